What follows belongs to an exercise in optimizing a design on an open flow for small area; a production flow would make more cautious choices.
At most, simulation tests tie the RTL to the original design; equivalence was not proved.
The runs stand in the order in which they began. Some may have run side by side, so a run need not build on the results above it, and the first need not be the original design.
Some runs may be left out. An edit can pass the tests and still lose a function that they never use.
The RTL of runs 4 to 6 was laid out without a check of its function.
No driver is modelled on the clock port, so clocking that relies on it looks cheaper here than on a real chip.
Power and IR drop assume default switching activity.

--- flow/run.sh ---
#!/bin/bash
# synth_recipe.tcl (not shown) runs the flow's synth.tcl, then flattens the netlist and writes it again
# the make line also repeats each setting of config.mk as NAME=value (left out here)
make -C /OpenROAD-flow-scripts/flow DESIGN_CONFIG=/design/flow/config.mk WORK_HOME=/design/flow/orfs CLKGATE_MAP_FILE= SYNTH_SCRIPT=/design/flow/synth_recipe.tcl finish
--- flow/config.mk ---
export PLATFORM = sky130hd
export DESIGN_NAME = jet_slot
export DESIGN_NICKNAME = jet_slot
export VERILOG_FILES = /design/flow/design.v
export SDC_FILE = /design/flow/constraint.sdc
export NUM_CORES = 8
export LEC_CHECK = 0
export CAP_MARGIN = 20
export CORE_MARGIN = 2
export CORE_UTILIZATION = 30
export PLACE_DENSITY = 0.38
export SLEW_MARGIN = 20
--- flow/constraint.sdc ---
create_clock -name core_clock -period 30.0 [get_ports {clk}]
set_input_delay 6.0000 -clock core_clock [delete_from_list [all_inputs] [get_ports {clk}]]
set_output_delay 6.0000 -clock core_clock [all_outputs]
set_load 0.01 [all_outputs]
--- flow/design.v ---
module jet_lane #(
    parameter W = 32
) (
    input  wire [W-1:0] a,
    input  wire [W-1:0] b,
    input  wire [W-1:0] c,
    input  wire [3:0]   grp,
    input  wire [3:0]   fn,
    input  wire         sgn,
    input  wire         sat,
    input  wire [7:0]   aux,
    output reg  [W-1:0] r,        
    output wire         truth,    
    output reg  [W-1:0] cnt,      
    output wire [W-1:0] absd      
);
    localparam SW = $clog2(W);
    localparam signed [W+1:0] SMAX = (1 <<< (W-1)) - 1;
    localparam signed [W+1:0] SMIN = -(1 <<< (W-1));
    localparam signed [W+1:0] UMAX = (1 <<< W) - 1;
    wire signed [W+1:0] va = sgn ? {{2{a[W-1]}}, a} : {2'b00, a};
    wire signed [W+1:0] vb = sgn ? {{2{b[W-1]}}, b} : {2'b00, b};
    wire signed [W+1:0] vc = sgn ? {{2{c[W-1]}}, c} : {2'b00, c};
    wire signed [W+1:0] sum  = va + vb;
    wire signed [W+1:0] dif  = va - vb;
    wire signed [W+1:0] neg  = -va;
    wire signed [W+1:0] avg2 = va + vb + 1;
    wire        [W-1:0] avg  = avg2[W:1];
    reg [W-1:0] sum_f, dif_f, neg_f;
    always @* begin
        sum_f = sum[W-1:0];
        dif_f = dif[W-1:0];
        neg_f = neg[W-1:0];
        if (sat) begin
            if (sgn) begin
                if (sum > SMAX) sum_f = SMAX[W-1:0];
                if (sum < SMIN) sum_f = SMIN[W-1:0];
                if (dif > SMAX) dif_f = SMAX[W-1:0];
                if (dif < SMIN) dif_f = SMIN[W-1:0];
                if (neg > SMAX) neg_f = SMAX[W-1:0];
                if (neg < SMIN) neg_f = SMIN[W-1:0];
            end else begin
                if (sum > UMAX) sum_f = UMAX[W-1:0];
                if (sum < 0)    sum_f = {W{1'b0}};
                if (dif > UMAX) dif_f = UMAX[W-1:0];
                if (dif < 0)    dif_f = {W{1'b0}};
                if (neg > UMAX) neg_f = UMAX[W-1:0];
                if (neg < 0)    neg_f = {W{1'b0}};
            end
        end
    end
    wire [4:0]    sh_full = aux[7] ? aux[4:0] : b[4:0];
    wire [SW-1:0] sh      = sh_full[SW-1:0];
    wire signed [2*W:0] shl_wide = {{(W+1){a[W-1] & sgn}}, a} <<< sh;
    reg  [W-1:0] shl_f;
    always @* begin
        shl_f = shl_wide[W-1:0];
        if (sat) begin
            if (sgn) begin
                if (shl_wide > $signed({{(W+2){1'b0}}, SMAX[W-1:0]}))
                    shl_f = SMAX[W-1:0];
                if (shl_wide < $signed({{(W+1){1'b1}}, SMIN[W-1:0]}))
                    shl_f = SMIN[W-1:0];
            end else begin
                if (shl_wide[2*W:W] != 0)
                    shl_f = UMAX[W-1:0];
            end
        end
    end
    wire [W-1:0]   shr_u = a >> sh;
    wire [W-1:0]   shr_s = $signed(a) >>> sh;
    wire [W-1:0]   shr_f = sgn ? shr_s : shr_u;
    wire [2*W-1:0] rol_w = {a, a} << sh;
    wire [2*W-1:0] ror_w = {a, a} >> sh;
    wire [W-1:0]   rol_f = rol_w[2*W-1:W];
    wire [W-1:0]   ror_f = ror_w[W-1:0];
    wire eq = (a == b);
    wire lt = (va < vb);
    assign truth = (fn == 4'h0) ? eq :
                   (fn == 4'h1) ? !eq :
                   (fn == 4'h2) ? lt :
                                  (lt | eq);
    wire [W-1:0] min_f = lt ? a : b;
    wire [W-1:0] max_f = lt ? b : a;
    wire signed [W+1:0] vmax = lt ? vb : va;
    wire [W-1:0] clamp_f = (vc < vmax) ? c : max_f;
    wire [W-1:0] cls_y = a[W-1] ? ~a : a;
    reg  [SW:0]  clz_f, clz_y, popc_f;
    reg          seen_a, seen_y;
    integer i;
    always @* begin
        clz_f  = 0;
        clz_y  = 0;
        popc_f = 0;
        seen_a = 1'b0;
        seen_y = 1'b0;
        for (i = W-1; i >= 0; i = i - 1) begin
            if (a[i]) seen_a = 1'b1;
            if (!seen_a) clz_f = clz_f + 1'b1;
            if (cls_y[i]) seen_y = 1'b1;
            if (!seen_y) clz_y = clz_y + 1'b1;
            popc_f = popc_f + {{SW{1'b0}}, a[i]};
        end
    end
    always @* begin
        case (fn)
            4'h0:    cnt = {{(W-SW-1){1'b0}}, clz_f};
            4'h1:    cnt = {{(W-SW-1){1'b0}}, clz_y - 1'b1};
            default: cnt = {{(W-SW-1){1'b0}}, popc_f};
        endcase
    end
    wire signed [W+1:0] adif = (dif < 0) ? -dif : dif;
    assign absd = adif[W-1:0];
    always @* begin
        r = {W{1'b0}};
        case (grp)
            4'h0: case (fn)
                      4'h0:    r = sum_f;
                      4'h1:    r = dif_f;
                      4'h4:    r = neg_f;
                      default: r = avg;
                  endcase
            4'h2: case (fn)
                      4'h0:    r = shl_f;
                      4'h1:    r = shr_f;
                      4'h2:    r = rol_f;
                      default: r = ror_f;
                  endcase
            4'h3: case (fn)
                      4'h4:    r = min_f;
                      4'h5:    r = max_f;
                      4'h6:    r = clamp_f;
                      default: r = truth ? {W{1'b1}} : {W{1'b0}};
                  endcase
            4'h5: r = cnt;
            4'h6: r = absd;
            default: r = {W{1'b0}};
        endcase
    end
endmodule
module jet_slot (
    input  wire        clk,
    input  wire        rst,         
    input  wire        head,        
    input  wire        in_valid,    
    input  wire        end_set,     
    input  wire [63:0] insn,
    input  wire [31:0] tok_n,
    input  wire [31:0] tok_e,
    input  wire [31:0] tok_s,
    input  wire [31:0] tok_w,
    input  wire [31:0] k0,
    input  wire [31:0] k1,
    input  wire [31:0] k2,
    input  wire [31:0] k3,
    input  wire        carry_in,    
    output reg         res_valid,   
    output reg  [31:0] result,
    output reg         send_valid,  
    output reg         send_carry,
    output reg  [31:0] w0,
    output reg  [31:0] w1,
    output reg  [31:0] w2,
    output reg  [31:0] w3,
    output reg  [47:0] acc,
    output reg         c_flag,
    output reg         p_flag
);
    wire        f_v    = insn[63];
    wire [3:0]  f_grp  = insn[62:59];
    wire [3:0]  f_fn   = insn[58:55];
    wire [1:0]  f_lane = insn[54:53];
    wire        f_sgn  = insn[52];
    wire        f_sat  = insn[51];
    wire [1:0]  f_pred = insn[50:49];
    wire        f_setf = insn[48];
    wire [1:0]  f_chain= insn[47:46];
    wire [3:0]  f_sa   = insn[45:42];
    wire [3:0]  f_sb   = insn[41:38];
    wire [3:0]  f_sc   = insn[37:34];
    wire [3:0]  f_dst  = insn[33:30];
    wire [7:0]  f_aux  = insn[23:16];
    wire [15:0] f_imm  = insn[15:0];
    wire [31:0] acc_hi = f_sgn ? {{16{acc[47]}}, acc[47:32]} : {16'h0000, acc[47:32]};
    wire [31:0] imm_x  = f_sgn ? {{16{f_imm[15]}}, f_imm} : {16'h0000, f_imm};
    reg [31:0] opa, opb, opc;
    always @* begin
        case (f_sa)
            4'h1: opa = tok_n;   4'h2: opa = tok_e;   4'h3: opa = tok_s;  4'h4: opa = tok_w;
            4'h5: opa = w0;      4'h6: opa = w1;      4'h7: opa = w2;     4'h8: opa = w3;
            4'h9: opa = acc[31:0];                    4'hA: opa = acc_hi;
            4'hB: opa = k0;      4'hC: opa = k1;      4'hD: opa = k2;     4'hE: opa = k3;
            4'hF: opa = imm_x;   default: opa = 32'h0;
        endcase
        case (f_sb)
            4'h1: opb = tok_n;   4'h2: opb = tok_e;   4'h3: opb = tok_s;  4'h4: opb = tok_w;
            4'h5: opb = w0;      4'h6: opb = w1;      4'h7: opb = w2;     4'h8: opb = w3;
            4'h9: opb = acc[31:0];                    4'hA: opb = acc_hi;
            4'hB: opb = k0;      4'hC: opb = k1;      4'hD: opb = k2;     4'hE: opb = k3;
            4'hF: opb = imm_x;   default: opb = 32'h0;
        endcase
        case (f_sc)
            4'h1: opc = tok_n;   4'h2: opc = tok_e;   4'h3: opc = tok_s;  4'h4: opc = tok_w;
            4'h5: opc = w0;      4'h6: opc = w1;      4'h7: opc = w2;     4'h8: opc = w3;
            4'h9: opc = acc[31:0];                    4'hA: opc = acc_hi;
            4'hB: opc = k0;      4'hC: opc = k1;      4'hD: opc = k2;     4'hE: opc = k3;
            4'hF: opc = imm_x;   default: opc = 32'h0;
        endcase
    end
    wire in_slot = in_valid && f_v && (end_set == (f_pred == 2'b11));
    wire runs    = in_slot && ((f_pred == 2'b11) || (f_pred == 2'b00) ||
                               (f_pred == 2'b01 && p_flag) || (f_pred == 2'b10 && !p_flag));
    wire is_arith = (f_grp == 4'h0);
    wire is_logic = (f_grp == 4'h1);
    wire is_shift = (f_grp == 4'h2);
    wire is_cmp   = (f_grp == 4'h3);
    wire is_sel   = (f_grp == 4'h4);
    wire is_cnt   = (f_grp == 4'h5);
    wire is_absd  = (f_grp == 4'h6);
    wire is_mac   = (f_grp == 4'h7);
    wire is_emit  = (f_grp == 4'h9) && (f_fn == 4'h6);
    wire is_carry_op = is_arith && (f_fn <= 4'h3);         
    wire is_rel      = is_cmp && (f_fn <= 4'h3);           
    wire is_acc_only = is_mac && (f_fn >= 4'h1) && (f_fn <= 4'h3);   
    wire [31:0] r32, r16, r8;
    wire [31:0] cnt32, cnt16, cnt8;
    wire [31:0] ad32, ad16, ad8;
    wire        t32;
    wire [1:0]  t16;
    wire [3:0]  t8;
    jet_lane #(.W(32)) u_l32 (
        .a(opa), .b(opb), .c(opc), .grp(f_grp), .fn(f_fn), .sgn(f_sgn), .sat(f_sat),
        .aux(f_aux), .r(r32), .truth(t32), .cnt(cnt32), .absd(ad32));
    genvar g;
    generate
        for (g = 0; g < 2; g = g + 1) begin : g16
            jet_lane #(.W(16)) u_l16 (
                .a(opa[16*g+15:16*g]), .b(opb[16*g+15:16*g]), .c(opc[16*g+15:16*g]),
                .grp(f_grp), .fn(f_fn), .sgn(f_sgn), .sat(f_sat), .aux(f_aux),
                .r(r16[16*g+15:16*g]), .truth(t16[g]), .cnt(cnt16[16*g+15:16*g]),
                .absd(ad16[16*g+15:16*g]));
        end
        for (g = 0; g < 4; g = g + 1) begin : g8
            jet_lane #(.W(8)) u_l8 (
                .a(opa[8*g+7:8*g]), .b(opb[8*g+7:8*g]), .c(opc[8*g+7:8*g]),
                .grp(f_grp), .fn(f_fn), .sgn(f_sgn), .sat(f_sat), .aux(f_aux),
                .r(r8[8*g+7:8*g]), .truth(t8[g]), .cnt(cnt8[8*g+7:8*g]),
                .absd(ad8[8*g+7:8*g]));
        end
    endgenerate
    reg [31:0] lane_r;
    reg        all_true;
    reg [31:0] cnt_sum;
    reg [31:0] sad_sum;
    always @* begin
        case (f_lane)
            2'b01: begin
                lane_r   = r16;
                all_true = &t16;
                cnt_sum  = cnt16[15:0] + cnt16[31:16];
                sad_sum  = ad16[15:0] + ad16[31:16];
            end
            2'b10: begin
                lane_r   = r8;
                all_true = &t8;
                cnt_sum  = cnt8[7:0] + cnt8[15:8] + cnt8[23:16] + cnt8[31:24];
                sad_sum  = ad8[7:0] + ad8[15:8] + ad8[23:16] + ad8[31:24];
            end
            default: begin
                lane_r   = r32;
                all_true = t32;
                cnt_sum  = cnt32;
                sad_sum  = ad32;
            end
        endcase
    end
    wire        cin   = f_chain[0] ? carry_in : c_flag;
    wire [32:0] addu  = {1'b0, opa} + {1'b0, opb};
    wire [32:0] addcu = {1'b0, opa} + {1'b0, opb} + {32'h0, cin};
    wire [32:0] subcu = {1'b0, opa} - {1'b0, opb} - {32'h0, !cin};
    wire signed [33:0] va34 = f_sgn ? {{2{opa[31]}}, opa} : {2'b00, opa};
    wire signed [33:0] vb34 = f_sgn ? {{2{opb[31]}}, opb} : {2'b00, opb};
    wire signed [33:0] addc_v = va34 + vb34 + {33'h0, cin};
    wire signed [33:0] subc_v = va34 - vb34 - {33'h0, !cin};
    reg [31:0] addc_f, subc_f;
    always @* begin
        addc_f = addc_v[31:0];
        subc_f = subc_v[31:0];
        if (f_sat) begin
            if (f_sgn) begin
                if (addc_v > 34'sh0_7FFF_FFFF)  addc_f = 32'h7FFF_FFFF;
                if (addc_v < -34'sh0_8000_0000) addc_f = 32'h8000_0000;
                if (subc_v > 34'sh0_7FFF_FFFF)  subc_f = 32'h7FFF_FFFF;
                if (subc_v < -34'sh0_8000_0000) subc_f = 32'h8000_0000;
            end else begin
                if (addc_v > 34'sh0_FFFF_FFFF)  addc_f = 32'hFFFF_FFFF;
                if (addc_v < 0)                 addc_f = 32'h0;
                if (subc_v > 34'sh0_FFFF_FFFF)  subc_f = 32'hFFFF_FFFF;
                if (subc_v < 0)                 subc_f = 32'h0;
            end
        end
    end
    reg carry_out;
    always @* begin
        case (f_fn)
            4'h0:    carry_out = addu[32];              
            4'h1:    carry_out = (opa >= opb);          
            4'h2:    carry_out = addcu[32];             
            default: carry_out = !subcu[32];            
        endcase
    end
    wire [4:0]  fun_sh = f_aux[7] ? f_aux[4:0] : opb[4:0];
    wire [63:0] fun_w  = {opa, opb} >> fun_sh;
    wire signed [16:0] ma16 = f_sgn ? {opa[15], opa[15:0]} : {1'b0, opa[15:0]};
    wire signed [16:0] mb16 = f_sgn ? {opb[15], opb[15:0]} : {1'b0, opb[15:0]};
    wire signed [8:0]  ma0  = f_sgn ? {opa[7],  opa[7:0]}  : {1'b0, opa[7:0]};
    wire signed [8:0]  mb0  = f_sgn ? {opb[7],  opb[7:0]}  : {1'b0, opb[7:0]};
    wire signed [8:0]  ma1  = f_sgn ? {opa[15], opa[15:8]} : {1'b0, opa[15:8]};
    wire signed [8:0]  mb1  = f_sgn ? {opb[15], opb[15:8]} : {1'b0, opb[15:8]};
    wire signed [33:0] prod16 = ma16 * mb16;
    wire signed [17:0] prod8a = ma0 * mb0;
    wire signed [17:0] prod8b = ma1 * mb1;
    wire signed [18:0] prod8x2 = prod8a + prod8b;
    wire signed [49:0] acc_v = f_sgn ? {{2{acc[47]}}, acc} : {2'b00, acc};
    reg  signed [49:0] mac_v;
    always @* begin
        case (f_fn)
            4'h1:    mac_v = acc_v + prod16;
            4'h2:    mac_v = acc_v - prod16;
            default: mac_v = acc_v + prod8x2;
        endcase
    end
    reg [47:0] mac_f;
    always @* begin
        mac_f = mac_v[47:0];
        if (f_sat) begin
            if (f_sgn) begin
                if (mac_v > 50'sh0_7FFF_FFFF_FFFF)  mac_f = 48'h7FFF_FFFF_FFFF;
                if (mac_v < -50'sh0_8000_0000_0000) mac_f = 48'h8000_0000_0000;
            end else begin
                if (mac_v > 50'sh0_FFFF_FFFF_FFFF)  mac_f = 48'hFFFF_FFFF_FFFF;
                if (mac_v < 0)                      mac_f = 48'h0;
            end
        end
    end
    wire signed [49:0] accrd_v = acc_v >>> f_aux[5:0];
    reg [31:0] accrd_f;
    always @* begin
        accrd_f = accrd_v[31:0];
        if (f_sat) begin
            if (f_sgn) begin
                if (accrd_v > 50'sh0_0000_7FFF_FFFF)  accrd_f = 32'h7FFF_FFFF;
                if (accrd_v < -50'sh0_0000_8000_0000) accrd_f = 32'h8000_0000;
            end else begin
                if (accrd_v > 50'sh0_0000_FFFF_FFFF)  accrd_f = 32'hFFFF_FFFF;
            end
        end
    end
    reg [31:0] res;
    always @* begin
        res = 32'h0;
        if (is_arith) begin
            case (f_fn)
                4'h2:    res = addc_f;
                4'h3:    res = subc_f;
                default: res = lane_r;
            endcase
        end else if (is_logic) begin
            case (f_fn)
                4'h0:    res = opa & opb;
                4'h1:    res = opa | opb;
                4'h2:    res = opa ^ opb;
                4'h3:    res = opa & ~opb;
                4'h4:    res = ~opa;
                default: res = opa;
            endcase
        end else if (is_shift) begin
            res = (f_fn == 4'h4) ? fun_w[31:0] : lane_r;
        end else if (is_cmp || is_cnt || is_absd) begin
            res = (is_absd && f_fn == 4'h1) ? sad_sum : lane_r;
        end else if (is_sel) begin
            res = (f_fn == 4'h0) ? (p_flag ? opa : opb) : ((opa & opc) | (opb & ~opc));
        end else if (is_mac) begin
            case (f_fn)
                4'h0:    res = prod16[31:0];
                4'h4:    res = accrd_f;
                default: res = mac_f[31:0];
            endcase
        end else if (is_emit) begin
            res = opa;
        end
    end
    reg [47:0] acc_n;
    always @* begin
        acc_n = acc;
        if (is_cnt && f_aux[0])
            acc_n = acc + {16'h0, cnt_sum};
        if (is_absd && f_fn == 4'h1 && f_aux[0])
            acc_n = acc + {16'h0, sad_sum};
        if (is_acc_only)
            acc_n = mac_f;
        if (f_dst == 4'h9 && !is_acc_only && !is_emit)
            acc_n = f_sgn ? {{16{res[31]}}, res} : {16'h0, res};
    end
    always @(posedge clk) begin
        if (rst || head) begin
            w0         <= 32'h0;
            w1         <= 32'h0;
            w2         <= 32'h0;
            w3         <= 32'h0;
            acc        <= 48'h0;
            c_flag     <= 1'b0;
            p_flag     <= 1'b0;
            res_valid  <= 1'b0;
            result     <= 32'h0;
            send_valid <= 1'b0;
            send_carry <= 1'b0;
        end else begin
            res_valid  <= runs;
            send_valid <= in_slot && f_chain[1];
            send_carry <= runs && f_chain[1] && is_carry_op && carry_out;
            if (runs) begin
                result <= res;
                if (!is_emit) begin
                    case (f_dst)
                        4'h5: if (!is_acc_only) w0 <= res;
                        4'h6: if (!is_acc_only) w1 <= res;
                        4'h7: if (!is_acc_only) w2 <= res;
                        4'h8: if (!is_acc_only) w3 <= res;
                        default: ;
                    endcase
                    acc <= acc_n;
                    if (is_carry_op && f_lane == 2'b00)
                        c_flag <= carry_out;
                    if (is_rel)
                        p_flag <= all_true;
                    else if (f_setf)
                        p_flag <= (res != 32'h0);
                end
            end
        end
    end
endmodule
==> out/results.txt, run 1 <==
Die height: 615.7 um
Power Density: 97.57 nW/um^2
Fin crit share: 0.9662
Dpl hpwl: 811300 um
Post-Synthesis Cells: 16530
CP most frequent cell: ha_1
Post-synth cell types: 144
Final setup violation count: 0
First-pass GRT wire length: 1312000 um
Status: timing/DRC/antenna clean
Design area: 132200 sq um
R2R cell count: 151
Sequential fraction of the synthesis area: 0.03798
Drt total wl: 1005000 um
GP Congestion: 1.163
Htree depth: 1
Clock power share: 0.028
Die area: 379100 sq um
Worst path top cell family by delay: compound AO/OA/AOI/OAI gates
Net Sw Power: 8.572 mW
Synth top area share: 0.1186
Mean Syn Cell Area: 6.790 sq um
Dpl ws: -1.076 ns
Layout cell share with drive strength beyond 1: 0.1229
Post-synthesis register bit count: 213
Synthesized cell area: 112300 sq um
Area occupied by multi-input gates: 100600 sq um
Buffers on Ports: 531
HP Class: flop to flop
Worst Tran Pin Value: 1.405 ns
Reg2reg start: acc[47]
Worst Path Max Fanout: 5
WL/cell: 45.10 um
Iteration-0 DRC Markers: 24860
Max stage delay on crit path: 0.66 ns
Total power: 12.90 mW
Global route overflow: 0
Post-Route Utilization: 0.3549
Required time worst endpoint: 30.55 ns
Startpoint Class: input port
Clock transition at path regs: 0.07 ns
Num CTS Buffers: 24
Most area-consuming cells after synthesis: fa_1 (12%), ha_1 (8.5%), a21oi_1 (7.9%)
P&R area growth vs syn: 17.76%
Worst Setup SP: tok_w[29]
Main flop type after synthesis: dfxtp_1
Die W: 615.7 um
Clk root buf: clkbuf_16
Layout Cells excl Fill: 22270
Final hold vios: 0
Pin count of the biggest net entering global routing: 137
Synth cell count leaders: nand2_1 (1939), a21oi_1 (1768), nor2_1 (1572)
End of the critical path: acc[42]
Rows: 224
Initial antenna violation count: 155
Critical path class: input port to flop
Sw Ratio: 0.6645
Fin Clk Skew: 0.04241 ns
CTS Sinks: 213
Yosys warnings: 4
Final nets: 18950
# IOs: 539
Internal: 4.327 mW
EDFF count, synth: 0
Antenna viol nets, final: 0
Relative slew slack: 0.06024
Slew Limit Fails: 0
Register area: 4268 sq um
Slowest-stage cell, CP: or4_4
R2R setup slack: 6.23 ns
Clk buf depth: 3
Hold Slack: 0.4631 ns
Count leader, synth: nand2_1
VDD IR max: 0.2959 mV
Fillers: 41330
Gate power share: 0.950
TritonCTS clock tree: built
Initial Utilization: 0.3014
Achievable Freq: 0.03450 GHz
Clock latency (worst-skew pair): 0.67 ns
Crit. path cell count: 149
Core outline area: 372500 sq um
Final WS setup: 1.014 ns
Post-placement cell area: 130100 sq um
Worst r2r dst: acc[42]
CP Buf/Inv Count: 17
Post-synth ARST share: 0
Setup crit end kind: flop
Tmin final: 28.99 ns
Reg power frac: 0.022
Vias in the first global route: 138300
CP Data Arrival Time: 29.53 ns
Post-Place Cells: 22100
DRC Markers: 0
Vias per cell: 6.769
TNS Setup: 0 ns
Post-synth top area cell: fa_1
P_leak: 54.70 nW
Vias: 150700
Total GRT Usage: 0.5068
First-pass iteration count of the detailed router: 9
Max-cap violations: 0
==> state kept, by name, indices dropped and copies added, names as in the netlist <==
name and flops:
acc 48, c_flag 1, p_flag 1, res_valid 1, result 32, send_carry 1, send_valid 1, w0 32
w1 32, w2 32, w3 32
==> kinds of logic after synthesis <==
family                     share of synthesized area
AOI/OAI and AO/OA                             0.3281
and+or+nand+nor                               0.2139
buffers and inverters                        0.08209
adders and majority gates                     0.2041
xor gates and xnor gates                     0.07911
muxes                                        0.05475
DFF                                          0.03798
==> tightest hold or removal path, delay by kind of cell (launching register included) <==
family	cells	cell delay [ns]
AND/OR/NAND/NOR	1	0.05
AO/OA/AOI/OAI	1	0.06
flip-flops	1	0.31
==> area by class of cell <==
type | count | area share
Sequential cell | 213 | 0.03228
Inverter | 1089 | 0.03103
Timing Repair Buffer | 1882 | 0.1201
Multi-Input combinational cell | 13980 | 0.7612
Clock buffer | 29 | 0.004761
Clock inverter | 15 | 0.001950
Tap cell | 4972 | 0.04706
Antenna cell | 88 | 0.001666
==> timing repair <==
action,in CTS,in global routing
gates cloned,0,1
setup buffers,1,33
setup endpoints to repair,17,31
gates resized for setup,17,134
pin swaps,0,80
hold buffers,0,0
==> per-layer routing <==
metal | track usage | vias to the layer above | share of wire
met2 | 0.6992 | 11780 | 0.39
met5 | 0.002020 | - | 0.00074
met4 | 0.3922 | 88 | 0.095
met1 | 0.6148 | 74680 | 0.38
li1 | - | 61060 | -
met3 | 0.2148 | 3138 | 0.14
==> how the worst min path moves through the flow <==
stage / endpoint / start / depth (start not counted) / slack [ns]
finish: result[1] / result[1] / 2 / 0.46
global route: result[26] / result[26] / 2 / 0.48
floorplan: result[10] / result[10] / 2 / 0.48
CTS: result[28] / result[28] / 2 / 0.46
detailed placement: result[28] / result[28] / 2 / 0.45
global placement: result[2] / result[2] / 2 / 0.44
==> power by group through the flow <==
stage | sequential, mW | clock [mW] | combinational, mW
2_1_floorplan | 0.291 | 0 | 6.22
3_3_place_gp | 0.292 | 0 | 11.6
3_5_place_dp | 0.292 | 0 | 11.6
4_1_cts | 0.285 | 0.363 | 11.6
5_1_grt | 0.285 | 0.374 | 12.7
6_report | 0.285 | 0.363 | 12.3
==> cells in the final DEF, fill, tap and decap left out, drive strengths merged, types with 182 or more instances in the layout <==
cell           count
nand2           1942
a21oi           1770
nor2            1574
o21ai           1459
buf             1364
inv             1070
ha               761
xnor2            684
fa               665
clkdlybuf4s50    516
mux2i            384
nand3            373
a22oi            366
nor3             298
xor2             242
a211oi           240
dfxtp            213
o221ai           199
a21o             182
a31oi            182
==> run 2, diff against run 1 <==
==> flow/design.v (replaced) <==
module jet_mtree (
    input  wire [15:0] x,      
    input  wire [15:0] xd,     
    input  wire [15:0] y,      
    input  wire        nb,     
    input  wire        n16,    
    input  wire        n8,     
    output wire [49:0] s,
    output wire [49:0] c
);
    wire pp_0_0 = (xd[0] & y[0]);
    wire pp_0_1 = (xd[0] & y[1]);
    wire pp_0_2 = (xd[0] & y[2]);
    wire pp_0_3 = (xd[0] & y[3]);
    wire pp_0_4 = (xd[0] & y[4]);
    wire pp_0_5 = (xd[0] & y[5]);
    wire pp_0_6 = (xd[0] & y[6]);
    wire pp_0_7 = (xd[0] & y[7]);
    wire pp_0_8 = (x[0] & y[8]);
    wire pp_0_9 = (x[0] & y[9]);
    wire pp_0_10 = (x[0] & y[10]);
    wire pp_0_11 = (x[0] & y[11]);
    wire pp_0_12 = (x[0] & y[12]);
    wire pp_0_13 = (x[0] & y[13]);
    wire pp_0_14 = (x[0] & y[14]);
    wire pp_0_15 = ((x[0] & y[15]) ^ nb);
    wire pp_1_0 = (xd[1] & y[0]);
    wire pp_1_1 = (xd[1] & y[1]);
    wire pp_1_2 = (xd[1] & y[2]);
    wire pp_1_3 = (xd[1] & y[3]);
    wire pp_1_4 = (xd[1] & y[4]);
    wire pp_1_5 = (xd[1] & y[5]);
    wire pp_1_6 = (xd[1] & y[6]);
    wire pp_1_7 = (xd[1] & y[7]);
    wire pp_1_8 = (x[1] & y[8]);
    wire pp_1_9 = (x[1] & y[9]);
    wire pp_1_10 = (x[1] & y[10]);
    wire pp_1_11 = (x[1] & y[11]);
    wire pp_1_12 = (x[1] & y[12]);
    wire pp_1_13 = (x[1] & y[13]);
    wire pp_1_14 = (x[1] & y[14]);
    wire pp_1_15 = ((x[1] & y[15]) ^ nb);
    wire pp_2_0 = (xd[2] & y[0]);
    wire pp_2_1 = (xd[2] & y[1]);
    wire pp_2_2 = (xd[2] & y[2]);
    wire pp_2_3 = (xd[2] & y[3]);
    wire pp_2_4 = (xd[2] & y[4]);
    wire pp_2_5 = (xd[2] & y[5]);
    wire pp_2_6 = (xd[2] & y[6]);
    wire pp_2_7 = (xd[2] & y[7]);
    wire pp_2_8 = (x[2] & y[8]);
    wire pp_2_9 = (x[2] & y[9]);
    wire pp_2_10 = (x[2] & y[10]);
    wire pp_2_11 = (x[2] & y[11]);
    wire pp_2_12 = (x[2] & y[12]);
    wire pp_2_13 = (x[2] & y[13]);
    wire pp_2_14 = (x[2] & y[14]);
    wire pp_2_15 = ((x[2] & y[15]) ^ nb);
    wire pp_3_0 = (xd[3] & y[0]);
    wire pp_3_1 = (xd[3] & y[1]);
    wire pp_3_2 = (xd[3] & y[2]);
    wire pp_3_3 = (xd[3] & y[3]);
    wire pp_3_4 = (xd[3] & y[4]);
    wire pp_3_5 = (xd[3] & y[5]);
    wire pp_3_6 = (xd[3] & y[6]);
    wire pp_3_7 = (xd[3] & y[7]);
    wire pp_3_8 = (x[3] & y[8]);
    wire pp_3_9 = (x[3] & y[9]);
    wire pp_3_10 = (x[3] & y[10]);
    wire pp_3_11 = (x[3] & y[11]);
    wire pp_3_12 = (x[3] & y[12]);
    wire pp_3_13 = (x[3] & y[13]);
    wire pp_3_14 = (x[3] & y[14]);
    wire pp_3_15 = ((x[3] & y[15]) ^ nb);
    wire pp_4_0 = (xd[4] & y[0]);
    wire pp_4_1 = (xd[4] & y[1]);
    wire pp_4_2 = (xd[4] & y[2]);
    wire pp_4_3 = (xd[4] & y[3]);
    wire pp_4_4 = (xd[4] & y[4]);
    wire pp_4_5 = (xd[4] & y[5]);
    wire pp_4_6 = (xd[4] & y[6]);
    wire pp_4_7 = (xd[4] & y[7]);
    wire pp_4_8 = (x[4] & y[8]);
    wire pp_4_9 = (x[4] & y[9]);
    wire pp_4_10 = (x[4] & y[10]);
    wire pp_4_11 = (x[4] & y[11]);
    wire pp_4_12 = (x[4] & y[12]);
    wire pp_4_13 = (x[4] & y[13]);
    wire pp_4_14 = (x[4] & y[14]);
    wire pp_4_15 = ((x[4] & y[15]) ^ nb);
    wire pp_5_0 = (xd[5] & y[0]);
    wire pp_5_1 = (xd[5] & y[1]);
    wire pp_5_2 = (xd[5] & y[2]);
    wire pp_5_3 = (xd[5] & y[3]);
    wire pp_5_4 = (xd[5] & y[4]);
    wire pp_5_5 = (xd[5] & y[5]);
    wire pp_5_6 = (xd[5] & y[6]);
    wire pp_5_7 = (xd[5] & y[7]);
    wire pp_5_8 = (x[5] & y[8]);
    wire pp_5_9 = (x[5] & y[9]);
    wire pp_5_10 = (x[5] & y[10]);
    wire pp_5_11 = (x[5] & y[11]);
    wire pp_5_12 = (x[5] & y[12]);
    wire pp_5_13 = (x[5] & y[13]);
    wire pp_5_14 = (x[5] & y[14]);
    wire pp_5_15 = ((x[5] & y[15]) ^ nb);
    wire pp_6_0 = (xd[6] & y[0]);
    wire pp_6_1 = (xd[6] & y[1]);
    wire pp_6_2 = (xd[6] & y[2]);
    wire pp_6_3 = (xd[6] & y[3]);
    wire pp_6_4 = (xd[6] & y[4]);
    wire pp_6_5 = (xd[6] & y[5]);
    wire pp_6_6 = (xd[6] & y[6]);
    wire pp_6_7 = (xd[6] & y[7]);
    wire pp_6_8 = (x[6] & y[8]);
    wire pp_6_9 = (x[6] & y[9]);
    wire pp_6_10 = (x[6] & y[10]);
    wire pp_6_11 = (x[6] & y[11]);
    wire pp_6_12 = (x[6] & y[12]);
    wire pp_6_13 = (x[6] & y[13]);
    wire pp_6_14 = (x[6] & y[14]);
    wire pp_6_15 = ((x[6] & y[15]) ^ nb);
    wire pp_7_0 = (xd[7] & y[0]);
    wire pp_7_1 = (xd[7] & y[1]);
    wire pp_7_2 = (xd[7] & y[2]);
    wire pp_7_3 = (xd[7] & y[3]);
    wire pp_7_4 = (xd[7] & y[4]);
    wire pp_7_5 = (xd[7] & y[5]);
    wire pp_7_6 = (xd[7] & y[6]);
    wire pp_7_7 = (xd[7] & y[7]);
    wire pp_7_8 = ((x[7] & y[8]) ^ n8);
    wire pp_7_9 = ((x[7] & y[9]) ^ n8);
    wire pp_7_10 = ((x[7] & y[10]) ^ n8);
    wire pp_7_11 = ((x[7] & y[11]) ^ n8);
    wire pp_7_12 = ((x[7] & y[12]) ^ n8);
    wire pp_7_13 = ((x[7] & y[13]) ^ n8);
    wire pp_7_14 = ((x[7] & y[14]) ^ n8);
    wire pp_7_15 = ((x[7] & y[15]) ^ n16);
    wire pp_8_0 = (x[8] & y[0]);
    wire pp_8_1 = (x[8] & y[1]);
    wire pp_8_2 = (x[8] & y[2]);
    wire pp_8_3 = (x[8] & y[3]);
    wire pp_8_4 = (x[8] & y[4]);
    wire pp_8_5 = (x[8] & y[5]);
    wire pp_8_6 = (x[8] & y[6]);
    wire pp_8_7 = ((x[8] & y[7]) ^ n8);
    wire pp_8_8 = (xd[8] & y[8]);
    wire pp_8_9 = (xd[8] & y[9]);
    wire pp_8_10 = (xd[8] & y[10]);
    wire pp_8_11 = (xd[8] & y[11]);
    wire pp_8_12 = (xd[8] & y[12]);
    wire pp_8_13 = (xd[8] & y[13]);
    wire pp_8_14 = (xd[8] & y[14]);
    wire pp_8_15 = ((xd[8] & y[15]) ^ n16);
    wire pp_9_0 = (x[9] & y[0]);
    wire pp_9_1 = (x[9] & y[1]);
    wire pp_9_2 = (x[9] & y[2]);
    wire pp_9_3 = (x[9] & y[3]);
    wire pp_9_4 = (x[9] & y[4]);
    wire pp_9_5 = (x[9] & y[5]);
    wire pp_9_6 = (x[9] & y[6]);
    wire pp_9_7 = ((x[9] & y[7]) ^ n8);
    wire pp_9_8 = (xd[9] & y[8]);
    wire pp_9_9 = (xd[9] & y[9]);
    wire pp_9_10 = (xd[9] & y[10]);
    wire pp_9_11 = (xd[9] & y[11]);
    wire pp_9_12 = (xd[9] & y[12]);
    wire pp_9_13 = (xd[9] & y[13]);
    wire pp_9_14 = (xd[9] & y[14]);
    wire pp_9_15 = ((xd[9] & y[15]) ^ n16);
    wire pp_10_0 = (x[10] & y[0]);
    wire pp_10_1 = (x[10] & y[1]);
    wire pp_10_2 = (x[10] & y[2]);
    wire pp_10_3 = (x[10] & y[3]);
    wire pp_10_4 = (x[10] & y[4]);
    wire pp_10_5 = (x[10] & y[5]);
    wire pp_10_6 = (x[10] & y[6]);
    wire pp_10_7 = ((x[10] & y[7]) ^ n8);
    wire pp_10_8 = (xd[10] & y[8]);
    wire pp_10_9 = (xd[10] & y[9]);
    wire pp_10_10 = (xd[10] & y[10]);
    wire pp_10_11 = (xd[10] & y[11]);
    wire pp_10_12 = (xd[10] & y[12]);
    wire pp_10_13 = (xd[10] & y[13]);
    wire pp_10_14 = (xd[10] & y[14]);
    wire pp_10_15 = ((xd[10] & y[15]) ^ n16);
    wire pp_11_0 = (x[11] & y[0]);
    wire pp_11_1 = (x[11] & y[1]);
    wire pp_11_2 = (x[11] & y[2]);
    wire pp_11_3 = (x[11] & y[3]);
    wire pp_11_4 = (x[11] & y[4]);
    wire pp_11_5 = (x[11] & y[5]);
    wire pp_11_6 = (x[11] & y[6]);
    wire pp_11_7 = ((x[11] & y[7]) ^ n8);
    wire pp_11_8 = (xd[11] & y[8]);
    wire pp_11_9 = (xd[11] & y[9]);
    wire pp_11_10 = (xd[11] & y[10]);
    wire pp_11_11 = (xd[11] & y[11]);
    wire pp_11_12 = (xd[11] & y[12]);
    wire pp_11_13 = (xd[11] & y[13]);
    wire pp_11_14 = (xd[11] & y[14]);
    wire pp_11_15 = ((xd[11] & y[15]) ^ n16);
    wire pp_12_0 = (x[12] & y[0]);
    wire pp_12_1 = (x[12] & y[1]);
    wire pp_12_2 = (x[12] & y[2]);
    wire pp_12_3 = (x[12] & y[3]);
    wire pp_12_4 = (x[12] & y[4]);
    wire pp_12_5 = (x[12] & y[5]);
    wire pp_12_6 = (x[12] & y[6]);
    wire pp_12_7 = ((x[12] & y[7]) ^ n8);
    wire pp_12_8 = (xd[12] & y[8]);
    wire pp_12_9 = (xd[12] & y[9]);
    wire pp_12_10 = (xd[12] & y[10]);
    wire pp_12_11 = (xd[12] & y[11]);
    wire pp_12_12 = (xd[12] & y[12]);
    wire pp_12_13 = (xd[12] & y[13]);
    wire pp_12_14 = (xd[12] & y[14]);
    wire pp_12_15 = ((xd[12] & y[15]) ^ n16);
    wire pp_13_0 = (x[13] & y[0]);
    wire pp_13_1 = (x[13] & y[1]);
    wire pp_13_2 = (x[13] & y[2]);
    wire pp_13_3 = (x[13] & y[3]);
    wire pp_13_4 = (x[13] & y[4]);
    wire pp_13_5 = (x[13] & y[5]);
    wire pp_13_6 = (x[13] & y[6]);
    wire pp_13_7 = ((x[13] & y[7]) ^ n8);
    wire pp_13_8 = (xd[13] & y[8]);
    wire pp_13_9 = (xd[13] & y[9]);
    wire pp_13_10 = (xd[13] & y[10]);
    wire pp_13_11 = (xd[13] & y[11]);
    wire pp_13_12 = (xd[13] & y[12]);
    wire pp_13_13 = (xd[13] & y[13]);
    wire pp_13_14 = (xd[13] & y[14]);
    wire pp_13_15 = ((xd[13] & y[15]) ^ n16);
    wire pp_14_0 = (x[14] & y[0]);
    wire pp_14_1 = (x[14] & y[1]);
    wire pp_14_2 = (x[14] & y[2]);
    wire pp_14_3 = (x[14] & y[3]);
    wire pp_14_4 = (x[14] & y[4]);
    wire pp_14_5 = (x[14] & y[5]);
    wire pp_14_6 = (x[14] & y[6]);
    wire pp_14_7 = ((x[14] & y[7]) ^ n8);
    wire pp_14_8 = (xd[14] & y[8]);
    wire pp_14_9 = (xd[14] & y[9]);
    wire pp_14_10 = (xd[14] & y[10]);
    wire pp_14_11 = (xd[14] & y[11]);
    wire pp_14_12 = (xd[14] & y[12]);
    wire pp_14_13 = (xd[14] & y[13]);
    wire pp_14_14 = (xd[14] & y[14]);
    wire pp_14_15 = ((xd[14] & y[15]) ^ n16);
    wire pp_15_0 = ((x[15] & y[0]) ^ nb);
    wire pp_15_1 = ((x[15] & y[1]) ^ nb);
    wire pp_15_2 = ((x[15] & y[2]) ^ nb);
    wire pp_15_3 = ((x[15] & y[3]) ^ nb);
    wire pp_15_4 = ((x[15] & y[4]) ^ nb);
    wire pp_15_5 = ((x[15] & y[5]) ^ nb);
    wire pp_15_6 = ((x[15] & y[6]) ^ nb);
    wire pp_15_7 = ((x[15] & y[7]) ^ n16);
    wire pp_15_8 = ((xd[15] & y[8]) ^ n16);
    wire pp_15_9 = ((xd[15] & y[9]) ^ n16);
    wire pp_15_10 = ((xd[15] & y[10]) ^ n16);
    wire pp_15_11 = ((xd[15] & y[11]) ^ n16);
    wire pp_15_12 = ((xd[15] & y[12]) ^ n16);
    wire pp_15_13 = ((xd[15] & y[13]) ^ n16);
    wire pp_15_14 = ((xd[15] & y[14]) ^ n16);
    wire pp_15_15 = (xd[15] & y[15]);
    wire fs0 = pp_0_2 ^ pp_1_1 ^ pp_2_0;
    wire fc0 = (pp_0_2 & pp_1_1) | (pp_0_2 & pp_2_0) | (pp_1_1 & pp_2_0);
    wire fs1 = pp_0_3 ^ pp_1_2 ^ pp_2_1;
    wire fc1 = (pp_0_3 & pp_1_2) | (pp_0_3 & pp_2_1) | (pp_1_2 & pp_2_1);
    wire fs2 = pp_3_0 ^ fc0 ^ fs1;
    wire fc2 = (pp_3_0 & fc0) | (pp_3_0 & fs1) | (fc0 & fs1);
    wire fs3 = pp_0_4 ^ pp_1_3 ^ pp_2_2;
    wire fc3 = (pp_0_4 & pp_1_3) | (pp_0_4 & pp_2_2) | (pp_1_3 & pp_2_2);
    wire fs4 = pp_3_1 ^ pp_4_0 ^ fc1;
    wire fc4 = (pp_3_1 & pp_4_0) | (pp_3_1 & fc1) | (pp_4_0 & fc1);
    wire fs5 = fs3 ^ fc2 ^ fs4;
    wire fc5 = (fs3 & fc2) | (fs3 & fs4) | (fc2 & fs4);
    wire fs6 = pp_0_5 ^ pp_1_4 ^ pp_2_3;
    wire fc6 = (pp_0_5 & pp_1_4) | (pp_0_5 & pp_2_3) | (pp_1_4 & pp_2_3);
    wire fs7 = pp_3_2 ^ pp_4_1 ^ pp_5_0;
    wire fc7 = (pp_3_2 & pp_4_1) | (pp_3_2 & pp_5_0) | (pp_4_1 & pp_5_0);
    wire fs8 = fc3 ^ fs6 ^ fs7;
    wire fc8 = (fc3 & fs6) | (fc3 & fs7) | (fs6 & fs7);
    wire fs9 = fc4 ^ fs8 ^ fc5;
    wire fc9 = (fc4 & fs8) | (fc4 & fc5) | (fs8 & fc5);
    wire fs10 = pp_0_6 ^ pp_1_5 ^ pp_2_4;
    wire fc10 = (pp_0_6 & pp_1_5) | (pp_0_6 & pp_2_4) | (pp_1_5 & pp_2_4);
    wire fs11 = pp_3_3 ^ pp_4_2 ^ pp_5_1;
    wire fc11 = (pp_3_3 & pp_4_2) | (pp_3_3 & pp_5_1) | (pp_4_2 & pp_5_1);
    wire fs12 = pp_6_0 ^ fc6 ^ fc7;
    wire fc12 = (pp_6_0 & fc6) | (pp_6_0 & fc7) | (fc6 & fc7);
    wire fs13 = fs10 ^ fs11 ^ fc8;
    wire fc13 = (fs10 & fs11) | (fs10 & fc8) | (fs11 & fc8);
    wire fs14 = fs12 ^ fs13 ^ fc9;
    wire fc14 = (fs12 & fs13) | (fs12 & fc9) | (fs13 & fc9);
    wire fs15 = pp_0_7 ^ pp_1_6 ^ pp_2_5;
    wire fc15 = (pp_0_7 & pp_1_6) | (pp_0_7 & pp_2_5) | (pp_1_6 & pp_2_5);
    wire fs16 = pp_3_4 ^ pp_4_3 ^ pp_5_2;
    wire fc16 = (pp_3_4 & pp_4_3) | (pp_3_4 & pp_5_2) | (pp_4_3 & pp_5_2);
    wire fs17 = pp_6_1 ^ pp_7_0 ^ fc10;
    wire fc17 = (pp_6_1 & pp_7_0) | (pp_6_1 & fc10) | (pp_7_0 & fc10);
    wire fs18 = fc11 ^ fs15 ^ fs16;
    wire fc18 = (fc11 & fs15) | (fc11 & fs16) | (fs15 & fs16);
    wire fs19 = fc12 ^ fs17 ^ fs18;
    wire fc19 = (fc12 & fs17) | (fc12 & fs18) | (fs17 & fs18);
    wire fs20 = fc13 ^ fs19 ^ fc14;
    wire fc20 = (fc13 & fs19) | (fc13 & fc14) | (fs19 & fc14);
    wire fs21 = pp_0_8 ^ pp_1_7 ^ pp_2_6;
    wire fc21 = (pp_0_8 & pp_1_7) | (pp_0_8 & pp_2_6) | (pp_1_7 & pp_2_6);
    wire fs22 = pp_3_5 ^ pp_4_4 ^ pp_5_3;
    wire fc22 = (pp_3_5 & pp_4_4) | (pp_3_5 & pp_5_3) | (pp_4_4 & pp_5_3);
    wire fs23 = pp_6_2 ^ pp_7_1 ^ pp_8_0;
    wire fc23 = (pp_6_2 & pp_7_1) | (pp_6_2 & pp_8_0) | (pp_7_1 & pp_8_0);
    wire fs24 = fc15 ^ fc16 ^ fs21;
    wire fc24 = (fc15 & fc16) | (fc15 & fs21) | (fc16 & fs21);
    wire fs25 = fs22 ^ fs23 ^ fc17;
    wire fc25 = (fs22 & fs23) | (fs22 & fc17) | (fs23 & fc17);
    wire fs26 = fc18 ^ fs24 ^ fs25;
    wire fc26 = (fc18 & fs24) | (fc18 & fs25) | (fs24 & fs25);
    wire fs27 = fc19 ^ fs26 ^ fc20;
    wire fc27 = (fc19 & fs26) | (fc19 & fc20) | (fs26 & fc20);
    wire fs28 = pp_0_9 ^ pp_1_8 ^ pp_2_7;
    wire fc28 = (pp_0_9 & pp_1_8) | (pp_0_9 & pp_2_7) | (pp_1_8 & pp_2_7);
    wire fs29 = pp_3_6 ^ pp_4_5 ^ pp_5_4;
    wire fc29 = (pp_3_6 & pp_4_5) | (pp_3_6 & pp_5_4) | (pp_4_5 & pp_5_4);
    wire fs30 = pp_6_3 ^ pp_7_2 ^ pp_8_1;
    wire fc30 = (pp_6_3 & pp_7_2) | (pp_6_3 & pp_8_1) | (pp_7_2 & pp_8_1);
    wire fs31 = pp_9_0 ^ fc21 ^ fc22;
    wire fc31 = (pp_9_0 & fc21) | (pp_9_0 & fc22) | (fc21 & fc22);
    wire fs32 = fc23 ^ fs28 ^ fs29;
    wire fc32 = (fc23 & fs28) | (fc23 & fs29) | (fs28 & fs29);
    wire fs33 = fs30 ^ fc24 ^ fs31;
    wire fc33 = (fs30 & fc24) | (fs30 & fs31) | (fc24 & fs31);
    wire fs34 = fs32 ^ fc25 ^ fs33;
    wire fc34 = (fs32 & fc25) | (fs32 & fs33) | (fc25 & fs33);
    wire fs35 = fc26 ^ fs34 ^ fc27;
    wire fc35 = (fc26 & fs34) | (fc26 & fc27) | (fs34 & fc27);
    wire fs36 = pp_0_10 ^ pp_1_9 ^ pp_2_8;
    wire fc36 = (pp_0_10 & pp_1_9) | (pp_0_10 & pp_2_8) | (pp_1_9 & pp_2_8);
    wire fs37 = pp_3_7 ^ pp_4_6 ^ pp_5_5;
    wire fc37 = (pp_3_7 & pp_4_6) | (pp_3_7 & pp_5_5) | (pp_4_6 & pp_5_5);
    wire fs38 = pp_6_4 ^ pp_7_3 ^ pp_8_2;
    wire fc38 = (pp_6_4 & pp_7_3) | (pp_6_4 & pp_8_2) | (pp_7_3 & pp_8_2);
    wire fs39 = pp_9_1 ^ pp_10_0 ^ fc28;
    wire fc39 = (pp_9_1 & pp_10_0) | (pp_9_1 & fc28) | (pp_10_0 & fc28);
    wire fs40 = fc29 ^ fc30 ^ fs36;
    wire fc40 = (fc29 & fc30) | (fc29 & fs36) | (fc30 & fs36);
    wire fs41 = fs37 ^ fs38 ^ fc31;
    wire fc41 = (fs37 & fs38) | (fs37 & fc31) | (fs38 & fc31);
    wire fs42 = fc32 ^ fs39 ^ fs40;
    wire fc42 = (fc32 & fs39) | (fc32 & fs40) | (fs39 & fs40);
    wire fs43 = fc33 ^ fs41 ^ fs42;
    wire fc43 = (fc33 & fs41) | (fc33 & fs42) | (fs41 & fs42);
    wire fs44 = fc34 ^ fs43 ^ fc35;
    wire fc44 = (fc34 & fs43) | (fc34 & fc35) | (fs43 & fc35);
    wire fs45 = pp_0_11 ^ pp_1_10 ^ pp_2_9;
    wire fc45 = (pp_0_11 & pp_1_10) | (pp_0_11 & pp_2_9) | (pp_1_10 & pp_2_9);
    wire fs46 = pp_3_8 ^ pp_4_7 ^ pp_5_6;
    wire fc46 = (pp_3_8 & pp_4_7) | (pp_3_8 & pp_5_6) | (pp_4_7 & pp_5_6);
    wire fs47 = pp_6_5 ^ pp_7_4 ^ pp_8_3;
    wire fc47 = (pp_6_5 & pp_7_4) | (pp_6_5 & pp_8_3) | (pp_7_4 & pp_8_3);
    wire fs48 = pp_9_2 ^ pp_10_1 ^ pp_11_0;
    wire fc48 = (pp_9_2 & pp_10_1) | (pp_9_2 & pp_11_0) | (pp_10_1 & pp_11_0);
    wire fs49 = fc36 ^ fc37 ^ fc38;
    wire fc49 = (fc36 & fc37) | (fc36 & fc38) | (fc37 & fc38);
    wire fs50 = fs45 ^ fs46 ^ fs47;
    wire fc50 = (fs45 & fs46) | (fs45 & fs47) | (fs46 & fs47);
    wire fs51 = fs48 ^ fc39 ^ fc40;
    wire fc51 = (fs48 & fc39) | (fs48 & fc40) | (fc39 & fc40);
    wire fs52 = fs49 ^ fs50 ^ fc41;
    wire fc52 = (fs49 & fs50) | (fs49 & fc41) | (fs50 & fc41);
    wire fs53 = fc42 ^ fs51 ^ fs52;
    wire fc53 = (fc42 & fs51) | (fc42 & fs52) | (fs51 & fs52);
    wire fs54 = fc43 ^ fs53 ^ fc44;
    wire fc54 = (fc43 & fs53) | (fc43 & fc44) | (fs53 & fc44);
    wire fs55 = pp_0_12 ^ pp_1_11 ^ pp_2_10;
    wire fc55 = (pp_0_12 & pp_1_11) | (pp_0_12 & pp_2_10) | (pp_1_11 & pp_2_10);
    wire fs56 = pp_3_9 ^ pp_4_8 ^ pp_5_7;
    wire fc56 = (pp_3_9 & pp_4_8) | (pp_3_9 & pp_5_7) | (pp_4_8 & pp_5_7);
    wire fs57 = pp_6_6 ^ pp_7_5 ^ pp_8_4;
    wire fc57 = (pp_6_6 & pp_7_5) | (pp_6_6 & pp_8_4) | (pp_7_5 & pp_8_4);
    wire fs58 = pp_9_3 ^ pp_10_2 ^ pp_11_1;
    wire fc58 = (pp_9_3 & pp_10_2) | (pp_9_3 & pp_11_1) | (pp_10_2 & pp_11_1);
    wire fs59 = pp_12_0 ^ fc45 ^ fc46;
    wire fc59 = (pp_12_0 & fc45) | (pp_12_0 & fc46) | (fc45 & fc46);
    wire fs60 = fc47 ^ fc48 ^ fs55;
    wire fc60 = (fc47 & fc48) | (fc47 & fs55) | (fc48 & fs55);
    wire fs61 = fs56 ^ fs57 ^ fs58;
    wire fc61 = (fs56 & fs57) | (fs56 & fs58) | (fs57 & fs58);
    wire fs62 = fc49 ^ fc50 ^ fs59;
    wire fc62 = (fc49 & fc50) | (fc49 & fs59) | (fc50 & fs59);
    wire fs63 = fs60 ^ fs61 ^ fc51;
    wire fc63 = (fs60 & fs61) | (fs60 & fc51) | (fs61 & fc51);
    wire fs64 = fs62 ^ fc52 ^ fs63;
    wire fc64 = (fs62 & fc52) | (fs62 & fs63) | (fc52 & fs63);
    wire fs65 = fc53 ^ fs64 ^ fc54;
    wire fc65 = (fc53 & fs64) | (fc53 & fc54) | (fs64 & fc54);
    wire fs66 = pp_0_13 ^ pp_1_12 ^ pp_2_11;
    wire fc66 = (pp_0_13 & pp_1_12) | (pp_0_13 & pp_2_11) | (pp_1_12 & pp_2_11);
    wire fs67 = pp_3_10 ^ pp_4_9 ^ pp_5_8;
    wire fc67 = (pp_3_10 & pp_4_9) | (pp_3_10 & pp_5_8) | (pp_4_9 & pp_5_8);
    wire fs68 = pp_6_7 ^ pp_7_6 ^ pp_8_5;
    wire fc68 = (pp_6_7 & pp_7_6) | (pp_6_7 & pp_8_5) | (pp_7_6 & pp_8_5);
    wire fs69 = pp_9_4 ^ pp_10_3 ^ pp_11_2;
    wire fc69 = (pp_9_4 & pp_10_3) | (pp_9_4 & pp_11_2) | (pp_10_3 & pp_11_2);
    wire fs70 = pp_12_1 ^ pp_13_0 ^ fc55;
    wire fc70 = (pp_12_1 & pp_13_0) | (pp_12_1 & fc55) | (pp_13_0 & fc55);
    wire fs71 = fc56 ^ fc57 ^ fc58;
    wire fc71 = (fc56 & fc57) | (fc56 & fc58) | (fc57 & fc58);
    wire fs72 = fs66 ^ fs67 ^ fs68;
    wire fc72 = (fs66 & fs67) | (fs66 & fs68) | (fs67 & fs68);
    wire fs73 = fs69 ^ fc59 ^ fc60;
    wire fc73 = (fs69 & fc59) | (fs69 & fc60) | (fc59 & fc60);
    wire fs74 = fc61 ^ fs70 ^ fs71;
    wire fc74 = (fc61 & fs70) | (fc61 & fs71) | (fs70 & fs71);
    wire fs75 = fs72 ^ fc62 ^ fs73;
    wire fc75 = (fs72 & fc62) | (fs72 & fs73) | (fc62 & fs73);
    wire fs76 = fs74 ^ fc63 ^ fs75;
    wire fc76 = (fs74 & fc63) | (fs74 & fs75) | (fc63 & fs75);
    wire fs77 = fc64 ^ fs76 ^ fc65;
    wire fc77 = (fc64 & fs76) | (fc64 & fc65) | (fs76 & fc65);
    wire fs78 = pp_0_14 ^ pp_1_13 ^ pp_2_12;
    wire fc78 = (pp_0_14 & pp_1_13) | (pp_0_14 & pp_2_12) | (pp_1_13 & pp_2_12);
    wire fs79 = pp_3_11 ^ pp_4_10 ^ pp_5_9;
    wire fc79 = (pp_3_11 & pp_4_10) | (pp_3_11 & pp_5_9) | (pp_4_10 & pp_5_9);
    wire fs80 = pp_6_8 ^ pp_7_7 ^ pp_8_6;
    wire fc80 = (pp_6_8 & pp_7_7) | (pp_6_8 & pp_8_6) | (pp_7_7 & pp_8_6);
    wire fs81 = pp_9_5 ^ pp_10_4 ^ pp_11_3;
    wire fc81 = (pp_9_5 & pp_10_4) | (pp_9_5 & pp_11_3) | (pp_10_4 & pp_11_3);
    wire fs82 = pp_12_2 ^ pp_13_1 ^ pp_14_0;
    wire fc82 = (pp_12_2 & pp_13_1) | (pp_12_2 & pp_14_0) | (pp_13_1 & pp_14_0);
    wire fs83 = fc66 ^ fc67 ^ fc68;
    wire fc83 = (fc66 & fc67) | (fc66 & fc68) | (fc67 & fc68);
    wire fs84 = fc69 ^ fs78 ^ fs79;
    wire fc84 = (fc69 & fs78) | (fc69 & fs79) | (fs78 & fs79);
    wire fs85 = fs80 ^ fs81 ^ fs82;
    wire fc85 = (fs80 & fs81) | (fs80 & fs82) | (fs81 & fs82);
    wire fs86 = fc70 ^ fc71 ^ fc72;
    wire fc86 = (fc70 & fc71) | (fc70 & fc72) | (fc71 & fc72);
    wire fs87 = fs83 ^ fs84 ^ fs85;
    wire fc87 = (fs83 & fs84) | (fs83 & fs85) | (fs84 & fs85);
    wire fs88 = fc73 ^ fc74 ^ fs86;
    wire fc88 = (fc73 & fc74) | (fc73 & fs86) | (fc74 & fs86);
    wire fs89 = fs87 ^ fc75 ^ fs88;
    wire fc89 = (fs87 & fc75) | (fs87 & fs88) | (fc75 & fs88);
    wire fs90 = fc76 ^ fs89 ^ fc77;
    wire fc90 = (fc76 & fs89) | (fc76 & fc77) | (fs89 & fc77);
    wire fs91 = pp_0_15 ^ pp_1_14 ^ pp_2_13;
    wire fc91 = (pp_0_15 & pp_1_14) | (pp_0_15 & pp_2_13) | (pp_1_14 & pp_2_13);
    wire fs92 = pp_3_12 ^ pp_4_11 ^ pp_5_10;
    wire fc92 = (pp_3_12 & pp_4_11) | (pp_3_12 & pp_5_10) | (pp_4_11 & pp_5_10);
    wire fs93 = pp_6_9 ^ pp_7_8 ^ pp_8_7;
    wire fc93 = (pp_6_9 & pp_7_8) | (pp_6_9 & pp_8_7) | (pp_7_8 & pp_8_7);
    wire fs94 = pp_9_6 ^ pp_10_5 ^ pp_11_4;
    wire fc94 = (pp_9_6 & pp_10_5) | (pp_9_6 & pp_11_4) | (pp_10_5 & pp_11_4);
    wire fs95 = pp_12_3 ^ pp_13_2 ^ pp_14_1;
    wire fc95 = (pp_12_3 & pp_13_2) | (pp_12_3 & pp_14_1) | (pp_13_2 & pp_14_1);
    wire fs96 = pp_15_0 ^ fc78 ^ fc79;
    wire fc96 = (pp_15_0 & fc78) | (pp_15_0 & fc79) | (fc78 & fc79);
    wire fs97 = fc80 ^ fc81 ^ fc82;
    wire fc97 = (fc80 & fc81) | (fc80 & fc82) | (fc81 & fc82);
    wire fs98 = fs91 ^ fs92 ^ fs93;
    wire fc98 = (fs91 & fs92) | (fs91 & fs93) | (fs92 & fs93);
    wire fs99 = fs94 ^ fs95 ^ fc83;
    wire fc99 = (fs94 & fs95) | (fs94 & fc83) | (fs95 & fc83);
    wire fs100 = fc84 ^ fc85 ^ fs96;
    wire fc100 = (fc84 & fc85) | (fc84 & fs96) | (fc85 & fs96);
    wire fs101 = fs97 ^ fs98 ^ fc86;
    wire fc101 = (fs97 & fs98) | (fs97 & fc86) | (fs98 & fc86);
    wire fs102 = fs99 ^ fc87 ^ fs100;
    wire fc102 = (fs99 & fc87) | (fs99 & fs100) | (fc87 & fs100);
    wire fs103 = fc88 ^ fs101 ^ fs102;
    wire fc103 = (fc88 & fs101) | (fc88 & fs102) | (fs101 & fs102);
    wire fs104 = fc89 ^ fs103 ^ fc90;
    wire fc104 = (fc89 & fs103) | (fc89 & fc90) | (fs103 & fc90);
    wire fs105 = pp_1_15 ^ pp_2_14 ^ pp_3_13;
    wire fc105 = (pp_1_15 & pp_2_14) | (pp_1_15 & pp_3_13) | (pp_2_14 & pp_3_13);
    wire fs106 = pp_4_12 ^ pp_5_11 ^ pp_6_10;
    wire fc106 = (pp_4_12 & pp_5_11) | (pp_4_12 & pp_6_10) | (pp_5_11 & pp_6_10);
    wire fs107 = pp_7_9 ^ pp_8_8 ^ pp_9_7;
    wire fc107 = (pp_7_9 & pp_8_8) | (pp_7_9 & pp_9_7) | (pp_8_8 & pp_9_7);
    wire fs108 = pp_10_6 ^ pp_11_5 ^ pp_12_4;
    wire fc108 = (pp_10_6 & pp_11_5) | (pp_10_6 & pp_12_4) | (pp_11_5 & pp_12_4);
    wire fs109 = pp_13_3 ^ pp_14_2 ^ pp_15_1;
    wire fc109 = (pp_13_3 & pp_14_2) | (pp_13_3 & pp_15_1) | (pp_14_2 & pp_15_1);
    wire fs110 = n16 ^ fc91 ^ fc92;
    wire fc110 = (n16 & fc91) | (n16 & fc92) | (fc91 & fc92);
    wire fs111 = fc93 ^ fc94 ^ fc95;
    wire fc111 = (fc93 & fc94) | (fc93 & fc95) | (fc94 & fc95);
    wire fs112 = fs105 ^ fs106 ^ fs107;
    wire fc112 = (fs105 & fs106) | (fs105 & fs107) | (fs106 & fs107);
    wire fs113 = fs108 ^ fs109 ^ fc96;
    wire fc113 = (fs108 & fs109) | (fs108 & fc96) | (fs109 & fc96);
    wire fs114 = fc97 ^ fc98 ^ fs110;
    wire fc114 = (fc97 & fc98) | (fc97 & fs110) | (fc98 & fs110);
    wire fs115 = fs111 ^ fs112 ^ fc99;
    wire fc115 = (fs111 & fs112) | (fs111 & fc99) | (fs112 & fc99);
    wire fs116 = fc100 ^ fs113 ^ fs114;
    wire fc116 = (fc100 & fs113) | (fc100 & fs114) | (fs113 & fs114);
    wire fs117 = fc101 ^ fs115 ^ fc102;
    wire fc117 = (fc101 & fs115) | (fc101 & fc102) | (fs115 & fc102);
    wire fs118 = fs116 ^ fc103 ^ fs117;
    wire fc118 = (fs116 & fc103) | (fs116 & fs117) | (fc103 & fs117);
    wire fs119 = pp_2_15 ^ pp_3_14 ^ pp_4_13;
    wire fc119 = (pp_2_15 & pp_3_14) | (pp_2_15 & pp_4_13) | (pp_3_14 & pp_4_13);
    wire fs120 = pp_5_12 ^ pp_6_11 ^ pp_7_10;
    wire fc120 = (pp_5_12 & pp_6_11) | (pp_5_12 & pp_7_10) | (pp_6_11 & pp_7_10);
    wire fs121 = pp_8_9 ^ pp_9_8 ^ pp_10_7;
    wire fc121 = (pp_8_9 & pp_9_8) | (pp_8_9 & pp_10_7) | (pp_9_8 & pp_10_7);
    wire fs122 = pp_11_6 ^ pp_12_5 ^ pp_13_4;
    wire fc122 = (pp_11_6 & pp_12_5) | (pp_11_6 & pp_13_4) | (pp_12_5 & pp_13_4);
    wire fs123 = pp_14_3 ^ pp_15_2 ^ n8;
    wire fc123 = (pp_14_3 & pp_15_2) | (pp_14_3 & n8) | (pp_15_2 & n8);
    wire fs124 = fc105 ^ fc106 ^ fc107;
    wire fc124 = (fc105 & fc106) | (fc105 & fc107) | (fc106 & fc107);
    wire fs125 = fc108 ^ fc109 ^ fs119;
    wire fc125 = (fc108 & fc109) | (fc108 & fs119) | (fc109 & fs119);
    wire fs126 = fs120 ^ fs121 ^ fs122;
    wire fc126 = (fs120 & fs121) | (fs120 & fs122) | (fs121 & fs122);
    wire fs127 = fs123 ^ fc110 ^ fc111;
    wire fc127 = (fs123 & fc110) | (fs123 & fc111) | (fc110 & fc111);
    wire fs128 = fc112 ^ fs124 ^ fs125;
    wire fc128 = (fc112 & fs124) | (fc112 & fs125) | (fs124 & fs125);
    wire fs129 = fs126 ^ fc113 ^ fc114;
    wire fc129 = (fs126 & fc113) | (fs126 & fc114) | (fc113 & fc114);
    wire fs130 = fs127 ^ fs128 ^ fc115;
    wire fc130 = (fs127 & fs128) | (fs127 & fc115) | (fs128 & fc115);
    wire fs131 = fc116 ^ fs129 ^ fs130;
    wire fc131 = (fc116 & fs129) | (fc116 & fs130) | (fs129 & fs130);
    wire fs132 = fc117 ^ fs131 ^ fc118;
    wire fc132 = (fc117 & fs131) | (fc117 & fc118) | (fs131 & fc118);
    wire fs133 = pp_3_15 ^ pp_4_14 ^ pp_5_13;
    wire fc133 = (pp_3_15 & pp_4_14) | (pp_3_15 & pp_5_13) | (pp_4_14 & pp_5_13);
    wire fs134 = pp_6_12 ^ pp_7_11 ^ pp_8_10;
    wire fc134 = (pp_6_12 & pp_7_11) | (pp_6_12 & pp_8_10) | (pp_7_11 & pp_8_10);
    wire fs135 = pp_9_9 ^ pp_10_8 ^ pp_11_7;
    wire fc135 = (pp_9_9 & pp_10_8) | (pp_9_9 & pp_11_7) | (pp_10_8 & pp_11_7);
    wire fs136 = pp_12_6 ^ pp_13_5 ^ pp_14_4;
    wire fc136 = (pp_12_6 & pp_13_5) | (pp_12_6 & pp_14_4) | (pp_13_5 & pp_14_4);
    wire fs137 = pp_15_3 ^ fc119 ^ fc120;
    wire fc137 = (pp_15_3 & fc119) | (pp_15_3 & fc120) | (fc119 & fc120);
    wire fs138 = fc121 ^ fc122 ^ fc123;
    wire fc138 = (fc121 & fc122) | (fc121 & fc123) | (fc122 & fc123);
    wire fs139 = fs133 ^ fs134 ^ fs135;
    wire fc139 = (fs133 & fs134) | (fs133 & fs135) | (fs134 & fs135);
    wire fs140 = fs136 ^ fc124 ^ fc125;
    wire fc140 = (fs136 & fc124) | (fs136 & fc125) | (fc124 & fc125);
    wire fs141 = fc126 ^ fs137 ^ fs138;
    wire fc141 = (fc126 & fs137) | (fc126 & fs138) | (fs137 & fs138);
    wire fs142 = fs139 ^ fc127 ^ fc128;
    wire fc142 = (fs139 & fc127) | (fs139 & fc128) | (fc127 & fc128);
    wire fs143 = fs140 ^ fs141 ^ fc129;
    wire fc143 = (fs140 & fs141) | (fs140 & fc129) | (fs141 & fc129);
    wire fs144 = fs142 ^ fc130 ^ fs143;
    wire fc144 = (fs142 & fc130) | (fs142 & fs143) | (fc130 & fs143);
    wire fs145 = fc131 ^ fs144 ^ fc132;
    wire fc145 = (fc131 & fs144) | (fc131 & fc132) | (fs144 & fc132);
    wire fs146 = pp_4_15 ^ pp_5_14 ^ pp_6_13;
    wire fc146 = (pp_4_15 & pp_5_14) | (pp_4_15 & pp_6_13) | (pp_5_14 & pp_6_13);
    wire fs147 = pp_7_12 ^ pp_8_11 ^ pp_9_10;
    wire fc147 = (pp_7_12 & pp_8_11) | (pp_7_12 & pp_9_10) | (pp_8_11 & pp_9_10);
    wire fs148 = pp_10_9 ^ pp_11_8 ^ pp_12_7;
    wire fc148 = (pp_10_9 & pp_11_8) | (pp_10_9 & pp_12_7) | (pp_11_8 & pp_12_7);
    wire fs149 = pp_13_6 ^ pp_14_5 ^ pp_15_4;
    wire fc149 = (pp_13_6 & pp_14_5) | (pp_13_6 & pp_15_4) | (pp_14_5 & pp_15_4);
    wire fs150 = fc133 ^ fc134 ^ fc135;
    wire fc150 = (fc133 & fc134) | (fc133 & fc135) | (fc134 & fc135);
    wire fs151 = fc136 ^ fs146 ^ fs147;
    wire fc151 = (fc136 & fs146) | (fc136 & fs147) | (fs146 & fs147);
    wire fs152 = fs148 ^ fs149 ^ fc137;
    wire fc152 = (fs148 & fs149) | (fs148 & fc137) | (fs149 & fc137);
    wire fs153 = fc138 ^ fc139 ^ fs150;
    wire fc153 = (fc138 & fc139) | (fc138 & fs150) | (fc139 & fs150);
    wire fs154 = fs151 ^ fc140 ^ fc141;
    wire fc154 = (fs151 & fc140) | (fs151 & fc141) | (fc140 & fc141);
    wire fs155 = fs152 ^ fs153 ^ fc142;
    wire fc155 = (fs152 & fs153) | (fs152 & fc142) | (fs153 & fc142);
    wire fs156 = fs154 ^ fc143 ^ fs155;
    wire fc156 = (fs154 & fc143) | (fs154 & fs155) | (fc143 & fs155);
    wire fs157 = fc144 ^ fs156 ^ fc145;
    wire fc157 = (fc144 & fs156) | (fc144 & fc145) | (fs156 & fc145);
    wire fs158 = pp_5_15 ^ pp_6_14 ^ pp_7_13;
    wire fc158 = (pp_5_15 & pp_6_14) | (pp_5_15 & pp_7_13) | (pp_6_14 & pp_7_13);
    wire fs159 = pp_8_12 ^ pp_9_11 ^ pp_10_10;
    wire fc159 = (pp_8_12 & pp_9_11) | (pp_8_12 & pp_10_10) | (pp_9_11 & pp_10_10);
    wire fs160 = pp_11_9 ^ pp_12_8 ^ pp_13_7;
    wire fc160 = (pp_11_9 & pp_12_8) | (pp_11_9 & pp_13_7) | (pp_12_8 & pp_13_7);
    wire fs161 = pp_14_6 ^ pp_15_5 ^ fc146;
    wire fc161 = (pp_14_6 & pp_15_5) | (pp_14_6 & fc146) | (pp_15_5 & fc146);
    wire fs162 = fc147 ^ fc148 ^ fc149;
    wire fc162 = (fc147 & fc148) | (fc147 & fc149) | (fc148 & fc149);
    wire fs163 = fs158 ^ fs159 ^ fs160;
    wire fc163 = (fs158 & fs159) | (fs158 & fs160) | (fs159 & fs160);
    wire fs164 = fc150 ^ fc151 ^ fs161;
    wire fc164 = (fc150 & fc151) | (fc150 & fs161) | (fc151 & fs161);
    wire fs165 = fs162 ^ fs163 ^ fc152;
    wire fc165 = (fs162 & fs163) | (fs162 & fc152) | (fs163 & fc152);
    wire fs166 = fc153 ^ fs164 ^ fc154;
    wire fc166 = (fc153 & fs164) | (fc153 & fc154) | (fs164 & fc154);
    wire fs167 = fs165 ^ fc155 ^ fs166;
    wire fc167 = (fs165 & fc155) | (fs165 & fs166) | (fc155 & fs166);
    wire fs168 = fc156 ^ fs167 ^ fc157;
    wire fc168 = (fc156 & fs167) | (fc156 & fc157) | (fs167 & fc157);
    wire fs169 = pp_6_15 ^ pp_7_14 ^ pp_8_13;
    wire fc169 = (pp_6_15 & pp_7_14) | (pp_6_15 & pp_8_13) | (pp_7_14 & pp_8_13);
    wire fs170 = pp_9_12 ^ pp_10_11 ^ pp_11_10;
    wire fc170 = (pp_9_12 & pp_10_11) | (pp_9_12 & pp_11_10) | (pp_10_11 & pp_11_10);
    wire fs171 = pp_12_9 ^ pp_13_8 ^ pp_14_7;
    wire fc171 = (pp_12_9 & pp_13_8) | (pp_12_9 & pp_14_7) | (pp_13_8 & pp_14_7);
    wire fs172 = pp_15_6 ^ fc158 ^ fc159;
    wire fc172 = (pp_15_6 & fc158) | (pp_15_6 & fc159) | (fc158 & fc159);
    wire fs173 = fc160 ^ fs169 ^ fs170;
    wire fc173 = (fc160 & fs169) | (fc160 & fs170) | (fs169 & fs170);
    wire fs174 = fs171 ^ fc161 ^ fc162;
    wire fc174 = (fs171 & fc161) | (fs171 & fc162) | (fc161 & fc162);
    wire fs175 = fc163 ^ fs172 ^ fs173;
    wire fc175 = (fc163 & fs172) | (fc163 & fs173) | (fs172 & fs173);
    wire fs176 = fc164 ^ fs174 ^ fs175;
    wire fc176 = (fc164 & fs174) | (fc164 & fs175) | (fs174 & fs175);
    wire fs177 = fc165 ^ fs176 ^ fc166;
    wire fc177 = (fc165 & fs176) | (fc165 & fc166) | (fs176 & fc166);
    wire fs178 = fc167 ^ fs177 ^ fc168;
    wire fc178 = (fc167 & fs177) | (fc167 & fc168) | (fs177 & fc168);
    wire fs179 = pp_7_15 ^ pp_8_14 ^ pp_9_13;
    wire fc179 = (pp_7_15 & pp_8_14) | (pp_7_15 & pp_9_13) | (pp_8_14 & pp_9_13);
    wire fs180 = pp_10_12 ^ pp_11_11 ^ pp_12_10;
    wire fc180 = (pp_10_12 & pp_11_11) | (pp_10_12 & pp_12_10) | (pp_11_11 & pp_12_10);
    wire fs181 = pp_13_9 ^ pp_14_8 ^ pp_15_7;
    wire fc181 = (pp_13_9 & pp_14_8) | (pp_13_9 & pp_15_7) | (pp_14_8 & pp_15_7);
    wire fs182 = fc169 ^ fc170 ^ fc171;
    wire fc182 = (fc169 & fc170) | (fc169 & fc171) | (fc170 & fc171);
    wire fs183 = fs179 ^ fs180 ^ fs181;
    wire fc183 = (fs179 & fs180) | (fs179 & fs181) | (fs180 & fs181);
    wire fs184 = fc172 ^ fc173 ^ fs182;
    wire fc184 = (fc172 & fc173) | (fc172 & fs182) | (fc173 & fs182);
    wire fs185 = fs183 ^ fc174 ^ fc175;
    wire fc185 = (fs183 & fc174) | (fs183 & fc175) | (fc174 & fc175);
    wire fs186 = fs184 ^ fc176 ^ fs185;
    wire fc186 = (fs184 & fc176) | (fs184 & fs185) | (fc176 & fs185);
    wire fs187 = fs186 ^ fc177 ^ fc178;
    wire fc187 = (fs186 & fc177) | (fs186 & fc178) | (fc177 & fc178);
    wire fs188 = pp_8_15 ^ pp_9_14 ^ pp_10_13;
    wire fc188 = (pp_8_15 & pp_9_14) | (pp_8_15 & pp_10_13) | (pp_9_14 & pp_10_13);
    wire fs189 = pp_11_12 ^ pp_12_11 ^ pp_13_10;
    wire fc189 = (pp_11_12 & pp_12_11) | (pp_11_12 & pp_13_10) | (pp_12_11 & pp_13_10);
    wire fs190 = pp_14_9 ^ pp_15_8 ^ fc179;
    wire fc190 = (pp_14_9 & pp_15_8) | (pp_14_9 & fc179) | (pp_15_8 & fc179);
    wire fs191 = fc180 ^ fc181 ^ fs188;
    wire fc191 = (fc180 & fc181) | (fc180 & fs188) | (fc181 & fs188);
    wire fs192 = fs189 ^ fc182 ^ fc183;
    wire fc192 = (fs189 & fc182) | (fs189 & fc183) | (fc182 & fc183);
    wire fs193 = fs190 ^ fs191 ^ fc184;
    wire fc193 = (fs190 & fs191) | (fs190 & fc184) | (fs191 & fc184);
    wire fs194 = fs192 ^ fc185 ^ fs193;
    wire fc194 = (fs192 & fc185) | (fs192 & fs193) | (fc185 & fs193);
    wire fs195 = fc186 ^ fs194 ^ fc187;
    wire fc195 = (fc186 & fs194) | (fc186 & fc187) | (fs194 & fc187);
    wire fs196 = pp_9_15 ^ pp_10_14 ^ pp_11_13;
    wire fc196 = (pp_9_15 & pp_10_14) | (pp_9_15 & pp_11_13) | (pp_10_14 & pp_11_13);
    wire fs197 = pp_12_12 ^ pp_13_11 ^ pp_14_10;
    wire fc197 = (pp_12_12 & pp_13_11) | (pp_12_12 & pp_14_10) | (pp_13_11 & pp_14_10);
    wire fs198 = pp_15_9 ^ n8 ^ fc188;
    wire fc198 = (pp_15_9 & n8) | (pp_15_9 & fc188) | (n8 & fc188);
    wire fs199 = fc189 ^ fs196 ^ fs197;
    wire fc199 = (fc189 & fs196) | (fc189 & fs197) | (fs196 & fs197);
    wire fs200 = fc190 ^ fc191 ^ fs198;
    wire fc200 = (fc190 & fc191) | (fc190 & fs198) | (fc191 & fs198);
    wire fs201 = fs199 ^ fc192 ^ fs200;
    wire fc201 = (fs199 & fc192) | (fs199 & fs200) | (fc192 & fs200);
    wire fs202 = fc193 ^ fs201 ^ fc194;
    wire fc202 = (fc193 & fs201) | (fc193 & fc194) | (fs201 & fc194);
    wire fs203 = pp_10_15 ^ pp_11_14 ^ pp_12_13;
    wire fc203 = (pp_10_15 & pp_11_14) | (pp_10_15 & pp_12_13) | (pp_11_14 & pp_12_13);
    wire fs204 = pp_13_12 ^ pp_14_11 ^ pp_15_10;
    wire fc204 = (pp_13_12 & pp_14_11) | (pp_13_12 & pp_15_10) | (pp_14_11 & pp_15_10);
    wire fs205 = n8 ^ fc196 ^ fc197;
    wire fc205 = (n8 & fc196) | (n8 & fc197) | (fc196 & fc197);
    wire fs206 = fs203 ^ fs204 ^ fc198;
    wire fc206 = (fs203 & fs204) | (fs203 & fc198) | (fs204 & fc198);
    wire fs207 = fc199 ^ fs205 ^ fc200;
    wire fc207 = (fc199 & fs205) | (fc199 & fc200) | (fs205 & fc200);
    wire fs208 = fs206 ^ fc201 ^ fs207;
    wire fc208 = (fs206 & fc201) | (fs206 & fs207) | (fc201 & fs207);
    wire fs209 = pp_11_15 ^ pp_12_14 ^ pp_13_13;
    wire fc209 = (pp_11_15 & pp_12_14) | (pp_11_15 & pp_13_13) | (pp_12_14 & pp_13_13);
    wire fs210 = pp_14_12 ^ pp_15_11 ^ n8;
    wire fc210 = (pp_14_12 & pp_15_11) | (pp_14_12 & n8) | (pp_15_11 & n8);
    wire fs211 = fc203 ^ fc204 ^ fs209;
    wire fc211 = (fc203 & fc204) | (fc203 & fs209) | (fc204 & fs209);
    wire fs212 = fs210 ^ fc205 ^ fs211;
    wire fc212 = (fs210 & fc205) | (fs210 & fs211) | (fc205 & fs211);
    wire fs213 = fc206 ^ fs212 ^ fc207;
    wire fc213 = (fc206 & fs212) | (fc206 & fc207) | (fs212 & fc207);
    wire fs214 = pp_12_15 ^ pp_13_14 ^ pp_14_13;
    wire fc214 = (pp_12_15 & pp_13_14) | (pp_12_15 & pp_14_13) | (pp_13_14 & pp_14_13);
    wire fs215 = pp_15_12 ^ n8 ^ fc209;
    wire fc215 = (pp_15_12 & n8) | (pp_15_12 & fc209) | (n8 & fc209);
    wire fs216 = fc210 ^ fs214 ^ fc211;
    wire fc216 = (fc210 & fs214) | (fc210 & fc211) | (fs214 & fc211);
    wire fs217 = fs215 ^ fc212 ^ fs216;
    wire fc217 = (fs215 & fc212) | (fs215 & fs216) | (fc212 & fs216);
    wire fs218 = pp_13_15 ^ pp_14_14 ^ pp_15_13;
    wire fc218 = (pp_13_15 & pp_14_14) | (pp_13_15 & pp_15_13) | (pp_14_14 & pp_15_13);
    wire fs219 = n8 ^ fc214 ^ fs218;
    wire fc219 = (n8 & fc214) | (n8 & fs218) | (fc214 & fs218);
    wire fs220 = fc215 ^ fs219 ^ fc216;
    wire fc220 = (fc215 & fs219) | (fc215 & fc216) | (fs219 & fc216);
    wire fs221 = pp_14_15 ^ pp_15_14 ^ n8;
    wire fc221 = (pp_14_15 & pp_15_14) | (pp_14_15 & n8) | (pp_15_14 & n8);
    wire fs222 = fc218 ^ fs221 ^ fc219;
    wire fc222 = (fc218 & fs221) | (fc218 & fc219) | (fs221 & fc219);
    wire fs223 = pp_15_15 ^ n8 ^ fc221;
    wire fc223 = (pp_15_15 & n8) | (pp_15_15 & fc221) | (n8 & fc221);
    assign s[0] = pp_0_0;
    assign c[0] = 1'b0;
    assign s[1] = pp_0_1;
    assign c[1] = pp_1_0;
    assign s[2] = fs0;
    assign c[2] = 1'b0;
    assign s[3] = fs2;
    assign c[3] = 1'b0;
    assign s[4] = fs5;
    assign c[4] = 1'b0;
    assign s[5] = fs9;
    assign c[5] = 1'b0;
    assign s[6] = fs14;
    assign c[6] = 1'b0;
    assign s[7] = fs20;
    assign c[7] = 1'b0;
    assign s[8] = fs27;
    assign c[8] = 1'b0;
    assign s[9] = fs35;
    assign c[9] = 1'b0;
    assign s[10] = fs44;
    assign c[10] = 1'b0;
    assign s[11] = fs54;
    assign c[11] = 1'b0;
    assign s[12] = fs65;
    assign c[12] = 1'b0;
    assign s[13] = fs77;
    assign c[13] = 1'b0;
    assign s[14] = fs90;
    assign c[14] = 1'b0;
    assign s[15] = fs104;
    assign c[15] = 1'b0;
    assign s[16] = fc104;
    assign c[16] = fs118;
    assign s[17] = fs132;
    assign c[17] = 1'b0;
    assign s[18] = fs145;
    assign c[18] = 1'b0;
    assign s[19] = fs157;
    assign c[19] = 1'b0;
    assign s[20] = fs168;
    assign c[20] = 1'b0;
    assign s[21] = fs178;
    assign c[21] = 1'b0;
    assign s[22] = fs187;
    assign c[22] = 1'b0;
    assign s[23] = fs195;
    assign c[23] = 1'b0;
    assign s[24] = fc195;
    assign c[24] = fs202;
    assign s[25] = fc202;
    assign c[25] = fs208;
    assign s[26] = fc208;
    assign c[26] = fs213;
    assign s[27] = fc213;
    assign c[27] = fs217;
    assign s[28] = fc217;
    assign c[28] = fs220;
    assign s[29] = fc220;
    assign c[29] = fs222;
    assign s[30] = fc222;
    assign c[30] = fs223;
    assign s[31] = nb;
    assign c[31] = fc223;
    assign s[32] = nb;
    assign c[32] = 1'b0;
    assign s[33] = nb;
    assign c[33] = 1'b0;
    assign s[34] = nb;
    assign c[34] = 1'b0;
    assign s[35] = nb;
    assign c[35] = 1'b0;
    assign s[36] = nb;
    assign c[36] = 1'b0;
    assign s[37] = nb;
    assign c[37] = 1'b0;
    assign s[38] = nb;
    assign c[38] = 1'b0;
    assign s[39] = nb;
    assign c[39] = 1'b0;
    assign s[40] = nb;
    assign c[40] = 1'b0;
    assign s[41] = nb;
    assign c[41] = 1'b0;
    assign s[42] = nb;
    assign c[42] = 1'b0;
    assign s[43] = nb;
    assign c[43] = 1'b0;
    assign s[44] = nb;
    assign c[44] = 1'b0;
    assign s[45] = nb;
    assign c[45] = 1'b0;
    assign s[46] = nb;
    assign c[46] = 1'b0;
    assign s[47] = nb;
    assign c[47] = 1'b0;
    assign s[48] = nb;
    assign c[48] = 1'b0;
    assign s[49] = nb;
    assign c[49] = 1'b0;
endmodule
module jet_slot (
    input  wire        clk,
    input  wire        rst,         
    input  wire        head,        
    input  wire        in_valid,    
    input  wire        end_set,     
    input  wire [63:0] insn,
    input  wire [31:0] tok_n,
    input  wire [31:0] tok_e,
    input  wire [31:0] tok_s,
    input  wire [31:0] tok_w,
    input  wire [31:0] k0,
    input  wire [31:0] k1,
    input  wire [31:0] k2,
    input  wire [31:0] k3,
    input  wire        carry_in,    
    output reg         res_valid,   
    output reg  [31:0] result,
    output reg         send_valid,  
    output reg         send_carry,
    output reg  [31:0] w0,
    output reg  [31:0] w1,
    output reg  [31:0] w2,
    output reg  [31:0] w3,
    output reg  [47:0] acc,
    output reg         c_flag,
    output reg         p_flag
);
    wire        f_v    = insn[63];
    wire [3:0]  grp    = insn[62:59];
    wire [2:0]  fn     = insn[57:55];    
    wire [1:0]  lane   = insn[54:53];
    wire        sgn    = insn[52];
    wire        sat    = insn[51];
    wire [1:0]  pred   = insn[50:49];
    wire        setf   = insn[48];
    wire [1:0]  chain  = insn[47:46];
    wire [3:0]  f_sa   = insn[45:42];
    wire [3:0]  f_sb   = insn[41:38];
    wire [3:0]  f_sc   = insn[37:34];
    wire [3:0]  dst    = insn[33:30];
    wire [7:0]  aux    = insn[23:16];
    wire [15:0] imm    = insn[15:0];
    wire g_em = grp[3];                           
    wire g_ar = ~grp[3] & (grp[2:0] == 3'd0);
    wire g_lg = ~grp[3] & (grp[2:0] == 3'd1);
    wire g_sh = ~grp[3] & (grp[2:0] == 3'd2);
    wire g_cp = ~grp[3] & (grp[2:0] == 3'd3);
    wire g_se = ~grp[3] & (grp[2:0] == 3'd4);
    wire g_cn = ~grp[3] & (grp[2:0] == 3'd5);
    wire g_ab = ~grp[3] & (grp[2:0] == 3'd6);
    wire g_mc = ~grp[3] & (grp[2:0] == 3'd7);
    wire o_carry  = g_ar & ~fn[2];                
    wire o_rel    = g_cp & ~fn[2];                
    wire o_sad    = g_ab & fn[0];
    wire o_accrd  = g_mc & fn[2];
    wire acc_only = g_mc & ~fn[2] & (fn[1] | fn[0]);    
    wire m8    = lane[1];                         
    wire m16   = lane[0];                         
    wire m32   = ~(lane[1] | lane[0]);
    wire [3:0]  sa = f_sa | {o_accrd, 1'b0, o_accrd, 1'b0};
    wire [3:0]  sb = f_sb | {o_accrd, 2'b00, o_accrd};
    wire [31:0] acc_hi = {{16{sgn & acc[47]}}, acc[47:32]};
    wire [31:0] imm_x  = {{16{sgn & imm[15]}}, imm};
    wire [31:0] A, B, C;
    jet_pick u_pa (.s(sa),   .tn(tok_n), .te(tok_e), .ts(tok_s), .tw(tok_w), .r0(w0), .r1(w1),
                   .r2(w2), .r3(w3), .al(acc[31:0]), .ah(acc_hi), .c0(k0), .c1(k1), .c2(k2),
                   .c3(k3), .im(imm_x), .o(A));
    jet_pick u_pb (.s(sb),   .tn(tok_n), .te(tok_e), .ts(tok_s), .tw(tok_w), .r0(w0), .r1(w1),
                   .r2(w2), .r3(w3), .al(acc[31:0]), .ah(acc_hi), .c0(k0), .c1(k1), .c2(k2),
                   .c3(k3), .im(imm_x), .o(B));
    jet_pick u_pc (.s(f_sc), .tn(tok_n), .te(tok_e), .ts(tok_s), .tw(tok_w), .r0(w0), .r1(w1),
                   .r2(w2), .r3(w3), .al(acc[31:0]), .ah(acc_hi), .c0(k0), .c1(k1), .c2(k2),
                   .c3(k3), .im(imm_x), .o(C));
    wire        cin = chain[0] ? carry_in : c_flag;
    wire [31:0] alu_out, absd;
    wire        all_true, carry32;
    jet_alu u_alu (.a(A), .b(B), .c(C), .grp_ar(g_ar), .grp_lg(g_lg | g_em), .grp_se(g_se),
                   .grp_cp(g_cp), .emit(g_em), .fn(fn), .m8(m8), .m16(m16), .sgn(sgn), .sat(sat),
                   .cin(cin), .p(p_flag), .out(alu_out), .absd(absd), .all_true(all_true),
                   .carry(carry32));
    wire [31:0] sh_out;
    jet_shift u_sh (.a(A), .b(B), .fn(fn), .shift(g_sh), .accrd(o_accrd), .m8(m8), .m16(m16),
                    .sgn(sgn), .sat(sat), .aux(aux), .out(sh_out));
    wire [31:0] cnt_out;
    wire [5:0]  cnt_sum;
    jet_cnt u_cnt (.a(A), .fn(fn), .m8(m8), .m16(m16), .out(cnt_out), .sum(cnt_sum));
    wire [8:0]  su, sv;
    jet_rca #(8) u_su (.x(absd[7:0]),  .y(absd[23:16]), .ci(1'b0), .s(su[7:0]), .co(su[8]));
    jet_rca #(8) u_sv (.x(absd[15:8]), .y(absd[31:24]), .ci(1'b0), .s(sv[7:0]), .co(sv[8]));
    wire [16:0] sv_w = m16 ? {sv, 8'h00} : {8'h00, sv};
    wire [16:0] sad_s;
    wire        sad_co;
    jet_rca #(17) u_sad (.x({8'h00, su}), .y(sv_w), .ci(1'b0), .s(sad_s), .co(sad_co));
    wire [31:0] r1 = o_sad ? (m32 ? absd : {23'h0, su}) : (g_cn ? {26'h0, cnt_sum} : 32'h0);
    wire [16:0] r2 = (o_sad & ~m32) ? sv_w : 17'h0;
    wire [47:0] mac_f;
    jet_mac u_mac (.a(A[15:0]), .b(B[15:0]), .acc(acc), .mac(g_mc), .fn(fn), .sgn(sgn),
                   .sat(sat), .r1(r1), .r2(r2), .out(mac_f));
    wire r_sh = g_sh | o_accrd;
    wire r_mc = g_mc & ~fn[2];
    wire r_ab = g_ab;
    wire [31:0] ab_out = (o_sad & ~m32) ? {15'h0, sad_s} : absd;
    wire [31:0] res = alu_out | ({32{r_sh}} & sh_out) | ({32{g_cn}} & cnt_out) |
                      ({32{r_ab}} & ab_out) | ({32{r_mc}} & mac_f[31:0]);
    wire clear   = rst | head;
    wire in_slot = in_valid & f_v & (end_set == (pred == 2'b11));
    wire runs    = in_slot & ((pred == 2'b11) | (pred == 2'b00) |
                              (pred == 2'b01 & p_flag) | (pred == 2'b10 & ~p_flag));
    wire st      = runs & ~g_em;                  
    wire wr_w    = st & ~acc_only;
    wire ld_res  = wr_w & (dst == 4'h9);
    wire ld_sum  = st & (acc_only | (aux[0] & (g_cn | o_sad)));
    wire [47:0] res_x = {{16{sgn & res[31]}}, res};
    wire        res_nz = r_ab ? |absd : |res;
    always @(posedge clk) begin
        result <= res;
        if (clear) begin
            w0         <= 32'h0;
            w1         <= 32'h0;
            w2         <= 32'h0;
            w3         <= 32'h0;
            acc        <= 48'h0;
            c_flag     <= 1'b0;
            p_flag     <= 1'b0;
            res_valid  <= 1'b0;
            send_valid <= 1'b0;
            send_carry <= 1'b0;
        end else begin
            res_valid  <= runs;
            send_valid <= in_slot & chain[1];
            send_carry <= runs & chain[1] & carry32;
            if (wr_w & (dst == 4'h5)) w0 <= res;
            if (wr_w & (dst == 4'h6)) w1 <= res;
            if (wr_w & (dst == 4'h7)) w2 <= res;
            if (wr_w & (dst == 4'h8)) w3 <= res;
            if (ld_res)
                acc <= res_x;
            else if (ld_sum)
                acc <= mac_f;
            if (st & o_carry & m32)
                c_flag <= carry32;
            if (st & o_rel)
                p_flag <= all_true;
            else if (st & setf)
                p_flag <= res_nz;
        end
    end
endmodule
module jet_pick (
    input  wire [3:0]  s,
    input  wire [31:0] tn, te, ts, tw, r0, r1, r2, r3, al, ah, c0, c1, c2, c3, im,
    output reg  [31:0] o
);
    always @* begin
        case (s)
            4'h1: o = tn;  4'h2: o = te;  4'h3: o = ts;  4'h4: o = tw;
            4'h5: o = r0;  4'h6: o = r1;  4'h7: o = r2;  4'h8: o = r3;
            4'h9: o = al;  4'hA: o = ah;
            4'hB: o = c0;  4'hC: o = c1;  4'hD: o = c2;  4'hE: o = c3;
            4'hF: o = im;  default: o = 32'h0;
        endcase
    end
endmodule
module jet_alu (
    input  wire [31:0] a,
    input  wire [31:0] b,
    input  wire [31:0] c,
    input  wire        grp_ar,
    input  wire        grp_lg,      
    input  wire        grp_se,
    input  wire        grp_cp,
    input  wire        emit,
    input  wire [2:0]  fn,
    input  wire        m8,
    input  wire        m16,
    input  wire        sgn,
    input  wire        sat,
    input  wire        cin,
    input  wire        p,
    output wire [31:0] out,
    output wire [31:0] absd,        
    output wire        all_true,    
    output wire        carry        
);
    genvar i, k;
    wire brk16 = m8 | m16;
    wire o_add  = grp_ar & (fn == 3'd0);
    wire o_addc = grp_ar & (fn == 3'd2);
    wire o_subc = grp_ar & (fn == 3'd3);
    wire o_neg  = grp_ar & (fn == 3'd4);
    wire o_avg  = grp_ar & (fn == 3'd5);
    wire sat_ar = sat & grp_ar & ~(fn[2] & fn[0]);    
    function [1:0] top;
        input [1:0] bb;
        input       l8, l16;
        top = l8 ? bb : (l16 ? {bb[1], 1'b1} : 2'd3);
    endfunction
    wire        inv1 = ~(o_add | o_addc | o_avg);
    wire        ci1  = (o_addc | o_subc) ? cin : ~o_add;
    wire [31:0] x1   = o_neg ? 32'h0 : a;
    wire [31:0] y1   = (o_neg ? a : b) ^ {32{inv1}};
    wire [31:0] s1;
    wire [3:0]  co1;
    jet_ladd u_add1 (.x(x1), .y(y1), .ci(ci1), .m8(m8), .brk16(brk16), .s(s1), .co(co1));
    assign carry = co1[3];
    wire [3:0] sw1, sx1, ov1, zb1;
    generate for (k = 0; k < 4; k = k + 1) begin : ext1
        wire xe = sgn & x1[8*k+7];
        wire ye = sgn ? y1[8*k+7] : inv1;
        assign sw1[k] = xe ^ ye ^ co1[k];
        assign sx1[k] = xe ^ ye ^ ((xe & ye) | (xe & co1[k]) | (ye & co1[k]));
        assign ov1[k] = sgn ? (sw1[k] ^ s1[8*k+7]) : sw1[k];    
        assign zb1[k] = ~|s1[8*k+7:8*k];
    end endgenerate
    wire [3:0] lt1, eq1, sat1;
    wire z01 = &zb1[1:0], z23 = &zb1[3:2], z03 = &zb1;
    generate for (k = 0; k < 4; k = k + 1) begin : lane1
        localparam [1:0] KK = k;
        wire [1:0] t = top(KK, m8, m16);
        assign lt1[k]  = sx1[t];
        assign sat1[k] = sat_ar & ov1[t];
        assign eq1[k]  = m8 ? zb1[k] : (m16 ? ((k < 2) ? z01 : z23) : z03);
    end endgenerate
    wire [31:0] ar_out;
    generate for (i = 0; i < 32; i = i + 1) begin : ar
        localparam integer BY = i / 8;
        localparam [1:0] BB = BY;
        wire [1:0] t = top(BB, m8, m16);
        wire is_top = (i == 31) | ((i == 15) & brk16) | (((i == 7) | (i == 23)) & m8);
        wire avg_b;
        if (i == 31) begin : a31
            assign avg_b = sw1[3];
        end else begin : an
            assign avg_b = is_top ? sw1[t] : s1[i+1];
        end
        wire satv = sgn ? (is_top ? sw1[t] : ~sw1[t]) : ~sx1[t];
        assign ar_out[i] = sat1[BY] ? satv : (o_avg ? avg_b : s1[i]);
    end endgenerate
    wire [31:0] lt1m = {{8{lt1[3]}}, {8{lt1[2]}}, {8{lt1[1]}}, {8{lt1[0]}}};
    wire [31:0] mx   = (lt1m & b) | (~lt1m & a);
    wire [31:0] mn   = (lt1m & a) | (~lt1m & b);
    wire        o_clamp = grp_cp & fn[1];
    wire [31:0] x2 = o_clamp ? c : b;
    wire [31:0] s2;
    wire [3:0]  co2;
    jet_ladd u_add2 (.x(x2), .y(~a), .ci(1'b1), .m8(m8), .brk16(brk16), .s(s2), .co(co2));
    wire [3:0] cb;
    jet_lcmp u_cmp (.x(c), .y(~b), .m8(m8), .brk16(brk16), .co(cb));
    wire [3:0] sx2, sx3, lt2;
    generate for (k = 0; k < 4; k = k + 1) begin : ext2
        wire xe = sgn & x2[8*k+7];
        wire ye = ~(sgn & a[8*k+7]);
        assign sx2[k] = xe ^ ye ^ ((xe & ye) | (xe & co2[k]) | (ye & co2[k]));
        wire xc = sgn & c[8*k+7];
        wire yc = ~(sgn & b[8*k+7]);
        assign sx3[k] = xc ^ yc ^ ((xc & yc) | (xc & cb[k]) | (yc & cb[k]));
        localparam [1:0] KK = k;
        wire [1:0] t = top(KK, m8, m16);
        assign lt2[k] = sx2[t] | sx3[t];         
    end endgenerate
    wire [31:0] lt2m  = {{8{lt2[3]}}, {8{lt2[2]}}, {8{lt2[1]}}, {8{lt2[0]}}};
    assign absd = (lt1m & s2) | (~lt1m & s1);
    wire [31:0] clamp = (lt2m & c) | (~lt2m & mx);
    wire [3:0] truth;
    generate for (k = 0; k < 4; k = k + 1) begin : tr
        assign truth[k] = fn[1] ? (lt1[k] | (fn[0] & eq1[k])) : (eq1[k] ^ fn[0]);
    end endgenerate
    assign all_true = &truth;
    wire [31:0] cmp_m = {{8{truth[3]}}, {8{truth[2]}}, {8{truth[1]}}, {8{truth[0]}}};
    reg [31:0] lg_out;
    always @* begin
        case (fn)
            3'd0:    lg_out = a & b;
            3'd1:    lg_out = a | b;
            3'd2:    lg_out = a ^ b;
            3'd3:    lg_out = a & ~b;
            3'd4:    lg_out = ~a;
            default: lg_out = a;
        endcase
    end
    wire [31:0] se_out = fn[0] ? ((a & c) | (b & ~c)) : (p ? a : b);
    wire [31:0] cp_out = fn[2] ? (fn[1] ? clamp : (fn[0] ? mx : mn)) : cmp_m;
    assign out = ({32{grp_ar}} & ar_out) | ({32{grp_lg}} & (emit ? a : lg_out)) |
                 ({32{grp_se}} & se_out) | ({32{grp_cp}} & cp_out);
endmodule
module jet_shift (
    input  wire [31:0] a,
    input  wire [31:0] b,
    input  wire [2:0]  fn,
    input  wire        shift,
    input  wire        accrd,
    input  wire        m8,
    input  wire        m16,
    input  wire        sgn,
    input  wire        sat,
    input  wire [7:0]  aux,
    output wire [31:0] out
);
    genvar i, k;
    wire brk16 = m8 | m16;
    wire m32   = ~brk16;
    wire o_shl = shift & (fn == 3'd0);
    wire o_shr = shift & (fn == 3'd1);
    wire o_rol = shift & (fn == 3'd2);
    wire o_fun = shift & fn[2];
    wire        aux_n = aux[7] | accrd;
    wire        negr  = o_shl | o_rol;
    wire [2:0]  n8  [0:3];
    wire [3:0]  n16 [0:1];
    wire [4:0]  n32 = aux_n ? aux[4:0] : b[4:0];
    wire [2:0]  r8  [0:3];
    wire [3:0]  r16 [0:1];
    wire [4:0]  r32 = negr ? (5'd0 - n32) : n32;
    generate for (k = 0; k < 4; k = k + 1) begin : am8
        assign n8[k] = aux_n ? aux[2:0] : b[8*k+2:8*k];
        assign r8[k] = negr ? (3'd0 - n8[k]) : n8[k];
    end endgenerate
    generate for (k = 0; k < 2; k = k + 1) begin : am16
        assign n16[k] = aux_n ? aux[3:0] : b[16*k+3:16*k];
        assign r16[k] = negr ? (4'd0 - n16[k]) : n16[k];
    end endgenerate
    wire [31:0] sgn_m = {{8{a[31]}}, {8{m8 ? a[23] : a[31]}},
                         {8{m32 ? a[31] : a[15]}},
                         {8{m8 ? a[7] : (m16 ? a[15] : a[31])}}};
    wire        hi_fill = o_shr | (accrd & aux[5]);
    wire [31:0] hi = hi_fill ? ({32{sgn}} & sgn_m) : a;
    wire [31:0] lo = o_shl ? 32'h0 : ((o_fun | (accrd & ~aux[5])) ? b : a);
    wire [31:0] lmask;
    generate for (i = 0; i < 32; i = i + 1) begin : lm
        wire l8  = ((i % 8)  < r8[i/8])   | (o_shl & (r8[i/8] == 3'd0));
        wire l16 = ((i % 16) < r16[i/16]) | (o_shl & (r16[i/16] == 4'd0));
        wire l32 = (i < r32)              | (o_shl & (r32 == 5'd0));
        assign lmask[i] = m8 ? l8 : (m16 ? l16 : l32);
    end endgenerate
    wire [31:0] fin = (lmask & hi) | (~lmask & lo);
    wire [31:0] rs [0:5];
    assign rs[0] = fin;
    generate
        for (k = 0; k < 5; k = k + 1) begin : rstage
            for (i = 0; i < 32; i = i + 1) begin : rb
                localparam integer S8  = (i & ~7)  | ((i + (1 << k)) & 7);
                localparam integer S16 = (i & ~15) | ((i + (1 << k)) & 15);
                localparam integer S32 = (i + (1 << k)) & 31;
                wire c8  = (k < 3) ? r8[i/8][k % 3]   : 1'b0;
                wire c16 = (k < 4) ? r16[i/16][k % 4] : 1'b0;
                wire ctl = m8 ? c8 : (m16 ? c16 : r32[k]);
                wire src = m8 ? rs[k][S8] : (m16 ? rs[k][S16] : rs[k][S32]);
                assign rs[k+1][i] = ctl ? src : rs[k][i];
            end
        end
    endgenerate
    wire [31:0] rot = rs[5];
    wire [31:0] rmsb_m = {{8{rot[31]}}, {8{m8 ? rot[23] : rot[31]}},
                          {8{m32 ? rot[31] : rot[15]}},
                          {8{m8 ? rot[7] : (m16 ? rot[15] : rot[31])}}};
    wire [31:0] lost  = ~lmask & (hi ^ ({32{sgn}} & rmsb_m));
    wire [3:0]  lostb = {|lost[31:24], |lost[23:16], |lost[15:8], |lost[7:0]};
    wire [3:0]  ovsh;
    assign ovsh[0] = m8 ? lostb[0] : (m16 ? |lostb[1:0] : |lostb);
    assign ovsh[1] = m8 ? lostb[1] : (m16 ? |lostb[1:0] : |lostb);
    assign ovsh[2] = m8 ? lostb[2] : (m16 ? |lostb[3:2] : |lostb);
    assign ovsh[3] = m8 ? lostb[3] : (m16 ? |lostb[3:2] : |lostb);
    wire sat_sh = sat & (o_shl | (accrd & ~aux[5]));
    generate for (i = 0; i < 32; i = i + 1) begin : so
        wire is_top = (i == 31) | ((i == 15) & brk16) | (((i == 7) | (i == 23)) & m8);
        wire satv = ~sgn | (is_top ? sgn_m[i] : ~sgn_m[i]);
        assign out[i] = (sat_sh & ovsh[i/8]) ? satv : rot[i];
    end endgenerate
endmodule
module jet_cnt (
    input  wire [31:0] a,
    input  wire [2:0]  fn,
    input  wire        m8,
    input  wire        m16,
    output wire [31:0] out,
    output wire [5:0]  sum
);
    genvar i, k;
    wire brk16 = m8 | m16;
    wire m32   = ~brk16;
    wire o_cls  = (fn == 3'd1);
    wire o_popc = (fn == 3'd2);
    wire [31:0] sgn_m = {{8{a[31]}}, {8{m8 ? a[23] : a[31]}},
                         {8{m32 ? a[31] : a[15]}},
                         {8{m8 ? a[7] : (m16 ? a[15] : a[31])}}};
    wire [31:0] cz;
    generate for (i = 0; i < 32; i = i + 1) begin : clsx
        if (i == 0) begin : c0
            assign cz[i] = o_cls | a[i];
        end else begin : cn
            wire bot = ((i == 8) | (i == 24)) & m8 | (i == 16) & brk16;
            assign cz[i] = o_cls ? (bot | (a[i-1] ^ sgn_m[i])) : a[i];
        end
    end endgenerate
    wire [31:0] tin;
    wire [3:0]  zb;
    generate for (k = 0; k < 4; k = k + 1) begin : pre
        for (i = 7; i >= 0; i = i - 1) begin : pb
            if (i == 7) begin : t7
                assign tin[8*k+i] = ~cz[8*k+i];
            end else begin : tn
                assign tin[8*k+i] = tin[8*k+i+1] & ~cz[8*k+i];
            end
        end
        assign zb[k] = tin[8*k];
    end endgenerate
    wire [3:0] zab;       
    assign zab[3] = 1'b1;
    assign zab[2] = m8 | zb[3];
    assign zab[1] = ~m32 | (zb[3] & zb[2]);
    assign zab[0] = m8 | (m16 ? zb[1] : &zb[3:1]);
    wire [31:0] pin;
    generate for (i = 0; i < 32; i = i + 1) begin : pci
        assign pin[i] = o_popc ? a[i] : (tin[i] & zab[i/8]);
    end endgenerate
    wire [3:0] pc8 [0:3];
    wire [4:0] pc16 [0:1];
    generate for (k = 0; k < 4; k = k + 1) begin : p8
        jet_pc8 u_pc (.a(pin[8*k+7:8*k]), .n(pc8[k]));
    end endgenerate
    jet_rca #(4) u_pc16a (.x(pc8[0]), .y(pc8[1]), .ci(1'b0), .s(pc16[0][3:0]), .co(pc16[0][4]));
    jet_rca #(4) u_pc16b (.x(pc8[2]), .y(pc8[3]), .ci(1'b0), .s(pc16[1][3:0]), .co(pc16[1][4]));
    jet_rca #(5) u_pc32  (.x(pc16[0]), .y(pc16[1]), .ci(1'b0), .s(sum[4:0]), .co(sum[5]));
    assign out = m8  ? {4'h0, pc8[3], 4'h0, pc8[2], 4'h0, pc8[1], 4'h0, pc8[0]} :
                 m16 ? {11'h0, pc16[1], 11'h0, pc16[0]} : {26'h0, sum};
endmodule
module jet_mac (
    input  wire [15:0] a,
    input  wire [15:0] b,
    input  wire [47:0] acc,
    input  wire        mac,         
    input  wire [2:0]  fn,
    input  wire        sgn,
    input  wire        sat,
    input  wire [31:0] r1,          
    input  wire [16:0] r2,          
    output wire [47:0] out          
);
    genvar i;
    wire o_mul    = mac & (fn == 3'd0);
    wire o_msu    = mac & (fn == 3'd2);
    wire mode8    = mac & (fn == 3'd3);
    wire mode16   = mac & ~fn[2] & ~(fn[1] & fn[0]);
    wire acc_only = mac & ~fn[2] & (fn[1] | fn[0]);
    wire [15:0] my = ({16{mode16}} & b) | ({16{mode8}} & {b[7:0], b[15:8]});
    wire [49:0] ms, mc;
    jet_mtree u_mt (.x(a), .xd(a & {16{mode16}}), .y(my),
                    .nb(sgn & (mode16 | mode8)), .n16(sgn & mode16), .n8(sgn & mode8),
                    .s(ms), .c(mc));
    wire [49:0] msh = mode8 ? {{8{ms[49]}}, ms[49:8]} : ms;
    wire [49:0] mch = mode8 ? {8'h00, mc[49:8]} : mc;
    wire [49:0] pr = (msh | {18'h0, r1}) ^ {50{o_msu}};
    wire [49:0] qr = (mch | {33'h0, r2}) ^ {50{o_msu}};
    wire [49:0] ae = {{2{sgn & acc[47]}}, acc} & {50{~o_mul}};
    wire [49:0] ua;
    wire [50:0] va;
    assign va[0] = o_msu;
    generate for (i = 0; i < 50; i = i + 1) begin : csa
        assign ua[i]   = ae[i] ^ pr[i] ^ qr[i];
        assign va[i+1] = (ae[i] & pr[i]) | (ae[i] & qr[i]) | (pr[i] & qr[i]);
    end endgenerate
    wire [49:0] t;
    jet_cpa50 u_cpa (.x(ua), .y(va[49:0]), .ci(o_msu), .s(t));
    wire ov  = sgn ? ~((t[49] == t[48]) & (t[48] == t[47])) : (t[49] | t[48]);
    wire sov = sat & acc_only & ov;
    assign out = sov ? {sgn ? t[49] : ~t[49], {47{~t[49]}}} : t[47:0];
endmodule
module jet_ladd (
    input  wire [31:0] x,
    input  wire [31:0] y,
    input  wire        ci,
    input  wire        m8,
    input  wire        brk16,
    output wire [31:0] s,
    output wire [3:0]  co         
);
    genvar k;
    wire [7:0] s0 [1:3];
    wire [7:0] s1 [1:3];
    wire [3:1] k0, k1;
    wire [3:0] cb;                
    wire [3:0] cout;              
    jet_rca #(8) u_b0 (.x(x[7:0]), .y(y[7:0]), .ci(ci), .s(s[7:0]), .co(cout[0]));
    generate for (k = 1; k < 4; k = k + 1) begin : by
        jet_rca #(8) u_0 (.x(x[8*k+7:8*k]), .y(y[8*k+7:8*k]), .ci(1'b0), .s(s0[k]), .co(k0[k]));
        jet_rca #(8) u_1 (.x(x[8*k+7:8*k]), .y(y[8*k+7:8*k]), .ci(1'b1), .s(s1[k]), .co(k1[k]));
        assign s[8*k+7:8*k] = cb[k] ? s1[k] : s0[k];
        assign cout[k] = cb[k] ? k1[k] : k0[k];
    end endgenerate
    assign cb[0] = ci;
    assign cb[1] = m8 ? ci : cout[0];
    assign cb[2] = brk16 ? ci : cout[1];
    assign cb[3] = m8 ? ci : cout[2];
    assign co = cout;
endmodule
module jet_lcmp (
    input  wire [31:0] x,
    input  wire [31:0] y,
    input  wire        m8,
    input  wire        brk16,
    output wire [3:0]  co
);
    genvar i;
    wire [31:0] k;
    generate for (i = 0; i < 32; i = i + 1) begin : ch
        wire c;
        if (i == 0) begin : b0
            assign c = 1'b1;
        end else if (i == 8 || i == 24) begin : b8
            assign c = m8 | k[i-1];
        end else if (i == 16) begin : b16
            assign c = brk16 | k[i-1];
        end else begin : bn
            assign c = k[i-1];
        end
        assign k[i] = (x[i] & y[i]) | (x[i] & c) | (y[i] & c);
    end endgenerate
    assign co = {k[31], k[23], k[15], k[7]};
endmodule
module jet_rca #(
    parameter N = 8
) (
    input  wire [N-1:0] x,
    input  wire [N-1:0] y,
    input  wire         ci,
    output wire [N-1:0] s,
    output wire         co
);
    genvar i;
    wire [N:0] c;
    assign c[0] = ci;
    generate for (i = 0; i < N; i = i + 1) begin : fa
        assign s[i]   = x[i] ^ y[i] ^ c[i];
        assign c[i+1] = (x[i] & y[i]) | (x[i] & c[i]) | (y[i] & c[i]);
    end endgenerate
    assign co = c[N];
endmodule
module jet_pc8 (
    input  wire [7:0] a,
    output wire [3:0] n
);
    wire s1 = a[0] ^ a[1] ^ a[2];
    wire c1 = (a[0] & a[1]) | (a[0] & a[2]) | (a[1] & a[2]);
    wire s2 = a[3] ^ a[4] ^ a[5];
    wire c2 = (a[3] & a[4]) | (a[3] & a[5]) | (a[4] & a[5]);
    wire s3 = s1 ^ s2 ^ a[6];
    wire c3 = (s1 & s2) | (s1 & a[6]) | (s2 & a[6]);
    assign n[0] = s3 ^ a[7];
    wire c4 = s3 & a[7];
    wire s5 = c1 ^ c2 ^ c3;
    wire c5 = (c1 & c2) | (c1 & c3) | (c2 & c3);
    assign n[1] = s5 ^ c4;
    wire c6 = s5 & c4;
    assign n[2] = c5 ^ c6;
    assign n[3] = c5 & c6;
endmodule
module jet_cpa50 (
    input  wire [49:0] x,
    input  wire [49:0] y,
    input  wire        ci,
    output wire [49:0] s
);
    wire c9, c18, c29, c41;
    wire a18, b18, a29, b29, a41, b41, a50, b50;
    wire [8:0]  p1a, p1b;
    wire [10:0] p2a, p2b;
    wire [11:0] p3a, p3b;
    wire [8:0]  p4a, p4b;
    jet_rca #(9)  u0  (.x(x[8:0]),   .y(y[8:0]),   .ci(ci),   .s(s[8:0]), .co(c9));
    jet_rca #(9)  u1a (.x(x[17:9]),  .y(y[17:9]),  .ci(1'b0), .s(p1a), .co(a18));
    jet_rca #(9)  u1b (.x(x[17:9]),  .y(y[17:9]),  .ci(1'b1), .s(p1b), .co(b18));
    jet_rca #(11) u2a (.x(x[28:18]), .y(y[28:18]), .ci(1'b0), .s(p2a), .co(a29));
    jet_rca #(11) u2b (.x(x[28:18]), .y(y[28:18]), .ci(1'b1), .s(p2b), .co(b29));
    jet_rca #(12) u3a (.x(x[40:29]), .y(y[40:29]), .ci(1'b0), .s(p3a), .co(a41));
    jet_rca #(12) u3b (.x(x[40:29]), .y(y[40:29]), .ci(1'b1), .s(p3b), .co(b41));
    jet_rca #(9)  u4a (.x(x[49:41]), .y(y[49:41]), .ci(1'b0), .s(p4a), .co(a50));
    jet_rca #(9)  u4b (.x(x[49:41]), .y(y[49:41]), .ci(1'b1), .s(p4b), .co(b50));
    assign c18 = c9  ? b18 : a18;
    assign c29 = c18 ? b29 : a29;
    assign c41 = c29 ? b41 : a41;
    assign s[17:9]  = c9  ? p1b : p1a;
    assign s[28:18] = c18 ? p2b : p2a;
    assign s[40:29] = c29 ? p3b : p3a;
    assign s[49:41] = c41 ? p4b : p4a;
endmodule
--- a/flow/config.mk
+++ b/flow/config.mk
@@ -8,5 +8,5 @@
 export CAP_MARGIN = 20
 export CORE_MARGIN = 2
-export CORE_UTILIZATION = 30
-export PLACE_DENSITY = 0.38
+export CORE_UTILIZATION = 55
+export PLACE_DENSITY = 0.65
 export SLEW_MARGIN = 20
==> out/results.txt, run 2 <==
Synth cell count leaders: nor2_1 (906), nand2_1 (792), a21oi_1 (574) (was nand2_1 (1939), a21oi_1 (1768), nor2_1 (1572))
Synthesized cell area: 55840 sq um (was 112300 sq um)
Global route overflow: 432
Total GRT Usage: 0.8596
GP Congestion: 1.393 (was 1.163)
# hold bufs at CTS: 0 (unchanged)
Die height: 322.6 um (was 615.7 um)
Most area-consuming cells after synthesis: fa_1 (12%), dfxtp_1 (7.6%), nor2_1 (6.1%) (was fa_1 (12%), ha_1 (8.5%), a21oi_1 (7.9%))
Post-Synthesis Cells: 7898 (was 16530)
Status: stopped before the end (was timing/DRC/antenna clean)
Pin count of the biggest net entering global routing: 86
First-pass GRT wire length: 650300 um
Initial Utilization: 0.5560 (was 0.3014)
Post-synth cell types: 137 (was 144)
EDFF count, synth: 0 (unchanged)
Post-synth top area cell: fa_1 (unchanged)
Post-synth ARST share: 0 (unchanged)
Synth top area share: 0.1201 (was 0.1186)
Num CTS Buffers: 28 (was 24)
Vias in the first global route: 80690
Dpl hpwl: 314600 um (was 811300 um)
First error: [ERROR GRT-0116] Global routing finished with congestion. Check the congestion regions in the DRC Viewer.
Rows: 116 (was 224)
Yosys warnings: 6 (was 4)
Sequential fraction of the synthesis area: 0.07636 (was 0.03798)
Halt Stage: 5_1_grt
Gates resized, CTS repair: 0 (was 17)
Post-Place Cells: 9583 (was 22100)
# IOs: 539 (unchanged)
Mean Syn Cell Area: 7.071 sq um (was 6.790 sq um)
Main flop type after synthesis: dfxtp_1 (unchanged)
Clk root buf: clkbuf_16 (unchanged)
Die W: 322.6 um (was 615.7 um)
# Post-CTS Setup Buffers: 0 (was 1)
Htree depth: 1 (unchanged)
Count leader, synth: nor2_1 (was nand2_1)
Clk buf depth: 3 (unchanged)
Buffers on Ports: 530 (was 531)
Post-synthesis register bit count: 213 (unchanged)
CTS Sinks: 213 (unchanged)
[run 2: cell count changes after synthesis, moves of 153 or more]
cell,previous run,this run
a21oi_1,1768,574
nand2_1,1939,792
o21ai_0,1426,417
nor2_1,1572,906
inv_1,1038,431
ha_1,761,176
xnor2_1,667,183
clkbuf_1,935,478
fa_1,665,335
xor2_1,239,40
nand3_1,370,217
[run 2: worst max path at each step]
stage / endpoint / slack [ns] / depth (start not counted)
global placement: p_flag / 1.11 / 82
floorplan: p_flag / 2.12 / 82
detailed placement: p_flag / 0.85 / 82
CTS: p_flag / 1.42 / 82
[run 2: power groups by stage]
stage / clock, mW / combinational (mW) / sequential [mW]
global placement: 0 / 1.97 / 0.308
CTS: 0.366 / 2.01 / 0.302
detailed placement: 0 / 2.00 / 0.308
floorplan: 0 / 1.13 / 0.310
[run 2: cell families after synthesis]
group,after synthesis,share of synthesized area
and+or+nand+nor,2761,0.2354
xor gates and xnor gates,224,0.03538
DFF,213,0.07636
adders and majority gates,517,0.1606
muxes,400,0.07817
AOI/OAI and AO/OA,2645,0.3321
buffers and inverters,1138,0.08198
[run 2: per-stage QoR]
step                      instance area (sq um)  setup slack (ns)
after CTS                                 65110             1.419
after detailed placement                  64130            0.8485
after global placement                    64120             1.110
after floorplan                           55840             2.118
[run 2: per-layer routing]
| layer | GRT usage | GRT overflow |
|---|---|---|
| met1 | 0.8686 | 41 |
| met2 | 0.9475 | 161 |
| met3 | 0.8000 | 48 |
| met4 | 0.8100 | 171 |
| met5 | 0.5620 | 11 |
==> run 3, diff against run 2 <==
==> flow/design.v (replaced) <==
module jet_pp (
    input  wire [15:0]  xn,     
    input  wire [15:0]  xdn,    
    input  wire [15:0]  yn,     
    input  wire         nb,     
    input  wire         n16,    
    input  wire         n8,     
    output wire [255:0] pp
);
    assign pp[0] = ~(xdn[0] | yn[0]);
    assign pp[1] = ~(xdn[0] | yn[1]);
    assign pp[2] = ~(xdn[0] | yn[2]);
    assign pp[3] = ~(xdn[0] | yn[3]);
    assign pp[4] = ~(xdn[0] | yn[4]);
    assign pp[5] = ~(xdn[0] | yn[5]);
    assign pp[6] = ~(xdn[0] | yn[6]);
    assign pp[7] = ~(xdn[0] | yn[7]);
    assign pp[8] = ~(xn[0] | yn[8]);
    assign pp[9] = ~(xn[0] | yn[9]);
    assign pp[10] = ~(xn[0] | yn[10]);
    assign pp[11] = ~(xn[0] | yn[11]);
    assign pp[12] = ~(xn[0] | yn[12]);
    assign pp[13] = ~(xn[0] | yn[13]);
    assign pp[14] = ~(xn[0] | yn[14]);
    assign pp[15] = ~(xn[0] | yn[15]) ^ nb;
    assign pp[16] = ~(xdn[1] | yn[0]);
    assign pp[17] = ~(xdn[1] | yn[1]);
    assign pp[18] = ~(xdn[1] | yn[2]);
    assign pp[19] = ~(xdn[1] | yn[3]);
    assign pp[20] = ~(xdn[1] | yn[4]);
    assign pp[21] = ~(xdn[1] | yn[5]);
    assign pp[22] = ~(xdn[1] | yn[6]);
    assign pp[23] = ~(xdn[1] | yn[7]);
    assign pp[24] = ~(xn[1] | yn[8]);
    assign pp[25] = ~(xn[1] | yn[9]);
    assign pp[26] = ~(xn[1] | yn[10]);
    assign pp[27] = ~(xn[1] | yn[11]);
    assign pp[28] = ~(xn[1] | yn[12]);
    assign pp[29] = ~(xn[1] | yn[13]);
    assign pp[30] = ~(xn[1] | yn[14]);
    assign pp[31] = ~(xn[1] | yn[15]) ^ nb;
    assign pp[32] = ~(xdn[2] | yn[0]);
    assign pp[33] = ~(xdn[2] | yn[1]);
    assign pp[34] = ~(xdn[2] | yn[2]);
    assign pp[35] = ~(xdn[2] | yn[3]);
    assign pp[36] = ~(xdn[2] | yn[4]);
    assign pp[37] = ~(xdn[2] | yn[5]);
    assign pp[38] = ~(xdn[2] | yn[6]);
    assign pp[39] = ~(xdn[2] | yn[7]);
    assign pp[40] = ~(xn[2] | yn[8]);
    assign pp[41] = ~(xn[2] | yn[9]);
    assign pp[42] = ~(xn[2] | yn[10]);
    assign pp[43] = ~(xn[2] | yn[11]);
    assign pp[44] = ~(xn[2] | yn[12]);
    assign pp[45] = ~(xn[2] | yn[13]);
    assign pp[46] = ~(xn[2] | yn[14]);
    assign pp[47] = ~(xn[2] | yn[15]) ^ nb;
    assign pp[48] = ~(xdn[3] | yn[0]);
    assign pp[49] = ~(xdn[3] | yn[1]);
    assign pp[50] = ~(xdn[3] | yn[2]);
    assign pp[51] = ~(xdn[3] | yn[3]);
    assign pp[52] = ~(xdn[3] | yn[4]);
    assign pp[53] = ~(xdn[3] | yn[5]);
    assign pp[54] = ~(xdn[3] | yn[6]);
    assign pp[55] = ~(xdn[3] | yn[7]);
    assign pp[56] = ~(xn[3] | yn[8]);
    assign pp[57] = ~(xn[3] | yn[9]);
    assign pp[58] = ~(xn[3] | yn[10]);
    assign pp[59] = ~(xn[3] | yn[11]);
    assign pp[60] = ~(xn[3] | yn[12]);
    assign pp[61] = ~(xn[3] | yn[13]);
    assign pp[62] = ~(xn[3] | yn[14]);
    assign pp[63] = ~(xn[3] | yn[15]) ^ nb;
    assign pp[64] = ~(xdn[4] | yn[0]);
    assign pp[65] = ~(xdn[4] | yn[1]);
    assign pp[66] = ~(xdn[4] | yn[2]);
    assign pp[67] = ~(xdn[4] | yn[3]);
    assign pp[68] = ~(xdn[4] | yn[4]);
    assign pp[69] = ~(xdn[4] | yn[5]);
    assign pp[70] = ~(xdn[4] | yn[6]);
    assign pp[71] = ~(xdn[4] | yn[7]);
    assign pp[72] = ~(xn[4] | yn[8]);
    assign pp[73] = ~(xn[4] | yn[9]);
    assign pp[74] = ~(xn[4] | yn[10]);
    assign pp[75] = ~(xn[4] | yn[11]);
    assign pp[76] = ~(xn[4] | yn[12]);
    assign pp[77] = ~(xn[4] | yn[13]);
    assign pp[78] = ~(xn[4] | yn[14]);
    assign pp[79] = ~(xn[4] | yn[15]) ^ nb;
    assign pp[80] = ~(xdn[5] | yn[0]);
    assign pp[81] = ~(xdn[5] | yn[1]);
    assign pp[82] = ~(xdn[5] | yn[2]);
    assign pp[83] = ~(xdn[5] | yn[3]);
    assign pp[84] = ~(xdn[5] | yn[4]);
    assign pp[85] = ~(xdn[5] | yn[5]);
    assign pp[86] = ~(xdn[5] | yn[6]);
    assign pp[87] = ~(xdn[5] | yn[7]);
    assign pp[88] = ~(xn[5] | yn[8]);
    assign pp[89] = ~(xn[5] | yn[9]);
    assign pp[90] = ~(xn[5] | yn[10]);
    assign pp[91] = ~(xn[5] | yn[11]);
    assign pp[92] = ~(xn[5] | yn[12]);
    assign pp[93] = ~(xn[5] | yn[13]);
    assign pp[94] = ~(xn[5] | yn[14]);
    assign pp[95] = ~(xn[5] | yn[15]) ^ nb;
    assign pp[96] = ~(xdn[6] | yn[0]);
    assign pp[97] = ~(xdn[6] | yn[1]);
    assign pp[98] = ~(xdn[6] | yn[2]);
    assign pp[99] = ~(xdn[6] | yn[3]);
    assign pp[100] = ~(xdn[6] | yn[4]);
    assign pp[101] = ~(xdn[6] | yn[5]);
    assign pp[102] = ~(xdn[6] | yn[6]);
    assign pp[103] = ~(xdn[6] | yn[7]);
    assign pp[104] = ~(xn[6] | yn[8]);
    assign pp[105] = ~(xn[6] | yn[9]);
    assign pp[106] = ~(xn[6] | yn[10]);
    assign pp[107] = ~(xn[6] | yn[11]);
    assign pp[108] = ~(xn[6] | yn[12]);
    assign pp[109] = ~(xn[6] | yn[13]);
    assign pp[110] = ~(xn[6] | yn[14]);
    assign pp[111] = ~(xn[6] | yn[15]) ^ nb;
    assign pp[112] = ~(xdn[7] | yn[0]);
    assign pp[113] = ~(xdn[7] | yn[1]);
    assign pp[114] = ~(xdn[7] | yn[2]);
    assign pp[115] = ~(xdn[7] | yn[3]);
    assign pp[116] = ~(xdn[7] | yn[4]);
    assign pp[117] = ~(xdn[7] | yn[5]);
    assign pp[118] = ~(xdn[7] | yn[6]);
    assign pp[119] = ~(xdn[7] | yn[7]);
    assign pp[120] = ~(xn[7] | yn[8]) ^ n8;
    assign pp[121] = ~(xn[7] | yn[9]) ^ n8;
    assign pp[122] = ~(xn[7] | yn[10]) ^ n8;
    assign pp[123] = ~(xn[7] | yn[11]) ^ n8;
    assign pp[124] = ~(xn[7] | yn[12]) ^ n8;
    assign pp[125] = ~(xn[7] | yn[13]) ^ n8;
    assign pp[126] = ~(xn[7] | yn[14]) ^ n8;
    assign pp[127] = ~(xn[7] | yn[15]) ^ n16;
    assign pp[128] = ~(xn[8] | yn[0]);
    assign pp[129] = ~(xn[8] | yn[1]);
    assign pp[130] = ~(xn[8] | yn[2]);
    assign pp[131] = ~(xn[8] | yn[3]);
    assign pp[132] = ~(xn[8] | yn[4]);
    assign pp[133] = ~(xn[8] | yn[5]);
    assign pp[134] = ~(xn[8] | yn[6]);
    assign pp[135] = ~(xn[8] | yn[7]) ^ n8;
    assign pp[136] = ~(xdn[8] | yn[8]);
    assign pp[137] = ~(xdn[8] | yn[9]);
    assign pp[138] = ~(xdn[8] | yn[10]);
    assign pp[139] = ~(xdn[8] | yn[11]);
    assign pp[140] = ~(xdn[8] | yn[12]);
    assign pp[141] = ~(xdn[8] | yn[13]);
    assign pp[142] = ~(xdn[8] | yn[14]);
    assign pp[143] = ~(xdn[8] | yn[15]) ^ n16;
    assign pp[144] = ~(xn[9] | yn[0]);
    assign pp[145] = ~(xn[9] | yn[1]);
    assign pp[146] = ~(xn[9] | yn[2]);
    assign pp[147] = ~(xn[9] | yn[3]);
    assign pp[148] = ~(xn[9] | yn[4]);
    assign pp[149] = ~(xn[9] | yn[5]);
    assign pp[150] = ~(xn[9] | yn[6]);
    assign pp[151] = ~(xn[9] | yn[7]) ^ n8;
    assign pp[152] = ~(xdn[9] | yn[8]);
    assign pp[153] = ~(xdn[9] | yn[9]);
    assign pp[154] = ~(xdn[9] | yn[10]);
    assign pp[155] = ~(xdn[9] | yn[11]);
    assign pp[156] = ~(xdn[9] | yn[12]);
    assign pp[157] = ~(xdn[9] | yn[13]);
    assign pp[158] = ~(xdn[9] | yn[14]);
    assign pp[159] = ~(xdn[9] | yn[15]) ^ n16;
    assign pp[160] = ~(xn[10] | yn[0]);
    assign pp[161] = ~(xn[10] | yn[1]);
    assign pp[162] = ~(xn[10] | yn[2]);
    assign pp[163] = ~(xn[10] | yn[3]);
    assign pp[164] = ~(xn[10] | yn[4]);
    assign pp[165] = ~(xn[10] | yn[5]);
    assign pp[166] = ~(xn[10] | yn[6]);
    assign pp[167] = ~(xn[10] | yn[7]) ^ n8;
    assign pp[168] = ~(xdn[10] | yn[8]);
    assign pp[169] = ~(xdn[10] | yn[9]);
    assign pp[170] = ~(xdn[10] | yn[10]);
    assign pp[171] = ~(xdn[10] | yn[11]);
    assign pp[172] = ~(xdn[10] | yn[12]);
    assign pp[173] = ~(xdn[10] | yn[13]);
    assign pp[174] = ~(xdn[10] | yn[14]);
    assign pp[175] = ~(xdn[10] | yn[15]) ^ n16;
    assign pp[176] = ~(xn[11] | yn[0]);
    assign pp[177] = ~(xn[11] | yn[1]);
    assign pp[178] = ~(xn[11] | yn[2]);
    assign pp[179] = ~(xn[11] | yn[3]);
    assign pp[180] = ~(xn[11] | yn[4]);
    assign pp[181] = ~(xn[11] | yn[5]);
    assign pp[182] = ~(xn[11] | yn[6]);
    assign pp[183] = ~(xn[11] | yn[7]) ^ n8;
    assign pp[184] = ~(xdn[11] | yn[8]);
    assign pp[185] = ~(xdn[11] | yn[9]);
    assign pp[186] = ~(xdn[11] | yn[10]);
    assign pp[187] = ~(xdn[11] | yn[11]);
    assign pp[188] = ~(xdn[11] | yn[12]);
    assign pp[189] = ~(xdn[11] | yn[13]);
    assign pp[190] = ~(xdn[11] | yn[14]);
    assign pp[191] = ~(xdn[11] | yn[15]) ^ n16;
    assign pp[192] = ~(xn[12] | yn[0]);
    assign pp[193] = ~(xn[12] | yn[1]);
    assign pp[194] = ~(xn[12] | yn[2]);
    assign pp[195] = ~(xn[12] | yn[3]);
    assign pp[196] = ~(xn[12] | yn[4]);
    assign pp[197] = ~(xn[12] | yn[5]);
    assign pp[198] = ~(xn[12] | yn[6]);
    assign pp[199] = ~(xn[12] | yn[7]) ^ n8;
    assign pp[200] = ~(xdn[12] | yn[8]);
    assign pp[201] = ~(xdn[12] | yn[9]);
    assign pp[202] = ~(xdn[12] | yn[10]);
    assign pp[203] = ~(xdn[12] | yn[11]);
    assign pp[204] = ~(xdn[12] | yn[12]);
    assign pp[205] = ~(xdn[12] | yn[13]);
    assign pp[206] = ~(xdn[12] | yn[14]);
    assign pp[207] = ~(xdn[12] | yn[15]) ^ n16;
    assign pp[208] = ~(xn[13] | yn[0]);
    assign pp[209] = ~(xn[13] | yn[1]);
    assign pp[210] = ~(xn[13] | yn[2]);
    assign pp[211] = ~(xn[13] | yn[3]);
    assign pp[212] = ~(xn[13] | yn[4]);
    assign pp[213] = ~(xn[13] | yn[5]);
    assign pp[214] = ~(xn[13] | yn[6]);
    assign pp[215] = ~(xn[13] | yn[7]) ^ n8;
    assign pp[216] = ~(xdn[13] | yn[8]);
    assign pp[217] = ~(xdn[13] | yn[9]);
    assign pp[218] = ~(xdn[13] | yn[10]);
    assign pp[219] = ~(xdn[13] | yn[11]);
    assign pp[220] = ~(xdn[13] | yn[12]);
    assign pp[221] = ~(xdn[13] | yn[13]);
    assign pp[222] = ~(xdn[13] | yn[14]);
    assign pp[223] = ~(xdn[13] | yn[15]) ^ n16;
    assign pp[224] = ~(xn[14] | yn[0]);
    assign pp[225] = ~(xn[14] | yn[1]);
    assign pp[226] = ~(xn[14] | yn[2]);
    assign pp[227] = ~(xn[14] | yn[3]);
    assign pp[228] = ~(xn[14] | yn[4]);
    assign pp[229] = ~(xn[14] | yn[5]);
    assign pp[230] = ~(xn[14] | yn[6]);
    assign pp[231] = ~(xn[14] | yn[7]) ^ n8;
    assign pp[232] = ~(xdn[14] | yn[8]);
    assign pp[233] = ~(xdn[14] | yn[9]);
    assign pp[234] = ~(xdn[14] | yn[10]);
    assign pp[235] = ~(xdn[14] | yn[11]);
    assign pp[236] = ~(xdn[14] | yn[12]);
    assign pp[237] = ~(xdn[14] | yn[13]);
    assign pp[238] = ~(xdn[14] | yn[14]);
    assign pp[239] = ~(xdn[14] | yn[15]) ^ n16;
    assign pp[240] = ~(xn[15] | yn[0]) ^ nb;
    assign pp[241] = ~(xn[15] | yn[1]) ^ nb;
    assign pp[242] = ~(xn[15] | yn[2]) ^ nb;
    assign pp[243] = ~(xn[15] | yn[3]) ^ nb;
    assign pp[244] = ~(xn[15] | yn[4]) ^ nb;
    assign pp[245] = ~(xn[15] | yn[5]) ^ nb;
    assign pp[246] = ~(xn[15] | yn[6]) ^ nb;
    assign pp[247] = ~(xn[15] | yn[7]) ^ n16;
    assign pp[248] = ~(xdn[15] | yn[8]) ^ n16;
    assign pp[249] = ~(xdn[15] | yn[9]) ^ n16;
    assign pp[250] = ~(xdn[15] | yn[10]) ^ n16;
    assign pp[251] = ~(xdn[15] | yn[11]) ^ n16;
    assign pp[252] = ~(xdn[15] | yn[12]) ^ n16;
    assign pp[253] = ~(xdn[15] | yn[13]) ^ n16;
    assign pp[254] = ~(xdn[15] | yn[14]) ^ n16;
    assign pp[255] = ~(xdn[15] | yn[15]);
endmodule
module jet_mtree (
    input  wire [255:0] pp,
    input  wire         nb,
    input  wire         n16,
    input  wire         n8,
    output wire [49:0]  s,
    output wire [49:0]  c
);
    wire fs0, fc0;
    jet_fa u0 (.a(pp[2]), .b(pp[17]), .c(pp[32]), .s(fs0), .co(fc0));
    wire fs1, fc1;
    jet_fa u1 (.a(pp[3]), .b(pp[18]), .c(pp[33]), .s(fs1), .co(fc1));
    wire fs2, fc2;
    jet_fa u2 (.a(pp[48]), .b(fc0), .c(fs1), .s(fs2), .co(fc2));
    wire fs3, fc3;
    jet_fa u3 (.a(pp[4]), .b(pp[19]), .c(pp[34]), .s(fs3), .co(fc3));
    wire fs4, fc4;
    jet_fa u4 (.a(pp[49]), .b(pp[64]), .c(fc1), .s(fs4), .co(fc4));
    wire fs5, fc5;
    jet_fa u5 (.a(fs3), .b(fc2), .c(fs4), .s(fs5), .co(fc5));
    wire fs6, fc6;
    jet_fa u6 (.a(pp[5]), .b(pp[20]), .c(pp[35]), .s(fs6), .co(fc6));
    wire fs7, fc7;
    jet_fa u7 (.a(pp[50]), .b(pp[65]), .c(pp[80]), .s(fs7), .co(fc7));
    wire fs8, fc8;
    jet_fa u8 (.a(fc3), .b(fs6), .c(fs7), .s(fs8), .co(fc8));
    wire fs9, fc9;
    jet_fa u9 (.a(fc4), .b(fs8), .c(fc5), .s(fs9), .co(fc9));
    wire fs10, fc10;
    jet_fa u10 (.a(pp[6]), .b(pp[21]), .c(pp[36]), .s(fs10), .co(fc10));
    wire fs11, fc11;
    jet_fa u11 (.a(pp[51]), .b(pp[66]), .c(pp[81]), .s(fs11), .co(fc11));
    wire fs12, fc12;
    jet_fa u12 (.a(pp[96]), .b(fc6), .c(fc7), .s(fs12), .co(fc12));
    wire fs13, fc13;
    jet_fa u13 (.a(fs10), .b(fs11), .c(fc8), .s(fs13), .co(fc13));
    wire fs14, fc14;
    jet_fa u14 (.a(fs12), .b(fs13), .c(fc9), .s(fs14), .co(fc14));
    wire fs15, fc15;
    jet_fa u15 (.a(pp[7]), .b(pp[22]), .c(pp[37]), .s(fs15), .co(fc15));
    wire fs16, fc16;
    jet_fa u16 (.a(pp[52]), .b(pp[67]), .c(pp[82]), .s(fs16), .co(fc16));
    wire fs17, fc17;
    jet_fa u17 (.a(pp[97]), .b(pp[112]), .c(fc10), .s(fs17), .co(fc17));
    wire fs18, fc18;
    jet_fa u18 (.a(fc11), .b(fs15), .c(fs16), .s(fs18), .co(fc18));
    wire fs19, fc19;
    jet_fa u19 (.a(fc12), .b(fs17), .c(fs18), .s(fs19), .co(fc19));
    wire fs20, fc20;
    jet_fa u20 (.a(fc13), .b(fs19), .c(fc14), .s(fs20), .co(fc20));
    wire fs21, fc21;
    jet_fa u21 (.a(pp[8]), .b(pp[23]), .c(pp[38]), .s(fs21), .co(fc21));
    wire fs22, fc22;
    jet_fa u22 (.a(pp[53]), .b(pp[68]), .c(pp[83]), .s(fs22), .co(fc22));
    wire fs23, fc23;
    jet_fa u23 (.a(pp[98]), .b(pp[113]), .c(pp[128]), .s(fs23), .co(fc23));
    wire fs24, fc24;
    jet_fa u24 (.a(fc15), .b(fc16), .c(fs21), .s(fs24), .co(fc24));
    wire fs25, fc25;
    jet_fa u25 (.a(fs22), .b(fs23), .c(fc17), .s(fs25), .co(fc25));
    wire fs26, fc26;
    jet_fa u26 (.a(fc18), .b(fs24), .c(fs25), .s(fs26), .co(fc26));
    wire fs27, fc27;
    jet_fa u27 (.a(fc19), .b(fs26), .c(fc20), .s(fs27), .co(fc27));
    wire fs28, fc28;
    jet_fa u28 (.a(pp[9]), .b(pp[24]), .c(pp[39]), .s(fs28), .co(fc28));
    wire fs29, fc29;
    jet_fa u29 (.a(pp[54]), .b(pp[69]), .c(pp[84]), .s(fs29), .co(fc29));
    wire fs30, fc30;
    jet_fa u30 (.a(pp[99]), .b(pp[114]), .c(pp[129]), .s(fs30), .co(fc30));
    wire fs31, fc31;
    jet_fa u31 (.a(pp[144]), .b(fc21), .c(fc22), .s(fs31), .co(fc31));
    wire fs32, fc32;
    jet_fa u32 (.a(fc23), .b(fs28), .c(fs29), .s(fs32), .co(fc32));
    wire fs33, fc33;
    jet_fa u33 (.a(fs30), .b(fc24), .c(fs31), .s(fs33), .co(fc33));
    wire fs34, fc34;
    jet_fa u34 (.a(fs32), .b(fc25), .c(fs33), .s(fs34), .co(fc34));
    wire fs35, fc35;
    jet_fa u35 (.a(fc26), .b(fs34), .c(fc27), .s(fs35), .co(fc35));
    wire fs36, fc36;
    jet_fa u36 (.a(pp[10]), .b(pp[25]), .c(pp[40]), .s(fs36), .co(fc36));
    wire fs37, fc37;
    jet_fa u37 (.a(pp[55]), .b(pp[70]), .c(pp[85]), .s(fs37), .co(fc37));
    wire fs38, fc38;
    jet_fa u38 (.a(pp[100]), .b(pp[115]), .c(pp[130]), .s(fs38), .co(fc38));
    wire fs39, fc39;
    jet_fa u39 (.a(pp[145]), .b(pp[160]), .c(fc28), .s(fs39), .co(fc39));
    wire fs40, fc40;
    jet_fa u40 (.a(fc29), .b(fc30), .c(fs36), .s(fs40), .co(fc40));
    wire fs41, fc41;
    jet_fa u41 (.a(fs37), .b(fs38), .c(fc31), .s(fs41), .co(fc41));
    wire fs42, fc42;
    jet_fa u42 (.a(fc32), .b(fs39), .c(fs40), .s(fs42), .co(fc42));
    wire fs43, fc43;
    jet_fa u43 (.a(fc33), .b(fs41), .c(fs42), .s(fs43), .co(fc43));
    wire fs44, fc44;
    jet_fa u44 (.a(fc34), .b(fs43), .c(fc35), .s(fs44), .co(fc44));
    wire fs45, fc45;
    jet_fa u45 (.a(pp[11]), .b(pp[26]), .c(pp[41]), .s(fs45), .co(fc45));
    wire fs46, fc46;
    jet_fa u46 (.a(pp[56]), .b(pp[71]), .c(pp[86]), .s(fs46), .co(fc46));
    wire fs47, fc47;
    jet_fa u47 (.a(pp[101]), .b(pp[116]), .c(pp[131]), .s(fs47), .co(fc47));
    wire fs48, fc48;
    jet_fa u48 (.a(pp[146]), .b(pp[161]), .c(pp[176]), .s(fs48), .co(fc48));
    wire fs49, fc49;
    jet_fa u49 (.a(fc36), .b(fc37), .c(fc38), .s(fs49), .co(fc49));
    wire fs50, fc50;
    jet_fa u50 (.a(fs45), .b(fs46), .c(fs47), .s(fs50), .co(fc50));
    wire fs51, fc51;
    jet_fa u51 (.a(fs48), .b(fc39), .c(fc40), .s(fs51), .co(fc51));
    wire fs52, fc52;
    jet_fa u52 (.a(fs49), .b(fs50), .c(fc41), .s(fs52), .co(fc52));
    wire fs53, fc53;
    jet_fa u53 (.a(fc42), .b(fs51), .c(fs52), .s(fs53), .co(fc53));
    wire fs54, fc54;
    jet_fa u54 (.a(fc43), .b(fs53), .c(fc44), .s(fs54), .co(fc54));
    wire fs55, fc55;
    jet_fa u55 (.a(pp[12]), .b(pp[27]), .c(pp[42]), .s(fs55), .co(fc55));
    wire fs56, fc56;
    jet_fa u56 (.a(pp[57]), .b(pp[72]), .c(pp[87]), .s(fs56), .co(fc56));
    wire fs57, fc57;
    jet_fa u57 (.a(pp[102]), .b(pp[117]), .c(pp[132]), .s(fs57), .co(fc57));
    wire fs58, fc58;
    jet_fa u58 (.a(pp[147]), .b(pp[162]), .c(pp[177]), .s(fs58), .co(fc58));
    wire fs59, fc59;
    jet_fa u59 (.a(pp[192]), .b(fc45), .c(fc46), .s(fs59), .co(fc59));
    wire fs60, fc60;
    jet_fa u60 (.a(fc47), .b(fc48), .c(fs55), .s(fs60), .co(fc60));
    wire fs61, fc61;
    jet_fa u61 (.a(fs56), .b(fs57), .c(fs58), .s(fs61), .co(fc61));
    wire fs62, fc62;
    jet_fa u62 (.a(fc49), .b(fc50), .c(fs59), .s(fs62), .co(fc62));
    wire fs63, fc63;
    jet_fa u63 (.a(fs60), .b(fs61), .c(fc51), .s(fs63), .co(fc63));
    wire fs64, fc64;
    jet_fa u64 (.a(fs62), .b(fc52), .c(fs63), .s(fs64), .co(fc64));
    wire fs65, fc65;
    jet_fa u65 (.a(fc53), .b(fs64), .c(fc54), .s(fs65), .co(fc65));
    wire fs66, fc66;
    jet_fa u66 (.a(pp[13]), .b(pp[28]), .c(pp[43]), .s(fs66), .co(fc66));
    wire fs67, fc67;
    jet_fa u67 (.a(pp[58]), .b(pp[73]), .c(pp[88]), .s(fs67), .co(fc67));
    wire fs68, fc68;
    jet_fa u68 (.a(pp[103]), .b(pp[118]), .c(pp[133]), .s(fs68), .co(fc68));
    wire fs69, fc69;
    jet_fa u69 (.a(pp[148]), .b(pp[163]), .c(pp[178]), .s(fs69), .co(fc69));
    wire fs70, fc70;
    jet_fa u70 (.a(pp[193]), .b(pp[208]), .c(fc55), .s(fs70), .co(fc70));
    wire fs71, fc71;
    jet_fa u71 (.a(fc56), .b(fc57), .c(fc58), .s(fs71), .co(fc71));
    wire fs72, fc72;
    jet_fa u72 (.a(fs66), .b(fs67), .c(fs68), .s(fs72), .co(fc72));
    wire fs73, fc73;
    jet_fa u73 (.a(fs69), .b(fc59), .c(fc60), .s(fs73), .co(fc73));
    wire fs74, fc74;
    jet_fa u74 (.a(fc61), .b(fs70), .c(fs71), .s(fs74), .co(fc74));
    wire fs75, fc75;
    jet_fa u75 (.a(fs72), .b(fc62), .c(fs73), .s(fs75), .co(fc75));
    wire fs76, fc76;
    jet_fa u76 (.a(fs74), .b(fc63), .c(fs75), .s(fs76), .co(fc76));
    wire fs77, fc77;
    jet_fa u77 (.a(fc64), .b(fs76), .c(fc65), .s(fs77), .co(fc77));
    wire fs78, fc78;
    jet_fa u78 (.a(pp[14]), .b(pp[29]), .c(pp[44]), .s(fs78), .co(fc78));
    wire fs79, fc79;
    jet_fa u79 (.a(pp[59]), .b(pp[74]), .c(pp[89]), .s(fs79), .co(fc79));
    wire fs80, fc80;
    jet_fa u80 (.a(pp[104]), .b(pp[119]), .c(pp[134]), .s(fs80), .co(fc80));
    wire fs81, fc81;
    jet_fa u81 (.a(pp[149]), .b(pp[164]), .c(pp[179]), .s(fs81), .co(fc81));
    wire fs82, fc82;
    jet_fa u82 (.a(pp[194]), .b(pp[209]), .c(pp[224]), .s(fs82), .co(fc82));
    wire fs83, fc83;
    jet_fa u83 (.a(fc66), .b(fc67), .c(fc68), .s(fs83), .co(fc83));
    wire fs84, fc84;
    jet_fa u84 (.a(fc69), .b(fs78), .c(fs79), .s(fs84), .co(fc84));
    wire fs85, fc85;
    jet_fa u85 (.a(fs80), .b(fs81), .c(fs82), .s(fs85), .co(fc85));
    wire fs86, fc86;
    jet_fa u86 (.a(fc70), .b(fc71), .c(fc72), .s(fs86), .co(fc86));
    wire fs87, fc87;
    jet_fa u87 (.a(fs83), .b(fs84), .c(fs85), .s(fs87), .co(fc87));
    wire fs88, fc88;
    jet_fa u88 (.a(fc73), .b(fc74), .c(fs86), .s(fs88), .co(fc88));
    wire fs89, fc89;
    jet_fa u89 (.a(fs87), .b(fc75), .c(fs88), .s(fs89), .co(fc89));
    wire fs90, fc90;
    jet_fa u90 (.a(fc76), .b(fs89), .c(fc77), .s(fs90), .co(fc90));
    wire fs91, fc91;
    jet_fa u91 (.a(pp[15]), .b(pp[30]), .c(pp[45]), .s(fs91), .co(fc91));
    wire fs92, fc92;
    jet_fa u92 (.a(pp[60]), .b(pp[75]), .c(pp[90]), .s(fs92), .co(fc92));
    wire fs93, fc93;
    jet_fa u93 (.a(pp[105]), .b(pp[120]), .c(pp[135]), .s(fs93), .co(fc93));
    wire fs94, fc94;
    jet_fa u94 (.a(pp[150]), .b(pp[165]), .c(pp[180]), .s(fs94), .co(fc94));
    wire fs95, fc95;
    jet_fa u95 (.a(pp[195]), .b(pp[210]), .c(pp[225]), .s(fs95), .co(fc95));
    wire fs96, fc96;
    jet_fa u96 (.a(pp[240]), .b(fc78), .c(fc79), .s(fs96), .co(fc96));
    wire fs97, fc97;
    jet_fa u97 (.a(fc80), .b(fc81), .c(fc82), .s(fs97), .co(fc97));
    wire fs98, fc98;
    jet_fa u98 (.a(fs91), .b(fs92), .c(fs93), .s(fs98), .co(fc98));
    wire fs99, fc99;
    jet_fa u99 (.a(fs94), .b(fs95), .c(fc83), .s(fs99), .co(fc99));
    wire fs100, fc100;
    jet_fa u100 (.a(fc84), .b(fc85), .c(fs96), .s(fs100), .co(fc100));
    wire fs101, fc101;
    jet_fa u101 (.a(fs97), .b(fs98), .c(fc86), .s(fs101), .co(fc101));
    wire fs102, fc102;
    jet_fa u102 (.a(fs99), .b(fc87), .c(fs100), .s(fs102), .co(fc102));
    wire fs103, fc103;
    jet_fa u103 (.a(fc88), .b(fs101), .c(fs102), .s(fs103), .co(fc103));
    wire fs104, fc104;
    jet_fa u104 (.a(fc89), .b(fs103), .c(fc90), .s(fs104), .co(fc104));
    wire fs105, fc105;
    jet_fa u105 (.a(pp[31]), .b(pp[46]), .c(pp[61]), .s(fs105), .co(fc105));
    wire fs106, fc106;
    jet_fa u106 (.a(pp[76]), .b(pp[91]), .c(pp[106]), .s(fs106), .co(fc106));
    wire fs107, fc107;
    jet_fa u107 (.a(pp[121]), .b(pp[136]), .c(pp[151]), .s(fs107), .co(fc107));
    wire fs108, fc108;
    jet_fa u108 (.a(pp[166]), .b(pp[181]), .c(pp[196]), .s(fs108), .co(fc108));
    wire fs109, fc109;
    jet_fa u109 (.a(pp[211]), .b(pp[226]), .c(pp[241]), .s(fs109), .co(fc109));
    wire fs110, fc110;
    jet_fa u110 (.a(n16), .b(fc91), .c(fc92), .s(fs110), .co(fc110));
    wire fs111, fc111;
    jet_fa u111 (.a(fc93), .b(fc94), .c(fc95), .s(fs111), .co(fc111));
    wire fs112, fc112;
    jet_fa u112 (.a(fs105), .b(fs106), .c(fs107), .s(fs112), .co(fc112));
    wire fs113, fc113;
    jet_fa u113 (.a(fs108), .b(fs109), .c(fc96), .s(fs113), .co(fc113));
    wire fs114, fc114;
    jet_fa u114 (.a(fc97), .b(fc98), .c(fs110), .s(fs114), .co(fc114));
    wire fs115, fc115;
    jet_fa u115 (.a(fs111), .b(fs112), .c(fc99), .s(fs115), .co(fc115));
    wire fs116, fc116;
    jet_fa u116 (.a(fc100), .b(fs113), .c(fs114), .s(fs116), .co(fc116));
    wire fs117, fc117;
    jet_fa u117 (.a(fc101), .b(fs115), .c(fc102), .s(fs117), .co(fc117));
    wire fs118, fc118;
    jet_fa u118 (.a(fs116), .b(fc103), .c(fs117), .s(fs118), .co(fc118));
    wire fs119, fc119;
    jet_fa u119 (.a(pp[47]), .b(pp[62]), .c(pp[77]), .s(fs119), .co(fc119));
    wire fs120, fc120;
    jet_fa u120 (.a(pp[92]), .b(pp[107]), .c(pp[122]), .s(fs120), .co(fc120));
    wire fs121, fc121;
    jet_fa u121 (.a(pp[137]), .b(pp[152]), .c(pp[167]), .s(fs121), .co(fc121));
    wire fs122, fc122;
    jet_fa u122 (.a(pp[182]), .b(pp[197]), .c(pp[212]), .s(fs122), .co(fc122));
    wire fs123, fc123;
    jet_fa u123 (.a(pp[227]), .b(pp[242]), .c(n8), .s(fs123), .co(fc123));
    wire fs124, fc124;
    jet_fa u124 (.a(fc105), .b(fc106), .c(fc107), .s(fs124), .co(fc124));
    wire fs125, fc125;
    jet_fa u125 (.a(fc108), .b(fc109), .c(fs119), .s(fs125), .co(fc125));
    wire fs126, fc126;
    jet_fa u126 (.a(fs120), .b(fs121), .c(fs122), .s(fs126), .co(fc126));
    wire fs127, fc127;
    jet_fa u127 (.a(fs123), .b(fc110), .c(fc111), .s(fs127), .co(fc127));
    wire fs128, fc128;
    jet_fa u128 (.a(fc112), .b(fs124), .c(fs125), .s(fs128), .co(fc128));
    wire fs129, fc129;
    jet_fa u129 (.a(fs126), .b(fc113), .c(fc114), .s(fs129), .co(fc129));
    wire fs130, fc130;
    jet_fa u130 (.a(fs127), .b(fs128), .c(fc115), .s(fs130), .co(fc130));
    wire fs131, fc131;
    jet_fa u131 (.a(fc116), .b(fs129), .c(fs130), .s(fs131), .co(fc131));
    wire fs132, fc132;
    jet_fa u132 (.a(fc117), .b(fs131), .c(fc118), .s(fs132), .co(fc132));
    wire fs133, fc133;
    jet_fa u133 (.a(pp[63]), .b(pp[78]), .c(pp[93]), .s(fs133), .co(fc133));
    wire fs134, fc134;
    jet_fa u134 (.a(pp[108]), .b(pp[123]), .c(pp[138]), .s(fs134), .co(fc134));
    wire fs135, fc135;
    jet_fa u135 (.a(pp[153]), .b(pp[168]), .c(pp[183]), .s(fs135), .co(fc135));
    wire fs136, fc136;
    jet_fa u136 (.a(pp[198]), .b(pp[213]), .c(pp[228]), .s(fs136), .co(fc136));
    wire fs137, fc137;
    jet_fa u137 (.a(pp[243]), .b(fc119), .c(fc120), .s(fs137), .co(fc137));
    wire fs138, fc138;
    jet_fa u138 (.a(fc121), .b(fc122), .c(fc123), .s(fs138), .co(fc138));
    wire fs139, fc139;
    jet_fa u139 (.a(fs133), .b(fs134), .c(fs135), .s(fs139), .co(fc139));
    wire fs140, fc140;
    jet_fa u140 (.a(fs136), .b(fc124), .c(fc125), .s(fs140), .co(fc140));
    wire fs141, fc141;
    jet_fa u141 (.a(fc126), .b(fs137), .c(fs138), .s(fs141), .co(fc141));
    wire fs142, fc142;
    jet_fa u142 (.a(fs139), .b(fc127), .c(fc128), .s(fs142), .co(fc142));
    wire fs143, fc143;
    jet_fa u143 (.a(fs140), .b(fs141), .c(fc129), .s(fs143), .co(fc143));
    wire fs144, fc144;
    jet_fa u144 (.a(fs142), .b(fc130), .c(fs143), .s(fs144), .co(fc144));
    wire fs145, fc145;
    jet_fa u145 (.a(fc131), .b(fs144), .c(fc132), .s(fs145), .co(fc145));
    wire fs146, fc146;
    jet_fa u146 (.a(pp[79]), .b(pp[94]), .c(pp[109]), .s(fs146), .co(fc146));
    wire fs147, fc147;
    jet_fa u147 (.a(pp[124]), .b(pp[139]), .c(pp[154]), .s(fs147), .co(fc147));
    wire fs148, fc148;
    jet_fa u148 (.a(pp[169]), .b(pp[184]), .c(pp[199]), .s(fs148), .co(fc148));
    wire fs149, fc149;
    jet_fa u149 (.a(pp[214]), .b(pp[229]), .c(pp[244]), .s(fs149), .co(fc149));
    wire fs150, fc150;
    jet_fa u150 (.a(fc133), .b(fc134), .c(fc135), .s(fs150), .co(fc150));
    wire fs151, fc151;
    jet_fa u151 (.a(fc136), .b(fs146), .c(fs147), .s(fs151), .co(fc151));
    wire fs152, fc152;
    jet_fa u152 (.a(fs148), .b(fs149), .c(fc137), .s(fs152), .co(fc152));
    wire fs153, fc153;
    jet_fa u153 (.a(fc138), .b(fc139), .c(fs150), .s(fs153), .co(fc153));
    wire fs154, fc154;
    jet_fa u154 (.a(fs151), .b(fc140), .c(fc141), .s(fs154), .co(fc154));
    wire fs155, fc155;
    jet_fa u155 (.a(fs152), .b(fs153), .c(fc142), .s(fs155), .co(fc155));
    wire fs156, fc156;
    jet_fa u156 (.a(fs154), .b(fc143), .c(fs155), .s(fs156), .co(fc156));
    wire fs157, fc157;
    jet_fa u157 (.a(fc144), .b(fs156), .c(fc145), .s(fs157), .co(fc157));
    wire fs158, fc158;
    jet_fa u158 (.a(pp[95]), .b(pp[110]), .c(pp[125]), .s(fs158), .co(fc158));
    wire fs159, fc159;
    jet_fa u159 (.a(pp[140]), .b(pp[155]), .c(pp[170]), .s(fs159), .co(fc159));
    wire fs160, fc160;
    jet_fa u160 (.a(pp[185]), .b(pp[200]), .c(pp[215]), .s(fs160), .co(fc160));
    wire fs161, fc161;
    jet_fa u161 (.a(pp[230]), .b(pp[245]), .c(fc146), .s(fs161), .co(fc161));
    wire fs162, fc162;
    jet_fa u162 (.a(fc147), .b(fc148), .c(fc149), .s(fs162), .co(fc162));
    wire fs163, fc163;
    jet_fa u163 (.a(fs158), .b(fs159), .c(fs160), .s(fs163), .co(fc163));
    wire fs164, fc164;
    jet_fa u164 (.a(fc150), .b(fc151), .c(fs161), .s(fs164), .co(fc164));
    wire fs165, fc165;
    jet_fa u165 (.a(fs162), .b(fs163), .c(fc152), .s(fs165), .co(fc165));
    wire fs166, fc166;
    jet_fa u166 (.a(fc153), .b(fs164), .c(fc154), .s(fs166), .co(fc166));
    wire fs167, fc167;
    jet_fa u167 (.a(fs165), .b(fc155), .c(fs166), .s(fs167), .co(fc167));
    wire fs168, fc168;
    jet_fa u168 (.a(fc156), .b(fs167), .c(fc157), .s(fs168), .co(fc168));
    wire fs169, fc169;
    jet_fa u169 (.a(pp[111]), .b(pp[126]), .c(pp[141]), .s(fs169), .co(fc169));
    wire fs170, fc170;
    jet_fa u170 (.a(pp[156]), .b(pp[171]), .c(pp[186]), .s(fs170), .co(fc170));
    wire fs171, fc171;
    jet_fa u171 (.a(pp[201]), .b(pp[216]), .c(pp[231]), .s(fs171), .co(fc171));
    wire fs172, fc172;
    jet_fa u172 (.a(pp[246]), .b(fc158), .c(fc159), .s(fs172), .co(fc172));
    wire fs173, fc173;
    jet_fa u173 (.a(fc160), .b(fs169), .c(fs170), .s(fs173), .co(fc173));
    wire fs174, fc174;
    jet_fa u174 (.a(fs171), .b(fc161), .c(fc162), .s(fs174), .co(fc174));
    wire fs175, fc175;
    jet_fa u175 (.a(fc163), .b(fs172), .c(fs173), .s(fs175), .co(fc175));
    wire fs176, fc176;
    jet_fa u176 (.a(fc164), .b(fs174), .c(fs175), .s(fs176), .co(fc176));
    wire fs177, fc177;
    jet_fa u177 (.a(fc165), .b(fs176), .c(fc166), .s(fs177), .co(fc177));
    wire fs178, fc178;
    jet_fa u178 (.a(fc167), .b(fs177), .c(fc168), .s(fs178), .co(fc178));
    wire fs179, fc179;
    jet_fa u179 (.a(pp[127]), .b(pp[142]), .c(pp[157]), .s(fs179), .co(fc179));
    wire fs180, fc180;
    jet_fa u180 (.a(pp[172]), .b(pp[187]), .c(pp[202]), .s(fs180), .co(fc180));
    wire fs181, fc181;
    jet_fa u181 (.a(pp[217]), .b(pp[232]), .c(pp[247]), .s(fs181), .co(fc181));
    wire fs182, fc182;
    jet_fa u182 (.a(fc169), .b(fc170), .c(fc171), .s(fs182), .co(fc182));
    wire fs183, fc183;
    jet_fa u183 (.a(fs179), .b(fs180), .c(fs181), .s(fs183), .co(fc183));
    wire fs184, fc184;
    jet_fa u184 (.a(fc172), .b(fc173), .c(fs182), .s(fs184), .co(fc184));
    wire fs185, fc185;
    jet_fa u185 (.a(fs183), .b(fc174), .c(fc175), .s(fs185), .co(fc185));
    wire fs186, fc186;
    jet_fa u186 (.a(fs184), .b(fc176), .c(fs185), .s(fs186), .co(fc186));
    wire fs187, fc187;
    jet_fa u187 (.a(fs186), .b(fc177), .c(fc178), .s(fs187), .co(fc187));
    wire fs188, fc188;
    jet_fa u188 (.a(pp[143]), .b(pp[158]), .c(pp[173]), .s(fs188), .co(fc188));
    wire fs189, fc189;
    jet_fa u189 (.a(pp[188]), .b(pp[203]), .c(pp[218]), .s(fs189), .co(fc189));
    wire fs190, fc190;
    jet_fa u190 (.a(pp[233]), .b(pp[248]), .c(fc179), .s(fs190), .co(fc190));
    wire fs191, fc191;
    jet_fa u191 (.a(fc180), .b(fc181), .c(fs188), .s(fs191), .co(fc191));
    wire fs192, fc192;
    jet_fa u192 (.a(fs189), .b(fc182), .c(fc183), .s(fs192), .co(fc192));
    wire fs193, fc193;
    jet_fa u193 (.a(fs190), .b(fs191), .c(fc184), .s(fs193), .co(fc193));
    wire fs194, fc194;
    jet_fa u194 (.a(fs192), .b(fc185), .c(fs193), .s(fs194), .co(fc194));
    wire fs195, fc195;
    jet_fa u195 (.a(fc186), .b(fs194), .c(fc187), .s(fs195), .co(fc195));
    wire fs196, fc196;
    jet_fa u196 (.a(pp[159]), .b(pp[174]), .c(pp[189]), .s(fs196), .co(fc196));
    wire fs197, fc197;
    jet_fa u197 (.a(pp[204]), .b(pp[219]), .c(pp[234]), .s(fs197), .co(fc197));
    wire fs198, fc198;
    jet_fa u198 (.a(pp[249]), .b(n8), .c(fc188), .s(fs198), .co(fc198));
    wire fs199, fc199;
    jet_fa u199 (.a(fc189), .b(fs196), .c(fs197), .s(fs199), .co(fc199));
    wire fs200, fc200;
    jet_fa u200 (.a(fc190), .b(fc191), .c(fs198), .s(fs200), .co(fc200));
    wire fs201, fc201;
    jet_fa u201 (.a(fs199), .b(fc192), .c(fs200), .s(fs201), .co(fc201));
    wire fs202, fc202;
    jet_fa u202 (.a(fc193), .b(fs201), .c(fc194), .s(fs202), .co(fc202));
    wire fs203, fc203;
    jet_fa u203 (.a(pp[175]), .b(pp[190]), .c(pp[205]), .s(fs203), .co(fc203));
    wire fs204, fc204;
    jet_fa u204 (.a(pp[220]), .b(pp[235]), .c(pp[250]), .s(fs204), .co(fc204));
    wire fs205, fc205;
    jet_fa u205 (.a(n8), .b(fc196), .c(fc197), .s(fs205), .co(fc205));
    wire fs206, fc206;
    jet_fa u206 (.a(fs203), .b(fs204), .c(fc198), .s(fs206), .co(fc206));
    wire fs207, fc207;
    jet_fa u207 (.a(fc199), .b(fs205), .c(fc200), .s(fs207), .co(fc207));
    wire fs208, fc208;
    jet_fa u208 (.a(fs206), .b(fc201), .c(fs207), .s(fs208), .co(fc208));
    wire fs209, fc209;
    jet_fa u209 (.a(pp[191]), .b(pp[206]), .c(pp[221]), .s(fs209), .co(fc209));
    wire fs210, fc210;
    jet_fa u210 (.a(pp[236]), .b(pp[251]), .c(n8), .s(fs210), .co(fc210));
    wire fs211, fc211;
    jet_fa u211 (.a(fc203), .b(fc204), .c(fs209), .s(fs211), .co(fc211));
    wire fs212, fc212;
    jet_fa u212 (.a(fs210), .b(fc205), .c(fs211), .s(fs212), .co(fc212));
    wire fs213, fc213;
    jet_fa u213 (.a(fc206), .b(fs212), .c(fc207), .s(fs213), .co(fc213));
    wire fs214, fc214;
    jet_fa u214 (.a(pp[207]), .b(pp[222]), .c(pp[237]), .s(fs214), .co(fc214));
    wire fs215, fc215;
    jet_fa u215 (.a(pp[252]), .b(n8), .c(fc209), .s(fs215), .co(fc215));
    wire fs216, fc216;
    jet_fa u216 (.a(fc210), .b(fs214), .c(fc211), .s(fs216), .co(fc216));
    wire fs217, fc217;
    jet_fa u217 (.a(fs215), .b(fc212), .c(fs216), .s(fs217), .co(fc217));
    wire fs218, fc218;
    jet_fa u218 (.a(pp[223]), .b(pp[238]), .c(pp[253]), .s(fs218), .co(fc218));
    wire fs219, fc219;
    jet_fa u219 (.a(n8), .b(fc214), .c(fs218), .s(fs219), .co(fc219));
    wire fs220, fc220;
    jet_fa u220 (.a(fc215), .b(fs219), .c(fc216), .s(fs220), .co(fc220));
    wire fs221, fc221;
    jet_fa u221 (.a(pp[239]), .b(pp[254]), .c(n8), .s(fs221), .co(fc221));
    wire fs222, fc222;
    jet_fa u222 (.a(fc218), .b(fs221), .c(fc219), .s(fs222), .co(fc222));
    wire fs223, fc223;
    jet_fa u223 (.a(pp[255]), .b(n8), .c(fc221), .s(fs223), .co(fc223));
    assign s[0] = pp[0];
    assign c[0] = 1'b0;
    assign s[1] = pp[1];
    assign c[1] = pp[16];
    assign s[2] = fs0;
    assign c[2] = 1'b0;
    assign s[3] = fs2;
    assign c[3] = 1'b0;
    assign s[4] = fs5;
    assign c[4] = 1'b0;
    assign s[5] = fs9;
    assign c[5] = 1'b0;
    assign s[6] = fs14;
    assign c[6] = 1'b0;
    assign s[7] = fs20;
    assign c[7] = 1'b0;
    assign s[8] = fs27;
    assign c[8] = 1'b0;
    assign s[9] = fs35;
    assign c[9] = 1'b0;
    assign s[10] = fs44;
    assign c[10] = 1'b0;
    assign s[11] = fs54;
    assign c[11] = 1'b0;
    assign s[12] = fs65;
    assign c[12] = 1'b0;
    assign s[13] = fs77;
    assign c[13] = 1'b0;
    assign s[14] = fs90;
    assign c[14] = 1'b0;
    assign s[15] = fs104;
    assign c[15] = 1'b0;
    assign s[16] = fc104;
    assign c[16] = fs118;
    assign s[17] = fs132;
    assign c[17] = 1'b0;
    assign s[18] = fs145;
    assign c[18] = 1'b0;
    assign s[19] = fs157;
    assign c[19] = 1'b0;
    assign s[20] = fs168;
    assign c[20] = 1'b0;
    assign s[21] = fs178;
    assign c[21] = 1'b0;
    assign s[22] = fs187;
    assign c[22] = 1'b0;
    assign s[23] = fs195;
    assign c[23] = 1'b0;
    assign s[24] = fc195;
    assign c[24] = fs202;
    assign s[25] = fc202;
    assign c[25] = fs208;
    assign s[26] = fc208;
    assign c[26] = fs213;
    assign s[27] = fc213;
    assign c[27] = fs217;
    assign s[28] = fc217;
    assign c[28] = fs220;
    assign s[29] = fc220;
    assign c[29] = fs222;
    assign s[30] = fc222;
    assign c[30] = fs223;
    assign s[31] = nb;
    assign c[31] = fc223;
    assign s[32] = nb;
    assign c[32] = 1'b0;
    assign s[33] = nb;
    assign c[33] = 1'b0;
    assign s[34] = nb;
    assign c[34] = 1'b0;
    assign s[35] = nb;
    assign c[35] = 1'b0;
    assign s[36] = nb;
    assign c[36] = 1'b0;
    assign s[37] = nb;
    assign c[37] = 1'b0;
    assign s[38] = nb;
    assign c[38] = 1'b0;
    assign s[39] = nb;
    assign c[39] = 1'b0;
    assign s[40] = nb;
    assign c[40] = 1'b0;
    assign s[41] = nb;
    assign c[41] = 1'b0;
    assign s[42] = nb;
    assign c[42] = 1'b0;
    assign s[43] = nb;
    assign c[43] = 1'b0;
    assign s[44] = nb;
    assign c[44] = 1'b0;
    assign s[45] = nb;
    assign c[45] = 1'b0;
    assign s[46] = nb;
    assign c[46] = 1'b0;
    assign s[47] = nb;
    assign c[47] = 1'b0;
    assign s[48] = nb;
    assign c[48] = 1'b0;
    assign s[49] = nb;
    assign c[49] = 1'b0;
endmodule
module jet_slot (
    input  wire        clk,
    input  wire        rst,         
    input  wire        head,        
    input  wire        in_valid,    
    input  wire        end_set,     
    input  wire [63:0] insn,
    input  wire [31:0] tok_n,
    input  wire [31:0] tok_e,
    input  wire [31:0] tok_s,
    input  wire [31:0] tok_w,
    input  wire [31:0] k0,
    input  wire [31:0] k1,
    input  wire [31:0] k2,
    input  wire [31:0] k3,
    input  wire        carry_in,    
    output reg         res_valid,   
    output reg  [31:0] result,
    output reg         send_valid,  
    output reg         send_carry,
    output reg  [31:0] w0,
    output reg  [31:0] w1,
    output reg  [31:0] w2,
    output reg  [31:0] w3,
    output reg  [47:0] acc,
    output reg         c_flag,
    output reg         p_flag
);
    wire        f_v    = insn[63];
    wire [3:0]  grp    = insn[62:59];
    wire [2:0]  fn     = insn[57:55];    
    wire [1:0]  lane   = insn[54:53];
    wire        sgn    = insn[52];
    wire        sat    = insn[51];
    wire [1:0]  pred   = insn[50:49];
    wire        setf   = insn[48];
    wire [1:0]  chain  = insn[47:46];
    wire [3:0]  f_sa   = insn[45:42];
    wire [3:0]  f_sb   = insn[41:38];
    wire [3:0]  f_sc   = insn[37:34];
    wire [3:0]  dst    = insn[33:30];
    wire [7:0]  aux    = insn[23:16];
    wire [15:0] imm    = insn[15:0];
    wire g_em = grp[3];                           
    wire g_ar = ~grp[3] & (grp[2:0] == 3'd0);
    wire g_lg = ~grp[3] & (grp[2:0] == 3'd1);
    wire g_sh = ~grp[3] & (grp[2:0] == 3'd2);
    wire g_cp = ~grp[3] & (grp[2:0] == 3'd3);
    wire g_se = ~grp[3] & (grp[2:0] == 3'd4);
    wire g_cn = ~grp[3] & (grp[2:0] == 3'd5);
    wire g_ab = ~grp[3] & (grp[2:0] == 3'd6);
    wire g_mc = ~grp[3] & (grp[2:0] == 3'd7);
    wire o_carry  = g_ar & ~fn[2];                
    wire o_rel    = g_cp & ~fn[2];                
    wire o_sad    = g_ab & fn[0];
    wire o_accrd  = g_mc & fn[2];
    wire acc_only = g_mc & ~fn[2] & (fn[1] | fn[0]);    
    wire m8    = lane[1];                         
    wire m16   = lane[0];                         
    wire m32   = ~(lane[1] | lane[0]);
    wire [3:0]  sa = f_sa | {o_accrd, 1'b0, o_accrd, 1'b0};
    wire [3:0]  sb = f_sb | {o_accrd, 2'b00, o_accrd};
    wire [31:0] A, B, C;
    jet_pick u_pa (.s(sa), .sgn(sgn), .tn(tok_n), .te(tok_e), .ts(tok_s), .tw(tok_w),
                   .r0(w0), .r1(w1), .r2(w2), .r3(w3), .al(acc[31:0]), .c0(k0), .c1(k1),
                   .c2(k2), .c3(k3), .ah(acc[47:32]), .im(imm), .o(A));
    jet_pick u_pb (.s(sb), .sgn(sgn), .tn(tok_n), .te(tok_e), .ts(tok_s), .tw(tok_w),
                   .r0(w0), .r1(w1), .r2(w2), .r3(w3), .al(acc[31:0]), .c0(k0), .c1(k1),
                   .c2(k2), .c3(k3), .ah(acc[47:32]), .im(imm), .o(B));
    jet_pick u_pc (.s(f_sc), .sgn(sgn), .tn(tok_n), .te(tok_e), .ts(tok_s), .tw(tok_w),
                   .r0(w0), .r1(w1), .r2(w2), .r3(w3), .al(acc[31:0]), .c0(k0), .c1(k1),
                   .c2(k2), .c3(k3), .ah(acc[47:32]), .im(imm), .o(C));
    wire        cin = chain[0] ? carry_in : c_flag;
    wire [31:0] alu_out, absd;
    wire        all_true, carry32;
    jet_alu u_alu (.a(A), .b(B), .c(C), .grp_ar(g_ar), .grp_lg(g_lg | g_em), .grp_se(g_se),
                   .grp_cp(g_cp), .grp_ab(g_ab), .emit(g_em), .fn(fn), .m8(m8), .m16(m16), .sgn(sgn), .sat(sat),
                   .cin(cin), .p(p_flag), .out(alu_out), .absd(absd), .all_true(all_true),
                   .carry(carry32));
    wire [31:0] sh_out;
    jet_shift u_sh (.a(A), .b(B), .fn(fn), .shift(g_sh), .accrd(o_accrd), .m8(m8), .m16(m16),
                    .sgn(sgn), .sat(sat), .aux(aux), .out(sh_out));
    wire [31:0] cnt_out;
    wire [5:0]  cnt_sum;
    jet_cnt u_cnt (.a(A), .fn(fn), .m8(m8), .m16(m16), .out(cnt_out), .sum(cnt_sum));
    wire [8:0]  su, sv;
    jet_rca #(8, 0) u_su (.x(absd[7:0]),  .y(absd[23:16]), .ci(1'b0), .s(su[7:0]), .co(su[8]));
    jet_rca #(8, 0) u_sv (.x(absd[15:8]), .y(absd[31:24]), .ci(1'b0), .s(sv[7:0]), .co(sv[8]));
    wire [16:0] sv_w = m16 ? {sv, 8'h00} : {8'h00, sv};
    wire [16:0] sad_s;
    wire        sad_co;
    jet_rca #(17, 0) u_sad (.x({8'h00, su}), .y(sv_w), .ci(1'b0), .s(sad_s), .co(sad_co));
    wire [31:0] r1 = o_sad ? (m32 ? absd : {23'h0, su}) : (g_cn ? {26'h0, cnt_sum} : 32'h0);
    wire [16:0] r2 = (o_sad & ~m32) ? sv_w : 17'h0;
    wire [47:0] mac_f;
    jet_mac u_mac (.a(A[15:0]), .b(B[15:0]), .acc(acc), .mac(g_mc), .fn(fn), .sgn(sgn),
                   .sat(sat), .r1(r1), .r2(r2), .out(mac_f));
    wire r_sh = g_sh | o_accrd;
    wire r_mc = g_mc & ~fn[2];
    wire r_ab = g_ab;
    wire [31:0] ab_out = (o_sad & ~m32) ? {15'h0, sad_s} : absd;
    wire [31:0] res = alu_out | ({32{r_sh}} & sh_out) | ({32{g_cn}} & cnt_out) |
                      ({32{r_ab}} & ab_out) | ({32{r_mc}} & mac_f[31:0]);
    wire clear   = rst | head;
    wire in_slot = in_valid & f_v & (end_set == (pred == 2'b11));
    wire runs    = in_slot & ((pred == 2'b11) | (pred == 2'b00) |
                              (pred == 2'b01 & p_flag) | (pred == 2'b10 & ~p_flag));
    wire st      = runs & ~g_em;                  
    wire wr_w    = st & ~acc_only;
    wire ld_res  = wr_w & (dst == 4'h9);
    wire ld_sum  = st & (acc_only | (aux[0] & (g_cn | o_sad)));
    wire [47:0] res_x = {{16{sgn & res[31]}}, res};
    wire        res_nz = r_ab ? |absd : |res;
    always @(posedge clk) begin
        result <= res;
        if (clear) begin
            w0         <= 32'h0;
            w1         <= 32'h0;
            w2         <= 32'h0;
            w3         <= 32'h0;
            acc        <= 48'h0;
            c_flag     <= 1'b0;
            p_flag     <= 1'b0;
            res_valid  <= 1'b0;
            send_valid <= 1'b0;
            send_carry <= 1'b0;
        end else begin
            res_valid  <= runs;
            send_valid <= in_slot & chain[1];
            send_carry <= runs & chain[1] & carry32;
            if (wr_w & (dst == 4'h5)) w0 <= res;
            if (wr_w & (dst == 4'h6)) w1 <= res;
            if (wr_w & (dst == 4'h7)) w2 <= res;
            if (wr_w & (dst == 4'h8)) w3 <= res;
            if (ld_res)
                acc <= res_x;
            else if (ld_sum)
                acc <= mac_f;
            if (st & o_carry & m32)
                c_flag <= carry32;
            if (st & o_rel)
                p_flag <= all_true;
            else if (st & setf)
                p_flag <= res_nz;
        end
    end
endmodule
module jet_pick (
    input  wire [3:0]  s,
    input  wire        sgn,
    input  wire [31:0] tn, te, ts, tw, r0, r1, r2, r3, al, c0, c1, c2, c3,
    input  wire [15:0] ah,         
    input  wire [15:0] im,         
    output wire [31:0] o
);
    genvar i;
    wire [15:0] oh = 16'h1 << s;
    wire e = sgn & ((oh[10] & ah[15]) | (oh[15] & im[15]));
    generate for (i = 0; i < 32; i = i + 1) begin : sl
        if (i < 16) begin : lo
            jet_and_or15 u (.k(oh[15:1]),
                .d({im[i], c3[i], c2[i], c1[i], c0[i], ah[i], al[i], r3[i], r2[i], r1[i], r0[i],
                    tw[i], ts[i], te[i], tn[i]}), .o(o[i]));
        end else begin : hi
            jet_and_or13 u (.k({oh[14:11], oh[9:1]}),
                .d({c3[i], c2[i], c1[i], c0[i], al[i], r3[i], r2[i], r1[i], r0[i],
                    tw[i], ts[i], te[i], tn[i]}), .e(e), .o(o[i]));
        end
    end endgenerate
endmodule
module jet_and_or15 (
    input  wire [14:0] k,
    input  wire [14:0] d,
    output wire        o
);
    assign o = |(k & d);
endmodule
module jet_and_or13 (
    input  wire [12:0] k,
    input  wire [12:0] d,
    input  wire        e,
    output wire        o
);
    assign o = |(k & d) | e;
endmodule
module jet_alu (
    input  wire [31:0] a,
    input  wire [31:0] b,
    input  wire [31:0] c,
    input  wire        grp_ar,
    input  wire        grp_lg,      
    input  wire        grp_se,
    input  wire        grp_cp,
    input  wire        grp_ab,
    input  wire        emit,
    input  wire [2:0]  fn,
    input  wire        m8,
    input  wire        m16,
    input  wire        sgn,
    input  wire        sat,
    input  wire        cin,
    input  wire        p,
    output wire [31:0] out,
    output wire [31:0] absd,        
    output wire        all_true,    
    output wire        carry        
);
    genvar i, k;
    wire brk16 = m8 | m16;
    wire o_add  = grp_ar & (fn == 3'd0);
    wire o_addc = grp_ar & (fn == 3'd2);
    wire o_subc = grp_ar & (fn == 3'd3);
    wire o_neg  = grp_ar & (fn == 3'd4);
    wire o_avg  = grp_ar & (fn == 3'd5);
    wire sat_ar = sat & grp_ar & ~(fn[2] & fn[0]);    
    function [1:0] top;
        input [1:0] bb;
        input       l8, l16;
        top = l8 ? bb : (l16 ? {bb[1], 1'b1} : 2'd3);
    endfunction
    wire        inv1 = ~(o_add | o_addc | o_avg);
    wire        ci1  = (o_addc | o_subc) ? cin : ~o_add;
    wire [31:0] y1   = b ^ {32{inv1}};
    wire [31:0] s1;
    wire [3:0]  co1;
    jet_ladd u_add1 (.x(a), .y(y1), .ci(ci1), .m8(m8), .brk16(brk16), .s(s1), .co(co1));
    assign carry = co1[3];
    wire        o_clamp = grp_cp & fn[1];
    wire [31:0] x2 = o_clamp ? c : b;
    wire [31:0] s2;
    wire [3:0]  co2;
    jet_ladd u_add2 (.x(x2), .y(~a), .ci(1'b1), .m8(m8), .brk16(brk16), .s(s2), .co(co2));
    wire [3:0] cb;
    jet_lcmp u_cmp (.x(c), .y(~b), .m8(m8), .brk16(brk16), .co(cb));
    wire [3:0] sw1, sx1, sw2, sx2, sx3, zb1;
    generate for (k = 0; k < 4; k = k + 1) begin : ext
        wire xe = sgn & a[8*k+7];
        wire ye = sgn ? y1[8*k+7] : inv1;
        assign sw1[k] = xe ^ ye ^ co1[k];
        assign sx1[k] = xe ^ ye ^ ((xe & ye) | (xe & co1[k]) | (ye & co1[k]));
        wire xf = sgn & x2[8*k+7];
        wire yf = ~xe;
        assign sw2[k] = xf ^ yf ^ co2[k];
        assign sx2[k] = xf ^ yf ^ ((xf & yf) | (xf & co2[k]) | (yf & co2[k]));
        wire xc = sgn & c[8*k+7];
        wire yc = ~(sgn & b[8*k+7]);
        assign sx3[k] = xc ^ yc ^ ((xc & yc) | (xc & cb[k]) | (yc & cb[k]));
        assign zb1[k] = ~|s1[8*k+7:8*k];
    end endgenerate
    wire [3:0] lt1, lt2, eq1, satl, swl, sxl;
    wire z01 = &zb1[1:0], z23 = &zb1[3:2], z03 = &zb1;
    generate for (k = 0; k < 4; k = k + 1) begin : lane
        localparam [1:0] KK = k;
        wire [1:0] t = top(KK, m8, m16);
        assign lt1[k] = sx1[t];
        assign lt2[k] = sx2[t] | sx3[t];
        assign eq1[k] = m8 ? zb1[k] : (m16 ? ((k < 2) ? z01 : z23) : z03);
        assign swl[k] = o_neg ? sw2[t] : sw1[t];
        assign sxl[k] = o_neg ? sx2[t] : sx1[t];
        wire ov = sgn ? (swl[k] ^ (o_neg ? s2[8*t+7] : s1[8*t+7])) : swl[k];
        assign satl[k] = sat_ar & ov;
    end endgenerate
    wire [31:0] lt1m = {{8{lt1[3]}}, {8{lt1[2]}}, {8{lt1[1]}}, {8{lt1[0]}}};
    wire [31:0] dsel = (lt1m & {32{grp_ab}}) | {32{o_neg}};
    assign absd = (dsel & s2) | (~dsel & s1);
    wire [31:0] ar_out;
    generate for (i = 0; i < 32; i = i + 1) begin : ar
        localparam integer BY = i / 8;
        wire is_top = (i == 31) | ((i == 15) & brk16) | (((i == 7) | (i == 23)) & m8);
        wire avg_b;
        if (i == 31) begin : a31
            assign avg_b = sw1[3];
        end else begin : an
            assign avg_b = is_top ? swl[BY] : s1[i+1];
        end
        wire satv = sgn ? (is_top ? swl[BY] : ~swl[BY]) : ~sxl[BY];
        assign ar_out[i] = satl[BY] ? satv : (o_avg ? avg_b : absd[i]);
    end endgenerate
    wire [3:0]  selb = lt1 ^ {4{~fn[1] & ~fn[0]}};
    wire [31:0] selbm = {{8{selb[3]}}, {8{selb[2]}}, {8{selb[1]}}, {8{selb[0]}}};
    wire [31:0] mm    = (selbm & b) | (~selbm & a);
    wire [31:0] lt2m  = {{8{lt2[3]}}, {8{lt2[2]}}, {8{lt2[1]}}, {8{lt2[0]}}} & {32{fn[1]}};
    wire [31:0] clamp = (lt2m & c) | (~lt2m & mm);
    wire [3:0] truth;
    generate for (k = 0; k < 4; k = k + 1) begin : tr
        assign truth[k] = fn[1] ? (lt1[k] | (fn[0] & eq1[k])) : (eq1[k] ^ fn[0]);
    end endgenerate
    assign all_true = &truth;
    wire [31:0] cmp_m = {{8{truth[3]}}, {8{truth[2]}}, {8{truth[1]}}, {8{truth[0]}}};
    reg [31:0] lg_out;
    always @* begin
        case (fn)
            3'd0:    lg_out = a & b;
            3'd1:    lg_out = a | b;
            3'd2:    lg_out = a ^ b;
            3'd3:    lg_out = a & ~b;
            3'd4:    lg_out = ~a;
            default: lg_out = a;
        endcase
    end
    wire [31:0] se_out = fn[0] ? ((a & c) | (b & ~c)) : (p ? a : b);
    wire [31:0] cp_out = fn[2] ? clamp : cmp_m;
    assign out = ({32{grp_ar}} & ar_out) | ({32{grp_lg}} & (emit ? a : lg_out)) |
                 ({32{grp_se}} & se_out) | ({32{grp_cp}} & cp_out);
endmodule
module jet_shift (
    input  wire [31:0] a,
    input  wire [31:0] b,
    input  wire [2:0]  fn,
    input  wire        shift,
    input  wire        accrd,
    input  wire        m8,
    input  wire        m16,
    input  wire        sgn,
    input  wire        sat,
    input  wire [7:0]  aux,
    output wire [31:0] out
);
    genvar i, k;
    wire brk16 = m8 | m16;
    wire m32   = ~brk16;
    wire o_shl = shift & (fn == 3'd0);
    wire o_shr = shift & (fn == 3'd1);
    wire o_rol = shift & (fn == 3'd2);
    wire o_fun = shift & fn[2];
    wire        aux_n = aux[7] | accrd;
    wire        negr  = o_shl | o_rol;
    wire [2:0]  n8  [0:3];
    wire [3:0]  n16 [0:1];
    wire [4:0]  n32 = aux_n ? aux[4:0] : b[4:0];
    wire [2:0]  r8  [0:3];
    wire [3:0]  r16 [0:1];
    wire [4:0]  r32 = negr ? (5'd0 - n32) : n32;
    generate for (k = 0; k < 4; k = k + 1) begin : am8
        assign n8[k] = aux_n ? aux[2:0] : b[8*k+2:8*k];
        assign r8[k] = negr ? (3'd0 - n8[k]) : n8[k];
    end endgenerate
    generate for (k = 0; k < 2; k = k + 1) begin : am16
        assign n16[k] = aux_n ? aux[3:0] : b[16*k+3:16*k];
        assign r16[k] = negr ? (4'd0 - n16[k]) : n16[k];
    end endgenerate
    wire [31:0] sgn_m = {{8{a[31]}}, {8{m8 ? a[23] : a[31]}},
                         {8{m32 ? a[31] : a[15]}},
                         {8{m8 ? a[7] : (m16 ? a[15] : a[31])}}};
    wire        hi_fill = o_shr | (accrd & aux[5]);
    wire [31:0] hi = hi_fill ? ({32{sgn}} & sgn_m) : a;
    wire [31:0] lo = o_shl ? 32'h0 : ((o_fun | (accrd & ~aux[5])) ? b : a);
    wire [31:0] lmask;
    generate for (i = 0; i < 32; i = i + 1) begin : lm
        wire l8  = ((i % 8)  < r8[i/8])   | (o_shl & (r8[i/8] == 3'd0));
        wire l16 = ((i % 16) < r16[i/16]) | (o_shl & (r16[i/16] == 4'd0));
        wire l32 = (i < r32)              | (o_shl & (r32 == 5'd0));
        assign lmask[i] = m8 ? l8 : (m16 ? l16 : l32);
    end endgenerate
    wire [31:0] fin = (lmask & hi) | (~lmask & lo);
    wire [31:0] rs [0:5];
    assign rs[0] = fin;
    generate
        for (k = 0; k < 5; k = k + 1) begin : rstage
            for (i = 0; i < 32; i = i + 1) begin : rb
                localparam integer S8  = (i & ~7)  | ((i + (1 << k)) & 7);
                localparam integer S16 = (i & ~15) | ((i + (1 << k)) & 15);
                localparam integer S32 = (i + (1 << k)) & 31;
                wire c8  = (k < 3) ? r8[i/8][k % 3]   : 1'b0;
                wire c16 = (k < 4) ? r16[i/16][k % 4] : 1'b0;
                wire ctl = m8 ? c8 : (m16 ? c16 : r32[k]);
                wire src = m8 ? rs[k][S8] : (m16 ? rs[k][S16] : rs[k][S32]);
                assign rs[k+1][i] = ctl ? src : rs[k][i];
            end
        end
    endgenerate
    wire [31:0] rot = rs[5];
    wire [31:0] rmsb_m = {{8{rot[31]}}, {8{m8 ? rot[23] : rot[31]}},
                          {8{m32 ? rot[31] : rot[15]}},
                          {8{m8 ? rot[7] : (m16 ? rot[15] : rot[31])}}};
    wire [31:0] lost  = ~lmask & (hi ^ ({32{sgn}} & rmsb_m));
    wire [3:0]  lostb = {|lost[31:24], |lost[23:16], |lost[15:8], |lost[7:0]};
    wire [3:0]  ovsh;
    assign ovsh[0] = m8 ? lostb[0] : (m16 ? |lostb[1:0] : |lostb);
    assign ovsh[1] = m8 ? lostb[1] : (m16 ? |lostb[1:0] : |lostb);
    assign ovsh[2] = m8 ? lostb[2] : (m16 ? |lostb[3:2] : |lostb);
    assign ovsh[3] = m8 ? lostb[3] : (m16 ? |lostb[3:2] : |lostb);
    wire sat_sh = sat & (o_shl | (accrd & ~aux[5]));
    generate for (i = 0; i < 32; i = i + 1) begin : so
        wire is_top = (i == 31) | ((i == 15) & brk16) | (((i == 7) | (i == 23)) & m8);
        wire satv = ~sgn | (is_top ? sgn_m[i] : ~sgn_m[i]);
        assign out[i] = (sat_sh & ovsh[i/8]) ? satv : rot[i];
    end endgenerate
endmodule
module jet_cnt (
    input  wire [31:0] a,
    input  wire [2:0]  fn,
    input  wire        m8,
    input  wire        m16,
    output wire [31:0] out,
    output wire [5:0]  sum
);
    genvar i, k;
    wire brk16 = m8 | m16;
    wire m32   = ~brk16;
    wire o_cls  = (fn == 3'd1);
    wire o_popc = (fn == 3'd2);
    wire [31:0] sgn_m = {{8{a[31]}}, {8{m8 ? a[23] : a[31]}},
                         {8{m32 ? a[31] : a[15]}},
                         {8{m8 ? a[7] : (m16 ? a[15] : a[31])}}};
    wire [31:0] cz;
    generate for (i = 0; i < 32; i = i + 1) begin : clsx
        if (i == 0) begin : c0
            assign cz[i] = o_cls | a[i];
        end else begin : cn
            wire bot = ((i == 8) | (i == 24)) & m8 | (i == 16) & brk16;
            assign cz[i] = o_cls ? (bot | (a[i-1] ^ sgn_m[i])) : a[i];
        end
    end endgenerate
    wire [31:0] tin;
    wire [3:0]  zb;
    generate for (k = 0; k < 4; k = k + 1) begin : pre
        for (i = 7; i >= 0; i = i - 1) begin : pb
            if (i == 7) begin : t7
                assign tin[8*k+i] = ~cz[8*k+i];
            end else begin : tn
                assign tin[8*k+i] = tin[8*k+i+1] & ~cz[8*k+i];
            end
        end
        assign zb[k] = tin[8*k];
    end endgenerate
    wire [3:0] zab;       
    assign zab[3] = 1'b1;
    assign zab[2] = m8 | zb[3];
    assign zab[1] = ~m32 | (zb[3] & zb[2]);
    assign zab[0] = m8 | (m16 ? zb[1] : &zb[3:1]);
    wire [31:0] pin;
    generate for (i = 0; i < 32; i = i + 1) begin : pci
        assign pin[i] = o_popc ? a[i] : (tin[i] & zab[i/8]);
    end endgenerate
    wire [3:0] pc8 [0:3];
    wire [4:0] pc16 [0:1];
    generate for (k = 0; k < 4; k = k + 1) begin : p8
        jet_pc8 u_pc (.a(pin[8*k+7:8*k]), .n(pc8[k]));
    end endgenerate
    jet_rca #(4, 0) u_pc16a (.x(pc8[0]), .y(pc8[1]), .ci(1'b0), .s(pc16[0][3:0]), .co(pc16[0][4]));
    jet_rca #(4, 0) u_pc16b (.x(pc8[2]), .y(pc8[3]), .ci(1'b0), .s(pc16[1][3:0]), .co(pc16[1][4]));
    jet_rca #(5, 0) u_pc32  (.x(pc16[0]), .y(pc16[1]), .ci(1'b0), .s(sum[4:0]), .co(sum[5]));
    assign out = m8  ? {4'h0, pc8[3], 4'h0, pc8[2], 4'h0, pc8[1], 4'h0, pc8[0]} :
                 m16 ? {11'h0, pc16[1], 11'h0, pc16[0]} : {26'h0, sum};
endmodule
module jet_mac (
    input  wire [15:0] a,
    input  wire [15:0] b,
    input  wire [47:0] acc,
    input  wire        mac,         
    input  wire [2:0]  fn,
    input  wire        sgn,
    input  wire        sat,
    input  wire [31:0] r1,          
    input  wire [16:0] r2,          
    output wire [47:0] out          
);
    genvar i;
    wire o_mul    = mac & (fn == 3'd0);
    wire o_msu    = mac & (fn == 3'd2);
    wire mode8    = mac & (fn == 3'd3);
    wire mode16   = mac & ~fn[2] & ~(fn[1] & fn[0]);
    wire acc_only = mac & ~fn[2] & (fn[1] | fn[0]);
    wire [15:0] my = ({16{mode16}} & b) | ({16{mode8}} & {b[7:0], b[15:8]});
    wire [49:0] ms, mc;
    wire [255:0] pp;
    wire nb = sgn & (mode16 | mode8), n16 = sgn & mode16, n8 = sgn & mode8;
    jet_pp    u_pp (.xn(~a), .xdn(~(a & {16{mode16}})), .yn(~my), .nb(nb), .n16(n16), .n8(n8),
                    .pp(pp));
    jet_mtree u_mt (.pp(pp), .nb(nb), .n16(n16), .n8(n8), .s(ms), .c(mc));
    wire [49:0] msh = mode8 ? {{8{ms[49]}}, ms[49:8]} : ms;
    wire [49:0] mch = mode8 ? {8'h00, mc[49:8]} : mc;
    wire [49:0] pr = (msh | {18'h0, r1}) ^ {50{o_msu}};
    wire [49:0] qr = (mch | {33'h0, r2}) ^ {50{o_msu}};
    wire [49:0] ae = {{2{sgn & acc[47]}}, acc} & {50{~o_mul}};
    wire [49:0] ua;
    wire [50:0] va;
    assign va[0] = o_msu;
    generate for (i = 0; i < 50; i = i + 1) begin : csa
        jet_fa u (.a(ae[i]), .b(pr[i]), .c(qr[i]), .s(ua[i]), .co(va[i+1]));
    end endgenerate
    wire [49:0] t;
    jet_cpa50 u_cpa (.x(ua), .y(va[49:0]), .ci(o_msu), .s(t));
    wire ov  = sgn ? ~((t[49] == t[48]) & (t[48] == t[47])) : (t[49] | t[48]);
    wire sov = sat & acc_only & ov;
    assign out = sov ? {sgn ? t[49] : ~t[49], {47{~t[49]}}} : t[47:0];
endmodule
module jet_ladd (
    input  wire [31:0] x,
    input  wire [31:0] y,
    input  wire        ci,
    input  wire        m8,
    input  wire        brk16,
    output wire [31:0] s,
    output wire [3:0]  co         
);
    genvar k;
    wire [7:0] s0 [1:3];
    wire [7:0] s1 [1:3];
    wire [3:1] k0, k1;
    wire [3:0] cb;                
    wire [3:0] cout;              
    jet_rca #(8) u_b0 (.x(x[7:0]), .y(y[7:0]), .ci(ci), .s(s[7:0]), .co(cout[0]));
    generate for (k = 1; k < 4; k = k + 1) begin : by
        jet_rca #(8, 0) u_0 (.x(x[8*k+7:8*k]), .y(y[8*k+7:8*k]), .ci(1'b0), .s(s0[k]), .co(k0[k]));
        jet_rca #(8, 1) u_1 (.x(x[8*k+7:8*k]), .y(y[8*k+7:8*k]), .ci(1'b1), .s(s1[k]), .co(k1[k]));
        assign s[8*k+7:8*k] = cb[k] ? s1[k] : s0[k];
        assign cout[k] = cb[k] ? k1[k] : k0[k];
    end endgenerate
    assign cb[0] = ci;
    assign cb[1] = m8 ? ci : cout[0];
    assign cb[2] = brk16 ? ci : cout[1];
    assign cb[3] = m8 ? ci : cout[2];
    assign co = cout;
endmodule
module jet_lcmp (
    input  wire [31:0] x,
    input  wire [31:0] y,
    input  wire        m8,
    input  wire        brk16,
    output wire [3:0]  co
);
    genvar i;
    wire [31:0] k;
    generate for (i = 0; i < 32; i = i + 1) begin : ch
        wire c;
        if (i == 0) begin : b0
            assign c = 1'b1;
        end else if (i == 8 || i == 24) begin : b8
            assign c = m8 | k[i-1];
        end else if (i == 16) begin : b16
            assign c = brk16 | k[i-1];
        end else begin : bn
            assign c = k[i-1];
        end
        assign k[i] = (x[i] & y[i]) | (x[i] & c) | (y[i] & c);
    end endgenerate
    assign co = {k[31], k[23], k[15], k[7]};
endmodule
module jet_fa (
    input  wire a,
    input  wire b,
    input  wire c,
    output wire s,
    output wire co
);
    assign s  = a ^ b ^ c;
    assign co = (a & b) | (a & c) | (b & c);
endmodule
module jet_rca #(
    parameter N  = 8,
    parameter CI = 2
) (
    input  wire [N-1:0] x,
    input  wire [N-1:0] y,
    input  wire         ci,
    output wire [N-1:0] s,
    output wire         co
);
    genvar i;
    wire [N:0] c;
    generate
        if (CI == 0) begin : c0
            assign s[0] = x[0] ^ y[0];
            assign c[1] = x[0] & y[0];
        end else if (CI == 1) begin : c1
            assign s[0] = ~(x[0] ^ y[0]);
            assign c[1] = x[0] | y[0];
        end else begin : cv
            jet_fa u (.a(x[0]), .b(y[0]), .c(ci), .s(s[0]), .co(c[1]));
        end
        for (i = 1; i < N; i = i + 1) begin : fa
            jet_fa u (.a(x[i]), .b(y[i]), .c(c[i]), .s(s[i]), .co(c[i+1]));
        end
    endgenerate
    assign co = c[N];
endmodule
module jet_pc8 (
    input  wire [7:0] a,
    output wire [3:0] n
);
    wire s1, c1, s2, c2, s3, c3, s5, c5;
    jet_fa u1 (.a(a[0]), .b(a[1]), .c(a[2]), .s(s1), .co(c1));
    jet_fa u2 (.a(a[3]), .b(a[4]), .c(a[5]), .s(s2), .co(c2));
    jet_fa u3 (.a(s1), .b(s2), .c(a[6]), .s(s3), .co(c3));
    assign n[0] = s3 ^ a[7];
    wire c4 = s3 & a[7];
    jet_fa u5 (.a(c1), .b(c2), .c(c3), .s(s5), .co(c5));
    assign n[1] = s5 ^ c4;
    wire c6 = s5 & c4;
    assign n[2] = c5 ^ c6;
    assign n[3] = c5 & c6;
endmodule
module jet_cpa50 (
    input  wire [49:0] x,
    input  wire [49:0] y,
    input  wire        ci,
    output wire [49:0] s
);
    wire c9, c18, c29, c41;
    wire a18, b18, a29, b29, a41, b41, a50, b50;
    wire [8:0]  p1a, p1b;
    wire [10:0] p2a, p2b;
    wire [11:0] p3a, p3b;
    wire [8:0]  p4a, p4b;
    jet_rca #(9)  u0  (.x(x[8:0]),   .y(y[8:0]),   .ci(ci),   .s(s[8:0]), .co(c9));
    jet_rca #(9, 0)  u1a (.x(x[17:9]),  .y(y[17:9]),  .ci(1'b0), .s(p1a), .co(a18));
    jet_rca #(9, 1)  u1b (.x(x[17:9]),  .y(y[17:9]),  .ci(1'b1), .s(p1b), .co(b18));
    jet_rca #(11, 0) u2a (.x(x[28:18]), .y(y[28:18]), .ci(1'b0), .s(p2a), .co(a29));
    jet_rca #(11, 1) u2b (.x(x[28:18]), .y(y[28:18]), .ci(1'b1), .s(p2b), .co(b29));
    jet_rca #(12, 0) u3a (.x(x[40:29]), .y(y[40:29]), .ci(1'b0), .s(p3a), .co(a41));
    jet_rca #(12, 1) u3b (.x(x[40:29]), .y(y[40:29]), .ci(1'b1), .s(p3b), .co(b41));
    jet_rca #(9, 0)  u4a (.x(x[49:41]), .y(y[49:41]), .ci(1'b0), .s(p4a), .co(a50));
    jet_rca #(9, 1)  u4b (.x(x[49:41]), .y(y[49:41]), .ci(1'b1), .s(p4b), .co(b50));
    assign c18 = c9  ? b18 : a18;
    assign c29 = c18 ? b29 : a29;
    assign c41 = c29 ? b41 : a41;
    assign s[17:9]  = c9  ? p1b : p1a;
    assign s[28:18] = c18 ? p2b : p2a;
    assign s[40:29] = c29 ? p3b : p3a;
    assign s[49:41] = c41 ? p4b : p4a;
endmodule
--- a/flow/config.mk
+++ b/flow/config.mk
@@ -8,5 +8,7 @@
 export CAP_MARGIN = 20
 export CORE_MARGIN = 2
-export CORE_UTILIZATION = 55
-export PLACE_DENSITY = 0.65
+export CORE_UTILIZATION = 40
+export PLACE_DENSITY = 0.5
 export SLEW_MARGIN = 20
+export SYNTH_HIERARCHICAL = 1
+export SYNTH_MINIMUM_KEEP_SIZE = 0
==> out/results.txt, run 3 <==
DRC Markers: 0
Die height: 366.4 um (was 322.6 um)
Worst Path Max Fanout: 31
Die W: 366.4 um (was 322.6 um)
Worst Tran Pin Value: 1.211 ns
Fillers: 13120
Status: timing/DRC/antenna clean (was stopped before the end)
Fin Clk Skew: 0.03309 ns
Num CTS Buffers: 27 (was 28)
Dpl hpwl: 264600 um (was 314600 um)
Initial Utilization: 0.4041 (was 0.5560)
P&R area growth vs syn: 15.86%
GP Congestion: 1.073 (was 1.393)
Antenna viol nets, final: 0
Initial antenna violation count: 50
Post-Route Utilization: 0.4682
Core outline area: 130000 sq um
# hold bufs at CTS: 0 (unchanged)
Biggest register: acc
Gates resized, CTS repair: 0 (unchanged)
Post-Synthesis Cells: 6490 (was 7898)
Commonest non-fill, non-tap cell in the layout: nand2_1
First-pass GRT wire length: 461500 um
First-pass iteration count of the detailed router: 11
Critical path class: input port to flop
Vias in the first global route: 57040
Max reg flops: 48
Clock transition at path regs: 0.06 ns
Required time worst endpoint: 30.52 ns
Mean Syn Cell Area: 8.093 sq um (was 7.071 sq um)
Most frequent cells in the layout: nand2_1 (635), nor2_1 (621), fa_1 (529)
Buffers on Ports: 530 (unchanged)
HP Class: flop to flop
TNS Setup: 0 ns
Vias per cell: 7.006
Setup crit end kind: flop
Yosys warnings: 11 (was 6)
Die area: 134200 sq um
Worst Setup SP: insn[62]
Tmin final: 28.83 ns
Clk root buf: clkbuf_16 (unchanged)
Worst Hold End: w2[26]
# Post-CTS Setup Buffers: 0 (unchanged)
CP Data Arrival Time: 29.35 ns
R2R cell count: 62
Layout Cells excl Fill: 8676
Relative slew slack: 0.1851
Final hold vios: 0
R2R setup slack: 8.80 ns
Max stage delay on crit path: 0.82 ns
VDD IR max: 0.05600 mV
P_leak: 24.18 nW
Htree depth: 1 (unchanged)
Final nets: 7828
Iteration-0 DRC Markers: 9170
Slew Limit Fails: 0
Power Density: 44.81 nW/um^2
WL/cell: 38.97 um
Synthesized cell area: 52520 sq um (was 55840 sq um)
Achievable Freq: 0.03468 GHz
CTS Sinks: 213 (unchanged)
Fin crit share: 0.9611
Worst r2r dst: acc[39]
Pin count of the biggest net entering global routing: 83
Total GRT Usage: 0.4821
CP most frequent cell: fa_1
TritonCTS clock tree: built
Final setup violation count: 0
# IOs: 539 (unchanged)
Rows: 132 (was 116)
Post-Place Cells: 8599 (was 9583)
Worst min-delay path startpoint: w2[26]
Drt total wl: 338100 um
Reg2reg start: w3[0]
Clk buf depth: 3 (unchanged)
Clock latency (worst-skew pair): 0.61 ns
Layout cell share with drive strength beyond 1: 0.1138
Slowest-stage cell, CP: a221o_1
Vias: 60790
RSZ-0062 raised after global routing: no
Hold Path Stages: 2
Startpoint Class: input port
Max-cap violations: 0
Global route overflow: 0
## run 3: per-stage QoR
| step | setup WS (ns) | power [mW] | cell area (sq um) | hold slack [ns] |
|---|---|---|---|---|
| floorplan | 3.592 | 1.468 | 52760 | 0.5106 |
| CTS | 1.779 | 2.612 | 60770 | 0.5054 |
| global placement | 1.334 | 2.259 | 59940 | 0.4896 |
| detailed placement | 1.239 | 2.269 | 59940 | 0.4972 |
| global route | 0.5997 | 2.812 | 60820 | 0.5206 |
| finish | 1.167 | 2.726 | 60850 | 0.5095 |
## run 3: final cells by class
type                       count  area [sq um]  area share
tap                         1742          2180     0.03582
clock buffer                  31         700.7     0.01151
inverter                     175         656.9     0.01079
sequential                   213          4264     0.07007
multi-input combinational   5642         45290      0.7442
timing repair buffer         828          7564      0.1243
antenna                       27         67.56    0.001110
clock inverter                18         131.4    0.002159
## run 3: how the worst max path moves through the flow
| stage | end | slack (ns) | cells past startpoint |
|---|---|---|---|
| floorplan | acc[37] | 3.59 | 73 |
| global placement | acc[43] | 1.33 | 70 |
| CTS | acc[44] | 1.78 | 70 |
| finish | acc[39] | 1.17 | 71 |
| global route | acc[43] | 0.60 | 71 |
| detailed placement | acc[40] | 1.24 | 70 |
## run 3: per-layer routing
layer	wire length (um)	GRT usage	share of wire	vias to the layer above
met1	128000	0.6114	0.38	30050
met5	546	0.009615	0.0016	-
met2	130700	0.6590	0.39	4674
met4	27960	0.3111	0.083	54
li1	-	-	-	24880
met3	50810	0.2100	0.15	1135
## run 3: where the power goes
part	internal, mW	leakage [nW]	switching [mW]
registers	0.296	1.72	0.00619
logic	0.742	22.1	1.35
clock network	0.170	0.400	0.160
## run 3: worst max-delay path: cells and delay by family
kind | cells | cell delay, ns
mux | 8 | 2.80
compound gates | 10 | 2.84
xor+xnor | 2 | 0.40
buf+inv | 9 | 2.11
fa+ha+maj | 28 | 10.85
simple gates | 14 | 4.31
==> run 4, diff against run 3 <==
--- a/flow/design.v
+++ b/flow/design.v
@@ -270,6 +270,6 @@
     input  wire         n16,
     input  wire         n8,
-    output wire [49:0]  s,
-    output wire [49:0]  c
+    output wire [31:0]  s,
+    output wire [31:0]  c
 );
     wire fs0, fc0;
@@ -785,40 +785,4 @@
     assign s[31] = nb;
     assign c[31] = fc223;
-    assign s[32] = nb;
-    assign c[32] = 1'b0;
-    assign s[33] = nb;
-    assign c[33] = 1'b0;
-    assign s[34] = nb;
-    assign c[34] = 1'b0;
-    assign s[35] = nb;
-    assign c[35] = 1'b0;
-    assign s[36] = nb;
-    assign c[36] = 1'b0;
-    assign s[37] = nb;
-    assign c[37] = 1'b0;
-    assign s[38] = nb;
-    assign c[38] = 1'b0;
-    assign s[39] = nb;
-    assign c[39] = 1'b0;
-    assign s[40] = nb;
-    assign c[40] = 1'b0;
-    assign s[41] = nb;
-    assign c[41] = 1'b0;
-    assign s[42] = nb;
-    assign c[42] = 1'b0;
-    assign s[43] = nb;
-    assign c[43] = 1'b0;
-    assign s[44] = nb;
-    assign c[44] = 1'b0;
-    assign s[45] = nb;
-    assign c[45] = 1'b0;
-    assign s[46] = nb;
-    assign c[46] = 1'b0;
-    assign s[47] = nb;
-    assign c[47] = 1'b0;
-    assign s[48] = nb;
-    assign c[48] = 1'b0;
-    assign s[49] = nb;
-    assign c[49] = 1'b0;
 endmodule
 module jet_slot (
@@ -908,12 +872,13 @@
     jet_cnt u_cnt (.a(A), .fn(fn), .m8(m8), .m16(m16), .out(cnt_out), .sum(cnt_sum));
     wire [8:0]  su, sv;
-    jet_rca #(8, 0) u_su (.x(absd[7:0]),  .y(absd[23:16]), .ci(1'b0), .s(su[7:0]), .co(su[8]));
-    jet_rca #(8, 0) u_sv (.x(absd[15:8]), .y(absd[31:24]), .ci(1'b0), .s(sv[7:0]), .co(sv[8]));
-    wire [16:0] sv_w = m16 ? {sv, 8'h00} : {8'h00, sv};
+    jet_rca #(8, 0) u_su (.x(absd[7:0]),  .y(absd[23:16] & {8{~m32}}), .ci(1'b0), .s(su[7:0]), .co(su[8]));
+    jet_rca #(8, 0) u_sv (.x(absd[15:8]), .y(absd[31:24] & {8{~m32}}), .ci(1'b0), .s(sv[7:0]), .co(sv[8]));
+    wire [16:0] sv_w = m8 ? {8'h00, sv} : {sv, 8'h00};
     wire [16:0] sad_s;
     wire        sad_co;
     jet_rca #(17, 0) u_sad (.x({8'h00, su}), .y(sv_w), .ci(1'b0), .s(sad_s), .co(sad_co));
-    wire [31:0] r1 = o_sad ? (m32 ? absd : {23'h0, su}) : (g_cn ? {26'h0, cnt_sum} : 32'h0);
-    wire [16:0] r2 = (o_sad & ~m32) ? sv_w : 17'h0;
+    wire [31:0] r1 = {absd[31:16] & {16{o_sad & m32}}, 7'h0,
+                      o_sad ? su : (g_cn ? {3'h0, cnt_sum} : 9'h0)};
+    wire [16:0] r2 = o_sad ? sv_w : 17'h0;
     wire [47:0] mac_f;
     jet_mac u_mac (.a(A[15:0]), .b(B[15:0]), .acc(acc), .mac(g_mc), .fn(fn), .sgn(sgn),
@@ -922,7 +887,7 @@
     wire r_mc = g_mc & ~fn[2];
     wire r_ab = g_ab;
-    wire [31:0] ab_out = (o_sad & ~m32) ? {15'h0, sad_s} : absd;
+    wire sad_small = o_sad & ~m32;               
     wire [31:0] res = alu_out | ({32{r_sh}} & sh_out) | ({32{g_cn}} & cnt_out) |
-                      ({32{r_ab}} & ab_out) | ({32{r_mc}} & mac_f[31:0]);
+                      {15'h0, {17{sad_small}} & sad_s} | ({32{r_mc}} & mac_f[31:0]);
     wire clear   = rst | head;
     wire in_slot = in_valid & f_v & (end_set == (pred == 2'b11));
@@ -935,12 +900,24 @@
     wire [47:0] res_x = {{16{sgn & res[31]}}, res};
     wire        res_nz = r_ab ? |absd : |res;
+    wire [31:0] res_c  = res & {32{~clear}};
+    wire        wsel   = clear | wr_w;
+    wire [31:0] w0_d, w1_d, w2_d, w3_d;
+    jet_hold #(32) u_h0 (.en(wsel & (clear | (dst == 4'h5))), .d(res_c), .q(w0), .o(w0_d));
+    jet_hold #(32) u_h1 (.en(wsel & (clear | (dst == 4'h6))), .d(res_c), .q(w1), .o(w1_d));
+    jet_hold #(32) u_h2 (.en(wsel & (clear | (dst == 4'h7))), .d(res_c), .q(w2), .o(w2_d));
+    jet_hold #(32) u_h3 (.en(wsel & (clear | (dst == 4'h8))), .d(res_c), .q(w3), .o(w3_d));
+    wire        ldr    = ld_res & ~clear;
+    wire        lds    = ld_sum & ~ld_res & ~clear;
+    wire [47:0] acc_in = ({48{ldr}} & res_x) | ({48{lds}} & mac_f);
+    wire [47:0] acc_d;
+    jet_hold #(48) u_ha (.en(clear | ld_res | ld_sum), .d(acc_in), .q(acc), .o(acc_d));
     always @(posedge clk) begin
         result <= res;
+        w0     <= w0_d;
+        w1     <= w1_d;
+        w2     <= w2_d;
+        w3     <= w3_d;
+        acc    <= acc_d;
         if (clear) begin
-            w0         <= 32'h0;
-            w1         <= 32'h0;
-            w2         <= 32'h0;
-            w3         <= 32'h0;
-            acc        <= 48'h0;
             c_flag     <= 1'b0;
             p_flag     <= 1'b0;
@@ -952,12 +929,4 @@
             send_valid <= in_slot & chain[1];
             send_carry <= runs & chain[1] & carry32;
-            if (wr_w & (dst == 4'h5)) w0 <= res;
-            if (wr_w & (dst == 4'h6)) w1 <= res;
-            if (wr_w & (dst == 4'h7)) w2 <= res;
-            if (wr_w & (dst == 4'h8)) w3 <= res;
-            if (ld_res)
-                acc <= res_x;
-            else if (ld_sum)
-                acc <= mac_f;
             if (st & o_carry & m32)
                 c_flag <= carry32;
@@ -969,4 +938,14 @@
     end
 endmodule
+module jet_hold #(
+    parameter N = 32
+) (
+    input  wire         en,
+    input  wire [N-1:0] d,
+    input  wire [N-1:0] q,
+    output wire [N-1:0] o
+);
+    assign o = en ? d : q;
+endmodule
 module jet_pick (
     input  wire [3:0]  s,
@@ -1031,4 +1010,5 @@
     genvar i, k;
     wire brk16 = m8 | m16;
+    wire m32   = ~brk16;
     wire o_add  = grp_ar & (fn == 3'd0);
     wire o_addc = grp_ar & (fn == 3'd2);
@@ -1049,5 +1029,5 @@
     jet_ladd u_add1 (.x(a), .y(y1), .ci(ci1), .m8(m8), .brk16(brk16), .s(s1), .co(co1));
     assign carry = co1[3];
-    wire        o_clamp = grp_cp & fn[1];
+    wire        o_clamp = grp_cp & fn[2] & fn[1];
     wire [31:0] x2 = o_clamp ? c : b;
     wire [31:0] s2;
@@ -1071,5 +1051,5 @@
         assign zb1[k] = ~|s1[8*k+7:8*k];
     end endgenerate
-    wire [3:0] lt1, lt2, eq1, satl, swl, sxl;
+    wire [3:0] lt1, lt2, eq1, satl, swl, sxl, istop;
     wire z01 = &zb1[1:0], z23 = &zb1[3:2], z03 = &zb1;
     generate for (k = 0; k < 4; k = k + 1) begin : lane
@@ -1083,26 +1063,6 @@
         wire ov = sgn ? (swl[k] ^ (o_neg ? s2[8*t+7] : s1[8*t+7])) : swl[k];
         assign satl[k] = sat_ar & ov;
+        assign istop[k] = (t == KK);
     end endgenerate
-    wire [31:0] lt1m = {{8{lt1[3]}}, {8{lt1[2]}}, {8{lt1[1]}}, {8{lt1[0]}}};
-    wire [31:0] dsel = (lt1m & {32{grp_ab}}) | {32{o_neg}};
-    assign absd = (dsel & s2) | (~dsel & s1);
-    wire [31:0] ar_out;
-    generate for (i = 0; i < 32; i = i + 1) begin : ar
-        localparam integer BY = i / 8;
-        wire is_top = (i == 31) | ((i == 15) & brk16) | (((i == 7) | (i == 23)) & m8);
-        wire avg_b;
-        if (i == 31) begin : a31
-            assign avg_b = sw1[3];
-        end else begin : an
-            assign avg_b = is_top ? swl[BY] : s1[i+1];
-        end
-        wire satv = sgn ? (is_top ? swl[BY] : ~swl[BY]) : ~sxl[BY];
-        assign ar_out[i] = satl[BY] ? satv : (o_avg ? avg_b : absd[i]);
-    end endgenerate
-    wire [3:0]  selb = lt1 ^ {4{~fn[1] & ~fn[0]}};
-    wire [31:0] selbm = {{8{selb[3]}}, {8{selb[2]}}, {8{selb[1]}}, {8{selb[0]}}};
-    wire [31:0] mm    = (selbm & b) | (~selbm & a);
-    wire [31:0] lt2m  = {{8{lt2[3]}}, {8{lt2[2]}}, {8{lt2[1]}}, {8{lt2[0]}}} & {32{fn[1]}};
-    wire [31:0] clamp = (lt2m & c) | (~lt2m & mm);
     wire [3:0] truth;
     generate for (k = 0; k < 4; k = k + 1) begin : tr
@@ -1110,20 +1070,71 @@
     end endgenerate
     assign all_true = &truth;
-    wire [31:0] cmp_m = {{8{truth[3]}}, {8{truth[2]}}, {8{truth[1]}}, {8{truth[0]}}};
-    reg [31:0] lg_out;
+    localparam [3:0] F_A = 4'b1100, F_B = 4'b1010;
+    reg [3:0] flg;
     always @* begin
         case (fn)
-            3'd0:    lg_out = a & b;
-            3'd1:    lg_out = a | b;
-            3'd2:    lg_out = a ^ b;
-            3'd3:    lg_out = a & ~b;
-            3'd4:    lg_out = ~a;
-            default: lg_out = a;
+            3'd0:    flg = 4'b1000;               
+            3'd1:    flg = 4'b1110;               
+            3'd2:    flg = 4'b0110;               
+            3'd3:    flg = 4'b0100;               
+            3'd4:    flg = 4'b0011;               
+            default: flg = F_A;                   
         endcase
     end
-    wire [31:0] se_out = fn[0] ? ((a & c) | (b & ~c)) : (p ? a : b);
-    wire [31:0] cp_out = fn[2] ? clamp : cmp_m;
-    assign out = ({32{grp_ar}} & ar_out) | ({32{grp_lg}} & (emit ? a : lg_out)) |
-                 ({32{grp_se}} & se_out) | ({32{grp_cp}} & cp_out);
+    wire o_selm = grp_se & fn[0];
+    wire [3:0] cfg [0:3];
+    wire [3:0] cfgt [0:3];
+    wire [3:0] lt2c, apass;
+    generate for (k = 0; k < 4; k = k + 1) begin : ctl
+        wire sv  = sgn ? ~swl[k] : ~sxl[k];
+        wire svt = sgn ? (istop[k] ? swl[k] : ~swl[k]) : ~sxl[k];
+        wire [3:0] fcp = fn[2] ? (((fn != 3'd4) ^ lt1[k]) ? F_A : F_B) : {4{truth[k]}};
+        wire [3:0] fo = ({4{grp_lg}} & (emit ? F_A : flg)) |
+                        ({4{grp_se}} & ((p & ~fn[0]) ? F_A : F_B)) |
+                        ({4{grp_cp}} & fcp);
+        assign cfg[k]  = grp_ar ? {4{sv}}  : fo;
+        assign cfgt[k] = grp_ar ? {4{svt}} : fo;
+        assign lt2c[k]  = o_clamp & lt2[k];
+        assign apass[k] = (grp_ar & ~satl[k]) | (grp_ab & ~(fn[0] & ~m32));    
+    end endgenerate
+    wire [3:0] dsel = ({4{grp_ab}} & lt1) | {4{o_neg}};
+    generate for (i = 0; i < 32; i = i + 1) begin : sl
+        localparam integer BY = i / 8;
+        wire up;                                  
+        if (i % 8 == 7) begin : t7
+            if (i == 31) begin : t31
+                assign up = sw1[3];
+            end else begin : tn
+                assign up = istop[BY] ? swl[BY] : s1[i+1];
+            end
+        end else begin : nt
+            assign up = s1[i+1];
+        end
+        jet_aslice u (.a(a[i]), .b(b[i]), .c(c[i]), .s1(s1[i]), .s1u(up), .s2(s2[i]),
+                      .cfg((i % 8 == 7) ? cfgt[BY] : cfg[BY]), .lt2c(lt2c[BY]), .selm(o_selm),
+                      .dsel(dsel[BY]), .avg(o_avg), .apass(apass[BY]), .out(out[i]), .d(absd[i]));
+    end endgenerate
+endmodule
+module jet_aslice (
+    input  wire       a,
+    input  wire       b,
+    input  wire       c,
+    input  wire       s1,          
+    input  wire       s1u,         
+    input  wire       s2,          
+    input  wire [3:0] cfg,         
+    input  wire       lt2c,        
+    input  wire       selm,        
+    input  wire       dsel,        
+    input  wire       avg,
+    input  wire       apass,       
+    output wire       out,
+    output wire       d
+);
+    assign d = dsel ? s2 : s1;
+    wire f  = cfg[{a, b}];
+    wire sc = (selm & c) | lt2c;
+    wire so = sc ? (selm ? a : c) : f;
+    assign out = apass ? (avg ? s1u : d) : so;
 endmodule
 module jet_shift (
@@ -1166,15 +1177,24 @@
                          {8{m32 ? a[31] : a[15]}},
                          {8{m8 ? a[7] : (m16 ? a[15] : a[31])}}};
-    wire        hi_fill = o_shr | (accrd & aux[5]);
-    wire [31:0] hi = hi_fill ? ({32{sgn}} & sgn_m) : a;
-    wire [31:0] lo = o_shl ? 32'h0 : ((o_fun | (accrd & ~aux[5])) ? b : a);
     wire [31:0] lmask;
-    generate for (i = 0; i < 32; i = i + 1) begin : lm
-        wire l8  = ((i % 8)  < r8[i/8])   | (o_shl & (r8[i/8] == 3'd0));
-        wire l16 = ((i % 16) < r16[i/16]) | (o_shl & (r16[i/16] == 4'd0));
-        wire l32 = (i < r32)              | (o_shl & (r32 == 5'd0));
-        assign lmask[i] = m8 ? l8 : (m16 ? l16 : l32);
+    generate for (k = 0; k < 4; k = k + 1) begin : lmb
+        wire [4:0] rl = m8 ? {2'b00, r8[k]} : (m16 ? {1'b0, r16[k/2]} : r32);
+        wire [1:0] ph = {m32 & (k >= 2), ~m8 & (k % 2 == 1)};    
+        wire full = o_shl & (m8 ? (n8[k] == 3'd0) : (m16 ? (n16[k/2] == 4'd0) : (n32 == 5'd0)));
+        wire gt = full | (rl[4:3] > ph);
+        wire eq = (rl[4:3] == ph);
+        for (i = 0; i < 8; i = i + 1) begin : lb
+            assign lmask[8*k+i] = gt | (eq & (rl[2:0] > i));
+        end
     end endgenerate
-    wire [31:0] fin = (lmask & hi) | (~lmask & lo);
+    wire accr0 = accrd & ~aux[5];
+    wire hi_f  = o_shr | (accrd & aux[5]);
+    wire [3:0]  fillb = {4{sgn}} & {a[31], m8 ? a[23] : a[31], m32 ? a[31] : a[15],
+                                    m8 ? a[7] : (m16 ? a[15] : a[31])};
+    wire [31:0] fill = {{8{fillb[3]}}, {8{fillb[2]}}, {8{fillb[1]}}, {8{fillb[0]}}};
+    wire a_lo = ~o_shl & ~o_fun & ~accr0;         
+    wire b_lo = o_fun | accr0;                    
+    wire [31:0] fin = (lmask & (hi_f ? fill : a)) |
+                      (~lmask & ((a & {32{a_lo}}) | (b & {32{b_lo}})));
     wire [31:0] rs [0:5];
     assign rs[0] = fin;
@@ -1197,5 +1217,5 @@
                           {8{m32 ? rot[31] : rot[15]}},
                           {8{m8 ? rot[7] : (m16 ? rot[15] : rot[31])}}};
-    wire [31:0] lost  = ~lmask & (hi ^ ({32{sgn}} & rmsb_m));
+    wire [31:0] lost  = ~lmask & (a ^ ({32{sgn}} & rmsb_m));
     wire [3:0]  lostb = {|lost[31:24], |lost[23:16], |lost[15:8], |lost[7:0]};
     wire [3:0]  ovsh;
@@ -1287,5 +1307,5 @@
     wire acc_only = mac & ~fn[2] & (fn[1] | fn[0]);
     wire [15:0] my = ({16{mode16}} & b) | ({16{mode8}} & {b[7:0], b[15:8]});
-    wire [49:0] ms, mc;
+    wire [31:0] ms, mc;
     wire [255:0] pp;
     wire nb = sgn & (mode16 | mode8), n16 = sgn & mode16, n8 = sgn & mode8;
@@ -1293,8 +1313,16 @@
                     .pp(pp));
     jet_mtree u_mt (.pp(pp), .nb(nb), .n16(n16), .n8(n8), .s(ms), .c(mc));
-    wire [49:0] msh = mode8 ? {{8{ms[49]}}, ms[49:8]} : ms;
-    wire [49:0] mch = mode8 ? {8'h00, mc[49:8]} : mc;
-    wire [49:0] pr = (msh | {18'h0, r1}) ^ {50{o_msu}};
-    wire [49:0] qr = (mch | {33'h0, r2}) ^ {50{o_msu}};
+    wire [31:0] msh, mch;
+    generate for (i = 0; i < 32; i = i + 1) begin : sh8
+        if (i < 24) begin : m
+            assign msh[i] = mode8 ? ms[i+8] : ms[i];
+            assign mch[i] = mode8 ? mc[i+8] : mc[i];
+        end else begin : k
+            assign msh[i] = mode8 ? nb : ms[i];
+            assign mch[i] = ~mode8 & mc[i];
+        end
+    end endgenerate
+    wire [31:0] pr = (msh | r1) ^ {32{o_msu}};
+    wire [31:0] qr = (mch | {15'h0, r2}) ^ {32{o_msu}};
     wire [49:0] ae = {{2{sgn & acc[47]}}, acc} & {50{~o_mul}};
     wire [49:0] ua;
@@ -1302,5 +1330,10 @@
     assign va[0] = o_msu;
     generate for (i = 0; i < 50; i = i + 1) begin : csa
-        jet_fa u (.a(ae[i]), .b(pr[i]), .c(qr[i]), .s(ua[i]), .co(va[i+1]));
+        if (i < 32) begin : f
+            jet_fa u (.a(ae[i]), .b(pr[i]), .c(qr[i]), .s(ua[i]), .co(va[i+1]));
+        end else begin : k
+            assign ua[i]   = ae[i] ^ nb;
+            assign va[i+1] = o_msu ? (ae[i] | ~nb) : (ae[i] & nb);
+        end
     end endgenerate
     wire [49:0] t;
==> flow/flow/run.sh (new file) <==
#!/bin/bash
# The standard layout, with the smallest buffer (buf_1) on every port.
set -euo pipefail
export BUFFER_PORTS_ARGS="-buffer_cell sky130_fd_sc_hd__buf_1"
bash standard.sh > make.log 2>&1
==> flow/standard.sh (new file) <==
#!/bin/bash
# synth_recipe.tcl (not shown) runs the flow's synth.tcl, then flattens the netlist and writes it again
# the make line also repeats each setting of config.mk as NAME=value (left out here)
make -C /OpenROAD-flow-scripts/flow DESIGN_CONFIG=/design/flow/config.mk WORK_HOME=/design/flow/orfs CLKGATE_MAP_FILE= SYNTH_SCRIPT=/design/flow/synth_recipe.tcl "${@:-finish}"
--- a/flow/config.mk
+++ b/flow/config.mk
@@ -8,6 +8,6 @@
 export CAP_MARGIN = 20
 export CORE_MARGIN = 2
-export CORE_UTILIZATION = 40
-export PLACE_DENSITY = 0.5
+export CORE_UTILIZATION = 50
+export PLACE_DENSITY = 0.6
 export SLEW_MARGIN = 20
 export SYNTH_HIERARCHICAL = 1
removed: flow/run.sh
==> out/results.txt, run 4 <==
Status: timing/DRC/antenna clean (unchanged)
Commonest non-fill, non-tap cell in the layout: buf_1 (was nand2_1)
Drt total wl: 260100 um (was 338100 um)
Reg2reg start: c_flag (was w3[0])
Met2 Wirelength: 110000 um (was 130700 um)
Clk buf depth: 3 (unchanged)
WL met1: 95500 um (was 128000 um)
Hold Slack: 0.5286 ns (was 0.5095 ns)
Initial Utilization: 0.5024 (was 0.4041)
Fin crit share: 0.9511 (was 0.9611)
RSZ-0062 raised after global routing: no (unchanged)
Iteration-0 DRC Markers: 8489 (was 9170)
First-pass GRT wire length: 366800 um (was 461500 um)
Gates resized, CTS repair: 0 (unchanged)
Max reg flops: 48 (unchanged)
First-pass iteration count of the detailed router: 13 (was 11)
Clock transition at path regs: 0.07 ns (was 0.06 ns)
GP Congestion: 1.045 (was 1.073)
Worst min-delay path startpoint: c_flag (was w2[26])
Setup crit end kind: flop (unchanged)
Design area: 53780 sq um (was 60850 sq um)
Antenna viol nets, final: 0 (unchanged)
Worst path top cell family by delay: adder cells (unchanged)
# IOs: 539 (unchanged)
TNS Setup: 0 ns (unchanged)
Core outline area: 97840 sq um (was 130000 sq um)
Register area: 4264 sq um (unchanged)
Clock latency (worst-skew pair): 0.63 ns (was 0.61 ns)
Fillers: 9344 (was 13120)
Post-Synthesis Cells: 5524 (was 6490)
Mean Syn Cell Area: 8.899 sq um (was 8.093 sq um)
Area occupied by multi-input gates: 42130 sq um (was 45290 sq um)
Rows: 115 (was 132)
Max-cap violations: 0 (unchanged)
# hold bufs at CTS: 0 (unchanged)
Relative slew slack: 0.2001 (was 0.1851)
CP Data Arrival Time: 28.99 ns (was 29.35 ns)
Worst Tran Pin Value: 1.195 ns (was 1.211 ns)
Tmin final: 28.53 ns (was 28.83 ns)
DRC Markers: 0 (unchanged)
Clk root buf: clkbuf_16 (unchanged)
Post-placement cell area: 52750 sq um (was 59940 sq um)
CP Buf/Inv Count: 8 (was 9)
VDD IR max: 0.06772 mV (was 0.05600 mV)
TritonCTS clock tree: built (unchanged)
Fin Clk Skew: 0.04272 ns (was 0.03309 ns)
Most frequent cells in the layout: buf_1 (524), fa_1 (507), nor2_1 (506) (was nand2_1 (635), nor2_1 (621), fa_1 (529))
P&R area growth vs syn: 9.397% (was 15.86%)
CP most frequent cell: fa_1 (unchanged)
Required time worst endpoint: 30.46 ns (was 30.52 ns)
Biggest register: acc (unchanged)
Slew Limit Fails: 0 (unchanged)
Htree depth: 1 (unchanged)
WL/cell: 35.43 um (was 38.97 um)
R2R cell count: 66 (was 62)
Vias: 53720 (was 60790)
HP Class: flop to flop (unchanged)
Die W: 317.5 um (was 366.4 um)
Num CTS Buffers: 27 (unchanged)
Die height: 317.5 um (was 366.4 um)
Startpoint Class: input port (unchanged)
Layout cell share with drive strength beyond 1: 0.1601 (was 0.1138)
Final hold vios: 0 (unchanged)
Dpl hpwl: 202000 um (was 264600 um)
Critical path class: input port to flop (unchanged)
Pin count of the biggest net entering global routing: 118 (was 83)
Slowest-stage cell, CP: nor3_2 (was a221o_1)
Worst Hold End: c_flag (was w2[26])
CTS Sinks: 213 (unchanged)
Yosys warnings: 11 (unchanged)
Max layer used: met5 (unchanged)
R2R setup slack: 8.59 ns (was 8.80 ns)
Final setup violation count: 0 (unchanged)
Worst Path Max Fanout: 33 (was 31)
Worst r2r dst: p_flag (was acc[39])
Power Density: 51.18 nW/um^2 (was 44.81 nW/um^2)
P_leak: 22.50 nW (was 24.18 nW)
Vias in the first global route: 50120 (was 57040)
Max stage delay on crit path: 0.81 ns (was 0.82 ns)
# Post-CTS Setup Buffers: 0 (unchanged)
Final nets: 6896 (was 7828)
Total GRT Usage: 0.4937 (was 0.4821)
Synthesized cell area: 49160 sq um (was 52520 sq um)
Achievable Freq: 0.03505 GHz (was 0.03468 GHz)
Vias per cell: 7.319 (was 7.006)
Initial antenna violation count: 39 (was 50)
Global route overflow: 0 (unchanged)
Die area: 100800 sq um (was 134200 sq um)
Hold Path Stages: 2 (unchanged)
Met3 wire len: 33510 um (was 50810 um)
Buffers on Ports: 530 (unchanged)
-- run 4: cell types whose count changed in the layout (fill, tap and decap cells not counted), moves of 105 or more --
cell,before,now
buf_1,0,524
mux2_4,4,143
mux2i_1,288,183
nor2_1,621,506
clkdlybuf4s50_1,524,0
nand2_1,635,278
a21oi_1,481,316
-- run 4: metrics by stage --
| stage | cells | worst slack, ns | utilization | total power [mW] |
|---|---|---|---|---|
| 3_5_place_dp | 7261 | 1.547 | 0.5391 | 2.283 |
| 4_1_cts | 7310 | 2.149 | 0.5488 | 2.658 |
| 6_report | 7340 | 1.468 | 0.5496 | 2.752 |
| 5_1_grt | 7328 | 0.8641 | 0.5493 | 2.841 |
| 2_1_floorplan | 5584 | 3.895 | - | 1.526 |
| 3_3_place_gp | 7259 | 0.9025 | 0.5388 | 2.265 |
-- run 4: power by group --
group	internal, mW	switching (mW)
combinational	0.741	1.27
sequential	0.320	0.0543
clock	0.208	0.159
-- run 4: layout make-up --
class | count | area share
multi-input cells | 4762 | 0.7834
flip-flops and latches | 213 | 0.07929
repair buffers | 789 | 0.07357
well taps | 1287 | 0.02994
inverters | 210 | 0.01466
clock buffers | 30 | 0.01333
clock inverters | 19 | 0.004374
diodes | 30 | 0.001396
-- run 4: per-layer routing --
metal / global-route usage / vias to the layer above
li1: - / 21820
met1: 0.6266 / 26630
met2: 0.7352 / 4274
met3: 0.1422 / 972
met4: 0.3164 / 22
met5: 0.002837 / -
-- run 4: worst reg2reg max path, delay by kind of cell, from the launching register on --
kind / cells / cell delay, ns
fa+ha+maj: 28 / 10.80
simple gates: 12 / 3.27
mux: 8 / 3.08
compound gates: 9 / 2.45
buf+inv: 8 / 1.16
flops: 1 / 0.33
xor+xnor: 1 / 0.19
-- run 4: worst max-delay path by stage --
stage             start  endpoint  slack [ns]  cells past startpoint
2_1_floorplan  insn[62]   acc[37]        3.89                     71
3_3_place_gp   insn[59]    p_flag        0.90                     71
3_5_place_dp   insn[59]    p_flag        1.55                     70
4_1_cts        insn[61]    p_flag        2.15                     70
5_1_grt        insn[59]    p_flag        0.86                     72
6_report       insn[61]    p_flag        1.47                     71
==> run 5, diff against run 4 <==
==> flow/run.sh (new file) <==
#!/bin/bash
# synth_recipe.tcl (not shown) runs the flow's synth.tcl, then flattens the netlist and writes it again
# the make line also repeats each setting of config.mk as NAME=value (left out here)
make -C /OpenROAD-flow-scripts/flow DESIGN_CONFIG=/design/flow/config.mk WORK_HOME=/design/flow/orfs CLKGATE_MAP_FILE= SYNTH_SCRIPT=/design/flow/synth_recipe.tcl finish
removed: flow/flow/run.sh
removed: flow/standard.sh
==> out/results.txt, run 5 <==
Clk buf depth: 3 (unchanged)
Synthesized cell area: 49160 sq um (unchanged)
Gates resized, CTS repair: 0 (unchanged)
# IOs: 539 (unchanged)
Final nets: 6887 (was 6896)
Max-cap violations: 0 (unchanged)
Required time worst endpoint: 30.45 ns (was 30.46 ns)
HP Class: flop to flop (unchanged)
Layout cell share with drive strength beyond 1: 0.1581 (was 0.1601)
RSZ-0062 raised after global routing: no (unchanged)
Setup crit end kind: flop (unchanged)
DRC Markers: 0 (unchanged)
# Post-CTS Setup Buffers: 0 (unchanged)
Iteration-0 DRC Markers: 9065 (was 8489)
TNS Setup: 0 ns (unchanged)
CP most frequent cell: fa_1 (unchanged)
Vias per cell: 7.265 (was 7.319)
Global route overflow: 0 (unchanged)
TritonCTS clock tree: built (unchanged)
Die height: 317.5 um (unchanged)
Biggest register: acc (unchanged)
Layout Cells excl Fill: 7313 (was 7340)
GP Congestion: 1.056 (was 1.045)
Mean Syn Cell Area: 8.899 sq um (unchanged)
Buffers on Ports: 530 (unchanged)
Clk root buf: clkbuf_16 (unchanged)
First-pass GRT wire length: 362700 um (was 366800 um)
Htree depth: 1 (unchanged)
Hold Slack: 0.5336 ns (was 0.5286 ns)
Initial antenna violation count: 22 (was 39)
Fin crit share: 0.9554 (was 0.9511)
Worst Path Max Fanout: 17 (was 33)
Final hold vios: 0 (unchanged)
Relative slew slack: 0.2624 (was 0.2001)
Clock transition at path regs: 0.07 ns (about the same)
Total GRT Usage: 0.4880 (was 0.4937)
CP Buf/Inv Count: 6 (was 8)
WL/cell: 34.98 um (was 35.43 um)
Vias in the first global route: 50320 (was 50120)
P_leak: 23.77 nW (was 22.50 nW)
Achievable Freq: 0.03489 GHz (was 0.03505 GHz)
Die area: 100800 sq um (unchanged)
Post-Place Cells: 7252 (was 7261)
Slew Limit Fails: 0 (unchanged)
Status: timing/DRC/antenna clean (unchanged)
Die W: 317.5 um (unchanged)
Max stage delay on crit path: 0.72 ns (was 0.81 ns)
Num CTS Buffers: 27 (unchanged)
Vias: 53130 (was 53720)
VDD IR max: 0.04905 mV (was 0.06772 mV)
Final setup violation count: 0 (unchanged)
Rows: 115 (unchanged)
Commonest non-fill, non-tap cell in the layout: clkdlybuf4s50_1 (was buf_1)
Max reg flops: 48 (unchanged)
P&R area growth vs syn: 15.74% (was 9.397%)
Post-Synthesis Cells: 5524 (unchanged)
Critical path class: input port to flop (unchanged)
Drt total wl: 255800 um (was 260100 um)
Fin Clk Skew: 0.06663 ns (was 0.04272 ns)
Worst path top cell family by delay: adder cells (unchanged)
Clock latency (worst-skew pair): 0.63 ns (about the same)
Total power: 2.768 mW (was 2.752 mW)
Slowest-stage cell, CP: clkdlybuf4s50_1 (was nor3_2)
Antenna viol nets, final: 0 (unchanged)
CTS Sinks: 213 (unchanged)
Most frequent cells in the layout: clkdlybuf4s50_1 (524), fa_1 (507), nor2_1 (506) (was buf_1 (524), fa_1 (507), nor2_1 (506))
# hold bufs at CTS: 0 (unchanged)
Startpoint Class: input port (unchanged)
Yosys warnings: 11 (unchanged)
First-pass iteration count of the detailed router: 14 (was 13)
Post-Route Utilization: 0.5815 (was 0.5496)
Dpl hpwl: 200400 um (was 202000 um)
Worst Tran Pin Value: 1.102 ns (was 1.195 ns)
Initial Utilization: 0.5024 (unchanged)
Core outline area: 97840 sq um (unchanged)
Tmin final: 28.66 ns (was 28.53 ns)
Pin count of the biggest net entering global routing: 88 (was 118)
Power Density: 48.66 nW/um^2 (was 51.18 nW/um^2)
CP Data Arrival Time: 29.11 ns (was 28.99 ns)
==> run 5: cell types whose count changed in the layout (fill, tap and decap cells not counted), moves of 5 or more <==
cell / previous run / this run
buf_1: 524 / 0
clkdlybuf4s50_1: 0 / 524
diode_2: 30 / 12
buf_4: 258 / 250
buf_2: 0 / 5
clkbuf_2: 5 / 0
==> run 5: path summary, 6_finish.rpt <==
| kind | from | to | slack, ns | cells past startpoint |
|---|---|---|---|---|
| max reg2reg | c_flag | p_flag | 8.62 | 64 |
| min | c_flag | c_flag | 0.53 | 2 |
| min reg2reg | c_flag | c_flag | 0.53 | 2 |
| max | insn[61] | p_flag | 1.34 | 70 |
==> run 5: metrics by stage <==
stage,setup slack (ns),instance area (sq um)
2_1_floorplan,3.895,49380
3_3_place_gp,1.598,55940
3_5_place_dp,1.477,55940
4_1_cts,2.039,56860
5_1_grt,0.8251,56870
6_report,1.337,56890
==> run 5: layer usage <==
layer  vias to the layer above  global-route usage  part of all wire
met5                         -                   0           0.00057
met2                      4447              0.7252              0.42
met3                      1020              0.1514              0.14
met4                        24              0.3144             0.083
met1                     25880              0.6134              0.36
li1                      21750                   -                 -
==> run 5: area by class of cell <==
| class | instances | area [sq um] |
|---|---|---|
| Clock inverter | 16 | 193.9 |
| Fill cell | 8994 | 40950 |
| Timing Repair Buffer | 780 | 7158 |
| Antenna cell | 12 | 30.03 |
| Tap cell | 1287 | 1610 |
| Multi-Input combinational cell | 4762 | 42120 |
| Inverter | 210 | 788.3 |
| Sequential cell | 213 | 4264 |
| Clock buffer | 33 | 728.2 |
==> run 5: power breakdown <==
group,internal (mW),switching [mW],total [mW]
combinational,0.797,1.23,2.03
clock,0.201,0.162,0.363
sequential,0.320,0.0584,0.379
total,1.32,1.45,2.77
==> run 5: tightest hold or removal path, cell delays in order, from the launching register on <==
cell	delay [ns]
dfxtp_1	0.34
o21ai_0	0.08
a21oi_1	0.07
==> run 6, diff against run 5 <==
--- a/flow/design.v
+++ b/flow/design.v
@@ -1017,4 +1017,5 @@
     wire o_avg  = grp_ar & (fn == 3'd5);
     wire sat_ar = sat & grp_ar & ~(fn[2] & fn[0]);    
+    wire o_clamp = grp_cp & fn[2] & fn[1];
     function [1:0] top;
         input [1:0] bb;
@@ -1025,29 +1026,27 @@
     wire        ci1  = (o_addc | o_subc) ? cin : ~o_add;
     wire [31:0] y1   = b ^ {32{inv1}};
-    wire [31:0] s1;
-    wire [3:0]  co1;
-    jet_ladd u_add1 (.x(a), .y(y1), .ci(ci1), .m8(m8), .brk16(brk16), .s(s1), .co(co1));
+    wire [31:0] s1, sa;
+    wire [3:0]  co1, coa;
+    jet_ladd2 u_add1 (.x(a), .y(y1), .ci(ci1), .m8(m8), .brk16(brk16), .s(s1), .sa(sa),
+                      .co(co1), .coa(coa));
     assign carry = co1[3];
-    wire        o_clamp = grp_cp & fn[2] & fn[1];
-    wire [31:0] x2 = o_clamp ? c : b;
-    wire [31:0] s2;
-    wire [3:0]  co2;
-    jet_ladd u_add2 (.x(x2), .y(~a), .ci(1'b1), .m8(m8), .brk16(brk16), .s(s2), .co(co2));
-    wire [3:0] cb;
-    jet_lcmp u_cmp (.x(c), .y(~b), .m8(m8), .brk16(brk16), .co(cb));
-    wire [3:0] sw1, sx1, sw2, sx2, sx3, zb1;
+    wire [31:0] cn = ~c;
+    wire [3:0] ca, cb;
+    jet_lcmp u_cma (.x(a), .y(cn), .m8(m8), .brk16(brk16), .co(ca));
+    jet_lcmp u_cmb (.x(b), .y(cn), .m8(m8), .brk16(brk16), .co(cb));
+    wire [3:0] sw1, sx1, swa, sxa, sxca, sxcb, zb1;
     generate for (k = 0; k < 4; k = k + 1) begin : ext
         wire xe = sgn & a[8*k+7];
         wire ye = sgn ? y1[8*k+7] : inv1;
-        assign sw1[k] = xe ^ ye ^ co1[k];
-        assign sx1[k] = xe ^ ye ^ ((xe & ye) | (xe & co1[k]) | (ye & co1[k]));
-        wire xf = sgn & x2[8*k+7];
-        wire yf = ~xe;
-        assign sw2[k] = xf ^ yf ^ co2[k];
-        assign sx2[k] = xf ^ yf ^ ((xf & yf) | (xf & co2[k]) | (yf & co2[k]));
-        wire xc = sgn & c[8*k+7];
-        wire yc = ~(sgn & b[8*k+7]);
-        assign sx3[k] = xc ^ yc ^ ((xc & yc) | (xc & cb[k]) | (yc & cb[k]));
-        assign zb1[k] = ~|s1[8*k+7:8*k];
+        wire pe = xe ^ ye;
+        assign sw1[k]  = pe ^ co1[k];
+        assign sx1[k]  = pe ? ~co1[k] : xe;
+        assign swa[k]  = pe ^ coa[k];
+        assign sxa[k]  = pe ? ~coa[k] : xe;
+        wire xb = sgn & b[8*k+7];
+        wire yc = ~(sgn & c[8*k+7]);
+        assign sxca[k] = (xe ^ yc) ? ~ca[k] : xe;
+        assign sxcb[k] = (xb ^ yc) ? ~cb[k] : xb;
+        assign zb1[k]  = ~|s1[8*k+7:8*k];
     end endgenerate
     wire [3:0] lt1, lt2, eq1, satl, swl, sxl, istop;
@@ -1057,9 +1056,9 @@
         wire [1:0] t = top(KK, m8, m16);
         assign lt1[k] = sx1[t];
-        assign lt2[k] = sx2[t] | sx3[t];
+        assign lt2[k] = ~sxca[t] | ~sxcb[t];     
         assign eq1[k] = m8 ? zb1[k] : (m16 ? ((k < 2) ? z01 : z23) : z03);
-        assign swl[k] = o_neg ? sw2[t] : sw1[t];
-        assign sxl[k] = o_neg ? sx2[t] : sx1[t];
-        wire ov = sgn ? (swl[k] ^ (o_neg ? s2[8*t+7] : s1[8*t+7])) : swl[k];
+        assign swl[k] = o_neg ? ~swa[t] : sw1[t];
+        assign sxl[k] = o_neg ? ~sxa[t] : sx1[t];
+        wire ov = sgn ? (o_neg ? (swa[t] ^ sa[8*t+7]) : (sw1[t] ^ s1[8*t+7])) : swl[k];
         assign satl[k] = sat_ar & ov;
         assign istop[k] = (t == KK);
@@ -1111,5 +1110,5 @@
             assign up = s1[i+1];
         end
-        jet_aslice u (.a(a[i]), .b(b[i]), .c(c[i]), .s1(s1[i]), .s1u(up), .s2(s2[i]),
+        jet_aslice u (.a(a[i]), .b(b[i]), .c(c[i]), .s1(s1[i]), .s1u(up), .sa(sa[i]),
                       .cfg((i % 8 == 7) ? cfgt[BY] : cfg[BY]), .lt2c(lt2c[BY]), .selm(o_selm),
                       .dsel(dsel[BY]), .avg(o_avg), .apass(apass[BY]), .out(out[i]), .d(absd[i]));
@@ -1122,5 +1121,5 @@
     input  wire       s1,          
     input  wire       s1u,         
-    input  wire       s2,          
+    input  wire       sa,          
     input  wire [3:0] cfg,         
     input  wire       lt2c,        
@@ -1132,5 +1131,5 @@
     output wire       d
 );
-    assign d = dsel ? s2 : s1;
+    assign d = dsel ? ~sa : s1;
     wire f  = cfg[{a, b}];
     wire sc = (selm & c) | lt2c;
@@ -1343,5 +1342,5 @@
     assign out = sov ? {sgn ? t[49] : ~t[49], {47{~t[49]}}} : t[47:0];
 endmodule
-module jet_ladd (
+module jet_ladd2 (
     input  wire [31:0] x,
     input  wire [31:0] y,
@@ -1350,5 +1349,7 @@
     input  wire        brk16,
     output wire [31:0] s,
-    output wire [3:0]  co         
+    output wire [31:0] sa,
+    output wire [3:0]  co,        
+    output wire [3:0]  coa        
 );
     genvar k;
@@ -1356,18 +1357,26 @@
     wire [7:0] s1 [1:3];
     wire [3:1] k0, k1;
-    wire [3:0] cb;                
-    wire [3:0] cout;              
-    jet_rca #(8) u_b0 (.x(x[7:0]), .y(y[7:0]), .ci(ci), .s(s[7:0]), .co(cout[0]));
+    wire [3:0] cb, cba;           
+    wire [3:0] cout, couta;       
+    jet_rca #(8)    u_b0  (.x(x[7:0]), .y(y[7:0]), .ci(ci),   .s(s[7:0]),  .co(cout[0]));
+    jet_rca #(8, 0) u_b0a (.x(x[7:0]), .y(y[7:0]), .ci(1'b0), .s(sa[7:0]), .co(couta[0]));
     generate for (k = 1; k < 4; k = k + 1) begin : by
         jet_rca #(8, 0) u_0 (.x(x[8*k+7:8*k]), .y(y[8*k+7:8*k]), .ci(1'b0), .s(s0[k]), .co(k0[k]));
         jet_rca #(8, 1) u_1 (.x(x[8*k+7:8*k]), .y(y[8*k+7:8*k]), .ci(1'b1), .s(s1[k]), .co(k1[k]));
-        assign s[8*k+7:8*k] = cb[k] ? s1[k] : s0[k];
-        assign cout[k] = cb[k] ? k1[k] : k0[k];
-    end endgenerate
-    assign cb[0] = ci;
-    assign cb[1] = m8 ? ci : cout[0];
-    assign cb[2] = brk16 ? ci : cout[1];
-    assign cb[3] = m8 ? ci : cout[2];
-    assign co = cout;
+        assign s[8*k+7:8*k]  = cb[k]  ? s1[k] : s0[k];
+        assign cout[k]       = cb[k]  ? k1[k] : k0[k];
+        assign sa[8*k+7:8*k] = cba[k] ? s1[k] : s0[k];
+        assign couta[k]      = cba[k] ? k1[k] : k0[k];
+    end endgenerate
+    assign cb[0]  = ci;
+    assign cb[1]  = m8 ? ci : cout[0];
+    assign cb[2]  = brk16 ? ci : cout[1];
+    assign cb[3]  = m8 ? ci : cout[2];
+    assign cba[0] = 1'b0;
+    assign cba[1] = ~m8 & couta[0];
+    assign cba[2] = ~brk16 & couta[1];
+    assign cba[3] = ~m8 & couta[2];
+    assign co  = cout;
+    assign coa = couta;
 endmodule
 module jet_lcmp (
@@ -1381,15 +1390,17 @@
     wire [31:0] k;
     generate for (i = 0; i < 32; i = i + 1) begin : ch
-        wire c;
         if (i == 0) begin : b0
-            assign c = 1'b1;
-        end else if (i == 8 || i == 24) begin : b8
-            assign c = m8 | k[i-1];
-        end else if (i == 16) begin : b16
-            assign c = brk16 | k[i-1];
+            assign k[i] = x[i] & y[i];
         end else begin : bn
-            assign c = k[i-1];
+            wire c;
+            if (i == 8 || i == 24) begin : b8
+                assign c = ~m8 & k[i-1];
+            end else if (i == 16) begin : b16
+                assign c = ~brk16 & k[i-1];
+            end else begin : bm
+                assign c = k[i-1];
+            end
+            assign k[i] = (x[i] & y[i]) | (x[i] & c) | (y[i] & c);
         end
-        assign k[i] = (x[i] & y[i]) | (x[i] & c) | (y[i] & c);
     end endgenerate
     assign co = {k[31], k[23], k[15], k[7]};
==> flow/flow/run.sh (new file) <==
#!/bin/bash
# The standard layout, with the smallest buffer (buf_1) on every port.
set -euo pipefail
export BUFFER_PORTS_ARGS="-buffer_cell sky130_fd_sc_hd__buf_1"
bash standard.sh > make.log 2>&1
==> flow/standard.sh (new file) <==
#!/bin/bash
# synth_recipe.tcl (not shown) runs the flow's synth.tcl, then flattens the netlist and writes it again
# the make line also repeats each setting of config.mk as NAME=value (left out here)
make -C /OpenROAD-flow-scripts/flow DESIGN_CONFIG=/design/flow/config.mk WORK_HOME=/design/flow/orfs CLKGATE_MAP_FILE= SYNTH_SCRIPT=/design/flow/synth_recipe.tcl "${@:-finish}"
removed: flow/run.sh
==> out/results.txt, run 6 <==
Gates resized, CTS repair: 0 (unchanged)
Max reg flops: 48 (unchanged)
Layout cell share with drive strength beyond 1: 0.1564 (was 0.1581)
Clk root buf: clkbuf_16 (unchanged)
P_leak: 21.92 nW (was 23.77 nW)
Layout Cells excl Fill: 7390 (was 7313)
Reg2reg start: w1[0] (was c_flag)
Initial Utilization: 0.5029 (was 0.5024)
Achievable Freq: 0.03397 GHz (was 0.03489 GHz)
Worst Tran Pin Value: 1.232 ns (was 1.102 ns)
Vias per cell: 7.638 (was 7.265)
Die height: 315.4 um (was 317.5 um)
Status: timing/DRC/antenna clean (unchanged)
Critical path class: input port to flop (unchanged)
HP Class: flop to flop (unchanged)
Total GRT Usage: 0.5581 (was 0.4880)
DRC Markers: 0 (unchanged)
Worst Setup SP: insn[62] (was insn[61])
CP Data Arrival Time: 29.95 ns (was 29.11 ns)
TritonCTS clock tree: built (unchanged)
Post-Route Utilization: 0.5525 (was 0.5815)
Clk buf depth: 3 (unchanged)
First-pass GRT wire length: 394800 um (was 362700 um)
Fin Clk Skew: 0.04194 ns (was 0.06663 ns)
# IOs: 539 (unchanged)
Max stage delay on crit path: 0.72 ns (about the same)
Iteration-0 DRC Markers: 11020 (was 9065)
P&R area growth vs syn: 9.862% (was 15.74%)
Die area: 99490 sq um (was 100800 sq um)
GP Congestion: 1.229 (was 1.056)
Biggest register: acc (unchanged)
Global route overflow: 0 (unchanged)
Relative slew slack: 0.1754 (was 0.2624)
WL/cell: 39.25 um (was 34.98 um)
Required time worst endpoint: 30.51 ns (was 30.45 ns)
Dpl hpwl: 222300 um (was 200400 um)
Max-cap violations: 0 (unchanged)
# hold bufs at CTS: 0 (unchanged)
Synthesized cell area: 48490 sq um (was 49160 sq um)
VDD IR max: 0.06824 mV (was 0.04905 mV)
Setup crit end kind: flop (unchanged)
Buffers on Ports: 530 (unchanged)
Num CTS Buffers: 29 (was 27)
Clock transition at path regs: 0.06 ns (was 0.07 ns)
Power Density: 53.06 nW/um^2 (was 48.66 nW/um^2)
Vias: 56440 (was 53130)
Worst min-delay path startpoint: c_flag (unchanged)
Post-Synthesis Cells: 5569 (was 5524)
Drt total wl: 290000 um (was 255800 um)
Vias in the first global route: 50360 (was 50320)
Startpoint Class: input port (unchanged)
Mean Syn Cell Area: 8.707 sq um (was 8.899 sq um)
Most frequent cells in the layout: nor2_1 (529), buf_1 (524), fa_1 (452) (was clkdlybuf4s50_1 (524), fa_1 (507), nor2_1 (506))
Fin crit share: 0.9811 (was 0.9554)
Slowest-stage cell, CP: a221oi_1 (was clkdlybuf4s50_1)
Initial antenna violation count: 55 (was 22)
RSZ-0062 raised after global routing: no (unchanged)
Tmin final: 29.43 ns (was 28.66 ns)
CP most frequent cell: fa_1 (unchanged)
Final hold vios: 0 (unchanged)
Final nets: 6880 (was 6887)
Pin count of the biggest net entering global routing: 70 (was 88)
# Post-CTS Setup Buffers: 0 (unchanged)
Yosys warnings: 11 (unchanged)
Core outline area: 96420 sq um (was 97840 sq um)
Worst Path Max Fanout: 18 (was 17)
Die W: 315.4 um (was 317.5 um)
Commonest non-fill, non-tap cell in the layout: nor2_1 (was clkdlybuf4s50_1)
Final setup violation count: 0 (unchanged)
Htree depth: 1 (unchanged)
Rows: 114 (was 115)
CTS Sinks: 213 (unchanged)
Post-Place Cells: 7295 (was 7252)
Clock latency (worst-skew pair): 0.66 ns (was 0.63 ns)
Antenna viol nets, final: 0 (unchanged)
First-pass iteration count of the detailed router: 13 (was 14)
TNS Setup: 0 ns (unchanged)
Slew Limit Fails: 0 (unchanged)
[run 6: power by group]
group          total, mW  internal (mW)  switching [mW]
logic               2.05          0.732            1.32
clock network      0.390          0.228           0.162
registers          0.383          0.320          0.0632
[run 6: layer usage]
layer / share of wire / up-vias / global-route usage
met4: 0.092 / 40 / 0.3833
met2: 0.38 / 5316 / 0.7542
li1: - / 22190 / -
met3: 0.17 / 1421 / 0.2928
met1: 0.35 / 27480 / 0.6751
met5: 0.0032 / - / 0.04451
[run 6: final cells by class]
class                           instances  area [sq um]
Timing Repair Buffer                  791          3971
Fill cell                            9302         43150
Clock inverter                         15         237.7
Antenna cell                           45         112.6
Tap cell                             1276          1597
Inverter                              171         641.9
Multi-Input combinational cell       4844         41670
Clock buffer                           35         778.2
Sequential cell                       213          4264
[run 6: path summary, 6_finish.rpt]
check	cells after the start	slack (ns)	to
setup reg to reg	61	7.69	w0[14]
setup / recovery	67	0.57	w0[14]
hold reg to reg	2	0.52	c_flag
hold / removal	2	0.52	c_flag
[run 6: stage by stage]
stage | total power, mW | cell area (sq um) | worst slack (ns) | hold WS (ns)
floorplan | 1.540 | 48690 | 3.612 | 0.5082
detailed placement | 2.293 | 52130 | 1.066 | 0.5147
global route | 2.891 | 53230 | 0.3951 | 0.5729
finish | 2.827 | 53270 | 0.5661 | 0.5229
global placement | 2.264 | 52120 | 1.328 | 0.5084
CTS | 2.679 | 53140 | 1.674 | 0.5224
[run 6: critical path, delay by kind of cell]
kind                       cells  cell delay [ns]
xor gates and xnor gates       2             0.32
and+or+nand+nor               14             4.74
AOI/OAI and AO/OA             11             3.38
muxes                          8             3.18
buffers and inverters          7             1.89
adders and majority gates     25            10.35
==> run 7, diff against run 6 <==
--- a/flow/design.v
+++ b/flow/design.v
@@ -870,5 +870,5 @@
     wire [31:0] cnt_out;
     wire [5:0]  cnt_sum;
-    jet_cnt u_cnt (.a(A), .fn(fn), .m8(m8), .m16(m16), .out(cnt_out), .sum(cnt_sum));
+    jet_cnt u_cnt (.a(A), .fn(fn), .en(g_cn), .m8(m8), .m16(m16), .out(cnt_out), .sum(cnt_sum));
     wire [8:0]  su, sv;
     jet_rca #(8, 0) u_su (.x(absd[7:0]),  .y(absd[23:16] & {8{~m32}}), .ci(1'b0), .s(su[7:0]), .co(su[8]));
@@ -888,5 +888,5 @@
     wire r_ab = g_ab;
     wire sad_small = o_sad & ~m32;               
-    wire [31:0] res = alu_out | ({32{r_sh}} & sh_out) | ({32{g_cn}} & cnt_out) |
+    wire [31:0] res = (alu_out | ({32{r_sh}} & sh_out) | cnt_out) |
                       {15'h0, {17{sad_small}} & sad_s} | ({32{r_mc}} & mac_f[31:0]);
     wire clear   = rst | head;
@@ -900,16 +900,16 @@
     wire [47:0] res_x = {{16{sgn & res[31]}}, res};
     wire        res_nz = r_ab ? |absd : |res;
-    wire [31:0] res_c  = res & {32{~clear}};
-    wire        wsel   = clear | wr_w;
     wire [31:0] w0_d, w1_d, w2_d, w3_d;
-    jet_hold #(32) u_h0 (.en(wsel & (clear | (dst == 4'h5))), .d(res_c), .q(w0), .o(w0_d));
-    jet_hold #(32) u_h1 (.en(wsel & (clear | (dst == 4'h6))), .d(res_c), .q(w1), .o(w1_d));
-    jet_hold #(32) u_h2 (.en(wsel & (clear | (dst == 4'h7))), .d(res_c), .q(w2), .o(w2_d));
-    jet_hold #(32) u_h3 (.en(wsel & (clear | (dst == 4'h8))), .d(res_c), .q(w3), .o(w3_d));
+    wire [3:0]  wsel = {4{wr_w & ~clear}} & {dst == 4'h8, dst == 4'h7, dst == 4'h6, dst == 4'h5};
+    wire [3:0]  whold = ~wsel & {4{~clear}};
+    jet_ao22 #(32) u_h0 (.s0(wsel[0]), .d0(res), .s1(whold[0]), .d1(w0), .o(w0_d));
+    jet_ao22 #(32) u_h1 (.s0(wsel[1]), .d0(res), .s1(whold[1]), .d1(w1), .o(w1_d));
+    jet_ao22 #(32) u_h2 (.s0(wsel[2]), .d0(res), .s1(whold[2]), .d1(w2), .o(w2_d));
+    jet_ao22 #(32) u_h3 (.s0(wsel[3]), .d0(res), .s1(whold[3]), .d1(w3), .o(w3_d));
     wire        ldr    = ld_res & ~clear;
     wire        lds    = ld_sum & ~ld_res & ~clear;
-    wire [47:0] acc_in = ({48{ldr}} & res_x) | ({48{lds}} & mac_f);
     wire [47:0] acc_d;
-    jet_hold #(48) u_ha (.en(clear | ld_res | ld_sum), .d(acc_in), .q(acc), .o(acc_d));
+    jet_sel3 #(48) u_ha (.s0(ldr), .d0(res_x), .s1(lds), .d1(mac_f),
+                         .s2(~(clear | ld_res | ld_sum)), .d2(acc), .o(acc_d));
     always @(posedge clk) begin
         result <= res;
@@ -938,13 +938,27 @@
     end
 endmodule
-module jet_hold #(
+module jet_ao22 #(
     parameter N = 32
 ) (
-    input  wire         en,
-    input  wire [N-1:0] d,
-    input  wire [N-1:0] q,
+    input  wire         s0,
+    input  wire [N-1:0] d0,
+    input  wire         s1,
+    input  wire [N-1:0] d1,
     output wire [N-1:0] o
 );
-    assign o = en ? d : q;
+    assign o = ({N{s0}} & d0) | ({N{s1}} & d1);
+endmodule
+module jet_sel3 #(
+    parameter N = 48
+) (
+    input  wire         s0,
+    input  wire [N-1:0] d0,
+    input  wire         s1,
+    input  wire [N-1:0] d1,
+    input  wire         s2,
+    input  wire [N-1:0] d2,
+    output wire [N-1:0] o
+);
+    assign o = ({N{s0}} & d0) | ({N{s1}} & d1) | ({N{s2}} & d2);
 endmodule
 module jet_pick (
@@ -1233,4 +1247,5 @@
     input  wire [31:0] a,
     input  wire [2:0]  fn,
+    input  wire        en,          
     input  wire        m8,
     input  wire        m16,
@@ -1243,7 +1258,4 @@
     wire o_cls  = (fn == 3'd1);
     wire o_popc = (fn == 3'd2);
-    wire [31:0] sgn_m = {{8{a[31]}}, {8{m8 ? a[23] : a[31]}},
-                         {8{m32 ? a[31] : a[15]}},
-                         {8{m8 ? a[7] : (m16 ? a[15] : a[31])}}};
     wire [31:0] cz;
     generate for (i = 0; i < 32; i = i + 1) begin : clsx
@@ -1252,5 +1264,5 @@
         end else begin : cn
             wire bot = ((i == 8) | (i == 24)) & m8 | (i == 16) & brk16;
-            assign cz[i] = o_cls ? (bot | (a[i-1] ^ sgn_m[i])) : a[i];
+            assign cz[i] = o_cls ? (bot | (a[i-1] ^ a[i])) : a[i];
         end
     end endgenerate
@@ -1284,6 +1296,7 @@
     jet_rca #(4, 0) u_pc16b (.x(pc8[2]), .y(pc8[3]), .ci(1'b0), .s(pc16[1][3:0]), .co(pc16[1][4]));
     jet_rca #(5, 0) u_pc32  (.x(pc16[0]), .y(pc16[1]), .ci(1'b0), .s(sum[4:0]), .co(sum[5]));
-    assign out = m8  ? {4'h0, pc8[3], 4'h0, pc8[2], 4'h0, pc8[1], 4'h0, pc8[0]} :
-                 m16 ? {11'h0, pc16[1], 11'h0, pc16[0]} : {26'h0, sum};
+    assign out = ({32{en & m8}}  & {4'h0, pc8[3], 4'h0, pc8[2], 4'h0, pc8[1], 4'h0, pc8[0]}) |
+                 ({32{en & m16}} & {11'h0, pc16[1], 11'h0, pc16[0]}) |
+                 ({32{en & m32}} & {26'h0, sum});
 endmodule
 module jet_mac (
@@ -1324,5 +1337,5 @@
     wire [31:0] pr = (msh | r1) ^ {32{o_msu}};
     wire [31:0] qr = (mch | {15'h0, r2}) ^ {32{o_msu}};
-    wire [49:0] ae = {{2{sgn & acc[47]}}, acc} & {50{~o_mul}};
+    wire [49:0] ae = {{2{sgn & acc[47]}}, acc[47:32], acc[31:0] & {32{~o_mul}}};
     wire [49:0] ua;
     wire [50:0] va;
@@ -1337,6 +1350,7 @@
     end endgenerate
     wire [49:0] t;
-    jet_cpa50 u_cpa (.x(ua), .y(va[49:0]), .ci(o_msu), .s(t));
-    wire ov  = sgn ? ~((t[49] == t[48]) & (t[48] == t[47])) : (t[49] | t[48]);
+    wire        ovs, ovu;
+    jet_cpa50 u_cpa (.x(ua), .y(va[49:0]), .ci(o_msu), .s(t), .ovs(ovs), .ovu(ovu));
+    wire ov  = sgn ? ovs : ovu;
     wire sov = sat & acc_only & ov;
     assign out = sov ? {sgn ? t[49] : ~t[49], {47{~t[49]}}} : t[47:0];
@@ -1464,15 +1478,19 @@
     input  wire [49:0] y,
     input  wire        ci,
-    output wire [49:0] s
-);
-    wire c9, c18, c29, c41;
-    wire a18, b18, a29, b29, a41, b41, a50, b50;
-    wire [8:0]  p1a, p1b;
+    output wire [49:0] s,
+    output wire        ovs,
+    output wire        ovu
+);
+    wire c6, c12, c18, c29, c41;
+    wire a12, b12, a18, b18, a29, b29, a41, b41, a50, b50;
+    wire [5:0]  p0a, p0b, p1a, p1b;
     wire [10:0] p2a, p2b;
     wire [11:0] p3a, p3b;
     wire [8:0]  p4a, p4b;
-    jet_rca #(9)  u0  (.x(x[8:0]),   .y(y[8:0]),   .ci(ci),   .s(s[8:0]), .co(c9));
-    jet_rca #(9, 0)  u1a (.x(x[17:9]),  .y(y[17:9]),  .ci(1'b0), .s(p1a), .co(a18));
-    jet_rca #(9, 1)  u1b (.x(x[17:9]),  .y(y[17:9]),  .ci(1'b1), .s(p1b), .co(b18));
+    jet_rca #(6)     u0  (.x(x[5:0]),   .y(y[5:0]),   .ci(ci),   .s(s[5:0]), .co(c6));
+    jet_rca #(6, 0)  u0a (.x(x[11:6]),  .y(y[11:6]),  .ci(1'b0), .s(p0a), .co(a12));
+    jet_rca #(6, 1)  u0b (.x(x[11:6]),  .y(y[11:6]),  .ci(1'b1), .s(p0b), .co(b12));
+    jet_rca #(6, 0)  u1a (.x(x[17:12]), .y(y[17:12]), .ci(1'b0), .s(p1a), .co(a18));
+    jet_rca #(6, 1)  u1b (.x(x[17:12]), .y(y[17:12]), .ci(1'b1), .s(p1b), .co(b18));
     jet_rca #(11, 0) u2a (.x(x[28:18]), .y(y[28:18]), .ci(1'b0), .s(p2a), .co(a29));
     jet_rca #(11, 1) u2b (.x(x[28:18]), .y(y[28:18]), .ci(1'b1), .s(p2b), .co(b29));
@@ -1481,10 +1499,16 @@
     jet_rca #(9, 0)  u4a (.x(x[49:41]), .y(y[49:41]), .ci(1'b0), .s(p4a), .co(a50));
     jet_rca #(9, 1)  u4b (.x(x[49:41]), .y(y[49:41]), .ci(1'b1), .s(p4b), .co(b50));
-    assign c18 = c9  ? b18 : a18;
+    assign c12 = c6  ? b12 : a12;
+    assign c18 = c12 ? b18 : a18;
     assign c29 = c18 ? b29 : a29;
     assign c41 = c29 ? b41 : a41;
-    assign s[17:9]  = c9  ? p1b : p1a;
+    assign s[11:6]  = c6  ? p0b : p0a;
+    assign s[17:12] = c12 ? p1b : p1a;
     assign s[28:18] = c18 ? p2b : p2a;
     assign s[40:29] = c29 ? p3b : p3a;
     assign s[49:41] = c41 ? p4b : p4a;
+    wire ovsa = ~((p4a[8] == p4a[7]) & (p4a[7] == p4a[6]));
+    wire ovsb = ~((p4b[8] == p4b[7]) & (p4b[7] == p4b[6]));
+    assign ovs = c41 ? ovsb : ovsa;
+    assign ovu = c41 ? (p4b[8] | p4b[7]) : (p4a[8] | p4a[7]);
 endmodule
--- a/flow/config.mk
+++ b/flow/config.mk
@@ -8,6 +8,6 @@
 export CAP_MARGIN = 20
 export CORE_MARGIN = 2
-export CORE_UTILIZATION = 50
-export PLACE_DENSITY = 0.6
+export CORE_UTILIZATION = 45
+export PLACE_DENSITY = 0.55
 export SLEW_MARGIN = 20
 export SYNTH_HIERARCHICAL = 1
==> out/results.txt, run 7 <==
Status: timing/DRC/antenna clean (unchanged)
Met3 wire len: 35000 um (was 49100 um)
CTS Sinks: 213 (unchanged)
Critical path class: input port to flop (unchanged)
First-pass GRT wire length: 363400 um (was 394800 um)
Gate power share: 0.715 (was 0.727)
Clk buf depth: 3 (unchanged)
Pin count of the biggest net entering global routing: 73 (was 70)
Required time worst endpoint: 30.51 ns (about the same)
R2R setup slack: 9.38 ns (was 7.69 ns)
Vias per cell: 7.248 (was 7.638)
Dpl hpwl: 199000 um (was 222300 um)
Max stage delay on crit path: 0.90 ns (was 0.72 ns)
Global route overflow: 0 (unchanged)
VDD IR max: 0.07027 mV (was 0.06824 mV)
WL/cell: 34.80 um (was 39.25 um)
Relative slew slack: 0.1754 (about the same)
Mean Syn Cell Area: 8.556 sq um (was 8.707 sq um)
P&R area growth vs syn: 10.07% (was 9.862%)
GP Congestion: 1.079 (was 1.229)
Vias in the first global route: 49270 (was 50360)
TNS Setup: 0 ns (unchanged)
# IOs: 539 (unchanged)
TritonCTS clock tree: built (unchanged)
Yosys warnings: 11 (unchanged)
CP most frequent cell: fa_1 (unchanged)
RSZ-0062 raised after global routing: no (unchanged)
Setup crit end kind: flop (unchanged)
Layout cell share with drive strength beyond 1: 0.1356 (was 0.1564)
Gates resized, CTS repair: 0 (unchanged)
First-pass iteration count of the detailed router: 13 (unchanged)
Net Sw Power: 1.233 mW (was 1.547 mW)
Clock power share: 0.156 (was 0.138)
Iteration-0 DRC Markers: 9874 (was 11020)
Initial antenna violation count: 39 (was 55)
Core outline area: 105000 sq um (was 96420 sq um)
DRC Markers: 0 (unchanged)
Tmin final: 27.95 ns (was 29.43 ns)
Most frequent cells in the layout: nor2_1 (533), buf_1 (524), fa_1 (453) (was nor2_1 (529), buf_1 (524), fa_1 (452))
Die area: 108200 sq um (was 99490 sq um)
# hold bufs at CTS: 0 (unchanged)
Worst Setup SP: insn[61] (was insn[62])
WL met1: 98620 um (was 102200 um)
Num CTS Buffers: 27 (was 29)
Commonest non-fill, non-tap cell in the layout: nor2_1 (unchanged)
Total GRT Usage: 0.4598 (was 0.5581)
Antenna viol nets, final: 0 (unchanged)
Drt total wl: 259800 um (was 290000 um)
Clock transition at path regs: 0.07 ns (was 0.06 ns)
CP Data Arrival Time: 28.46 ns (was 29.95 ns)
Max reg flops: 48 (unchanged)
Biggest register: acc (unchanged)
Worst r2r dst: p_flag (was w0[14])
Slew Limit Fails: 0 (unchanged)
Max-cap violations: 0 (unchanged)
Power Density: 44.88 nW/um^2 (was 53.06 nW/um^2)
Worst Tran Pin Value: 1.236 ns (was 1.232 ns)
Slowest-stage cell, CP: or4_1 (was a221oi_1)
Die height: 329.0 um (was 315.4 um)
# Post-CTS Setup Buffers: 0 (unchanged)
Clk root buf: clkbuf_16 (unchanged)
End of the critical path: p_flag (was w0[14])
Met2 Wirelength: 105500 um (was 111000 um)
Final setup violation count: 0 (unchanged)
Sw Ratio: 0.5251 (was 0.5472)
Htree depth: 1 (unchanged)
Fin crit share: 0.9317 (was 0.9811)
Rows: 119 (was 114)
Synthesized cell area: 47530 sq um (was 48490 sq um)
Final nets: 6854 (was 6880)
Reg2reg start: w1[0] (unchanged)
Post-placement cell area: 51270 sq um (was 52130 sq um)
Buffers on Ports: 530 (unchanged)
Max layer used: met5 (unchanged)
Final hold vios: 0 (unchanged)
P_leak: 20.85 nW (was 21.92 nW)
Reg power frac: 0.128 (was 0.136)
Clock latency (worst-skew pair): 0.61 ns (was 0.66 ns)
Design area: 52320 sq um (was 53270 sq um)
Worst Path Max Fanout: 32 (was 18)
Achievable Freq: 0.03578 GHz (was 0.03397 GHz)
Initial Utilization: 0.4528 (was 0.5029)
Fin Clk Skew: 0.01531 ns (was 0.04194 ns)
R2R cell count: 58 (was 61)
HP Class: flop to flop (unchanged)
Internal: 1.115 mW (was 1.280 mW)
Startpoint Class: input port (unchanged)
Post-Synthesis Cells: 5555 (was 5569)
Die W: 329.0 um (was 315.4 um)
Vias: 54110 (was 56440)
-- run 7: cell count changes in the layout (fill, tap and decap cells not counted), moves of 19 or more --
cell | before | now
a21o_1 | 98 | 38
a21oi_1 | 325 | 260
a221oi_1 | 87 | 62
a222oi_1 | 50 | 98
a22o_1 | 156 | 238
and2_1 | 81 | 38
and3_1 | 145 | 164
inv_1 | 161 | 183
mux2_2 | 156 | 134
mux2_4 | 142 | 8
nand2_1 | 274 | 296
nor2b_1 | 106 | 145
nor3_1 | 83 | 36
o21a_1 | 21 | 58
-- run 7: through the flow --
step,instances,setup WS (ns),util,power [mW],hold slack (ns)
floorplan,5609,4.409,-,1.338,0.5485
global placement,7382,2.213,0.4885,1.892,0.5128
detailed placement,7382,2.111,0.4885,1.904,0.5331
CTS,7431,2.709,0.4975,2.270,0.5465
global route,7456,1.404,0.4982,2.436,0.5835
finish,7465,2.050,0.4984,2.348,0.5403
-- run 7: final cells by class --
cell class,instances,area [sq um]
antenna,34,85.08
clock buffer,31,720.7
clock inverter,18,225.2
fill,10400,52650
inverter,193,724.4
multi-input combinational,4808,40690
sequential,213,4264
tap,1391,1740
timing repair buffer,777,3866
-- run 7: worst min path at each step --
stage / start / slack [ns] / to / cells after the start
floorplan: c_flag / 0.55 / c_flag / 2
global placement: c_flag / 0.51 / c_flag / 2
detailed placement: c_flag / 0.53 / c_flag / 2
CTS: c_flag / 0.55 / c_flag / 2
global route: c_flag / 0.58 / c_flag / 2
finish: c_flag / 0.54 / c_flag / 2
-- run 7: per-layer routing --
layer / vias up / GRT usage
met4: 8 / 0.2798
met1: 26640 / 0.6064
met3: 994 / 0.1436
li1: 22200 / -
met2: 4268 / 0.6540
met5: - / 0
-- run 7: worst max-delay path, delay by kind of cell --
kind | cells | cell delay [ns]
adder cells (fa/ha/maj) | 22 | 9.16
AND/OR/NAND/NOR | 19 | 6.02
AO/OA/AOI/OAI | 8 | 2.09
buffers and inverters | 5 | 1.32
multiplexers | 9 | 3.44
XOR/XNOR | 2 | 0.38
-- run 7: power groups by stage --
stage	combinational, mW	clock [mW]	sequential, mW
6_report	1.68	0.367	0.302
5_1_grt	1.76	0.375	0.302
4_1_cts	1.60	0.365	0.301
3_5_place_dp	1.60	0	0.307
3_3_place_gp	1.58	0	0.308
2_1_floorplan	1.03	0	0.313
==> run 8, diff against run 7 <==
--- a/flow/config.mk
+++ b/flow/config.mk
@@ -6,9 +6,10 @@
 export NUM_CORES = 8
 export LEC_CHECK = 0
-export CAP_MARGIN = 20
+export CAP_MARGIN = 10
 export CORE_MARGIN = 2
 export CORE_UTILIZATION = 45
+export CTS_BUF_LIST = sky130_fd_sc_hd__clkbuf_4 sky130_fd_sc_hd__clkbuf_8
 export PLACE_DENSITY = 0.55
-export SLEW_MARGIN = 20
+export SLEW_MARGIN = 10
 export SYNTH_HIERARCHICAL = 1
 export SYNTH_MINIMUM_KEEP_SIZE = 0
==> out/results.txt, run 8 <==
Status: timing/DRC/antenna clean (unchanged)
First-pass GRT wire length: 363900 um (was 363400 um)
Die W: 329.0 um (unchanged)
P_leak: 20.87 nW (was 20.85 nW)
Final hold vios: 0 (unchanged)
WL/cell: 34.70 um (was 34.80 um)
Post-Route Utilization: 0.4979 (was 0.4984)
Clock power share: 0.148 (was 0.156)
Clk buf depth: 3 (unchanged)
Die height: 329.0 um (unchanged)
Worst Path Max Fanout: 32 (unchanged)
Dpl ws: 2.111 ns (unchanged)
Max-cap violations: 0 (unchanged)
Htree depth: 2 (was 1)
Yosys warnings: 11 (unchanged)
Max stage delay on crit path: 0.89 ns (was 0.90 ns)
Worst Tran Pin Value: 1.265 ns (was 1.236 ns)
Fin crit share: 0.9291 (was 0.9317)
First-pass iteration count of the detailed router: 14 (was 13)
CP Data Arrival Time: 28.46 ns (about the same)
Tmin final: 27.87 ns (was 27.95 ns)
Post-Place Cells: 7382 (unchanged)
Slowest-stage cell, CP: or4_1 (unchanged)
TNS Setup: 0 ns (unchanged)
Startpoint Class: input port (unchanged)
Gate power share: 0.723 (was 0.715)
Setup crit end kind: flop (unchanged)
# Post-CTS Setup Buffers: 0 (unchanged)
Gates resized, CTS repair: 0 (unchanged)
Mean Syn Cell Area: 8.556 sq um (unchanged)
Global route overflow: 0 (unchanged)
Vias per cell: 7.238 (was 7.248)
Net Sw Power: 1.237 mW (was 1.233 mW)
CTS Sinks: 213 (unchanged)
Most frequent cells in the layout: nor2_1 (534), buf_1 (524), fa_1 (453) (was nor2_1 (533), buf_1 (524), fa_1 (453))
Max reg flops: 48 (unchanged)
Achievable Freq: 0.03588 GHz (was 0.03578 GHz)
Pin count of the biggest net entering global routing: 73 (unchanged)
Buffers on Ports: 530 (unchanged)
CP most frequent cell: fa_1 (unchanged)
Sw Ratio: 0.5321 (was 0.5251)
Vias: 54260 (was 54110)
Vias in the first global route: 49420 (was 49270)
Slew Limit Fails: 0 (unchanged)
Drt total wl: 260200 um (was 259800 um)
Total GRT Usage: 0.4615 (was 0.4598)
Power Density: 44.48 nW/um^2 (was 44.88 nW/um^2)
Rows: 119 (unchanged)
Clk root buf: clkbuf_8 (was clkbuf_16)
Num CTS Buffers: 41 (was 27)
GP Congestion: 1.079 (unchanged)
Clock transition at path regs: 0.07 ns (about the same)
Initial antenna violation count: 42 (was 39)
Synthesized cell area: 47530 sq um (unchanged)
P&R area growth vs syn: 9.970% (was 10.07%)
RSZ-0062 raised after global routing: no (unchanged)
Reg power frac: 0.130 (was 0.128)
Relative slew slack: 0.1560 (was 0.1754)
HP Class: flop to flop (unchanged)
DRC Markers: 0 (unchanged)
# IOs: 539 (unchanged)
Initial Utilization: 0.4528 (unchanged)
Die area: 108200 sq um (unchanged)
Dpl hpwl: 199000 um (unchanged)
Commonest non-fill, non-tap cell in the layout: nor2_1 (unchanged)
Post-Synthesis Cells: 5555 (unchanged)
Fin Clk Skew: 0.03406 ns (was 0.01531 ns)
Required time worst endpoint: 30.59 ns (was 30.51 ns)
Clock latency (worst-skew pair): 0.71 ns (was 0.61 ns)
Final nets: 6869 (was 6854)
Core outline area: 105000 sq um (unchanged)
Antenna viol nets, final: 0 (unchanged)
Final WS setup: 2.126 ns (was 2.050 ns)
VDD IR max: 0.07133 mV (was 0.07027 mV)
TritonCTS clock tree: built (unchanged)
Layout cell share with drive strength beyond 1: 0.1385 (was 0.1356)
Iteration-0 DRC Markers: 9922 (was 9874)
# hold bufs at CTS: 0 (unchanged)
Internal: 1.088 mW (was 1.115 mW)
Final setup violation count: 0 (unchanged)
Layout Cells excl Fill: 7497 (was 7465)
Biggest register: acc (unchanged)
Critical path class: input port to flop (unchanged)
run 8: critical path, delay by kind of cell:
| kind | cells | cell delay, ns |
|---|---|---|
| xor+xnor | 2 | 0.39 |
| mux | 9 | 3.43 |
| buf+inv | 5 | 1.33 |
| simple gates | 19 | 6.03 |
| fa+ha+maj | 22 | 9.13 |
| compound gates | 8 | 2.12 |
run 8: final timing paths:
kind                               start  depth (start not counted)  endpoint  slack (ns)
worst max register to register     w1[0]                         58    p_flag        9.40
worst max-delay path            insn[61]                         65    p_flag        2.13
worst min register to register    c_flag                          2    c_flag        0.53
worst min-delay path              c_flag                          2    c_flag        0.53
run 8: per-layer routing:
metal,part of all wire,GRT usage
met1,0.38,0.6087
met2,0.41,0.6570
met3,0.14,0.1463
met4,0.079,0.2760
met5,0.00057,0
run 8: cell type report:
| class | instances | area [sq um] |
|---|---|---|
| antenna | 43 | 107.6 |
| clock buffer | 60 | 763.2 |
| clock inverter | 11 | 113.9 |
| fill | 10430 | 52700 |
| inverter | 193 | 724.4 |
| multi-input combinational | 4808 | 40680 |
| sequential | 213 | 4264 |
| tap | 1391 | 1740 |
| timing repair buffer | 778 | 3874 |
run 8: through the flow:
stage | hold slack (ns) | cell area (sq um) | power [mW]
after global placement | 0.5128 | 51270 | 1.892
after CTS | 0.5462 | 52150 | 2.244
after global routing | 0.5833 | 52220 | 2.412
final | 0.5339 | 52270 | 2.325
after detailed placement | 0.5331 | 51270 | 1.904
after floorplan | 0.5485 | 47730 | 1.338
run 8: power groups by stage:
stage                     clock network, mW  logic [mW]  registers (mW)
final                                 0.343        1.68           0.302
after global routing                  0.353        1.76           0.302
after CTS                             0.339        1.60           0.301
after detailed placement                  0        1.60           0.307
after global placement                    0        1.58           0.308
after floorplan                           0        1.03           0.313
==> run 9, diff against run 8 <==
--- a/flow/design.v
+++ b/flow/design.v
@@ -866,9 +866,13 @@
                    .carry(carry32));
     wire [31:0] sh_out;
+    wire [15:0] c8;
+    wire [9:0]  c16;
+    wire [5:0]  cnt_sum;
     jet_shift u_sh (.a(A), .b(B), .fn(fn), .shift(g_sh), .accrd(o_accrd), .m8(m8), .m16(m16),
-                    .sgn(sgn), .sat(sat), .aux(aux), .out(sh_out));
+                    .sgn(sgn), .sat(sat), .aux(aux), .c8(c8), .c16(c16), .c32(cnt_sum),
+                    .out(sh_out));
     wire [31:0] cnt_out;
-    wire [5:0]  cnt_sum;
-    jet_cnt u_cnt (.a(A), .fn(fn), .en(g_cn), .m8(m8), .m16(m16), .out(cnt_out), .sum(cnt_sum));
+    jet_cnt u_cnt (.a(A), .fn(g_cn ? fn : {2'b00, sgn}), .en(g_cn), .m8(m8), .m16(m16),
+                   .out(cnt_out), .sum(cnt_sum), .c8(c8), .c16(c16));
     wire [8:0]  su, sv;
     jet_rca #(8, 0) u_su (.x(absd[7:0]),  .y(absd[23:16] & {8{~m32}}), .ci(1'b0), .s(su[7:0]), .co(su[8]));
@@ -990,5 +994,11 @@
     output wire        o
 );
-    assign o = |(k & d);
+    wire [4:0] y;
+    genvar i;
+    generate for (i = 0; i < 5; i = i + 1) begin : g
+        jet_aoi222 u (.a(k[3*i]), .b(d[3*i]), .c(k[3*i+1]), .d(d[3*i+1]), .e(k[3*i+2]),
+                      .f(d[3*i+2]), .y(y[i]));
+    end endgenerate
+    jet_nand5 u_n (.a(y), .y(o));
 endmodule
 module jet_and_or13 (
@@ -998,5 +1008,24 @@
     output wire        o
 );
-    assign o = |(k & d) | e;
+    wire [4:0] y;
+    genvar i;
+    generate for (i = 0; i < 4; i = i + 1) begin : g
+        jet_aoi222 u (.a(k[3*i]), .b(d[3*i]), .c(k[3*i+1]), .d(d[3*i+1]), .e(k[3*i+2]),
+                      .f(d[3*i+2]), .y(y[i]));
+    end endgenerate
+    assign y[4] = ~((k[12] & d[12]) | e);
+    jet_nand5 u_n (.a(y), .y(o));
+endmodule
+module jet_aoi222 (
+    input  wire a, b, c, d, e, f,
+    output wire y
+);
+    assign y = ~((a & b) | (c & d) | (e & f));
+endmodule
+module jet_nand5 (
+    input  wire [4:0] a,
+    output wire       y
+);
+    assign y = ~&a;
 endmodule
 module jet_alu (
@@ -1162,7 +1191,10 @@
     input  wire        sat,
     input  wire [7:0]  aux,
+    input  wire [15:0] c8,          
+    input  wire [9:0]  c16,         
+    input  wire [5:0]  c32,         
     output wire [31:0] out
 );
-    genvar i, k;
+    genvar i, k, bb, j;
     wire brk16 = m8 | m16;
     wire m32   = ~brk16;
@@ -1214,27 +1246,41 @@
     generate
         for (k = 0; k < 5; k = k + 1) begin : rstage
-            for (i = 0; i < 32; i = i + 1) begin : rb
-                localparam integer S8  = (i & ~7)  | ((i + (1 << k)) & 7);
-                localparam integer S16 = (i & ~15) | ((i + (1 << k)) & 15);
-                localparam integer S32 = (i + (1 << k)) & 31;
-                wire c8  = (k < 3) ? r8[i/8][k % 3]   : 1'b0;
-                wire c16 = (k < 4) ? r16[i/16][k % 4] : 1'b0;
-                wire ctl = m8 ? c8 : (m16 ? c16 : r32[k]);
-                wire src = m8 ? rs[k][S8] : (m16 ? rs[k][S16] : rs[k][S32]);
-                assign rs[k+1][i] = ctl ? src : rs[k][i];
+            for (bb = 0; bb < 4; bb = bb + 1) begin : rbyte
+                wire c8  = (k < 3) ? r8[bb][k % 3]   : 1'b0;
+                wire c16 = (k < 4) ? r16[bb/2][k % 4] : 1'b0;
+                wire t8  = m8 & c8, t16 = m16 & c16, t32 = m32 & r32[k];
+                wire [1:0] sel = {t16 | t32, t8 | t32};
+                wire any = t8 | t16 | t32;
+                for (j = 0; j < 8; j = j + 1) begin : rb
+                    localparam integer I   = 8 * bb + j;
+                    localparam integer S8  = (I & ~7)  | ((I + (1 << k)) & 7);
+                    localparam integer S16 = (I & ~15) | ((I + (1 << k)) & 15);
+                    localparam integer S32 = (I + (1 << k)) & 31;
+                    if (S8 == S16 && S16 == S32) begin : m2
+                        jet_mx2 u (.s(any), .a0(rs[k][I]), .a1(rs[k][S8]), .o(rs[k+1][I]));
+                    end else begin : m4
+                        jet_mx4 u (.s(sel), .a0(rs[k][I]), .a1(rs[k][S8]), .a2(rs[k][S16]),
+                                   .a3(rs[k][S32]), .o(rs[k+1][I]));
+                    end
+                end
             end
         end
     endgenerate
     wire [31:0] rot = rs[5];
-    wire [31:0] rmsb_m = {{8{rot[31]}}, {8{m8 ? rot[23] : rot[31]}},
-                          {8{m32 ? rot[31] : rot[15]}},
-                          {8{m8 ? rot[7] : (m16 ? rot[15] : rot[31])}}};
-    wire [31:0] lost  = ~lmask & (a ^ ({32{sgn}} & rmsb_m));
-    wire [3:0]  lostb = {|lost[31:24], |lost[23:16], |lost[15:8], |lost[7:0]};
-    wire [3:0]  ovsh;
-    assign ovsh[0] = m8 ? lostb[0] : (m16 ? |lostb[1:0] : |lostb);
-    assign ovsh[1] = m8 ? lostb[1] : (m16 ? |lostb[1:0] : |lostb);
-    assign ovsh[2] = m8 ? lostb[2] : (m16 ? |lostb[3:2] : |lostb);
-    assign ovsh[3] = m8 ? lostb[3] : (m16 ? |lostb[3:2] : |lostb);
+    wire [3:0] ov8;
+    wire [1:0] ov16;
+    generate for (k = 0; k < 4; k = k + 1) begin : o8
+        assign ov8[k] = c8[4*k+3:4*k] < {1'b0, n8[k]};
+    end endgenerate
+    generate for (k = 0; k < 2; k = k + 1) begin : o16
+        assign ov16[k] = c16[5*k+4:5*k] < {1'b0, n16[k]};
+    end endgenerate
+    wire ov32 = c32 < {1'b0, n32};
+    wire ova  = (sgn & (aux[4:0] == 5'd0)) ? ~((c32 == 6'd31) & (b[31] == a[31]))
+                                            : (c32 <= {1'b0, ~aux[4:0]});
+    wire [3:0] ovsh;
+    generate for (k = 0; k < 4; k = k + 1) begin : ovl
+        assign ovsh[k] = o_shl ? (m8 ? ov8[k] : (m16 ? ov16[k/2] : ov32)) : ova;
+    end endgenerate
     wire sat_sh = sat & (o_shl | (accrd & ~aux[5]));
     generate for (i = 0; i < 32; i = i + 1) begin : so
@@ -1244,4 +1290,22 @@
     end endgenerate
 endmodule
+module jet_mx2 (
+    input  wire s,
+    input  wire a0,
+    input  wire a1,
+    output wire o
+);
+    assign o = s ? a1 : a0;
+endmodule
+module jet_mx4 (
+    input  wire [1:0] s,
+    input  wire       a0,
+    input  wire       a1,
+    input  wire       a2,
+    input  wire       a3,
+    output wire       o
+);
+    assign o = s[1] ? (s[0] ? a3 : a2) : (s[0] ? a1 : a0);
+endmodule
 module jet_cnt (
     input  wire [31:0] a,
@@ -1251,5 +1315,7 @@
     input  wire        m16,
     output wire [31:0] out,
-    output wire [5:0]  sum
+    output wire [5:0]  sum,
+    output wire [15:0] c8,          
+    output wire [9:0]  c16          
 );
     genvar i, k;
@@ -1296,4 +1362,6 @@
     jet_rca #(4, 0) u_pc16b (.x(pc8[2]), .y(pc8[3]), .ci(1'b0), .s(pc16[1][3:0]), .co(pc16[1][4]));
     jet_rca #(5, 0) u_pc32  (.x(pc16[0]), .y(pc16[1]), .ci(1'b0), .s(sum[4:0]), .co(sum[5]));
+    assign c8  = {pc8[3], pc8[2], pc8[1], pc8[0]};
+    assign c16 = {pc16[1], pc16[0]};
     assign out = ({32{en & m8}}  & {4'h0, pc8[3], 4'h0, pc8[2], 4'h0, pc8[1], 4'h0, pc8[0]}) |
                  ({32{en & m16}} & {11'h0, pc16[1], 11'h0, pc16[0]}) |
==> flow/flow/run.sh (replaced) <==
#!/bin/bash
# The standard layout with two changes: the smallest buffer (buf_1) on every
# port, and, after the floorplan, cells that synthesis sized up without need
# (slack to spare) set back to their smallest drive (flow/downsize.tcl).
set -euo pipefail
export BUFFER_PORTS_ARGS="-buffer_cell sky130_fd_sc_hd__buf_1"
R=orfs/results/$FLOW_PLATFORM/jet_slot/base
bash standard.sh floorplan > make_floorplan.log 2>&1
DZ_IN=$R/2_floorplan.odb DZ_OUT=$R/2_floorplan.odb DZ_SDC=$R/2_floorplan.sdc \
  DZ_MARGIN=2.0 DZ_FLOOR=3.0 openroad -no_init -exit flow/downsize.tcl > downsize.log 2>&1
bash standard.sh finish > make_finish.log 2>&1
==> flow/flow/downsize.tcl (new file) <==
# Downsizes combinational cells (not buffers, inverters, flip-flops or adders)
# whose output pins have slack above DZ_MARGIN ns to the smallest drive of the
# same function, keeping the design's worst setup slack at least DZ_FLOOR ns.
# env: DZ_IN, DZ_OUT (odb), DZ_SDC, DZ_MARGIN, DZ_FLOOR, DZ_PLACED (1: estimate
# placement parasitics first)
set plat $::env(FLOW_HOME)/platforms/sky130hd
read_liberty $plat/lib/sky130_fd_sc_hd__tt_025C_1v80.lib
read_db $::env(DZ_IN)
read_sdc $::env(DZ_SDC)
source $plat/setRC.tcl
if {[info exists ::env(DZ_PLACED)] && $::env(DZ_PLACED)} { estimate_parasitics -placement }
set margin $::env(DZ_MARGIN)
set floor [expr {$::env(DZ_FLOOR) * 1e-9}]
proc smallest {master} {
  if {![regexp {^(sky130_fd_sc_hd__[a-z0-9]+?)_(\d+)$} $master -> base drive]} { return "" }
  if {[regexp {__(buf|clkbuf|clkinv|inv|df|dlygate|clkdlybuf|dlymetal|conb|fa|ha|tap|fill|decap|diode|bufinv|bufbuf|sdf|edf)} $base]} { return "" }
  set best ""
  set ba 1e9
  foreach c [get_lib_cells */${base}_*] {
    set n [get_name $c]
    if {![regexp "^${base}_\\d+\$" $n]} { continue }
    if {[get_property $c dont_use]} { continue }
    set a [get_property $c area]
    if {$a < $ba} { set ba $a; set best $n }
  }
  if {$best eq $master} { return "" }
  return $best
}
puts "worst slack before: [expr {[sta::worst_slack_cmd max] * 1e9}] ns"
set saved 0.0
set n 0
set tried 0
foreach inst [get_cells *] {
  set m [get_property $inst ref_name]
  set s [smallest $m]
  if {$s eq ""} { continue }
  set worst 1e9
  foreach p [get_pins -of_objects $inst -filter "direction == output"] {
    set sl [get_property $p slack_max]
    if {$sl ne "" && $sl < $worst} { set worst $sl }
  }
  if {$worst < $margin} { continue }
  incr tried
  set oa [get_property [get_lib_cells */$m] area]
  set na [get_property [get_lib_cells */$s] area]
  replace_cell $inst [get_lib_cells */$s]
  if {[sta::worst_slack_cmd max] < $floor} {
    replace_cell $inst [get_lib_cells */$m]
  } else {
    set saved [expr {$saved + $oa - $na}]
    incr n
  }
}
puts "downsized $n of $tried cells tried, saved $saved um2"
puts "worst slack after: [expr {[sta::worst_slack_cmd max] * 1e9}] ns"
if {[info exists ::env(DZ_OUT)]} { write_db $::env(DZ_OUT) }
==> flow/config.mk (replaced) <==
export PLATFORM = sky130hd
export DESIGN_NAME = jet_slot
export DESIGN_NICKNAME = jet_slot
export VERILOG_FILES = /design/flow/design.v
export SDC_FILE = /design/flow/constraint.sdc
export NUM_CORES = 8
export LEC_CHECK = 0
export CAP_MARGIN = 20
export CORE_MARGIN = 2
export CORE_UTILIZATION = 42
export PLACE_DENSITY = 0.55
export SLEW_MARGIN = 20
export SYNTH_HIERARCHICAL = 1
export SYNTH_MINIMUM_KEEP_SIZE = 0
==> out/results.txt, run 9 <==
P_leak: 19.82 nW (was 20.87 nW)
Clock transition at path regs: 0.09 ns (was 0.07 ns)
Core outline area: 108600 sq um (was 105000 sq um)
Synthesized cell area: 45860 sq um (was 47530 sq um)
HP Class: flop to flop (unchanged)
Fin Clk Skew: 0.04605 ns (was 0.03406 ns)
Final hold vios: 0 (unchanged)
Slew Limit Fails: 0 (unchanged)
Vias per cell: 7.265 (was 7.238)
# Post-CTS Setup Buffers: 0 (unchanged)
Achievable Freq: 0.03472 GHz (was 0.03588 GHz)
P&R area growth vs syn: 7.819% (was 9.970%)
GP Congestion: 1.061 (was 1.079)
Die area: 111900 sq um (was 108200 sq um)
Critical path class: input port to flop (unchanged)
Clock latency (worst-skew pair): 0.61 ns (was 0.71 ns)
Initial Utilization: 0.4225 (was 0.4528)
Final WS setup: 1.201 ns (was 2.126 ns)
CP Data Arrival Time: 29.23 ns (was 28.46 ns)
Power Density: 51.03 nW/um^2 (was 44.48 nW/um^2)
Vias in the first global route: 46060 (was 49420)
First-pass iteration count of the detailed router: 22 (was 14)
CTS Sinks: 213 (unchanged)
Biggest register: acc (unchanged)
Layout cell share with drive strength beyond 1: 0.08869 (was 0.1385)
Commonest non-fill, non-tap cell in the layout: buf_1 (was nor2_1)
TNS Setup: 0 ns (unchanged)
Fillers: 10830 (was 10430)
Num CTS Buffers: 25 (was 41)
Required time worst endpoint: 30.43 ns (was 30.59 ns)
Pin count of the biggest net entering global routing: 71 (was 73)
Clk root buf: clkbuf_16 (was clkbuf_8)
Worst Path Max Fanout: 24 (was 32)
R2R setup slack: 8.53 ns (was 9.40 ns)
TritonCTS clock tree: built (unchanged)
Post-Synthesis Cells: 4932 (was 5555)
Worst Tran Pin Value: 1.149 ns (was 1.265 ns)
# IOs: 539 (unchanged)
CP Buf/Inv Count: 5 (unchanged)
VDD IR max: 0.08940 mV (was 0.07133 mV)
Worst path top cell family by delay: adder cells (unchanged)
DRC Markers: 0 (unchanged)
Tmin final: 28.80 ns (was 27.87 ns)
# hold bufs at CTS: 0 (unchanged)
Slowest-stage cell, CP: or4_1 (unchanged)
CP most frequent cell: fa_1 (unchanged)
First-pass GRT wire length: 342200 um (was 363900 um)
Die height: 334.4 um (was 329.0 um)
Max-cap violations: 0 (unchanged)
Post-Route Utilization: 0.4555 (was 0.4979)
Global route overflow: 0 (unchanged)
Most frequent cells in the layout: buf_1 (524), nor2_1 (491), a222oi_1 (482) (was nor2_1 (534), buf_1 (524), fa_1 (453))
Mean Syn Cell Area: 9.299 sq um (was 8.556 sq um)
Setup crit end kind: flop (unchanged)
Clk buf depth: 3 (unchanged)
Htree depth: 1 (was 2)
Drt total wl: 245900 um (was 260200 um)
Max stage delay on crit path: 1.04 ns (was 0.89 ns)
Antenna viol nets, final: 0 (unchanged)
Relative slew slack: 0.2339 (was 0.1560)
Rows: 121 (was 119)
Buffers on Ports: 530 (unchanged)
Fin crit share: 0.9600 (was 0.9291)
Yosys warnings: 11 (unchanged)
WL/cell: 35.61 um (was 34.70 um)
Status: timing/DRC/antenna clean (unchanged)
Dpl ws: 1.434 ns (was 2.111 ns)
Iteration-0 DRC Markers: 11440 (was 9922)
Initial antenna violation count: 42 (unchanged)
Dpl hpwl: 191300 um (was 199000 um)
Vias: 50160 (was 54260)
Final setup violation count: 0 (unchanged)
Die W: 334.4 um (was 329.0 um)
Startpoint Class: input port (unchanged)
Final nets: 6292 (was 6869)
Gates resized, CTS repair: 0 (unchanged)
Max reg flops: 48 (unchanged)
Total GRT Usage: 0.4211 (was 0.4615)
RSZ-0062 raised after global routing: no (unchanged)
==> run 9: worst paths after layout <==
kind	start	end	cells past startpoint
max	insn[62]	p_flag	64
max reg2reg	w1[8]	p_flag	57
min	c_flag	c_flag	2
min reg2reg	c_flag	c_flag	2
==> run 9: area by class of cell <==
type	count	area, sq um	area share
Multi-Input combinational cell	4242	38030	0.7692
Sequential cell	213	4264	0.08623
Timing Repair Buffer	761	3734	0.07551
Tap cell	1414	1769	0.03578
Inverter	196	735.7	0.01488
Clock buffer	31	668.1	0.01351
Clock inverter	14	161.4	0.003264
Antenna cell	33	82.58	0.001670
==> run 9: power breakdown <==
part / internal (mW) / switching (mW)
clock network: 0.185 / 0.153
logic: 0.704 / 1.18
registers: 0.296 / 0.00722
==> run 9: metal layers <==
| metal | track usage | vias to the layer above | part of all wire |
|---|---|---|---|
| li1 | - | 20360 | - |
| met1 | 0.5546 | 24770 | 0.38 |
| met2 | 0.5996 | 4137 | 0.41 |
| met3 | 0.1434 | 874 | 0.14 |
| met4 | 0.2361 | 18 | 0.071 |
| met5 | 0.007816 | - | 0.00049 |
==> run 9: worst min-delay path, delay by kind of cell (launching register included) <==
| kind | cells | cell delay, ns |
|---|---|---|
| flops | 1 | 0.34 |
| mux | 1 | 0.13 |
| simple gates | 1 | 0.05 |
==> run 9: per-stage QoR <==
step                area (sq um)  cells  hold slack (ns)  power [mW]
finish                     49450   6904           0.5582       2.523
global route               49420   6895           0.5809       2.636
CTS                        49340   6870           0.5594       2.433
detailed placement         48510   6825           0.5408       2.096
global placement           48510   6825           0.5301       2.078
floorplan                  46060   4986           0.5485       1.533
==> run 10, diff against run 9 <==
--- a/flow/config.mk
+++ b/flow/config.mk
@@ -9,4 +9,5 @@
 export CORE_MARGIN = 2
 export CORE_UTILIZATION = 42
+export MIN_ROUTING_LAYER = met2
 export PLACE_DENSITY = 0.55
 export SLEW_MARGIN = 20
==> out/results.txt, run 10 <==
Status: stopped before the end (was timing/DRC/antenna clean)
Halt Stage: 5_1_grt
First error: [ERROR GRT-0116] Global routing finished with congestion. Check the congestion regions in the DRC Viewer.
Post-Synthesis Cells: 4932 (unchanged)
# hold bufs at CTS: 0 (unchanged)
Die W: 334.4 um (unchanged)
Buffers on Ports: 530 (unchanged)
Dpl hpwl: 207100 um (was 191300 um)
Num CTS Buffers: 28 (was 25)
Vias in the first global route: 76640
Rows: 121 (unchanged)
Initial Utilization: 0.4225 (unchanged)
Pin count of the biggest net entering global routing: 97
Htree depth: 1 (unchanged)
Post-Place Cells: 6832 (was 6825)
# IOs: 539 (unchanged)
First-pass GRT wire length: 426100 um
Clk buf depth: 3 (unchanged)
Clk root buf: clkbuf_16 (unchanged)
Synthesized cell area: 45860 sq um (unchanged)
# Post-CTS Setup Buffers: 0 (unchanged)
Die height: 334.4 um (unchanged)
Yosys warnings: 11 (unchanged)
Dpl ws: 1.409 ns (was 1.434 ns)
Gates resized, CTS repair: 0 (unchanged)
GP Congestion: 1.236 (was 1.061)
Total GRT Usage: 0.7872
Mean Syn Cell Area: 9.299 sq um (unchanged)
Global route overflow: 53
CTS Sinks: 213 (unchanged)
==> run 10: power by group through the flow <==
stage	Sequential (mW)	Clock (mW)	Combinational, mW
3_3_place_gp	0.309	0	1.84
3_5_place_dp	0.309	0	1.86
2_1_floorplan	0.313	0	1.22
4_1_cts	0.303	0.379	1.87
==> run 10: layer usage <==
layer  GRT overflow  GRT usage
met5             14     0.7208
met2              0     0.8072
met4              2     0.5767
met1              -          -
met3             37     0.8968
==> run 10: how the worst max path moves through the flow <==
stage          startpoint      to  cells past startpoint
4_1_cts          insn[62]  p_flag                     67
2_1_floorplan    insn[62]  p_flag                     66
3_5_place_dp     insn[62]  p_flag                     67
3_3_place_gp     insn[62]  p_flag                     67
==> run 10: metrics by stage <==
step	util	cell area [sq um]
global placement	0.4476	48590
CTS	0.4568	49590
floorplan	-	46060
detailed placement	0.4477	48590
==> run 11, diff against run 10 <==
--- a/flow/config.mk
+++ b/flow/config.mk
@@ -8,7 +8,6 @@
 export CAP_MARGIN = 20
 export CORE_MARGIN = 2
-export CORE_UTILIZATION = 42
-export MIN_ROUTING_LAYER = met2
-export PLACE_DENSITY = 0.55
+export CORE_UTILIZATION = 38
+export PLACE_DENSITY = 0.5
 export SLEW_MARGIN = 20
 export SYNTH_HIERARCHICAL = 1
==> out/results.txt, run 11 <==
Dpl hpwl: 196100 um (was 207100 um)
Clk root buf: clkbuf_16 (unchanged)
Startpoint Class: input port
First-pass iteration count of the detailed router: 22
Mean Syn Cell Area: 9.299 sq um (unchanged)
CTS Sinks: 213 (unchanged)
TritonCTS clock tree: built
Max-cap violations: 0
Initial Utilization: 0.3828 (was 0.4225)
Commonest non-fill, non-tap cell in the layout: buf_1
# Post-CTS Setup Buffers: 0 (unchanged)
Final hold vios: 0
Die height: 351.4 um (was 334.4 um)
Gates resized, CTS repair: 0 (unchanged)
Critical path class: input port to flop
Tmin final: 28.69 ns
Synthesized cell area: 45860 sq um (unchanged)
Most frequent cells in the layout: buf_1 (524), nor2_1 (490), a222oi_1 (482)
Setup crit end kind: flop
P&R area growth vs syn: 8.430%
Total power: 2.544 mW
CP most frequent cell: fa_1
Drt total wl: 252400 um
Global route overflow: 0
Slew Limit Fails: 0
Fin crit share: 0.9564
GP Congestion: 1.060 (was 1.236)
Post-Synthesis Cells: 4932 (unchanged)
VDD IR max: 0.1114 mV
Clk buf depth: 3 (unchanged)
Die W: 351.4 um (was 334.4 um)
Num CTS Buffers: 26 (was 28)
Final nets: 6291
Yosys warnings: 11 (unchanged)
Rows: 127 (was 121)
Buffers on Ports: 530 (unchanged)
Fin Clk Skew: 0.05449 ns
WL/cell: 35.56 um
Clock latency (worst-skew pair): 0.62 ns
Vias per cell: 7.022
Achievable Freq: 0.03485 GHz
Vias in the first global route: 46320
Iteration-0 DRC Markers: 10280
Max reg flops: 48
P_leak: 19.84 nW
Vias: 49850
Max stage delay on crit path: 1.05 ns
RSZ-0062 raised after global routing: no
Layout cell share with drive strength beyond 1: 0.08801
Worst Tran Pin Value: 1.201 ns
Die area: 123500 sq um
Htree depth: 1 (unchanged)
CP Data Arrival Time: 29.17 ns
HP Class: flop to flop
Status: timing/DRC/antenna clean (was stopped before the end)
Biggest register: acc
Initial antenna violation count: 49
Worst Path Max Fanout: 25
Clock transition at path regs: 0.08 ns
DRC Markers: 0
Required time worst endpoint: 30.48 ns
Final setup violation count: 0
TNS Setup: 0 ns
Slowest-stage cell, CP: or4_2
Pin count of the biggest net entering global routing: 97
Core outline area: 119800 sq um
# hold bufs at CTS: 0 (unchanged)
Power Density: 51.15 nW/um^2
Antenna viol nets, final: 0
Total GRT Usage: 0.3931
Relative slew slack: 0.1987
First-pass GRT wire length: 349500 um
# IOs: 539 (unchanged)
run 11: per-stage QoR:
stage                     setup slack [ns]  hold WS (ns)  instance area [sq um]  std cells  utilization
after CTS                            1.922        0.5400                  49640       7066       0.4143
after detailed placement             1.312        0.5197                  48750       7022       0.4068
after global routing                0.7508        0.5736                  49720       7094       0.4149
after global placement               1.317        0.5068                  48740       7021       0.4068
after floorplan                      4.441        0.5485                  46060       4986            -
final                                1.309        0.5300                  49730       7099       0.4150
run 11: final cells by class:
| class | instances | area [sq um] |
|---|---|---|
| clock buffers | 32 | 703.2 |
| fillers | 12310 | 70080 |
| inverters | 196 | 735.7 |
| diodes | 33 | 82.58 |
| flip-flops and latches | 213 | 4264 |
| multi-input cells | 4242 | 38020 |
| repair buffers | 759 | 3719 |
| clock inverters | 12 | 190.2 |
| well taps | 1612 | 2017 |
run 11: path summary, 6_finish.rpt:
check / from / to / slack, ns / cells past startpoint
setup / recovery: insn[62] / p_flag / 1.31 / 65
hold / removal: c_flag / c_flag / 0.53 / 2
setup reg to reg: w1[0] / p_flag / 8.54 / 59
hold reg to reg: c_flag / c_flag / 0.53 / 2
run 11: per-layer routing:
metal,track usage,routed length [um],up-vias
met2,0.5720,105300,3927
met3,0.1011,32540,781
met5,0,109,-
met4,0.2182,17460,18
li1,-,-,20350
met1,0.5290,97050,24780
run 11: report_power, final:
part	switching, mW	total (mW)	internal [mW]
Clock	0.156	0.357	0.201
Combinational	1.18	1.88	0.705
Sequential	0.00703	0.303	0.296
Total	1.34	2.54	1.20
run 11: critical path, delay by kind of cell:
kind	cells	cell delay (ns)
AOI/OAI and AO/OA	8	2.69
muxes	9	2.59
xor gates and xnor gates	2	0.38
buffers and inverters	5	1.17
adders and majority gates	22	9.09
and+or+nand+nor	19	7.17
==> run 12, diff against run 11 <==
--- a/flow/design.v
+++ b/flow/design.v
@@ -270,6 +270,11 @@
     input  wire         n16,
     input  wire         n8,
-    output wire [31:0]  s,
-    output wire [31:0]  c
+    input  wire         mode8,      
+    input  wire         msu,        
+    input  wire [8:0]   r1lo,       
+    input  wire [15:0]  r1hi,       
+    input  wire [16:0]  r2,         
+    output wire [31:0]  pr,
+    output wire [31:0]  qr
 );
     wire fs0, fc0;
@@ -721,4 +726,5 @@
     wire fs223, fc223;
     jet_fa u223 (.a(pp[255]), .b(n8), .c(fc221), .s(fs223), .co(fc223));
+    wire [31:0] s, c;
     assign s[0] = pp[0];
     assign c[0] = 1'b0;
@@ -785,4 +791,22 @@
     assign s[31] = nb;
     assign c[31] = fc223;
+    wire [31:0] r1 = {r1hi, 7'h00, r1lo};
+    genvar i;
+    generate for (i = 0; i < 32; i = i + 1) begin : rw
+        wire sh, ch;
+        if (i < 24) begin : m
+            assign sh = mode8 ? s[i+8] : s[i];
+            assign ch = mode8 ? c[i+8] : c[i];
+        end else begin : k
+            assign sh = mode8 ? nb : s[i];
+            assign ch = ~mode8 & c[i];
+        end
+        assign pr[i] = (sh | r1[i]) ^ msu;
+        if (i < 17) begin : r
+            assign qr[i] = (ch | r2[i]) ^ msu;
+        end else begin : n
+            assign qr[i] = ch ^ msu;
+        end
+    end endgenerate
 endmodule
 module jet_slot (
@@ -880,17 +904,22 @@
     wire [16:0] sv_w = m8 ? {8'h00, sv} : {sv, 8'h00};
     wire [16:0] sad_s;
-    wire        sad_co;
-    jet_rca #(17, 0) u_sad (.x({8'h00, su}), .y(sv_w), .ci(1'b0), .s(sad_s), .co(sad_co));
-    wire [31:0] r1 = {absd[31:16] & {16{o_sad & m32}}, 7'h0,
-                      o_sad ? su : (g_cn ? {3'h0, cnt_sum} : 9'h0)};
+    wire [8:0]  sad_c;
+    jet_rca #(9, 0) u_sad (.x(su), .y(sv_w[8:0]), .ci(1'b0), .s(sad_s[8:0]), .co(sad_c[0]));
+    genvar g;
+    generate for (g = 0; g < 8; g = g + 1) begin : sadh
+        assign sad_s[9+g]  = sv_w[9+g] ^ sad_c[g];
+        assign sad_c[g+1] = sv_w[9+g] & sad_c[g];
+    end endgenerate
+    wire [8:0]  r1lo = o_sad ? su : (g_cn ? {3'h0, cnt_sum} : 9'h0);
+    wire [15:0] r1hi = absd[31:16] & {16{o_sad & m32}};
     wire [16:0] r2 = o_sad ? sv_w : 17'h0;
     wire [47:0] mac_f;
     jet_mac u_mac (.a(A[15:0]), .b(B[15:0]), .acc(acc), .mac(g_mc), .fn(fn), .sgn(sgn),
-                   .sat(sat), .r1(r1), .r2(r2), .out(mac_f));
+                   .sat(sat), .r1lo(r1lo), .r1hi(r1hi), .r2(r2), .out(mac_f));
     wire r_sh = g_sh | o_accrd;
     wire r_mc = g_mc & ~fn[2];
     wire r_ab = g_ab;
     wire sad_small = o_sad & ~m32;               
-    wire [31:0] res = (alu_out | ({32{r_sh}} & sh_out) | cnt_out) |
+    wire [31:0] res = (alu_out | ({32{r_sh}} & sh_out) | (cnt_out & 32'h0F1F0F3F)) |
                       {15'h0, {17{sad_small}} & sad_s} | ({32{r_mc}} & mac_f[31:0]);
     wire clear   = rst | head;
@@ -1376,5 +1405,6 @@
     input  wire        sgn,
     input  wire        sat,
-    input  wire [31:0] r1,          
+    input  wire [8:0]  r1lo,        
+    input  wire [15:0] r1hi,        
     input  wire [16:0] r2,          
     output wire [47:0] out          
@@ -1387,22 +1417,11 @@
     wire acc_only = mac & ~fn[2] & (fn[1] | fn[0]);
     wire [15:0] my = ({16{mode16}} & b) | ({16{mode8}} & {b[7:0], b[15:8]});
-    wire [31:0] ms, mc;
     wire [255:0] pp;
     wire nb = sgn & (mode16 | mode8), n16 = sgn & mode16, n8 = sgn & mode8;
     jet_pp    u_pp (.xn(~a), .xdn(~(a & {16{mode16}})), .yn(~my), .nb(nb), .n16(n16), .n8(n8),
                     .pp(pp));
-    jet_mtree u_mt (.pp(pp), .nb(nb), .n16(n16), .n8(n8), .s(ms), .c(mc));
-    wire [31:0] msh, mch;
-    generate for (i = 0; i < 32; i = i + 1) begin : sh8
-        if (i < 24) begin : m
-            assign msh[i] = mode8 ? ms[i+8] : ms[i];
-            assign mch[i] = mode8 ? mc[i+8] : mc[i];
-        end else begin : k
-            assign msh[i] = mode8 ? nb : ms[i];
-            assign mch[i] = ~mode8 & mc[i];
-        end
-    end endgenerate
-    wire [31:0] pr = (msh | r1) ^ {32{o_msu}};
-    wire [31:0] qr = (mch | {15'h0, r2}) ^ {32{o_msu}};
+    wire [31:0] pr, qr;
+    jet_mtree u_mt (.pp(pp), .nb(nb), .n16(n16), .n8(n8), .mode8(mode8), .msu(o_msu),
+                    .r1lo(r1lo), .r1hi(r1hi), .r2(r2), .pr(pr), .qr(qr));
     wire [49:0] ae = {{2{sgn & acc[47]}}, acc[47:32], acc[31:0] & {32{~o_mul}}};
     wire [49:0] ua;
@@ -1498,4 +1517,18 @@
     assign co = (a & b) | (a & c) | (b & c);
 endmodule
+module jet_xnor2 (
+    input  wire a,
+    input  wire b,
+    output wire y
+);
+    assign y = ~(a ^ b);
+endmodule
+module jet_or2 (
+    input  wire a,
+    input  wire b,
+    output wire y
+);
+    assign y = a | b;
+endmodule
 module jet_rca #(
     parameter N  = 8,
@@ -1515,6 +1548,6 @@
             assign c[1] = x[0] & y[0];
         end else if (CI == 1) begin : c1
-            assign s[0] = ~(x[0] ^ y[0]);
-            assign c[1] = x[0] | y[0];
+            jet_xnor2 u_s (.a(x[0]), .b(y[0]), .y(s[0]));
+            jet_or2   u_c (.a(x[0]), .b(y[0]), .y(c[1]));
         end else begin : cv
             jet_fa u (.a(x[0]), .b(y[0]), .c(ci), .s(s[0]), .co(c[1]));
--- a/flow/flow/downsize.tcl
+++ b/flow/flow/downsize.tcl
@@ -9,5 +9,8 @@
 read_sdc $::env(DZ_SDC)
 source $plat/setRC.tcl
-if {[info exists ::env(DZ_PLACED)] && $::env(DZ_PLACED)} { estimate_parasitics -placement }
+if {[info exists ::env(DZ_PLACED)] && $::env(DZ_PLACED)} {
+  set_propagated_clock [all_clocks]
+  estimate_parasitics -placement
+}
 set margin $::env(DZ_MARGIN)
 set floor [expr {$::env(DZ_FLOOR) * 1e-9}]
--- a/flow/config.mk
+++ b/flow/config.mk
@@ -7,7 +7,7 @@
 export LEC_CHECK = 0
 export CAP_MARGIN = 20
-export CORE_MARGIN = 2
-export CORE_UTILIZATION = 38
-export PLACE_DENSITY = 0.5
+export CORE_AREA = 2 2 332.445 332.445
+export DIE_AREA = 0 0 334.445 334.445
+export PLACE_DENSITY = 0.55
 export SLEW_MARGIN = 20
 export SYNTH_HIERARCHICAL = 1
==> out/results.txt, run 12 <==
Status: timing/DRC/antenna clean (unchanged)
First-pass iteration count of the detailed router: 17 (was 22)
RSZ-0062 raised after global routing: no (unchanged)
Antenna viol nets, final: 0 (unchanged)
Gates resized, CTS repair: 0 (unchanged)
Fin Clk Skew: 0.03266 ns (was 0.05449 ns)
Post-placement cell area: 47650 sq um (was 48750 sq um)
Power Density: 52.02 nW/um^2 (was 51.15 nW/um^2)
Slew Limit Fails: 0 (unchanged)
CTS Sinks: 213 (unchanged)
Final hold vios: 0 (unchanged)
Die area: 111900 sq um (was 123500 sq um)
Initial antenna violation count: 33 (was 49)
TNS Setup: 0 ns (unchanged)
Achievable Freq: 0.03422 GHz (was 0.03485 GHz)
Biggest register: acc (unchanged)
Tmin final: 29.22 ns (was 28.69 ns)
Die height: 334.4 um (was 351.4 um)
WL/cell: 37.84 um (was 35.56 um)
Dpl hpwl: 197200 um (was 196100 um)
Clk root buf: clkbuf_16 (unchanged)
Most frequent cells in the layout: buf_1 (524), a222oi_1 (482), fa_1 (445) (was buf_1 (524), nor2_1 (490), a222oi_1 (482))
Worst Path Max Fanout: 22 (was 25)
Vias in the first global route: 45760 (was 46320)
Vias per cell: 7.414 (was 7.022)
HP Class: flop to flop (unchanged)
Max reg flops: 48 (unchanged)
Num CTS Buffers: 26 (unchanged)
Yosys warnings: 11 (unchanged)
Commonest non-fill, non-tap cell in the layout: buf_1 (unchanged)
Required time worst endpoint: 30.43 ns (was 30.48 ns)
Max stage delay on crit path: 0.85 ns (was 1.05 ns)
Fin crit share: 0.9741 (was 0.9564)
Global route overflow: 0 (unchanged)
Total GRT Usage: 0.4354 (was 0.3931)
Startpoint Class: input port (unchanged)
Initial Utilization: 0.4109 (was 0.3828)
Vias: 49770 (was 49850)
Post-Route Utilization: 0.4485 (was 0.4150)
P&R area growth vs syn: 9.142% (was 8.430%)
Buffers on Ports: 530 (unchanged)
Final WS setup: 0.7758 ns (was 1.309 ns)
Setup crit end kind: flop (unchanged)
Clock latency (worst-skew pair): 0.61 ns (was 0.62 ns)
Critical path class: input port to flop (unchanged)
Final nets: 6103 (was 6291)
Worst Tran Pin Value: 1.174 ns (was 1.201 ns)
Synthesized cell area: 44600 sq um (was 45860 sq um)
CP Data Arrival Time: 29.65 ns (was 29.17 ns)
Htree depth: 1 (unchanged)
Rows: 121 (was 127)
Worst Setup SP: insn[62] (unchanged)
Relative slew slack: 0.2155 (was 0.1987)
Design area: 48680 sq um (was 49730 sq um)
DRC Markers: 0 (unchanged)
# IOs: 539 (unchanged)
GP Congestion: 1.107 (was 1.060)
Worst min-delay path startpoint: w0[2] (was c_flag)
Clock transition at path regs: 0.07 ns (was 0.08 ns)
Drt total wl: 254000 um (was 252400 um)
Internal: 1.183 mW (was 1.203 mW)
Clock power share: 0.144 (was 0.140)
Clk buf depth: 3 (unchanged)
Post-Place Cells: 6640 (was 7022)
VDD IR max: 0.1180 mV (was 0.1114 mV)
TritonCTS clock tree: built (unchanged)
Reg2reg start: acc[47] (was w1[0])
P_leak: 19.54 nW (was 19.84 nW)
Final setup violation count: 0 (unchanged)
Pin count of the biggest net entering global routing: 70 (was 97)
# Post-CTS Setup Buffers: 0 (unchanged)
Mean Syn Cell Area: 9.458 sq um (was 9.299 sq um)
Net Sw Power: 1.349 mW (was 1.341 mW)
First-pass GRT wire length: 350700 um (was 349500 um)
Hold Slack: 0.5677 ns (was 0.5300 ns)
Max-cap violations: 0 (unchanged)
Layout cell share with drive strength beyond 1: 0.09591 (was 0.08801)
Gate power share: 0.735 (was 0.740)
CP most frequent cell: fa_1 (unchanged)
Dpl ws: 1.122 ns (was 1.312 ns)
# hold bufs at CTS: 0 (unchanged)
Die W: 334.4 um (was 351.4 um)
Fillers: 10880 (was 12310)
Sw Ratio: 0.5327 (was 0.5271)
Reg power frac: 0.122 (was 0.119)
Post-Synthesis Cells: 4716 (was 4932)
Iteration-0 DRC Markers: 11370 (was 10280)
Core outline area: 108600 sq um (was 119800 sq um)
Total power: 2.532 mW (was 2.544 mW)
Slowest-stage cell, CP: or4_1 (was or4_2)
Layout Cells excl Fill: 6713 (was 7099)
run 12: cell count changes in the layout (fill, tap and decap cells not counted), moves of 13 or more:
cell      before  now
nor2_1       490  397
o21a_1        57   88
a211oi_1      68   83
xnor2_1      115  133
and2b_1        2   18
mux2i_1      127   80
conb_1        57    0
buf_4        229  246
inv_1        189  153
nand2_1      229  210
xor2_1        59   72
mux2_1       207  173
run 12: layer usage:
layer,wire (um),share of wire,global-route usage,vias to the layer above
met5,128,0.00050,0,-
met2,103400,0.41,0.6164,4098
li1,-,-,-,19970
met3,37640,0.15,0.1584,926
met4,18800,0.074,0.2522,14
met1,94070,0.37,0.5676,24760
run 12: cell type report:
class                      count  area (sq um)  area share
clock inverter                16         221.5    0.004549
sequential                   213          4264     0.08759
inverter                     158         593.1     0.01218
timing repair buffer         776          3846     0.07901
clock buffer                  32         713.2     0.01465
multi-input combinational   4081         37220      0.7645
antenna                       23         57.56    0.001182
tap                         1414          1769     0.03634
run 12: path summary, 6_finish.rpt:
| kind | depth (start not counted) | end | slack (ns) |
|---|---|---|---|
| hold / removal | 1 | w0[2] | 0.57 |
| setup reg to reg | 60 | p_flag | 8.50 |
| setup / recovery | 63 | p_flag | 0.78 |
| hold reg to reg | 1 | w0[2] | 0.57 |
run 12: power groups by stage:
stage          registers, mW  clock network [mW]  logic, mW
6_report               0.309               0.364       1.86
3_3_place_gp           0.314                   0       1.75
4_1_cts                0.308               0.360       1.77
2_1_floorplan          0.316                   0       1.16
5_1_grt                0.308               0.371       1.94
3_5_place_dp           0.314                   0       1.76
run 12: critical path: cells and delay by family:
| kind | cells | cell delay, ns |
|---|---|---|
| AOI/OAI and AO/OA | 10 | 3.39 |
| xor gates and xnor gates | 2 | 0.41 |
| adders and majority gates | 22 | 8.80 |
| buffers and inverters | 4 | 1.25 |
| muxes | 8 | 3.48 |
| and+or+nand+nor | 17 | 6.27 |
==> run 13, diff against run 12 <==
==> flow/flow/run.sh (replaced) <==
#!/bin/bash
# The standard layout with three changes: the smallest buffer (buf_1) on every
# port; after the floorplan, cells that synthesis sized up without need (slack
# to spare) set back to their smallest drive (flow/downsize.tcl); and the same
# again after clock tree synthesis, with the placement's wire estimates.
set -euo pipefail
export BUFFER_PORTS_ARGS="-buffer_cell sky130_fd_sc_hd__buf_1"
R=orfs/results/$FLOW_PLATFORM/jet_slot/base
bash standard.sh floorplan > make_floorplan.log 2>&1
DZ_IN=$R/2_floorplan.odb DZ_OUT=$R/2_floorplan.odb DZ_SDC=$R/2_floorplan.sdc \
  DZ_MARGIN=2.0 DZ_FLOOR=3.0 openroad -no_init -exit flow/downsize.tcl > downsize_floorplan.log 2>&1
bash standard.sh cts > make_cts.log 2>&1
DZ_IN=$R/4_cts.odb DZ_OUT=$R/4_cts.odb DZ_SDC=$R/4_cts.sdc DZ_PLACED=1 \
  DZ_MARGIN=2.0 DZ_FLOOR=1.8 openroad -no_init -exit flow/downsize.tcl > downsize_cts.log 2>&1
bash standard.sh finish > make_finish.log 2>&1
==> out/results.txt, run 13 <==
Status: timing/DRC/antenna clean (unchanged)
Clk buf depth: 3 (unchanged)
Dpl hpwl: 197200 um (unchanged)
Mean Syn Cell Area: 9.458 sq um (unchanged)
Rows: 121 (unchanged)
Core outline area: 108600 sq um (unchanged)
Final hold vios: 0 (unchanged)
Max-cap violations: 0 (unchanged)
Vias per cell: 7.415 (was 7.414)
P_leak: 19.55 nW (was 19.54 nW)
Layout Cells excl Fill: 6721 (was 6713)
Vias: 49840 (was 49770)
Final setup violation count: 0 (unchanged)
Post-Place Cells: 6640 (unchanged)
HP Class: flop to flop (unchanged)
Yosys warnings: 11 (unchanged)
P&R area growth vs syn: 8.775% (was 9.142%)
Setup crit end kind: flop (unchanged)
Max stage delay on crit path: 0.85 ns (about the same)
Htree depth: 1 (unchanged)
Most frequent cells in the layout: buf_1 (524), a222oi_1 (482), fa_1 (445) (unchanged)
CP most frequent cell: fa_1 (unchanged)
Clock transition at path regs: 0.07 ns (about the same)
Max reg flops: 48 (unchanged)
Gates resized, CTS repair: 0 (unchanged)
Relative slew slack: 0.1257 (was 0.2155)
Slew Limit Fails: 0 (unchanged)
Worst Path Max Fanout: 22 (unchanged)
Vias in the first global route: 45690 (was 45760)
Total GRT Usage: 0.4355 (was 0.4354)
Tmin final: 28.95 ns (was 29.22 ns)
Drt total wl: 253900 um (was 254000 um)
# Post-CTS Setup Buffers: 0 (unchanged)
Buffers on Ports: 530 (unchanged)
Slowest-stage cell, CP: or4_1 (unchanged)
GP Congestion: 1.107 (unchanged)
Critical path class: input port to flop (unchanged)
Worst Tran Pin Value: 1.307 ns (was 1.174 ns)
First-pass GRT wire length: 351000 um (was 350700 um)
Global route overflow: 0 (unchanged)
Layout cell share with drive strength beyond 1: 0.08654 (was 0.09591)
Clk root buf: clkbuf_16 (unchanged)
Initial antenna violation count: 30 (was 33)
TNS Setup: 0 ns (unchanged)
Iteration-0 DRC Markers: 11460 (was 11370)
RSZ-0062 raised after global routing: no (unchanged)
Pin count of the biggest net entering global routing: 70 (unchanged)
# hold bufs at CTS: 0 (unchanged)
Fin Clk Skew: 0.03317 ns (was 0.03266 ns)
# IOs: 539 (unchanged)
Final nets: 6108 (was 6103)
Fillers: 10900 (was 10880)
TritonCTS clock tree: built (unchanged)
VDD IR max: 0.1214 mV (was 0.1180 mV)
First-pass iteration count of the detailed router: 15 (was 17)
WL/cell: 37.78 um (was 37.84 um)
Initial Utilization: 0.4109 (unchanged)
Achievable Freq: 0.03455 GHz (was 0.03422 GHz)
Fin crit share: 0.9649 (was 0.9741)
Num CTS Buffers: 26 (unchanged)
Worst path top cell family by delay: adder cells (unchanged)
Synthesized cell area: 44600 sq um (unchanged)
Commonest non-fill, non-tap cell in the layout: buf_1 (unchanged)
CTS Sinks: 213 (unchanged)
Biggest register: acc (unchanged)
Power Density: 52.21 nW/um^2 (was 52.02 nW/um^2)
Die height: 334.4 um (unchanged)
Startpoint Class: input port (unchanged)
Die area: 111900 sq um (unchanged)
DRC Markers: 0 (unchanged)
CP Buf/Inv Count: 4 (unchanged)
Post-Synthesis Cells: 4716 (unchanged)
Die W: 334.4 um (unchanged)
Required time worst endpoint: 30.43 ns (about the same)
Clock latency (worst-skew pair): 0.61 ns (about the same)
Antenna viol nets, final: 0 (unchanged)
CP Data Arrival Time: 29.37 ns (was 29.65 ns)
run 13: path summary, 6_finish.rpt:
check | start | to | slack [ns] | cells after the start
min | w1[5] | w1[5] | 0.56 | 1
max reg2reg | w1[0] | p_flag | 8.50 | 56
min reg2reg | w1[5] | w1[5] | 0.56 | 1
max | insn[62] | p_flag | 1.05 | 63
run 13: area by class of cell:
| type | count | area, sq um | share of cell area |
|---|---|---|---|
| Multi-Input combinational cell | 4081 | 36990 | 0.7624 |
| Clock inverter | 16 | 221.5 | 0.004565 |
| Inverter | 158 | 593.1 | 0.01222 |
| Clock buffer | 32 | 713.2 | 0.01470 |
| Sequential cell | 213 | 4264 | 0.08789 |
| Antenna cell | 26 | 65.06 | 0.001341 |
| Timing Repair Buffer | 781 | 3904 | 0.08046 |
| Tap cell | 1414 | 1769 | 0.03647 |
run 13: stage by stage:
step,hold WS (ns),util,cell area [sq um],setup WS [ns],power [mW]
floorplan,0.5485,-,44600,4.294,1.472
global placement,0.5267,0.4390,47650,1.310,2.060
detailed placement,0.5389,0.4390,47650,1.122,2.072
CTS,0.5556,0.4476,48590,1.670,2.435
global route,0.5754,0.4467,48490,0.5313,2.622
finish,0.5647,0.4470,48520,1.053,2.533
run 13: power breakdown:
group / switching, mW / total, mW / internal (mW)
clock: 0.159 / 0.365 / 0.205
sequential: 0.0103 / 0.308 / 0.298
combinational: 1.18 / 1.86 / 0.679
run 13: metal layers:
layer	global-route usage	share of wire	vias to the layer above	wire length [um]
li1	-	-	19980	-
met1	0.5702	0.37	24820	93920
met2	0.6129	0.41	4178	103200
met3	0.1556	0.15	852	37920
met4	0.2584	0.074	6	18880
met5	0	0.00013	-	34
==> run 14, diff against run 13 <==
==> flow/flow/run.sh (replaced) <==
#!/bin/bash
# The standard layout with these changes: the smallest buffer (buf_1) on every
# port; after the floorplan, cells that synthesis sized up without need (slack
# to spare) set back to their smallest drive (flow/downsize.tcl); after clock
# tree synthesis, the same again with the placement's wire estimates, and
# repair buffers with slack and slew to spare made buf_2 (flow/bufdown.tcl).
set -euo pipefail
export BUFFER_PORTS_ARGS="-buffer_cell sky130_fd_sc_hd__buf_1"
R=orfs/results/$FLOW_PLATFORM/jet_slot/base
bash standard.sh floorplan > make_floorplan.log 2>&1
DZ_IN=$R/2_floorplan.odb DZ_OUT=$R/2_floorplan.odb DZ_SDC=$R/2_floorplan.sdc \
  DZ_MARGIN=2.0 DZ_FLOOR=3.0 openroad -no_init -exit flow/downsize.tcl > downsize_floorplan.log 2>&1
bash standard.sh cts > make_cts.log 2>&1
DZ_IN=$R/4_cts.odb DZ_OUT=$R/4_cts.odb DZ_SDC=$R/4_cts.sdc DZ_MARGIN=3.0 DZ_FLOOR=2.0 \
  DZ_SLEW=0.9 openroad -no_init -exit flow/bufdown.tcl > bufdown_cts.log 2>&1
DZ_IN=$R/4_cts.odb DZ_OUT=$R/4_cts.odb DZ_SDC=$R/4_cts.sdc DZ_PLACED=1 \
  DZ_MARGIN=2.0 DZ_FLOOR=1.8 openroad -no_init -exit flow/downsize.tcl > downsize_cts.log 2>&1
bash standard.sh finish > make_finish.log 2>&1
==> flow/flow/bufdown.tcl (new file) <==
# Replaces buf_4, buf_6 and buf_8 by buf_2 where the output has slack (DZ_MARGIN ns)
# and slew (DZ_SLEW ns) to spare, keeping the worst setup slack at least DZ_FLOOR ns.
# env: DZ_IN, DZ_OUT (odb), DZ_SDC, DZ_MARGIN, DZ_FLOOR, DZ_SLEW
set plat $::env(FLOW_HOME)/platforms/sky130hd
read_liberty $plat/lib/sky130_fd_sc_hd__tt_025C_1v80.lib
read_db $::env(DZ_IN)
read_sdc $::env(DZ_SDC)
source $plat/setRC.tcl
set_propagated_clock [all_clocks]
estimate_parasitics -placement
set margin $::env(DZ_MARGIN)
set floor [expr {$::env(DZ_FLOOR) * 1e-9}]
set slewmax $::env(DZ_SLEW)
puts "worst slack before: [expr {[sta::worst_slack_cmd max] * 1e9}] ns"
report_check_types -max_slew -max_capacitance -violators
set b2 [get_lib_cells */sky130_fd_sc_hd__buf_2]
set n 0; set saved 0.0
foreach inst [get_cells *] {
  set m [get_property $inst ref_name]
  if {![regexp {^sky130_fd_sc_hd__buf_(4|6|8)$} $m]} continue
  set op [get_pins -of_objects $inst -filter "direction == output"]
  set sl [get_property $op slack_max]
  if {$sl eq "" || $sl < $margin} continue
  set oa [get_property [get_lib_cells */$m] area]
  replace_cell $inst $b2
  set sw [get_property $op slew_max]
  if {[sta::worst_slack_cmd max] < $floor || $sw > $slewmax} {
    replace_cell $inst [get_lib_cells */$m]
  } else { incr n; set saved [expr {$saved + $oa - 5.0048}] }
}
puts "replaced $n buffers, saved $saved um2"
puts "worst slack after: [expr {[sta::worst_slack_cmd max] * 1e9}] ns"
report_check_types -max_slew -max_capacitance -violators
if {[info exists ::env(DZ_OUT)]} { write_db $::env(DZ_OUT) }
--- a/flow/config.mk
+++ b/flow/config.mk
@@ -8,4 +8,6 @@
 export CAP_MARGIN = 20
 export CORE_AREA = 2 2 332.445 332.445
+export CTS_CLUSTER_DIAMETER = 80
+export CTS_CLUSTER_SIZE = 25
 export DIE_AREA = 0 0 334.445 334.445
 export PLACE_DENSITY = 0.55
==> out/results.txt, run 14 <==
Antenna viol nets, final: 0 (unchanged)
Clock latency (worst-skew pair): 0.60 ns (was 0.61 ns)
Power Density: 51.12 nW/um^2 (was 52.21 nW/um^2)
Gates resized, CTS repair: 0 (unchanged)
Yosys warnings: 11 (unchanged)
Final nets: 6099 (was 6108)
Worst Tran Pin Value: 1.272 ns (was 1.307 ns)
TNS Setup: 0 ns (unchanged)
Slew Limit Fails: 0 (unchanged)
Synthesized cell area: 44600 sq um (unchanged)
Buffers on Ports: 530 (unchanged)
Post-Synthesis Cells: 4716 (unchanged)
Final hold vios: 0 (unchanged)
Vias in the first global route: 45600 (was 45690)
CP Data Arrival Time: 29.27 ns (was 29.37 ns)
HP Class: flop to flop (unchanged)
Required time worst endpoint: 30.43 ns (about the same)
Critical path class: input port to flop (unchanged)
Status: timing/DRC/antenna clean (unchanged)
Achievable Freq: 0.03467 GHz (was 0.03455 GHz)
Setup crit end kind: flop (unchanged)
Clk buf depth: 3 (unchanged)
Mean Syn Cell Area: 9.458 sq um (unchanged)
DRC Markers: 0 (unchanged)
Die W: 334.4 um (unchanged)
Startpoint Class: input port (unchanged)
Iteration-0 DRC Markers: 11420 (was 11460)
RSZ-0062 raised after global routing: no (unchanged)
Die area: 111900 sq um (unchanged)
P&R area growth vs syn: 7.944% (was 8.775%)
P_leak: 19.39 nW (was 19.55 nW)
CTS Sinks: 213 (unchanged)
Clock transition at path regs: 0.10 ns (was 0.07 ns)
Worst path top cell family by delay: adder cells (unchanged)
First-pass iteration count of the detailed router: 13 (was 15)
Biggest register: acc (unchanged)
CP most frequent cell: fa_1 (unchanged)
First-pass GRT wire length: 350700 um (was 351000 um)
Core outline area: 108600 sq um (unchanged)
Htree depth: 1 (unchanged)
Max reg flops: 48 (unchanged)
Max stage delay on crit path: 0.85 ns (about the same)
Die height: 334.4 um (unchanged)
Initial antenna violation count: 33 (was 30)
Most frequent cells in the layout: buf_1 (524), a222oi_1 (482), fa_1 (445) (unchanged)
Rows: 121 (unchanged)
Worst Path Max Fanout: 22 (unchanged)
VDD IR max: 0.1162 mV (was 0.1214 mV)
CP Buf/Inv Count: 4 (unchanged)
Global route overflow: 0 (unchanged)
GP Congestion: 1.107 (unchanged)
Pin count of the biggest net entering global routing: 70 (unchanged)
# IOs: 539 (unchanged)
WL/cell: 37.86 um (was 37.78 um)
Drt total wl: 254100 um (was 253900 um)
Slowest-stage cell, CP: or4_1 (unchanged)
# Post-CTS Setup Buffers: 0 (unchanged)
Vias: 49670 (was 49840)
Initial Utilization: 0.4109 (unchanged)
# hold bufs at CTS: 0 (unchanged)
Vias per cell: 7.403 (was 7.415)
TritonCTS clock tree: built (unchanged)
Num CTS Buffers: 19 (was 26)
Dpl hpwl: 197200 um (unchanged)
Fillers: 10950 (was 10900)
Commonest non-fill, non-tap cell in the layout: buf_1 (unchanged)
Relative slew slack: 0.1486 (was 0.1257)
Total GRT Usage: 0.4353 (was 0.4355)
Clk root buf: clkbuf_16 (unchanged)
Total power: 2.461 mW (was 2.533 mW)
Fin Clk Skew: 0.03505 ns (was 0.03317 ns)
Fin crit share: 0.9613 (was 0.9649)
Max-cap violations: 0 (unchanged)
Final setup violation count: 0 (unchanged)
Tmin final: 28.84 ns (was 28.95 ns)
R2R setup slack: 8.49 ns (was 8.50 ns)
Layout cell share with drive strength beyond 1: 0.08414 (was 0.08654)
Dpl ws: 1.122 ns (unchanged)
Final WS setup: 1.161 ns (was 1.053 ns)
[run 14: cell types whose count changed in the layout (fill, tap and decap cells not counted), sizes merged]
cell,previous run,this run
clkinvlp,3,0
bufinv,4,0
buf,774,772
clkinv,9,7
inv,158,164
clkbuf,39,28
diode,26,31
[run 14: worst paths after layout]
kind | from | cells after the start | endpoint
setup / recovery | insn[62] | 63 | p_flag
hold / removal | w1[5] | 1 | w1[5]
setup reg to reg | acc[47] | 60 | p_flag
hold reg to reg | w1[5] | 1 | w1[5]
[run 14: area by class of cell]
class	count	area, sq um	share of cell area
multi-input combinational	4081	36990	0.7682
sequential	213	4264	0.08857
timing repair buffer	779	3725	0.07736
tap	1414	1769	0.03675
inverter	158	593.1	0.01232
clock buffer	21	503.0	0.01045
clock inverter	13	227.7	0.004730
antenna	31	77.57	0.001611
[run 14: stage by stage]
step | cell area, sq um | instances | utilization | hold WS [ns]
after floorplan | 44600 | 4716 | - | 0.5485
after CTS | 48390 | 6674 | 0.4457 | 0.5637
final | 48150 | 6710 | 0.4435 | 0.5743
after global placement | 47650 | 6640 | 0.4390 | 0.5267
after global routing | 48120 | 6700 | 0.4433 | 0.5843
after detailed placement | 47650 | 6640 | 0.4390 | 0.5389
[run 14: metal layers]
metal  GRT usage  share of wire  vias up
met5    0.009119        0.00080        -
met4      0.2480          0.074       10
li1            -              -    19960
met1      0.5671           0.37    24740
met3      0.1583           0.15      887
met2      0.6177           0.41     4075
[run 14: power by group]
| part | switching (mW) | internal, mW | leakage (nW) | total, mW |
|---|---|---|---|---|
| combinational | 1.17 | 0.676 | 17.3 | 1.85 |
| clock | 0.167 | 0.136 | 0.347 | 0.303 |
| sequential | 0.0103 | 0.298 | 1.72 | 0.308 |
==> run 15, diff against run 14 <==
==> flow/flow/run.sh (replaced) <==
#!/bin/bash
# The standard layout with three changes: the smallest buffer (buf_1) on every
# port; after the floorplan, cells that synthesis sized up without need (slack
# to spare) set back to their smallest drive (flow/downsize.tcl); and the same
# again after clock tree synthesis, with the placement's wire estimates.
set -euo pipefail
export BUFFER_PORTS_ARGS="-buffer_cell sky130_fd_sc_hd__buf_1"
R=orfs/results/$FLOW_PLATFORM/jet_slot/base
bash standard.sh floorplan > make_floorplan.log 2>&1
DZ_IN=$R/2_floorplan.odb DZ_OUT=$R/2_floorplan.odb DZ_SDC=$R/2_floorplan.sdc \
  DZ_MARGIN=2.0 DZ_FLOOR=3.0 openroad -no_init -exit flow/downsize.tcl > downsize_floorplan.log 2>&1
bash standard.sh cts > make_cts.log 2>&1
DZ_IN=$R/4_cts.odb DZ_OUT=$R/4_cts.odb DZ_SDC=$R/4_cts.sdc DZ_PLACED=1 \
  DZ_MARGIN=2.0 DZ_FLOOR=1.8 openroad -no_init -exit flow/downsize.tcl > downsize_cts.log 2>&1
bash standard.sh finish > make_finish.log 2>&1
removed: flow/flow/bufdown.tcl
==> out/results.txt, run 15 <==
Status: timing/DRC/antenna clean (unchanged)
Gates resized, CTS repair: 0 (unchanged)
# hold bufs at CTS: 0 (unchanged)
GP Congestion: 1.107 (unchanged)
Vias: 49710 (was 49670)
Rows: 121 (unchanged)
Slowest-stage cell, CP: nor4_1 (was or4_1)
Total power: 2.467 mW (was 2.461 mW)
Fillers: 10930 (was 10950)
Critical path class: input port to flop (unchanged)
Iteration-0 DRC Markers: 11350 (was 11420)
Dpl hpwl: 197200 um (unchanged)
Final nets: 6100 (was 6099)
Post-Route Utilization: 0.4449 (was 0.4435)
Max-cap violations: 0 (unchanged)
# Post-CTS Setup Buffers: 0 (unchanged)
Most frequent cells in the layout: buf_1 (524), a222oi_1 (482), fa_1 (445) (unchanged)
Relative slew slack: 0.1514 (was 0.1486)
Mean Syn Cell Area: 9.458 sq um (unchanged)
DRC Markers: 0 (unchanged)
HP Class: flop to flop (unchanged)
First-pass GRT wire length: 351000 um (was 350700 um)
P&R area growth vs syn: 8.287% (was 7.944%)
Buffers on Ports: 530 (unchanged)
Fin Clk Skew: 0.03381 ns (was 0.03505 ns)
Slew Limit Fails: 0 (unchanged)
Clk buf depth: 3 (unchanged)
Die height: 334.4 um (unchanged)
Design area: 48300 sq um (was 48150 sq um)
Startpoint Class: input port (unchanged)
Yosys warnings: 11 (unchanged)
CP Buf/Inv Count: 4 (unchanged)
Required time worst endpoint: 30.42 ns (was 30.43 ns)
Power Density: 51.08 nW/um^2 (was 51.12 nW/um^2)
Fin crit share: 0.9711 (was 0.9613)
Initial Utilization: 0.4109 (unchanged)
RSZ-0062 raised after global routing: no (unchanged)
Antenna viol nets, final: 0 (unchanged)
Max reg flops: 48 (unchanged)
First-pass iteration count of the detailed router: 15 (was 13)
Worst path top cell family by delay: adder cells (unchanged)
Tmin final: 29.13 ns (was 28.84 ns)
Final WS setup: 0.8682 ns (was 1.161 ns)
Core outline area: 108600 sq um (unchanged)
CP Data Arrival Time: 29.55 ns (was 29.27 ns)
VDD IR max: 0.1158 mV (was 0.1162 mV)
Num CTS Buffers: 19 (unchanged)
Achievable Freq: 0.03433 GHz (was 0.03467 GHz)
Dpl ws: 1.122 ns (unchanged)
Vias per cell: 7.418 (was 7.403)
Global route overflow: 0 (unchanged)
Layout cell share with drive strength beyond 1: 0.08431 (was 0.08414)
Pin count of the biggest net entering global routing: 70 (unchanged)
TritonCTS clock tree: built (unchanged)
# IOs: 539 (unchanged)
CP most frequent cell: fa_1 (unchanged)
Final setup violation count: 0 (unchanged)
Max stage delay on crit path: 0.91 ns (was 0.85 ns)
Synthesized cell area: 44600 sq um (unchanged)
CTS Sinks: 213 (unchanged)
Htree depth: 1 (unchanged)
Total GRT Usage: 0.4358 (was 0.4353)
P_leak: 19.44 nW (was 19.39 nW)
Drt total wl: 254400 um (was 254100 um)
Clock transition at path regs: 0.10 ns (about the same)
WL/cell: 37.96 um (was 37.86 um)
Post-Synthesis Cells: 4716 (unchanged)
Post-placement cell area: 47650 sq um (unchanged)
Die W: 334.4 um (unchanged)
Worst Path Max Fanout: 22 (unchanged)
Vias in the first global route: 45500 (was 45600)
Biggest register: acc (unchanged)
Clock latency (worst-skew pair): 0.59 ns (was 0.60 ns)
Setup crit end kind: flop (unchanged)
Worst Tran Pin Value: 1.268 ns (was 1.272 ns)
Commonest non-fill, non-tap cell in the layout: buf_1 (unchanged)
Area occupied by multi-input gates: 36990 sq um (unchanged)
Final hold vios: 0 (unchanged)
Die area: 111900 sq um (unchanged)
TNS Setup: 0 ns (unchanged)
Register area: 4264 sq um (unchanged)
Clk root buf: clkbuf_16 (unchanged)
Initial antenna violation count: 30 (was 33)
## run 15: worst paths after layout
| path | startpoint | end | slack, ns | cells past startpoint |
|---|---|---|---|---|
| worst max-delay path | insn[62] | p_flag | 0.87 | 63 |
| worst min-delay path | w0[5] | w0[5] | 0.57 | 1 |
| worst max register to register | w1[0] | p_flag | 8.37 | 56 |
| worst min register to register | w0[5] | w0[5] | 0.57 | 1 |
## run 15: final cells by class
| type | count | area share |
|---|---|---|
| antenna | 22 | 0.001140 |
| clock buffer | 21 | 0.01041 |
| clock inverter | 13 | 0.004715 |
| inverter | 158 | 0.01228 |
| multi-input combinational | 4081 | 0.7658 |
| sequential | 213 | 0.08829 |
| tap | 1414 | 0.03663 |
| timing repair buffer | 780 | 0.08075 |
## run 15: report_power, final
part	internal, mW	switching (mW)
combinational	0.680	1.18
clock	0.136	0.166
sequential	0.298	0.0106
## run 15: metrics by stage
step           instances  hold slack [ns]
3_3_place_gp        6640           0.5267
3_5_place_dp        6640           0.5389
4_1_cts             6674           0.5637
5_1_grt             6698           0.5838
6_report            6702           0.5736
2_1_floorplan       4716           0.5485
## run 15: per-layer routing
layer  part of all wire  up-vias  track usage
li1                   -    19940            -
met1               0.37    24720       0.5711
met2               0.41     4153       0.6193
met3               0.15      880       0.1542
met4              0.072       20       0.2439
met5             0.0013        -      0.01389
==> run 16, diff against run 15 <==
==> flow/flow/run.sh (replaced) <==
#!/bin/bash
# The standard layout with these changes: the smallest buffer (buf_1) on every
# port; after the floorplan, cells that synthesis sized up without need (slack
# to spare) set back to their smallest drive (flow/downsize.tcl); after clock
# tree synthesis, the same again with the placement's wire estimates, and
# repair buffers with slack and slew to spare made buf_2 (flow/bufdown.tcl).
set -euo pipefail
export BUFFER_PORTS_ARGS="-buffer_cell sky130_fd_sc_hd__buf_1"
R=orfs/results/$FLOW_PLATFORM/jet_slot/base
bash standard.sh floorplan > make_floorplan.log 2>&1
DZ_IN=$R/2_floorplan.odb DZ_OUT=$R/2_floorplan.odb DZ_SDC=$R/2_floorplan.sdc \
  DZ_MARGIN=2.0 DZ_FLOOR=3.0 openroad -no_init -exit flow/downsize.tcl > downsize_floorplan.log 2>&1
bash standard.sh cts > make_cts.log 2>&1
DZ_IN=$R/4_cts.odb DZ_OUT=$R/4_cts.odb DZ_SDC=$R/4_cts.sdc DZ_MARGIN=1.5 DZ_FLOOR=2.0 \
  DZ_SLEW=0.9 openroad -no_init -exit flow/bufdown.tcl > bufdown_cts.log 2>&1
DZ_IN=$R/4_cts.odb DZ_OUT=$R/4_cts.odb DZ_SDC=$R/4_cts.sdc DZ_PLACED=1 \
  DZ_MARGIN=2.0 DZ_FLOOR=1.8 openroad -no_init -exit flow/downsize.tcl > downsize_cts.log 2>&1
bash standard.sh finish > make_finish.log 2>&1
==> flow/flow/bufdown.tcl (new file) <==
# Replaces buf_4, buf_6 and buf_8 by buf_2 where the output has slack (DZ_MARGIN ns)
# and slew (DZ_SLEW ns) to spare, keeping the worst setup slack at least DZ_FLOOR ns.
# env: DZ_IN, DZ_OUT (odb), DZ_SDC, DZ_MARGIN, DZ_FLOOR, DZ_SLEW
set plat $::env(FLOW_HOME)/platforms/sky130hd
read_liberty $plat/lib/sky130_fd_sc_hd__tt_025C_1v80.lib
read_db $::env(DZ_IN)
read_sdc $::env(DZ_SDC)
source $plat/setRC.tcl
set_propagated_clock [all_clocks]
estimate_parasitics -placement
set margin $::env(DZ_MARGIN)
set floor [expr {$::env(DZ_FLOOR) * 1e-9}]
set slewmax $::env(DZ_SLEW)
puts "worst slack before: [expr {[sta::worst_slack_cmd max] * 1e9}] ns"
report_check_types -max_slew -max_capacitance -violators
set b2 [get_lib_cells */sky130_fd_sc_hd__buf_2]
set n 0; set saved 0.0
foreach inst [get_cells *] {
  set m [get_property $inst ref_name]
  if {![regexp {^sky130_fd_sc_hd__buf_(4|6|8)$} $m]} continue
  set op [get_pins -of_objects $inst -filter "direction == output"]
  set sl [get_property $op slack_max]
  if {$sl eq "" || $sl < $margin} continue
  set oa [get_property [get_lib_cells */$m] area]
  replace_cell $inst $b2
  set sw [get_property $op slew_max]
  if {[sta::worst_slack_cmd max] < $floor || $sw > $slewmax} {
    replace_cell $inst [get_lib_cells */$m]
  } else { incr n; set saved [expr {$saved + $oa - 5.0048}] }
}
puts "replaced $n buffers, saved $saved um2"
puts "worst slack after: [expr {[sta::worst_slack_cmd max] * 1e9}] ns"
report_check_types -max_slew -max_capacitance -violators
if {[info exists ::env(DZ_OUT)]} { write_db $::env(DZ_OUT) }
==> out/results.txt, run 16 <==
# hold bufs at CTS: 0 (unchanged)
Antenna viol nets, final: 0 (unchanged)
Reg power frac: 0.126 (was 0.125)
Layout Cells excl Fill: 6698 (was 6702)
Global route overflow: 0 (unchanged)
Die area: 111900 sq um (unchanged)
Sw Ratio: 0.5513 (was 0.5487)
P&R area growth vs syn: 7.552% (was 8.287%)
Total GRT Usage: 0.4352 (was 0.4358)
Post-Place Cells: 6640 (unchanged)
Power Density: 51.14 nW/um^2 (was 51.08 nW/um^2)
Clock transition at path regs: 0.10 ns (about the same)
CP Data Arrival Time: 29.85 ns (was 29.55 ns)
Gate power share: 0.750 (was 0.752)
Htree depth: 1 (unchanged)
VDD IR max: 0.1153 mV (was 0.1158 mV)
Synthesized cell area: 44600 sq um (unchanged)
Setup crit end kind: flop (unchanged)
Final hold vios: 0 (unchanged)
Worst Tran Pin Value: 1.249 ns (was 1.268 ns)
WL/cell: 37.93 um (was 37.96 um)
Clk buf depth: 3 (unchanged)
Net Sw Power: 1.352 mW (was 1.354 mW)
Yosys warnings: 11 (unchanged)
Post-Synthesis Cells: 4716 (unchanged)
Relative slew slack: 0.1612 (was 0.1514)
CP Buf/Inv Count: 5 (was 4)
Die W: 334.4 um (unchanged)
Mean Syn Cell Area: 9.458 sq um (unchanged)
First-pass iteration count of the detailed router: 19 (was 15)
Max reg flops: 48 (unchanged)
Vias in the first global route: 45570 (was 45500)
CTS Sinks: 213 (unchanged)
Dpl hpwl: 197200 um (unchanged)
HP Class: flop to flop (unchanged)
Core outline area: 108600 sq um (unchanged)
Worst Path Max Fanout: 22 (unchanged)
Startpoint Class: input port (unchanged)
Vias per cell: 7.438 (was 7.418)
Most frequent cells in the layout: buf_1 (524), a222oi_1 (482), fa_1 (445) (unchanged)
Clk root buf: clkbuf_16 (unchanged)
Rows: 121 (unchanged)
First-pass GRT wire length: 350600 um (was 351000 um)
Vias: 49820 (was 49710)
Initial antenna violation count: 30 (unchanged)
Fillers: 11000 (was 10930)
Slowest-stage cell, CP: nor4_1 (unchanged)
# IOs: 539 (unchanged)
Internal: 1.101 mW (was 1.113 mW)
Fin Clk Skew: 0.03790 ns (was 0.03381 ns)
Die height: 334.4 um (unchanged)
Critical path class: input port to flop (unchanged)
CP most frequent cell: fa_1 (unchanged)
Iteration-0 DRC Markers: 11470 (was 11350)
Drt total wl: 254000 um (was 254400 um)
TNS Setup: 0 ns (unchanged)
R2R setup slack: 8.22 ns (was 8.37 ns)
Clock latency (worst-skew pair): 0.60 ns (was 0.59 ns)
TritonCTS clock tree: built (unchanged)
Num CTS Buffers: 19 (unchanged)
Worst path top cell family by delay: adder cells (unchanged)
Biggest register: acc (unchanged)
Layout cell share with drive strength beyond 1: 0.09352 (was 0.08431)
Tmin final: 29.42 ns (was 29.13 ns)
Commonest non-fill, non-tap cell in the layout: buf_1 (unchanged)
Pin count of the biggest net entering global routing: 70 (unchanged)
Required time worst endpoint: 30.42 ns (about the same)
Achievable Freq: 0.03399 GHz (was 0.03433 GHz)
GP Congestion: 1.107 (unchanged)
Gates resized, CTS repair: 0 (unchanged)
Final setup violation count: 0 (unchanged)
Slew Limit Fails: 0 (unchanged)
DRC Markers: 0 (unchanged)
Status: timing/DRC/antenna clean (unchanged)
Clock power share: 0.124 (was 0.123)
Buffers on Ports: 530 (unchanged)
RSZ-0062 raised after global routing: no (unchanged)
# Post-CTS Setup Buffers: 0 (unchanged)
Fin crit share: 0.9808 (was 0.9711)
Max stage delay on crit path: 1.04 ns (was 0.91 ns)
Max-cap violations: 0 (unchanged)
P_leak: 19.35 nW (was 19.44 nW)
Final nets: 6095 (was 6100)
Initial Utilization: 0.4109 (unchanged)
## run 16: cell types whose count changed in the layout (fill, tap and decap cells not counted), moves of 2 or more
cell      before  now
a21oi_2        0    2
buf_2          0  197
nor4_1        20   18
nor3_1        47   35
a211oi_4       1    3
nor2_4         1    4
buf_4        247   48
a21oi_1      214  212
nor2_2         8   33
a211oi_1      85   83
nor2_1       425  397
nor3_2        11   23
nor4_2         1    3
## run 16: cell type report
| class | count | area [sq um] | share of cell area |
|---|---|---|---|
| Multi-Input combinational cell | 4081 | 37210 | 0.7757 |
| Tap cell | 1414 | 1769 | 0.03688 |
| Inverter | 158 | 593.1 | 0.01236 |
| Clock inverter | 13 | 227.7 | 0.004747 |
| Timing Repair Buffer | 775 | 3346 | 0.06974 |
| Clock buffer | 21 | 503.0 | 0.01049 |
| Antenna cell | 23 | 57.56 | 0.001200 |
| Sequential cell | 213 | 4264 | 0.08889 |
## run 16: worst paths after layout
check,depth (start not counted),end,from
max,62,p_flag,insn[62]
min,1,w0[5],w0[5]
max reg2reg,59,p_flag,acc[47]
min reg2reg,1,w0[5],w0[5]
## run 16: power groups by stage
stage | combinational, mW | clock (mW) | sequential (mW)
2_1_floorplan | 1.16 | 0 | 0.316
3_3_place_gp | 1.75 | 0 | 0.314
3_5_place_dp | 1.76 | 0 | 0.314
4_1_cts | 1.77 | 0.301 | 0.307
5_1_grt | 1.93 | 0.309 | 0.308
6_report | 1.84 | 0.304 | 0.308
## run 16: worst reg2reg max path, delay by kind of cell, from the launching register on
| family | cells | cell delay, ns |
|---|---|---|
| xor+xnor | 2 | 0.41 |
| simple gates | 12 | 4.27 |
| fa+ha+maj | 22 | 8.81 |
| compound gates | 12 | 3.14 |
| mux | 6 | 3.06 |
| flops | 1 | 0.31 |
| buf+inv | 5 | 1.57 |
## run 16: routing by layer
layer  wire (um)  GRT usage
met2      103800     0.6186
met1       94030     0.5703
met5         275    0.01389
met4       18320     0.2465
met3       37640     0.1520
## run 16: per-stage QoR
stage / hold WS (ns) / instance area [sq um] / util / power, mW / setup slack, ns
floorplan: 0.5485 / 44600 / - / 1.472 / 4.294
CTS: 0.5637 / 48390 / 0.4457 / 2.376 / 1.657
detailed placement: 0.5389 / 47650 / 0.4390 / 2.072 / 1.122
global placement: 0.5267 / 47650 / 0.4390 / 2.060 / 1.310
global route: 0.5838 / 47960 / 0.4418 / 2.546 / 0.01469
finish: 0.5772 / 47970 / 0.4419 / 2.453 / 0.5764
==> run 17, diff against run 16 <==
--- a/flow/flow/run.sh
+++ b/flow/flow/run.sh
@@ -12,5 +12,5 @@
   DZ_MARGIN=2.0 DZ_FLOOR=3.0 openroad -no_init -exit flow/downsize.tcl > downsize_floorplan.log 2>&1
 bash standard.sh cts > make_cts.log 2>&1
-DZ_IN=$R/4_cts.odb DZ_OUT=$R/4_cts.odb DZ_SDC=$R/4_cts.sdc DZ_MARGIN=1.5 DZ_FLOOR=2.0 \
+DZ_IN=$R/4_cts.odb DZ_OUT=$R/4_cts.odb DZ_SDC=$R/4_cts.sdc DZ_MARGIN=3.0 DZ_FLOOR=2.0 \
   DZ_SLEW=0.9 openroad -no_init -exit flow/bufdown.tcl > bufdown_cts.log 2>&1
 DZ_IN=$R/4_cts.odb DZ_OUT=$R/4_cts.odb DZ_SDC=$R/4_cts.sdc DZ_PLACED=1 \
--- a/flow/flow/bufdown.tcl
+++ b/flow/flow/bufdown.tcl
@@ -1,4 +1,5 @@
-# Replaces buf_4, buf_6 and buf_8 by buf_2 where the output has slack (DZ_MARGIN ns)
-# and slew (DZ_SLEW ns) to spare, keeping the worst setup slack at least DZ_FLOOR ns.
+# Replaces buf_4, buf_6 and buf_8 by buf_1, else buf_2, where the output has slack
+# (DZ_MARGIN ns) and slew (DZ_SLEW ns) to spare, keeping the worst setup slack at
+# least DZ_FLOOR ns.
 # env: DZ_IN, DZ_OUT (odb), DZ_SDC, DZ_MARGIN, DZ_FLOOR, DZ_SLEW
 set plat $::env(FLOW_HOME)/platforms/sky130hd
@@ -14,4 +15,5 @@
 puts "worst slack before: [expr {[sta::worst_slack_cmd max] * 1e9}] ns"
 report_check_types -max_slew -max_capacitance -violators
+set b1 [get_lib_cells */sky130_fd_sc_hd__buf_1]
 set b2 [get_lib_cells */sky130_fd_sc_hd__buf_2]
 set n 0; set saved 0.0
@@ -23,9 +25,12 @@
   if {$sl eq "" || $sl < $margin} continue
   set oa [get_property [get_lib_cells */$m] area]
-  replace_cell $inst $b2
-  set sw [get_property $op slew_max]
-  if {[sta::worst_slack_cmd max] < $floor || $sw > $slewmax} {
-    replace_cell $inst [get_lib_cells */$m]
-  } else { incr n; set saved [expr {$saved + $oa - 5.0048}] }
+  set done 0
+  foreach {b na} [list $b1 3.7536 $b2 5.0048] {
+    replace_cell $inst $b
+    if {[sta::worst_slack_cmd max] >= $floor && [get_property $op slew_max] <= $slewmax} {
+      incr n; set saved [expr {$saved + $oa - $na}]; set done 1; break
+    }
+  }
+  if {!$done} { replace_cell $inst [get_lib_cells */$m] }
 }
 puts "replaced $n buffers, saved $saved um2"
==> out/results.txt, run 17 <==
Reg2reg start: acc[47] (unchanged)
First-pass iteration count of the detailed router: 17 (was 19)
Die area: 111900 sq um (unchanged)
Yosys warnings: 11 (unchanged)
Worst Tran Pin Value: 1.240 ns (was 1.249 ns)
Iteration-0 DRC Markers: 11820 (was 11470)
Htree depth: 1 (unchanged)
Initial antenna violation count: 32 (was 30)
Fin crit share: 0.9637 (was 0.9808)
Vias per cell: 7.423 (was 7.438)
CP Buf/Inv Count: 4 (was 5)
Worst min-delay path startpoint: w1[5] (was w0[5])
Fillers: 10960 (was 11000)
Initial Utilization: 0.4109 (unchanged)
Slew Limit Fails: 0 (unchanged)
Tmin final: 28.91 ns (was 29.42 ns)
Critical path class: input port to flop (unchanged)
Slowest-stage cell, CP: nor4_1 (unchanged)
# Post-CTS Setup Buffers: 0 (unchanged)
DRC Markers: 0 (unchanged)
Final hold vios: 0 (unchanged)
Clock latency (worst-skew pair): 0.60 ns (about the same)
Pin count of the biggest net entering global routing: 70 (unchanged)
Clock transition at path regs: 0.10 ns (about the same)
Area occupied by multi-input gates: 36990 sq um (was 37210 sq um)
Rows: 121 (unchanged)
Gates resized, CTS repair: 0 (unchanged)
R2R cell count: 60 (was 59)
Dpl hpwl: 197200 um (unchanged)
Biggest register: acc (unchanged)
Core outline area: 108600 sq um (unchanged)
Vias: 49800 (was 49820)
Startpoint Class: input port (unchanged)
First-pass GRT wire length: 350700 um (was 350600 um)
Post-Synthesis Cells: 4716 (unchanged)
Relative slew slack: 0.1701 (was 0.1612)
P&R area growth vs syn: 7.947% (was 7.552%)
Max stage delay on crit path: 0.86 ns (was 1.04 ns)
Status: timing/DRC/antenna clean (unchanged)
P_leak: 19.34 nW (was 19.35 nW)
TNS Setup: 0 ns (unchanged)
Worst path top cell family by delay: adder cells (unchanged)
# hold bufs at CTS: 0 (unchanged)
Antenna viol nets, final: 0 (unchanged)
Required time worst endpoint: 30.43 ns (was 30.42 ns)
VDD IR max: 0.1183 mV (was 0.1153 mV)
Achievable Freq: 0.03459 GHz (was 0.03399 GHz)
# IOs: 539 (unchanged)
Max-cap violations: 0 (unchanged)
Clk root buf: clkbuf_16 (unchanged)
Fin Clk Skew: 0.03647 ns (was 0.03790 ns)
CP Data Arrival Time: 29.34 ns (was 29.85 ns)
CTS Sinks: 213 (unchanged)
Final nets: 6101 (was 6095)
WL/cell: 37.87 um (was 37.93 um)
Setup crit end kind: flop (unchanged)
GP Congestion: 1.107 (unchanged)
Worst Path Max Fanout: 22 (unchanged)
Register area: 4264 sq um (unchanged)
Die W: 334.4 um (unchanged)
Post-Route Utilization: 0.4435 (was 0.4419)
Layout cell share with drive strength beyond 1: 0.07898 (was 0.09352)
Vias in the first global route: 45600 (was 45570)
Global route overflow: 0 (unchanged)
Total GRT Usage: 0.4353 (was 0.4352)
Commonest non-fill, non-tap cell in the layout: buf_1 (unchanged)
Final setup violation count: 0 (unchanged)
RSZ-0062 raised after global routing: no (unchanged)
Most frequent cells in the layout: buf_1 (553), a222oi_1 (482), fa_1 (445) (was buf_1 (524), a222oi_1 (482), fa_1 (445))
Buffers on Ports: 530 (unchanged)
CP most frequent cell: fa_1 (unchanged)
Synthesized cell area: 44600 sq um (unchanged)
Hold Path Stages: 1 (unchanged)
Worst Hold End: w1[5] (was w0[5])
Worst r2r dst: p_flag (unchanged)
R2R setup slack: 8.43 ns (was 8.22 ns)
TritonCTS clock tree: built (unchanged)
Max reg flops: 48 (unchanged)
Num CTS Buffers: 19 (unchanged)
HP Class: flop to flop (unchanged)
Die height: 334.4 um (unchanged)
Power Density: 51.31 nW/um^2 (was 51.14 nW/um^2)
Drt total wl: 254000 um (about the same)
Mean Syn Cell Area: 9.458 sq um (unchanged)
Clk buf depth: 3 (unchanged)
## run 17: changes by cell type in the layout (fill, tap and decap cells not counted), sizes merged
cell and delta:
diode +4, buf +3, clkbuf +3
## run 17: worst reg2reg max path, delay by kind of cell (launching register included)
kind                       cells  cell delay [ns]
AOI/OAI and AO/OA             12             3.27
xor gates and xnor gates       2             0.40
adders and majority gates     22             8.79
buffers and inverters          4             1.03
DFF                            1             0.31
muxes                          6             3.03
and+or+nand+nor               14             4.55
## run 17: stage by stage
| step | setup WS, ns | area, sq um | instances | hold WS [ns] | power [mW] |
|---|---|---|---|---|---|
| floorplan | 4.294 | 44600 | 4716 | 0.5485 | 1.472 |
| global placement | 1.310 | 47650 | 6640 | 0.5267 | 2.060 |
| detailed placement | 1.122 | 47650 | 6640 | 0.5389 | 2.072 |
| CTS | 1.657 | 48390 | 6674 | 0.5637 | 2.376 |
| global route | 0.3996 | 48130 | 6702 | 0.5843 | 2.555 |
| finish | 1.089 | 48150 | 6708 | 0.5756 | 2.470 |
## run 17: worst max-delay path by stage
stage,from,endpoint,slack [ns],cells after the start
final,insn[62],p_flag,1.09,63
after detailed placement,insn[62],p_flag,1.12,63
after global routing,insn[62],p_flag,0.40,63
after floorplan,insn[60],p_flag,4.29,68
after CTS,insn[62],p_flag,1.66,63
after global placement,insn[62],p_flag,1.31,63
## run 17: routing by layer
layer | global-route usage | vias up | share of wire
li1 | - | 19970 | -
met4 | 0.2480 | 8 | 0.074
met3 | 0.1583 | 916 | 0.15
met5 | 0.009119 | - | 0.00074
met2 | 0.6177 | 4154 | 0.41
met1 | 0.5671 | 24750 | 0.37
## run 17: final cells by class
class / instances / share of cell area
Sequential cell: 213 / 0.08856
Multi-Input combinational cell: 4081 / 0.7682
Tap cell: 1414 / 0.03675
Clock buffer: 21 / 0.01045
Antenna cell: 27 / 0.001403
Clock inverter: 13 / 0.004730
Timing Repair Buffer: 781 / 0.07760
Inverter: 158 / 0.01232
## run 17: power breakdown
group	leakage, nW	internal, mW	switching, mW
combinational	17.3	0.676	1.18
sequential	1.72	0.298	0.0106
clock	0.347	0.136	0.168
==> run 18, diff against run 17 <==
--- a/flow/flow/bufdown.tcl
+++ b/flow/flow/bufdown.tcl
@@ -1,5 +1,4 @@
-# Replaces buf_4, buf_6 and buf_8 by buf_1, else buf_2, where the output has slack
-# (DZ_MARGIN ns) and slew (DZ_SLEW ns) to spare, keeping the worst setup slack at
-# least DZ_FLOOR ns.
+# Replaces buf_4, buf_6 and buf_8 by buf_2 where the output has slack (DZ_MARGIN ns)
+# and slew (DZ_SLEW ns) to spare, keeping the worst setup slack at least DZ_FLOOR ns.
 # env: DZ_IN, DZ_OUT (odb), DZ_SDC, DZ_MARGIN, DZ_FLOOR, DZ_SLEW
 set plat $::env(FLOW_HOME)/platforms/sky130hd
@@ -15,5 +14,4 @@
 puts "worst slack before: [expr {[sta::worst_slack_cmd max] * 1e9}] ns"
 report_check_types -max_slew -max_capacitance -violators
-set b1 [get_lib_cells */sky130_fd_sc_hd__buf_1]
 set b2 [get_lib_cells */sky130_fd_sc_hd__buf_2]
 set n 0; set saved 0.0
@@ -25,12 +23,9 @@
   if {$sl eq "" || $sl < $margin} continue
   set oa [get_property [get_lib_cells */$m] area]
-  set done 0
-  foreach {b na} [list $b1 3.7536 $b2 5.0048] {
-    replace_cell $inst $b
-    if {[sta::worst_slack_cmd max] >= $floor && [get_property $op slew_max] <= $slewmax} {
-      incr n; set saved [expr {$saved + $oa - $na}]; set done 1; break
-    }
-  }
-  if {!$done} { replace_cell $inst [get_lib_cells */$m] }
+  replace_cell $inst $b2
+  set sw [get_property $op slew_max]
+  if {[sta::worst_slack_cmd max] < $floor || $sw > $slewmax} {
+    replace_cell $inst [get_lib_cells */$m]
+  } else { incr n; set saved [expr {$saved + $oa - 5.0048}] }
 }
 puts "replaced $n buffers, saved $saved um2"
--- a/flow/config.mk
+++ b/flow/config.mk
@@ -11,5 +11,5 @@
 export CTS_CLUSTER_SIZE = 25
 export DIE_AREA = 0 0 334.445 334.445
-export PLACE_DENSITY = 0.55
+export PLACE_DENSITY = 0.7
 export SLEW_MARGIN = 20
 export SYNTH_HIERARCHICAL = 1
==> out/results.txt, run 18 <==
Status: timing/DRC/antenna clean (unchanged)
WL/cell: 36.05 um (was 37.87 um)
Die W: 334.4 um (unchanged)
Max reg flops: 48 (unchanged)
Tmin final: 29.25 ns (was 28.91 ns)
# Post-CTS Setup Buffers: 0 (unchanged)
Vias in the first global route: 46450 (was 45600)
Fin crit share: 0.9750 (was 0.9637)
Num CTS Buffers: 18 (was 19)
Die area: 111900 sq um (unchanged)
Synthesized cell area: 44600 sq um (unchanged)
Core outline area: 108600 sq um (unchanged)
Iteration-0 DRC Markers: 13510 (was 11820)
Worst Path Max Fanout: 23 (was 22)
Rows: 121 (unchanged)
Initial Utilization: 0.4109 (unchanged)
Final WS setup: 0.7515 ns (was 1.089 ns)
Final setup violation count: 0 (unchanged)
Required time worst endpoint: 30.46 ns (was 30.43 ns)
Htree depth: 1 (unchanged)
RSZ-0062 raised after global routing: no (unchanged)
Commonest non-fill, non-tap cell in the layout: buf_1 (unchanged)
TNS Setup: 0 ns (unchanged)
Total GRT Usage: 0.4133 (was 0.4353)
Slowest-stage cell, CP: or4_1 (was nor4_1)
Pin count of the biggest net entering global routing: 71 (was 70)
Clk root buf: clkbuf_16 (unchanged)
Mean Syn Cell Area: 9.458 sq um (unchanged)
Relative slew slack: 0.2425 (was 0.1701)
Initial antenna violation count: 33 (was 32)
DRC Markers: 0 (unchanged)
Max-cap violations: 0 (unchanged)
Max stage delay on crit path: 0.99 ns (was 0.86 ns)
Fin Clk Skew: 0.03762 ns (was 0.03647 ns)
Worst Tran Pin Value: 1.136 ns (was 1.240 ns)
P_leak: 19.35 nW (was 19.34 nW)
Clk buf depth: 3 (unchanged)
Gates resized, CTS repair: 0 (unchanged)
Critical path class: input port to flop (unchanged)
Total power: 2.419 mW (was 2.470 mW)
Final hold vios: 0 (unchanged)
CP Data Arrival Time: 29.71 ns (was 29.34 ns)
Layout Cells excl Fill: 6697 (was 6708)
Slew Limit Fails: 0 (unchanged)
Setup crit end kind: flop (unchanged)
Dpl hpwl: 188100 um (was 197200 um)
Biggest register: acc (unchanged)
Drt total wl: 241500 um (was 254000 um)
Dpl ws: 1.276 ns (was 1.122 ns)
Post-Synthesis Cells: 4716 (unchanged)
Final nets: 6097 (was 6101)
HP Class: flop to flop (unchanged)
# hold bufs at CTS: 0 (unchanged)
Clock latency (worst-skew pair): 0.58 ns (was 0.60 ns)
Startpoint Class: input port (unchanged)
Power Density: 50.46 nW/um^2 (was 51.31 nW/um^2)
Yosys warnings: 11 (unchanged)
Most frequent cells in the layout: buf_1 (524), a222oi_1 (482), fa_1 (445) (was buf_1 (553), a222oi_1 (482), fa_1 (445))
Vias: 50470 (was 49800)
CTS Sinks: 213 (unchanged)
First-pass iteration count of the detailed router: 28 (was 17)
# IOs: 539 (unchanged)
Layout cell share with drive strength beyond 1: 0.08059 (was 0.07898)
Post-Place Cells: 6642 (was 6640)
Antenna viol nets, final: 0 (unchanged)
Vias per cell: 7.537 (was 7.423)
VDD IR max: 0.09260 mV (was 0.1183 mV)
Global route overflow: 0 (unchanged)
Clock transition at path regs: 0.10 ns (about the same)
Die height: 334.4 um (unchanged)
GP Congestion: 1.120 (was 1.107)
P&R area growth vs syn: 7.473% (was 7.947%)
TritonCTS clock tree: built (unchanged)
CP most frequent cell: fa_1 (unchanged)
Achievable Freq: 0.03419 GHz (was 0.03459 GHz)
Buffers on Ports: 530 (unchanged)
First-pass GRT wire length: 338000 um (was 350700 um)
## run 18: cell count changes in the layout (fill, tap and decap cells not counted), sizes merged
cell    change
clkbuf      -5
diode       -5
inv         -2
clkinv      +1
## run 18: through the flow
step	hold WS, ns	instance area (sq um)	utilization
after floorplan	0.5485	44600	-
after global placement	0.5266	47650	0.4389
after detailed placement	0.5337	47650	0.4390
after CTS	0.5570	48300	0.4449
after global routing	0.5885	47920	0.4414
final	0.5735	47940	0.4416
## run 18: worst max-delay path, delay by kind of cell
| kind | cells | cell delay, ns |
|---|---|---|
| fa+ha+maj | 22 | 9.07 |
| simple gates | 16 | 5.98 |
| compound gates | 9 | 3.65 |
| mux | 8 | 3.14 |
| buf+inv | 6 | 1.39 |
| xor+xnor | 2 | 0.36 |
## run 18: per-layer routing
layer | routed length (um) | part of all wire | global-route usage | vias to the layer above
met3 | 42800 | 0.18 | 0.1803 | 1155
li1 | - | - | - | 19940
met1 | 84090 | 0.35 | 0.5265 | 24500
met4 | 21040 | 0.087 | 0.2648 | 24
met2 | 93280 | 0.39 | 0.5648 | 4848
met5 | 247 | 0.0010 | 0.006513 | -
## run 18: path summary, 6_finish.rpt
check	start	to	slack, ns	cells past startpoint
worst max-delay path	insn[62]	acc[36]	0.75	63
worst min-delay path	w2[12]	w2[12]	0.57	1
worst max register to register	acc[47]	acc[36]	8.12	59
worst min register to register	w2[12]	w2[12]	0.57	1
## run 18: power breakdown
group          internal [mW]  switching, mW  total (mW)  leakage, nW
clock network          0.126          0.153       0.278        0.311
logic                  0.675           1.16        1.83         17.3
registers              0.298         0.0112       0.309         1.72
## run 18: layout make-up
type,count,area [sq um]
fill,10770,60610
multi-input combinational,4081,36910
sequential,213,4264
timing repair buffer,778,3699
tap,1414,1769
inverter,158,593.1
clock buffer,19,475.5
clock inverter,12,170.2
antenna,22,55.05
==> run 19, diff against run 18 <==
--- a/flow/flow/run.sh
+++ b/flow/flow/run.sh
@@ -12,5 +12,5 @@
   DZ_MARGIN=2.0 DZ_FLOOR=3.0 openroad -no_init -exit flow/downsize.tcl > downsize_floorplan.log 2>&1
 bash standard.sh cts > make_cts.log 2>&1
-DZ_IN=$R/4_cts.odb DZ_OUT=$R/4_cts.odb DZ_SDC=$R/4_cts.sdc DZ_MARGIN=3.0 DZ_FLOOR=2.0 \
+DZ_IN=$R/4_cts.odb DZ_OUT=$R/4_cts.odb DZ_SDC=$R/4_cts.sdc DZ_MARGIN=1.5 DZ_FLOOR=2.0 \
   DZ_SLEW=0.9 openroad -no_init -exit flow/bufdown.tcl > bufdown_cts.log 2>&1
 DZ_IN=$R/4_cts.odb DZ_OUT=$R/4_cts.odb DZ_SDC=$R/4_cts.sdc DZ_PLACED=1 \
==> out/results.txt, run 19 <==
Status: timing/DRC/antenna clean (unchanged)
Max reg flops: 48 (unchanged)
Crit. path cell count: 62 (was 63)
Max stage delay on crit path: 0.98 ns (was 0.99 ns)
Slew Limit Fails: 0 (unchanged)
Gates resized, CTS repair: 0 (unchanged)
Post-Route Utilization: 0.4411 (was 0.4416)
Register area: 4264 sq um (unchanged)
Fillers: 10780 (was 10770)
Startpoint Class: input port (unchanged)
Tmin final: 29.08 ns (was 29.25 ns)
Antenna viol nets, final: 0 (unchanged)
Max-cap violations: 0 (unchanged)
Global route overflow: 0 (unchanged)
Num CTS Buffers: 18 (unchanged)
Worst Tran Pin Value: 1.169 ns (was 1.136 ns)
HP Class: flop to flop (unchanged)
Pin count of the biggest net entering global routing: 71 (unchanged)
Core outline area: 108600 sq um (unchanged)
Final setup violation count: 0 (unchanged)
Die height: 334.4 um (unchanged)
Achievable Freq: 0.03439 GHz (was 0.03419 GHz)
Fin Clk Skew: 0.03637 ns (was 0.03762 ns)
Final WS setup: 0.9214 ns (was 0.7515 ns)
Mean Syn Cell Area: 9.458 sq um (unchanged)
Worst Path Max Fanout: 23 (unchanged)
Drt total wl: 241700 um (was 241500 um)
WL/cell: 36.06 um (was 36.05 um)
Worst path top cell family by delay: adder cells (unchanged)
Relative slew slack: 0.2209 (was 0.2425)
Initial antenna violation count: 34 (was 33)
Critical path class: input port to flop (unchanged)
Iteration-0 DRC Markers: 13800 (was 13510)
Die W: 334.4 um (unchanged)
R2R cell count: 59 (unchanged)
CP most frequent cell: fa_1 (unchanged)
Layout cell share with drive strength beyond 1: 0.08194 (was 0.08059)
First-pass GRT wire length: 338000 um (about the same)
TNS Setup: 0 ns (unchanged)
Final hold vios: 0 (unchanged)
Setup crit end kind: flop (unchanged)
Initial Utilization: 0.4109 (unchanged)
Buffers on Ports: 530 (unchanged)
CP Buf/Inv Count: 5 (was 6)
VDD IR max: 0.09239 mV (was 0.09260 mV)
# IOs: 539 (unchanged)
Htree depth: 1 (unchanged)
Synthesized cell area: 44600 sq um (unchanged)
GP Congestion: 1.120 (unchanged)
CP Data Arrival Time: 29.53 ns (was 29.71 ns)
# hold bufs at CTS: 0 (unchanged)
P&R area growth vs syn: 7.347% (was 7.473%)
Post-Synthesis Cells: 4716 (unchanged)
Commonest non-fill, non-tap cell in the layout: buf_1 (unchanged)
Clk buf depth: 3 (unchanged)
Fin crit share: 0.9693 (was 0.9750)
RSZ-0062 raised after global routing: no (unchanged)
Required time worst endpoint: 30.45 ns (was 30.46 ns)
Vias: 50620 (was 50470)
DRC Markers: 0 (unchanged)
Most frequent cells in the layout: buf_1 (524), a222oi_1 (482), fa_1 (445) (unchanged)
Die area: 111900 sq um (unchanged)
Hold Path Stages: 1 (unchanged)
Final nets: 6096 (was 6097)
Rows: 121 (unchanged)
TritonCTS clock tree: built (unchanged)
Vias in the first global route: 46480 (was 46450)
Total power: 2.413 mW (was 2.419 mW)
Dpl ws: 1.276 ns (unchanged)
Clock transition at path regs: 0.09 ns (was 0.10 ns)
Power Density: 50.41 nW/um^2 (was 50.46 nW/um^2)
CTS Sinks: 213 (unchanged)
# Post-CTS Setup Buffers: 0 (unchanged)
Clock latency (worst-skew pair): 0.58 ns (about the same)
Clk root buf: clkbuf_16 (unchanged)
Biggest register: acc (unchanged)
Area occupied by multi-input gates: 36940 sq um (was 36910 sq um)
Vias per cell: 7.552 (was 7.537)
Yosys warnings: 11 (unchanged)
P_leak: 19.33 nW (was 19.35 nW)
Slowest-stage cell, CP: or4_1 (unchanged)
Dpl hpwl: 188100 um (unchanged)
First-pass iteration count of the detailed router: 21 (was 28)
Total GRT Usage: 0.4132 (was 0.4133)
run 19: report_power, final:
part | leakage [nW] | switching, mW | internal (mW)
Sequential | 1.72 | 0.0115 | 0.298
Clock | 0.311 | 0.153 | 0.126
Combinational | 17.3 | 1.15 | 0.672
run 19: area by class of cell:
class                           count  area share
Tap cell                         1414     0.03695
Inverter                          158     0.01239
Multi-Input combinational cell   4081      0.7716
Timing Repair Buffer              777     0.07510
Sequential cell                   213     0.08906
Clock inverter                     12    0.003554
Antenna cell                       28    0.001463
Clock buffer                       19    0.009930
run 19: metrics by stage:
stage	cell area (sq um)	instances	hold slack (ns)
2_1_floorplan	44600	4716	0.5485
3_3_place_gp	47650	6642	0.5266
3_5_place_dp	47650	6642	0.5337
4_1_cts	48300	6673	0.5570
5_1_grt	47840	6687	0.5884
6_report	47880	6702	0.5711
run 19: final timing paths:
| check | endpoint | slack, ns | start |
|---|---|---|---|
| setup / recovery | acc[33] | 0.92 | insn[62] |
| setup reg to reg | acc[33] | 7.99 | acc[47] |
| hold reg to reg | w3[20] | 0.57 | w3[20] |
| hold / removal | w3[20] | 0.57 | w3[20] |
run 19: layer usage:
metal	GRT usage	vias up	share of wire
met3	0.1846	1205	0.18
met4	0.2714	28	0.091
li1	-	19960	-
met1	0.5226	24530	0.35
met2	0.5635	4887	0.38
met5	0	-	0.00076

-- re-timing with driven ports --
No port has a modelled driver above. Below, the same layouts with a new extraction and two added sets of constraints. Step 1 assumes that a clkbuf_16 drives the clock port and a buf_2 every other input. Step 2 also shifts input and output timing later by t, the mid clock arrival at the registers, as if the neighbouring blocks saw the same clock. a / b / c = no drivers / after step 1 / after step 2; a / b = the first two.
| run | shift t [ns] | setup slack, ns | worst setup path after step 2 | clock arrival spread, ns | worst slew at a driven data input, ns |
|---|---|---|---|---|---|
| run 1 | 0.725 | 1.014 / 1.070 / 0.345 | input to register | 0.043 / 0.042 | 0.23 |
| run 3 | 0.675 | 1.167 / 1.223 / 0.548 | input to register | 0.033 / 0.033 | 0.27 |
| run 4 | 0.680 | 1.468 / 1.372 / 0.692 | input to register | 0.043 / 0.042 | 0.21 |
| run 5 | 0.676 | 1.337 / 1.234 / 0.558 | input to register | 0.067 / 0.066 | 0.20 |
| run 6 | 0.724 | 0.566 / 0.570 / -0.154 | input to register | 0.042 / 0.042 | 0.21 |
| run 7 | 0.680 | 2.050 / 1.954 / 1.273 | input to register | 0.016 / 0.015 | 0.23 |
| run 8 | 0.757 | 2.126 / 2.051 / 1.294 | input to register | 0.034 / 0.034 | 0.25 |
| run 9 | 0.667 | 1.201 / 1.256 / 0.589 | input to register | 0.046 / 0.046 | 0.37 |
| run 11 | 0.667 | 1.309 / 1.359 / 0.692 | input to register | 0.054 / 0.054 | 0.19 |
| run 12 | 0.665 | 0.776 / 0.813 / 0.148 | input to register | 0.032 / 0.033 | 0.20 |
| run 13 | 0.665 | 1.053 / 1.091 / 0.427 | input to register | 0.033 / 0.033 | 0.19 |
| run 14 | 0.648 | 1.161 / 1.196 / 0.548 | input to register | 0.036 / 0.036 | 0.22 |
| run 15 | 0.647 | 0.868 / 0.905 / 0.258 | input to register | 0.034 / 0.033 | 0.19 |
| run 16 | 0.649 | 0.576 / 0.613 / -0.036 | input to register | 0.038 / 0.038 | 0.18 |
| run 17 | 0.648 | 1.089 / 1.125 / 0.477 | input to register | 0.036 / 0.036 | 0.21 |
| run 18 | 0.632 | 0.751 / 0.798 / 0.166 | input to register | 0.038 / 0.038 | 0.19 |
| run 19 | 0.632 | 0.921 / 0.968 / 0.336 | input to register | 0.036 / 0.036 | 0.20 |
Met with ideal ports but missed after step 2: setup timing in run 6 and run 16. For run 8, which loses most, drivers alone change the setup slack by -0.075 ns; drivers and shift together by -0.832 ns.
